Background: an optimization exercise with open tools, aiming at small area, a short achievable clock period and few clock cycles per item. Do not read the settings as production practice. At most, simulation tests tie the RTL to the original design; equivalence was not proved. The runs stand in the order in which they began. Some may have run side by side, so a run need not build on the results above it, and the first need not be the original design. Not every run is shown, and edits may drop behaviour that the tests do not exercise. For runs 2 to 4, 6 to 9 and 16, only the layout was checked, not whether the RTL still works.

**flow/design.v**
```verilog
module dtc_core (
    input  wire               clk,
    input  wire               rst,           
    input  wire               start,
    input  wire signed [15:0] ia,
    input  wire signed [15:0] ib,
    input  wire signed [15:0] ic,
    input  wire        [11:0] vms,
    input  wire               model_en,
    input  wire signed [15:0] cos_th,
    input  wire signed [15:0] sin_th,
    input  wire signed [23:0] t_ref,
    input  wire signed [23:0] f_ref,
    input  wire        [15:0] rs,
    input  wire        [15:0] kv,
    input  wire        [15:0] ld,
    input  wire        [15:0] lq,
    input  wire signed [23:0] psi_pm,
    input  wire        [14:0] model_gain,
    input  wire        [15:0] tq_gain,
    input  wire        [15:0] i_max,
    input  wire        [22:0] t_max,
    input  wire signed [23:0] f_min,
    input  wire signed [23:0] f_max,
    input  wire        [22:0] ht,
    input  wire        [22:0] hf,
    output wire               ready,
    output reg                done,
    output reg         [2:0]  vec,
    output reg  signed [23:0] t_est,
    output reg         [23:0] f_est,
    output reg         [1:0]  tq_code,
    output reg                fx_code,
    output reg         [2:0]  sector,
    output reg                cur_lim,
    output reg                ref_lim,
    output reg                sense_fault,
    output reg         [15:0] switches
);
    localparam signed [17:0] K_THIRD    = 18'sd21845;   
    localparam signed [17:0] K_ISQRT3   = 18'sd37837;   
    localparam        [16:0] K_TENTH    = 17'd6554;     
    localparam signed [17:0] K_SQRT3    = 18'sd56756;   
    localparam [3:0] S_IDLE = 4'd0,
                     S_CLK  = 4'd1,    
                     S_ROT  = 4'd2,    
                     S_VM   = 4'd3,    
                     S_IROT = 4'd4,    
                     S_BLND = 4'd5,    
                     S_PRD  = 4'd6,    
                     S_TQ   = 4'd7,    
                     S_SQRT = 4'd8,    
                     S_FIN  = 4'd9;    
    reg [3:0] state;
    assign ready = (state == S_IDLE);
    reg signed [15:0] x_ia, x_ib, x_ic, x_cos, x_sin;
    reg        [11:0] x_vms;
    reg               x_model;
    reg signed [23:0] x_tref, x_fref, x_pm, x_fmin, x_fmax;
    reg        [15:0] x_rs, x_kv, x_ld, x_lq, x_tqg, x_imax;
    reg        [14:0] x_g;
    reg        [22:0] x_tmax, x_ht, x_hf;
    reg signed [23:0] psi_al, psi_be;
    reg        [1:0]  sense_cnt;
    reg signed [17:0] i_al, i_be;
    reg        [15:0] vstep;
    reg               cur_over, sense_over;
    reg signed [23:0] t_lim, f_lim;
    reg               lim_hit;
    reg        [14:0] v3;
    reg        [15:0] vq;
    reg signed [21:0] r_al, r_be;
    reg signed [19:0] i_d, i_q;
    reg signed [23:0] pv_al, pv_be;
    reg signed [23:0] pc_d, pc_q;
    reg signed [23:0] pc_al, pc_be;
    reg signed [42:0] tq_cross;
    reg        [47:0] sq;
    reg        [2:0]  sec_n;
    reg signed [23:0] t_new;
    reg        [47:0] sq_op, sq_res, sq_one;
    function signed [23:0] sat24;
        input signed [47:0] v;
        begin
            if (v > 48'sd8388607)
                sat24 = 24'sd8388607;
            else if (v < -48'sd8388608)
                sat24 = -24'sd8388608;
            else
                sat24 = v[23:0];
        end
    endfunction
    function [16:0] abs16;
        input signed [15:0] v;
        begin
            abs16 = v[15] ? -{v[15], v} : {1'b0, v};
        end
    endfunction
    function [2:0] vcode;      
        input [2:0] n;
        begin
            case (n)
                3'd1: vcode = 3'b100;
                3'd2: vcode = 3'b110;
                3'd3: vcode = 3'b010;
                3'd4: vcode = 3'b011;
                3'd5: vcode = 3'b001;
                default: vcode = 3'b101;
            endcase
        end
    endfunction
    function [2:0] wrap6;       
        input signed [4:0] n;
        begin
            if (n < 5'sd1)
                wrap6 = n + 5'sd6;
            else if (n > 5'sd6)
                wrap6 = n - 5'sd6;
            else
                wrap6 = n[2:0];
        end
    endfunction
    wire signed [17:0] s_al   = 2 * x_ia - x_ib - x_ic;
    wire signed [17:0] s_be   = x_ib - x_ic;
    wire signed [35:0] p_ial  = s_al * K_THIRD;
    wire signed [35:0] p_ibe  = s_be * K_ISQRT3;
    wire        [27:0] p_vst  = x_vms * x_kv;
    wire        [16:0] a_ia   = abs16(x_ia);
    wire        [16:0] a_ib   = abs16(x_ib);
    wire        [16:0] a_ic   = abs16(x_ic);
    wire signed [17:0] i_sum  = x_ia + x_ib + x_ic;
    wire        [17:0] a_sum  = i_sum[17] ? -i_sum : i_sum;
    wire        [32:0] p_thr  = x_imax * K_TENTH;
    wire        [16:0] thr    = p_thr[32:16];
    wire signed [23:0] tmax_s = {1'b0, x_tmax};
    wire signed [23:0] t_hi   = (x_tref > tmax_s) ? tmax_s : x_tref;
    wire signed [23:0] t_cl   = (t_hi < -tmax_s) ? -tmax_s : t_hi;
    wire signed [23:0] f_lo   = (x_fref < x_fmin) ? x_fmin : x_fref;
    wire signed [23:0] f_cl   = (f_lo > x_fmax) ? x_fmax : f_lo;
    wire        [31:0] p_v3   = vstep * K_THIRD[16:0];
    wire        [32:0] p_vq   = vstep * K_ISQRT3[16:0];
    wire signed [34:0] p_ral  = i_al * $signed({1'b0, x_rs});
    wire signed [34:0] p_rbe  = i_be * $signed({1'b0, x_rs});
    wire signed [34:0] p_dc   = i_al * x_cos + i_be * x_sin;
    wire signed [34:0] p_qc   = i_be * x_cos - i_al * x_sin;
    wire signed [2:0]  u_al   = 2 * $signed({2'b00, vec[2]}) - $signed({2'b00, vec[1]})
                                  - $signed({2'b00, vec[0]});
    wire signed [1:0]  u_be   = $signed({1'b0, vec[1]}) - $signed({1'b0, vec[0]});
    wire signed [17:0] v_al   = u_al * $signed({1'b0, v3});
    wire signed [17:0] v_be   = u_be * $signed({1'b0, vq});
    wire signed [35:0] p_ld   = i_d * $signed({1'b0, x_ld});
    wire signed [35:0] p_lq   = i_q * $signed({1'b0, x_lq});
    wire signed [47:0] w_pval = psi_al + v_al - r_al;
    wire signed [47:0] w_pvbe = psi_be + v_be - r_be;
    wire signed [47:0] w_pcd  = (p_ld >>> 12) + x_pm;
    wire signed [47:0] w_pcq  = p_lq >>> 12;
    wire signed [40:0] p_pal  = pc_d * x_cos - pc_q * x_sin;
    wire signed [40:0] p_pbe  = pc_d * x_sin + pc_q * x_cos;
    wire signed [47:0] w_pal  = p_pal >>> 15;
    wire signed [47:0] w_pbe  = p_pbe >>> 15;
    wire signed [24:0] d_al   = pc_al - pv_al;
    wire signed [24:0] d_be   = pc_be - pv_be;
    wire signed [40:0] p_bal  = d_al * $signed({1'b0, x_g});
    wire signed [40:0] p_bbe  = d_be * $signed({1'b0, x_g});
    wire signed [41:0] p_c1   = psi_al * i_be;
    wire signed [41:0] p_c2   = psi_be * i_al;
    wire signed [47:0] p_s1   = psi_al * psi_al;
    wire signed [47:0] p_s2   = psi_be * psi_be;
    wire signed [41:0] p_y3   = psi_be * K_SQRT3;
    wire signed [26:0] y3     = p_y3 >>> 15;
    wire signed [26:0] sx     = psi_al;
    wire signed [26:0] sp     = sx - y3;
    wire signed [26:0] sqq    = sx + y3;
    wire signed [26:0] c_hi   = tq_cross >>> 16;
    wire signed [43:0] p_tq   = c_hi * $signed({1'b0, x_tqg});
    wire signed [47:0] w_tq   = p_tq >>> 12;
    wire        [47:0] sq_try = sq_res + sq_one;
    wire signed [25:0] e_t    = t_lim - t_new;
    wire signed [25:0] ht_s   = {3'b000, x_ht};
    wire signed [25:0] hf_s   = {3'b000, x_hf};
    wire signed [25:0] e_f    = f_lim - $signed({1'b0, sq_res[23:0]});
    wire signed [26:0] e_f2   = 2 * e_f;
    reg         [1:0]  tq_nx;
    reg                fx_nx;
    reg         [2:0]  vec_nx;
    reg signed  [4:0]  vnum;
    wire        [2:0]  vdiff  = vec ^ vec_nx;
    wire        [1:0]  nsw    = vdiff[0] + vdiff[1] + vdiff[2];
    always @(*) begin
        case (tq_code)
            2'b01:   tq_nx = (e_t < -ht_s) ? 2'b11 : (e_t <= 0) ? 2'b00 : 2'b01;
            2'b11:   tq_nx = (e_t > ht_s)  ? 2'b01 : (e_t >= 0) ? 2'b00 : 2'b11;
            default: tq_nx = (e_t > ht_s)  ? 2'b01 : (e_t < -ht_s) ? 2'b11 : 2'b00;
        endcase
        if (cur_over) begin
            if (t_new > 0)
                tq_nx = 2'b11;
            else if (t_new < 0)
                tq_nx = 2'b01;
            else
                tq_nx = 2'b00;
        end
        if (e_f2 > $signed({1'b0, hf_s}))
            fx_nx = 1'b1;
        else if (e_f2 < -$signed({1'b0, hf_s}))
            fx_nx = 1'b0;
        else
            fx_nx = fx_code;
        vnum = 5'sd0;
        case ({fx_nx, tq_nx})
            3'b101: vnum = $signed({2'b00, sec_n}) + 5'sd1;
            3'b111: vnum = $signed({2'b00, sec_n}) - 5'sd1;
            3'b001: vnum = $signed({2'b00, sec_n}) + 5'sd2;
            3'b011: vnum = $signed({2'b00, sec_n}) - 5'sd2;
            default: vnum = 5'sd0;
        endcase
        if (vnum != 5'sd0)
            vec_nx = vcode(wrap6(vnum));
        else if (vec == 3'b000 || vec == 3'b111)
            vec_nx = vec;
        else if (vec == 3'b100 || vec == 3'b010 || vec == 3'b001)
            vec_nx = 3'b000;
        else
            vec_nx = 3'b111;
    end
    always @(posedge clk) begin
        if (rst) begin
            state       <= S_IDLE;
            done        <= 1'b0;
            vec         <= 3'b000;
            t_est       <= 24'sd0;
            f_est       <= 24'd0;
            tq_code     <= 2'b00;
            fx_code     <= 1'b1;
            sector      <= 3'd1;
            cur_lim     <= 1'b0;
            ref_lim     <= 1'b0;
            sense_fault <= 1'b0;
            switches    <= 16'd0;
            psi_al      <= 24'sd0;
            psi_be      <= 24'sd0;
            sense_cnt   <= 2'd0;
        end else begin
            done <= 1'b0;
            case (state)
                S_IDLE: begin
                    if (start) begin
                        x_ia    <= ia;
                        x_ib    <= ib;
                        x_ic    <= ic;
                        x_vms   <= vms;
                        x_model <= model_en;
                        x_cos   <= cos_th;
                        x_sin   <= sin_th;
                        x_tref  <= t_ref;
                        x_fref  <= f_ref;
                        x_rs    <= rs;
                        x_kv    <= kv;
                        x_ld    <= ld;
                        x_lq    <= lq;
                        x_pm    <= psi_pm;
                        x_g     <= model_gain;
                        x_tqg   <= tq_gain;
                        x_imax  <= i_max;
                        x_tmax  <= t_max;
                        x_fmin  <= f_min;
                        x_fmax  <= f_max;
                        x_ht    <= ht;
                        x_hf    <= hf;
                        state   <= S_CLK;
                    end
                end
                S_CLK: begin
                    i_al       <= p_ial >>> 16;
                    i_be       <= p_ibe >>> 16;
                    vstep      <= p_vst[27:12];
                    cur_over   <= (a_ia > {1'b0, x_imax}) || (a_ib > {1'b0, x_imax})
                                  || (a_ic > {1'b0, x_imax});
                    sense_over <= a_sum > {1'b0, thr};
                    t_lim      <= t_cl;
                    f_lim      <= f_cl;
                    lim_hit    <= (t_cl != x_tref) || (f_cl != x_fref);
                    state      <= S_ROT;
                end
                S_ROT: begin
                    v3    <= p_v3[30:16];
                    vq    <= p_vq[31:16];
                    r_al  <= p_ral >>> 12;
                    r_be  <= p_rbe >>> 12;
                    i_d   <= p_dc >>> 15;
                    i_q   <= p_qc >>> 15;
                    state <= S_VM;
                end
                S_VM: begin
                    pv_al <= sat24(w_pval);
                    pv_be <= sat24(w_pvbe);
                    pc_d  <= sat24(w_pcd);
                    pc_q  <= sat24(w_pcq);
                    state <= S_IROT;
                end
                S_IROT: begin
                    pc_al <= sat24(w_pal);
                    pc_be <= sat24(w_pbe);
                    state <= S_BLND;
                end
                S_BLND: begin
                    if (x_model) begin
                        psi_al <= pv_al + (p_bal >>> 15);
                        psi_be <= pv_be + (p_bbe >>> 15);
                    end else begin
                        psi_al <= pv_al;
                        psi_be <= pv_be;
                    end
                    state <= S_PRD;
                end
                S_PRD: begin
                    tq_cross <= p_c1 - p_c2;
                    sq    <= p_s1 + p_s2;
                    if (sp > 0 && sqq >= 0)
                        sec_n <= 3'd1;
                    else if (sp <= 0 && sx > 0)
                        sec_n <= 3'd2;
                    else if (sx <= 0 && sqq > 0)
                        sec_n <= 3'd3;
                    else if (sqq <= 0 && sp < 0)
                        sec_n <= 3'd4;
                    else if (sp >= 0 && sx < 0)
                        sec_n <= 3'd5;
                    else if (sx >= 0 && sqq < 0)
                        sec_n <= 3'd6;
                    else
                        sec_n <= 3'd1;
                    state <= S_TQ;
                end
                S_TQ: begin
                    t_new  <= sat24(w_tq);
                    sq_op  <= sq;
                    sq_res <= 48'd0;
                    sq_one <= 48'd1 << 46;
                    state  <= S_SQRT;
                end
                S_SQRT: begin
                    if (sq_op >= sq_try) begin
                        sq_op  <= sq_op - sq_try;
                        sq_res <= (sq_res >> 1) + sq_one;
                    end else begin
                        sq_res <= sq_res >> 1;
                    end
                    sq_one <= sq_one >> 2;
                    if (sq_one[0])
                        state <= S_FIN;
                end
                S_FIN: begin
                    t_est    <= t_new;
                    f_est    <= sq_res[23:0];
                    tq_code  <= tq_nx;
                    fx_code  <= fx_nx;
                    vec      <= vec_nx;
                    sector   <= sec_n;
                    cur_lim  <= cur_over;
                    ref_lim  <= lim_hit;
                    switches <= switches + nsw;
                    if (sense_over) begin
                        if (sense_cnt == 2'd3)
                            sense_fault <= 1'b1;
                        else
                            sense_cnt <= sense_cnt + 2'd1;
                    end else begin
                        sense_cnt <= 2'd0;
                    end
                    done  <= 1'b1;
                    state <= S_IDLE;
                end
                default: state <= S_IDLE;
            endcase
        end
    end
endmodule
```
**flow/constraint.sdc**
```tcl
create_clock -name core_clock -period 15.0 [get_ports {clk}]
set_input_delay 3.0000 -clock core_clock [delete_from_list [all_inputs] [get_ports {clk}]]
set_output_delay 3.0000 -clock core_clock [all_outputs]
set_load 0.01 [all_outputs]
```
**flow/config.mk**
```make
export PLATFORM = sky130hd
export DESIGN_NAME = dtc_core
export DESIGN_NICKNAME = dtc_core
export VERILOG_FILES = /design/flow/design.v
export SDC_FILE = /design/flow/constraint.sdc
export NUM_CORES = 8
export LEC_CHECK = 0
export CAP_MARGIN = 20
export CORE_MARGIN = 2
export CORE_UTILIZATION = 40
export PLACE_DENSITY = 0.6
export SLEW_MARGIN = 20
```
**flow/run.sh**
```bash
#!/bin/bash
# synth_recipe.tcl (not shown) runs the flow's synth.tcl, then flattens the netlist and writes it again
# the make line also repeats each setting of config.mk as NAME=value (left out here)
make -C /OpenROAD-flow-scripts/flow DESIGN_CONFIG=/design/flow/config.mk WORK_HOME=/design/flow/orfs CLKGATE_MAP_FILE= SYNTH_SCRIPT=/design/flow/synth_recipe.tcl finish
```
==> results by group, run 1 <==
CTS
  – Clock root cell: clkbuf_16
  – Cts repair resizes: 0
  – CTS max path bufs: 4
  – TritonCTS clock tree: done
  – CTS buffer count: 161
  – # hold bufs at CTS: 0
  – CTS H-tree depth: 4
  – Clk sinks: 1,108
  – Clock latency on the worst-skew pair: 1.06 ns
  – Post CTS Setup Buffer Count: 0
  – Clock Pin Slew Worst Setup and Hold Paths: 0.06 ns

Layout
  – Nets: 47,910
  – Share of cells above drive strength 1: 0.02868
  – Area grow syn2layout: 6.863%

Place
  – Number of port buffers: 473
  – Placed wire-length estimate: 850,300 um
  – GPL Wtd Cong: 0.9407

Worst setup path
  – WP data arrival: 13.46 ns
  – Startpoint types: register
  – CP Max Fanout: 15
  – Crit path launch: pv_be[1]
  – Reg2reg setup slack: 2.43 ns
  – Worst Reg-to-Reg Cells: 52
  – CP endpoint kind: register
  – Worst path required time: 15.89 ns
  – Worst r2r dst: psi_be[22]
  – Worst r2r src: pv_be[1]
  – Cell with the largest stage delay on the worst path: fa_1
  – Crit-path most repeated cell: fa_1
  – Crit Path Class: reg -> reg
  – CP peak stage delay: 0.53 ns

STA
  – Clk_skew: 0.1270 ns
  – Tcrit/Tclk final: 0.8378
  – Fin crit period: 12.57 ns
  – Max Freq: 0.07957 GHz
  – Post-route setup TNS: 0 ns
  – Max-slew violations: 0
  – Slew headroom: 0.1564
  – Final Hold Vio Count: 0
  – Worst slew pin tran: 1.259 ns
  – Unrepaired setup endpoints after global routing: false
  – Final Setup Violations: 0

Yosys
  – Ys async rst share: 0
  – Cell taking the most area after synthesis: fa_1
  – Post-synth EDFFs: 977
  – Yosys cell types: 106
  – Mapped Area: 349,800 um^2
  – Synthesis-stage register bit count: 1,108
  – Avg Cell Area, Syn: 9.638 um^2
  – Syn Inst Count: 36,290
  – Sequential area share after synthesis: 0.09136
  – Largest cells by area after synthesis: fa_1 47%, ha_1 12%, inv_1 9.7%, edfxtp_1 8.4%, nand2_1 4.8%
  – Share of the synthesized area in the top cell type: 0.4720
  – Synth Warn #: 1
  – Top FF cell, synth: edfxtp_1

Detailed routing
  – Total wire length: 1,062,000 um
  – 1st-iter DRT viols: 17,440
  – WL met2: 492,500 um
  – Max layer used: met5
  – Final ANT Viol Nets: 0
  – Routed len/inst: 22.19 um
  – M1 WL: 430,200 um
  – Avg Vias per Cell: 5.141
  – WL met3: 85,810 um
  – Drt drc: 0
  – Vias: 245,900
  – First-pass detailed-route iteration total: 6

Floorplanning
  – Chip Width: 939.2 um
  – Full die area: 882,000 um^2
  – Initial Util: 0.4011
  – Die height: 939.2 um
  – Cell row count: 343
  – CORE AREA: 872,100 um^2
  – IO Count: 474

Worst hold path
  – Min-Delay Path Class: reg -> reg
  – Hold Path End: f_est[18]
  – Hold Path Depth: 2
  – Worst Min Path Start: f_est[18]

Global routing
  – Largest net degree at the start of global routing: 76
  – Total grt overflow: 0
  – Total GRT Usage: 0.2431
  – Initial antenna violation count: 111
  – First-pass GRT wire length: 1,647,000 um
  – Vias in the first global route: 271,400

Job
  – Max Cap Violations: 0

Outcome
  – Outcome: timing/DRC/antenna clean
## layout make-up
type                            count  area [um^2]
Timing Repair Buffer              976         8641
Tap cell                        11560        14460
Clock inverter                     97         1179
Inverter                         9079        34080
Multi-Input combinational cell  24630       278600
Sequential cell                  1108        32020
Clock buffer                      197         4328
Fill cell                       84340       498200
Antenna cell                      195        488.0
## per-layer routing
layer,track usage,vias up
met5,0,-
met4,0.09644,54
met3,0.04809,1949
met2,0.3985,8658
met1,0.3179,128100
li1,-,107100
## how the worst max path moves through the flow
stage | end | slack [ns] | depth (start not counted)
6_report | psi_be[22] | 2.43 | 52
4_1_cts | psi_be[23] | 2.48 | 51
5_1_grt | psi_be[23] | 1.32 | 50
2_1_floorplan | x_cos[0] | 2.12 | 2
3_3_place_gp | psi_be[23] | 2.06 | 50
3_5_place_dp | psi_be[23] | 2.53 | 51
## sequential cells by signal (all words and copies together), names as in the netlist, 27 cells and up
register / count
sq_res: 48
sq_op: 48
sq: 48
tq_cross: 27
## synth_stat cells (all sizes together), types with 15 or more instances
cell,count
xnor2,855
o31a,17
mux2i,70
inv,9071
a211o,26
o2111ai,19
and3,92
clkbuf,1395
nor2b,198
nor2,941
and2,2531
a2111oi,33
or3,78
or2,56
or4,15
o21ai,544
a211oi,119
fa,8247
a31o,35
a21o,269
nor4,61
nand2b,267
a221oi,17
nor3,266
edfxtp,977
o21bai,124
o22ai,28
xor2,332
mux2,28
and4,18
a41oi,16
nand2,4499
buf,84
dfxtp,131
o41ai,24
o21a,152
o211ai,40
a31oi,76
nand3,171
a21oi,677
ha,3315
nand4,99
a21boi,29
o31ai,54
## metrics by stage
stage	hold WS (ns)	worst slack [ns]	utilization	cells	area, um^2
floorplan	0.4713	2.119	-	36290	349800
global placement	0.4434	2.062	0.4216	47340	367700
detailed placement	0.4497	2.528	0.4217	47350	367800
CTS	0.4579	2.480	0.4280	47640	373300
global route	0.4669	1.317	0.4285	47780	373700
finish	0.4546	2.432	0.4287	47840	373800
## worst max-delay path: cells and delay by family, from the launching register on
kind | cells | cell delay, ns
adders and majority gates | 10 | 4.06
buffers and inverters | 7 | 0.64
DFF | 1 | 0.46
xor gates and xnor gates | 1 | 0.17
and+or+nand+nor | 6 | 1.02
AOI/OAI and AO/OA | 28 | 6.10
## layout by cell type, fill, tap and decap left out, types with 124 or more instances in the layout
| cell | n |
|---|---|
| edfxtp_1 | 977 |
| diode_2 | 195 |
| clkdlybuf4s50_1 | 472 |
| o21ai_0 | 529 |
| nand3_1 | 170 |
| nand2b_1 | 267 |
| xor2_1 | 321 |
| xnor2_1 | 836 |
| o21bai_1 | 124 |
| nand2_1 | 4499 |
| a21oi_1 | 673 |
| nor2_1 | 932 |
| fa_1 | 8247 |
| a21o_1 | 268 |
| o21a_1 | 151 |
| inv_1 | 9066 |
| nor3_1 | 263 |
| and2_1 | 2530 |
| ha_1 | 3315 |
| clkbuf_16 | 164 |
| buf_4 | 492 |
| nor2b_1 | 198 |
## cell families (layout without fill, tap and decap cells)
logic type | Yosys count | in the layout | synth area share
other | 0 | 195 | 0
multiplexers | 98 | 98 | 0.002904
AND/OR/NAND/NOR | 9338 | 9338 | 0.1270
XOR/XNOR | 1187 | 1187 | 0.02972
adder cells (fa/ha/maj) | 11560 | 11560 | 0.5905
buffers and inverters | 10560 | 10350 | 0.1134
AO/OA/AOI/OAI | 2443 | 2443 | 0.04507
flip-flops | 1108 | 1108 | 0.09136
Testbench counts, summed over its fixed seeds: cycles 79,200, items 2,400.
Power of run 1 is not shown: default switching activity piles up to over one toggle a cycle in this logic, so the estimate is an artifact.
==> run 2: changes to the inputs <==
==> flow/design.v (replaced) <==
module dtc_core (
    input  wire               clk,
    input  wire               rst,           
    input  wire               start,
    input  wire signed [15:0] ia,
    input  wire signed [15:0] ib,
    input  wire signed [15:0] ic,
    input  wire        [11:0] vms,
    input  wire               model_en,
    input  wire signed [15:0] cos_th,
    input  wire signed [15:0] sin_th,
    input  wire signed [23:0] t_ref,
    input  wire signed [23:0] f_ref,
    input  wire        [15:0] rs,
    input  wire        [15:0] kv,
    input  wire        [15:0] ld,
    input  wire        [15:0] lq,
    input  wire signed [23:0] psi_pm,
    input  wire        [14:0] model_gain,
    input  wire        [15:0] tq_gain,
    input  wire        [15:0] i_max,
    input  wire        [22:0] t_max,
    input  wire signed [23:0] f_min,
    input  wire signed [23:0] f_max,
    input  wire        [22:0] ht,
    input  wire        [22:0] hf,
    output wire               ready,
    output reg                done,
    output reg         [2:0]  vec,
    output reg  signed [23:0] t_est,
    output reg         [23:0] f_est,
    output reg         [1:0]  tq_code,
    output reg                fx_code,
    output reg         [2:0]  sector,
    output reg                cur_lim,
    output reg                ref_lim,
    output reg                sense_fault,
    output reg         [15:0] switches
);
    function signed [23:0] sat24;
        input signed [47:0] v;
        begin
            if (v > 48'sd8388607)
                sat24 = 24'sd8388607;
            else if (v < -48'sd8388608)
                sat24 = -24'sd8388608;
            else
                sat24 = v[23:0];
        end
    endfunction
    function [16:0] abs16;
        input signed [15:0] v;
        begin
            abs16 = v[15] ? -{v[15], v} : {1'b0, v};
        end
    endfunction
    function [2:0] vcode;      
        input [2:0] n;
        begin
            case (n)
                3'd1: vcode = 3'b100;
                3'd2: vcode = 3'b110;
                3'd3: vcode = 3'b010;
                3'd4: vcode = 3'b011;
                3'd5: vcode = 3'b001;
                default: vcode = 3'b101;
            endcase
        end
    endfunction
    function [2:0] wrap6;       
        input signed [4:0] n;
        begin
            if (n < 5'sd1)
                wrap6 = n + 5'sd6;
            else if (n > 5'sd6)
                wrap6 = n - 5'sd6;
            else
                wrap6 = n[2:0];
        end
    endfunction
    function [23:0] clampu24;
        input signed [26:0] v;
        begin
            if (v[26])
                clampu24 = 24'd0;
            else if (v[25:24] != 2'b00)
                clampu24 = 24'hffffff;
            else
                clampu24 = v[23:0];
        end
    endfunction
    reg [1:0] ph;
    reg       rdy;
    reg       v1, v2, v3, v4;      
    assign ready = rdy;
    wire acc = start & rdy;
    always @(posedge clk) begin
        if (rst) begin
            ph  <= 2'd0;
            rdy <= 1'b0;
            v1  <= 1'b0;
            v2  <= 1'b0;
            v3  <= 1'b0;
            v4  <= 1'b0;
        end else begin
            ph  <= ph + 2'd1;
            rdy <= (ph == 2'd2);
            if (ph == 2'd3) begin
                v1 <= acc;
                v2 <= v1;
                v3 <= v2;
                v4 <= v3;
            end
        end
    end
    wire signed [17:0] w_sal  = 2 * ia - ib - ic;
    wire signed [16:0] w_sbe  = ib - ic;
    wire signed [17:0] w_isum = ia + ib + ic;
    wire        [16:0] w_aia  = abs16(ia);
    wire        [16:0] w_aib  = abs16(ib);
    wire        [16:0] w_aic  = abs16(ic);
    wire               w_cur  = (w_aia > {1'b0, i_max}) || (w_aib > {1'b0, i_max})
                                || (w_aic > {1'b0, i_max});
    wire signed [23:0] w_tmax = {1'b0, t_max};
    wire signed [23:0] w_thi  = (t_ref > w_tmax) ? w_tmax : t_ref;
    wire signed [23:0] w_tlim = (w_thi < -w_tmax) ? -w_tmax : w_thi;
    wire signed [23:0] w_flo  = (f_ref < f_min) ? f_min : f_ref;
    wire signed [23:0] w_flim = (w_flo > f_max) ? f_max : w_flo;
    wire               w_rlim = (w_tlim != t_ref) || (w_flim != f_ref);
    reg signed [17:0] c_sal, c_isum;
    reg signed [16:0] c_sbe;
    reg               c_cur, c_rlim, c_men;
    reg signed [23:0] c_tlim, c_flim, c_pm;
    reg        [11:0] c_vms;
    reg        [15:0] c_kv, c_rs, c_ld, c_lq, c_tqg, c_imax;
    reg signed [15:0] c_cos, c_sin;
    reg        [14:0] c_g;
    reg        [22:0] c_ht, c_hf;
    always @(posedge clk) begin
        if (rdy) begin
            c_sal  <= w_sal;
            c_sbe  <= w_sbe;
            c_isum <= w_isum;
            c_cur  <= w_cur;
            c_tlim <= w_tlim;
            c_flim <= w_flim;
            c_rlim <= w_rlim;
            c_vms  <= vms;
            c_kv   <= kv;
            c_men  <= model_en;
            c_cos  <= cos_th;
            c_sin  <= sin_th;
            c_rs   <= rs;
            c_ld   <= ld;
            c_lq   <= lq;
            c_pm   <= psi_pm;
            c_g    <= model_gain;
            c_tqg  <= tq_gain;
            c_imax <= i_max;
            c_ht   <= ht;
            c_hf   <= hf;
        end
    end
    reg signed [16:0] fr_ial, fr_ibe, fr_nsin;
    reg        [15:0] fr_vstep;
    reg signed [17:0] fr_id, fr_iq;
    reg signed [23:0] fr_pcd, fr_pcq;
    reg signed [20:0] fr_rbe;
    reg signed [23:0] b_pcal, b_pcbe;
    reg signed [20:0] b_ral, b_rbe;
    reg        [14:0] b_v3;
    reg        [15:0] b_vq;
    reg        [14:0] b_g;
    reg signed [16:0] b_ibe, b_nial;
    reg        [15:0] b_tqg;
    reg        [23:0] b_a1, b_t2;
    reg signed [23:0] b_tlim;
    reg        [22:0] b_ht;
    reg               b_cur, b_sense, b_rlim;
    reg signed [23:0] psi_al, psi_be;
    reg signed [23:0] pv_al, pv_be;
    reg signed [24:0] d_al, d_be;
    reg signed [24:0] c_hi;
    reg        [47:0] sq;
    reg        [2:0]  sec_n;
    reg signed [23:0] t_new;
    reg               f_lt1, f_ge2;
    reg signed [23:0] k_tlim;
    reg        [22:0] k_ht;
    reg               k_cur, k_sense, k_rlim;
    reg        [2:0]  s_vec;
    reg        [1:0]  s_tq;
    reg               s_fx;
    reg        [15:0] s_sw;
    reg        [1:0]  s_scnt;
    reg               s_sf;
    reg signed [23:0] h_test;
    reg        [2:0]  h_sec;
    reg               h_cur, h_rlim;
    reg signed [23:0] u1_a0, u1_a1, u2_a0, u2_a1;
    reg signed [16:0] u1_b0, u1_b1, u2_b0, u2_b1;
    reg signed [24:0] u3_a, u4_a;
    reg signed [16:0] u3_b, u4_b;
    reg signed [41:0] u3_c, u4_c;
    always @(*) begin
        u1_a0 = 24'sd0; u1_b0 = 17'sd0; u1_a1 = 24'sd0; u1_b1 = 17'sd0;
        u2_a0 = 24'sd0; u2_b0 = 17'sd0; u2_a1 = 24'sd0; u2_b1 = 17'sd0;
        u3_a = 25'sd0; u3_b = 17'sd0; u3_c = 42'sd0;
        u4_a = 25'sd0; u4_b = 17'sd0; u4_c = 42'sd0;
        case (ph)
            2'd0: begin
                u3_a = {13'd0, c_vms};
                u3_b = {1'b0, c_kv};
            end
            2'd1: begin
                u1_a0 = fr_ial;  u1_b0 = c_cos;
                u1_a1 = fr_ibe;  u1_b1 = c_sin;
                u2_a0 = fr_ibe;  u2_b0 = c_cos;
                u2_a1 = fr_ial;  u2_b1 = fr_nsin;
                u3_a = d_al; u3_b = {2'b00, b_g}; u3_c = {{3{pv_al[23]}}, pv_al, 15'd0};
                u4_a = d_be; u4_b = {2'b00, b_g}; u4_c = {{3{pv_be[23]}}, pv_be, 15'd0};
            end
            2'd2: begin
                u1_a0 = psi_al;  u1_b0 = b_ibe;
                u1_a1 = psi_be;  u1_b1 = b_nial;
                u2_a0 = fr_ibe;  u2_b0 = {1'b0, c_rs};
                u3_a = fr_id; u3_b = {1'b0, c_ld}; u3_c = {{6{c_pm[23]}}, c_pm, 12'd0};
                u4_a = fr_iq; u4_b = {1'b0, c_lq};
            end
            default: begin
                u1_a0 = fr_pcd;  u1_b0 = c_cos;
                u1_a1 = fr_pcq;  u1_b1 = fr_nsin;
                u2_a0 = fr_pcd;  u2_b0 = c_sin;
                u2_a1 = fr_pcq;  u2_b1 = c_cos;
                u3_a = c_hi; u3_b = {1'b0, b_tqg};
                u4_a = fr_ial; u4_b = {1'b0, c_rs};
            end
        endcase
    end
    wire signed [41:0] y1 = u1_a0 * u1_b0 + u1_a1 * u1_b1;
    wire signed [41:0] y2 = u2_a0 * u2_b0 + u2_a1 * u2_b1;
    wire signed [41:0] y3 = u3_a * u3_b + u3_c;
    wire signed [41:0] y4 = u4_a * u4_b + u4_c;
    wire signed [35:0] p_ial = c_sal * 18'sd21845;
    wire signed [35:0] p_ibe = c_sbe * 18'sd37837;
    wire        [32:0] p_thr = c_imax * 17'd6554;
    wire        [17:0] a_sum = c_isum[17] ? -c_isum : c_isum;
    wire               w_sense = a_sum > {1'b0, p_thr[32:16]};
    wire signed [26:0] w_a1 = (2 * c_flim - $signed({1'b0, c_hf}) + 1) >>> 1;
    wire signed [26:0] w_t2 = (2 * c_flim + $signed({1'b0, c_hf}) + 2) >>> 1;
    wire        [31:0] p_v3 = fr_vstep * 17'd21845;
    wire        [32:0] p_vq = fr_vstep * 17'd37837;
    always @(posedge clk) begin
        if (ph == 2'd0) begin
            fr_ial   <= p_ial >>> 16;
            fr_ibe   <= p_ibe >>> 16;
            fr_nsin  <= -c_sin;
            fr_vstep <= y3[27:12];
        end
        fr_id  <= y1 >>> 15;
        fr_iq  <= y2 >>> 15;
        fr_pcd <= sat24(y3 >>> 12);
        fr_pcq <= y4 >>> 12;
        fr_rbe <= y2 >>> 12;
        if (ph == 2'd3) begin
            b_pcal  <= sat24(y1 >>> 15);
            b_pcbe  <= sat24(y2 >>> 15);
            b_ral   <= y4 >>> 12;
            b_rbe   <= fr_rbe;
            b_v3    <= p_v3[30:16];
            b_vq    <= p_vq[31:16];
            b_g     <= c_men ? c_g : 15'd0;
            b_ibe   <= fr_ibe;
            b_nial  <= -fr_ial;
            b_tqg   <= c_tqg;
            b_a1    <= clampu24(w_a1);
            b_t2    <= clampu24(w_t2);
            b_tlim  <= c_tlim;
            b_ht    <= c_ht;
            b_cur   <= c_cur;
            b_sense <= w_sense;
            b_rlim  <= c_rlim;
        end
    end
    wire signed [25:0] e_t  = k_tlim - t_new;
    wire signed [25:0] ht_s = {3'b000, k_ht};
    reg         [1:0]  tq_nx;
    reg                fx_nx;
    reg         [2:0]  vec_nx;
    reg signed  [4:0]  vnum;
    always @(*) begin
        case (s_tq)
            2'b01:   tq_nx = (e_t < -ht_s) ? 2'b11 : (e_t <= 0) ? 2'b00 : 2'b01;
            2'b11:   tq_nx = (e_t > ht_s)  ? 2'b01 : (e_t >= 0) ? 2'b00 : 2'b11;
            default: tq_nx = (e_t > ht_s)  ? 2'b01 : (e_t < -ht_s) ? 2'b11 : 2'b00;
        endcase
        if (k_cur) begin
            if (t_new > 0)
                tq_nx = 2'b11;
            else if (t_new < 0)
                tq_nx = 2'b01;
            else
                tq_nx = 2'b00;
        end
        if (f_lt1)
            fx_nx = 1'b1;
        else if (f_ge2)
            fx_nx = 1'b0;
        else
            fx_nx = s_fx;
        vnum = 5'sd0;
        case ({fx_nx, tq_nx})
            3'b101: vnum = $signed({2'b00, sec_n}) + 5'sd1;
            3'b111: vnum = $signed({2'b00, sec_n}) - 5'sd1;
            3'b001: vnum = $signed({2'b00, sec_n}) + 5'sd2;
            3'b011: vnum = $signed({2'b00, sec_n}) - 5'sd2;
            default: vnum = 5'sd0;
        endcase
        if (vnum != 5'sd0)
            vec_nx = vcode(wrap6(vnum));
        else if (s_vec == 3'b000 || s_vec == 3'b111)
            vec_nx = s_vec;
        else if (s_vec == 3'b100 || s_vec == 3'b010 || s_vec == 3'b001)
            vec_nx = 3'b000;
        else
            vec_nx = 3'b111;
    end
    wire        [2:0]  vdiff = s_vec ^ vec_nx;
    wire        [1:0]  nsw   = vdiff[0] + vdiff[1] + vdiff[2];
    wire        [2:0]  vprev = v3 ? vec_nx : s_vec;
    wire signed [2:0]  u_al  = 2 * $signed({2'b00, vprev[2]}) - $signed({2'b00, vprev[1]})
                               - $signed({2'b00, vprev[0]});
    wire signed [1:0]  u_be  = $signed({1'b0, vprev[1]}) - $signed({1'b0, vprev[0]});
    wire signed [17:0] v_al  = u_al * $signed({1'b0, b_v3});
    wire signed [17:0] v_be  = u_be * $signed({1'b0, b_vq});
    wire signed [47:0] w_pval = psi_al + v_al - b_ral;
    wire signed [47:0] w_pvbe = psi_be + v_be - b_rbe;
    wire signed [23:0] w_pv_al = sat24(w_pval);
    wire signed [23:0] w_pv_be = sat24(w_pvbe);
    wire signed [41:0] p_y3 = psi_be * 18'sd56756;
    wire signed [26:0] y3s  = p_y3 >>> 15;
    wire signed [26:0] sx   = psi_al;
    wire signed [26:0] sp   = sx - y3s;
    wire signed [26:0] sqq  = sx + y3s;
    reg         [2:0]  w_sec;
    always @(*) begin
        if (sp > 0 && sqq >= 0)
            w_sec = 3'd1;
        else if (sp <= 0 && sx > 0)
            w_sec = 3'd2;
        else if (sx <= 0 && sqq > 0)
            w_sec = 3'd3;
        else if (sqq <= 0 && sp < 0)
            w_sec = 3'd4;
        else if (sp >= 0 && sx < 0)
            w_sec = 3'd5;
        else if (sx >= 0 && sqq < 0)
            w_sec = 3'd6;
        else
            w_sec = 3'd1;
    end
    wire signed [47:0] w_sq = psi_al * psi_al + psi_be * psi_be;
    wire        [47:0] q1   = b_a1 * b_a1;
    wire        [47:0] q2   = b_t2 * b_t2;
    always @(posedge clk) begin
        pv_al <= w_pv_al;
        pv_be <= w_pv_be;
        d_al  <= b_pcal - w_pv_al;
        d_be  <= b_pcbe - w_pv_be;
        if (ph == 2'd1 && v2) begin
            psi_al <= y3 >>> 15;
            psi_be <= y4 >>> 15;
        end
        c_hi <= y1 >>> 16;
        if (ph == 2'd2) begin
            sq    <= w_sq;
            sec_n <= w_sec;
        end
        t_new  <= sat24(y3 >>> 12);
        f_lt1  <= sq < q1;
        f_ge2  <= sq >= q2;
        k_tlim <= b_tlim;
        k_ht   <= b_ht;
        k_cur  <= b_cur;
        k_sense <= b_sense;
        k_rlim <= b_rlim;
        if (rst) begin
            psi_al <= 24'sd0;
            psi_be <= 24'sd0;
        end
    end
    always @(posedge clk) begin
        if (rst) begin
            s_vec  <= 3'b000;
            s_tq   <= 2'b00;
            s_fx   <= 1'b1;
            s_sw   <= 16'd0;
            s_scnt <= 2'd0;
            s_sf   <= 1'b0;
        end else if (ph == 2'd0 && v3) begin
            s_vec <= vec_nx;
            s_tq  <= tq_nx;
            s_fx  <= fx_nx;
            s_sw  <= s_sw + nsw;
            if (k_sense) begin
                if (s_scnt == 2'd3)
                    s_sf <= 1'b1;
                else
                    s_scnt <= s_scnt + 2'd1;
            end else begin
                s_scnt <= 2'd0;
            end
        end
        if (ph == 2'd0 && v3) begin
            h_test <= t_new;
            h_sec  <= sec_n;
            h_cur  <= k_cur;
            h_rlim <= k_rlim;
        end
    end
    function [36:0] sqrt3;     
        input [24:0] rem_i;
        input [23:0] root_i;
        input [5:0]  bits;
        reg   [26:0] r;
        reg   [26:0] t;
        reg   [23:0] q;
        integer k;
        begin
            r = {2'b00, rem_i};
            q = root_i;
            for (k = 2; k >= 0; k = k - 1) begin
                r = {r[24:0], bits[2*k+1], bits[2*k]};
                t = {1'b0, q, 2'b01};
                if (r >= t) begin
                    r = r - t;
                    q = {q[22:0], 1'b1};
                end else begin
                    q = {q[22:0], 1'b0};
                end
            end
            sqrt3 = {r[24:0], q[11:0]};
        end
    endfunction
    reg  [24:0] ra_rem;
    reg  [11:0] ra_root;
    reg  [24:0] rb_rem;
    reg  [23:0] rb_root;
    reg  [23:0] rb_s;
    wire [5:0]  sa_bits = (ph == 2'd3) ? sq[47:42] : (ph == 2'd0) ? sq[41:36]
                        : (ph == 2'd1) ? sq[35:30] : sq[29:24];
    wire [24:0] sa_rin  = (ph == 2'd3) ? 25'd0 : ra_rem;
    wire [23:0] sa_qin  = (ph == 2'd3) ? 24'd0 : {12'd0, ra_root};
    wire [36:0] sa_out  = sqrt3(sa_rin, sa_qin, sa_bits);
    wire [5:0]  sb_bits = rb_s[23:18];
    wire [24:0] sb_rin  = (ph == 2'd3) ? ra_rem : rb_rem;
    wire [23:0] sb_qin  = (ph == 2'd3) ? {12'd0, ra_root} : rb_root;
    wire [36:0] sb_out  = sqrt3(sb_rin, sb_qin, sb_bits);
    always @(posedge clk) begin
        ra_rem  <= sa_out[36:12];
        ra_root <= sa_out[11:0];
        rb_rem  <= sb_out[36:12];
        rb_root <= {sb_qin[20:0], sb_out[2:0]};
        rb_s    <= (ph == 2'd2) ? sq[23:0] : {rb_s[17:0], 6'd0};
    end
    always @(posedge clk) begin
        if (rst) begin
            done <= 1'b0;
        end else begin
            done <= (ph == 2'd2) && v4;
        end
        if (ph == 2'd0 && v4) begin
            vec         <= s_vec;
            tq_code     <= s_tq;
            fx_code     <= s_fx;
            switches    <= s_sw;
            sense_fault <= s_sf;
            t_est       <= h_test;
            sector      <= h_sec;
            cur_lim     <= h_cur;
            ref_lim     <= h_rlim;
        end
        if (ph == 2'd2 && v4)
            f_est <= {sb_qin[20:0], sb_out[2:0]};
    end
endmodule
==> results by group, run 2 <==
Detailed routing
  – Drt drc: 0 (unchanged)
  – Avg Vias per Cell: 5.180 (+0.78%)
  – Vias: 192,400 (-22%)
  – Routed len/inst: 23.55 um (+6.1%)
  – Final ANT Viol Nets: 0 (unchanged)
  – First-pass detailed-route iteration total: 9 (+3)
  – Total wire length: 874,700 um (-18%)
  – 1st-iter DRT viols: 14,730 (-16%)

STA
  – Clk_skew: 0.1416 ns (+0.01466 ns)
  – Tcrit/Tclk final: 1.077 (+0.2388)
  – Fin crit period: 16.15 ns (+3.582 ns)
  – Slew headroom: 0.1301 (-0.02636)
  – Unrepaired setup endpoints after global routing: true
  – Max Freq: 0.06192 GHz (-22%)
  – Final Hold Vio Count: 0 (unchanged)
  – Final Setup Violations: 28 (+28)
  – Worst slew pin tran: 1.303 ns (+0.04395 ns)
  – Final WS setup: -1.149 ns (-3.582 ns)
  – Post-route setup TNS: -22.40 ns (-22.40 ns)
  – Max-slew violations: 0 (unchanged)

Global routing
  – Total GRT Usage: 0.2690 (+0.02589)
  – Total grt overflow: 0 (unchanged)
  – Initial antenna violation count: 113 (+1.8%)
  – Largest net degree at the start of global routing: 121 (+59%)
  – First-pass GRT wire length: 1,315,000 um (-20%)
  – Vias in the first global route: 205,900 (-24%)

Yosys
  – Most frequent cell after synthesis: inv_1
  – Post-synth EDFFs: 835 (-15%)
  – Mapped Area: 260,300 um^2 (-26%)
  – Sequential area share after synthesis: 0.1299 (+0.03849)
  – Top FF cell, synth: edfxtp_1
  – Share of the synthesized area in the top cell type: 0.4128 (-0.05914)
  – Synthesis-stage register bit count: 1,271 (+15%)
  – Syn Inst Count: 27,110 (-25%)
  – Ys async rst share: 0 (unchanged)
  – Avg Cell Area, Syn: 9.601 um^2 (-0.39%)
  – Synth Warn #: 1 (unchanged)
  – Largest cells by area after synthesis: fa_1 41%, ha_1 13%, edfxtp_1 9.6%, inv_1 9.5%, nand2_1 4.0%
  – Cell taking the most area after synthesis: fa_1
  – Most instantiated cells after synthesis: 6,595 x inv_1, 5,368 x fa_1, 2,744 x nand2_1, 2,698 x ha_1, 1,769 x nor2_1
  – Yosys cell types: 103 (-2.8%)

Layout
  – Final instance area: 290,100 um^2 (-22%)
  – Largest Register: sq
  – Nets: 36,570 (-24%)
  – Commonest non-fill, non-tap cells in the layout: 6,578 x inv_1, 5,361 x fa_1, 2,733 x nand2_1
  – Area grow syn2layout: 11.44%
  – Share of cells above drive strength 1: 0.07034 (+0.04166)
  – Max reg flops: 48
  – Layout Utilization: 0.4468 (+0.01815)
  – Commonest non-fill, non-tap cell in the layout: inv_1

Place
  – Number of port buffers: 472 (-0.21%)
  – Placed wire-length estimate: 740,700 um (-13%)
  – DP Area: 281,400 um^2 (-23%)
  – GPL Wtd Cong: 1.006 (+7.0%)

CTS
  – Clock latency on the worst-skew pair: 1.03 ns (-0.03 ns)
  – Clk sinks: 1,271 (+15%)
  – # hold bufs at CTS: 0 (unchanged)
  – CTS H-tree depth: 4 (unchanged)
  – CTS max path bufs: 4 (unchanged)
  – Clock Pin Slew Worst Setup and Hold Paths: 0.06 ns (about the same)
  – CTS buffer count: 171 (+6.2%)
  – Clock root cell: clkbuf_16
  – TritonCTS clock tree: done

Worst setup path
  – Cell with the largest stage delay on the worst path: fa_1
  – WP data arrival: 17.12 ns (+3.66 ns)
  – Worst path required time: 15.97 ns (+0.08 ns)
  – Crit-path most repeated cell: buf_6
  – CP Max Fanout: 3 (-12)
  – CP peak stage delay: 0.57 ns (+0.04 ns)
  – Startpoint types: register
  – CP endpoint kind: register
  – Crit Path Class: reg -> reg

Floorplanning
  – IO Count: 474 (unchanged)
  – Cell row count: 296 (-14%)
  – Full die area: 657,300 um^2 (-25%)
  – CORE AREA: 649,200 um^2 (-26%)
  – Initial Util: 0.4010 (about the same)
  – Die height: 810.7 um (-14%)
  – Chip Width: 810.7 um (-14%)

Job
  – Max Cap Violations: 0 (unchanged)

Outcome
  – Outcome: failed layout checks
  – Failed Checks: negative setup slack

Worst hold path
  – Min-Delay Path Class: reg -> reg
[run 2: kinds of logic after synthesis]
logic type | count (synthesis) | synth area share
adders and majority gates | 8071 | 0.5427
xor gates and xnor gates | 984 | 0.03314
buffers and inverters | 7398 | 0.1068
DFF | 1271 | 0.1299
and+or+nand+nor | 6151 | 0.1038
AOI/OAI and AO/OA | 3018 | 0.07460
muxes | 221 | 0.009127
[run 2: what timing repair did]
| item | CTS | global route |
|---|---|---|
| pin swaps | 116 | 198 |
| setup buffers | 137 | 49 |
| setup endpoints to repair | 36 | 43 |
| gates cloned | 0 | 0 |
| resized for setup | 166 | 139 |
[run 2: metal layers]
metal	share of wire	routed length, um	vias up	GRT usage
met5	0.00049	426	-	0.001899
met1	0.39	338900	98310	0.3352
met3	0.081	71130	1676	0.05769
met2	0.46	401000	6880	0.4316
li1	-	-	85470	-
met4	0.072	63240	40	0.1580
[run 2: worst paths after layout]
path / startpoint / endpoint / slack, ns / depth (start not counted)
hold / removal: b_ht[2] / k_ht[2] / 0.32 / 0
hold reg to reg: b_ht[2] / k_ht[2] / 0.32 / 0
setup reg to reg: fr_pcd[1] / d_be[23] / -1.15 / 96
setup / recovery: fr_pcd[1] / d_be[23] / -1.15 / 96
[run 2: final cells by class]
type / instances / area, um^2
antenna: 244 / 610.6
clock buffer: 214 / 4681
fill: 62330 / 359100
timing repair buffer: 1597 / 13440
clock inverter: 101 / 1175
multi-input combinational: 18450 / 200700
sequential: 1271 / 33820
tap: 8642 / 10810
inverter: 6620 / 24860
[run 2: worst max-delay path, delay by kind of cell, from the launching register on]
kind / cells / cell delay (ns)
buf+inv: 21 / 2.14
flops: 1 / 0.34
compound gates: 51 / 8.24
simple gates: 10 / 1.82
mux: 2 / 0.34
fa+ha+maj: 10 / 2.86
xor+xnor: 2 / 0.35
[run 2: stage by stage]
stage	cells	worst slack [ns]	hold WS, ns
6_report	37130	-1.149	0.3229
5_1_grt	37100	-1.872	0.3264
4_1_cts	36900	-1.084	0.3352
3_5_place_dp	36450	-1.716	0.3285
3_3_place_gp	36450	-1.553	0.3290
2_1_floorplan	27110	0.01237	0.3233
Power of run 2 is left out for the same reason.
==> run 3: changes to the inputs <==
--- a/flow/design.v
+++ b/flow/design.v
@@ -78,6 +78,47 @@
                 wrap6 = n[2:0];
         end
     endfunction
+    function [49:0] sqr24;
+        input [23:0] y;
+        input        s;
+        integer i;
+        reg [49:0] acc;
+        begin
+            acc = s ? {25'd0, y, 1'b1} : 50'd0;
+            for (i = 0; i < 24; i = i + 1)
+                acc = acc + ((({26'd0, y} >> (i + 1)) & {50{y[i]}}) << (2 * i + 2))
+                          + ({49'd0, y[i]} << (2 * i));
+            sqr24 = acc;
+        end
+    endfunction
+    function [47:0] booth;
+        input signed [24:0] a;
+        input signed [16:0] b;
+        input               ng;
+        integer i;
+        reg [18:0] bx;
+        reg [26:0] ax, sl, y;
+        reg [2:0]  d;
+        reg        n;
+        reg [47:0] acc;
+        begin
+            bx  = {b[16], b, 1'b0};
+            ax  = {{2{a[24]}}, a};
+            acc = 48'd0;
+            for (i = 0; i < 9; i = i + 1) begin
+                d  = bx[2 * i +: 3];
+                sl = (d[1] ^ d[0]) ? ax
+                   : (d == 3'b100 || d == 3'b011) ? {ax[25:0], 1'b0} : 27'd0;
+                n  = (d[2] & ~(d[1] & d[0])) ^ ng;
+                y  = sl ^ {27{n}};
+                acc = acc + ({21'd0, ~y[26], y[25:0]} << (2 * i))
+                          + ({47'd0, n} << (2 * i));
+            end
+            booth = acc;
+        end
+    endfunction
+    localparam [47:0] BK  = 48'hfaaa_ac00_0000;
+    localparam [47:0] BK2 = 48'hf555_5800_0000;
     function [23:0] clampu24;
         input signed [26:0] v;
         begin
@@ -209,8 +250,12 @@
         u4_a = 25'sd0; u4_b = 17'sd0; u4_c = 42'sd0;
         case (ph)
             2'd0: begin
+                u1_a0 = c_sal;   u1_b0 = 17'sd21845;
+                u2_a0 = c_sbe;   u2_b0 = 17'sd37837;
                 u3_a = {13'd0, c_vms};
                 u3_b = {1'b0, c_kv};
+                u4_a = {9'd0, c_imax};
+                u4_b = 17'sd6554;
             end
             2'd1: begin
                 u1_a0 = fr_ial;  u1_b0 = c_cos;
@@ -237,26 +282,31 @@
             end
         endcase
     end
-    wire signed [41:0] y1 = u1_a0 * u1_b0 + u1_a1 * u1_b1;
-    wire signed [41:0] y2 = u2_a0 * u2_b0 + u2_a1 * u2_b1;
-    wire signed [41:0] y3 = u3_a * u3_b + u3_c;
-    wire signed [41:0] y4 = u4_a * u4_b + u4_c;
-    wire signed [35:0] p_ial = c_sal * 18'sd21845;
-    wire signed [35:0] p_ibe = c_sbe * 18'sd37837;
-    wire        [32:0] p_thr = c_imax * 17'd6554;
+    wire        [47:0] z1 = booth(u1_a0, u1_b0, 1'b0) + booth(u1_a1, u1_b1, 1'b0) + BK2;
+    wire        [47:0] z2 = booth(u2_a0, u2_b0, 1'b0) + booth(u2_a1, u2_b1, 1'b0) + BK2;
+    wire        [47:0] z3 = booth(u3_a, u3_b, 1'b0) + {{6{u3_c[41]}}, u3_c} + BK;
+    wire        [47:0] z4 = booth(u4_a, u4_b, 1'b0) + {{6{u4_c[41]}}, u4_c} + BK;
+    wire signed [41:0] y1 = z1[41:0];
+    wire signed [41:0] y2 = z2[41:0];
+    wire signed [41:0] y3 = z3[41:0];
+    wire signed [41:0] y4 = z4[41:0];
+    reg         [16:0] fr_thr;
+    reg                fr_sense;
     wire        [17:0] a_sum = c_isum[17] ? -c_isum : c_isum;
-    wire               w_sense = a_sum > {1'b0, p_thr[32:16]};
     wire signed [26:0] w_a1 = (2 * c_flim - $signed({1'b0, c_hf}) + 1) >>> 1;
     wire signed [26:0] w_t2 = (2 * c_flim + $signed({1'b0, c_hf}) + 2) >>> 1;
     wire        [31:0] p_v3 = fr_vstep * 17'd21845;
     wire        [32:0] p_vq = fr_vstep * 17'd37837;
     always @(posedge clk) begin
         if (ph == 2'd0) begin
-            fr_ial   <= p_ial >>> 16;
-            fr_ibe   <= p_ibe >>> 16;
+            fr_ial   <= y1 >>> 16;
+            fr_ibe   <= y2 >>> 16;
             fr_nsin  <= -c_sin;
             fr_vstep <= y3[27:12];
         end
+        fr_thr <= y4[32:16];
+        if (ph == 2'd1)
+            fr_sense <= a_sum > {1'b0, fr_thr};
         fr_id  <= y1 >>> 15;
         fr_iq  <= y2 >>> 15;
         fr_pcd <= sat24(y3 >>> 12);
@@ -278,7 +328,7 @@
             b_tlim  <= c_tlim;
             b_ht    <= c_ht;
             b_cur   <= c_cur;
-            b_sense <= w_sense;
+            b_sense <= fr_sense;
             b_rlim  <= c_rlim;
         end
     end
@@ -337,7 +387,9 @@
     wire signed [47:0] w_pvbe = psi_be + v_be - b_rbe;
     wire signed [23:0] w_pv_al = sat24(w_pval);
     wire signed [23:0] w_pv_be = sat24(w_pvbe);
-    wire signed [41:0] p_y3 = psi_be * 18'sd56756;
+    wire signed [41:0] pbe_x = psi_be;
+    wire signed [41:0] p_y3 = (pbe_x <<< 16) - (pbe_x <<< 13) - (pbe_x <<< 9)
+                              - (pbe_x <<< 6) - (pbe_x <<< 3) - (pbe_x <<< 2);
     wire signed [26:0] y3s  = p_y3 >>> 15;
     wire signed [26:0] sx   = psi_al;
     wire signed [26:0] sp   = sx - y3s;
@@ -359,9 +411,14 @@
         else
             w_sec = 3'd1;
     end
-    wire signed [47:0] w_sq = psi_al * psi_al + psi_be * psi_be;
-    wire        [47:0] q1   = b_a1 * b_a1;
-    wire        [47:0] q2   = b_t2 * b_t2;
+    reg  [47:0] sq_a, sq_b;
+    wire        sa_s = (ph == 2'd2) ? psi_al[23] : 1'b0;
+    wire        sb_s = (ph == 2'd2) ? psi_be[23] : 1'b0;
+    wire [23:0] sa_y = (ph == 2'd2) ? {1'b0, psi_al[22:0] ^ {23{psi_al[23]}}} : b_a1;
+    wire [23:0] sb_y = (ph == 2'd2) ? {1'b0, psi_be[22:0] ^ {23{psi_be[23]}}} : b_t2;
+    wire [49:0] sq_add = (ph == 2'd2) ? 50'd0 : ({2'b11, ~sq_a} + {2'b11, ~sq_b} + 50'd1);
+    wire [49:0] za = sqr24(sa_y, sa_s) + sq_add;
+    wire [49:0] zb = sqr24(sb_y, sb_s) + sq_add;
     always @(posedge clk) begin
         pv_al <= w_pv_al;
         pv_be <= w_pv_be;
@@ -372,13 +429,15 @@
             psi_be <= y4 >>> 15;
         end
         c_hi <= y1 >>> 16;
-        if (ph == 2'd2) begin
-            sq    <= w_sq;
+        sq_a <= za[47:0];
+        sq_b <= zb[47:0];
+        if (ph == 2'd3)
+            sq <= sq_a + sq_b;
+        if (ph == 2'd2)
             sec_n <= w_sec;
-        end
         t_new  <= sat24(y3 >>> 12);
-        f_lt1  <= sq < q1;
-        f_ge2  <= sq >= q2;
+        f_lt1  <= ~za[49];
+        f_ge2  <= zb[49];
         k_tlim <= b_tlim;
         k_ht   <= b_ht;
         k_cur  <= b_cur;
@@ -447,27 +506,27 @@
     reg  [24:0] rb_rem;
     reg  [23:0] rb_root;
     reg  [23:0] rb_s;
-    wire [5:0]  sa_bits = (ph == 2'd3) ? sq[47:42] : (ph == 2'd0) ? sq[41:36]
-                        : (ph == 2'd1) ? sq[35:30] : sq[29:24];
-    wire [24:0] sa_rin  = (ph == 2'd3) ? 25'd0 : ra_rem;
-    wire [23:0] sa_qin  = (ph == 2'd3) ? 24'd0 : {12'd0, ra_root};
+    wire [5:0]  sa_bits = (ph == 2'd0) ? sq[47:42] : (ph == 2'd1) ? sq[41:36]
+                        : (ph == 2'd2) ? sq[35:30] : sq[29:24];
+    wire [24:0] sa_rin  = (ph == 2'd0) ? 25'd0 : ra_rem;
+    wire [23:0] sa_qin  = (ph == 2'd0) ? 24'd0 : {12'd0, ra_root};
     wire [36:0] sa_out  = sqrt3(sa_rin, sa_qin, sa_bits);
     wire [5:0]  sb_bits = rb_s[23:18];
-    wire [24:0] sb_rin  = (ph == 2'd3) ? ra_rem : rb_rem;
-    wire [23:0] sb_qin  = (ph == 2'd3) ? {12'd0, ra_root} : rb_root;
+    wire [24:0] sb_rin  = (ph == 2'd0) ? ra_rem : rb_rem;
+    wire [23:0] sb_qin  = (ph == 2'd0) ? {12'd0, ra_root} : rb_root;
     wire [36:0] sb_out  = sqrt3(sb_rin, sb_qin, sb_bits);
     always @(posedge clk) begin
         ra_rem  <= sa_out[36:12];
         ra_root <= sa_out[11:0];
         rb_rem  <= sb_out[36:12];
         rb_root <= {sb_qin[20:0], sb_out[2:0]};
-        rb_s    <= (ph == 2'd2) ? sq[23:0] : {rb_s[17:0], 6'd0};
+        rb_s    <= (ph == 2'd3) ? sq[23:0] : {rb_s[17:0], 6'd0};
     end
     always @(posedge clk) begin
         if (rst) begin
             done <= 1'b0;
         end else begin
-            done <= (ph == 2'd2) && v4;
+            done <= (ph == 2'd3) && v4;
         end
         if (ph == 2'd0 && v4) begin
             vec         <= s_vec;
@@ -480,7 +539,7 @@
             cur_lim     <= h_cur;
             ref_lim     <= h_rlim;
         end
-        if (ph == 2'd2 && v4)
+        if (ph == 2'd3 && v4)
             f_est <= {sb_qin[20:0], sb_out[2:0]};
     end
 endmodule
--- a/flow/config.mk
+++ b/flow/config.mk
@@ -5,8 +5,10 @@
 export SDC_FILE = /design/flow/constraint.sdc
 export NUM_CORES = 8
 export LEC_CHECK = 0
+export ABC_CLOCK_PERIOD_IN_PS = 6000
 export CAP_MARGIN = 20
 export CORE_MARGIN = 2
 export CORE_UTILIZATION = 40
 export PLACE_DENSITY = 0.6
+export SETUP_SLACK_MARGIN = 5
 export SLEW_MARGIN = 20
==> results by group, run 3 <==
Outcome
  – Outcome: failed layout checks
  – Failed Checks: negative setup slack

Job
  – Max Cap Violations: 0 (unchanged)

Place
  – DP Cell Count: 26,750 (-27%)
  – GPL Wtd Cong: 1.055 (+4.8%)
  – Placement Setup Slack: -1.578 ns (+0.1384 ns)
  – Placed wire-length estimate: 563,400 um (-24%)
  – Number of port buffers: 472 (unchanged)

STA
  – Tcrit/Tclk final: 1.070 (-0.007036)
  – Clk_skew: 0.1008 ns (-0.04085 ns)
  – Final WS setup: -1.044 ns (+0.1055 ns)
  – Fin crit period: 16.04 ns (-0.1055 ns)
  – Unrepaired setup endpoints after global routing: true
  – Final Setup Violations: 28 (unchanged)
  – Max Freq: 0.06233 GHz (+0.66%)
  – Worst slew pin tran: 1.337 ns (+0.03438 ns)
  – Slew headroom: 0.1053 (-0.02476)
  – Final Hold Vio Count: 0 (unchanged)
  – Hold Slack: 0.3337 ns (+0.01082 ns)
  – Max-slew violations: 0 (unchanged)

Global routing
  – Total GRT Usage: 0.2926 (+0.02362)
  – Largest net degree at the start of global routing: 143 (+18%)
  – Total grt overflow: 0 (unchanged)
  – Initial antenna violation count: 72 (-36%)
  – First-pass GRT wire length: 1,024,000 um (-22%)
  – Vias in the first global route: 151,300 (-27%)

Layout
  – Finished Layout Cells: 27,220 (-27%)
  – Nets: 25,490 (-30%)
  – Area grow syn2layout: 14.27%
  – Commonest non-fill, non-tap cell in the layout: inv_1
  – Regs by FF count: sq: 48 flops, sq_a: 48 flops, sq_b: 48 flops
  – Share of cells above drive strength 1: 0.1018 (+0.03146)
  – Commonest non-fill, non-tap cells in the layout: 2,852 x inv_1, 2,107 x fa_1, 2,042 x ha_1

Worst setup path
  – Crit Path Class: reg -> reg
  – Crit-path most repeated cell: a21oi_2
  – CP endpoint kind: register
  – WP data arrival: 16.82 ns (-0.30 ns)
  – CP peak stage delay: 0.58 ns (about the same)
  – Worst path required time: 15.78 ns (-0.19 ns)
  – CP Max Fanout: 7 (+4)
  – Cell with the largest stage delay on the worst path: fa_1
  – Startpoint types: register

Yosys
  – Mapped Area: 186,200 um^2 (-28%)
  – Largest cells by area after synthesis: fa_1 23%, ha_1 14%, edfxtp_1 13%, xnor2_1 6.7%, inv_1 5.8%
  – Share of the synthesized area in the top cell type: 0.2280 (-0.1848)
  – Post-synthesis mux area share: 0.01372 (+0.004593)
  – Ys async rst share: 0 (unchanged)
  – Main combinational cell family by area after synthesis: adder cells
  – Simple-gate area share of the yosys netlist: 0.1008 (-0.002914)
  – Complex-gate fraction of the synthesized area: 0.1500 (+0.07536)
  – XOR/XNOR Fraction of Synth Area: 0.09579 (+0.06265)
  – Syn Inst Count: 20,100 (-26%)
  – Most frequent cell after synthesis: inv_1
  – Cell taking the most area after synthesis: fa_1
  – Most instantiated cells after synthesis: 2,878 x inv_1, 2,121 x fa_1, 2,107 x ha_1, 1,415 x xnor2_1, 1,375 x nand2_1
  – Avg Cell Area, Syn: 9.264 um^2 (-3.5%)
  – Sequential area share after synthesis: 0.1920 (+0.06215)
  – Synthesis-stage register bit count: 1,368 (+7.6%)
  – Top FF cell, synth: edfxtp_1
  – Post-synthesis adder-cell area fraction: 0.3697 (-0.1730)
  – Post-synth EDFFs: 836 (+0.12%)
  – Yosys cell types: 113 (+9.7%)
  – Synth Warn #: 1 (unchanged)

Detailed routing
  – Max layer used: met5
  – 1st-iter DRT viols: 16,230 (+10%)
  – M1 WL: 290,600 um (-14%)
  – Routed len/inst: 25.80 um (+9.5%)
  – Total wire length: 702,300 um (-20%)
  – Vias: 153,400 (-20%)
  – Avg Vias per Cell: 5.637 (+8.8%)
  – Drt drc: 0 (unchanged)
  – WL met2: 298,500 um (-26%)
  – WL met3: 71,030 um (-0.15%)
  – Final ANT Viol Nets: 0 (unchanged)
  – First-pass detailed-route iteration total: 9 (unchanged)

Floorplanning
  – Die height: 686.3 um (-15%)
  – CORE AREA: 463,600 um^2 (-29%)
  – Chip Width: 686.3 um (-15%)
  – Cell row count: 250 (-16%)
  – IO Count: 474 (unchanged)
  – Initial Util: 0.4017 (+0.0007372)
  – Full die area: 471,000 um^2 (-28%)

CTS
  – Clock Pin Slew Worst Setup and Hold Paths: 0.07 ns (about the same)
  – TritonCTS clock tree: done
  – CTS max path bufs: 4 (unchanged)
  – # hold bufs at CTS: 0 (unchanged)
  – Clk sinks: 1,368 (+7.6%)
  – Clock root cell: clkbuf_16
  – CTS H-tree depth: 4 (unchanged)
  – Clock latency on the worst-skew pair: 0.93 ns (-0.10 ns)
  – CTS buffer count: 170 (-0.58%)

Worst hold path
  – Min-Delay Path Class: reg -> reg
[run 3: cell types whose count changed after synthesis, sizes merged, moves of 567 or more]
| cell | previous run | this run |
|---|---|---|
| nor2 | 1769 | 1202 |
| fa | 5368 | 2121 |
| ha | 2698 | 2107 |
| xnor2 | 683 | 1415 |
| nand2 | 2744 | 1375 |
| inv | 6605 | 2899 |
| a22oi | 164 | 899 |
[run 3: cell families after synthesis]
logic type / Yosys count
buf+inv: 3859
flops: 1368
compound gates: 4248
fa+ha+maj: 4230
mux: 241
simple gates: 4118
xor+xnor: 2035
other cells: 1
[run 3: final cells by class]
cell class	count	area, um^2
Clock buffer	198	4537
Clock inverter	114	1290
Inverter	2926	11030
Antenna cell	44	110.1
Tap cell	6174	7725
Sequential cell	1368	35770
Fill cell	44620	250800
Timing Repair Buffer	1522	12860
Multi-Input combinational cell	14870	139500
[run 3: path summary, 6_finish.rpt]
path / from / cells past startpoint / end / slack [ns]
min reg2reg: b_tlim[0] / 0 / k_tlim[0] / 0.33
min: b_tlim[0] / 0 / k_tlim[0] / 0.33
max reg2reg: t_new[6] / 86 / d_al[24] / -1.04
max: t_new[6] / 86 / d_al[24] / -1.04
[run 3: per-layer routing]
metal | track usage | vias to the layer above
li1 | - | 69140
met1 | 0.3966 | 75850
met2 | 0.4351 | 7139
met3 | 0.06962 | 1288
met4 | 0.1471 | 24
met5 | 0.005510 | -
[run 3: what timing repair did]
item | CTS | global route
setup buffers | 77 | 39
gates cloned | 0 | 0
setup endpoints to repair | 407 | 429
pin swaps | 105 | 134
gates resized for setup | 158 | 238
[run 3: through the flow]
stage	util	instance area, um^2	setup TNS, ns
floorplan	-	188400	-2.861
global placement	0.4403	204100	-31.60
detailed placement	0.4404	204200	-33.31
CTS	0.4557	211200	-18.83
global route	0.4589	212700	-40.30
finish	0.4590	212800	-17.09
[run 3: critical path, delay by kind of cell (launching register included)]
family	cells	cell delay (ns)
buffers and inverters	13	1.64
AOI/OAI and AO/OA	44	7.40
DFF	1	0.34
xor gates and xnor gates	3	0.52
and+or+nand+nor	15	2.61
adders and majority gates	11	3.34
Power of run 3 is left out for the same reason.
==> run 4: changes to the inputs <==
==> flow/design.v (replaced) <==
module dtc_core (
    input  wire               clk,
    input  wire               rst,           
    input  wire               start,
    input  wire signed [15:0] ia,
    input  wire signed [15:0] ib,
    input  wire signed [15:0] ic,
    input  wire        [11:0] vms,
    input  wire               model_en,
    input  wire signed [15:0] cos_th,
    input  wire signed [15:0] sin_th,
    input  wire signed [23:0] t_ref,
    input  wire signed [23:0] f_ref,
    input  wire        [15:0] rs,
    input  wire        [15:0] kv,
    input  wire        [15:0] ld,
    input  wire        [15:0] lq,
    input  wire signed [23:0] psi_pm,
    input  wire        [14:0] model_gain,
    input  wire        [15:0] tq_gain,
    input  wire        [15:0] i_max,
    input  wire        [22:0] t_max,
    input  wire signed [23:0] f_min,
    input  wire signed [23:0] f_max,
    input  wire        [22:0] ht,
    input  wire        [22:0] hf,
    output wire               ready,
    output reg                done,
    output wire        [2:0]  vec,
    output wire signed [23:0] t_est,
    output reg         [23:0] f_est,
    output wire        [1:0]  tq_code,
    output wire               fx_code,
    output wire        [2:0]  sector,
    output wire               cur_lim,
    output wire               ref_lim,
    output wire               sense_fault,
    output wire        [15:0] switches
);
    function signed [23:0] sat24;
        input signed [47:0] v;
        begin
            if (v > 48'sd8388607)
                sat24 = 24'sd8388607;
            else if (v < -48'sd8388608)
                sat24 = -24'sd8388608;
            else
                sat24 = v[23:0];
        end
    endfunction
    function [16:0] abs16;
        input signed [15:0] v;
        begin
            abs16 = v[15] ? -{v[15], v} : {1'b0, v};
        end
    endfunction
    function [2:0] vcode;      
        input [2:0] n;
        begin
            case (n)
                3'd1: vcode = 3'b100;
                3'd2: vcode = 3'b110;
                3'd3: vcode = 3'b010;
                3'd4: vcode = 3'b011;
                3'd5: vcode = 3'b001;
                default: vcode = 3'b101;
            endcase
        end
    endfunction
    function [2:0] wrap6;       
        input signed [4:0] n;
        begin
            if (n < 5'sd1)
                wrap6 = n + 5'sd6;
            else if (n > 5'sd6)
                wrap6 = n - 5'sd6;
            else
                wrap6 = n[2:0];
        end
    endfunction
    function [47:0] booth;
        input signed [24:0] a;
        input signed [16:0] b;
        input               ng;
        integer i;
        reg [18:0] bx;
        reg [26:0] ax, sl, y;
        reg [2:0]  d;
        reg        n;
        reg [47:0] acc;
        begin
            bx  = {b[16], b, 1'b0};
            ax  = {{2{a[24]}}, a};
            acc = 48'd0;
            for (i = 0; i < 9; i = i + 1) begin
                d  = bx[2 * i +: 3];
                sl = (d[1] ^ d[0]) ? ax
                   : (d == 3'b100 || d == 3'b011) ? {ax[25:0], 1'b0} : 27'd0;
                n  = (d[2] & ~(d[1] & d[0])) ^ ng;
                y  = sl ^ {27{n}};
                acc = acc + ({21'd0, ~y[26], y[25:0]} << (2 * i))
                          + ({47'd0, n} << (2 * i));
            end
            booth = acc;
        end
    endfunction
    localparam [47:0] BK  = 48'hfaaa_ac00_0000;
    localparam [47:0] BK2 = 48'hf555_5800_0000;
    function [23:0] clampu24;
        input signed [26:0] v;
        begin
            if (v[26])
                clampu24 = 24'd0;
            else if (v[25:24] != 2'b00)
                clampu24 = 24'hffffff;
            else
                clampu24 = v[23:0];
        end
    endfunction
    reg [1:0] ph;
    reg       rdy;
    reg       v1, v2, v3;          
    assign ready = rdy;
    wire acc = start & rdy;
    reg [3:0] q1, q2, q3, q4, qs, qe, qb, qr;
    always @(posedge clk) begin
        if (rst) begin
            q1 <= 4'b0001;
            q2 <= 4'b0001;
            q3 <= 4'b0001;
            q4 <= 4'b0001;
            qs <= 4'b0001;
            qe <= 4'b0001;
            qb <= 4'b0001;
            qr <= 4'b0001;
        end else begin
            q1 <= {q1[2:0], q1[3]};
            q2 <= {q2[2:0], q2[3]};
            q3 <= {q3[2:0], q3[3]};
            q4 <= {q4[2:0], q4[3]};
            qs <= {qs[2:0], qs[3]};
            qe <= {qe[2:0], qe[3]};
            qb <= {qb[2:0], qb[3]};
            qr <= {qr[2:0], qr[3]};
        end
    end
    always @(posedge clk) begin
        if (rst) begin
            ph  <= 2'd0;
            rdy <= 1'b0;
            v1  <= 1'b0;
            v2  <= 1'b0;
            v3  <= 1'b0;
        end else begin
            ph  <= ph + 2'd1;
            rdy <= (ph == 2'd2);
            if (ph == 2'd3) begin
                v1 <= acc;
                v2 <= v1;
                v3 <= v2;
            end
        end
    end
    wire signed [17:0] w_sal  = 2 * ia - ib - ic;
    wire signed [16:0] w_sbe  = ib - ic;
    wire signed [17:0] w_isum = ia + ib + ic;
    wire        [16:0] w_aia  = abs16(ia);
    wire        [16:0] w_aib  = abs16(ib);
    wire        [16:0] w_aic  = abs16(ic);
    wire               w_cur  = (w_aia > {1'b0, i_max}) || (w_aib > {1'b0, i_max})
                                || (w_aic > {1'b0, i_max});
    wire signed [23:0] w_tmax = {1'b0, t_max};
    wire signed [23:0] w_thi  = (t_ref > w_tmax) ? w_tmax : t_ref;
    wire signed [23:0] w_tlim = (w_thi < -w_tmax) ? -w_tmax : w_thi;
    wire signed [23:0] w_flo  = (f_ref < f_min) ? f_min : f_ref;
    wire signed [23:0] w_flim = (w_flo > f_max) ? f_max : w_flo;
    wire               w_rlim = (w_tlim != t_ref) || (w_flim != f_ref);
    reg signed [17:0] c_sal, c_isum;
    reg signed [16:0] c_sbe;
    reg               c_cur, c_rlim, c_men;
    reg signed [23:0] c_tlim, c_flim, c_pm;
    reg        [11:0] c_vms;
    reg        [15:0] c_kv, c_rs, c_ld, c_lq, c_tqg, c_imax;
    reg signed [15:0] c_cos, c_sin;
    reg        [14:0] c_g;
    reg        [22:0] c_ht, c_hf;
    always @(posedge clk) begin
        if (rdy) begin
            c_sal  <= w_sal;
            c_sbe  <= w_sbe;
            c_isum <= w_isum;
            c_cur  <= w_cur;
            c_tlim <= w_tlim;
            c_flim <= w_flim;
            c_rlim <= w_rlim;
            c_vms  <= vms;
            c_kv   <= kv;
            c_men  <= model_en;
            c_cos  <= cos_th;
            c_sin  <= sin_th;
            c_rs   <= rs;
            c_ld   <= ld;
            c_lq   <= lq;
            c_pm   <= psi_pm;
            c_g    <= model_gain;
            c_tqg  <= tq_gain;
            c_imax <= i_max;
            c_ht   <= ht;
            c_hf   <= hf;
        end
    end
    reg signed [16:0] fr_ial, fr_ibe;
    reg        [15:0] fr_vstep;
    reg signed [17:0] fr_id, fr_iq;
    reg signed [23:0] fr_pcd, fr_pcq;
    reg signed [20:0] fr_rbe;
    reg signed [23:0] b_pcal, b_pcbe;
    reg signed [20:0] b_ral;
    wire signed [20:0] b_rbe = fr_rbe;
    reg        [14:0] b_v3;
    reg        [15:0] b_vq;
    reg        [14:0] b_g;
    reg signed [16:0] b_ibe, b_ial;
    reg        [15:0] b_tqg;
    reg        [23:0] b_a1, b_t2;
    reg signed [23:0] b_tlim;
    reg        [22:0] b_ht;
    reg               b_cur, b_sense, b_rlim;
    reg signed [23:0] psi_al, psi_be;
    reg signed [23:0] pv_al, pv_be;
    reg signed [24:0] d_al, d_be;
    reg signed [24:0] c_hi;
    reg        [47:0] sq;
    reg        [2:0]  sec_n;
    reg signed [23:0] t_new;
    reg               f_lt1, f_ge2;
    reg signed [23:0] k_tlim;
    reg signed [25:0] k_th, k_tl;
    reg               k_cur, k_sense, k_rlim;
    reg        [2:0]  s_vec;
    reg        [1:0]  s_tq;
    reg               s_fx;
    reg        [15:0] s_sw;
    reg        [1:0]  s_scnt;
    reg               s_sf;
    reg signed [23:0] h_test;
    reg        [2:0]  h_sec;
    reg               h_cur, h_rlim;
    wire signed [23:0] e_sal  = c_sal;
    wire signed [23:0] e_sbe  = c_sbe;
    wire signed [23:0] e_ial  = fr_ial;
    wire signed [23:0] e_ibe  = fr_ibe;
    wire signed [16:0] e_cos  = c_cos;
    wire signed [16:0] e_sin  = c_sin;
    wire signed [16:0] e_rs   = {1'b0, c_rs};
    wire signed [24:0] e_id   = fr_id;
    wire signed [24:0] e_iq   = fr_iq;
    wire signed [24:0] e_ial4 = fr_ial;
    wire signed [23:0] u1_a0 = ({24{q1[0]}} & e_sal) | ({24{q1[1]}} & e_ial)
                             | ({24{q1[2]}} & psi_al) | ({24{q1[3]}} & fr_pcd);
    wire signed [16:0] u1_b0 = ({17{q1[0]}} & 17'sd21845) | ({17{q1[1]}} & e_cos)
                             | ({17{q1[2]}} & b_ibe) | ({17{q1[3]}} & e_cos);
    wire signed [23:0] u1_a1 = ({24{q1[1]}} & e_ibe)
                             | ({24{q1[2]}} & psi_be) | ({24{q1[3]}} & fr_pcq);
    wire signed [16:0] u1_b1 = ({17{q1[1]}} & e_sin)
                             | ({17{q1[2]}} & b_ial) | ({17{q1[3]}} & e_sin);
    wire               u1_n1 = q1[2] | q1[3];
    wire signed [23:0] u2_a0 = ({24{q2[0]}} & e_sbe) | ({24{q2[1] | q2[2]}} & e_ibe)
                             | ({24{q2[3]}} & fr_pcd);
    wire signed [16:0] u2_b0 = ({17{q2[0]}} & 17'sd37837) | ({17{q2[1]}} & e_cos)
                             | ({17{q2[2]}} & e_rs) | ({17{q2[3]}} & e_sin);
    wire signed [23:0] u2_a1 = ({24{q2[1]}} & e_ial) | ({24{q2[3]}} & fr_pcq);
    wire signed [16:0] u2_b1 = ({17{q2[1]}} & e_sin) | ({17{q2[3]}} & e_cos);
    wire               u2_n1 = q2[1];
    wire signed [24:0] u3_a = ({25{q3[0]}} & {13'd0, c_vms}) | ({25{q3[1]}} & d_al)
                            | ({25{q3[2]}} & e_id) | ({25{q3[3]}} & c_hi);
    wire signed [16:0] u3_b = ({17{q3[0]}} & {1'b0, c_kv}) | ({17{q3[1]}} & {2'b00, b_g})
                            | ({17{q3[2]}} & {1'b0, c_ld}) | ({17{q3[3]}} & {1'b0, b_tqg});
    wire signed [41:0] u3_c = ({42{q3[1]}} & {{3{pv_al[23]}}, pv_al, 15'd0})
                            | ({42{q3[2]}} & {{6{c_pm[23]}}, c_pm, 12'd0});
    wire signed [24:0] u4_a = ({25{q4[0]}} & {9'd0, c_imax}) | ({25{q4[1]}} & d_be)
                            | ({25{q4[2]}} & e_iq) | ({25{q4[3]}} & e_ial4);
    wire signed [16:0] u4_b = ({17{q4[0]}} & 17'sd6554) | ({17{q4[1]}} & {2'b00, b_g})
                            | ({17{q4[2]}} & {1'b0, c_lq}) | ({17{q4[3]}} & e_rs);
    wire signed [41:0] u4_c = ({42{q4[1]}} & {{3{pv_be[23]}}, pv_be, 15'd0});
    wire        [47:0] z1 = booth(u1_a0, u1_b0, 1'b0) + booth(u1_a1, u1_b1, u1_n1) + BK2;
    wire        [47:0] z2 = booth(u2_a0, u2_b0, 1'b0) + booth(u2_a1, u2_b1, u2_n1) + BK2;
    wire        [47:0] z3 = booth(u3_a, u3_b, 1'b0) + {{6{u3_c[41]}}, u3_c} + BK;
    wire        [47:0] z4 = booth(u4_a, u4_b, 1'b0) + {{6{u4_c[41]}}, u4_c} + BK;
    wire signed [41:0] y1 = z1[41:0];
    wire signed [41:0] y2 = z2[41:0];
    wire signed [41:0] y3 = z3[41:0];
    wire signed [41:0] y4 = z4[41:0];
    reg         [16:0] fr_thr;
    reg                fr_sense;
    wire        [17:0] a_sum = c_isum[17] ? -c_isum : c_isum;
    wire signed [26:0] w_a1 = (2 * c_flim - $signed({1'b0, c_hf}) + 1) >>> 1;
    wire signed [26:0] w_t2 = (2 * c_flim + $signed({1'b0, c_hf}) + 2) >>> 1;
    wire        [31:0] p_v3 = fr_vstep * 17'd21845;
    wire        [32:0] p_vq = fr_vstep * 17'd37837;
    always @(posedge clk) begin
        if (qe[0]) begin
            fr_ial   <= y1 >>> 16;
            fr_ibe   <= y2 >>> 16;
            fr_vstep <= y3[27:12];
        end
        fr_thr <= y4[32:16];
        if (qe[1])
            fr_sense <= a_sum > {1'b0, fr_thr};
        fr_id  <= y1 >>> 15;
        fr_iq  <= y2 >>> 15;
        fr_pcd <= sat24(y3 >>> 12);
        fr_pcq <= y4 >>> 12;
        if (qe[2])
            fr_rbe <= y2 >>> 12;
        b_pcal  <= sat24(y1 >>> 15);
        b_pcbe  <= sat24(y2 >>> 15);
        b_ral   <= y4 >>> 12;
        b_v3    <= p_v3[30:16];
        b_vq    <= p_vq[31:16];
        if (qe[3]) begin
            b_g     <= c_men ? c_g : 15'd0;
            b_ibe   <= fr_ibe;
            b_ial   <= fr_ial;
            b_tqg   <= c_tqg;
            b_a1    <= clampu24(w_a1);
            b_t2    <= clampu24(w_t2);
            b_tlim  <= c_tlim;
            b_ht    <= c_ht;
            b_cur   <= c_cur;
            b_sense <= fr_sense;
            b_rlim  <= c_rlim;
        end
    end
    wire               c_gth = t_new > k_th;        
    wire               c_ltl = t_new < k_tl;        
    wire               c_gem = t_new >= k_tlim;     
    wire               c_lem = t_new <= k_tlim;     
    wire               c_pos = ~t_new[23] & (t_new != 24'sd0);
    wire               c_neg = t_new[23];
    reg         [1:0]  tq_nx;
    wire               fx_nx = f_lt1 | (~f_ge2 & s_fx);
    always @(*) begin
        if (k_cur)
            tq_nx = c_pos ? 2'b11 : c_neg ? 2'b01 : 2'b00;
        else case (s_tq)
            2'b01:   tq_nx = c_gth ? 2'b11 : c_gem ? 2'b00 : 2'b01;
            2'b11:   tq_nx = c_ltl ? 2'b01 : c_lem ? 2'b00 : 2'b11;
            default: tq_nx = c_ltl ? 2'b01 : c_gth ? 2'b11 : 2'b00;
        endcase
    end
    wire signed [4:0]  vn_p = $signed({2'b00, sec_n}) + (fx_nx ? 5'sd1 : 5'sd2);
    wire signed [4:0]  vn_m = $signed({2'b00, sec_n}) - (fx_nx ? 5'sd1 : 5'sd2);
    wire        [2:0]  vc_z = (s_vec == 3'b000 || s_vec == 3'b100 || s_vec == 3'b010
                               || s_vec == 3'b001) ? 3'b000 : 3'b111;
    wire        [2:0]  vc_p = vcode(wrap6(vn_p));
    wire        [2:0]  vc_m = (vn_m == 5'sd0) ? vc_z : vcode(wrap6(vn_m));
    wire        [2:0]  vec_nx = (tq_nx == 2'b01) ? vc_p : (tq_nx == 2'b11) ? vc_m : vc_z;
    wire        [2:0]  vdiff = s_vec ^ vec_nx;
    wire        [1:0]  nsw   = vdiff[0] + vdiff[1] + vdiff[2];
    wire        [2:0]  vprev = v3 ? vec_nx : s_vec;
    wire               ua2   = (vprev == 3'b100) || (vprev == 3'b011);
    wire               ua_1  = (vprev == 3'b110) || (vprev == 3'b010)
                               || (vprev == 3'b001) || (vprev == 3'b101);
    wire               ua_n  = ~vprev[2] & (vprev[1] | vprev[0]);
    wire               ub_1  = vprev[1] ^ vprev[0];
    wire               ub_n  = ~vprev[1] & vprev[0];
    wire        [16:0] m_al  = ua2 ? {1'b0, b_v3, 1'b0} : ua_1 ? {2'b00, b_v3} : 17'd0;
    wire        [16:0] m_be  = ub_1 ? {1'b0, b_vq} : 17'd0;
    wire signed [25:0] x_mal = {9'd0, m_al} ^ {26{ua_n}};
    wire signed [25:0] x_mbe = {9'd0, m_be} ^ {26{ub_n}};
    wire signed [25:0] p0_al = psi_al - b_ral;
    wire signed [25:0] p0_be = psi_be - b_rbe;
    wire signed [25:0] d0_al = b_pcal + b_ral - psi_al;
    wire signed [25:0] d0_be = b_pcbe + b_rbe - psi_be;
    wire signed [24:0] ds_al = p0_al[25] ? b_pcal + 25'sd8388608 : b_pcal - 25'sd8388607;
    wire signed [24:0] ds_be = p0_be[25] ? b_pcbe + 25'sd8388608 : b_pcbe - 25'sd8388607;
    wire signed [25:0] pr_al = p0_al + x_mal + ua_n;
    wire signed [25:0] pr_be = p0_be + x_mbe + ub_n;
    wire signed [25:0] dr_al = d0_al + ~x_mal + {25'd0, ~ua_n};
    wire signed [25:0] dr_be = d0_be + ~x_mbe + {25'd0, ~ub_n};
    wire               o_al  = pr_al[25:23] != {3{pr_al[25]}};
    wire               o_be  = pr_be[25:23] != {3{pr_be[25]}};
    wire signed [23:0] sv_al = p0_al[25] ? -24'sd8388608 : 24'sd8388607;
    wire signed [23:0] sv_be = p0_be[25] ? -24'sd8388608 : 24'sd8388607;
    wire signed [23:0] w_pv_al = o_al ? sv_al : pr_al[23:0];
    wire signed [23:0] w_pv_be = o_be ? sv_be : pr_be[23:0];
    wire signed [24:0] w_d_al  = o_al ? ds_al : dr_al[24:0];
    wire signed [24:0] w_d_be  = o_be ? ds_be : dr_be[24:0];
    wire signed [41:0] pbe_x = psi_be;
    wire signed [41:0] p_y3 = (pbe_x <<< 16) - (pbe_x <<< 13) - (pbe_x <<< 9)
                              - (pbe_x <<< 6) - (pbe_x <<< 3) - (pbe_x <<< 2);
    wire signed [26:0] y3s  = p_y3 >>> 15;
    wire signed [26:0] sx   = psi_al;
    wire signed [26:0] sp   = sx - y3s;
    wire signed [26:0] sqq  = sx + y3s;
    reg         [2:0]  w_sec;
    always @(*) begin
        if (sp > 0 && sqq >= 0)
            w_sec = 3'd1;
        else if (sp <= 0 && sx > 0)
            w_sec = 3'd2;
        else if (sx <= 0 && sqq > 0)
            w_sec = 3'd3;
        else if (sqq <= 0 && sp < 0)
            w_sec = 3'd4;
        else if (sp >= 0 && sx < 0)
            w_sec = 3'd5;
        else if (sx >= 0 && sqq < 0)
            w_sec = 3'd6;
        else
            w_sec = 3'd1;
    end
    wire        sa_s = qs[2] & psi_al[23];
    wire        sb_s = qs[2] & psi_be[23];
    wire [23:0] sa_y = qs[2] ? {1'b0, psi_al[22:0] ^ {23{psi_al[23]}}} : b_a1;
    wire [23:0] sb_y = qs[2] ? {1'b0, psi_be[22:0] ^ {23{psi_be[23]}}} : b_t2;
    wire [49:0] sq_n = qs[2] ? 50'd0 : {2'b11, ~sq};
    wire [49:0] ra0, ra1, rb0, rb1;
    dtc_sqr u_sqa (.y(sa_y), .s(sa_s), .a1(sq_n), .ci(1'b0), .r0(ra0), .r1(ra1));
    dtc_sqr u_sqb (.y(sb_y), .s(sb_s), .a1(sq_n), .ci(1'b0), .r0(rb0), .r1(rb1));
    wire [49:0] za = ra0 + ra1;
    wire [49:0] zb = rb0 + rb1;
    wire [49:0] w_s = ra0 + ra1 + rb0 + rb1;
    always @(posedge clk) begin
        pv_al <= w_pv_al;
        pv_be <= w_pv_be;
        d_al  <= w_d_al;
        d_be  <= w_d_be;
        if (qb[1] && v2) begin
            psi_al <= y3 >>> 15;
            psi_be <= y4 >>> 15;
        end
        c_hi <= y1 >>> 16;
        if (qb[2])
            sq <= w_s[47:0];
        if (qb[2])
            sec_n <= w_sec;
        t_new  <= sat24(y3 >>> 12);
        f_lt1  <= ~za[49];
        f_ge2  <= zb[49];
        k_tlim <= b_tlim;
        k_th   <= b_tlim + $signed({3'b000, b_ht});
        k_tl   <= b_tlim - $signed({3'b000, b_ht});
        k_cur  <= b_cur;
        k_sense <= b_sense;
        k_rlim <= b_rlim;
        if (rst) begin
            psi_al <= 24'sd0;
            psi_be <= 24'sd0;
        end
    end
    always @(posedge clk) begin
        if (rst) begin
            s_vec  <= 3'b000;
            s_tq   <= 2'b00;
            s_fx   <= 1'b1;
            s_sw   <= 16'd0;
            s_scnt <= 2'd0;
            s_sf   <= 1'b0;
        end else if (qb[0] && v3) begin
            s_vec <= vec_nx;
            s_tq  <= tq_nx;
            s_fx  <= fx_nx;
            s_sw  <= s_sw + nsw;
            if (k_sense) begin
                if (s_scnt == 2'd3)
                    s_sf <= 1'b1;
                else
                    s_scnt <= s_scnt + 2'd1;
            end else begin
                s_scnt <= 2'd0;
            end
        end
        if (qb[0] && v3) begin
            h_test <= t_new;
            h_sec  <= sec_n;
            h_cur  <= k_cur;
            h_rlim <= k_rlim;
        end
    end
    function [50:0] sqstep;    
        input [26:0] rem_i;
        input [23:0] root_i;
        input [1:0]  b;
        reg   [26:0] r;
        reg   [27:0] df;
        begin
            r  = {rem_i[24:0], b};
            df = {1'b0, r} - {2'b00, root_i, 2'b01};
            if (!df[27])
                r = df[26:0];
            sqstep = {r, root_i[22:0], ~df[27]};
        end
    endfunction
    function [50:0] sqrt5;
        input [26:0] rem_i;
        input [23:0] root_i;
        input [9:0]  bits;
        reg   [50:0] x;
        begin
            x = sqstep(rem_i, root_i, bits[9:8]);
            x = sqstep(x[50:24], x[23:0], bits[7:6]);
            x = sqstep(x[50:24], x[23:0], bits[5:4]);
            x = sqstep(x[50:24], x[23:0], bits[3:2]);
            sqrt5 = sqstep(x[50:24], x[23:0], bits[1:0]);
        end
    endfunction
    function [50:0] sqrt4;
        input [26:0] rem_i;
        input [23:0] root_i;
        input [7:0]  bits;
        reg   [50:0] x;
        begin
            x = sqstep(rem_i, root_i, bits[7:6]);
            x = sqstep(x[50:24], x[23:0], bits[5:4]);
            x = sqstep(x[50:24], x[23:0], bits[3:2]);
            sqrt4 = sqstep(x[50:24], x[23:0], bits[1:0]);
        end
    endfunction
    reg  [10:0] ra_rem;         
    reg  [9:0]  ra_root;
    reg  [22:0] rb_rem;         
    reg  [21:0] rb_root;
    reg  [15:0] rb_lo;          
    wire [9:0]  sa_bits = qr[3] ? {4'b0000, sq[47:42]} : sq[41:32];
    wire [50:0] sa_out  = sqrt5(qr[3] ? 27'd0 : {16'd0, ra_rem},
                                qr[3] ? 24'd0 : {14'd0, ra_root}, sa_bits);
    wire [7:0]  sb_bits = ({8{qr[1]}} & sq[31:24]) | ({8{qr[2]}} & sq[23:16])
                        | ({8{qr[3]}} & rb_lo[15:8]) | ({8{qr[0]}} & rb_lo[7:0]);
    wire [26:0] sb_rin  = qr[1] ? {16'd0, ra_rem} : {4'd0, rb_rem};
    wire [23:0] sb_qin  = qr[1] ? {14'd0, ra_root} : {2'd0, rb_root};
    wire [50:0] sb_out  = sqrt4(sb_rin, sb_qin, sb_bits);
    always @(posedge clk) begin
        ra_rem  <= sa_out[34:24];
        ra_root <= sa_out[9:0];
        rb_rem  <= sb_out[46:24];
        rb_root <= sb_out[21:0];
        if (qr[2])
            rb_lo <= sq[15:0];
    end
    reg               v4;
    reg        [2:0]  o_vec;
    reg        [1:0]  o_tq;
    reg               o_fx, o_sf, o_cur, o_rlim;
    reg        [15:0] o_sw;
    reg signed [23:0] o_test;
    reg        [2:0]  o_sec;
    always @(posedge clk) begin
        if (rst) begin
            done <= 1'b0;
            v4   <= 1'b0;
        end else begin
            done <= qr[0] && v4;
            if (qr[3])
                v4 <= v3;
        end
        if (qr[0] && v4)
            f_est <= sb_out[23:0];
        o_vec  <= s_vec;
        o_tq   <= s_tq;
        o_fx   <= s_fx;
        o_sw   <= s_sw;
        o_sf   <= s_sf;
        o_test <= h_test;
        o_sec  <= h_sec;
        o_cur  <= h_cur;
        o_rlim <= h_rlim;
    end
    assign vec         = o_vec;
    assign tq_code     = o_tq;
    assign fx_code     = o_fx;
    assign switches    = o_sw;
    assign sense_fault = o_sf;
    assign t_est       = o_test;
    assign sector      = o_sec;
    assign cur_lim     = o_cur;
    assign ref_lim     = o_rlim;
endmodule
module dtc_sqr (
    input  wire [23:0] y,
    input  wire        s,
    input  wire [49:0] a1,
    input  wire        ci,
    output wire [49:0] r0,
    output wire [49:0] r1
);
    wire sq_1 = (y[0] & y[21]) ^ (y[1] & y[20]);
    wire sq_2 = (y[0] & y[21]) & (y[1] & y[20]);
    wire sq_3 = (y[0] & y[22]) ^ (y[1] & y[21]);
    wire sq_4 = (y[0] & y[22]) & (y[1] & y[21]);
    wire sq_5 = (y[0] & y[23]) ^ (y[1] & y[22]) ^ (y[2] & y[21]);
    wire sq_6 = ((y[0] & y[23]) & (y[1] & y[22])) | ((y[0] & y[23]) & (y[2] & y[21])) | ((y[1] & y[22]) & (y[2] & y[21]));
    wire sq_7 = (y[3] & y[20]) ^ (y[4] & y[19]);
    wire sq_8 = (y[3] & y[20]) & (y[4] & y[19]);
    wire sq_9 = (y[1] & y[23]) ^ (y[2] & y[22]);
    wire sq_10 = (y[1] & y[23]) & (y[2] & y[22]);
    wire sq_11 = (y[2] & y[23]) ^ (y[3] & y[22]);
    wire sq_12 = (y[2] & y[23]) & (y[3] & y[22]);
    wire sq_13 = (y[0] & y[13]) ^ (y[1] & y[12]);
    wire sq_14 = (y[0] & y[13]) & (y[1] & y[12]);
    wire sq_15 = (y[0] & y[14]) ^ (y[1] & y[13]);
    wire sq_16 = (y[0] & y[14]) & (y[1] & y[13]);
    wire sq_17 = (y[0] & y[15]) ^ (y[1] & y[14]) ^ (y[2] & y[13]);
    wire sq_18 = ((y[0] & y[15]) & (y[1] & y[14])) | ((y[0] & y[15]) & (y[2] & y[13])) | ((y[1] & y[14]) & (y[2] & y[13]));
    wire sq_19 = (y[3] & y[12]) ^ (y[4] & y[11]);
    wire sq_20 = (y[3] & y[12]) & (y[4] & y[11]);
    wire sq_21 = (y[0] & y[16]) ^ (y[1] & y[15]) ^ (y[2] & y[14]);
    wire sq_22 = ((y[0] & y[16]) & (y[1] & y[15])) | ((y[0] & y[16]) & (y[2] & y[14])) | ((y[1] & y[15]) & (y[2] & y[14]));
    wire sq_23 = (y[3] & y[13]) ^ (y[4] & y[12]);
    wire sq_24 = (y[3] & y[13]) & (y[4] & y[12]);
    wire sq_25 = (y[0] & y[17]) ^ (y[1] & y[16]) ^ (y[2] & y[15]);
    wire sq_26 = ((y[0] & y[17]) & (y[1] & y[16])) | ((y[0] & y[17]) & (y[2] & y[15])) | ((y[1] & y[16]) & (y[2] & y[15]));
    wire sq_27 = (y[3] & y[14]) ^ (y[4] & y[13]) ^ (y[5] & y[12]);
    wire sq_28 = ((y[3] & y[14]) & (y[4] & y[13])) | ((y[3] & y[14]) & (y[5] & y[12])) | ((y[4] & y[13]) & (y[5] & y[12]));
    wire sq_29 = (y[6] & y[11]) ^ (y[7] & y[10]);
    wire sq_30 = (y[6] & y[11]) & (y[7] & y[10]);
    wire sq_31 = (y[0] & y[18]) ^ (y[1] & y[17]) ^ (y[2] & y[16]);
    wire sq_32 = ((y[0] & y[18]) & (y[1] & y[17])) | ((y[0] & y[18]) & (y[2] & y[16])) | ((y[1] & y[17]) & (y[2] & y[16]));
    wire sq_33 = (y[3] & y[15]) ^ (y[4] & y[14]) ^ (y[5] & y[13]);
    wire sq_34 = ((y[3] & y[15]) & (y[4] & y[14])) | ((y[3] & y[15]) & (y[5] & y[13])) | ((y[4] & y[14]) & (y[5] & y[13]));
    wire sq_35 = (y[6] & y[12]) ^ (y[7] & y[11]);
    wire sq_36 = (y[6] & y[12]) & (y[7] & y[11]);
    wire sq_37 = (y[0] & y[19]) ^ (y[1] & y[18]) ^ (y[2] & y[17]);
    wire sq_38 = ((y[0] & y[19]) & (y[1] & y[18])) | ((y[0] & y[19]) & (y[2] & y[17])) | ((y[1] & y[18]) & (y[2] & y[17]));
    wire sq_39 = (y[3] & y[16]) ^ (y[4] & y[15]) ^ (y[5] & y[14]);
    wire sq_40 = ((y[3] & y[16]) & (y[4] & y[15])) | ((y[3] & y[16]) & (y[5] & y[14])) | ((y[4] & y[15]) & (y[5] & y[14]));
    wire sq_41 = (y[6] & y[13]) ^ (y[7] & y[12]) ^ (y[8] & y[11]);
    wire sq_42 = ((y[6] & y[13]) & (y[7] & y[12])) | ((y[6] & y[13]) & (y[8] & y[11])) | ((y[7] & y[12]) & (y[8] & y[11]));
    wire sq_43 = (y[9] & y[10]) ^ y[10];
    wire sq_44 = (y[9] & y[10]) & y[10];
    wire sq_45 = (y[0] & y[20]) ^ (y[1] & y[19]) ^ (y[2] & y[18]);
    wire sq_46 = ((y[0] & y[20]) & (y[1] & y[19])) | ((y[0] & y[20]) & (y[2] & y[18])) | ((y[1] & y[19]) & (y[2] & y[18]));
    wire sq_47 = (y[3] & y[17]) ^ (y[4] & y[16]) ^ (y[5] & y[15]);
    wire sq_48 = ((y[3] & y[17]) & (y[4] & y[16])) | ((y[3] & y[17]) & (y[5] & y[15])) | ((y[4] & y[16]) & (y[5] & y[15]));
    wire sq_49 = (y[6] & y[14]) ^ (y[7] & y[13]) ^ (y[8] & y[12]);
    wire sq_50 = ((y[6] & y[14]) & (y[7] & y[13])) | ((y[6] & y[14]) & (y[8] & y[12])) | ((y[7] & y[13]) & (y[8] & y[12]));
    wire sq_51 = (y[9] & y[11]) ^ (s & y[20]);
    wire sq_52 = (y[9] & y[11]) & (s & y[20]);
    wire sq_53 = sq_1 ^ (y[2] & y[19]) ^ (y[3] & y[18]);
    wire sq_54 = (sq_1 & (y[2] & y[19])) | (sq_1 & (y[3] & y[18])) | ((y[2] & y[19]) & (y[3] & y[18]));
    wire sq_55 = (y[4] & y[17]) ^ (y[5] & y[16]) ^ (y[6] & y[15]);
    wire sq_56 = ((y[4] & y[17]) & (y[5] & y[16])) | ((y[4] & y[17]) & (y[6] & y[15])) | ((y[5] & y[16]) & (y[6] & y[15]));
    wire sq_57 = (y[7] & y[14]) ^ (y[8] & y[13]) ^ (y[9] & y[12]);
    wire sq_58 = ((y[7] & y[14]) & (y[8] & y[13])) | ((y[7] & y[14]) & (y[9] & y[12])) | ((y[8] & y[13]) & (y[9] & y[12]));
    wire sq_59 = (y[10] & y[11]) ^ y[11] ^ (s & y[21]);
    wire sq_60 = ((y[10] & y[11]) & y[11]) | ((y[10] & y[11]) & (s & y[21])) | (y[11] & (s & y[21]));
    wire sq_61 = sq_2 ^ sq_3 ^ (y[2] & y[20]);
    wire sq_62 = (sq_2 & sq_3) | (sq_2 & (y[2] & y[20])) | (sq_3 & (y[2] & y[20]));
    wire sq_63 = (y[3] & y[19]) ^ (y[4] & y[18]) ^ (y[5] & y[17]);
    wire sq_64 = ((y[3] & y[19]) & (y[4] & y[18])) | ((y[3] & y[19]) & (y[5] & y[17])) | ((y[4] & y[18]) & (y[5] & y[17]));
    wire sq_65 = (y[6] & y[16]) ^ (y[7] & y[15]) ^ (y[8] & y[14]);
    wire sq_66 = ((y[6] & y[16]) & (y[7] & y[15])) | ((y[6] & y[16]) & (y[8] & y[14])) | ((y[7] & y[15]) & (y[8] & y[14]));
    wire sq_67 = (y[9] & y[13]) ^ (y[10] & y[12]) ^ (s & y[22]);
    wire sq_68 = ((y[9] & y[13]) & (y[10] & y[12])) | ((y[9] & y[13]) & (s & y[22])) | ((y[10] & y[12]) & (s & y[22]));
    wire sq_69 = sq_4 ^ sq_5 ^ sq_7;
    wire sq_70 = (sq_4 & sq_5) | (sq_4 & sq_7) | (sq_5 & sq_7);
    wire sq_71 = (y[5] & y[18]) ^ (y[6] & y[17]) ^ (y[7] & y[16]);
    wire sq_72 = ((y[5] & y[18]) & (y[6] & y[17])) | ((y[5] & y[18]) & (y[7] & y[16])) | ((y[6] & y[17]) & (y[7] & y[16]));
    wire sq_73 = (y[8] & y[15]) ^ (y[9] & y[14]) ^ (y[10] & y[13]);
    wire sq_74 = ((y[8] & y[15]) & (y[9] & y[14])) | ((y[8] & y[15]) & (y[10] & y[13])) | ((y[9] & y[14]) & (y[10] & y[13]));
    wire sq_75 = (y[11] & y[12]) ^ y[12] ^ (s & y[23]);
    wire sq_76 = ((y[11] & y[12]) & y[12]) | ((y[11] & y[12]) & (s & y[23])) | (y[12] & (s & y[23]));
    wire sq_77 = sq_6 ^ sq_8 ^ sq_9;
    wire sq_78 = (sq_6 & sq_8) | (sq_6 & sq_9) | (sq_8 & sq_9);
    wire sq_79 = (y[3] & y[21]) ^ (y[4] & y[20]) ^ (y[5] & y[19]);
    wire sq_80 = ((y[3] & y[21]) & (y[4] & y[20])) | ((y[3] & y[21]) & (y[5] & y[19])) | ((y[4] & y[20]) & (y[5] & y[19]));
    wire sq_81 = (y[6] & y[18]) ^ (y[7] & y[17]) ^ (y[8] & y[16]);
    wire sq_82 = ((y[6] & y[18]) & (y[7] & y[17])) | ((y[6] & y[18]) & (y[8] & y[16])) | ((y[7] & y[17]) & (y[8] & y[16]));
    wire sq_83 = (y[9] & y[15]) ^ (y[10] & y[14]) ^ (y[11] & y[13]);
    wire sq_84 = ((y[9] & y[15]) & (y[10] & y[14])) | ((y[9] & y[15]) & (y[11] & y[13])) | ((y[10] & y[14]) & (y[11] & y[13]));
    wire sq_85 = sq_10 ^ sq_11 ^ (y[4] & y[21]);
    wire sq_86 = (sq_10 & sq_11) | (sq_10 & (y[4] & y[21])) | (sq_11 & (y[4] & y[21]));
    wire sq_87 = (y[5] & y[20]) ^ (y[6] & y[19]) ^ (y[7] & y[18]);
    wire sq_88 = ((y[5] & y[20]) & (y[6] & y[19])) | ((y[5] & y[20]) & (y[7] & y[18])) | ((y[6] & y[19]) & (y[7] & y[18]));
    wire sq_89 = (y[8] & y[17]) ^ (y[9] & y[16]) ^ (y[10] & y[15]);
    wire sq_90 = ((y[8] & y[17]) & (y[9] & y[16])) | ((y[8] & y[17]) & (y[10] & y[15])) | ((y[9] & y[16]) & (y[10] & y[15]));
    wire sq_91 = (y[11] & y[14]) ^ (y[12] & y[13]) ^ y[13];
    wire sq_92 = ((y[11] & y[14]) & (y[12] & y[13])) | ((y[11] & y[14]) & y[13]) | ((y[12] & y[13]) & y[13]);
    wire sq_93 = sq_12 ^ (y[3] & y[23]) ^ (y[4] & y[22]);
    wire sq_94 = (sq_12 & (y[3] & y[23])) | (sq_12 & (y[4] & y[22])) | ((y[3] & y[23]) & (y[4] & y[22]));
    wire sq_95 = (y[5] & y[21]) ^ (y[6] & y[20]) ^ (y[7] & y[19]);
    wire sq_96 = ((y[5] & y[21]) & (y[6] & y[20])) | ((y[5] & y[21]) & (y[7] & y[19])) | ((y[6] & y[20]) & (y[7] & y[19]));
    wire sq_97 = (y[8] & y[18]) ^ (y[9] & y[17]) ^ (y[10] & y[16]);
    wire sq_98 = ((y[8] & y[18]) & (y[9] & y[17])) | ((y[8] & y[18]) & (y[10] & y[16])) | ((y[9] & y[17]) & (y[10] & y[16]));
    wire sq_99 = (y[11] & y[15]) ^ (y[12] & y[14]);
    wire sq_100 = (y[11] & y[15]) & (y[12] & y[14]);
    wire sq_101 = (y[4] & y[23]) ^ (y[5] & y[22]) ^ (y[6] & y[21]);
    wire sq_102 = ((y[4] & y[23]) & (y[5] & y[22])) | ((y[4] & y[23]) & (y[6] & y[21])) | ((y[5] & y[22]) & (y[6] & y[21]));
    wire sq_103 = (y[7] & y[20]) ^ (y[8] & y[19]) ^ (y[9] & y[18]);
    wire sq_104 = ((y[7] & y[20]) & (y[8] & y[19])) | ((y[7] & y[20]) & (y[9] & y[18])) | ((y[8] & y[19]) & (y[9] & y[18]));
    wire sq_105 = (y[10] & y[17]) ^ (y[11] & y[16]) ^ (y[12] & y[15]);
    wire sq_106 = ((y[10] & y[17]) & (y[11] & y[16])) | ((y[10] & y[17]) & (y[12] & y[15])) | ((y[11] & y[16]) & (y[12] & y[15]));
    wire sq_107 = (y[13] & y[14]) ^ y[14];
    wire sq_108 = (y[13] & y[14]) & y[14];
    wire sq_109 = (y[5] & y[23]) ^ (y[6] & y[22]) ^ (y[7] & y[21]);
    wire sq_110 = ((y[5] & y[23]) & (y[6] & y[22])) | ((y[5] & y[23]) & (y[7] & y[21])) | ((y[6] & y[22]) & (y[7] & y[21]));
    wire sq_111 = (y[8] & y[20]) ^ (y[9] & y[19]) ^ (y[10] & y[18]);
    wire sq_112 = ((y[8] & y[20]) & (y[9] & y[19])) | ((y[8] & y[20]) & (y[10] & y[18])) | ((y[9] & y[19]) & (y[10] & y[18]));
    wire sq_113 = (y[11] & y[17]) ^ (y[12] & y[16]);
    wire sq_114 = (y[11] & y[17]) & (y[12] & y[16]);
    wire sq_115 = (y[6] & y[23]) ^ (y[7] & y[22]) ^ (y[8] & y[21]);
    wire sq_116 = ((y[6] & y[23]) & (y[7] & y[22])) | ((y[6] & y[23]) & (y[8] & y[21])) | ((y[7] & y[22]) & (y[8] & y[21]));
    wire sq_117 = (y[9] & y[20]) ^ (y[10] & y[19]) ^ (y[11] & y[18]);
    wire sq_118 = ((y[9] & y[20]) & (y[10] & y[19])) | ((y[9] & y[20]) & (y[11] & y[18])) | ((y[10] & y[19]) & (y[11] & y[18]));
    wire sq_119 = (y[12] & y[17]) ^ (y[13] & y[16]);
    wire sq_120 = (y[12] & y[17]) & (y[13] & y[16]);
    wire sq_121 = (y[7] & y[23]) ^ (y[8] & y[22]) ^ (y[9] & y[21]);
    wire sq_122 = ((y[7] & y[23]) & (y[8] & y[22])) | ((y[7] & y[23]) & (y[9] & y[21])) | ((y[8] & y[22]) & (y[9] & y[21]));
    wire sq_123 = (y[10] & y[20]) ^ (y[11] & y[19]);
    wire sq_124 = (y[10] & y[20]) & (y[11] & y[19]);
    wire sq_125 = (y[8] & y[23]) ^ (y[9] & y[22]) ^ (y[10] & y[21]);
    wire sq_126 = ((y[8] & y[23]) & (y[9] & y[22])) | ((y[8] & y[23]) & (y[10] & y[21])) | ((y[9] & y[22]) & (y[10] & y[21]));
    wire sq_127 = (y[11] & y[20]) ^ (y[12] & y[19]);
    wire sq_128 = (y[11] & y[20]) & (y[12] & y[19]);
    wire sq_129 = (y[9] & y[23]) ^ (y[10] & y[22]);
    wire sq_130 = (y[9] & y[23]) & (y[10] & y[22]);
    wire sq_131 = (y[10] & y[23]) ^ (y[11] & y[22]);
    wire sq_132 = (y[10] & y[23]) & (y[11] & y[22]);
    wire sq_133 = (y[0] & y[7]) ^ (y[1] & y[6]);
    wire sq_134 = (y[0] & y[7]) & (y[1] & y[6]);
    wire sq_135 = (y[0] & y[8]) ^ (y[1] & y[7]);
    wire sq_136 = (y[0] & y[8]) & (y[1] & y[7]);
    wire sq_137 = (y[0] & y[9]) ^ (y[1] & y[8]) ^ (y[2] & y[7]);
    wire sq_138 = ((y[0] & y[9]) & (y[1] & y[8])) | ((y[0] & y[9]) & (y[2] & y[7])) | ((y[1] & y[8]) & (y[2] & y[7]));
    wire sq_139 = (y[3] & y[6]) ^ (y[4] & y[5]);
    wire sq_140 = (y[3] & y[6]) & (y[4] & y[5]);
    wire sq_141 = (y[0] & y[10]) ^ (y[1] & y[9]) ^ (y[2] & y[8]);
    wire sq_142 = ((y[0] & y[10]) & (y[1] & y[9])) | ((y[0] & y[10]) & (y[2] & y[8])) | ((y[1] & y[9]) & (y[2] & y[8]));
    wire sq_143 = (y[3] & y[7]) ^ (y[4] & y[6]);
    wire sq_144 = (y[3] & y[7]) & (y[4] & y[6]);
    wire sq_145 = (y[0] & y[11]) ^ (y[1] & y[10]) ^ (y[2] & y[9]);
    wire sq_146 = ((y[0] & y[11]) & (y[1] & y[10])) | ((y[0] & y[11]) & (y[2] & y[9])) | ((y[1] & y[10]) & (y[2] & y[9]));
    wire sq_147 = (y[3] & y[8]) ^ (y[4] & y[7]) ^ (y[5] & y[6]);
    wire sq_148 = ((y[3] & y[8]) & (y[4] & y[7])) | ((y[3] & y[8]) & (y[5] & y[6])) | ((y[4] & y[7]) & (y[5] & y[6]));
    wire sq_149 = y[6] ^ (s & y[11]);
    wire sq_150 = y[6] & (s & y[11]);
    wire sq_151 = (y[0] & y[12]) ^ (y[1] & y[11]) ^ (y[2] & y[10]);
    wire sq_152 = ((y[0] & y[12]) & (y[1] & y[11])) | ((y[0] & y[12]) & (y[2] & y[10])) | ((y[1] & y[11]) & (y[2] & y[10]));
    wire sq_153 = (y[3] & y[9]) ^ (y[4] & y[8]) ^ (y[5] & y[7]);
    wire sq_154 = ((y[3] & y[9]) & (y[4] & y[8])) | ((y[3] & y[9]) & (y[5] & y[7])) | ((y[4] & y[8]) & (y[5] & y[7]));
    wire sq_155 = (s & y[12]) ^ a1[13];
    wire sq_156 = (s & y[12]) & a1[13];
    wire sq_157 = sq_13 ^ (y[2] & y[11]) ^ (y[3] & y[10]);
    wire sq_158 = (sq_13 & (y[2] & y[11])) | (sq_13 & (y[3] & y[10])) | ((y[2] & y[11]) & (y[3] & y[10]));
    wire sq_159 = (y[4] & y[9]) ^ (y[5] & y[8]) ^ (y[6] & y[7]);
    wire sq_160 = ((y[4] & y[9]) & (y[5] & y[8])) | ((y[4] & y[9]) & (y[6] & y[7])) | ((y[5] & y[8]) & (y[6] & y[7]));
    wire sq_161 = y[7] ^ (s & y[13]) ^ a1[14];
    wire sq_162 = (y[7] & (s & y[13])) | (y[7] & a1[14]) | ((s & y[13]) & a1[14]);
    wire sq_163 = sq_14 ^ sq_15 ^ (y[2] & y[12]);
    wire sq_164 = (sq_14 & sq_15) | (sq_14 & (y[2] & y[12])) | (sq_15 & (y[2] & y[12]));
    wire sq_165 = (y[3] & y[11]) ^ (y[4] & y[10]) ^ (y[5] & y[9]);
    wire sq_166 = ((y[3] & y[11]) & (y[4] & y[10])) | ((y[3] & y[11]) & (y[5] & y[9])) | ((y[4] & y[10]) & (y[5] & y[9]));
    wire sq_167 = (y[6] & y[8]) ^ (s & y[14]) ^ a1[15];
    wire sq_168 = ((y[6] & y[8]) & (s & y[14])) | ((y[6] & y[8]) & a1[15]) | ((s & y[14]) & a1[15]);
    wire sq_169 = sq_16 ^ sq_17 ^ sq_19;
    wire sq_170 = (sq_16 & sq_17) | (sq_16 & sq_19) | (sq_17 & sq_19);
    wire sq_171 = (y[5] & y[10]) ^ (y[6] & y[9]) ^ (y[7] & y[8]);
    wire sq_172 = ((y[5] & y[10]) & (y[6] & y[9])) | ((y[5] & y[10]) & (y[7] & y[8])) | ((y[6] & y[9]) & (y[7] & y[8]));
    wire sq_173 = y[8] ^ (s & y[15]) ^ a1[16];
    wire sq_174 = (y[8] & (s & y[15])) | (y[8] & a1[16]) | ((s & y[15]) & a1[16]);
    wire sq_175 = sq_18 ^ sq_20 ^ sq_21;
    wire sq_176 = (sq_18 & sq_20) | (sq_18 & sq_21) | (sq_20 & sq_21);
    wire sq_177 = sq_23 ^ (y[5] & y[11]) ^ (y[6] & y[10]);
    wire sq_178 = (sq_23 & (y[5] & y[11])) | (sq_23 & (y[6] & y[10])) | ((y[5] & y[11]) & (y[6] & y[10]));
    wire sq_179 = (y[7] & y[9]) ^ (s & y[16]) ^ a1[17];
    wire sq_180 = ((y[7] & y[9]) & (s & y[16])) | ((y[7] & y[9]) & a1[17]) | ((s & y[16]) & a1[17]);
    wire sq_181 = sq_22 ^ sq_24 ^ sq_25;
    wire sq_182 = (sq_22 & sq_24) | (sq_22 & sq_25) | (sq_24 & sq_25);
    wire sq_183 = sq_27 ^ sq_29 ^ (y[8] & y[9]);
    wire sq_184 = (sq_27 & sq_29) | (sq_27 & (y[8] & y[9])) | (sq_29 & (y[8] & y[9]));
    wire sq_185 = y[9] ^ (s & y[17]) ^ a1[18];
    wire sq_186 = (y[9] & (s & y[17])) | (y[9] & a1[18]) | ((s & y[17]) & a1[18]);
    wire sq_187 = sq_26 ^ sq_28 ^ sq_30;
    wire sq_188 = (sq_26 & sq_28) | (sq_26 & sq_30) | (sq_28 & sq_30);
    wire sq_189 = sq_31 ^ sq_33 ^ sq_35;
    wire sq_190 = (sq_31 & sq_33) | (sq_31 & sq_35) | (sq_33 & sq_35);
    wire sq_191 = (y[8] & y[10]) ^ (s & y[18]) ^ a1[19];
    wire sq_192 = ((y[8] & y[10]) & (s & y[18])) | ((y[8] & y[10]) & a1[19]) | ((s & y[18]) & a1[19]);
    wire sq_193 = sq_32 ^ sq_34 ^ sq_36;
    wire sq_194 = (sq_32 & sq_34) | (sq_32 & sq_36) | (sq_34 & sq_36);
    wire sq_195 = sq_37 ^ sq_39 ^ sq_41;
    wire sq_196 = (sq_37 & sq_39) | (sq_37 & sq_41) | (sq_39 & sq_41);
    wire sq_197 = sq_43 ^ (s & y[19]) ^ a1[20];
    wire sq_198 = (sq_43 & (s & y[19])) | (sq_43 & a1[20]) | ((s & y[19]) & a1[20]);
    wire sq_199 = sq_38 ^ sq_40 ^ sq_42;
    wire sq_200 = (sq_38 & sq_40) | (sq_38 & sq_42) | (sq_40 & sq_42);
    wire sq_201 = sq_44 ^ sq_45 ^ sq_47;
    wire sq_202 = (sq_44 & sq_45) | (sq_44 & sq_47) | (sq_45 & sq_47);
    wire sq_203 = sq_49 ^ sq_51 ^ a1[21];
    wire sq_204 = (sq_49 & sq_51) | (sq_49 & a1[21]) | (sq_51 & a1[21]);
    wire sq_205 = sq_46 ^ sq_48 ^ sq_50;
    wire sq_206 = (sq_46 & sq_48) | (sq_46 & sq_50) | (sq_48 & sq_50);
    wire sq_207 = sq_52 ^ sq_53 ^ sq_55;
    wire sq_208 = (sq_52 & sq_53) | (sq_52 & sq_55) | (sq_53 & sq_55);
    wire sq_209 = sq_57 ^ sq_59 ^ a1[22];
    wire sq_210 = (sq_57 & sq_59) | (sq_57 & a1[22]) | (sq_59 & a1[22]);
    wire sq_211 = sq_54 ^ sq_56 ^ sq_58;
    wire sq_212 = (sq_54 & sq_56) | (sq_54 & sq_58) | (sq_56 & sq_58);
    wire sq_213 = sq_60 ^ sq_61 ^ sq_63;
    wire sq_214 = (sq_60 & sq_61) | (sq_60 & sq_63) | (sq_61 & sq_63);
    wire sq_215 = sq_65 ^ sq_67 ^ a1[23];
    wire sq_216 = (sq_65 & sq_67) | (sq_65 & a1[23]) | (sq_67 & a1[23]);
    wire sq_217 = sq_62 ^ sq_64 ^ sq_66;
    wire sq_218 = (sq_62 & sq_64) | (sq_62 & sq_66) | (sq_64 & sq_66);
    wire sq_219 = sq_68 ^ sq_69 ^ sq_71;
    wire sq_220 = (sq_68 & sq_69) | (sq_68 & sq_71) | (sq_69 & sq_71);
    wire sq_221 = sq_73 ^ sq_75 ^ a1[24];
    wire sq_222 = (sq_73 & sq_75) | (sq_73 & a1[24]) | (sq_75 & a1[24]);
    wire sq_223 = sq_70 ^ sq_72 ^ sq_74;
    wire sq_224 = (sq_70 & sq_72) | (sq_70 & sq_74) | (sq_72 & sq_74);
    wire sq_225 = sq_76 ^ sq_77 ^ sq_79;
    wire sq_226 = (sq_76 & sq_77) | (sq_76 & sq_79) | (sq_77 & sq_79);
    wire sq_227 = sq_81 ^ sq_83 ^ a1[25];
    wire sq_228 = (sq_81 & sq_83) | (sq_81 & a1[25]) | (sq_83 & a1[25]);
    wire sq_229 = sq_78 ^ sq_80 ^ sq_82;
    wire sq_230 = (sq_78 & sq_80) | (sq_78 & sq_82) | (sq_80 & sq_82);
    wire sq_231 = sq_84 ^ sq_85 ^ sq_87;
    wire sq_232 = (sq_84 & sq_85) | (sq_84 & sq_87) | (sq_85 & sq_87);
    wire sq_233 = sq_89 ^ sq_91 ^ a1[26];
    wire sq_234 = (sq_89 & sq_91) | (sq_89 & a1[26]) | (sq_91 & a1[26]);
    wire sq_235 = sq_86 ^ sq_88 ^ sq_90;
    wire sq_236 = (sq_86 & sq_88) | (sq_86 & sq_90) | (sq_88 & sq_90);
    wire sq_237 = sq_92 ^ sq_93 ^ sq_95;
    wire sq_238 = (sq_92 & sq_93) | (sq_92 & sq_95) | (sq_93 & sq_95);
    wire sq_239 = sq_97 ^ sq_99 ^ a1[27];
    wire sq_240 = (sq_97 & sq_99) | (sq_97 & a1[27]) | (sq_99 & a1[27]);
    wire sq_241 = sq_94 ^ sq_96 ^ sq_98;
    wire sq_242 = (sq_94 & sq_96) | (sq_94 & sq_98) | (sq_96 & sq_98);
    wire sq_243 = sq_100 ^ sq_101 ^ sq_103;
    wire sq_244 = (sq_100 & sq_101) | (sq_100 & sq_103) | (sq_101 & sq_103);
    wire sq_245 = sq_105 ^ sq_107 ^ a1[28];
    wire sq_246 = (sq_105 & sq_107) | (sq_105 & a1[28]) | (sq_107 & a1[28]);
    wire sq_247 = sq_102 ^ sq_104 ^ sq_106;
    wire sq_248 = (sq_102 & sq_104) | (sq_102 & sq_106) | (sq_104 & sq_106);
    wire sq_249 = sq_108 ^ sq_109 ^ sq_111;
    wire sq_250 = (sq_108 & sq_109) | (sq_108 & sq_111) | (sq_109 & sq_111);
    wire sq_251 = sq_113 ^ (y[13] & y[15]) ^ a1[29];
    wire sq_252 = (sq_113 & (y[13] & y[15])) | (sq_113 & a1[29]) | ((y[13] & y[15]) & a1[29]);
    wire sq_253 = sq_110 ^ sq_112 ^ sq_114;
    wire sq_254 = (sq_110 & sq_112) | (sq_110 & sq_114) | (sq_112 & sq_114);
    wire sq_255 = sq_115 ^ sq_117 ^ sq_119;
    wire sq_256 = (sq_115 & sq_117) | (sq_115 & sq_119) | (sq_117 & sq_119);
    wire sq_257 = (y[14] & y[15]) ^ y[15] ^ a1[30];
    wire sq_258 = ((y[14] & y[15]) & y[15]) | ((y[14] & y[15]) & a1[30]) | (y[15] & a1[30]);
    wire sq_259 = sq_116 ^ sq_118 ^ sq_120;
    wire sq_260 = (sq_116 & sq_118) | (sq_116 & sq_120) | (sq_118 & sq_120);
    wire sq_261 = sq_121 ^ sq_123 ^ (y[12] & y[18]);
    wire sq_262 = (sq_121 & sq_123) | (sq_121 & (y[12] & y[18])) | (sq_123 & (y[12] & y[18]));
    wire sq_263 = (y[13] & y[17]) ^ (y[14] & y[16]) ^ a1[31];
    wire sq_264 = ((y[13] & y[17]) & (y[14] & y[16])) | ((y[13] & y[17]) & a1[31]) | ((y[14] & y[16]) & a1[31]);
    wire sq_265 = sq_122 ^ sq_124 ^ sq_125;
    wire sq_266 = (sq_122 & sq_124) | (sq_122 & sq_125) | (sq_124 & sq_125);
    wire sq_267 = sq_127 ^ (y[13] & y[18]) ^ (y[14] & y[17]);
    wire sq_268 = (sq_127 & (y[13] & y[18])) | (sq_127 & (y[14] & y[17])) | ((y[13] & y[18]) & (y[14] & y[17]));
    wire sq_269 = (y[15] & y[16]) ^ y[16] ^ a1[32];
    wire sq_270 = ((y[15] & y[16]) & y[16]) | ((y[15] & y[16]) & a1[32]) | (y[16] & a1[32]);
    wire sq_271 = sq_126 ^ sq_128 ^ sq_129;
    wire sq_272 = (sq_126 & sq_128) | (sq_126 & sq_129) | (sq_128 & sq_129);
    wire sq_273 = (y[11] & y[21]) ^ (y[12] & y[20]) ^ (y[13] & y[19]);
    wire sq_274 = ((y[11] & y[21]) & (y[12] & y[20])) | ((y[11] & y[21]) & (y[13] & y[19])) | ((y[12] & y[20]) & (y[13] & y[19]));
    wire sq_275 = (y[14] & y[18]) ^ (y[15] & y[17]) ^ a1[33];
    wire sq_276 = ((y[14] & y[18]) & (y[15] & y[17])) | ((y[14] & y[18]) & a1[33]) | ((y[15] & y[17]) & a1[33]);
    wire sq_277 = sq_130 ^ sq_131 ^ (y[12] & y[21]);
    wire sq_278 = (sq_130 & sq_131) | (sq_130 & (y[12] & y[21])) | (sq_131 & (y[12] & y[21]));
    wire sq_279 = (y[13] & y[20]) ^ (y[14] & y[19]) ^ (y[15] & y[18]);
    wire sq_280 = ((y[13] & y[20]) & (y[14] & y[19])) | ((y[13] & y[20]) & (y[15] & y[18])) | ((y[14] & y[19]) & (y[15] & y[18]));
    wire sq_281 = (y[16] & y[17]) ^ y[17] ^ a1[34];
    wire sq_282 = ((y[16] & y[17]) & y[17]) | ((y[16] & y[17]) & a1[34]) | (y[17] & a1[34]);
    wire sq_283 = sq_132 ^ (y[11] & y[23]) ^ (y[12] & y[22]);
    wire sq_284 = (sq_132 & (y[11] & y[23])) | (sq_132 & (y[12] & y[22])) | ((y[11] & y[23]) & (y[12] & y[22]));
    wire sq_285 = (y[13] & y[21]) ^ (y[14] & y[20]) ^ (y[15] & y[19]);
    wire sq_286 = ((y[13] & y[21]) & (y[14] & y[20])) | ((y[13] & y[21]) & (y[15] & y[19])) | ((y[14] & y[20]) & (y[15] & y[19]));
    wire sq_287 = (y[16] & y[18]) ^ a1[35];
    wire sq_288 = (y[16] & y[18]) & a1[35];
    wire sq_289 = (y[12] & y[23]) ^ (y[13] & y[22]) ^ (y[14] & y[21]);
    wire sq_290 = ((y[12] & y[23]) & (y[13] & y[22])) | ((y[12] & y[23]) & (y[14] & y[21])) | ((y[13] & y[22]) & (y[14] & y[21]));
    wire sq_291 = (y[15] & y[20]) ^ (y[16] & y[19]) ^ (y[17] & y[18]);
    wire sq_292 = ((y[15] & y[20]) & (y[16] & y[19])) | ((y[15] & y[20]) & (y[17] & y[18])) | ((y[16] & y[19]) & (y[17] & y[18]));
    wire sq_293 = y[18] ^ a1[36];
    wire sq_294 = y[18] & a1[36];
    wire sq_295 = (y[13] & y[23]) ^ (y[14] & y[22]) ^ (y[15] & y[21]);
    wire sq_296 = ((y[13] & y[23]) & (y[14] & y[22])) | ((y[13] & y[23]) & (y[15] & y[21])) | ((y[14] & y[22]) & (y[15] & y[21]));
    wire sq_297 = (y[16] & y[20]) ^ (y[17] & y[19]);
    wire sq_298 = (y[16] & y[20]) & (y[17] & y[19]);
    wire sq_299 = (y[14] & y[23]) ^ (y[15] & y[22]) ^ (y[16] & y[21]);
    wire sq_300 = ((y[14] & y[23]) & (y[15] & y[22])) | ((y[14] & y[23]) & (y[16] & y[21])) | ((y[15] & y[22]) & (y[16] & y[21]));
    wire sq_301 = (y[17] & y[20]) ^ (y[18] & y[19]);
    wire sq_302 = (y[17] & y[20]) & (y[18] & y[19]);
    wire sq_303 = (y[15] & y[23]) ^ (y[16] & y[22]);
    wire sq_304 = (y[15] & y[23]) & (y[16] & y[22]);
    wire sq_305 = (y[16] & y[23]) ^ (y[17] & y[22]);
    wire sq_306 = (y[16] & y[23]) & (y[17] & y[22]);
    wire sq_307 = (y[0] & y[3]) ^ (y[1] & y[2]);
    wire sq_308 = (y[0] & y[3]) & (y[1] & y[2]);
    wire sq_309 = (y[0] & y[4]) ^ (y[1] & y[3]);
    wire sq_310 = (y[0] & y[4]) & (y[1] & y[3]);
    wire sq_311 = (y[0] & y[5]) ^ (y[1] & y[4]) ^ (y[2] & y[3]);
    wire sq_312 = ((y[0] & y[5]) & (y[1] & y[4])) | ((y[0] & y[5]) & (y[2] & y[3])) | ((y[1] & y[4]) & (y[2] & y[3]));
    wire sq_313 = y[3] ^ (s & y[5]);
    wire sq_314 = y[3] & (s & y[5]);
    wire sq_315 = (y[0] & y[6]) ^ (y[1] & y[5]) ^ (y[2] & y[4]);
    wire sq_316 = ((y[0] & y[6]) & (y[1] & y[5])) | ((y[0] & y[6]) & (y[2] & y[4])) | ((y[1] & y[5]) & (y[2] & y[4]));
    wire sq_317 = (s & y[6]) ^ a1[7];
    wire sq_318 = (s & y[6]) & a1[7];
    wire sq_319 = sq_133 ^ (y[2] & y[5]) ^ (y[3] & y[4]);
    wire sq_320 = (sq_133 & (y[2] & y[5])) | (sq_133 & (y[3] & y[4])) | ((y[2] & y[5]) & (y[3] & y[4]));
    wire sq_321 = y[4] ^ (s & y[7]) ^ a1[8];
    wire sq_322 = (y[4] & (s & y[7])) | (y[4] & a1[8]) | ((s & y[7]) & a1[8]);
    wire sq_323 = sq_134 ^ sq_135 ^ (y[2] & y[6]);
    wire sq_324 = (sq_134 & sq_135) | (sq_134 & (y[2] & y[6])) | (sq_135 & (y[2] & y[6]));
    wire sq_325 = (y[3] & y[5]) ^ (s & y[8]) ^ a1[9];
    wire sq_326 = ((y[3] & y[5]) & (s & y[8])) | ((y[3] & y[5]) & a1[9]) | ((s & y[8]) & a1[9]);
    wire sq_327 = sq_136 ^ sq_137 ^ sq_139;
    wire sq_328 = (sq_136 & sq_137) | (sq_136 & sq_139) | (sq_137 & sq_139);
    wire sq_329 = y[5] ^ (s & y[9]) ^ a1[10];
    wire sq_330 = (y[5] & (s & y[9])) | (y[5] & a1[10]) | ((s & y[9]) & a1[10]);
    wire sq_331 = sq_138 ^ sq_140 ^ sq_141;
    wire sq_332 = (sq_138 & sq_140) | (sq_138 & sq_141) | (sq_140 & sq_141);
    wire sq_333 = sq_143 ^ (s & y[10]) ^ a1[11];
    wire sq_334 = (sq_143 & (s & y[10])) | (sq_143 & a1[11]) | ((s & y[10]) & a1[11]);
    wire sq_335 = sq_142 ^ sq_144 ^ sq_145;
    wire sq_336 = (sq_142 & sq_144) | (sq_142 & sq_145) | (sq_144 & sq_145);
    wire sq_337 = sq_147 ^ sq_149 ^ a1[12];
    wire sq_338 = (sq_147 & sq_149) | (sq_147 & a1[12]) | (sq_149 & a1[12]);
    wire sq_339 = sq_146 ^ sq_148 ^ sq_150;
    wire sq_340 = (sq_146 & sq_148) | (sq_146 & sq_150) | (sq_148 & sq_150);
    wire sq_341 = sq_151 ^ sq_153 ^ sq_155;
    wire sq_342 = (sq_151 & sq_153) | (sq_151 & sq_155) | (sq_153 & sq_155);
    wire sq_343 = sq_152 ^ sq_154 ^ sq_156;
    wire sq_344 = (sq_152 & sq_154) | (sq_152 & sq_156) | (sq_154 & sq_156);
    wire sq_345 = sq_157 ^ sq_159 ^ sq_161;
    wire sq_346 = (sq_157 & sq_159) | (sq_157 & sq_161) | (sq_159 & sq_161);
    wire sq_347 = sq_158 ^ sq_160 ^ sq_162;
    wire sq_348 = (sq_158 & sq_160) | (sq_158 & sq_162) | (sq_160 & sq_162);
    wire sq_349 = sq_163 ^ sq_165 ^ sq_167;
    wire sq_350 = (sq_163 & sq_165) | (sq_163 & sq_167) | (sq_165 & sq_167);
    wire sq_351 = sq_164 ^ sq_166 ^ sq_168;
    wire sq_352 = (sq_164 & sq_166) | (sq_164 & sq_168) | (sq_166 & sq_168);
    wire sq_353 = sq_169 ^ sq_171 ^ sq_173;
    wire sq_354 = (sq_169 & sq_171) | (sq_169 & sq_173) | (sq_171 & sq_173);
    wire sq_355 = sq_170 ^ sq_172 ^ sq_174;
    wire sq_356 = (sq_170 & sq_172) | (sq_170 & sq_174) | (sq_172 & sq_174);
    wire sq_357 = sq_175 ^ sq_177 ^ sq_179;
    wire sq_358 = (sq_175 & sq_177) | (sq_175 & sq_179) | (sq_177 & sq_179);
    wire sq_359 = sq_176 ^ sq_178 ^ sq_180;
    wire sq_360 = (sq_176 & sq_178) | (sq_176 & sq_180) | (sq_178 & sq_180);
    wire sq_361 = sq_181 ^ sq_183 ^ sq_185;
    wire sq_362 = (sq_181 & sq_183) | (sq_181 & sq_185) | (sq_183 & sq_185);
    wire sq_363 = sq_182 ^ sq_184 ^ sq_186;
    wire sq_364 = (sq_182 & sq_184) | (sq_182 & sq_186) | (sq_184 & sq_186);
    wire sq_365 = sq_187 ^ sq_189 ^ sq_191;
    wire sq_366 = (sq_187 & sq_189) | (sq_187 & sq_191) | (sq_189 & sq_191);
    wire sq_367 = sq_188 ^ sq_190 ^ sq_192;
    wire sq_368 = (sq_188 & sq_190) | (sq_188 & sq_192) | (sq_190 & sq_192);
    wire sq_369 = sq_193 ^ sq_195 ^ sq_197;
    wire sq_370 = (sq_193 & sq_195) | (sq_193 & sq_197) | (sq_195 & sq_197);
    wire sq_371 = sq_194 ^ sq_196 ^ sq_198;
    wire sq_372 = (sq_194 & sq_196) | (sq_194 & sq_198) | (sq_196 & sq_198);
    wire sq_373 = sq_199 ^ sq_201 ^ sq_203;
    wire sq_374 = (sq_199 & sq_201) | (sq_199 & sq_203) | (sq_201 & sq_203);
    wire sq_375 = sq_200 ^ sq_202 ^ sq_204;
    wire sq_376 = (sq_200 & sq_202) | (sq_200 & sq_204) | (sq_202 & sq_204);
    wire sq_377 = sq_205 ^ sq_207 ^ sq_209;
    wire sq_378 = (sq_205 & sq_207) | (sq_205 & sq_209) | (sq_207 & sq_209);
    wire sq_379 = sq_206 ^ sq_208 ^ sq_210;
    wire sq_380 = (sq_206 & sq_208) | (sq_206 & sq_210) | (sq_208 & sq_210);
    wire sq_381 = sq_211 ^ sq_213 ^ sq_215;
    wire sq_382 = (sq_211 & sq_213) | (sq_211 & sq_215) | (sq_213 & sq_215);
    wire sq_383 = sq_212 ^ sq_214 ^ sq_216;
    wire sq_384 = (sq_212 & sq_214) | (sq_212 & sq_216) | (sq_214 & sq_216);
    wire sq_385 = sq_217 ^ sq_219 ^ sq_221;
    wire sq_386 = (sq_217 & sq_219) | (sq_217 & sq_221) | (sq_219 & sq_221);
    wire sq_387 = sq_218 ^ sq_220 ^ sq_222;
    wire sq_388 = (sq_218 & sq_220) | (sq_218 & sq_222) | (sq_220 & sq_222);
    wire sq_389 = sq_223 ^ sq_225 ^ sq_227;
    wire sq_390 = (sq_223 & sq_225) | (sq_223 & sq_227) | (sq_225 & sq_227);
    wire sq_391 = sq_224 ^ sq_226 ^ sq_228;
    wire sq_392 = (sq_224 & sq_226) | (sq_224 & sq_228) | (sq_226 & sq_228);
    wire sq_393 = sq_229 ^ sq_231 ^ sq_233;
    wire sq_394 = (sq_229 & sq_231) | (sq_229 & sq_233) | (sq_231 & sq_233);
    wire sq_395 = sq_230 ^ sq_232 ^ sq_234;
    wire sq_396 = (sq_230 & sq_232) | (sq_230 & sq_234) | (sq_232 & sq_234);
    wire sq_397 = sq_235 ^ sq_237 ^ sq_239;
    wire sq_398 = (sq_235 & sq_237) | (sq_235 & sq_239) | (sq_237 & sq_239);
    wire sq_399 = sq_236 ^ sq_238 ^ sq_240;
    wire sq_400 = (sq_236 & sq_238) | (sq_236 & sq_240) | (sq_238 & sq_240);
    wire sq_401 = sq_241 ^ sq_243 ^ sq_245;
    wire sq_402 = (sq_241 & sq_243) | (sq_241 & sq_245) | (sq_243 & sq_245);
    wire sq_403 = sq_242 ^ sq_244 ^ sq_246;
    wire sq_404 = (sq_242 & sq_244) | (sq_242 & sq_246) | (sq_244 & sq_246);
    wire sq_405 = sq_247 ^ sq_249 ^ sq_251;
    wire sq_406 = (sq_247 & sq_249) | (sq_247 & sq_251) | (sq_249 & sq_251);
    wire sq_407 = sq_248 ^ sq_250 ^ sq_252;
    wire sq_408 = (sq_248 & sq_250) | (sq_248 & sq_252) | (sq_250 & sq_252);
    wire sq_409 = sq_253 ^ sq_255 ^ sq_257;
    wire sq_410 = (sq_253 & sq_255) | (sq_253 & sq_257) | (sq_255 & sq_257);
    wire sq_411 = sq_254 ^ sq_256 ^ sq_258;
    wire sq_412 = (sq_254 & sq_256) | (sq_254 & sq_258) | (sq_256 & sq_258);
    wire sq_413 = sq_259 ^ sq_261 ^ sq_263;
    wire sq_414 = (sq_259 & sq_261) | (sq_259 & sq_263) | (sq_261 & sq_263);
    wire sq_415 = sq_260 ^ sq_262 ^ sq_264;
    wire sq_416 = (sq_260 & sq_262) | (sq_260 & sq_264) | (sq_262 & sq_264);
    wire sq_417 = sq_265 ^ sq_267 ^ sq_269;
    wire sq_418 = (sq_265 & sq_267) | (sq_265 & sq_269) | (sq_267 & sq_269);
    wire sq_419 = sq_266 ^ sq_268 ^ sq_270;
    wire sq_420 = (sq_266 & sq_268) | (sq_266 & sq_270) | (sq_268 & sq_270);
    wire sq_421 = sq_271 ^ sq_273 ^ sq_275;
    wire sq_422 = (sq_271 & sq_273) | (sq_271 & sq_275) | (sq_273 & sq_275);
    wire sq_423 = sq_272 ^ sq_274 ^ sq_276;
    wire sq_424 = (sq_272 & sq_274) | (sq_272 & sq_276) | (sq_274 & sq_276);
    wire sq_425 = sq_277 ^ sq_279 ^ sq_281;
    wire sq_426 = (sq_277 & sq_279) | (sq_277 & sq_281) | (sq_279 & sq_281);
    wire sq_427 = sq_278 ^ sq_280 ^ sq_282;
    wire sq_428 = (sq_278 & sq_280) | (sq_278 & sq_282) | (sq_280 & sq_282);
    wire sq_429 = sq_283 ^ sq_285 ^ sq_287;
    wire sq_430 = (sq_283 & sq_285) | (sq_283 & sq_287) | (sq_285 & sq_287);
    wire sq_431 = sq_284 ^ sq_286 ^ sq_288;
    wire sq_432 = (sq_284 & sq_286) | (sq_284 & sq_288) | (sq_286 & sq_288);
    wire sq_433 = sq_289 ^ sq_291 ^ sq_293;
    wire sq_434 = (sq_289 & sq_291) | (sq_289 & sq_293) | (sq_291 & sq_293);
    wire sq_435 = sq_290 ^ sq_292 ^ sq_294;
    wire sq_436 = (sq_290 & sq_292) | (sq_290 & sq_294) | (sq_292 & sq_294);
    wire sq_437 = sq_295 ^ sq_297 ^ a1[37];
    wire sq_438 = (sq_295 & sq_297) | (sq_295 & a1[37]) | (sq_297 & a1[37]);
    wire sq_439 = sq_296 ^ sq_298 ^ sq_299;
    wire sq_440 = (sq_296 & sq_298) | (sq_296 & sq_299) | (sq_298 & sq_299);
    wire sq_441 = sq_301 ^ y[19] ^ a1[38];
    wire sq_442 = (sq_301 & y[19]) | (sq_301 & a1[38]) | (y[19] & a1[38]);
    wire sq_443 = sq_300 ^ sq_302 ^ sq_303;
    wire sq_444 = (sq_300 & sq_302) | (sq_300 & sq_303) | (sq_302 & sq_303);
    wire sq_445 = (y[17] & y[21]) ^ (y[18] & y[20]) ^ a1[39];
    wire sq_446 = ((y[17] & y[21]) & (y[18] & y[20])) | ((y[17] & y[21]) & a1[39]) | ((y[18] & y[20]) & a1[39]);
    wire sq_447 = sq_304 ^ sq_305 ^ (y[18] & y[21]);
    wire sq_448 = (sq_304 & sq_305) | (sq_304 & (y[18] & y[21])) | (sq_305 & (y[18] & y[21]));
    wire sq_449 = (y[19] & y[20]) ^ y[20] ^ a1[40];
    wire sq_450 = ((y[19] & y[20]) & y[20]) | ((y[19] & y[20]) & a1[40]) | (y[20] & a1[40]);
    wire sq_451 = sq_306 ^ (y[17] & y[23]) ^ (y[18] & y[22]);
    wire sq_452 = (sq_306 & (y[17] & y[23])) | (sq_306 & (y[18] & y[22])) | ((y[17] & y[23]) & (y[18] & y[22]));
    wire sq_453 = (y[19] & y[21]) ^ a1[41];
    wire sq_454 = (y[19] & y[21]) & a1[41];
    wire sq_455 = (y[18] & y[23]) ^ (y[19] & y[22]) ^ (y[20] & y[21]);
    wire sq_456 = ((y[18] & y[23]) & (y[19] & y[22])) | ((y[18] & y[23]) & (y[20] & y[21])) | ((y[19] & y[22]) & (y[20] & y[21]));
    wire sq_457 = y[21] ^ a1[42];
    wire sq_458 = y[21] & a1[42];
    wire sq_459 = (y[19] & y[23]) ^ (y[20] & y[22]);
    wire sq_460 = (y[19] & y[23]) & (y[20] & y[22]);
    wire sq_461 = (y[20] & y[23]) ^ (y[21] & y[22]);
    wire sq_462 = (y[20] & y[23]) & (y[21] & y[22]);
    wire sq_463 = y[0] ^ s;
    wire sq_464 = y[0] & s;
    wire sq_465 = (y[0] & y[1]) ^ y[1];
    wire sq_466 = (y[0] & y[1]) & y[1];
    wire sq_467 = (y[0] & y[2]) ^ (s & y[2]);
    wire sq_468 = (y[0] & y[2]) & (s & y[2]);
    wire sq_469 = sq_307 ^ y[2] ^ (s & y[3]);
    wire sq_470 = (sq_307 & y[2]) | (sq_307 & (s & y[3])) | (y[2] & (s & y[3]));
    wire sq_471 = sq_308 ^ sq_309 ^ (s & y[4]);
    wire sq_472 = (sq_308 & sq_309) | (sq_308 & (s & y[4])) | (sq_309 & (s & y[4]));
    wire sq_473 = sq_310 ^ sq_311 ^ sq_313;
    wire sq_474 = (sq_310 & sq_311) | (sq_310 & sq_313) | (sq_311 & sq_313);
    wire sq_475 = sq_312 ^ sq_314 ^ sq_315;
    wire sq_476 = (sq_312 & sq_314) | (sq_312 & sq_315) | (sq_314 & sq_315);
    wire sq_477 = sq_316 ^ sq_318 ^ sq_319;
    wire sq_478 = (sq_316 & sq_318) | (sq_316 & sq_319) | (sq_318 & sq_319);
    wire sq_479 = sq_320 ^ sq_322 ^ sq_323;
    wire sq_480 = (sq_320 & sq_322) | (sq_320 & sq_323) | (sq_322 & sq_323);
    wire sq_481 = sq_324 ^ sq_326 ^ sq_327;
    wire sq_482 = (sq_324 & sq_326) | (sq_324 & sq_327) | (sq_326 & sq_327);
    wire sq_483 = sq_328 ^ sq_330 ^ sq_331;
    wire sq_484 = (sq_328 & sq_330) | (sq_328 & sq_331) | (sq_330 & sq_331);
    wire sq_485 = sq_332 ^ sq_334 ^ sq_335;
    wire sq_486 = (sq_332 & sq_334) | (sq_332 & sq_335) | (sq_334 & sq_335);
    wire sq_487 = sq_336 ^ sq_338 ^ sq_339;
    wire sq_488 = (sq_336 & sq_338) | (sq_336 & sq_339) | (sq_338 & sq_339);
    wire sq_489 = sq_340 ^ sq_342 ^ sq_343;
    wire sq_490 = (sq_340 & sq_342) | (sq_340 & sq_343) | (sq_342 & sq_343);
    wire sq_491 = sq_344 ^ sq_346 ^ sq_347;
    wire sq_492 = (sq_344 & sq_346) | (sq_344 & sq_347) | (sq_346 & sq_347);
    wire sq_493 = sq_348 ^ sq_350 ^ sq_351;
    wire sq_494 = (sq_348 & sq_350) | (sq_348 & sq_351) | (sq_350 & sq_351);
    wire sq_495 = sq_352 ^ sq_354 ^ sq_355;
    wire sq_496 = (sq_352 & sq_354) | (sq_352 & sq_355) | (sq_354 & sq_355);
    wire sq_497 = sq_356 ^ sq_358 ^ sq_359;
    wire sq_498 = (sq_356 & sq_358) | (sq_356 & sq_359) | (sq_358 & sq_359);
    wire sq_499 = sq_360 ^ sq_362 ^ sq_363;
    wire sq_500 = (sq_360 & sq_362) | (sq_360 & sq_363) | (sq_362 & sq_363);
    wire sq_501 = sq_364 ^ sq_366 ^ sq_367;
    wire sq_502 = (sq_364 & sq_366) | (sq_364 & sq_367) | (sq_366 & sq_367);
    wire sq_503 = sq_368 ^ sq_370 ^ sq_371;
    wire sq_504 = (sq_368 & sq_370) | (sq_368 & sq_371) | (sq_370 & sq_371);
    wire sq_505 = sq_372 ^ sq_374 ^ sq_375;
    wire sq_506 = (sq_372 & sq_374) | (sq_372 & sq_375) | (sq_374 & sq_375);
    wire sq_507 = sq_376 ^ sq_378 ^ sq_379;
    wire sq_508 = (sq_376 & sq_378) | (sq_376 & sq_379) | (sq_378 & sq_379);
    wire sq_509 = sq_380 ^ sq_382 ^ sq_383;
    wire sq_510 = (sq_380 & sq_382) | (sq_380 & sq_383) | (sq_382 & sq_383);
    wire sq_511 = sq_384 ^ sq_386 ^ sq_387;
    wire sq_512 = (sq_384 & sq_386) | (sq_384 & sq_387) | (sq_386 & sq_387);
    wire sq_513 = sq_388 ^ sq_390 ^ sq_391;
    wire sq_514 = (sq_388 & sq_390) | (sq_388 & sq_391) | (sq_390 & sq_391);
    wire sq_515 = sq_392 ^ sq_394 ^ sq_395;
    wire sq_516 = (sq_392 & sq_394) | (sq_392 & sq_395) | (sq_394 & sq_395);
    wire sq_517 = sq_396 ^ sq_398 ^ sq_399;
    wire sq_518 = (sq_396 & sq_398) | (sq_396 & sq_399) | (sq_398 & sq_399);
    wire sq_519 = sq_400 ^ sq_402 ^ sq_403;
    wire sq_520 = (sq_400 & sq_402) | (sq_400 & sq_403) | (sq_402 & sq_403);
    wire sq_521 = sq_404 ^ sq_406 ^ sq_407;
    wire sq_522 = (sq_404 & sq_406) | (sq_404 & sq_407) | (sq_406 & sq_407);
    wire sq_523 = sq_408 ^ sq_410 ^ sq_411;
    wire sq_524 = (sq_408 & sq_410) | (sq_408 & sq_411) | (sq_410 & sq_411);
    wire sq_525 = sq_412 ^ sq_414 ^ sq_415;
    wire sq_526 = (sq_412 & sq_414) | (sq_412 & sq_415) | (sq_414 & sq_415);
    wire sq_527 = sq_416 ^ sq_418 ^ sq_419;
    wire sq_528 = (sq_416 & sq_418) | (sq_416 & sq_419) | (sq_418 & sq_419);
    wire sq_529 = sq_420 ^ sq_422 ^ sq_423;
    wire sq_530 = (sq_420 & sq_422) | (sq_420 & sq_423) | (sq_422 & sq_423);
    wire sq_531 = sq_424 ^ sq_426 ^ sq_427;
    wire sq_532 = (sq_424 & sq_426) | (sq_424 & sq_427) | (sq_426 & sq_427);
    wire sq_533 = sq_428 ^ sq_430 ^ sq_431;
    wire sq_534 = (sq_428 & sq_430) | (sq_428 & sq_431) | (sq_430 & sq_431);
    wire sq_535 = sq_432 ^ sq_434 ^ sq_435;
    wire sq_536 = (sq_432 & sq_434) | (sq_432 & sq_435) | (sq_434 & sq_435);
    wire sq_537 = sq_436 ^ sq_438 ^ sq_439;
    wire sq_538 = (sq_436 & sq_438) | (sq_436 & sq_439) | (sq_438 & sq_439);
    wire sq_539 = sq_440 ^ sq_442 ^ sq_443;
    wire sq_540 = (sq_440 & sq_442) | (sq_440 & sq_443) | (sq_442 & sq_443);
    wire sq_541 = sq_444 ^ sq_446 ^ sq_447;
    wire sq_542 = (sq_444 & sq_446) | (sq_444 & sq_447) | (sq_446 & sq_447);
    wire sq_543 = sq_448 ^ sq_450 ^ sq_451;
    wire sq_544 = (sq_448 & sq_450) | (sq_448 & sq_451) | (sq_450 & sq_451);
    wire sq_545 = sq_452 ^ sq_454 ^ sq_455;
    wire sq_546 = (sq_452 & sq_454) | (sq_452 & sq_455) | (sq_454 & sq_455);
    wire sq_547 = sq_456 ^ sq_458 ^ sq_459;
    wire sq_548 = (sq_456 & sq_458) | (sq_456 & sq_459) | (sq_458 & sq_459);
    wire sq_549 = sq_460 ^ sq_461 ^ y[22];
    wire sq_550 = (sq_460 & sq_461) | (sq_460 & y[22]) | (sq_461 & y[22]);
    wire sq_551 = sq_462 ^ (y[21] & y[23]);
    wire sq_552 = sq_462 & (y[21] & y[23]);
    wire sq_553 = (y[22] & y[23]) ^ y[23];
    wire sq_554 = (y[22] & y[23]) & y[23];
    wire sq_555 = sq_463 ^ a1[0];
    wire sq_556 = sq_463 & a1[0];
    wire sq_557 = sq_464 ^ (s & y[0]) ^ a1[1];
    wire sq_558 = (sq_464 & (s & y[0])) | (sq_464 & a1[1]) | ((s & y[0]) & a1[1]);
    wire sq_559 = sq_465 ^ (s & y[1]) ^ a1[2];
    wire sq_560 = (sq_465 & (s & y[1])) | (sq_465 & a1[2]) | ((s & y[1]) & a1[2]);
    wire sq_561 = sq_466 ^ sq_467 ^ a1[3];
    wire sq_562 = (sq_466 & sq_467) | (sq_466 & a1[3]) | (sq_467 & a1[3]);
    wire sq_563 = sq_468 ^ sq_469 ^ a1[4];
    wire sq_564 = (sq_468 & sq_469) | (sq_468 & a1[4]) | (sq_469 & a1[4]);
    wire sq_565 = sq_470 ^ sq_471 ^ a1[5];
    wire sq_566 = (sq_470 & sq_471) | (sq_470 & a1[5]) | (sq_471 & a1[5]);
    wire sq_567 = sq_472 ^ sq_473 ^ a1[6];
    wire sq_568 = (sq_472 & sq_473) | (sq_472 & a1[6]) | (sq_473 & a1[6]);
    wire sq_569 = sq_474 ^ sq_475 ^ sq_317;
    wire sq_570 = (sq_474 & sq_475) | (sq_474 & sq_317) | (sq_475 & sq_317);
    wire sq_571 = sq_476 ^ sq_477 ^ sq_321;
    wire sq_572 = (sq_476 & sq_477) | (sq_476 & sq_321) | (sq_477 & sq_321);
    wire sq_573 = sq_478 ^ sq_479 ^ sq_325;
    wire sq_574 = (sq_478 & sq_479) | (sq_478 & sq_325) | (sq_479 & sq_325);
    wire sq_575 = sq_480 ^ sq_481 ^ sq_329;
    wire sq_576 = (sq_480 & sq_481) | (sq_480 & sq_329) | (sq_481 & sq_329);
    wire sq_577 = sq_482 ^ sq_483 ^ sq_333;
    wire sq_578 = (sq_482 & sq_483) | (sq_482 & sq_333) | (sq_483 & sq_333);
    wire sq_579 = sq_484 ^ sq_485 ^ sq_337;
    wire sq_580 = (sq_484 & sq_485) | (sq_484 & sq_337) | (sq_485 & sq_337);
    wire sq_581 = sq_486 ^ sq_487 ^ sq_341;
    wire sq_582 = (sq_486 & sq_487) | (sq_486 & sq_341) | (sq_487 & sq_341);
    wire sq_583 = sq_488 ^ sq_489 ^ sq_345;
    wire sq_584 = (sq_488 & sq_489) | (sq_488 & sq_345) | (sq_489 & sq_345);
    wire sq_585 = sq_490 ^ sq_491 ^ sq_349;
    wire sq_586 = (sq_490 & sq_491) | (sq_490 & sq_349) | (sq_491 & sq_349);
    wire sq_587 = sq_492 ^ sq_493 ^ sq_353;
    wire sq_588 = (sq_492 & sq_493) | (sq_492 & sq_353) | (sq_493 & sq_353);
    wire sq_589 = sq_494 ^ sq_495 ^ sq_357;
    wire sq_590 = (sq_494 & sq_495) | (sq_494 & sq_357) | (sq_495 & sq_357);
    wire sq_591 = sq_496 ^ sq_497 ^ sq_361;
    wire sq_592 = (sq_496 & sq_497) | (sq_496 & sq_361) | (sq_497 & sq_361);
    wire sq_593 = sq_498 ^ sq_499 ^ sq_365;
    wire sq_594 = (sq_498 & sq_499) | (sq_498 & sq_365) | (sq_499 & sq_365);
    wire sq_595 = sq_500 ^ sq_501 ^ sq_369;
    wire sq_596 = (sq_500 & sq_501) | (sq_500 & sq_369) | (sq_501 & sq_369);
    wire sq_597 = sq_502 ^ sq_503 ^ sq_373;
    wire sq_598 = (sq_502 & sq_503) | (sq_502 & sq_373) | (sq_503 & sq_373);
    wire sq_599 = sq_504 ^ sq_505 ^ sq_377;
    wire sq_600 = (sq_504 & sq_505) | (sq_504 & sq_377) | (sq_505 & sq_377);
    wire sq_601 = sq_506 ^ sq_507 ^ sq_381;
    wire sq_602 = (sq_506 & sq_507) | (sq_506 & sq_381) | (sq_507 & sq_381);
    wire sq_603 = sq_508 ^ sq_509 ^ sq_385;
    wire sq_604 = (sq_508 & sq_509) | (sq_508 & sq_385) | (sq_509 & sq_385);
    wire sq_605 = sq_510 ^ sq_511 ^ sq_389;
    wire sq_606 = (sq_510 & sq_511) | (sq_510 & sq_389) | (sq_511 & sq_389);
    wire sq_607 = sq_512 ^ sq_513 ^ sq_393;
    wire sq_608 = (sq_512 & sq_513) | (sq_512 & sq_393) | (sq_513 & sq_393);
    wire sq_609 = sq_514 ^ sq_515 ^ sq_397;
    wire sq_610 = (sq_514 & sq_515) | (sq_514 & sq_397) | (sq_515 & sq_397);
    wire sq_611 = sq_516 ^ sq_517 ^ sq_401;
    wire sq_612 = (sq_516 & sq_517) | (sq_516 & sq_401) | (sq_517 & sq_401);
    wire sq_613 = sq_518 ^ sq_519 ^ sq_405;
    wire sq_614 = (sq_518 & sq_519) | (sq_518 & sq_405) | (sq_519 & sq_405);
    wire sq_615 = sq_520 ^ sq_521 ^ sq_409;
    wire sq_616 = (sq_520 & sq_521) | (sq_520 & sq_409) | (sq_521 & sq_409);
    wire sq_617 = sq_522 ^ sq_523 ^ sq_413;
    wire sq_618 = (sq_522 & sq_523) | (sq_522 & sq_413) | (sq_523 & sq_413);
    wire sq_619 = sq_524 ^ sq_525 ^ sq_417;
    wire sq_620 = (sq_524 & sq_525) | (sq_524 & sq_417) | (sq_525 & sq_417);
    wire sq_621 = sq_526 ^ sq_527 ^ sq_421;
    wire sq_622 = (sq_526 & sq_527) | (sq_526 & sq_421) | (sq_527 & sq_421);
    wire sq_623 = sq_528 ^ sq_529 ^ sq_425;
    wire sq_624 = (sq_528 & sq_529) | (sq_528 & sq_425) | (sq_529 & sq_425);
    wire sq_625 = sq_530 ^ sq_531 ^ sq_429;
    wire sq_626 = (sq_530 & sq_531) | (sq_530 & sq_429) | (sq_531 & sq_429);
    wire sq_627 = sq_532 ^ sq_533 ^ sq_433;
    wire sq_628 = (sq_532 & sq_533) | (sq_532 & sq_433) | (sq_533 & sq_433);
    wire sq_629 = sq_534 ^ sq_535 ^ sq_437;
    wire sq_630 = (sq_534 & sq_535) | (sq_534 & sq_437) | (sq_535 & sq_437);
    wire sq_631 = sq_536 ^ sq_537 ^ sq_441;
    wire sq_632 = (sq_536 & sq_537) | (sq_536 & sq_441) | (sq_537 & sq_441);
    wire sq_633 = sq_538 ^ sq_539 ^ sq_445;
    wire sq_634 = (sq_538 & sq_539) | (sq_538 & sq_445) | (sq_539 & sq_445);
    wire sq_635 = sq_540 ^ sq_541 ^ sq_449;
    wire sq_636 = (sq_540 & sq_541) | (sq_540 & sq_449) | (sq_541 & sq_449);
    wire sq_637 = sq_542 ^ sq_543 ^ sq_453;
    wire sq_638 = (sq_542 & sq_543) | (sq_542 & sq_453) | (sq_543 & sq_453);
    wire sq_639 = sq_544 ^ sq_545 ^ sq_457;
    wire sq_640 = (sq_544 & sq_545) | (sq_544 & sq_457) | (sq_545 & sq_457);
    wire sq_641 = sq_546 ^ sq_547 ^ a1[43];
    wire sq_642 = (sq_546 & sq_547) | (sq_546 & a1[43]) | (sq_547 & a1[43]);
    wire sq_643 = sq_548 ^ sq_549 ^ a1[44];
    wire sq_644 = (sq_548 & sq_549) | (sq_548 & a1[44]) | (sq_549 & a1[44]);
    wire sq_645 = sq_550 ^ sq_551 ^ a1[45];
    wire sq_646 = (sq_550 & sq_551) | (sq_550 & a1[45]) | (sq_551 & a1[45]);
    wire sq_647 = sq_552 ^ sq_553 ^ a1[46];
    wire sq_648 = (sq_552 & sq_553) | (sq_552 & a1[46]) | (sq_553 & a1[46]);
    wire sq_649 = sq_554 ^ a1[47];
    wire sq_650 = sq_554 & a1[47];
    assign r0 = {a1[49], sq_650, sq_648, sq_646, sq_644, sq_642, sq_640, sq_638, sq_636, sq_634, sq_632, sq_630, sq_628, sq_626, sq_624, sq_622, sq_620, sq_618, sq_616, sq_614, sq_612, sq_610, sq_608, sq_606, sq_604, sq_602, sq_600, sq_598, sq_596, sq_594, sq_592, sq_590, sq_588, sq_586, sq_584, sq_582, sq_580, sq_578, sq_576, sq_574, sq_572, sq_570, sq_568, sq_566, sq_564, sq_562, sq_560, sq_558, sq_556, sq_555};
    assign r1 = {1'b0, a1[48], sq_649, sq_647, sq_645, sq_643, sq_641, sq_639, sq_637, sq_635, sq_633, sq_631, sq_629, sq_627, sq_625, sq_623, sq_621, sq_619, sq_617, sq_615, sq_613, sq_611, sq_609, sq_607, sq_605, sq_603, sq_601, sq_599, sq_597, sq_595, sq_593, sq_591, sq_589, sq_587, sq_585, sq_583, sq_581, sq_579, sq_577, sq_575, sq_573, sq_571, sq_569, sq_567, sq_565, sq_563, sq_561, sq_559, sq_557, ci};
endmodule
==> results by group, run 4 <==
Outcome
  – Outcome: timing/DRC/antenna clean

STA
  – Tcrit/Tclk final: 0.6771 (-0.3924)
  – Clk_skew: 0.1136 ns (+0.01277 ns)
  – Max Freq: 0.09845 GHz (+58%)
  – Unrepaired setup endpoints after global routing: true
  – Fin crit period: 10.16 ns (-5.887 ns)
  – Max-slew violations: 0 (unchanged)
  – Final Setup Violations: 0 (-100%)
  – Slew headroom: 0.1266 (+0.02131)
  – Worst slew pin tran: 1.301 ns (-0.03678 ns)
  – Post-route setup TNS: 0 ns (+17.09 ns)
  – Final Hold Vio Count: 0 (unchanged)

Floorplanning
  – Die height: 674.9 um (-1.7%)
  – CORE AREA: 448,500 um^2 (-3.3%)
  – Full die area: 455,400 um^2 (-3.3%)
  – Chip Width: 674.9 um (-1.7%)
  – Cell row count: 246 (-1.6%)
  – IO Count: 474 (unchanged)
  – Initial Util: 0.4014 (about the same)

Yosys
  – Mapped Area: 180,000 um^2 (-3.3%)
  – Syn Inst Count: 19,580 (-2.6%)
  – Ys async rst share: 0 (unchanged)
  – Share of the synthesized area in the top cell type: 0.2400 (+0.01196)
  – Synthesis-stage register bit count: 1,261 (-7.8%)
  – Synth Warn #: 1 (unchanged)
  – Top FF cell, synth: edfxtp_1
  – Sequential area share after synthesis: 0.1782 (-0.01380)
  – Post-synth EDFFs: 683 (-18%)
  – Largest cells by area after synthesis: fa_1 24%, ha_1 13%, edfxtp_1 11%, xnor2_1 6.6%, inv_1 6.6%
  – Cell taking the most area after synthesis: fa_1
  – Most instantiated cells after synthesis: 3,148 x inv_1, 2,158 x fa_1, 1,926 x ha_1, 1,352 x xnor2_1, 1,323 x nor2_1
  – Most frequent cell after synthesis: inv_1
  – Yosys cell types: 108 (-4.4%)
  – Avg Cell Area, Syn: 9.196 um^2 (-0.74%)

Detailed routing
  – First-pass detailed-route iteration total: 8 (-1)
  – Avg Vias per Cell: 5.668 (+0.56%)
  – 1st-iter DRT viols: 16,050 (-1.1%)
  – Drt drc: 0 (unchanged)
  – Routed len/inst: 26.10 um (+1.1%)
  – Vias: 149,300 (-2.7%)
  – Total wire length: 687,500 um (-2.1%)
  – Final ANT Viol Nets: 0 (unchanged)

Global routing
  – Total GRT Usage: 0.2944 (+0.001850)
  – Vias in the first global route: 145,600 (-3.8%)
  – First-pass GRT wire length: 984,600 um (-3.9%)
  – Total grt overflow: 0 (unchanged)
  – Largest net degree at the start of global routing: 152 (+6.3%)
  – Initial antenna violation count: 116 (+61%)

CTS
  – CTS max path bufs: 4 (unchanged)
  – CTS H-tree depth: 4 (unchanged)
  – # hold bufs at CTS: 0 (unchanged)
  – Clock latency on the worst-skew pair: 0.96 ns (+0.03 ns)
  – TritonCTS clock tree: done
  – CTS buffer count: 153 (-10%)
  – Clock root cell: clkbuf_16
  – Clk sinks: 1,261 (-7.8%)
  – Clock Pin Slew Worst Setup and Hold Paths: 0.07 ns (about the same)

Worst setup path
  – CP Max Fanout: 7 (unchanged)
  – Crit-path most repeated cell: a21o_1
  – Crit Path Class: reg -> reg
  – Cell with the largest stage delay on the worst path: dfxtp_4
  – CP peak stage delay: 0.44 ns (-0.14 ns)
  – CP endpoint kind: register
  – WP data arrival: 10.93 ns (-5.89 ns)
  – Startpoint types: register
  – Worst path required time: 15.77 ns (about the same)

Layout
  – # fillers: 42,720 (-4.3%)
  – Largest Register: sq
  – Share of cells above drive strength 1: 0.09847 (-0.003328)
  – Nets: 24,650 (-3.3%)
  – Commonest non-fill, non-tap cell in the layout: inv_1
  – Commonest non-fill, non-tap cells in the layout: 3,117 x inv_1, 2,156 x fa_1, 1,845 x ha_1
  – Max reg flops: 48
  – Area grow syn2layout: 14.80%

Place
  – Placed wire-length estimate: 540,200 um (-4.1%)
  – Number of port buffers: 472 (unchanged)
  – GPL Wtd Cong: 1.020 (-3.3%)

Worst hold path
  – Min-Delay Path Class: reg -> reg

Job
  – Max Cap Violations: 0 (unchanged)
==> run 4: worst paths after layout <==
path	slack (ns)	cells after the start	from	to
setup reg to reg	4.84	52	qr[1]	rb_rem[20]
hold / removal	0.33	0	h_test[10]	o_test[10]
hold reg to reg	0.33	0	h_test[10]	o_test[10]
setup / recovery	4.84	52	qr[1]	rb_rem[20]
==> run 4: cell type report <==
type / count / area [um^2] / area share
multi-input cells: 14250 / 136900 / 0.6624
flip-flops and latches: 1261 / 32180 / 0.1557
repair buffers: 1318 / 12580 / 0.06085
inverters: 3172 / 12080 / 0.05844
well taps: 5952 / 7447 / 0.03603
clock buffers: 214 / 4443 / 0.02150
clock inverters: 66 / 708.2 / 0.003427
diodes: 103 / 257.7 / 0.001247
repair inverters: 7 / 75.07 / 0.0003632
==> run 4: repair_timing <==
action,CTS,global route
cloned,24,28
setup buffers,186,192
endpoints found under the setup margin,334,252
pin swaps,97,237
resized for setup,456,509
==> run 4: metal layers <==
layer,wire (um),track usage,part of all wire
met1,272000,0.3840,0.40
met2,289000,0.4311,0.42
met3,73750,0.07477,0.11
met4,52490,0.1934,0.076
met5,276,0,0.00040
==> run 4: kinds of logic (layout without fill, tap and decap cells) <==
group | Yosys count | after routing | share of synthesized area
buffers and inverters | 4077 | 4777 | 0.08530
xor gates and xnor gates | 2101 | 2101 | 0.1023
muxes | 229 | 229 | 0.01361
other | 0 | 103 | 0
AOI/OAI and AO/OA | 4131 | 4137 | 0.1523
adders and majority gates | 4086 | 4086 | 0.3739
DFF | 1261 | 1261 | 0.1782
and+or+nand+nor | 3691 | 3699 | 0.09435
==> run 4: critical path: cells and delay by family (launching register included) <==
kind / cells / cell delay [ns]
AO/OA/AOI/OAI: 28 / 4.94
AND/OR/NAND/NOR: 8 / 1.32
adder cells (fa/ha/maj): 4 / 1.17
multiplexers: 4 / 1.06
buffers and inverters: 6 / 0.91
flip-flops: 1 / 0.44
XOR/XNOR: 2 / 0.16
==> run 4: through the flow <==
stage / cells / cell area [um^2] / hold slack [ns] / util / setup WS [ns]
after global placement: 25530 / 192800 / 0.3258 / 0.4300 / 2.705
after floorplan: 19580 / 180600 / 0.3233 / - / 4.999
final: 26350 / 206700 / 0.3334 / 0.4609 / 4.843
after global routing: 26320 / 206600 / 0.3411 / 0.4607 / 4.377
after CTS: 26020 / 202200 / 0.3322 / 0.4508 / 5.000
after detailed placement: 25530 / 192900 / 0.3269 / 0.4301 / 2.723
Power of run 4 is left out for the same reason.
==> run 5: changes to the inputs <==
==> flow/design.v (replaced) <==
module dtc_core (
    input  wire               clk,
    input  wire               rst,           
    input  wire               start,
    input  wire signed [15:0] ia,
    input  wire signed [15:0] ib,
    input  wire signed [15:0] ic,
    input  wire        [11:0] vms,
    input  wire               model_en,
    input  wire signed [15:0] cos_th,
    input  wire signed [15:0] sin_th,
    input  wire signed [23:0] t_ref,
    input  wire signed [23:0] f_ref,
    input  wire        [15:0] rs,
    input  wire        [15:0] kv,
    input  wire        [15:0] ld,
    input  wire        [15:0] lq,
    input  wire signed [23:0] psi_pm,
    input  wire        [14:0] model_gain,
    input  wire        [15:0] tq_gain,
    input  wire        [15:0] i_max,
    input  wire        [22:0] t_max,
    input  wire signed [23:0] f_min,
    input  wire signed [23:0] f_max,
    input  wire        [22:0] ht,
    input  wire        [22:0] hf,
    output wire               ready,
    output reg                done,
    output reg         [2:0]  vec,
    output reg  signed [23:0] t_est,
    output reg         [23:0] f_est,
    output reg         [1:0]  tq_code,
    output reg                fx_code,
    output reg         [2:0]  sector,
    output reg                cur_lim,
    output reg                ref_lim,
    output reg                sense_fault,
    output reg         [15:0] switches
);
    function signed [23:0] sat24;
        input signed [47:0] v;
        begin
            if (v > 48'sd8388607)
                sat24 = 24'sd8388607;
            else if (v < -48'sd8388608)
                sat24 = -24'sd8388608;
            else
                sat24 = v[23:0];
        end
    endfunction
    function [16:0] abs16;
        input signed [15:0] v;
        begin
            abs16 = v[15] ? -{v[15], v} : {1'b0, v};
        end
    endfunction
    function [2:0] vcode;      
        input [2:0] n;
        begin
            case (n)
                3'd1: vcode = 3'b100;
                3'd2: vcode = 3'b110;
                3'd3: vcode = 3'b010;
                3'd4: vcode = 3'b011;
                3'd5: vcode = 3'b001;
                default: vcode = 3'b101;
            endcase
        end
    endfunction
    function [2:0] wrap6;       
        input signed [4:0] n;
        begin
            if (n < 5'sd1)
                wrap6 = n + 5'sd6;
            else if (n > 5'sd6)
                wrap6 = n - 5'sd6;
            else
                wrap6 = n[2:0];
        end
    endfunction
    function [49:0] sqr24;
        input [23:0] y;
        input        s;
        integer i;
        reg [49:0] acc;
        begin
            acc = s ? {25'd0, y, 1'b1} : 50'd0;
            for (i = 0; i < 24; i = i + 1)
                acc = acc + ((({26'd0, y} >> (i + 1)) & {50{y[i]}}) << (2 * i + 2))
                          + ({49'd0, y[i]} << (2 * i));
            sqr24 = acc;
        end
    endfunction
    function [47:0] booth;
        input signed [24:0] a;
        input signed [16:0] b;
        input               ng;
        integer i;
        reg [18:0] bx;
        reg [26:0] ax, sl, y;
        reg [2:0]  d;
        reg        n;
        reg [47:0] acc;
        begin
            bx  = {b[16], b, 1'b0};
            ax  = {{2{a[24]}}, a};
            acc = 48'd0;
            for (i = 0; i < 9; i = i + 1) begin
                d  = bx[2 * i +: 3];
                sl = (d[1] ^ d[0]) ? ax
                   : (d == 3'b100 || d == 3'b011) ? {ax[25:0], 1'b0} : 27'd0;
                n  = (d[2] & ~(d[1] & d[0])) ^ ng;
                y  = sl ^ {27{n}};
                acc = acc + ({21'd0, ~y[26], y[25:0]} << (2 * i))
                          + ({47'd0, n} << (2 * i));
            end
            booth = acc;
        end
    endfunction
    localparam [47:0] BK  = 48'hfaaa_ac00_0000;
    localparam [47:0] BK2 = 48'hf555_5800_0000;
    function [23:0] clampu24;
        input signed [26:0] v;
        begin
            if (v[26])
                clampu24 = 24'd0;
            else if (v[25:24] != 2'b00)
                clampu24 = 24'hffffff;
            else
                clampu24 = v[23:0];
        end
    endfunction
    reg [1:0] ph;
    reg       rdy;
    reg       v1, v2, v3, v4;      
    assign ready = rdy;
    wire acc = start & rdy;
    reg [3:0] q1, q2, q3, q4, qs;
    always @(posedge clk) begin
        if (rst) begin
            q1 <= 4'b0001;
            q2 <= 4'b0001;
            q3 <= 4'b0001;
            q4 <= 4'b0001;
            qs <= 4'b0001;
        end else begin
            q1 <= {q1[2:0], q1[3]};
            q2 <= {q2[2:0], q2[3]};
            q3 <= {q3[2:0], q3[3]};
            q4 <= {q4[2:0], q4[3]};
            qs <= {qs[2:0], qs[3]};
        end
    end
    always @(posedge clk) begin
        if (rst) begin
            ph  <= 2'd0;
            rdy <= 1'b0;
            v1  <= 1'b0;
            v2  <= 1'b0;
            v3  <= 1'b0;
            v4  <= 1'b0;
        end else begin
            ph  <= ph + 2'd1;
            rdy <= (ph == 2'd2);
            if (ph == 2'd3) begin
                v1 <= acc;
                v2 <= v1;
                v3 <= v2;
                v4 <= v3;
            end
        end
    end
    wire signed [17:0] w_sal  = 2 * ia - ib - ic;
    wire signed [16:0] w_sbe  = ib - ic;
    wire signed [17:0] w_isum = ia + ib + ic;
    wire        [16:0] w_aia  = abs16(ia);
    wire        [16:0] w_aib  = abs16(ib);
    wire        [16:0] w_aic  = abs16(ic);
    wire               w_cur  = (w_aia > {1'b0, i_max}) || (w_aib > {1'b0, i_max})
                                || (w_aic > {1'b0, i_max});
    wire signed [23:0] w_tmax = {1'b0, t_max};
    wire signed [23:0] w_thi  = (t_ref > w_tmax) ? w_tmax : t_ref;
    wire signed [23:0] w_tlim = (w_thi < -w_tmax) ? -w_tmax : w_thi;
    wire signed [23:0] w_flo  = (f_ref < f_min) ? f_min : f_ref;
    wire signed [23:0] w_flim = (w_flo > f_max) ? f_max : w_flo;
    wire               w_rlim = (w_tlim != t_ref) || (w_flim != f_ref);
    reg signed [17:0] c_sal, c_isum;
    reg signed [16:0] c_sbe;
    reg               c_cur, c_rlim, c_men;
    reg signed [23:0] c_tlim, c_flim, c_pm;
    reg        [11:0] c_vms;
    reg        [15:0] c_kv, c_rs, c_ld, c_lq, c_tqg, c_imax;
    reg signed [15:0] c_cos, c_sin;
    reg        [14:0] c_g;
    reg        [22:0] c_ht, c_hf;
    always @(posedge clk) begin
        if (rdy) begin
            c_sal  <= w_sal;
            c_sbe  <= w_sbe;
            c_isum <= w_isum;
            c_cur  <= w_cur;
            c_tlim <= w_tlim;
            c_flim <= w_flim;
            c_rlim <= w_rlim;
            c_vms  <= vms;
            c_kv   <= kv;
            c_men  <= model_en;
            c_cos  <= cos_th;
            c_sin  <= sin_th;
            c_rs   <= rs;
            c_ld   <= ld;
            c_lq   <= lq;
            c_pm   <= psi_pm;
            c_g    <= model_gain;
            c_tqg  <= tq_gain;
            c_imax <= i_max;
            c_ht   <= ht;
            c_hf   <= hf;
        end
    end
    reg signed [16:0] fr_ial, fr_ibe;
    reg        [15:0] fr_vstep;
    reg signed [17:0] fr_id, fr_iq;
    reg signed [23:0] fr_pcd, fr_pcq;
    reg signed [20:0] fr_rbe;
    reg signed [23:0] b_pcal, b_pcbe;
    reg signed [20:0] b_ral;
    wire signed [20:0] b_rbe = fr_rbe;
    reg        [14:0] b_v3;
    reg        [15:0] b_vq;
    reg        [14:0] b_g;
    reg signed [16:0] b_ibe, b_ial;
    reg        [15:0] b_tqg;
    reg        [23:0] b_a1, b_t2;
    reg signed [23:0] b_tlim;
    reg        [22:0] b_ht;
    reg               b_cur, b_sense, b_rlim;
    reg signed [23:0] psi_al, psi_be;
    reg signed [23:0] pv_al, pv_be;
    reg signed [24:0] d_al, d_be;
    reg signed [24:0] c_hi;
    reg        [47:0] sq;
    reg        [2:0]  sec_n;
    reg signed [23:0] t_new;
    reg               f_lt1, f_ge2;
    reg signed [23:0] k_tlim;
    reg signed [25:0] k_th, k_tl;
    reg               k_cur, k_sense, k_rlim;
    reg        [2:0]  s_vec;
    reg        [1:0]  s_tq;
    reg               s_fx;
    reg        [15:0] s_sw;
    reg        [1:0]  s_scnt;
    reg               s_sf;
    reg signed [23:0] h_test;
    reg        [2:0]  h_sec;
    reg               h_cur, h_rlim;
    wire signed [23:0] e_sal  = c_sal;
    wire signed [23:0] e_sbe  = c_sbe;
    wire signed [23:0] e_ial  = fr_ial;
    wire signed [23:0] e_ibe  = fr_ibe;
    wire signed [16:0] e_cos  = c_cos;
    wire signed [16:0] e_sin  = c_sin;
    wire signed [16:0] e_rs   = {1'b0, c_rs};
    wire signed [24:0] e_id   = fr_id;
    wire signed [24:0] e_iq   = fr_iq;
    wire signed [24:0] e_ial4 = fr_ial;
    wire signed [23:0] u1_a0 = ({24{q1[0]}} & e_sal) | ({24{q1[1]}} & e_ial)
                             | ({24{q1[2]}} & psi_al) | ({24{q1[3]}} & fr_pcd);
    wire signed [16:0] u1_b0 = ({17{q1[0]}} & 17'sd21845) | ({17{q1[1]}} & e_cos)
                             | ({17{q1[2]}} & b_ibe) | ({17{q1[3]}} & e_cos);
    wire signed [23:0] u1_a1 = ({24{q1[1]}} & e_ibe)
                             | ({24{q1[2]}} & psi_be) | ({24{q1[3]}} & fr_pcq);
    wire signed [16:0] u1_b1 = ({17{q1[1]}} & e_sin)
                             | ({17{q1[2]}} & b_ial) | ({17{q1[3]}} & e_sin);
    wire               u1_n1 = q1[2] | q1[3];
    wire signed [23:0] u2_a0 = ({24{q2[0]}} & e_sbe) | ({24{q2[1] | q2[2]}} & e_ibe)
                             | ({24{q2[3]}} & fr_pcd);
    wire signed [16:0] u2_b0 = ({17{q2[0]}} & 17'sd37837) | ({17{q2[1]}} & e_cos)
                             | ({17{q2[2]}} & e_rs) | ({17{q2[3]}} & e_sin);
    wire signed [23:0] u2_a1 = ({24{q2[1]}} & e_ial) | ({24{q2[3]}} & fr_pcq);
    wire signed [16:0] u2_b1 = ({17{q2[1]}} & e_sin) | ({17{q2[3]}} & e_cos);
    wire               u2_n1 = q2[1];
    wire signed [24:0] u3_a = ({25{q3[0]}} & {13'd0, c_vms}) | ({25{q3[1]}} & d_al)
                            | ({25{q3[2]}} & e_id) | ({25{q3[3]}} & c_hi);
    wire signed [16:0] u3_b = ({17{q3[0]}} & {1'b0, c_kv}) | ({17{q3[1]}} & {2'b00, b_g})
                            | ({17{q3[2]}} & {1'b0, c_ld}) | ({17{q3[3]}} & {1'b0, b_tqg});
    wire signed [41:0] u3_c = ({42{q3[1]}} & {{3{pv_al[23]}}, pv_al, 15'd0})
                            | ({42{q3[2]}} & {{6{c_pm[23]}}, c_pm, 12'd0});
    wire signed [24:0] u4_a = ({25{q4[0]}} & {9'd0, c_imax}) | ({25{q4[1]}} & d_be)
                            | ({25{q4[2]}} & e_iq) | ({25{q4[3]}} & e_ial4);
    wire signed [16:0] u4_b = ({17{q4[0]}} & 17'sd6554) | ({17{q4[1]}} & {2'b00, b_g})
                            | ({17{q4[2]}} & {1'b0, c_lq}) | ({17{q4[3]}} & e_rs);
    wire signed [41:0] u4_c = ({42{q4[1]}} & {{3{pv_be[23]}}, pv_be, 15'd0});
    wire        [47:0] z1 = booth(u1_a0, u1_b0, 1'b0) + booth(u1_a1, u1_b1, u1_n1) + BK2;
    wire        [47:0] z2 = booth(u2_a0, u2_b0, 1'b0) + booth(u2_a1, u2_b1, u2_n1) + BK2;
    wire        [47:0] z3 = booth(u3_a, u3_b, 1'b0) + {{6{u3_c[41]}}, u3_c} + BK;
    wire        [47:0] z4 = booth(u4_a, u4_b, 1'b0) + {{6{u4_c[41]}}, u4_c} + BK;
    wire signed [41:0] y1 = z1[41:0];
    wire signed [41:0] y2 = z2[41:0];
    wire signed [41:0] y3 = z3[41:0];
    wire signed [41:0] y4 = z4[41:0];
    reg         [16:0] fr_thr;
    reg                fr_sense;
    wire        [17:0] a_sum = c_isum[17] ? -c_isum : c_isum;
    wire signed [26:0] w_a1 = (2 * c_flim - $signed({1'b0, c_hf}) + 1) >>> 1;
    wire signed [26:0] w_t2 = (2 * c_flim + $signed({1'b0, c_hf}) + 2) >>> 1;
    wire        [31:0] p_v3 = fr_vstep * 17'd21845;
    wire        [32:0] p_vq = fr_vstep * 17'd37837;
    always @(posedge clk) begin
        if (ph == 2'd0) begin
            fr_ial   <= y1 >>> 16;
            fr_ibe   <= y2 >>> 16;
            fr_vstep <= y3[27:12];
        end
        fr_thr <= y4[32:16];
        if (ph == 2'd1)
            fr_sense <= a_sum > {1'b0, fr_thr};
        fr_id  <= y1 >>> 15;
        fr_iq  <= y2 >>> 15;
        fr_pcd <= sat24(y3 >>> 12);
        fr_pcq <= y4 >>> 12;
        if (ph == 2'd2)
            fr_rbe <= y2 >>> 12;
        b_pcal  <= sat24(y1 >>> 15);
        b_pcbe  <= sat24(y2 >>> 15);
        b_ral   <= y4 >>> 12;
        b_v3    <= p_v3[30:16];
        b_vq    <= p_vq[31:16];
        if (ph == 2'd3) begin
            b_g     <= c_men ? c_g : 15'd0;
            b_ibe   <= fr_ibe;
            b_ial   <= fr_ial;
            b_tqg   <= c_tqg;
            b_a1    <= clampu24(w_a1);
            b_t2    <= clampu24(w_t2);
            b_tlim  <= c_tlim;
            b_ht    <= c_ht;
            b_cur   <= c_cur;
            b_sense <= fr_sense;
            b_rlim  <= c_rlim;
        end
    end
    wire               c_gth = t_new > k_th;        
    wire               c_ltl = t_new < k_tl;        
    wire               c_gem = t_new >= k_tlim;     
    wire               c_lem = t_new <= k_tlim;     
    wire               c_pos = ~t_new[23] & (t_new != 24'sd0);
    wire               c_neg = t_new[23];
    reg         [1:0]  tq_nx;
    wire               fx_nx = f_lt1 | (~f_ge2 & s_fx);
    always @(*) begin
        if (k_cur)
            tq_nx = c_pos ? 2'b11 : c_neg ? 2'b01 : 2'b00;
        else case (s_tq)
            2'b01:   tq_nx = c_gth ? 2'b11 : c_gem ? 2'b00 : 2'b01;
            2'b11:   tq_nx = c_ltl ? 2'b01 : c_lem ? 2'b00 : 2'b11;
            default: tq_nx = c_ltl ? 2'b01 : c_gth ? 2'b11 : 2'b00;
        endcase
    end
    wire signed [4:0]  vn_p = $signed({2'b00, sec_n}) + (fx_nx ? 5'sd1 : 5'sd2);
    wire signed [4:0]  vn_m = $signed({2'b00, sec_n}) - (fx_nx ? 5'sd1 : 5'sd2);
    wire        [2:0]  vc_z = (s_vec == 3'b000 || s_vec == 3'b100 || s_vec == 3'b010
                               || s_vec == 3'b001) ? 3'b000 : 3'b111;
    wire        [2:0]  vc_p = vcode(wrap6(vn_p));
    wire        [2:0]  vc_m = (vn_m == 5'sd0) ? vc_z : vcode(wrap6(vn_m));
    wire        [2:0]  vec_nx = (tq_nx == 2'b01) ? vc_p : (tq_nx == 2'b11) ? vc_m : vc_z;
    wire        [2:0]  vdiff = s_vec ^ vec_nx;
    wire        [1:0]  nsw   = vdiff[0] + vdiff[1] + vdiff[2];
    wire        [2:0]  vprev = v3 ? vec_nx : s_vec;
    wire               ua2   = (vprev == 3'b100) || (vprev == 3'b011);
    wire               ua_1  = (vprev == 3'b110) || (vprev == 3'b010)
                               || (vprev == 3'b001) || (vprev == 3'b101);
    wire               ua_n  = ~vprev[2] & (vprev[1] | vprev[0]);
    wire               ub_1  = vprev[1] ^ vprev[0];
    wire               ub_n  = ~vprev[1] & vprev[0];
    wire        [16:0] m_al  = ua2 ? {1'b0, b_v3, 1'b0} : ua_1 ? {2'b00, b_v3} : 17'd0;
    wire        [16:0] m_be  = ub_1 ? {1'b0, b_vq} : 17'd0;
    wire signed [25:0] x_mal = {9'd0, m_al} ^ {26{ua_n}};
    wire signed [25:0] x_mbe = {9'd0, m_be} ^ {26{ub_n}};
    wire signed [25:0] p0_al = psi_al - b_ral;
    wire signed [25:0] p0_be = psi_be - b_rbe;
    wire signed [25:0] d0_al = b_pcal + b_ral - psi_al;
    wire signed [25:0] d0_be = b_pcbe + b_rbe - psi_be;
    wire signed [24:0] ds_al = p0_al[25] ? b_pcal + 25'sd8388608 : b_pcal - 25'sd8388607;
    wire signed [24:0] ds_be = p0_be[25] ? b_pcbe + 25'sd8388608 : b_pcbe - 25'sd8388607;
    wire signed [25:0] pr_al = p0_al + x_mal + ua_n;
    wire signed [25:0] pr_be = p0_be + x_mbe + ub_n;
    wire signed [25:0] dr_al = d0_al + ~x_mal + {25'd0, ~ua_n};
    wire signed [25:0] dr_be = d0_be + ~x_mbe + {25'd0, ~ub_n};
    wire               o_al  = pr_al[25:23] != {3{pr_al[25]}};
    wire               o_be  = pr_be[25:23] != {3{pr_be[25]}};
    wire signed [23:0] sv_al = p0_al[25] ? -24'sd8388608 : 24'sd8388607;
    wire signed [23:0] sv_be = p0_be[25] ? -24'sd8388608 : 24'sd8388607;
    wire signed [23:0] w_pv_al = o_al ? sv_al : pr_al[23:0];
    wire signed [23:0] w_pv_be = o_be ? sv_be : pr_be[23:0];
    wire signed [24:0] w_d_al  = o_al ? ds_al : dr_al[24:0];
    wire signed [24:0] w_d_be  = o_be ? ds_be : dr_be[24:0];
    wire signed [41:0] pbe_x = psi_be;
    wire signed [41:0] p_y3 = (pbe_x <<< 16) - (pbe_x <<< 13) - (pbe_x <<< 9)
                              - (pbe_x <<< 6) - (pbe_x <<< 3) - (pbe_x <<< 2);
    wire signed [26:0] y3s  = p_y3 >>> 15;
    wire signed [26:0] sx   = psi_al;
    wire signed [26:0] sp   = sx - y3s;
    wire signed [26:0] sqq  = sx + y3s;
    reg         [2:0]  w_sec;
    always @(*) begin
        if (sp > 0 && sqq >= 0)
            w_sec = 3'd1;
        else if (sp <= 0 && sx > 0)
            w_sec = 3'd2;
        else if (sx <= 0 && sqq > 0)
            w_sec = 3'd3;
        else if (sqq <= 0 && sp < 0)
            w_sec = 3'd4;
        else if (sp >= 0 && sx < 0)
            w_sec = 3'd5;
        else if (sx >= 0 && sqq < 0)
            w_sec = 3'd6;
        else
            w_sec = 3'd1;
    end
    reg  [47:0] sq_a, sq_b;
    wire        sa_s = qs[2] & psi_al[23];
    wire        sb_s = qs[2] & psi_be[23];
    wire [23:0] sa_y = qs[2] ? {1'b0, psi_al[22:0] ^ {23{psi_al[23]}}} : b_a1;
    wire [23:0] sb_y = qs[2] ? {1'b0, psi_be[22:0] ^ {23{psi_be[23]}}} : b_t2;
    wire [49:0] sq_na = qs[2] ? 50'd0 : {2'b11, ~sq_a};
    wire [49:0] sq_nb = qs[2] ? 50'd0 : {2'b11, ~sq_b};
    wire [49:0] za = sqr24(sa_y, sa_s) + sq_na + sq_nb + {49'd0, ~qs[2]};
    wire [49:0] zb = sqr24(sb_y, sb_s) + sq_na + sq_nb + {49'd0, ~qs[2]};
    always @(posedge clk) begin
        pv_al <= w_pv_al;
        pv_be <= w_pv_be;
        d_al  <= w_d_al;
        d_be  <= w_d_be;
        if (ph == 2'd1 && v2) begin
            psi_al <= y3 >>> 15;
            psi_be <= y4 >>> 15;
        end
        c_hi <= y1 >>> 16;
        sq_a <= za[47:0];
        sq_b <= zb[47:0];
        if (ph == 2'd3)
            sq <= sq_a + sq_b;
        if (ph == 2'd2)
            sec_n <= w_sec;
        t_new  <= sat24(y3 >>> 12);
        f_lt1  <= ~za[49];
        f_ge2  <= zb[49];
        k_tlim <= b_tlim;
        k_th   <= b_tlim + $signed({3'b000, b_ht});
        k_tl   <= b_tlim - $signed({3'b000, b_ht});
        k_cur  <= b_cur;
        k_sense <= b_sense;
        k_rlim <= b_rlim;
        if (rst) begin
            psi_al <= 24'sd0;
            psi_be <= 24'sd0;
        end
    end
    always @(posedge clk) begin
        if (rst) begin
            s_vec  <= 3'b000;
            s_tq   <= 2'b00;
            s_fx   <= 1'b1;
            s_sw   <= 16'd0;
            s_scnt <= 2'd0;
            s_sf   <= 1'b0;
        end else if (ph == 2'd0 && v3) begin
            s_vec <= vec_nx;
            s_tq  <= tq_nx;
            s_fx  <= fx_nx;
            s_sw  <= s_sw + nsw;
            if (k_sense) begin
                if (s_scnt == 2'd3)
                    s_sf <= 1'b1;
                else
                    s_scnt <= s_scnt + 2'd1;
            end else begin
                s_scnt <= 2'd0;
            end
        end
        if (ph == 2'd0 && v3) begin
            h_test <= t_new;
            h_sec  <= sec_n;
            h_cur  <= k_cur;
            h_rlim <= k_rlim;
        end
    end
    function [36:0] sqrt3;     
        input [24:0] rem_i;
        input [23:0] root_i;
        input [5:0]  bits;
        reg   [26:0] r;
        reg   [26:0] t;
        reg   [23:0] q;
        integer k;
        begin
            r = {2'b00, rem_i};
            q = root_i;
            for (k = 2; k >= 0; k = k - 1) begin
                r = {r[24:0], bits[2*k+1], bits[2*k]};
                t = {1'b0, q, 2'b01};
                if (r >= t) begin
                    r = r - t;
                    q = {q[22:0], 1'b1};
                end else begin
                    q = {q[22:0], 1'b0};
                end
            end
            sqrt3 = {r[24:0], q[11:0]};
        end
    endfunction
    reg  [12:0] ra_rem;
    reg  [11:0] ra_root;
    reg  [24:0] rb_rem;
    reg  [23:0] rb_root;
    reg  [23:0] rb_s;
    wire [5:0]  sa_bits = (ph == 2'd0) ? sq[47:42] : (ph == 2'd1) ? sq[41:36]
                        : (ph == 2'd2) ? sq[35:30] : sq[29:24];
    wire [24:0] sa_rin  = (ph == 2'd0) ? 25'd0 : {12'd0, ra_rem};
    wire [23:0] sa_qin  = (ph == 2'd0) ? 24'd0 : {12'd0, ra_root};
    wire [36:0] sa_out  = sqrt3(sa_rin, sa_qin, sa_bits);
    wire [5:0]  sb_bits = rb_s[23:18];
    wire [24:0] sb_rin  = (ph == 2'd0) ? {12'd0, ra_rem} : rb_rem;
    wire [23:0] sb_qin  = (ph == 2'd0) ? {12'd0, ra_root} : rb_root;
    wire [36:0] sb_out  = sqrt3(sb_rin, sb_qin, sb_bits);
    always @(posedge clk) begin
        ra_rem  <= sa_out[24:12];
        ra_root <= sa_out[11:0];
        rb_rem  <= sb_out[36:12];
        rb_root <= {sb_qin[20:0], sb_out[2:0]};
        rb_s    <= (ph == 2'd3) ? sq[23:0] : {rb_s[17:0], 6'd0};
    end
    always @(posedge clk) begin
        if (rst) begin
            done <= 1'b0;
        end else begin
            done <= (ph == 2'd3) && v4;
        end
        if (ph == 2'd0 && v4) begin
            vec         <= s_vec;
            tq_code     <= s_tq;
            fx_code     <= s_fx;
            switches    <= s_sw;
            sense_fault <= s_sf;
            t_est       <= h_test;
            sector      <= h_sec;
            cur_lim     <= h_cur;
            ref_lim     <= h_rlim;
        end
        if (ph == 2'd3 && v4)
            f_est <= {sb_qin[20:0], sb_out[2:0]};
    end
endmodule
==> results by group, run 5 <==
Yosys
  – Simple-gate area share of the yosys netlist: 0.09424 (-0.0001131)
  – Sequential area share after synthesis: 0.1853 (+0.007105)
  – Cell taking the most area after synthesis: fa_1
  – Share of the synthesized area in the top cell type: 0.2398 (about the same)
  – Syn Inst Count: 19,910 (+1.7%)
  – Post-synth EDFFs: 719 (+5.3%)
  – Largest cells by area after synthesis: fa_1 24%, ha_1 14%, edfxtp_1 12%, xnor2_1 6.9%, dfxtp_1 6.9%
  – Yosys cell types: 94 (-13%)
  – Synthesis-stage register bit count: 1,361 (+7.9%)
  – Complex-gate fraction of the synthesized area: 0.1440 (-0.008263)
  – Post-synthesis adder-cell area fraction: 0.3777 (+0.003722)
  – Most frequent cell after synthesis: inv_1
  – Main combinational cell family by area after synthesis: adder cells
  – Mapped Area: 185,900 um^2 (+3.2%)
  – Ys async rst share: 0 (unchanged)
  – Top FF cell, synth: edfxtp_1
  – XOR/XNOR Fraction of Synth Area: 0.09872 (-0.003581)
  – Most instantiated cells after synthesis: 3,042 x inv_1, 2,226 x fa_1, 2,048 x ha_1, 1,470 x xnor2_1, 1,235 x nand2_1
  – Avg Cell Area, Syn: 9.335 um^2 (+1.5%)
  – Synth Warn #: 1 (unchanged)
  – Post-synthesis mux area share: 0.01899 (+0.005381)

Floorplanning
  – Die height: 685.7 um (+1.6%)
  – CORE AREA: 463,300 um^2 (+3.3%)
  – Full die area: 470,100 um^2 (+3.2%)
  – Initial Util: 0.4012 (about the same)
  – IO Count: 474 (unchanged)
  – Cell row count: 250 (+1.6%)
  – Chip Width: 685.7 um (+1.6%)

Detailed routing
  – Final ANT Viol Nets: 0 (unchanged)
  – Vias: 150,500 (+0.80%)
  – Total wire length: 701,500 um (+2.0%)
  – Routed len/inst: 26.41 um (+1.2%)
  – Drt drc: 0 (unchanged)
  – 1st-iter DRT viols: 16,110 (+0.38%)
  – First-pass detailed-route iteration total: 10 (+2)
  – Avg Vias per Cell: 5.668 (about the same)

Global routing
  – Vias in the first global route: 147,400 (+1.2%)
  – Total grt overflow: 0 (unchanged)
  – Total GRT Usage: 0.2912 (-0.003261)
  – First-pass GRT wire length: 1,008,000 um (+2.4%)
  – Initial antenna violation count: 70 (-40%)
  – Largest net degree at the start of global routing: 84 (-45%)

Worst setup path
  – CP endpoint: sq_b[46]
  – Crit Path Class: reg -> reg
  – Crit path depth: 29 (-44%)
  – Cell with the largest stage delay on the worst path: ha_1
  – Reg2reg setup slack: 5.25 ns (+0.40 ns)
  – Startpoint types: register
  – Worst r2r src: psi_be[23]
  – WP data arrival: 10.57 ns (-0.36 ns)
  – Worst r2r dst: sq_b[46]
  – CP endpoint kind: register
  – Crit-path most repeated cell: fa_1
  – Crit path launch: psi_be[23]
  – Worst Path Buf+Inv: 4 (-2)
  – Worst path required time: 15.82 ns (+0.05 ns)
  – Worst Reg-to-Reg Cells: 29 (-44%)
  – Crit-path leading delay family: adder cells
  – CP Max Fanout: 17 (+10)
  – CP peak stage delay: 0.64 ns (+0.20 ns)

Layout
  – Nets: 24,880 (+0.96%)
  – Area grow syn2layout: 11.51%
  – Commonest non-fill, non-tap cells in the layout: 3,031 x inv_1, 2,226 x fa_1, 2,025 x ha_1
  – Regs by FF count: sq: 48 flops, sq_a: 48 flops, sq_b: 48 flops
  – Commonest non-fill, non-tap cell in the layout: inv_1
  – Share of cells above drive strength 1: 0.07184 (-0.02664)
  – # fillers: 44,750 (+4.8%)

Worst hold path
  – Min-Delay Path Class: reg -> reg

STA
  – Tcrit/Tclk final: 0.6502 (-0.02693)
  – Final Hold Vio Count: 0 (unchanged)
  – Final Setup Violations: 0 (unchanged)
  – Unrepaired setup endpoints after global routing: true
  – Clk_skew: 0.06414 ns (-0.04941 ns)
  – Slew headroom: 0.09989 (-0.02675)
  – Post-route setup TNS: 0 ns (unchanged)
  – Max-slew violations: 0 (unchanged)
  – Max Freq: 0.1025 GHz (+4.1%)
  – Fin crit period: 9.753 ns (-0.4040 ns)
  – Worst slew pin tran: 1.341 ns (+0.03984 ns)

CTS
  – TritonCTS clock tree: done
  – CTS max path bufs: 4 (unchanged)
  – Clock Pin Slew Worst Setup and Hold Paths: 0.06 ns (about the same)
  – Clk sinks: 1,361 (+7.9%)
  – Clock root cell: clkbuf_16
  – CTS buffer count: 170 (+11%)
  – CTS H-tree depth: 4 (unchanged)
  – # hold bufs at CTS: 0 (unchanged)
  – Clock latency on the worst-skew pair: 0.94 ns (-0.02 ns)

Place
  – Number of port buffers: 472 (unchanged)
  – GPL Wtd Cong: 1.018 (-0.19%)
  – Placed wire-length estimate: 563,300 um (+4.3%)

Outcome
  – Outcome: timing/DRC/antenna clean

Job
  – Max Cap Violations: 0 (unchanged)
-- run 5: changes by cell type after synthesis, sizes merged, moves of 51 or more --
cell / change
a21oi: -51
dfxtp: +64
fa: +68
ha: +122
inv: -101
mux2i: +82
nand2: +234
nor2: -184
o21ai: -62
xnor2: +118
xor2: -123
-- run 5: metrics by stage --
stage	cells	hold slack (ns)	area [um^2]	util	setup WS (ns)
CTS	26430	0.3426	205300	0.4432	4.965
floorplan	19910	0.3233	186000	-	5.008
detailed placement	26070	0.3291	198500	0.4286	2.642
global placement	26070	0.3258	198500	0.4285	2.802
finish	26560	0.3395	207300	0.4474	5.247
global route	26530	0.3469	207200	0.4473	4.948
-- run 5: cell families (layout without fill, tap and decap cells) --
group           after synthesis  count (layout)
mux                         336             336
compound gates             4033            4033
fa+ha+maj                  4275            4275
xor+xnor                   2095            2095
buf+inv                    3999            4433
other cells                   1              36
flops                      1361            1361
simple gates               3810            3817
-- run 5: worst min-delay path by stage --
stage	from	endpoint	slack, ns	cells after the start
2_1_floorplan	b_cur	k_cur	0.32	0
3_3_place_gp	b_rlim	k_rlim	0.33	0
3_5_place_dp	b_rlim	k_rlim	0.33	0
4_1_cts	b_rlim	k_rlim	0.34	0
5_1_grt	b_rlim	k_rlim	0.35	0
6_report	b_cur	k_cur	0.34	0
-- run 5: repair_timing --
action | 4_1_cts | 5_1_grt
gates resized for setup | 183 | 242
setup endpoints to repair | 290 | 225
setup buffers | 39 | 81
pin swaps | 17 | 45
cloned | 8 | 11
-- run 5: layer usage --
layer  GRT usage  part of all wire
met2      0.4426              0.43
met4      0.1556             0.066
met3     0.07534              0.11
met5    0.001122           0.00050
met1      0.3797              0.40
-- run 5: worst reg2reg max path: cells and delay by family, from the launching register on --
family	cells	cell delay, ns
compound gates	10	2.44
xor+xnor	1	0.14
fa+ha+maj	8	3.85
buf+inv	4	1.04
flops	1	0.61
mux	1	0.53
simple gates	5	1.04
-- run 5: cell type report --
type | instances | area [um^2] | share of cell area
clock buffer | 202 | 4497 | 0.02170
tap | 6174 | 7725 | 0.03727
sequential | 1361 | 34490 | 0.1664
multi-input combinational | 14560 | 138100 | 0.6664
inverter | 3085 | 11650 | 0.05622
clock inverter | 110 | 1127 | 0.005439
timing repair buffer | 1035 | 9555 | 0.04610
antenna | 34 | 85.08 | 0.0004105
timing repair inverter | 1 | 5.005 | 0.00002415
Testbench counts for the RTL of run 5, summed over its fixed seeds: cycles 9,652, items 2,400.
Power of run 5 is left out for the same reason.
==> run 6: changes to the inputs <==
--- a/flow/design.v
+++ b/flow/design.v
@@ -26,16 +26,16 @@
     input  wire        [22:0] hf,
     output wire               ready,
     output reg                done,
-    output reg         [2:0]  vec,
-    output reg  signed [23:0] t_est,
+    output wire        [2:0]  vec,
+    output wire signed [23:0] t_est,
     output reg         [23:0] f_est,
-    output reg         [1:0]  tq_code,
-    output reg                fx_code,
-    output reg         [2:0]  sector,
-    output reg                cur_lim,
-    output reg                ref_lim,
-    output reg                sense_fault,
-    output reg         [15:0] switches
+    output wire        [1:0]  tq_code,
+    output wire               fx_code,
+    output wire        [2:0]  sector,
+    output wire               cur_lim,
+    output wire               ref_lim,
+    output wire               sense_fault,
+    output wire        [15:0] switches
 );
     function signed [23:0] sat24;
         input signed [47:0] v;
@@ -78,47 +78,6 @@
                 wrap6 = n[2:0];
         end
     endfunction
-    function [49:0] sqr24;
-        input [23:0] y;
-        input        s;
-        integer i;
-        reg [49:0] acc;
-        begin
-            acc = s ? {25'd0, y, 1'b1} : 50'd0;
-            for (i = 0; i < 24; i = i + 1)
-                acc = acc + ((({26'd0, y} >> (i + 1)) & {50{y[i]}}) << (2 * i + 2))
-                          + ({49'd0, y[i]} << (2 * i));
-            sqr24 = acc;
-        end
-    endfunction
-    function [47:0] booth;
-        input signed [24:0] a;
-        input signed [16:0] b;
-        input               ng;
-        integer i;
-        reg [18:0] bx;
-        reg [26:0] ax, sl, y;
-        reg [2:0]  d;
-        reg        n;
-        reg [47:0] acc;
-        begin
-            bx  = {b[16], b, 1'b0};
-            ax  = {{2{a[24]}}, a};
-            acc = 48'd0;
-            for (i = 0; i < 9; i = i + 1) begin
-                d  = bx[2 * i +: 3];
-                sl = (d[1] ^ d[0]) ? ax
-                   : (d == 3'b100 || d == 3'b011) ? {ax[25:0], 1'b0} : 27'd0;
-                n  = (d[2] & ~(d[1] & d[0])) ^ ng;
-                y  = sl ^ {27{n}};
-                acc = acc + ({21'd0, ~y[26], y[25:0]} << (2 * i))
-                          + ({47'd0, n} << (2 * i));
-            end
-            booth = acc;
-        end
-    endfunction
-    localparam [47:0] BK  = 48'hfaaa_ac00_0000;
-    localparam [47:0] BK2 = 48'hf555_5800_0000;
     function [23:0] clampu24;
         input signed [26:0] v;
         begin
@@ -131,11 +90,11 @@
         end
     endfunction
     reg [1:0] ph;
-    reg       rdy;
-    reg       v1, v2, v3, v4;      
-    assign ready = rdy;
+    reg       rdy, rdy_o;
+    reg       v1, v2, v3;          
+    assign ready = rdy_o;
     wire acc = start & rdy;
-    reg [3:0] q1, q2, q3, q4, qs;
+    reg [3:0] q1, q2, q3, q4, qs, qe, qb, qr;
     always @(posedge clk) begin
         if (rst) begin
             q1 <= 4'b0001;
@@ -143,30 +102,36 @@
             q3 <= 4'b0001;
             q4 <= 4'b0001;
             qs <= 4'b0001;
+            qe <= 4'b0001;
+            qb <= 4'b0001;
+            qr <= 4'b0001;
         end else begin
             q1 <= {q1[2:0], q1[3]};
             q2 <= {q2[2:0], q2[3]};
             q3 <= {q3[2:0], q3[3]};
             q4 <= {q4[2:0], q4[3]};
             qs <= {qs[2:0], qs[3]};
+            qe <= {qe[2:0], qe[3]};
+            qb <= {qb[2:0], qb[3]};
+            qr <= {qr[2:0], qr[3]};
         end
     end
     always @(posedge clk) begin
         if (rst) begin
             ph  <= 2'd0;
             rdy <= 1'b0;
+            rdy_o <= 1'b0;
             v1  <= 1'b0;
             v2  <= 1'b0;
             v3  <= 1'b0;
-            v4  <= 1'b0;
         end else begin
             ph  <= ph + 2'd1;
             rdy <= (ph == 2'd2);
+            rdy_o <= qs[2];
             if (ph == 2'd3) begin
                 v1 <= acc;
                 v2 <= v1;
                 v3 <= v2;
-                v4 <= v3;
             end
         end
     end
@@ -179,11 +144,16 @@
     wire               w_cur  = (w_aia > {1'b0, i_max}) || (w_aib > {1'b0, i_max})
                                 || (w_aic > {1'b0, i_max});
     wire signed [23:0] w_tmax = {1'b0, t_max};
-    wire signed [23:0] w_thi  = (t_ref > w_tmax) ? w_tmax : t_ref;
-    wire signed [23:0] w_tlim = (w_thi < -w_tmax) ? -w_tmax : w_thi;
-    wire signed [23:0] w_flo  = (f_ref < f_min) ? f_min : f_ref;
-    wire signed [23:0] w_flim = (w_flo > f_max) ? f_max : w_flo;
-    wire               w_rlim = (w_tlim != t_ref) || (w_flim != f_ref);
+    wire signed [23:0] w_ntmax = -w_tmax;
+    wire               w_thi  = t_ref > w_tmax;
+    wire               w_tlo  = t_ref < w_ntmax;
+    wire signed [23:0] w_tlim = w_thi ? w_tmax : w_tlo ? w_ntmax : t_ref;
+    wire               w_flo  = f_ref < f_min;
+    wire               w_fhi  = f_ref > f_max;
+    wire               w_fmm  = f_min > f_max;
+    wire               w_feq  = f_ref == f_max;
+    wire signed [23:0] w_flim = w_flo ? (w_fmm ? f_max : f_min) : (w_fhi ? f_max : f_ref);
+    wire               w_rlim = w_thi | w_tlo | w_fhi | (w_flo & ~w_feq);
     reg signed [17:0] c_sal, c_isum;
     reg signed [16:0] c_sbe;
     reg               c_cur, c_rlim, c_men;
@@ -292,10 +262,11 @@
     wire signed [16:0] u4_b = ({17{q4[0]}} & 17'sd6554) | ({17{q4[1]}} & {2'b00, b_g})
                             | ({17{q4[2]}} & {1'b0, c_lq}) | ({17{q4[3]}} & e_rs);
     wire signed [41:0] u4_c = ({42{q4[1]}} & {{3{pv_be[23]}}, pv_be, 15'd0});
-    wire        [47:0] z1 = booth(u1_a0, u1_b0, 1'b0) + booth(u1_a1, u1_b1, u1_n1) + BK2;
-    wire        [47:0] z2 = booth(u2_a0, u2_b0, 1'b0) + booth(u2_a1, u2_b1, u2_n1) + BK2;
-    wire        [47:0] z3 = booth(u3_a, u3_b, 1'b0) + {{6{u3_c[41]}}, u3_c} + BK;
-    wire        [47:0] z4 = booth(u4_a, u4_b, 1'b0) + {{6{u4_c[41]}}, u4_c} + BK;
+    wire        [47:0] z1, z2, z3, z4;
+    dtc_mul2 u_m1 (.a0(u1_a0), .b0(u1_b0), .a1(u1_a1), .b1(u1_b1), .n1(u1_n1), .y(z1));
+    dtc_mul2 u_m2 (.a0(u2_a0), .b0(u2_b0), .a1(u2_a1), .b1(u2_b1), .n1(u2_n1), .y(z2));
+    dtc_mul1 u_m3 (.a(u3_a), .b(u3_b), .c(u3_c), .y(z3));
+    dtc_mul1 u_m4 (.a(u4_a), .b(u4_b), .c(u4_c), .y(z4));
     wire signed [41:0] y1 = z1[41:0];
     wire signed [41:0] y2 = z2[41:0];
     wire signed [41:0] y3 = z3[41:0];
@@ -308,26 +279,26 @@
     wire        [31:0] p_v3 = fr_vstep * 17'd21845;
     wire        [32:0] p_vq = fr_vstep * 17'd37837;
     always @(posedge clk) begin
-        if (ph == 2'd0) begin
+        if (qe[0]) begin
             fr_ial   <= y1 >>> 16;
             fr_ibe   <= y2 >>> 16;
             fr_vstep <= y3[27:12];
         end
         fr_thr <= y4[32:16];
-        if (ph == 2'd1)
+        if (qe[1])
             fr_sense <= a_sum > {1'b0, fr_thr};
         fr_id  <= y1 >>> 15;
         fr_iq  <= y2 >>> 15;
         fr_pcd <= sat24(y3 >>> 12);
         fr_pcq <= y4 >>> 12;
-        if (ph == 2'd2)
+        if (qe[2])
             fr_rbe <= y2 >>> 12;
         b_pcal  <= sat24(y1 >>> 15);
         b_pcbe  <= sat24(y2 >>> 15);
         b_ral   <= y4 >>> 12;
         b_v3    <= p_v3[30:16];
         b_vq    <= p_vq[31:16];
-        if (ph == 2'd3) begin
+        if (qe[3]) begin
             b_g     <= c_men ? c_g : 15'd0;
             b_ibe   <= fr_ibe;
             b_ial   <= fr_ial;
@@ -420,30 +391,30 @@
         else
             w_sec = 3'd1;
     end
-    reg  [47:0] sq_a, sq_b;
     wire        sa_s = qs[2] & psi_al[23];
     wire        sb_s = qs[2] & psi_be[23];
     wire [23:0] sa_y = qs[2] ? {1'b0, psi_al[22:0] ^ {23{psi_al[23]}}} : b_a1;
     wire [23:0] sb_y = qs[2] ? {1'b0, psi_be[22:0] ^ {23{psi_be[23]}}} : b_t2;
-    wire [49:0] sq_na = qs[2] ? 50'd0 : {2'b11, ~sq_a};
-    wire [49:0] sq_nb = qs[2] ? 50'd0 : {2'b11, ~sq_b};
-    wire [49:0] za = sqr24(sa_y, sa_s) + sq_na + sq_nb + {49'd0, ~qs[2]};
-    wire [49:0] zb = sqr24(sb_y, sb_s) + sq_na + sq_nb + {49'd0, ~qs[2]};
+    wire [49:0] sq_n = qs[2] ? 50'd0 : {2'b11, ~sq};
+    wire [49:0] ra0, ra1, rb0, rb1;
+    dtc_sqr u_sqa (.y(sa_y), .s(sa_s), .a1(sq_n), .ci(1'b0), .r0(ra0), .r1(ra1));
+    dtc_sqr u_sqb (.y(sb_y), .s(sb_s), .a1(sq_n), .ci(1'b0), .r0(rb0), .r1(rb1));
+    wire [49:0] za = ra0 + ra1;
+    wire [49:0] zb = rb0 + rb1;
+    wire [49:0] w_s = ra0 + ra1 + rb0 + rb1;
     always @(posedge clk) begin
         pv_al <= w_pv_al;
         pv_be <= w_pv_be;
         d_al  <= w_d_al;
         d_be  <= w_d_be;
-        if (ph == 2'd1 && v2) begin
+        if (qb[1] && v2) begin
             psi_al <= y3 >>> 15;
             psi_be <= y4 >>> 15;
         end
         c_hi <= y1 >>> 16;
-        sq_a <= za[47:0];
-        sq_b <= zb[47:0];
-        if (ph == 2'd3)
-            sq <= sq_a + sq_b;
-        if (ph == 2'd2)
+        if (qb[2])
+            sq <= w_s[47:0];
+        if (qb[2])
             sec_n <= w_sec;
         t_new  <= sat24(y3 >>> 12);
         f_lt1  <= ~za[49];
@@ -467,7 +438,7 @@
             s_sw   <= 16'd0;
             s_scnt <= 2'd0;
             s_sf   <= 1'b0;
-        end else if (ph == 2'd0 && v3) begin
+        end else if (qb[0] && v3) begin
             s_vec <= vec_nx;
             s_tq  <= tq_nx;
             s_fx  <= fx_nx;
@@ -481,76 +452,829 @@
                 s_scnt <= 2'd0;
             end
         end
-        if (ph == 2'd0 && v3) begin
+        if (qb[0] && v3) begin
             h_test <= t_new;
             h_sec  <= sec_n;
             h_cur  <= k_cur;
             h_rlim <= k_rlim;
         end
     end
-    function [36:0] sqrt3;     
-        input [24:0] rem_i;
+    function [50:0] sqstep;    
+        input [26:0] rem_i;
         input [23:0] root_i;
-        input [5:0]  bits;
+        input [1:0]  b;
         reg   [26:0] r;
-        reg   [26:0] t;
-        reg   [23:0] q;
-        integer k;
+        reg   [27:0] df;
         begin
-            r = {2'b00, rem_i};
-            q = root_i;
-            for (k = 2; k >= 0; k = k - 1) begin
-                r = {r[24:0], bits[2*k+1], bits[2*k]};
-                t = {1'b0, q, 2'b01};
-                if (r >= t) begin
-                    r = r - t;
-                    q = {q[22:0], 1'b1};
-                end else begin
-                    q = {q[22:0], 1'b0};
-                end
-            end
-            sqrt3 = {r[24:0], q[11:0]};
+            r  = {rem_i[24:0], b};
+            df = {1'b0, r} - {2'b00, root_i, 2'b01};
+            if (!df[27])
+                r = df[26:0];
+            sqstep = {r, root_i[22:0], ~df[27]};
+        end
+    endfunction
+    function [50:0] sqrt3;
+        input [26:0] rem_i;
+        input [23:0] root_i;
+        input [5:0]  bits;
+        reg   [50:0] x;
+        begin
+            x = sqstep(rem_i, root_i, bits[5:4]);
+            x = sqstep(x[50:24], x[23:0], bits[3:2]);
+            sqrt3 = sqstep(x[50:24], x[23:0], bits[1:0]);
         end
     endfunction
-    reg  [12:0] ra_rem;
+    reg  [12:0] ra_rem;         
     reg  [11:0] ra_root;
-    reg  [24:0] rb_rem;
-    reg  [23:0] rb_root;
-    reg  [23:0] rb_s;
-    wire [5:0]  sa_bits = (ph == 2'd0) ? sq[47:42] : (ph == 2'd1) ? sq[41:36]
-                        : (ph == 2'd2) ? sq[35:30] : sq[29:24];
-    wire [24:0] sa_rin  = (ph == 2'd0) ? 25'd0 : {12'd0, ra_rem};
-    wire [23:0] sa_qin  = (ph == 2'd0) ? 24'd0 : {12'd0, ra_root};
-    wire [36:0] sa_out  = sqrt3(sa_rin, sa_qin, sa_bits);
-    wire [5:0]  sb_bits = rb_s[23:18];
-    wire [24:0] sb_rin  = (ph == 2'd0) ? {12'd0, ra_rem} : rb_rem;
-    wire [23:0] sb_qin  = (ph == 2'd0) ? {12'd0, ra_root} : rb_root;
-    wire [36:0] sb_out  = sqrt3(sb_rin, sb_qin, sb_bits);
+    reg  [24:0] rb_rem;         
+    reg  [20:0] rb_root;
+    reg  [23:0] rb_s;           
+    wire [5:0]  sa_bits = ({6{qr[3]}} & sq[47:42]) | ({6{qr[0]}} & sq[41:36])
+                        | ({6{qr[1]}} & sq[35:30]) | ({6{qr[2]}} & sq[29:24]);
+    wire [50:0] sa_out  = sqrt3({14'd0, ra_rem & {13{~qr[3]}}},
+                                {12'd0, ra_root & {12{~qr[3]}}}, sa_bits);
+    wire [26:0] sb_rin  = qr[3] ? {14'd0, ra_rem} : {2'd0, rb_rem};
+    wire [23:0] sb_qin  = qr[3] ? {12'd0, ra_root} : {3'd0, rb_root};
+    wire [50:0] sb_out  = sqrt3(sb_rin, sb_qin, rb_s[23:18]);
     always @(posedge clk) begin
-        ra_rem  <= sa_out[24:12];
+        ra_rem  <= sa_out[36:24];
         ra_root <= sa_out[11:0];
-        rb_rem  <= sb_out[36:12];
-        rb_root <= {sb_qin[20:0], sb_out[2:0]};
-        rb_s    <= (ph == 2'd3) ? sq[23:0] : {rb_s[17:0], 6'd0};
+        rb_rem  <= sb_out[48:24];
+        rb_root <= sb_out[20:0];
+        rb_s    <= qr[2] ? sq[23:0] : {rb_s[17:0], 6'd0};
     end
+    reg               v4;
+    reg        [2:0]  o_vec;
+    reg        [1:0]  o_tq;
+    reg               o_fx, o_sf, o_cur, o_rlim;
+    reg        [15:0] o_sw;
+    reg signed [23:0] o_test;
+    reg        [2:0]  o_sec;
     always @(posedge clk) begin
         if (rst) begin
             done <= 1'b0;
+            v4   <= 1'b0;
         end else begin
-            done <= (ph == 2'd3) && v4;
+            done <= qr[2] && v4;
+            if (qr[3])
+                v4 <= v3;
         end
-        if (ph == 2'd0 && v4) begin
-            vec         <= s_vec;
-            tq_code     <= s_tq;
-            fx_code     <= s_fx;
-            switches    <= s_sw;
-            sense_fault <= s_sf;
-            t_est       <= h_test;
-            sector      <= h_sec;
-            cur_lim     <= h_cur;
-            ref_lim     <= h_rlim;
+        if (qr[2] && v4)
+            f_est <= sb_out[23:0];
+        if (qr[0] && v4) begin
+            o_vec  <= s_vec;
+            o_tq   <= s_tq;
+            o_fx   <= s_fx;
+            o_sw   <= s_sw;
+            o_sf   <= s_sf;
+            o_test <= h_test;
+            o_sec  <= h_sec;
+            o_cur  <= h_cur;
+            o_rlim <= h_rlim;
         end
-        if (ph == 2'd3 && v4)
-            f_est <= {sb_qin[20:0], sb_out[2:0]};
     end
+    assign vec         = o_vec;
+    assign tq_code     = o_tq;
+    assign fx_code     = o_fx;
+    assign switches    = o_sw;
+    assign sense_fault = o_sf;
+    assign t_est       = o_test;
+    assign sector      = o_sec;
+    assign cur_lim     = o_cur;
+    assign ref_lim     = o_rlim;
+endmodule
+module dtc_sqr (
+    input  wire [23:0] y,
+    input  wire        s,
+    input  wire [49:0] a1,
+    input  wire        ci,
+    output wire [49:0] r0,
+    output wire [49:0] r1
+);
+    wire sq_1 = (y[0] & y[21]) ^ (y[1] & y[20]);
+    wire sq_2 = (y[0] & y[21]) & (y[1] & y[20]);
+    wire sq_3 = (y[0] & y[22]) ^ (y[1] & y[21]);
+    wire sq_4 = (y[0] & y[22]) & (y[1] & y[21]);
+    wire sq_5 = (y[0] & y[23]) ^ (y[1] & y[22]) ^ (y[2] & y[21]);
+    wire sq_6 = ((y[0] & y[23]) & (y[1] & y[22])) | ((y[0] & y[23]) & (y[2] & y[21])) | ((y[1] & y[22]) & (y[2] & y[21]));
+    wire sq_7 = (y[3] & y[20]) ^ (y[4] & y[19]);
+    wire sq_8 = (y[3] & y[20]) & (y[4] & y[19]);
+    wire sq_9 = (y[1] & y[23]) ^ (y[2] & y[22]);
+    wire sq_10 = (y[1] & y[23]) & (y[2] & y[22]);
+    wire sq_11 = (y[2] & y[23]) ^ (y[3] & y[22]);
+    wire sq_12 = (y[2] & y[23]) & (y[3] & y[22]);
+    wire sq_13 = (y[0] & y[13]) ^ (y[1] & y[12]);
+    wire sq_14 = (y[0] & y[13]) & (y[1] & y[12]);
+    wire sq_15 = (y[0] & y[14]) ^ (y[1] & y[13]);
+    wire sq_16 = (y[0] & y[14]) & (y[1] & y[13]);
+    wire sq_17 = (y[0] & y[15]) ^ (y[1] & y[14]) ^ (y[2] & y[13]);
+    wire sq_18 = ((y[0] & y[15]) & (y[1] & y[14])) | ((y[0] & y[15]) & (y[2] & y[13])) | ((y[1] & y[14]) & (y[2] & y[13]));
+    wire sq_19 = (y[3] & y[12]) ^ (y[4] & y[11]);
+    wire sq_20 = (y[3] & y[12]) & (y[4] & y[11]);
+    wire sq_21 = (y[0] & y[16]) ^ (y[1] & y[15]) ^ (y[2] & y[14]);
+    wire sq_22 = ((y[0] & y[16]) & (y[1] & y[15])) | ((y[0] & y[16]) & (y[2] & y[14])) | ((y[1] & y[15]) & (y[2] & y[14]));
+    wire sq_23 = (y[3] & y[13]) ^ (y[4] & y[12]);
+    wire sq_24 = (y[3] & y[13]) & (y[4] & y[12]);
+    wire sq_25 = (y[0] & y[17]) ^ (y[1] & y[16]) ^ (y[2] & y[15]);
+    wire sq_26 = ((y[0] & y[17]) & (y[1] & y[16])) | ((y[0] & y[17]) & (y[2] & y[15])) | ((y[1] & y[16]) & (y[2] & y[15]));
+    wire sq_27 = (y[3] & y[14]) ^ (y[4] & y[13]) ^ (y[5] & y[12]);
+    wire sq_28 = ((y[3] & y[14]) & (y[4] & y[13])) | ((y[3] & y[14]) & (y[5] & y[12])) | ((y[4] & y[13]) & (y[5] & y[12]));
+    wire sq_29 = (y[6] & y[11]) ^ (y[7] & y[10]);
+    wire sq_30 = (y[6] & y[11]) & (y[7] & y[10]);
+    wire sq_31 = (y[0] & y[18]) ^ (y[1] & y[17]) ^ (y[2] & y[16]);
+    wire sq_32 = ((y[0] & y[18]) & (y[1] & y[17])) | ((y[0] & y[18]) & (y[2] & y[16])) | ((y[1] & y[17]) & (y[2] & y[16]));
+    wire sq_33 = (y[3] & y[15]) ^ (y[4] & y[14]) ^ (y[5] & y[13]);
+    wire sq_34 = ((y[3] & y[15]) & (y[4] & y[14])) | ((y[3] & y[15]) & (y[5] & y[13])) | ((y[4] & y[14]) & (y[5] & y[13]));
+    wire sq_35 = (y[6] & y[12]) ^ (y[7] & y[11]);
+    wire sq_36 = (y[6] & y[12]) & (y[7] & y[11]);
+    wire sq_37 = (y[0] & y[19]) ^ (y[1] & y[18]) ^ (y[2] & y[17]);
+    wire sq_38 = ((y[0] & y[19]) & (y[1] & y[18])) | ((y[0] & y[19]) & (y[2] & y[17])) | ((y[1] & y[18]) & (y[2] & y[17]));
+    wire sq_39 = (y[3] & y[16]) ^ (y[4] & y[15]) ^ (y[5] & y[14]);
+    wire sq_40 = ((y[3] & y[16]) & (y[4] & y[15])) | ((y[3] & y[16]) & (y[5] & y[14])) | ((y[4] & y[15]) & (y[5] & y[14]));
+    wire sq_41 = (y[6] & y[13]) ^ (y[7] & y[12]) ^ (y[8] & y[11]);
+    wire sq_42 = ((y[6] & y[13]) & (y[7] & y[12])) | ((y[6] & y[13]) & (y[8] & y[11])) | ((y[7] & y[12]) & (y[8] & y[11]));
+    wire sq_43 = (y[9] & y[10]) ^ y[10];
+    wire sq_44 = (y[9] & y[10]) & y[10];
+    wire sq_45 = (y[0] & y[20]) ^ (y[1] & y[19]) ^ (y[2] & y[18]);
+    wire sq_46 = ((y[0] & y[20]) & (y[1] & y[19])) | ((y[0] & y[20]) & (y[2] & y[18])) | ((y[1] & y[19]) & (y[2] & y[18]));
+    wire sq_47 = (y[3] & y[17]) ^ (y[4] & y[16]) ^ (y[5] & y[15]);
+    wire sq_48 = ((y[3] & y[17]) & (y[4] & y[16])) | ((y[3] & y[17]) & (y[5] & y[15])) | ((y[4] & y[16]) & (y[5] & y[15]));
+    wire sq_49 = (y[6] & y[14]) ^ (y[7] & y[13]) ^ (y[8] & y[12]);
+    wire sq_50 = ((y[6] & y[14]) & (y[7] & y[13])) | ((y[6] & y[14]) & (y[8] & y[12])) | ((y[7] & y[13]) & (y[8] & y[12]));
+    wire sq_51 = (y[9] & y[11]) ^ (s & y[20]);
+    wire sq_52 = (y[9] & y[11]) & (s & y[20]);
+    wire sq_53 = sq_1 ^ (y[2] & y[19]) ^ (y[3] & y[18]);
+    wire sq_54 = (sq_1 & (y[2] & y[19])) | (sq_1 & (y[3] & y[18])) | ((y[2] & y[19]) & (y[3] & y[18]));
+    wire sq_55 = (y[4] & y[17]) ^ (y[5] & y[16]) ^ (y[6] & y[15]);
+    wire sq_56 = ((y[4] & y[17]) & (y[5] & y[16])) | ((y[4] & y[17]) & (y[6] & y[15])) | ((y[5] & y[16]) & (y[6] & y[15]));
+    wire sq_57 = (y[7] & y[14]) ^ (y[8] & y[13]) ^ (y[9] & y[12]);
+    wire sq_58 = ((y[7] & y[14]) & (y[8] & y[13])) | ((y[7] & y[14]) & (y[9] & y[12])) | ((y[8] & y[13]) & (y[9] & y[12]));
+    wire sq_59 = (y[10] & y[11]) ^ y[11] ^ (s & y[21]);
+    wire sq_60 = ((y[10] & y[11]) & y[11]) | ((y[10] & y[11]) & (s & y[21])) | (y[11] & (s & y[21]));
+    wire sq_61 = sq_2 ^ sq_3 ^ (y[2] & y[20]);
+    wire sq_62 = (sq_2 & sq_3) | (sq_2 & (y[2] & y[20])) | (sq_3 & (y[2] & y[20]));
+    wire sq_63 = (y[3] & y[19]) ^ (y[4] & y[18]) ^ (y[5] & y[17]);
+    wire sq_64 = ((y[3] & y[19]) & (y[4] & y[18])) | ((y[3] & y[19]) & (y[5] & y[17])) | ((y[4] & y[18]) & (y[5] & y[17]));
+    wire sq_65 = (y[6] & y[16]) ^ (y[7] & y[15]) ^ (y[8] & y[14]);
+    wire sq_66 = ((y[6] & y[16]) & (y[7] & y[15])) | ((y[6] & y[16]) & (y[8] & y[14])) | ((y[7] & y[15]) & (y[8] & y[14]));
+    wire sq_67 = (y[9] & y[13]) ^ (y[10] & y[12]) ^ (s & y[22]);
+    wire sq_68 = ((y[9] & y[13]) & (y[10] & y[12])) | ((y[9] & y[13]) & (s & y[22])) | ((y[10] & y[12]) & (s & y[22]));
+    wire sq_69 = sq_4 ^ sq_5 ^ sq_7;
+    wire sq_70 = (sq_4 & sq_5) | (sq_4 & sq_7) | (sq_5 & sq_7);
+    wire sq_71 = (y[5] & y[18]) ^ (y[6] & y[17]) ^ (y[7] & y[16]);
+    wire sq_72 = ((y[5] & y[18]) & (y[6] & y[17])) | ((y[5] & y[18]) & (y[7] & y[16])) | ((y[6] & y[17]) & (y[7] & y[16]));
+    wire sq_73 = (y[8] & y[15]) ^ (y[9] & y[14]) ^ (y[10] & y[13]);
+    wire sq_74 = ((y[8] & y[15]) & (y[9] & y[14])) | ((y[8] & y[15]) & (y[10] & y[13])) | ((y[9] & y[14]) & (y[10] & y[13]));
+    wire sq_75 = (y[11] & y[12]) ^ y[12] ^ (s & y[23]);
+    wire sq_76 = ((y[11] & y[12]) & y[12]) | ((y[11] & y[12]) & (s & y[23])) | (y[12] & (s & y[23]));
+    wire sq_77 = sq_6 ^ sq_8 ^ sq_9;
+    wire sq_78 = (sq_6 & sq_8) | (sq_6 & sq_9) | (sq_8 & sq_9);
+    wire sq_79 = (y[3] & y[21]) ^ (y[4] & y[20]) ^ (y[5] & y[19]);
+    wire sq_80 = ((y[3] & y[21]) & (y[4] & y[20])) | ((y[3] & y[21]) & (y[5] & y[19])) | ((y[4] & y[20]) & (y[5] & y[19]));
+    wire sq_81 = (y[6] & y[18]) ^ (y[7] & y[17]) ^ (y[8] & y[16]);
+    wire sq_82 = ((y[6] & y[18]) & (y[7] & y[17])) | ((y[6] & y[18]) & (y[8] & y[16])) | ((y[7] & y[17]) & (y[8] & y[16]));
+    wire sq_83 = (y[9] & y[15]) ^ (y[10] & y[14]) ^ (y[11] & y[13]);
+    wire sq_84 = ((y[9] & y[15]) & (y[10] & y[14])) | ((y[9] & y[15]) & (y[11] & y[13])) | ((y[10] & y[14]) & (y[11] & y[13]));
+    wire sq_85 = sq_10 ^ sq_11 ^ (y[4] & y[21]);
+    wire sq_86 = (sq_10 & sq_11) | (sq_10 & (y[4] & y[21])) | (sq_11 & (y[4] & y[21]));
+    wire sq_87 = (y[5] & y[20]) ^ (y[6] & y[19]) ^ (y[7] & y[18]);
+    wire sq_88 = ((y[5] & y[20]) & (y[6] & y[19])) | ((y[5] & y[20]) & (y[7] & y[18])) | ((y[6] & y[19]) & (y[7] & y[18]));
+    wire sq_89 = (y[8] & y[17]) ^ (y[9] & y[16]) ^ (y[10] & y[15]);
+    wire sq_90 = ((y[8] & y[17]) & (y[9] & y[16])) | ((y[8] & y[17]) & (y[10] & y[15])) | ((y[9] & y[16]) & (y[10] & y[15]));
+    wire sq_91 = (y[11] & y[14]) ^ (y[12] & y[13]) ^ y[13];
+    wire sq_92 = ((y[11] & y[14]) & (y[12] & y[13])) | ((y[11] & y[14]) & y[13]) | ((y[12] & y[13]) & y[13]);
+    wire sq_93 = sq_12 ^ (y[3] & y[23]) ^ (y[4] & y[22]);
+    wire sq_94 = (sq_12 & (y[3] & y[23])) | (sq_12 & (y[4] & y[22])) | ((y[3] & y[23]) & (y[4] & y[22]));
+    wire sq_95 = (y[5] & y[21]) ^ (y[6] & y[20]) ^ (y[7] & y[19]);
+    wire sq_96 = ((y[5] & y[21]) & (y[6] & y[20])) | ((y[5] & y[21]) & (y[7] & y[19])) | ((y[6] & y[20]) & (y[7] & y[19]));
+    wire sq_97 = (y[8] & y[18]) ^ (y[9] & y[17]) ^ (y[10] & y[16]);
+    wire sq_98 = ((y[8] & y[18]) & (y[9] & y[17])) | ((y[8] & y[18]) & (y[10] & y[16])) | ((y[9] & y[17]) & (y[10] & y[16]));
+    wire sq_99 = (y[11] & y[15]) ^ (y[12] & y[14]);
+    wire sq_100 = (y[11] & y[15]) & (y[12] & y[14]);
+    wire sq_101 = (y[4] & y[23]) ^ (y[5] & y[22]) ^ (y[6] & y[21]);
+    wire sq_102 = ((y[4] & y[23]) & (y[5] & y[22])) | ((y[4] & y[23]) & (y[6] & y[21])) | ((y[5] & y[22]) & (y[6] & y[21]));
+    wire sq_103 = (y[7] & y[20]) ^ (y[8] & y[19]) ^ (y[9] & y[18]);
+    wire sq_104 = ((y[7] & y[20]) & (y[8] & y[19])) | ((y[7] & y[20]) & (y[9] & y[18])) | ((y[8] & y[19]) & (y[9] & y[18]));
+    wire sq_105 = (y[10] & y[17]) ^ (y[11] & y[16]) ^ (y[12] & y[15]);
+    wire sq_106 = ((y[10] & y[17]) & (y[11] & y[16])) | ((y[10] & y[17]) & (y[12] & y[15])) | ((y[11] & y[16]) & (y[12] & y[15]));
+    wire sq_107 = (y[13] & y[14]) ^ y[14];
+    wire sq_108 = (y[13] & y[14]) & y[14];
+    wire sq_109 = (y[5] & y[23]) ^ (y[6] & y[22]) ^ (y[7] & y[21]);
+    wire sq_110 = ((y[5] & y[23]) & (y[6] & y[22])) | ((y[5] & y[23]) & (y[7] & y[21])) | ((y[6] & y[22]) & (y[7] & y[21]));
+    wire sq_111 = (y[8] & y[20]) ^ (y[9] & y[19]) ^ (y[10] & y[18]);
+    wire sq_112 = ((y[8] & y[20]) & (y[9] & y[19])) | ((y[8] & y[20]) & (y[10] & y[18])) | ((y[9] & y[19]) & (y[10] & y[18]));
+    wire sq_113 = (y[11] & y[17]) ^ (y[12] & y[16]);
+    wire sq_114 = (y[11] & y[17]) & (y[12] & y[16]);
+    wire sq_115 = (y[6] & y[23]) ^ (y[7] & y[22]) ^ (y[8] & y[21]);
+    wire sq_116 = ((y[6] & y[23]) & (y[7] & y[22])) | ((y[6] & y[23]) & (y[8] & y[21])) | ((y[7] & y[22]) & (y[8] & y[21]));
+    wire sq_117 = (y[9] & y[20]) ^ (y[10] & y[19]) ^ (y[11] & y[18]);
+    wire sq_118 = ((y[9] & y[20]) & (y[10] & y[19])) | ((y[9] & y[20]) & (y[11] & y[18])) | ((y[10] & y[19]) & (y[11] & y[18]));
+    wire sq_119 = (y[12] & y[17]) ^ (y[13] & y[16]);
+    wire sq_120 = (y[12] & y[17]) & (y[13] & y[16]);
+    wire sq_121 = (y[7] & y[23]) ^ (y[8] & y[22]) ^ (y[9] & y[21]);
+    wire sq_122 = ((y[7] & y[23]) & (y[8] & y[22])) | ((y[7] & y[23]) & (y[9] & y[21])) | ((y[8] & y[22]) & (y[9] & y[21]));
+    wire sq_123 = (y[10] & y[20]) ^ (y[11] & y[19]);
+    wire sq_124 = (y[10] & y[20]) & (y[11] & y[19]);
+    wire sq_125 = (y[8] & y[23]) ^ (y[9] & y[22]) ^ (y[10] & y[21]);
+    wire sq_126 = ((y[8] & y[23]) & (y[9] & y[22])) | ((y[8] & y[23]) & (y[10] & y[21])) | ((y[9] & y[22]) & (y[10] & y[21]));
+    wire sq_127 = (y[11] & y[20]) ^ (y[12] & y[19]);
+    wire sq_128 = (y[11] & y[20]) & (y[12] & y[19]);
+    wire sq_129 = (y[9] & y[23]) ^ (y[10] & y[22]);
+    wire sq_130 = (y[9] & y[23]) & (y[10] & y[22]);
+    wire sq_131 = (y[10] & y[23]) ^ (y[11] & y[22]);
+    wire sq_132 = (y[10] & y[23]) & (y[11] & y[22]);
+    wire sq_133 = (y[0] & y[7]) ^ (y[1] & y[6]);
+    wire sq_134 = (y[0] & y[7]) & (y[1] & y[6]);
+    wire sq_135 = (y[0] & y[8]) ^ (y[1] & y[7]);
+    wire sq_136 = (y[0] & y[8]) & (y[1] & y[7]);
+    wire sq_137 = (y[0] & y[9]) ^ (y[1] & y[8]) ^ (y[2] & y[7]);
+    wire sq_138 = ((y[0] & y[9]) & (y[1] & y[8])) | ((y[0] & y[9]) & (y[2] & y[7])) | ((y[1] & y[8]) & (y[2] & y[7]));
+    wire sq_139 = (y[3] & y[6]) ^ (y[4] & y[5]);
+    wire sq_140 = (y[3] & y[6]) & (y[4] & y[5]);
+    wire sq_141 = (y[0] & y[10]) ^ (y[1] & y[9]) ^ (y[2] & y[8]);
+    wire sq_142 = ((y[0] & y[10]) & (y[1] & y[9])) | ((y[0] & y[10]) & (y[2] & y[8])) | ((y[1] & y[9]) & (y[2] & y[8]));
+    wire sq_143 = (y[3] & y[7]) ^ (y[4] & y[6]);
+    wire sq_144 = (y[3] & y[7]) & (y[4] & y[6]);
+    wire sq_145 = (y[0] & y[11]) ^ (y[1] & y[10]) ^ (y[2] & y[9]);
+    wire sq_146 = ((y[0] & y[11]) & (y[1] & y[10])) | ((y[0] & y[11]) & (y[2] & y[9])) | ((y[1] & y[10]) & (y[2] & y[9]));
+    wire sq_147 = (y[3] & y[8]) ^ (y[4] & y[7]) ^ (y[5] & y[6]);
+    wire sq_148 = ((y[3] & y[8]) & (y[4] & y[7])) | ((y[3] & y[8]) & (y[5] & y[6])) | ((y[4] & y[7]) & (y[5] & y[6]));
+    wire sq_149 = y[6] ^ (s & y[11]);
+    wire sq_150 = y[6] & (s & y[11]);
+    wire sq_151 = (y[0] & y[12]) ^ (y[1] & y[11]) ^ (y[2] & y[10]);
+    wire sq_152 = ((y[0] & y[12]) & (y[1] & y[11])) | ((y[0] & y[12]) & (y[2] & y[10])) | ((y[1] & y[11]) & (y[2] & y[10]));
+    wire sq_153 = (y[3] & y[9]) ^ (y[4] & y[8]) ^ (y[5] & y[7]);
+    wire sq_154 = ((y[3] & y[9]) & (y[4] & y[8])) | ((y[3] & y[9]) & (y[5] & y[7])) | ((y[4] & y[8]) & (y[5] & y[7]));
+    wire sq_155 = (s & y[12]) ^ a1[13];
+    wire sq_156 = (s & y[12]) & a1[13];
+    wire sq_157 = sq_13 ^ (y[2] & y[11]) ^ (y[3] & y[10]);
+    wire sq_158 = (sq_13 & (y[2] & y[11])) | (sq_13 & (y[3] & y[10])) | ((y[2] & y[11]) & (y[3] & y[10]));
+    wire sq_159 = (y[4] & y[9]) ^ (y[5] & y[8]) ^ (y[6] & y[7]);
+    wire sq_160 = ((y[4] & y[9]) & (y[5] & y[8])) | ((y[4] & y[9]) & (y[6] & y[7])) | ((y[5] & y[8]) & (y[6] & y[7]));
+    wire sq_161 = y[7] ^ (s & y[13]) ^ a1[14];
+    wire sq_162 = (y[7] & (s & y[13])) | (y[7] & a1[14]) | ((s & y[13]) & a1[14]);
+    wire sq_163 = sq_14 ^ sq_15 ^ (y[2] & y[12]);
+    wire sq_164 = (sq_14 & sq_15) | (sq_14 & (y[2] & y[12])) | (sq_15 & (y[2] & y[12]));
+    wire sq_165 = (y[3] & y[11]) ^ (y[4] & y[10]) ^ (y[5] & y[9]);
+    wire sq_166 = ((y[3] & y[11]) & (y[4] & y[10])) | ((y[3] & y[11]) & (y[5] & y[9])) | ((y[4] & y[10]) & (y[5] & y[9]));
+    wire sq_167 = (y[6] & y[8]) ^ (s & y[14]) ^ a1[15];
+    wire sq_168 = ((y[6] & y[8]) & (s & y[14])) | ((y[6] & y[8]) & a1[15]) | ((s & y[14]) & a1[15]);
+    wire sq_169 = sq_16 ^ sq_17 ^ sq_19;
+    wire sq_170 = (sq_16 & sq_17) | (sq_16 & sq_19) | (sq_17 & sq_19);
+    wire sq_171 = (y[5] & y[10]) ^ (y[6] & y[9]) ^ (y[7] & y[8]);
+    wire sq_172 = ((y[5] & y[10]) & (y[6] & y[9])) | ((y[5] & y[10]) & (y[7] & y[8])) | ((y[6] & y[9]) & (y[7] & y[8]));
+    wire sq_173 = y[8] ^ (s & y[15]) ^ a1[16];
+    wire sq_174 = (y[8] & (s & y[15])) | (y[8] & a1[16]) | ((s & y[15]) & a1[16]);
+    wire sq_175 = sq_18 ^ sq_20 ^ sq_21;
+    wire sq_176 = (sq_18 & sq_20) | (sq_18 & sq_21) | (sq_20 & sq_21);
+    wire sq_177 = sq_23 ^ (y[5] & y[11]) ^ (y[6] & y[10]);
+    wire sq_178 = (sq_23 & (y[5] & y[11])) | (sq_23 & (y[6] & y[10])) | ((y[5] & y[11]) & (y[6] & y[10]));
+    wire sq_179 = (y[7] & y[9]) ^ (s & y[16]) ^ a1[17];
+    wire sq_180 = ((y[7] & y[9]) & (s & y[16])) | ((y[7] & y[9]) & a1[17]) | ((s & y[16]) & a1[17]);
+    wire sq_181 = sq_22 ^ sq_24 ^ sq_25;
+    wire sq_182 = (sq_22 & sq_24) | (sq_22 & sq_25) | (sq_24 & sq_25);
+    wire sq_183 = sq_27 ^ sq_29 ^ (y[8] & y[9]);
+    wire sq_184 = (sq_27 & sq_29) | (sq_27 & (y[8] & y[9])) | (sq_29 & (y[8] & y[9]));
+    wire sq_185 = y[9] ^ (s & y[17]) ^ a1[18];
+    wire sq_186 = (y[9] & (s & y[17])) | (y[9] & a1[18]) | ((s & y[17]) & a1[18]);
+    wire sq_187 = sq_26 ^ sq_28 ^ sq_30;
+    wire sq_188 = (sq_26 & sq_28) | (sq_26 & sq_30) | (sq_28 & sq_30);
+    wire sq_189 = sq_31 ^ sq_33 ^ sq_35;
+    wire sq_190 = (sq_31 & sq_33) | (sq_31 & sq_35) | (sq_33 & sq_35);
+    wire sq_191 = (y[8] & y[10]) ^ (s & y[18]) ^ a1[19];
+    wire sq_192 = ((y[8] & y[10]) & (s & y[18])) | ((y[8] & y[10]) & a1[19]) | ((s & y[18]) & a1[19]);
+    wire sq_193 = sq_32 ^ sq_34 ^ sq_36;
+    wire sq_194 = (sq_32 & sq_34) | (sq_32 & sq_36) | (sq_34 & sq_36);
+    wire sq_195 = sq_37 ^ sq_39 ^ sq_41;
+    wire sq_196 = (sq_37 & sq_39) | (sq_37 & sq_41) | (sq_39 & sq_41);
+    wire sq_197 = sq_43 ^ (s & y[19]) ^ a1[20];
+    wire sq_198 = (sq_43 & (s & y[19])) | (sq_43 & a1[20]) | ((s & y[19]) & a1[20]);
+    wire sq_199 = sq_38 ^ sq_40 ^ sq_42;
+    wire sq_200 = (sq_38 & sq_40) | (sq_38 & sq_42) | (sq_40 & sq_42);
+    wire sq_201 = sq_44 ^ sq_45 ^ sq_47;
+    wire sq_202 = (sq_44 & sq_45) | (sq_44 & sq_47) | (sq_45 & sq_47);
+    wire sq_203 = sq_49 ^ sq_51 ^ a1[21];
+    wire sq_204 = (sq_49 & sq_51) | (sq_49 & a1[21]) | (sq_51 & a1[21]);
+    wire sq_205 = sq_46 ^ sq_48 ^ sq_50;
+    wire sq_206 = (sq_46 & sq_48) | (sq_46 & sq_50) | (sq_48 & sq_50);
+    wire sq_207 = sq_52 ^ sq_53 ^ sq_55;
+    wire sq_208 = (sq_52 & sq_53) | (sq_52 & sq_55) | (sq_53 & sq_55);
+    wire sq_209 = sq_57 ^ sq_59 ^ a1[22];
+    wire sq_210 = (sq_57 & sq_59) | (sq_57 & a1[22]) | (sq_59 & a1[22]);
+    wire sq_211 = sq_54 ^ sq_56 ^ sq_58;
+    wire sq_212 = (sq_54 & sq_56) | (sq_54 & sq_58) | (sq_56 & sq_58);
+    wire sq_213 = sq_60 ^ sq_61 ^ sq_63;
+    wire sq_214 = (sq_60 & sq_61) | (sq_60 & sq_63) | (sq_61 & sq_63);
+    wire sq_215 = sq_65 ^ sq_67 ^ a1[23];
+    wire sq_216 = (sq_65 & sq_67) | (sq_65 & a1[23]) | (sq_67 & a1[23]);
+    wire sq_217 = sq_62 ^ sq_64 ^ sq_66;
+    wire sq_218 = (sq_62 & sq_64) | (sq_62 & sq_66) | (sq_64 & sq_66);
+    wire sq_219 = sq_68 ^ sq_69 ^ sq_71;
+    wire sq_220 = (sq_68 & sq_69) | (sq_68 & sq_71) | (sq_69 & sq_71);
+    wire sq_221 = sq_73 ^ sq_75 ^ a1[24];
+    wire sq_222 = (sq_73 & sq_75) | (sq_73 & a1[24]) | (sq_75 & a1[24]);
+    wire sq_223 = sq_70 ^ sq_72 ^ sq_74;
+    wire sq_224 = (sq_70 & sq_72) | (sq_70 & sq_74) | (sq_72 & sq_74);
+    wire sq_225 = sq_76 ^ sq_77 ^ sq_79;
+    wire sq_226 = (sq_76 & sq_77) | (sq_76 & sq_79) | (sq_77 & sq_79);
+    wire sq_227 = sq_81 ^ sq_83 ^ a1[25];
+    wire sq_228 = (sq_81 & sq_83) | (sq_81 & a1[25]) | (sq_83 & a1[25]);
+    wire sq_229 = sq_78 ^ sq_80 ^ sq_82;
+    wire sq_230 = (sq_78 & sq_80) | (sq_78 & sq_82) | (sq_80 & sq_82);
+    wire sq_231 = sq_84 ^ sq_85 ^ sq_87;
+    wire sq_232 = (sq_84 & sq_85) | (sq_84 & sq_87) | (sq_85 & sq_87);
+    wire sq_233 = sq_89 ^ sq_91 ^ a1[26];
+    wire sq_234 = (sq_89 & sq_91) | (sq_89 & a1[26]) | (sq_91 & a1[26]);
+    wire sq_235 = sq_86 ^ sq_88 ^ sq_90;
+    wire sq_236 = (sq_86 & sq_88) | (sq_86 & sq_90) | (sq_88 & sq_90);
+    wire sq_237 = sq_92 ^ sq_93 ^ sq_95;
+    wire sq_238 = (sq_92 & sq_93) | (sq_92 & sq_95) | (sq_93 & sq_95);
+    wire sq_239 = sq_97 ^ sq_99 ^ a1[27];
+    wire sq_240 = (sq_97 & sq_99) | (sq_97 & a1[27]) | (sq_99 & a1[27]);
+    wire sq_241 = sq_94 ^ sq_96 ^ sq_98;
+    wire sq_242 = (sq_94 & sq_96) | (sq_94 & sq_98) | (sq_96 & sq_98);
+    wire sq_243 = sq_100 ^ sq_101 ^ sq_103;
+    wire sq_244 = (sq_100 & sq_101) | (sq_100 & sq_103) | (sq_101 & sq_103);
+    wire sq_245 = sq_105 ^ sq_107 ^ a1[28];
+    wire sq_246 = (sq_105 & sq_107) | (sq_105 & a1[28]) | (sq_107 & a1[28]);
+    wire sq_247 = sq_102 ^ sq_104 ^ sq_106;
+    wire sq_248 = (sq_102 & sq_104) | (sq_102 & sq_106) | (sq_104 & sq_106);
+    wire sq_249 = sq_108 ^ sq_109 ^ sq_111;
+    wire sq_250 = (sq_108 & sq_109) | (sq_108 & sq_111) | (sq_109 & sq_111);
+    wire sq_251 = sq_113 ^ (y[13] & y[15]) ^ a1[29];
+    wire sq_252 = (sq_113 & (y[13] & y[15])) | (sq_113 & a1[29]) | ((y[13] & y[15]) & a1[29]);
+    wire sq_253 = sq_110 ^ sq_112 ^ sq_114;
+    wire sq_254 = (sq_110 & sq_112) | (sq_110 & sq_114) | (sq_112 & sq_114);
+    wire sq_255 = sq_115 ^ sq_117 ^ sq_119;
+    wire sq_256 = (sq_115 & sq_117) | (sq_115 & sq_119) | (sq_117 & sq_119);
+    wire sq_257 = (y[14] & y[15]) ^ y[15] ^ a1[30];
+    wire sq_258 = ((y[14] & y[15]) & y[15]) | ((y[14] & y[15]) & a1[30]) | (y[15] & a1[30]);
+    wire sq_259 = sq_116 ^ sq_118 ^ sq_120;
+    wire sq_260 = (sq_116 & sq_118) | (sq_116 & sq_120) | (sq_118 & sq_120);
+    wire sq_261 = sq_121 ^ sq_123 ^ (y[12] & y[18]);
+    wire sq_262 = (sq_121 & sq_123) | (sq_121 & (y[12] & y[18])) | (sq_123 & (y[12] & y[18]));
+    wire sq_263 = (y[13] & y[17]) ^ (y[14] & y[16]) ^ a1[31];
+    wire sq_264 = ((y[13] & y[17]) & (y[14] & y[16])) | ((y[13] & y[17]) & a1[31]) | ((y[14] & y[16]) & a1[31]);
+    wire sq_265 = sq_122 ^ sq_124 ^ sq_125;
+    wire sq_266 = (sq_122 & sq_124) | (sq_122 & sq_125) | (sq_124 & sq_125);
+    wire sq_267 = sq_127 ^ (y[13] & y[18]) ^ (y[14] & y[17]);
+    wire sq_268 = (sq_127 & (y[13] & y[18])) | (sq_127 & (y[14] & y[17])) | ((y[13] & y[18]) & (y[14] & y[17]));
+    wire sq_269 = (y[15] & y[16]) ^ y[16] ^ a1[32];
+    wire sq_270 = ((y[15] & y[16]) & y[16]) | ((y[15] & y[16]) & a1[32]) | (y[16] & a1[32]);
+    wire sq_271 = sq_126 ^ sq_128 ^ sq_129;
+    wire sq_272 = (sq_126 & sq_128) | (sq_126 & sq_129) | (sq_128 & sq_129);
+    wire sq_273 = (y[11] & y[21]) ^ (y[12] & y[20]) ^ (y[13] & y[19]);
+    wire sq_274 = ((y[11] & y[21]) & (y[12] & y[20])) | ((y[11] & y[21]) & (y[13] & y[19])) | ((y[12] & y[20]) & (y[13] & y[19]));
+    wire sq_275 = (y[14] & y[18]) ^ (y[15] & y[17]) ^ a1[33];
+    wire sq_276 = ((y[14] & y[18]) & (y[15] & y[17])) | ((y[14] & y[18]) & a1[33]) | ((y[15] & y[17]) & a1[33]);
+    wire sq_277 = sq_130 ^ sq_131 ^ (y[12] & y[21]);
+    wire sq_278 = (sq_130 & sq_131) | (sq_130 & (y[12] & y[21])) | (sq_131 & (y[12] & y[21]));
+    wire sq_279 = (y[13] & y[20]) ^ (y[14] & y[19]) ^ (y[15] & y[18]);
+    wire sq_280 = ((y[13] & y[20]) & (y[14] & y[19])) | ((y[13] & y[20]) & (y[15] & y[18])) | ((y[14] & y[19]) & (y[15] & y[18]));
+    wire sq_281 = (y[16] & y[17]) ^ y[17] ^ a1[34];
+    wire sq_282 = ((y[16] & y[17]) & y[17]) | ((y[16] & y[17]) & a1[34]) | (y[17] & a1[34]);
+    wire sq_283 = sq_132 ^ (y[11] & y[23]) ^ (y[12] & y[22]);
+    wire sq_284 = (sq_132 & (y[11] & y[23])) | (sq_132 & (y[12] & y[22])) | ((y[11] & y[23]) & (y[12] & y[22]));
+    wire sq_285 = (y[13] & y[21]) ^ (y[14] & y[20]) ^ (y[15] & y[19]);
+    wire sq_286 = ((y[13] & y[21]) & (y[14] & y[20])) | ((y[13] & y[21]) & (y[15] & y[19])) | ((y[14] & y[20]) & (y[15] & y[19]));
+    wire sq_287 = (y[16] & y[18]) ^ a1[35];
+    wire sq_288 = (y[16] & y[18]) & a1[35];
+    wire sq_289 = (y[12] & y[23]) ^ (y[13] & y[22]) ^ (y[14] & y[21]);
+    wire sq_290 = ((y[12] & y[23]) & (y[13] & y[22])) | ((y[12] & y[23]) & (y[14] & y[21])) | ((y[13] & y[22]) & (y[14] & y[21]));
+    wire sq_291 = (y[15] & y[20]) ^ (y[16] & y[19]) ^ (y[17] & y[18]);
+    wire sq_292 = ((y[15] & y[20]) & (y[16] & y[19])) | ((y[15] & y[20]) & (y[17] & y[18])) | ((y[16] & y[19]) & (y[17] & y[18]));
+    wire sq_293 = y[18] ^ a1[36];
+    wire sq_294 = y[18] & a1[36];
+    wire sq_295 = (y[13] & y[23]) ^ (y[14] & y[22]) ^ (y[15] & y[21]);
+    wire sq_296 = ((y[13] & y[23]) & (y[14] & y[22])) | ((y[13] & y[23]) & (y[15] & y[21])) | ((y[14] & y[22]) & (y[15] & y[21]));
+    wire sq_297 = (y[16] & y[20]) ^ (y[17] & y[19]);
+    wire sq_298 = (y[16] & y[20]) & (y[17] & y[19]);
+    wire sq_299 = (y[14] & y[23]) ^ (y[15] & y[22]) ^ (y[16] & y[21]);
+    wire sq_300 = ((y[14] & y[23]) & (y[15] & y[22])) | ((y[14] & y[23]) & (y[16] & y[21])) | ((y[15] & y[22]) & (y[16] & y[21]));
+    wire sq_301 = (y[17] & y[20]) ^ (y[18] & y[19]);
+    wire sq_302 = (y[17] & y[20]) & (y[18] & y[19]);
+    wire sq_303 = (y[15] & y[23]) ^ (y[16] & y[22]);
+    wire sq_304 = (y[15] & y[23]) & (y[16] & y[22]);
+    wire sq_305 = (y[16] & y[23]) ^ (y[17] & y[22]);
+    wire sq_306 = (y[16] & y[23]) & (y[17] & y[22]);
+    wire sq_307 = (y[0] & y[3]) ^ (y[1] & y[2]);
+    wire sq_308 = (y[0] & y[3]) & (y[1] & y[2]);
+    wire sq_309 = (y[0] & y[4]) ^ (y[1] & y[3]);
+    wire sq_310 = (y[0] & y[4]) & (y[1] & y[3]);
+    wire sq_311 = (y[0] & y[5]) ^ (y[1] & y[4]) ^ (y[2] & y[3]);
+    wire sq_312 = ((y[0] & y[5]) & (y[1] & y[4])) | ((y[0] & y[5]) & (y[2] & y[3])) | ((y[1] & y[4]) & (y[2] & y[3]));
+    wire sq_313 = y[3] ^ (s & y[5]);
+    wire sq_314 = y[3] & (s & y[5]);
+    wire sq_315 = (y[0] & y[6]) ^ (y[1] & y[5]) ^ (y[2] & y[4]);
+    wire sq_316 = ((y[0] & y[6]) & (y[1] & y[5])) | ((y[0] & y[6]) & (y[2] & y[4])) | ((y[1] & y[5]) & (y[2] & y[4]));
+    wire sq_317 = (s & y[6]) ^ a1[7];
+    wire sq_318 = (s & y[6]) & a1[7];
+    wire sq_319 = sq_133 ^ (y[2] & y[5]) ^ (y[3] & y[4]);
+    wire sq_320 = (sq_133 & (y[2] & y[5])) | (sq_133 & (y[3] & y[4])) | ((y[2] & y[5]) & (y[3] & y[4]));
+    wire sq_321 = y[4] ^ (s & y[7]) ^ a1[8];
+    wire sq_322 = (y[4] & (s & y[7])) | (y[4] & a1[8]) | ((s & y[7]) & a1[8]);
+    wire sq_323 = sq_134 ^ sq_135 ^ (y[2] & y[6]);
+    wire sq_324 = (sq_134 & sq_135) | (sq_134 & (y[2] & y[6])) | (sq_135 & (y[2] & y[6]));
+    wire sq_325 = (y[3] & y[5]) ^ (s & y[8]) ^ a1[9];
+    wire sq_326 = ((y[3] & y[5]) & (s & y[8])) | ((y[3] & y[5]) & a1[9]) | ((s & y[8]) & a1[9]);
+    wire sq_327 = sq_136 ^ sq_137 ^ sq_139;
+    wire sq_328 = (sq_136 & sq_137) | (sq_136 & sq_139) | (sq_137 & sq_139);
+    wire sq_329 = y[5] ^ (s & y[9]) ^ a1[10];
+    wire sq_330 = (y[5] & (s & y[9])) | (y[5] & a1[10]) | ((s & y[9]) & a1[10]);
+    wire sq_331 = sq_138 ^ sq_140 ^ sq_141;
+    wire sq_332 = (sq_138 & sq_140) | (sq_138 & sq_141) | (sq_140 & sq_141);
+    wire sq_333 = sq_143 ^ (s & y[10]) ^ a1[11];
+    wire sq_334 = (sq_143 & (s & y[10])) | (sq_143 & a1[11]) | ((s & y[10]) & a1[11]);
+    wire sq_335 = sq_142 ^ sq_144 ^ sq_145;
+    wire sq_336 = (sq_142 & sq_144) | (sq_142 & sq_145) | (sq_144 & sq_145);
+    wire sq_337 = sq_147 ^ sq_149 ^ a1[12];
+    wire sq_338 = (sq_147 & sq_149) | (sq_147 & a1[12]) | (sq_149 & a1[12]);
+    wire sq_339 = sq_146 ^ sq_148 ^ sq_150;
+    wire sq_340 = (sq_146 & sq_148) | (sq_146 & sq_150) | (sq_148 & sq_150);
+    wire sq_341 = sq_151 ^ sq_153 ^ sq_155;
+    wire sq_342 = (sq_151 & sq_153) | (sq_151 & sq_155) | (sq_153 & sq_155);
+    wire sq_343 = sq_152 ^ sq_154 ^ sq_156;
+    wire sq_344 = (sq_152 & sq_154) | (sq_152 & sq_156) | (sq_154 & sq_156);
+    wire sq_345 = sq_157 ^ sq_159 ^ sq_161;
+    wire sq_346 = (sq_157 & sq_159) | (sq_157 & sq_161) | (sq_159 & sq_161);
+    wire sq_347 = sq_158 ^ sq_160 ^ sq_162;
+    wire sq_348 = (sq_158 & sq_160) | (sq_158 & sq_162) | (sq_160 & sq_162);
+    wire sq_349 = sq_163 ^ sq_165 ^ sq_167;
+    wire sq_350 = (sq_163 & sq_165) | (sq_163 & sq_167) | (sq_165 & sq_167);
+    wire sq_351 = sq_164 ^ sq_166 ^ sq_168;
+    wire sq_352 = (sq_164 & sq_166) | (sq_164 & sq_168) | (sq_166 & sq_168);
+    wire sq_353 = sq_169 ^ sq_171 ^ sq_173;
+    wire sq_354 = (sq_169 & sq_171) | (sq_169 & sq_173) | (sq_171 & sq_173);
+    wire sq_355 = sq_170 ^ sq_172 ^ sq_174;
+    wire sq_356 = (sq_170 & sq_172) | (sq_170 & sq_174) | (sq_172 & sq_174);
+    wire sq_357 = sq_175 ^ sq_177 ^ sq_179;
+    wire sq_358 = (sq_175 & sq_177) | (sq_175 & sq_179) | (sq_177 & sq_179);
+    wire sq_359 = sq_176 ^ sq_178 ^ sq_180;
+    wire sq_360 = (sq_176 & sq_178) | (sq_176 & sq_180) | (sq_178 & sq_180);
+    wire sq_361 = sq_181 ^ sq_183 ^ sq_185;
+    wire sq_362 = (sq_181 & sq_183) | (sq_181 & sq_185) | (sq_183 & sq_185);
+    wire sq_363 = sq_182 ^ sq_184 ^ sq_186;
+    wire sq_364 = (sq_182 & sq_184) | (sq_182 & sq_186) | (sq_184 & sq_186);
+    wire sq_365 = sq_187 ^ sq_189 ^ sq_191;
+    wire sq_366 = (sq_187 & sq_189) | (sq_187 & sq_191) | (sq_189 & sq_191);
+    wire sq_367 = sq_188 ^ sq_190 ^ sq_192;
+    wire sq_368 = (sq_188 & sq_190) | (sq_188 & sq_192) | (sq_190 & sq_192);
+    wire sq_369 = sq_193 ^ sq_195 ^ sq_197;
+    wire sq_370 = (sq_193 & sq_195) | (sq_193 & sq_197) | (sq_195 & sq_197);
+    wire sq_371 = sq_194 ^ sq_196 ^ sq_198;
+    wire sq_372 = (sq_194 & sq_196) | (sq_194 & sq_198) | (sq_196 & sq_198);
+    wire sq_373 = sq_199 ^ sq_201 ^ sq_203;
+    wire sq_374 = (sq_199 & sq_201) | (sq_199 & sq_203) | (sq_201 & sq_203);
+    wire sq_375 = sq_200 ^ sq_202 ^ sq_204;
+    wire sq_376 = (sq_200 & sq_202) | (sq_200 & sq_204) | (sq_202 & sq_204);
+    wire sq_377 = sq_205 ^ sq_207 ^ sq_209;
+    wire sq_378 = (sq_205 & sq_207) | (sq_205 & sq_209) | (sq_207 & sq_209);
+    wire sq_379 = sq_206 ^ sq_208 ^ sq_210;
+    wire sq_380 = (sq_206 & sq_208) | (sq_206 & sq_210) | (sq_208 & sq_210);
+    wire sq_381 = sq_211 ^ sq_213 ^ sq_215;
+    wire sq_382 = (sq_211 & sq_213) | (sq_211 & sq_215) | (sq_213 & sq_215);
+    wire sq_383 = sq_212 ^ sq_214 ^ sq_216;
+    wire sq_384 = (sq_212 & sq_214) | (sq_212 & sq_216) | (sq_214 & sq_216);
+    wire sq_385 = sq_217 ^ sq_219 ^ sq_221;
+    wire sq_386 = (sq_217 & sq_219) | (sq_217 & sq_221) | (sq_219 & sq_221);
+    wire sq_387 = sq_218 ^ sq_220 ^ sq_222;
+    wire sq_388 = (sq_218 & sq_220) | (sq_218 & sq_222) | (sq_220 & sq_222);
+    wire sq_389 = sq_223 ^ sq_225 ^ sq_227;
+    wire sq_390 = (sq_223 & sq_225) | (sq_223 & sq_227) | (sq_225 & sq_227);
+    wire sq_391 = sq_224 ^ sq_226 ^ sq_228;
+    wire sq_392 = (sq_224 & sq_226) | (sq_224 & sq_228) | (sq_226 & sq_228);
+    wire sq_393 = sq_229 ^ sq_231 ^ sq_233;
+    wire sq_394 = (sq_229 & sq_231) | (sq_229 & sq_233) | (sq_231 & sq_233);
+    wire sq_395 = sq_230 ^ sq_232 ^ sq_234;
+    wire sq_396 = (sq_230 & sq_232) | (sq_230 & sq_234) | (sq_232 & sq_234);
+    wire sq_397 = sq_235 ^ sq_237 ^ sq_239;
+    wire sq_398 = (sq_235 & sq_237) | (sq_235 & sq_239) | (sq_237 & sq_239);
+    wire sq_399 = sq_236 ^ sq_238 ^ sq_240;
+    wire sq_400 = (sq_236 & sq_238) | (sq_236 & sq_240) | (sq_238 & sq_240);
+    wire sq_401 = sq_241 ^ sq_243 ^ sq_245;
+    wire sq_402 = (sq_241 & sq_243) | (sq_241 & sq_245) | (sq_243 & sq_245);
+    wire sq_403 = sq_242 ^ sq_244 ^ sq_246;
+    wire sq_404 = (sq_242 & sq_244) | (sq_242 & sq_246) | (sq_244 & sq_246);
+    wire sq_405 = sq_247 ^ sq_249 ^ sq_251;
+    wire sq_406 = (sq_247 & sq_249) | (sq_247 & sq_251) | (sq_249 & sq_251);
+    wire sq_407 = sq_248 ^ sq_250 ^ sq_252;
+    wire sq_408 = (sq_248 & sq_250) | (sq_248 & sq_252) | (sq_250 & sq_252);
+    wire sq_409 = sq_253 ^ sq_255 ^ sq_257;
+    wire sq_410 = (sq_253 & sq_255) | (sq_253 & sq_257) | (sq_255 & sq_257);
+    wire sq_411 = sq_254 ^ sq_256 ^ sq_258;
+    wire sq_412 = (sq_254 & sq_256) | (sq_254 & sq_258) | (sq_256 & sq_258);
+    wire sq_413 = sq_259 ^ sq_261 ^ sq_263;
+    wire sq_414 = (sq_259 & sq_261) | (sq_259 & sq_263) | (sq_261 & sq_263);
+    wire sq_415 = sq_260 ^ sq_262 ^ sq_264;
+    wire sq_416 = (sq_260 & sq_262) | (sq_260 & sq_264) | (sq_262 & sq_264);
+    wire sq_417 = sq_265 ^ sq_267 ^ sq_269;
+    wire sq_418 = (sq_265 & sq_267) | (sq_265 & sq_269) | (sq_267 & sq_269);
+    wire sq_419 = sq_266 ^ sq_268 ^ sq_270;
+    wire sq_420 = (sq_266 & sq_268) | (sq_266 & sq_270) | (sq_268 & sq_270);
+    wire sq_421 = sq_271 ^ sq_273 ^ sq_275;
+    wire sq_422 = (sq_271 & sq_273) | (sq_271 & sq_275) | (sq_273 & sq_275);
+    wire sq_423 = sq_272 ^ sq_274 ^ sq_276;
+    wire sq_424 = (sq_272 & sq_274) | (sq_272 & sq_276) | (sq_274 & sq_276);
+    wire sq_425 = sq_277 ^ sq_279 ^ sq_281;
+    wire sq_426 = (sq_277 & sq_279) | (sq_277 & sq_281) | (sq_279 & sq_281);
+    wire sq_427 = sq_278 ^ sq_280 ^ sq_282;
+    wire sq_428 = (sq_278 & sq_280) | (sq_278 & sq_282) | (sq_280 & sq_282);
+    wire sq_429 = sq_283 ^ sq_285 ^ sq_287;
+    wire sq_430 = (sq_283 & sq_285) | (sq_283 & sq_287) | (sq_285 & sq_287);
+    wire sq_431 = sq_284 ^ sq_286 ^ sq_288;
+    wire sq_432 = (sq_284 & sq_286) | (sq_284 & sq_288) | (sq_286 & sq_288);
+    wire sq_433 = sq_289 ^ sq_291 ^ sq_293;
+    wire sq_434 = (sq_289 & sq_291) | (sq_289 & sq_293) | (sq_291 & sq_293);
+    wire sq_435 = sq_290 ^ sq_292 ^ sq_294;
+    wire sq_436 = (sq_290 & sq_292) | (sq_290 & sq_294) | (sq_292 & sq_294);
+    wire sq_437 = sq_295 ^ sq_297 ^ a1[37];
+    wire sq_438 = (sq_295 & sq_297) | (sq_295 & a1[37]) | (sq_297 & a1[37]);
+    wire sq_439 = sq_296 ^ sq_298 ^ sq_299;
+    wire sq_440 = (sq_296 & sq_298) | (sq_296 & sq_299) | (sq_298 & sq_299);
+    wire sq_441 = sq_301 ^ y[19] ^ a1[38];
+    wire sq_442 = (sq_301 & y[19]) | (sq_301 & a1[38]) | (y[19] & a1[38]);
+    wire sq_443 = sq_300 ^ sq_302 ^ sq_303;
+    wire sq_444 = (sq_300 & sq_302) | (sq_300 & sq_303) | (sq_302 & sq_303);
+    wire sq_445 = (y[17] & y[21]) ^ (y[18] & y[20]) ^ a1[39];
+    wire sq_446 = ((y[17] & y[21]) & (y[18] & y[20])) | ((y[17] & y[21]) & a1[39]) | ((y[18] & y[20]) & a1[39]);
+    wire sq_447 = sq_304 ^ sq_305 ^ (y[18] & y[21]);
+    wire sq_448 = (sq_304 & sq_305) | (sq_304 & (y[18] & y[21])) | (sq_305 & (y[18] & y[21]));
+    wire sq_449 = (y[19] & y[20]) ^ y[20] ^ a1[40];
+    wire sq_450 = ((y[19] & y[20]) & y[20]) | ((y[19] & y[20]) & a1[40]) | (y[20] & a1[40]);
+    wire sq_451 = sq_306 ^ (y[17] & y[23]) ^ (y[18] & y[22]);
+    wire sq_452 = (sq_306 & (y[17] & y[23])) | (sq_306 & (y[18] & y[22])) | ((y[17] & y[23]) & (y[18] & y[22]));
+    wire sq_453 = (y[19] & y[21]) ^ a1[41];
+    wire sq_454 = (y[19] & y[21]) & a1[41];
+    wire sq_455 = (y[18] & y[23]) ^ (y[19] & y[22]) ^ (y[20] & y[21]);
+    wire sq_456 = ((y[18] & y[23]) & (y[19] & y[22])) | ((y[18] & y[23]) & (y[20] & y[21])) | ((y[19] & y[22]) & (y[20] & y[21]));
+    wire sq_457 = y[21] ^ a1[42];
+    wire sq_458 = y[21] & a1[42];
+    wire sq_459 = (y[19] & y[23]) ^ (y[20] & y[22]);
+    wire sq_460 = (y[19] & y[23]) & (y[20] & y[22]);
+    wire sq_461 = (y[20] & y[23]) ^ (y[21] & y[22]);
+    wire sq_462 = (y[20] & y[23]) & (y[21] & y[22]);
+    wire sq_463 = y[0] ^ s;
+    wire sq_464 = y[0] & s;
+    wire sq_465 = (y[0] & y[1]) ^ y[1];
+    wire sq_466 = (y[0] & y[1]) & y[1];
+    wire sq_467 = (y[0] & y[2]) ^ (s & y[2]);
+    wire sq_468 = (y[0] & y[2]) & (s & y[2]);
+    wire sq_469 = sq_307 ^ y[2] ^ (s & y[3]);
+    wire sq_470 = (sq_307 & y[2]) | (sq_307 & (s & y[3])) | (y[2] & (s & y[3]));
+    wire sq_471 = sq_308 ^ sq_309 ^ (s & y[4]);
+    wire sq_472 = (sq_308 & sq_309) | (sq_308 & (s & y[4])) | (sq_309 & (s & y[4]));
+    wire sq_473 = sq_310 ^ sq_311 ^ sq_313;
+    wire sq_474 = (sq_310 & sq_311) | (sq_310 & sq_313) | (sq_311 & sq_313);
+    wire sq_475 = sq_312 ^ sq_314 ^ sq_315;
+    wire sq_476 = (sq_312 & sq_314) | (sq_312 & sq_315) | (sq_314 & sq_315);
+    wire sq_477 = sq_316 ^ sq_318 ^ sq_319;
+    wire sq_478 = (sq_316 & sq_318) | (sq_316 & sq_319) | (sq_318 & sq_319);
+    wire sq_479 = sq_320 ^ sq_322 ^ sq_323;
+    wire sq_480 = (sq_320 & sq_322) | (sq_320 & sq_323) | (sq_322 & sq_323);
+    wire sq_481 = sq_324 ^ sq_326 ^ sq_327;
+    wire sq_482 = (sq_324 & sq_326) | (sq_324 & sq_327) | (sq_326 & sq_327);
+    wire sq_483 = sq_328 ^ sq_330 ^ sq_331;
+    wire sq_484 = (sq_328 & sq_330) | (sq_328 & sq_331) | (sq_330 & sq_331);
+    wire sq_485 = sq_332 ^ sq_334 ^ sq_335;
+    wire sq_486 = (sq_332 & sq_334) | (sq_332 & sq_335) | (sq_334 & sq_335);
+    wire sq_487 = sq_336 ^ sq_338 ^ sq_339;
+    wire sq_488 = (sq_336 & sq_338) | (sq_336 & sq_339) | (sq_338 & sq_339);
+    wire sq_489 = sq_340 ^ sq_342 ^ sq_343;
+    wire sq_490 = (sq_340 & sq_342) | (sq_340 & sq_343) | (sq_342 & sq_343);
+    wire sq_491 = sq_344 ^ sq_346 ^ sq_347;
+    wire sq_492 = (sq_344 & sq_346) | (sq_344 & sq_347) | (sq_346 & sq_347);
+    wire sq_493 = sq_348 ^ sq_350 ^ sq_351;
+    wire sq_494 = (sq_348 & sq_350) | (sq_348 & sq_351) | (sq_350 & sq_351);
+    wire sq_495 = sq_352 ^ sq_354 ^ sq_355;
+    wire sq_496 = (sq_352 & sq_354) | (sq_352 & sq_355) | (sq_354 & sq_355);
+    wire sq_497 = sq_356 ^ sq_358 ^ sq_359;
+    wire sq_498 = (sq_356 & sq_358) | (sq_356 & sq_359) | (sq_358 & sq_359);
+    wire sq_499 = sq_360 ^ sq_362 ^ sq_363;
+    wire sq_500 = (sq_360 & sq_362) | (sq_360 & sq_363) | (sq_362 & sq_363);
+    wire sq_501 = sq_364 ^ sq_366 ^ sq_367;
+    wire sq_502 = (sq_364 & sq_366) | (sq_364 & sq_367) | (sq_366 & sq_367);
+    wire sq_503 = sq_368 ^ sq_370 ^ sq_371;
+    wire sq_504 = (sq_368 & sq_370) | (sq_368 & sq_371) | (sq_370 & sq_371);
+    wire sq_505 = sq_372 ^ sq_374 ^ sq_375;
+    wire sq_506 = (sq_372 & sq_374) | (sq_372 & sq_375) | (sq_374 & sq_375);
+    wire sq_507 = sq_376 ^ sq_378 ^ sq_379;
+    wire sq_508 = (sq_376 & sq_378) | (sq_376 & sq_379) | (sq_378 & sq_379);
+    wire sq_509 = sq_380 ^ sq_382 ^ sq_383;
+    wire sq_510 = (sq_380 & sq_382) | (sq_380 & sq_383) | (sq_382 & sq_383);
+    wire sq_511 = sq_384 ^ sq_386 ^ sq_387;
+    wire sq_512 = (sq_384 & sq_386) | (sq_384 & sq_387) | (sq_386 & sq_387);
+    wire sq_513 = sq_388 ^ sq_390 ^ sq_391;
+    wire sq_514 = (sq_388 & sq_390) | (sq_388 & sq_391) | (sq_390 & sq_391);
+    wire sq_515 = sq_392 ^ sq_394 ^ sq_395;
+    wire sq_516 = (sq_392 & sq_394) | (sq_392 & sq_395) | (sq_394 & sq_395);
+    wire sq_517 = sq_396 ^ sq_398 ^ sq_399;
+    wire sq_518 = (sq_396 & sq_398) | (sq_396 & sq_399) | (sq_398 & sq_399);
+    wire sq_519 = sq_400 ^ sq_402 ^ sq_403;
+    wire sq_520 = (sq_400 & sq_402) | (sq_400 & sq_403) | (sq_402 & sq_403);
+    wire sq_521 = sq_404 ^ sq_406 ^ sq_407;
+    wire sq_522 = (sq_404 & sq_406) | (sq_404 & sq_407) | (sq_406 & sq_407);
+    wire sq_523 = sq_408 ^ sq_410 ^ sq_411;
+    wire sq_524 = (sq_408 & sq_410) | (sq_408 & sq_411) | (sq_410 & sq_411);
+    wire sq_525 = sq_412 ^ sq_414 ^ sq_415;
+    wire sq_526 = (sq_412 & sq_414) | (sq_412 & sq_415) | (sq_414 & sq_415);
+    wire sq_527 = sq_416 ^ sq_418 ^ sq_419;
+    wire sq_528 = (sq_416 & sq_418) | (sq_416 & sq_419) | (sq_418 & sq_419);
+    wire sq_529 = sq_420 ^ sq_422 ^ sq_423;
+    wire sq_530 = (sq_420 & sq_422) | (sq_420 & sq_423) | (sq_422 & sq_423);
+    wire sq_531 = sq_424 ^ sq_426 ^ sq_427;
+    wire sq_532 = (sq_424 & sq_426) | (sq_424 & sq_427) | (sq_426 & sq_427);
+    wire sq_533 = sq_428 ^ sq_430 ^ sq_431;
+    wire sq_534 = (sq_428 & sq_430) | (sq_428 & sq_431) | (sq_430 & sq_431);
+    wire sq_535 = sq_432 ^ sq_434 ^ sq_435;
+    wire sq_536 = (sq_432 & sq_434) | (sq_432 & sq_435) | (sq_434 & sq_435);
+    wire sq_537 = sq_436 ^ sq_438 ^ sq_439;
+    wire sq_538 = (sq_436 & sq_438) | (sq_436 & sq_439) | (sq_438 & sq_439);
+    wire sq_539 = sq_440 ^ sq_442 ^ sq_443;
+    wire sq_540 = (sq_440 & sq_442) | (sq_440 & sq_443) | (sq_442 & sq_443);
+    wire sq_541 = sq_444 ^ sq_446 ^ sq_447;
+    wire sq_542 = (sq_444 & sq_446) | (sq_444 & sq_447) | (sq_446 & sq_447);
+    wire sq_543 = sq_448 ^ sq_450 ^ sq_451;
+    wire sq_544 = (sq_448 & sq_450) | (sq_448 & sq_451) | (sq_450 & sq_451);
+    wire sq_545 = sq_452 ^ sq_454 ^ sq_455;
+    wire sq_546 = (sq_452 & sq_454) | (sq_452 & sq_455) | (sq_454 & sq_455);
+    wire sq_547 = sq_456 ^ sq_458 ^ sq_459;
+    wire sq_548 = (sq_456 & sq_458) | (sq_456 & sq_459) | (sq_458 & sq_459);
+    wire sq_549 = sq_460 ^ sq_461 ^ y[22];
+    wire sq_550 = (sq_460 & sq_461) | (sq_460 & y[22]) | (sq_461 & y[22]);
+    wire sq_551 = sq_462 ^ (y[21] & y[23]);
+    wire sq_552 = sq_462 & (y[21] & y[23]);
+    wire sq_553 = (y[22] & y[23]) ^ y[23];
+    wire sq_554 = (y[22] & y[23]) & y[23];
+    wire sq_555 = sq_463 ^ a1[0];
+    wire sq_556 = sq_463 & a1[0];
+    wire sq_557 = sq_464 ^ (s & y[0]) ^ a1[1];
+    wire sq_558 = (sq_464 & (s & y[0])) | (sq_464 & a1[1]) | ((s & y[0]) & a1[1]);
+    wire sq_559 = sq_465 ^ (s & y[1]) ^ a1[2];
+    wire sq_560 = (sq_465 & (s & y[1])) | (sq_465 & a1[2]) | ((s & y[1]) & a1[2]);
+    wire sq_561 = sq_466 ^ sq_467 ^ a1[3];
+    wire sq_562 = (sq_466 & sq_467) | (sq_466 & a1[3]) | (sq_467 & a1[3]);
+    wire sq_563 = sq_468 ^ sq_469 ^ a1[4];
+    wire sq_564 = (sq_468 & sq_469) | (sq_468 & a1[4]) | (sq_469 & a1[4]);
+    wire sq_565 = sq_470 ^ sq_471 ^ a1[5];
+    wire sq_566 = (sq_470 & sq_471) | (sq_470 & a1[5]) | (sq_471 & a1[5]);
+    wire sq_567 = sq_472 ^ sq_473 ^ a1[6];
+    wire sq_568 = (sq_472 & sq_473) | (sq_472 & a1[6]) | (sq_473 & a1[6]);
+    wire sq_569 = sq_474 ^ sq_475 ^ sq_317;
+    wire sq_570 = (sq_474 & sq_475) | (sq_474 & sq_317) | (sq_475 & sq_317);
+    wire sq_571 = sq_476 ^ sq_477 ^ sq_321;
+    wire sq_572 = (sq_476 & sq_477) | (sq_476 & sq_321) | (sq_477 & sq_321);
+    wire sq_573 = sq_478 ^ sq_479 ^ sq_325;
+    wire sq_574 = (sq_478 & sq_479) | (sq_478 & sq_325) | (sq_479 & sq_325);
+    wire sq_575 = sq_480 ^ sq_481 ^ sq_329;
+    wire sq_576 = (sq_480 & sq_481) | (sq_480 & sq_329) | (sq_481 & sq_329);
+    wire sq_577 = sq_482 ^ sq_483 ^ sq_333;
+    wire sq_578 = (sq_482 & sq_483) | (sq_482 & sq_333) | (sq_483 & sq_333);
+    wire sq_579 = sq_484 ^ sq_485 ^ sq_337;
+    wire sq_580 = (sq_484 & sq_485) | (sq_484 & sq_337) | (sq_485 & sq_337);
+    wire sq_581 = sq_486 ^ sq_487 ^ sq_341;
+    wire sq_582 = (sq_486 & sq_487) | (sq_486 & sq_341) | (sq_487 & sq_341);
+    wire sq_583 = sq_488 ^ sq_489 ^ sq_345;
+    wire sq_584 = (sq_488 & sq_489) | (sq_488 & sq_345) | (sq_489 & sq_345);
+    wire sq_585 = sq_490 ^ sq_491 ^ sq_349;
+    wire sq_586 = (sq_490 & sq_491) | (sq_490 & sq_349) | (sq_491 & sq_349);
+    wire sq_587 = sq_492 ^ sq_493 ^ sq_353;
+    wire sq_588 = (sq_492 & sq_493) | (sq_492 & sq_353) | (sq_493 & sq_353);
+    wire sq_589 = sq_494 ^ sq_495 ^ sq_357;
+    wire sq_590 = (sq_494 & sq_495) | (sq_494 & sq_357) | (sq_495 & sq_357);
+    wire sq_591 = sq_496 ^ sq_497 ^ sq_361;
+    wire sq_592 = (sq_496 & sq_497) | (sq_496 & sq_361) | (sq_497 & sq_361);
+    wire sq_593 = sq_498 ^ sq_499 ^ sq_365;
+    wire sq_594 = (sq_498 & sq_499) | (sq_498 & sq_365) | (sq_499 & sq_365);
+    wire sq_595 = sq_500 ^ sq_501 ^ sq_369;
+    wire sq_596 = (sq_500 & sq_501) | (sq_500 & sq_369) | (sq_501 & sq_369);
+    wire sq_597 = sq_502 ^ sq_503 ^ sq_373;
+    wire sq_598 = (sq_502 & sq_503) | (sq_502 & sq_373) | (sq_503 & sq_373);
+    wire sq_599 = sq_504 ^ sq_505 ^ sq_377;
+    wire sq_600 = (sq_504 & sq_505) | (sq_504 & sq_377) | (sq_505 & sq_377);
+    wire sq_601 = sq_506 ^ sq_507 ^ sq_381;
+    wire sq_602 = (sq_506 & sq_507) | (sq_506 & sq_381) | (sq_507 & sq_381);
+    wire sq_603 = sq_508 ^ sq_509 ^ sq_385;
+    wire sq_604 = (sq_508 & sq_509) | (sq_508 & sq_385) | (sq_509 & sq_385);
+    wire sq_605 = sq_510 ^ sq_511 ^ sq_389;
+    wire sq_606 = (sq_510 & sq_511) | (sq_510 & sq_389) | (sq_511 & sq_389);
+    wire sq_607 = sq_512 ^ sq_513 ^ sq_393;
+    wire sq_608 = (sq_512 & sq_513) | (sq_512 & sq_393) | (sq_513 & sq_393);
+    wire sq_609 = sq_514 ^ sq_515 ^ sq_397;
+    wire sq_610 = (sq_514 & sq_515) | (sq_514 & sq_397) | (sq_515 & sq_397);
+    wire sq_611 = sq_516 ^ sq_517 ^ sq_401;
+    wire sq_612 = (sq_516 & sq_517) | (sq_516 & sq_401) | (sq_517 & sq_401);
+    wire sq_613 = sq_518 ^ sq_519 ^ sq_405;
+    wire sq_614 = (sq_518 & sq_519) | (sq_518 & sq_405) | (sq_519 & sq_405);
+    wire sq_615 = sq_520 ^ sq_521 ^ sq_409;
+    wire sq_616 = (sq_520 & sq_521) | (sq_520 & sq_409) | (sq_521 & sq_409);
+    wire sq_617 = sq_522 ^ sq_523 ^ sq_413;
+    wire sq_618 = (sq_522 & sq_523) | (sq_522 & sq_413) | (sq_523 & sq_413);
+    wire sq_619 = sq_524 ^ sq_525 ^ sq_417;
+    wire sq_620 = (sq_524 & sq_525) | (sq_524 & sq_417) | (sq_525 & sq_417);
+    wire sq_621 = sq_526 ^ sq_527 ^ sq_421;
+    wire sq_622 = (sq_526 & sq_527) | (sq_526 & sq_421) | (sq_527 & sq_421);
+    wire sq_623 = sq_528 ^ sq_529 ^ sq_425;
+    wire sq_624 = (sq_528 & sq_529) | (sq_528 & sq_425) | (sq_529 & sq_425);
+    wire sq_625 = sq_530 ^ sq_531 ^ sq_429;
+    wire sq_626 = (sq_530 & sq_531) | (sq_530 & sq_429) | (sq_531 & sq_429);
+    wire sq_627 = sq_532 ^ sq_533 ^ sq_433;
+    wire sq_628 = (sq_532 & sq_533) | (sq_532 & sq_433) | (sq_533 & sq_433);
+    wire sq_629 = sq_534 ^ sq_535 ^ sq_437;
+    wire sq_630 = (sq_534 & sq_535) | (sq_534 & sq_437) | (sq_535 & sq_437);
+    wire sq_631 = sq_536 ^ sq_537 ^ sq_441;
+    wire sq_632 = (sq_536 & sq_537) | (sq_536 & sq_441) | (sq_537 & sq_441);
+    wire sq_633 = sq_538 ^ sq_539 ^ sq_445;
+    wire sq_634 = (sq_538 & sq_539) | (sq_538 & sq_445) | (sq_539 & sq_445);
+    wire sq_635 = sq_540 ^ sq_541 ^ sq_449;
+    wire sq_636 = (sq_540 & sq_541) | (sq_540 & sq_449) | (sq_541 & sq_449);
+    wire sq_637 = sq_542 ^ sq_543 ^ sq_453;
+    wire sq_638 = (sq_542 & sq_543) | (sq_542 & sq_453) | (sq_543 & sq_453);
+    wire sq_639 = sq_544 ^ sq_545 ^ sq_457;
+    wire sq_640 = (sq_544 & sq_545) | (sq_544 & sq_457) | (sq_545 & sq_457);
+    wire sq_641 = sq_546 ^ sq_547 ^ a1[43];
+    wire sq_642 = (sq_546 & sq_547) | (sq_546 & a1[43]) | (sq_547 & a1[43]);
+    wire sq_643 = sq_548 ^ sq_549 ^ a1[44];
+    wire sq_644 = (sq_548 & sq_549) | (sq_548 & a1[44]) | (sq_549 & a1[44]);
+    wire sq_645 = sq_550 ^ sq_551 ^ a1[45];
+    wire sq_646 = (sq_550 & sq_551) | (sq_550 & a1[45]) | (sq_551 & a1[45]);
+    wire sq_647 = sq_552 ^ sq_553 ^ a1[46];
+    wire sq_648 = (sq_552 & sq_553) | (sq_552 & a1[46]) | (sq_553 & a1[46]);
+    wire sq_649 = sq_554 ^ a1[47];
+    wire sq_650 = sq_554 & a1[47];
+    assign r0 = {a1[49], sq_650, sq_648, sq_646, sq_644, sq_642, sq_640, sq_638, sq_636, sq_634, sq_632, sq_630, sq_628, sq_626, sq_624, sq_622, sq_620, sq_618, sq_616, sq_614, sq_612, sq_610, sq_608, sq_606, sq_604, sq_602, sq_600, sq_598, sq_596, sq_594, sq_592, sq_590, sq_588, sq_586, sq_584, sq_582, sq_580, sq_578, sq_576, sq_574, sq_572, sq_570, sq_568, sq_566, sq_564, sq_562, sq_560, sq_558, sq_556, sq_555};
+    assign r1 = {1'b0, a1[48], sq_649, sq_647, sq_645, sq_643, sq_641, sq_639, sq_637, sq_635, sq_633, sq_631, sq_629, sq_627, sq_625, sq_623, sq_621, sq_619, sq_617, sq_615, sq_613, sq_611, sq_609, sq_607, sq_605, sq_603, sq_601, sq_599, sq_597, sq_595, sq_593, sq_591, sq_589, sq_587, sq_585, sq_583, sq_581, sq_579, sq_577, sq_575, sq_573, sq_571, sq_569, sq_567, sq_565, sq_563, sq_561, sq_559, sq_557, ci};
+endmodule
+module dtc_mul2 (
+    input  wire signed [23:0] a0,
+    input  wire signed [16:0] b0,
+    input  wire signed [23:0] a1,
+    input  wire signed [16:0] b1,
+    input  wire               n1,
+    output wire        [47:0] y
+);
+    function [47:0] booth;
+        input signed [24:0] a;
+        input signed [16:0] b;
+        input               ng;
+        integer i;
+        reg [18:0] bx;
+        reg [26:0] ax, sl, y;
+        reg [2:0]  d;
+        reg        n;
+        reg [47:0] acc;
+        begin
+            bx  = {b[16], b, 1'b0};
+            ax  = {{2{a[24]}}, a};
+            acc = 48'd0;
+            for (i = 0; i < 9; i = i + 1) begin
+                d  = bx[2 * i +: 3];
+                sl = (d[1] ^ d[0]) ? ax
+                   : (d == 3'b100 || d == 3'b011) ? {ax[25:0], 1'b0} : 27'd0;
+                n  = (d[2] & ~(d[1] & d[0])) ^ ng;
+                y  = sl ^ {27{n}};
+                acc = acc + ({21'd0, ~y[26], y[25:0]} << (2 * i))
+                          + ({47'd0, n} << (2 * i));
+            end
+            booth = acc;
+        end
+    endfunction
+    localparam [47:0] BK  = 48'hfaaa_ac00_0000;
+    localparam [47:0] BK2 = 48'hf555_5800_0000;
+    assign y = booth(a0, b0, 1'b0) + booth(a1, b1, n1) + BK2;
+endmodule
+module dtc_mul1 (
+    input  wire signed [24:0] a,
+    input  wire signed [16:0] b,
+    input  wire signed [41:0] c,
+    output wire        [47:0] y
+);
+    function [47:0] booth;
+        input signed [24:0] a;
+        input signed [16:0] b;
+        input               ng;
+        integer i;
+        reg [18:0] bx;
+        reg [26:0] ax, sl, y;
+        reg [2:0]  d;
+        reg        n;
+        reg [47:0] acc;
+        begin
+            bx  = {b[16], b, 1'b0};
+            ax  = {{2{a[24]}}, a};
+            acc = 48'd0;
+            for (i = 0; i < 9; i = i + 1) begin
+                d  = bx[2 * i +: 3];
+                sl = (d[1] ^ d[0]) ? ax
+                   : (d == 3'b100 || d == 3'b011) ? {ax[25:0], 1'b0} : 27'd0;
+                n  = (d[2] & ~(d[1] & d[0])) ^ ng;
+                y  = sl ^ {27{n}};
+                acc = acc + ({21'd0, ~y[26], y[25:0]} << (2 * i))
+                          + ({47'd0, n} << (2 * i));
+            end
+            booth = acc;
+        end
+    endfunction
+    localparam [47:0] BK  = 48'hfaaa_ac00_0000;
+    localparam [47:0] BK2 = 48'hf555_5800_0000;
+    assign y = booth(a, b, 1'b0) + {{6{c[41]}}, c} + BK;
 endmodule
==> results by group, run 6 <==
Place
  – Number of port buffers: 472 (unchanged)
  – GPL Wtd Cong: 1.004 (-1.4%)
  – Placed wire-length estimate: 539,300 um (-4.3%)

Yosys
  – Ys async rst share: 0 (unchanged)
  – Syn Inst Count: 19,930 (+0.12%)
  – Share of the synthesized area in the top cell type: 0.2218 (-0.01793)
  – Most frequent cell after synthesis: inv_1
  – Synthesis-stage register bit count: 1,274 (-6.4%)
  – Mapped Area: 181,100 um^2 (-2.5%)
  – Yosys cell types: 97 (+3.2%)
  – Top FF cell, synth: edfxtp_1
  – Post-synth EDFFs: 719 (unchanged)
  – Largest cells by area after synthesis: fa_1 22%, ha_1 14%, edfxtp_1 12%, inv_1 6.7%, xnor2_1 6.6%
  – Most instantiated cells after synthesis: 3,217 x inv_1, 2,024 x ha_1, 2,007 x fa_1, 1,412 x nor2_1, 1,370 x xnor2_1
  – Sequential area share after synthesis: 0.1805 (-0.004769)
  – Synth Warn #: 3 (+2)
  – Cell taking the most area after synthesis: fa_1
  – Avg Cell Area, Syn: 9.087 um^2 (-2.7%)

Detailed routing
  – First-pass detailed-route iteration total: 10 (unchanged)
  – Drt drc: 0 (unchanged)
  – Avg Vias per Cell: 5.702 (+0.60%)
  – Final ANT Viol Nets: 0 (unchanged)
  – Vias: 151,800 (+0.84%)
  – 1st-iter DRT viols: 15,980 (-0.86%)
  – Total wire length: 692,300 um (-1.3%)
  – Routed len/inst: 26.01 um (-1.5%)

Layout
  – Max reg flops: 48
  – Area grow syn2layout: 14.89%
  – Largest Register: sq
  – Commonest non-fill, non-tap cells in the layout: 3,161 x inv_1, 1,998 x fa_1, 1,969 x ha_1
  – Multi-input gate area: 137,600 um^2 (-0.37%)
  – Sequential Area: 32,820 um^2 (-4.9%)
  – Share of cells above drive strength 1: 0.1023 (+0.03043)
  – # fillers: 43,180 (-3.5%)
  – Nets: 24,910 (+0.11%)
  – Commonest non-fill, non-tap cell in the layout: inv_1

Worst setup path
  – Startpoint types: register
  – Cell with the largest stage delay on the worst path: a21o_1
  – CP peak stage delay: 0.71 ns (+0.07 ns)
  – CP Max Fanout: 20 (+3)
  – Crit Path Class: reg -> reg
  – Worst path required time: 15.89 ns (+0.07 ns)
  – WP data arrival: 11.80 ns (+1.23 ns)
  – CP endpoint kind: register
  – Crit-path most repeated cell: fa_1

STA
  – Fin crit period: 10.91 ns (+1.155 ns)
  – Post-route setup TNS: 0 ns (unchanged)
  – Slew headroom: 0.1866 (+0.08666)
  – Tcrit/Tclk final: 0.7272 (+0.07699)
  – Final Hold Vio Count: 0 (unchanged)
  – Unrepaired setup endpoints after global routing: true
  – Final Setup Violations: 0 (unchanged)
  – Max Freq: 0.09168 GHz (-11%)
  – Clk_skew: 0.1354 ns (+0.07128 ns)
  – Worst slew pin tran: 1.220 ns (-0.1204 ns)
  – Max-slew violations: 0 (unchanged)

CTS
  – CTS max path bufs: 4 (unchanged)
  – Clk sinks: 1,274 (-6.4%)
  – Clock Pin Slew Worst Setup and Hold Paths: 0.06 ns (about the same)
  – Clock latency on the worst-skew pair: 0.96 ns (+0.02 ns)
  – # hold bufs at CTS: 0 (unchanged)
  – Clock root cell: clkbuf_16
  – CTS H-tree depth: 4 (unchanged)
  – CTS buffer count: 159 (-6.5%)
  – TritonCTS clock tree: done

Outcome
  – Outcome: timing/DRC/antenna clean

Global routing
  – Vias in the first global route: 148,900 (+1.0%)
  – Largest net degree at the start of global routing: 82 (-2.4%)
  – Total GRT Usage: 0.2939 (+0.002754)
  – First-pass GRT wire length: 1,004,000 um (-0.41%)
  – Total grt overflow: 0 (unchanged)
  – Initial antenna violation count: 85 (+21%)

Floorplanning
  – CORE AREA: 451,800 um^2 (-2.5%)
  – IO Count: 474 (unchanged)
  – Full die area: 458,200 um^2 (-2.5%)
  – Die height: 676.9 um (-1.3%)
  – Chip Width: 676.9 um (-1.3%)
  – Initial Util: 0.4009 (about the same)
  – Cell row count: 247 (-1.2%)

Worst hold path
  – Min-Delay Path Class: reg -> reg

Job
  – Max Cap Violations: 0 (unchanged)
## run 6: cell types whose count changed in the layout (fill, tap and decap cells not counted), moves of 109 or more
| cell | before | now |
|---|---|---|
| fa_1 | 2226 | 1998 |
| buf_4 | 475 | 639 |
| dfxtp_1 | 620 | 511 |
| xnor2_1 | 1446 | 1300 |
| nand2_1 | 1213 | 880 |
| nor2_1 | 1097 | 1363 |
| nand2b_1 | 113 | 241 |
| inv_1 | 3031 | 3161 |
| xor2_1 | 623 | 732 |
## run 6: final cells by class
class | instances | area share
Multi-Input combinational cell | 14530 | 0.6613
Sequential cell | 1274 | 0.1577
Timing Repair Buffer | 1281 | 0.05987
Inverter | 3238 | 0.05892
Tap cell | 5976 | 0.03593
Clock buffer | 200 | 0.02071
Clock inverter | 91 | 0.005093
Antenna cell | 33 | 0.0003968
Timing Repair inverter | 2 | 0.00006614
## run 6: logic make-up after synthesis
kind of cell,share of synthesized area
mux,0.01320
compound gates,0.1572
fa+ha+maj,0.3617
xor+xnor,0.1030
flops,0.1805
buf+inv,0.08610
simple gates,0.09828
## run 6: repair_timing
item / 4_1_cts / 5_1_grt
setup buffers: 241 / 161
endpoints found under the setup margin: 381 / 323
resized for setup: 537 / 470
cloned: 33 / 10
pin swaps: 190 / 228
## run 6: critical path: cells and delay by family, from the launching register on
kind            cells  cell delay (ns)
compound gates     15             4.04
fa+ha+maj           8             3.75
simple gates        7             1.51
flops               1             0.66
xor+xnor            3             0.53
buf+inv             5             0.38
## run 6: path summary, 6_finish.rpt
kind              startpoint         end  slack, ns  cells after the start
setup / recovery       q2[2]  b_pcbe[18]       4.09                     38
hold / removal         b_cur       k_cur       0.34                      0
setup reg to reg       q2[2]  b_pcbe[18]       4.09                     38
hold reg to reg        b_cur       k_cur       0.34                      0
## run 6: per-stage QoR
stage	instances	instance area, um^2	hold WS (ns)	setup WS, ns	util
final	26620	208100	0.3436	4.092	0.4606
after global routing	26590	208000	0.3622	3.719	0.4604
after CTS	26420	204300	0.3476	4.256	0.4521
after detailed placement	25850	193800	0.3414	1.809	0.4290
after global placement	25850	193800	0.3286	1.911	0.4290
after floorplan	19930	182400	0.3233	4.518	-
## run 6: per-layer routing
metal,vias up,GRT usage,share of wire
li1,67750,-,-
met1,74790,0.3848,0.40
met2,7476,0.4335,0.41
met3,1697,0.08865,0.11
met4,84,0.1597,0.069
met5,-,0,0.0012
Power of run 6 is left out for the same reason.
==> run 7: changes to the inputs <==
--- a/flow/config.mk
+++ b/flow/config.mk
@@ -8,7 +8,7 @@
 export ABC_CLOCK_PERIOD_IN_PS = 6000
 export CAP_MARGIN = 20
 export CORE_MARGIN = 2
-export CORE_UTILIZATION = 40
-export PLACE_DENSITY = 0.6
+export CORE_UTILIZATION = 60
+export PLACE_DENSITY = 0.75
 export SETUP_SLACK_MARGIN = 5
 export SLEW_MARGIN = 20
==> results by group, run 7 <==
Detailed routing
  – Avg Vias per Cell: 6.315 (+11%)
  – Final ANT Viol Nets: 0 (unchanged)
  – Max layer used: met5
  – Routed len/inst: 27.03 um (+4.0%)
  – 1st-iter DRT viols: 19,680 (+23%)
  – Vias: 155,400 (+2.4%)
  – WL met2: 275,500 um (-4.1%)
  – M1 WL: 240,100 um (-14%)
  – Drt drc: 0 (unchanged)
  – WL met3: 98,110 um (+24%)
  – Total wire length: 665,200 um (-3.9%)
  – First-pass detailed-route iteration total: 10 (unchanged)

Yosys
  – Syn Inst Count: 19,930 (unchanged)
  – Yosys cell types: 97 (unchanged)
  – Cell taking the most area after synthesis: fa_1
  – Top FF cell, synth: edfxtp_1
  – Synthesis-stage register bit count: 1,274 (unchanged)
  – Mapped Area: 181,100 um^2 (unchanged)
  – Most frequent cell after synthesis: inv_1
  – Post-synth EDFFs: 719 (unchanged)
  – Avg Cell Area, Syn: 9.087 um^2 (unchanged)
  – Sequential area share after synthesis: 0.1805 (unchanged)
  – Most instantiated cells after synthesis: 3,217 x inv_1, 2,024 x ha_1, 2,007 x fa_1, 1,412 x nor2_1, 1,370 x xnor2_1
  – Largest cells by area after synthesis: fa_1 22%, ha_1 14%, edfxtp_1 12%, inv_1 6.7%, xnor2_1 6.6%
  – Ys async rst share: 0 (unchanged)
  – Share of the synthesized area in the top cell type: 0.2218 (unchanged)
  – Synth Warn #: 3 (unchanged)

Floorplanning
  – Cell row count: 201 (-19%)
  – Full die area: 306,300 um^2 (-33%)
  – CORE AREA: 300,000 um^2 (-34%)
  – Die height: 553.4 um (-18%)
  – Initial Util: 0.6037 (+0.2028)
  – IO Count: 474 (unchanged)
  – Chip Width: 553.4 um (-18%)

Global routing
  – Largest net degree at the start of global routing: 93 (+13%)
  – First-pass GRT wire length: 975,800 um (-2.8%)
  – Total GRT Usage: 0.4268 (+0.1329)
  – Initial antenna violation count: 94 (+11%)
  – Vias in the first global route: 152,300 (+2.3%)
  – Total grt overflow: 0 (unchanged)

STA
  – Max-slew violations: 0 (unchanged)
  – Final Hold Vio Count: 0 (unchanged)
  – Fin crit period: 10.93 ns (+0.02294 ns)
  – Clk_skew: 0.08982 ns (-0.04560 ns)
  – Slew headroom: 0.1825 (-0.004074)
  – Final Setup Violations: 0 (unchanged)
  – Worst slew pin tran: 1.213 ns (-0.006713 ns)
  – Tcrit/Tclk final: 0.7287 (+0.001529)
  – Max Freq: 0.09148 GHz (-0.21%)
  – Post-route setup TNS: 0 ns (unchanged)
  – Unrepaired setup endpoints after global routing: true

Worst setup path
  – Worst r2r dst: b_pcbe[0]
  – WP data arrival: 11.72 ns (-0.08 ns)
  – Worst r2r src: c_sin[0]
  – CP peak stage delay: 0.64 ns (-0.07 ns)
  – Crit-path most repeated cell: a21oi_2
  – Reg2reg setup slack: 4.07 ns (-0.02 ns)
  – Crit Path Class: reg -> reg
  – CP Max Fanout: 6 (-70%)
  – Worst Reg-to-Reg Cells: 47 (+24%)
  – Startpoint types: register
  – Worst path required time: 15.79 ns (-0.10 ns)
  – CP endpoint kind: register
  – Cell with the largest stage delay on the worst path: o211ai_1

CTS
  – CTS max path bufs: 4 (unchanged)
  – CTS buffer count: 152 (-4.4%)
  – CTS H-tree depth: 4 (unchanged)
  – Clock latency on the worst-skew pair: 0.93 ns (-0.03 ns)
  – Clock Pin Slew Worst Setup and Hold Paths: 0.06 ns (about the same)
  – Clock root cell: clkbuf_16
  – TritonCTS clock tree: done
  – Clk sinks: 1,274 (unchanged)

Layout
  – Share of cells above drive strength 1: 0.09741 (-0.004854)
  – Commonest non-fill, non-tap cells in the layout: 3,176 x inv_1, 1,994 x fa_1, 1,971 x ha_1
  – Area grow syn2layout: 13.09%
  – Commonest non-fill, non-tap cell in the layout: inv_1
  – Nets: 24,900 (-0.048%)
  – Max reg flops: 48 (unchanged)
  – Largest Register: sq

Outcome
  – Outcome: timing/DRC/antenna clean

Place
  – GPL Wtd Cong: 1.087 (+8.3%)
  – Number of port buffers: 472 (unchanged)
  – Placed wire-length estimate: 506,000 um (-6.2%)

Worst hold path
  – Hold Path End: k_cur
  – Worst Min Path Start: b_cur
  – Min-Delay Path Class: reg -> reg
  – Hold Path Depth: 0 (unchanged)

Job
  – Max Cap Violations: 0 (unchanged)
-- run 7: final cells by class --
type,count,area [um^2]
sequential,1274,32800
antenna,57,142.6
fill,23460,95190
clock buffer,192,4141
timing repair inverter,2,16.27
multi-input combinational,14540,137300
inverter,3238,12260
clock inverter,84,997.2
tap,3958,4952
timing repair buffer,1266,12210
-- run 7: timing repair --
action	4_1_cts	5_1_grt
endpoints found under the setup margin	364	302
setup buffers	299	111
gates resized for setup	539	343
pin swaps	270	190
cloned	43	6
hold buffers	0	0
-- run 7: how the worst max path moves through the flow --
stage               startpoint  slack [ns]  cells past startpoint          to
floorplan                q1[2]        4.52                     57  b_pcal[15]
global placement         q1[1]        2.22                     47   b_pcal[1]
detailed placement       q2[1]        2.02                     43  b_pcbe[20]
CTS                   c_sin[1]        4.35                     49   b_pcbe[1]
global route          c_sin[1]        3.71                     49  b_pcbe[17]
finish                c_sin[0]        4.07                     47   b_pcbe[0]
-- run 7: kinds of logic (layout without fill, tap and decap cells) --
logic type	count (synthesis)	after routing	synth area share
xor+xnor	2129	2130	0.1030
compound gates	4282	4294	0.1572
fa+ha+maj	4032	4032	0.3617
flops	1274	1274	0.1805
simple gates	3840	3853	0.09828
buf+inv	4148	4782	0.08610
other cells	0	57	0
mux	228	228	0.01320
-- run 7: metal layers --
metal	track usage	vias to the layer above
met5	0	-
met2	0.6214	10090
li1	-	67740
met1	0.5312	75050
met3	0.1637	2461
met4	0.2680	48
-- run 7: worst max-delay path: cells and delay by family (launching register included) --
family                     cells  cell delay [ns]
AOI/OAI and AO/OA             26             4.91
xor gates and xnor gates       2             0.34
adders and majority gates      8             3.46
buffers and inverters          5             0.64
DFF                            1             0.55
and+or+nand+nor                6             0.94
-- run 7: stage by stage --
stage                 util  instances  hold WS, ns  cell area (um^2)  worst slack, ns
floorplan                -      19930       0.3233            182400            4.518
global placement    0.6370      23810       0.3290            191100            2.218
detailed placement  0.6370      23810       0.3308            191100            2.016
CTS                 0.6735      24430       0.3543            202100            4.350
global route        0.6824      24570       0.3703            204700            3.709
finish              0.6827      24610       0.3519            204800            4.069
Power of run 7 is left out for the same reason.
==> run 8: changes to the inputs <==
--- a/flow/design.v
+++ b/flow/design.v
@@ -154,26 +154,31 @@
     wire               w_feq  = f_ref == f_max;
     wire signed [23:0] w_flim = w_flo ? (w_fmm ? f_max : f_min) : (w_fhi ? f_max : f_ref);
     wire               w_rlim = w_thi | w_tlo | w_fhi | (w_flo & ~w_feq);
-    reg signed [17:0] c_sal, c_isum;
+    reg signed [17:0] c_sal;
+    reg        [17:0] c_aisum;
     reg signed [16:0] c_sbe;
     reg               c_cur, c_rlim, c_men;
     reg signed [23:0] c_tlim, c_flim, c_pm;
     reg        [11:0] c_vms;
     reg        [15:0] c_kv, c_rs, c_ld, c_lq, c_tqg, c_imax;
+    wire       [17:0] w_aisum = w_isum[17] ? -w_isum : w_isum;
+    always @(posedge clk) begin
+        c_sal   <= w_sal;
+        c_sbe   <= w_sbe;
+        c_aisum <= w_aisum;
+        c_vms   <= vms;
+        c_kv    <= kv;
+        c_imax  <= i_max;
+    end
     reg signed [15:0] c_cos, c_sin;
     reg        [14:0] c_g;
     reg        [22:0] c_ht, c_hf;
     always @(posedge clk) begin
         if (rdy) begin
-            c_sal  <= w_sal;
-            c_sbe  <= w_sbe;
-            c_isum <= w_isum;
             c_cur  <= w_cur;
             c_tlim <= w_tlim;
             c_flim <= w_flim;
             c_rlim <= w_rlim;
-            c_vms  <= vms;
-            c_kv   <= kv;
             c_men  <= model_en;
             c_cos  <= cos_th;
             c_sin  <= sin_th;
@@ -183,7 +188,6 @@
             c_pm   <= psi_pm;
             c_g    <= model_gain;
             c_tqg  <= tq_gain;
-            c_imax <= i_max;
             c_ht   <= ht;
             c_hf   <= hf;
         end
@@ -261,32 +265,33 @@
                             | ({25{q4[2]}} & e_iq) | ({25{q4[3]}} & e_ial4);
     wire signed [16:0] u4_b = ({17{q4[0]}} & 17'sd6554) | ({17{q4[1]}} & {2'b00, b_g})
                             | ({17{q4[2]}} & {1'b0, c_lq}) | ({17{q4[3]}} & e_rs);
-    wire signed [41:0] u4_c = ({42{q4[1]}} & {{3{pv_be[23]}}, pv_be, 15'd0});
+    wire signed [41:0] u4_c = ({42{q4[1]}} & {{3{pv_be[23]}}, pv_be, 15'd0})
+                            | ({42{q4[0]}} & {8'd0, c_aisum, 16'd0});
+    wire               u4_n = q4[0];
     wire        [47:0] z1, z2, z3, z4;
     dtc_mul2 u_m1 (.a0(u1_a0), .b0(u1_b0), .a1(u1_a1), .b1(u1_b1), .n1(u1_n1), .y(z1));
     dtc_mul2 u_m2 (.a0(u2_a0), .b0(u2_b0), .a1(u2_a1), .b1(u2_b1), .n1(u2_n1), .y(z2));
-    dtc_mul1 u_m3 (.a(u3_a), .b(u3_b), .c(u3_c), .y(z3));
-    dtc_mul1 u_m4 (.a(u4_a), .b(u4_b), .c(u4_c), .y(z4));
+    dtc_mul1 u_m3 (.a(u3_a), .b(u3_b), .n(1'b0), .c(u3_c), .y(z3));
+    dtc_mul1 u_m4 (.a(u4_a), .b(u4_b), .n(u4_n), .c(u4_c), .y(z4));
     wire signed [41:0] y1 = z1[41:0];
     wire signed [41:0] y2 = z2[41:0];
     wire signed [41:0] y3 = z3[41:0];
     wire signed [41:0] y4 = z4[41:0];
-    reg         [16:0] fr_thr;
     reg                fr_sense;
-    wire        [17:0] a_sum = c_isum[17] ? -c_isum : c_isum;
     wire signed [26:0] w_a1 = (2 * c_flim - $signed({1'b0, c_hf}) + 1) >>> 1;
     wire signed [26:0] w_t2 = (2 * c_flim + $signed({1'b0, c_hf}) + 2) >>> 1;
     wire        [31:0] p_v3 = fr_vstep * 17'd21845;
-    wire        [32:0] p_vq = fr_vstep * 17'd37837;
+    wire        [32:0] vs_x = fr_vstep;
+    wire        [32:0] p_vq = (vs_x << 15) + (vs_x << 12) + (vs_x << 10) - (vs_x << 6)
+                            + (vs_x << 4) - (vs_x << 2) + vs_x;
     always @(posedge clk) begin
         if (qe[0]) begin
             fr_ial   <= y1 >>> 16;
             fr_ibe   <= y2 >>> 16;
             fr_vstep <= y3[27:12];
         end
-        fr_thr <= y4[32:16];
-        if (qe[1])
-            fr_sense <= a_sum > {1'b0, fr_thr};
+        if (qe[0])
+            fr_sense <= ~y4[41] & (y4 != 42'sd0);
         fr_id  <= y1 >>> 15;
         fr_iq  <= y2 >>> 15;
         fr_pcd <= sat24(y3 >>> 12);
@@ -1245,6 +1250,7 @@
 module dtc_mul1 (
     input  wire signed [24:0] a,
     input  wire signed [16:0] b,
+    input  wire               n,
     input  wire signed [41:0] c,
     output wire        [47:0] y
 );
@@ -1276,5 +1282,5 @@
     endfunction
     localparam [47:0] BK  = 48'hfaaa_ac00_0000;
     localparam [47:0] BK2 = 48'hf555_5800_0000;
-    assign y = booth(a, b, 1'b0) + {{6{c[41]}}, c} + BK;
+    assign y = booth(a, b, n) + {{6{c[41]}}, c} + BK;
 endmodule
==> flow/flow/run.sh (new file) <==
#!/bin/bash
# The standard layout (standard.sh, unchanged synthesis, floorplan,
# placement, clock tree and routing) with a tighter target for the timing
# repair: the resizer works until the setup slack at the design's clock
# period is at least 7 ns. The constraints and the clock are the design's.
set -euo pipefail
bash standard.sh SETUP_SLACK_MARGIN=7 finish > standard.log 2>&1
==> flow/standard.sh (new file) <==
#!/bin/bash
# synth_recipe.tcl (not shown) runs the flow's synth.tcl, then flattens the netlist and writes it again
# the make line also repeats each setting of config.mk as NAME=value (left out here)
make -C /OpenROAD-flow-scripts/flow DESIGN_CONFIG=/design/flow/config.mk WORK_HOME=/design/flow/orfs CLKGATE_MAP_FILE= SYNTH_SCRIPT=/design/flow/synth_recipe.tcl "${@:-finish}"
==> flow/config.mk (replaced) <==
export PLATFORM = sky130hd
export DESIGN_NAME = dtc_core
export DESIGN_NICKNAME = dtc_core
export VERILOG_FILES = /design/flow/design.v
export SDC_FILE = /design/flow/constraint.sdc
export NUM_CORES = 8
export LEC_CHECK = 0
export CAP_MARGIN = 20
export CORE_MARGIN = 2
export CORE_UTILIZATION = 40
export PLACE_DENSITY = 0.6
export SLEW_MARGIN = 20
removed: flow/run.sh
==> results by group, run 8 <==
Worst setup path
  – Crit Path Class: reg -> reg
  – Worst Reg-to-Reg Cells: 40 (-15%)
  – CP Max Fanout: 16 (+10)
  – WP data arrival: 12.26 ns (+0.54 ns)
  – CP peak stage delay: 0.72 ns (+0.08 ns)
  – Worst Path Buf+Inv: 3 (-2)
  – Worst r2r dst: b_pcal[21]
  – Startpoint types: register
  – Cell with the largest stage delay on the worst path: nand2_1
  – Reg2reg setup slack: 3.52 ns (-0.55 ns)
  – CP endpoint kind: register
  – Crit-path most repeated cell: a21oi_2
  – Worst path required time: 15.77 ns (-0.02 ns)
  – Crit-path leading delay family: compound AO/OA/AOI/OAI gates
  – Worst r2r src: fr_ibe[5]

Place
  – GPL Wtd Cong: 1.040 (-4.4%)
  – Placed wire-length estimate: 541,800 um (+7.1%)
  – DP Cell Count: 25,960 (+9.0%)
  – Placement Setup Slack: 1.679 ns (-0.3373 ns)
  – Number of port buffers: 472 (unchanged)

STA
  – Clk_skew: 0.06830 ns (-0.02152 ns)
  – Final WS setup: 3.519 ns (-0.5500 ns)
  – Final Hold Vio Count: 0 (unchanged)
  – Tcrit/Tclk final: 0.7654 (+0.03667)
  – Max Freq: 0.08710 GHz (-4.8%)
  – Final Setup Violations: 0 (unchanged)
  – Slew headroom: 0.1911 (+0.008579)
  – Worst slew pin tran: 1.209 ns (-0.004146 ns)
  – Max-slew violations: 0 (unchanged)
  – Post-route setup TNS: 0 ns (unchanged)
  – Unrepaired setup endpoints after global routing: true
  – Fin crit period: 11.48 ns (+0.5500 ns)

CTS
  – Clock root cell: clkbuf_16
  – CTS buffer count: 159 (+4.6%)
  – CTS max path bufs: 4 (unchanged)
  – # hold bufs at CTS: 0 (unchanged)
  – CTS H-tree depth: 4 (unchanged)
  – TritonCTS clock tree: done
  – Clk sinks: 1,274 (unchanged)
  – Clock latency on the worst-skew pair: 0.94 ns (about the same)
  – Clock Pin Slew Worst Setup and Hold Paths: 0.06 ns (about the same)

Worst hold path
  – Min-Delay Path Class: reg -> reg
  – Hold Path End: k_rlim
  – Worst Min Path Start: b_rlim
  – Hold Path Depth: 0 (unchanged)

Yosys
  – Yosys cell types: 114 (+18%)
  – Most frequent cell after synthesis: inv_1
  – Sequential area share after synthesis: 0.1757 (-0.004802)
  – Cell taking the most area after synthesis: fa_1
  – Most instantiated cells after synthesis: 3,230 x inv_1, 1,980 x fa_1, 1,969 x ha_1, 1,492 x xnor2_1, 1,316 x nor2_1
  – Largest cells by area after synthesis: fa_1 22%, ha_1 14%, edfxtp_1 10%, xnor2_1 7.2%, dfxtp_1 7.2%
  – Avg Cell Area, Syn: 9.000 um^2 (-0.96%)
  – Mapped Area: 180,600 um^2 (-0.32%)
  – Top FF cell, synth: dfxtp_1
  – Post-synth EDFFs: 622 (-13%)
  – Synthesis-stage register bit count: 1,274 (unchanged)
  – Syn Inst Count: 20,060 (+0.65%)
  – Synth Warn #: 3 (unchanged)
  – Ys async rst share: 0 (unchanged)
  – Share of the synthesized area in the top cell type: 0.2195 (-0.002287)

Detailed routing
  – Final ANT Viol Nets: 0 (unchanged)
  – Total wire length: 724,500 um (+8.9%)
  – WL met3: 75,270 um (-23%)
  – M1 WL: 277,600 um (+16%)
  – Max layer used: met5
  – Drt drc: 0 (unchanged)
  – Avg Vias per Cell: 5.721 (-9.4%)
  – First-pass detailed-route iteration total: 10 (unchanged)
  – 1st-iter DRT viols: 16,630 (-16%)
  – Vias: 156,700 (+0.82%)
  – Routed len/inst: 26.46 um (-2.1%)
  – WL met2: 312,000 um (+13%)

Layout
  – Share of cells above drive strength 1: 0.1674 (+0.06996)
  – # fillers: 41,540 (+77%)
  – Finished Layout Cells: 27,380 (+11%)
  – Area grow syn2layout: 21.96%
  – Max reg flops: 48 (unchanged)
  – Layout Utilization: 0.4904 (-0.1924)
  – Commonest non-fill, non-tap cells in the layout: 3,084 x inv_1, 1,931 x fa_1, 1,790 x ha_1
  – Nets: 25,580 (+2.7%)
  – Commonest non-fill, non-tap cell in the layout: inv_1
  – Largest Register: sq

Floorplanning
  – Full die area: 456,800 um^2 (+49%)
  – IO Count: 474 (unchanged)
  – CORE AREA: 449,100 um^2 (+50%)
  – Die height: 675.9 um (+22%)
  – Chip Width: 675.9 um (+22%)
  – Cell row count: 246 (+22%)
  – Initial Util: 0.4021 (-0.2017)

Global routing
  – First-pass GRT wire length: 1,032,000 um (+5.7%)
  – Total grt overflow: 0 (unchanged)
  – Initial antenna violation count: 52 (-45%)
  – Largest net degree at the start of global routing: 74 (-20%)
  – Vias in the first global route: 152,800 (+0.32%)
  – Total GRT Usage: 0.3067 (-0.1201)

Outcome
  – Outcome: timing/DRC/antenna clean

Job
  – Max Cap Violations: 0 (unchanged)
-- run 8: cells by family (layout without fill, tap and decap cells) --
logic type / count (synthesis) / after routing / share of synthesized area
compound gates: 4418 / 4425 / 0.1638
simple gates: 3854 / 3869 / 0.09930
mux: 215 / 217 / 0.01263
flops: 1274 / 1274 / 0.1757
xor+xnor: 2162 / 2162 / 0.1050
other cells: 0 / 67 / 0
fa+ha+maj: 3950 / 3950 / 0.3560
buf+inv: 4189 / 5468 / 0.08749
-- run 8: worst max path at each step --
| stage | start | endpoint | slack, ns | cells after the start |
|---|---|---|---|---|
| floorplan | q1[2] | b_pcal[17] | 4.09 | 52 |
| finish | fr_ibe[5] | b_pcal[21] | 3.52 | 40 |
| global route | q1[1] | b_pcal[21] | 3.35 | 52 |
| global placement | q1[1] | b_pcal[14] | 1.85 | 45 |
| detailed placement | q1[1] | b_pcal[16] | 1.68 | 45 |
| CTS | q1[1] | b_pcal[19] | 3.88 | 50 |
-- run 8: stage by stage --
step	cell area, um^2	hold slack, ns
2_1_floorplan	182800	0.3233
3_3_place_gp	194100	0.3252
3_5_place_dp	194100	0.3301
4_1_cts	213600	0.3432
5_1_grt	220100	0.3580
6_report	220200	0.3425
-- run 8: area by class of cell --
class,instances,area (um^2),area share
Multi-Input combinational cell,14620,143700,0.6524
Sequential cell,1274,31840,0.1446
Timing Repair Buffer,1920,19300,0.08764
Inverter,3251,12450,0.05652
Tap cell,5952,7447,0.03382
Clock buffer,192,4330,0.01966
Clock inverter,100,987.2,0.004483
Antenna cell,67,167.7,0.0007614
Timing Repair inverter,5,36.28,0.0001648
-- run 8: what timing repair did --
item / 4_1_cts / 5_1_grt
gates cloned: 58 / 14
endpoints found under the setup margin: 440 / 447
pin swaps: 621 / 531
setup buffers: 681 / 315
resized for setup: 1555 / 819
-- run 8: routing by layer --
metal  track usage  vias to the layer above
met5             0                        -
met4        0.2056                       22
met3       0.08455                     2069
met2        0.4656                     7910
met1        0.3806                    77240
li1              -                    69430
Power of run 8 is left out for the same reason.
==> run 9: too many edits to list; what changed since run 8 <==
flow/design.v: 1286 -> 3446 lines; modules unchanged: 1
  dtc_core: edited, 550 -> 576 lines
  dtc_mul2: edited, 38 -> 1418 lines, shown in part
  dtc_mul1: edited, 37 -> 791 lines, not shown
==> module dtc_core, changes in run 9 <==
@@ -94,23 +94,49 @@
     reg       v1, v2, v3;          
     assign ready = rdy_o;
     wire acc = start & rdy;
-    reg [3:0] q1, q2, q3, q4, qs, qe, qb, qr;
+    reg [3:0] q1a, q1b, q1c, q1d, q2a, q2b, q2c, q2d, q3a, q3b, q3c, q4a, q4b, q4c, qsa, qsb, qsc, qsd, qe, qb, qr;
     always @(posedge clk) begin
         if (rst) begin
-            q1 <= 4'b0001;
-            q2 <= 4'b0001;
-            q3 <= 4'b0001;
-            q4 <= 4'b0001;
-            qs <= 4'b0001;
+            q1a <= 4'b0001;
+            q1b <= 4'b0001;
+            q1c <= 4'b0001;
+            q1d <= 4'b0001;
+            q2a <= 4'b0001;
+            q2b <= 4'b0001;
+            q2c <= 4'b0001;
+            q2d <= 4'b0001;
+            q3a <= 4'b0001;
+            q3b <= 4'b0001;
+            q3c <= 4'b0001;
+            q4a <= 4'b0001;
+            q4b <= 4'b0001;
+            q4c <= 4'b0001;
+            qsa <= 4'b0001;
+            qsb <= 4'b0001;
+            qsc <= 4'b0001;
+            qsd <= 4'b0001;
             qe <= 4'b0001;
             qb <= 4'b0001;
             qr <= 4'b0001;
         end else begin
-            q1 <= {q1[2:0], q1[3]};
-            q2 <= {q2[2:0], q2[3]};
-            q3 <= {q3[2:0], q3[3]};
-            q4 <= {q4[2:0], q4[3]};
-            qs <= {qs[2:0], qs[3]};
+            q1a <= {q1a[2:0], q1a[3]};
+            q1b <= {q1b[2:0], q1b[3]};
+            q1c <= {q1c[2:0], q1c[3]};
+            q1d <= {q1d[2:0], q1d[3]};
+            q2a <= {q2a[2:0], q2a[3]};
+            q2b <= {q2b[2:0], q2b[3]};
+            q2c <= {q2c[2:0], q2c[3]};
+            q2d <= {q2d[2:0], q2d[3]};
+            q3a <= {q3a[2:0], q3a[3]};
+            q3b <= {q3b[2:0], q3b[3]};
+            q3c <= {q3c[2:0], q3c[3]};
+            q4a <= {q4a[2:0], q4a[3]};
+            q4b <= {q4b[2:0], q4b[3]};
+            q4c <= {q4c[2:0], q4c[3]};
+            qsa <= {qsa[2:0], qsa[3]};
+            qsb <= {qsb[2:0], qsb[3]};
+            qsc <= {qsc[2:0], qsc[3]};
+            qsd <= {qsd[2:0], qsd[3]};
             qe <= {qe[2:0], qe[3]};
             qb <= {qb[2:0], qb[3]};
             qr <= {qr[2:0], qr[3]};
@@ -127,7 +153,7 @@
         end else begin
             ph  <= ph + 2'd1;
             rdy <= (ph == 2'd2);
-            rdy_o <= qs[2];
+            rdy_o <= qsd[2];
             if (ph == 2'd3) begin
                 v1 <= acc;
                 v2 <= v1;
@@ -239,35 +265,35 @@
     wire signed [24:0] e_id   = fr_id;
     wire signed [24:0] e_iq   = fr_iq;
     wire signed [24:0] e_ial4 = fr_ial;
-    wire signed [23:0] u1_a0 = ({24{q1[0]}} & e_sal) | ({24{q1[1]}} & e_ial)
-                             | ({24{q1[2]}} & psi_al) | ({24{q1[3]}} & fr_pcd);
-    wire signed [16:0] u1_b0 = ({17{q1[0]}} & 17'sd21845) | ({17{q1[1]}} & e_cos)
-                             | ({17{q1[2]}} & b_ibe) | ({17{q1[3]}} & e_cos);
-    wire signed [23:0] u1_a1 = ({24{q1[1]}} & e_ibe)
-                             | ({24{q1[2]}} & psi_be) | ({24{q1[3]}} & fr_pcq);
-    wire signed [16:0] u1_b1 = ({17{q1[1]}} & e_sin)
-                             | ({17{q1[2]}} & b_ial) | ({17{q1[3]}} & e_sin);
-    wire               u1_n1 = q1[2] | q1[3];
-    wire signed [23:0] u2_a0 = ({24{q2[0]}} & e_sbe) | ({24{q2[1] | q2[2]}} & e_ibe)
-                             | ({24{q2[3]}} & fr_pcd);
-    wire signed [16:0] u2_b0 = ({17{q2[0]}} & 17'sd37837) | ({17{q2[1]}} & e_cos)
-                             | ({17{q2[2]}} & e_rs) | ({17{q2[3]}} & e_sin);
-    wire signed [23:0] u2_a1 = ({24{q2[1]}} & e_ial) | ({24{q2[3]}} & fr_pcq);
-    wire signed [16:0] u2_b1 = ({17{q2[1]}} & e_sin) | ({17{q2[3]}} & e_cos);
-    wire               u2_n1 = q2[1];
-    wire signed [24:0] u3_a = ({25{q3[0]}} & {13'd0, c_vms}) | ({25{q3[1]}} & d_al)
-                            | ({25{q3[2]}} & e_id) | ({25{q3[3]}} & c_hi);
-    wire signed [16:0] u3_b = ({17{q3[0]}} & {1'b0, c_kv}) | ({17{q3[1]}} & {2'b00, b_g})
-                            | ({17{q3[2]}} & {1'b0, c_ld}) | ({17{q3[3]}} & {1'b0, b_tqg});
-    wire signed [41:0] u3_c = ({42{q3[1]}} & {{3{pv_al[23]}}, pv_al, 15'd0})
-                            | ({42{q3[2]}} & {{6{c_pm[23]}}, c_pm, 12'd0});
-    wire signed [24:0] u4_a = ({25{q4[0]}} & {9'd0, c_imax}) | ({25{q4[1]}} & d_be)
-                            | ({25{q4[2]}} & e_iq) | ({25{q4[3]}} & e_ial4);
-    wire signed [16:0] u4_b = ({17{q4[0]}} & 17'sd6554) | ({17{q4[1]}} & {2'b00, b_g})
-                            | ({17{q4[2]}} & {1'b0, c_lq}) | ({17{q4[3]}} & e_rs);
-    wire signed [41:0] u4_c = ({42{q4[1]}} & {{3{pv_be[23]}}, pv_be, 15'd0})
-                            | ({42{q4[0]}} & {8'd0, c_aisum, 16'd0});
-    wire               u4_n = q4[0];
+    wire signed [23:0] u1_a0 = ({24{q1a[0]}} & e_sal) | ({24{q1a[1]}} & e_ial)
+                             | ({24{q1a[2]}} & psi_al) | ({24{q1a[3]}} & fr_pcd);
+    wire signed [16:0] u1_b0 = ({17{q1b[0]}} & 17'sd21845) | ({17{q1b[1]}} & e_cos)
+                             | ({17{q1b[2]}} & b_ibe) | ({17{q1b[3]}} & e_cos);
+    wire signed [23:0] u1_a1 = ({24{q1c[1]}} & e_ibe)
+                             | ({24{q1c[2]}} & psi_be) | ({24{q1c[3]}} & fr_pcq);
+    wire signed [16:0] u1_b1 = ({17{q1d[1]}} & e_sin)
+                             | ({17{q1d[2]}} & b_ial) | ({17{q1d[3]}} & e_sin);
+    wire               u1_n1 = q1d[2] | q1d[3];
+    wire signed [23:0] u2_a0 = ({24{q2a[0]}} & e_sbe) | ({24{q2a[1] | q2a[2]}} & e_ibe)
+                             | ({24{q2a[3]}} & fr_pcd);
+    wire signed [16:0] u2_b0 = ({17{q2b[0]}} & 17'sd37837) | ({17{q2b[1]}} & e_cos)
+                             | ({17{q2b[2]}} & e_rs) | ({17{q2b[3]}} & e_sin);
+    wire signed [23:0] u2_a1 = ({24{q2c[1]}} & e_ial) | ({24{q2c[3]}} & fr_pcq);
+    wire signed [16:0] u2_b1 = ({17{q2d[1]}} & e_sin) | ({17{q2d[3]}} & e_cos);
+    wire               u2_n1 = q2d[1];
+    wire signed [24:0] u3_a = ({25{q3a[0]}} & {13'd0, c_vms}) | ({25{q3a[1]}} & d_al)
+                            | ({25{q3a[2]}} & e_id) | ({25{q3a[3]}} & c_hi);
+    wire signed [16:0] u3_b = ({17{q3b[0]}} & {1'b0, c_kv}) | ({17{q3b[1]}} & {2'b00, b_g})
+                            | ({17{q3b[2]}} & {1'b0, c_ld}) | ({17{q3b[3]}} & {1'b0, b_tqg});
+    wire signed [41:0] u3_c = ({42{q3c[1]}} & {{3{pv_al[23]}}, pv_al, 15'd0})
+                            | ({42{q3c[2]}} & {{6{c_pm[23]}}, c_pm, 12'd0});
+    wire signed [24:0] u4_a = ({25{q4a[0]}} & {9'd0, c_imax}) | ({25{q4a[1]}} & d_be)
+                            | ({25{q4a[2]}} & e_iq) | ({25{q4a[3]}} & e_ial4);
+    wire signed [16:0] u4_b = ({17{q4b[0]}} & 17'sd6554) | ({17{q4b[1]}} & {2'b00, b_g})
+                            | ({17{q4b[2]}} & {1'b0, c_lq}) | ({17{q4b[3]}} & e_rs);
+    wire signed [41:0] u4_c = ({42{q4c[1]}} & {{3{pv_be[23]}}, pv_be, 15'd0})
+                            | ({42{q4c[0]}} & {8'd0, c_aisum, 16'd0});
+    wire               u4_n = q4c[0];
     wire        [47:0] z1, z2, z3, z4;
     dtc_mul2 u_m1 (.a0(u1_a0), .b0(u1_b0), .a1(u1_a1), .b1(u1_b1), .n1(u1_n1), .y(z1));
     dtc_mul2 u_m2 (.a0(u2_a0), .b0(u2_b0), .a1(u2_a1), .b1(u2_b1), .n1(u2_n1), .y(z2));
@@ -396,11 +422,11 @@
         else
             w_sec = 3'd1;
     end
-    wire        sa_s = qs[2] & psi_al[23];
-    wire        sb_s = qs[2] & psi_be[23];
-    wire [23:0] sa_y = qs[2] ? {1'b0, psi_al[22:0] ^ {23{psi_al[23]}}} : b_a1;
-    wire [23:0] sb_y = qs[2] ? {1'b0, psi_be[22:0] ^ {23{psi_be[23]}}} : b_t2;
-    wire [49:0] sq_n = qs[2] ? 50'd0 : {2'b11, ~sq};
+    wire        sa_s = qsa[2] & psi_al[23];
+    wire        sb_s = qsb[2] & psi_be[23];
+    wire [23:0] sa_y = qsa[2] ? {1'b0, psi_al[22:0] ^ {23{psi_al[23]}}} : b_a1;
+    wire [23:0] sb_y = qsb[2] ? {1'b0, psi_be[22:0] ^ {23{psi_be[23]}}} : b_t2;
+    wire [49:0] sq_n = qsc[2] ? 50'd0 : {2'b11, ~sq};
     wire [49:0] ra0, ra1, rb0, rb1;
     dtc_sqr u_sqa (.y(sa_y), .s(sa_s), .a1(sq_n), .ci(1'b0), .r0(ra0), .r1(ra1));
     dtc_sqr u_sqb (.y(sb_y), .s(sb_s), .a1(sq_n), .ci(1'b0), .r0(rb0), .r1(rb1));
==> module dtc_mul2, changes in run 9, first 43 of 1443 lines <==
@@ -6,33 +6,1413 @@
     input  wire               n1,
     output wire        [47:0] y
 );
-    function [47:0] booth;
-        input signed [24:0] a;
-        input signed [16:0] b;
-        input               ng;
-        integer i;
-        reg [18:0] bx;
-        reg [26:0] ax, sl, y;
-        reg [2:0]  d;
-        reg        n;
-        reg [47:0] acc;
-        begin
-            bx  = {b[16], b, 1'b0};
-            ax  = {{2{a[24]}}, a};
-            acc = 48'd0;
-            for (i = 0; i < 9; i = i + 1) begin
-                d  = bx[2 * i +: 3];
-                sl = (d[1] ^ d[0]) ? ax
-                   : (d == 3'b100 || d == 3'b011) ? {ax[25:0], 1'b0} : 27'd0;
-                n  = (d[2] & ~(d[1] & d[0])) ^ ng;
-                y  = sl ^ {27{n}};
-                acc = acc + ({21'd0, ~y[26], y[25:0]} << (2 * i))
-                          + ({47'd0, n} << (2 * i));
-            end
-            booth = acc;
-        end
-    endfunction
-    localparam [47:0] BK  = 48'hfaaa_ac00_0000;
-    localparam [47:0] BK2 = 48'hf555_5800_0000;
-    assign y = booth(a0, b0, 1'b0) + booth(a1, b1, n1) + BK2;
+    wire p0_one0 = b0[0] ^ 1'b0;
+    wire p0_two0 = (b0[1] & ~b0[0] & ~1'b0) | (~b0[1] & b0[0] & 1'b0);
+    wire p0_neg0 = b0[1];
+    wire p0_y0_0 = ((p0_one0 & a0[0]) | (p0_two0 & 1'b0)) ^ p0_neg0;
+    wire p0_y0_1 = ((p0_one0 & a0[1]) | (p0_two0 & a0[0])) ^ p0_neg0;
+    wire p0_y0_2 = ((p0_one0 & a0[2]) | (p0_two0 & a0[1])) ^ p0_neg0;
+    wire p0_y0_3 = ((p0_one0 & a0[3]) | (p0_two0 & a0[2])) ^ p0_neg0;
+    wire p0_y0_4 = ((p0_one0 & a0[4]) | (p0_two0 & a0[3])) ^ p0_neg0;
+    wire p0_y0_5 = ((p0_one0 & a0[5]) | (p0_two0 & a0[4])) ^ p0_neg0;
+    wire p0_y0_6 = ((p0_one0 & a0[6]) | (p0_two0 & a0[5])) ^ p0_neg0;
removed: flow/flow/run.sh
removed: flow/standard.sh
==> flow/run.sh (new file) <==
#!/bin/bash
# synth_recipe.tcl (not shown) runs the flow's synth.tcl, then flattens the netlist and writes it again
# the make line also repeats each setting of config.mk as NAME=value (left out here)
make -C /OpenROAD-flow-scripts/flow DESIGN_CONFIG=/design/flow/config.mk WORK_HOME=/design/flow/orfs CLKGATE_MAP_FILE= SYNTH_SCRIPT=/design/flow/synth_recipe.tcl finish
--- a/flow/config.mk
+++ b/flow/config.mk
@@ -5,8 +5,10 @@
 export SDC_FILE = /design/flow/constraint.sdc
 export NUM_CORES = 8
 export LEC_CHECK = 0
+export ABC_CLOCK_PERIOD_IN_PS = 6000
 export CAP_MARGIN = 20
 export CORE_MARGIN = 2
 export CORE_UTILIZATION = 40
 export PLACE_DENSITY = 0.6
+export SETUP_SLACK_MARGIN = 5
 export SLEW_MARGIN = 20
==> results by group, run 9 <==
Detailed routing
  – Routed len/inst: 26.97 um (+1.9%)
  – Total wire length: 736,300 um (+1.6%)
  – Avg Vias per Cell: 5.926 (+3.6%)
  – 1st-iter DRT viols: 19,330 (+16%)
  – Vias: 161,800 (+3.3%)
  – First-pass detailed-route iteration total: 10 (unchanged)
  – Final ANT Viol Nets: 0 (unchanged)
  – Drt drc: 0 (unchanged)

Worst setup path
  – Cell with the largest stage delay on the worst path: and2_1
  – Worst path required time: 15.75 ns (-0.02 ns)
  – Crit Path Class: reg -> reg
  – Worst r2r src: fr_pcd[2]
  – CP Max Fanout: 23 (+7)
  – Crit-path most repeated cell: fa_1
  – Startpoint types: register
  – CP peak stage delay: 0.89 ns (+0.17 ns)
  – Worst Reg-to-Reg Cells: 32 (-20%)
  – CP endpoint kind: register
  – Worst r2r dst: b_pcbe[18]
  – Reg2reg setup slack: 5.18 ns (+1.66 ns)
  – WP data arrival: 10.58 ns (-1.68 ns)

Floorplanning
  – Die height: 680.3 um (+0.65%)
  – Full die area: 462,700 um^2 (+1.3%)
  – Chip Width: 680.3 um (+0.65%)
  – Initial Util: 0.4013 (-0.0007531)
  – Cell row count: 248 (+0.81%)
  – IO Count: 474 (unchanged)
  – CORE AREA: 455,800 um^2 (+1.5%)

STA
  – Final Hold Vio Count: 0 (unchanged)
  – Final WS setup: 5.176 ns (+1.657 ns)
  – Max Freq: 0.1018 GHz (+17%)
  – Max-slew violations: 0 (unchanged)
  – Worst slew pin tran: 1.328 ns (+0.1188 ns)
  – Final Setup Violations: 0 (unchanged)
  – Post-route setup TNS: 0 ns (unchanged)
  – Fin crit period: 9.824 ns (-1.657 ns)
  – Tcrit/Tclk final: 0.6549 (-0.1105)
  – Clk_skew: 0.1125 ns (+0.04419 ns)
  – Slew headroom: 0.1078 (-0.08327)
  – Unrepaired setup endpoints after global routing: true

CTS
  – Clock Pin Slew Worst Setup and Hold Paths: 0.06 ns (about the same)
  – CTS buffer count: 162 (+1.9%)
  – # hold bufs at CTS: 0 (unchanged)
  – Clock root cell: clkbuf_16
  – TritonCTS clock tree: done
  – CTS max path bufs: 4 (unchanged)
  – Clk sinks: 1,325 (+4.0%)
  – Clock latency on the worst-skew pair: 0.98 ns (+0.04 ns)
  – CTS H-tree depth: 4 (unchanged)

Worst hold path
  – Hold Path End: k_sense
  – Min-Delay Path Class: reg -> reg
  – Worst Min Path Start: b_sense
  – Hold Path Depth: 0 (unchanged)

Yosys
  – Post-synth EDFFs: 622 (unchanged)
  – Share of the synthesized area in the top cell type: 0.2301 (+0.01061)
  – Most frequent cell after synthesis: inv_1
  – Avg Cell Area, Syn: 8.649 um^2 (-3.9%)
  – Cell taking the most area after synthesis: fa_1
  – Yosys cell types: 107 (-6.1%)
  – Syn Inst Count: 21,150 (+5.4%)
  – Ys async rst share: 0 (unchanged)
  – Mapped Area: 182,900 um^2 (+1.3%)
  – Synthesis-stage register bit count: 1,325 (+4.0%)
  – Top FF cell, synth: dfxtp_1
  – Synth Warn #: 1 (-2)
  – Most instantiated cells after synthesis: 3,173 x inv_1, 2,103 x fa_1, 1,601 x a21oi_1, 1,600 x ha_1, 1,368 x nor2_1
  – Largest cells by area after synthesis: fa_1 23%, ha_1 11%, edfxtp_1 10%, dfxtp_1 7.7%, inv_1 6.5%
  – Sequential area share after synthesis: 0.1790 (+0.003302)

Place
  – Placement Setup Slack: 2.620 ns (+0.9418 ns)
  – GPL Wtd Cong: 0.9984 (-4.0%)
  – Number of port buffers: 472 (unchanged)
  – Placed wire-length estimate: 564,700 um (+4.2%)

Global routing
  – Total grt overflow: 0 (unchanged)
  – Largest net degree at the start of global routing: 87 (+18%)
  – Initial antenna violation count: 49 (-5.8%)
  – Total GRT Usage: 0.3097 (+0.002932)
  – Vias in the first global route: 155,500 (+1.7%)
  – First-pass GRT wire length: 1,064,000 um (+3.1%)

Layout
  – Nets: 25,240 (-1.3%)
  – Max reg flops: 48 (unchanged)
  – Largest Register: sq
  – Commonest non-fill, non-tap cell in the layout: inv_1
  – Share of cells above drive strength 1: 0.07572 (-0.09166)
  – Commonest non-fill, non-tap cells in the layout: 3,162 x inv_1, 2,103 x fa_1, 1,591 x ha_1
  – # fillers: 44,300 (+6.6%)
  – Area grow syn2layout: 11.60%

Job
  – Max Cap Violations: 0 (unchanged)

Outcome
  – Outcome: timing/DRC/antenna clean
==> run 9: cell families (layout without fill, tap and decap cells) <==
kind of cell	Yosys count	in the layout	share of synthesized area
AO/OA/AOI/OAI	5768	5770	0.1980
AND/OR/NAND/NOR	4029	4031	0.1024
flip-flops	1325	1325	0.1790
adder cells (fa/ha/maj)	3726	3726	0.3408
multiplexers	181	181	0.01051
buffers and inverters	4533	4654	0.09324
XOR/XNOR	1588	1589	0.07603
other	0	29	0
==> run 9: cell type report <==
cell class,count,area (um^2),share of cell area
tap,6000,7507,0.03677
inverter,3189,12020,0.05888
clock inverter,82,932.1,0.004566
timing repair buffer,1163,10520,0.05155
timing repair inverter,3,17.52,0.00008581
sequential,1325,32820,0.1608
antenna,29,72.57,0.0003555
clock buffer,217,4551,0.02229
multi-input combinational,15300,135700,0.6647
==> run 9: worst max path at each step <==
stage	cells past startpoint	slack, ns	end	start
after detailed placement	35	2.62	b_pcal[18]	q1b[1]
after global placement	35	2.70	b_pcal[4]	q1b[1]
after global routing	34	4.94	rb_rem[7]	qr[3]
after floorplan	41	5.35	sq[45]	psi_al[23]
final	32	5.18	b_pcbe[18]	fr_pcd[2]
after CTS	39	5.01	sq[45]	psi_al[23]
==> run 9: per-stage QoR <==
step / std cells / cell area [um^2] / hold slack [ns] / utilization
detailed placement: 26860 / 195600 / 0.3285 / 0.4292
CTS: 27190 / 202200 / 0.3338 / 0.4435
finish: 27310 / 204100 / 0.3326 / 0.4479
global placement: 26850 / 195600 / 0.3255 / 0.4291
global route: 27290 / 204100 / 0.3525 / 0.4478
floorplan: 21150 / 182900 / 0.3233 / -
==> run 9: worst max-delay path: cells and delay by family (launching register included) <==
family,cells,cell delay [ns]
AND/OR/NAND/NOR,3,1.08
flip-flops,1,0.42
buffers and inverters,4,0.56
XOR/XNOR,1,0.19
adder cells (fa/ha/maj),6,2.78
AO/OA/AOI/OAI,18,4.51
==> run 9: metal layers <==
| metal | global-route usage | vias up | wire length (um) |
|---|---|---|---|
| li1 | - | 71790 | - |
| met5 | 0 | - | 70 |
| met3 | 0.07766 | 1658 | 80410 |
| met1 | 0.4127 | 79630 | 297600 |
| met2 | 0.4555 | 8708 | 307100 |
| met4 | 0.1771 | 12 | 51160 |
==> run 9: repair_timing <==
item	in CTS	in global routing
endpoints found under the setup margin	245	231
gates resized for setup	152	247
setup buffers	35	70
pin swaps	22	46
cloned	4	10
Power of run 9 is left out for the same reason.
==> run 10: changes to the inputs <==
--- a/flow/design.v
+++ b/flow/design.v
@@ -172,7 +172,8 @@
     wire signed [23:0] w_tmax = {1'b0, t_max};
     wire signed [23:0] w_ntmax = -w_tmax;
     wire               w_thi  = t_ref > w_tmax;
-    wire               w_tlo  = t_ref < w_ntmax;
+    wire signed [24:0] w_tsum = t_ref + $signed({1'b0, t_max});
+    wire               w_tlo  = w_tsum[24];           
     wire signed [23:0] w_tlim = w_thi ? w_tmax : w_tlo ? w_ntmax : t_ref;
     wire               w_flo  = f_ref < f_min;
     wire               w_fhi  = f_ref > f_max;
==> flow/flow/run.sh (new file) <==
#!/bin/bash
# The standard layout (standard.sh, unchanged synthesis, floorplan,
# placement, clock tree and routing) with a tighter target for the timing
# repair: the resizer works until the setup slack at the design's clock
# period is at least 6 ns. The constraints and the clock are the design's.
set -euo pipefail
bash standard.sh SETUP_SLACK_MARGIN=6 finish > standard.log 2>&1
==> flow/standard.sh (new file) <==
#!/bin/bash
# synth_recipe.tcl (not shown) runs the flow's synth.tcl, then flattens the netlist and writes it again
# the make line also repeats each setting of config.mk as NAME=value (left out here)
make -C /OpenROAD-flow-scripts/flow DESIGN_CONFIG=/design/flow/config.mk WORK_HOME=/design/flow/orfs CLKGATE_MAP_FILE= SYNTH_SCRIPT=/design/flow/synth_recipe.tcl "${@:-finish}"
==> flow/config.mk (replaced) <==
export PLATFORM = sky130hd
export DESIGN_NAME = dtc_core
export DESIGN_NICKNAME = dtc_core
export VERILOG_FILES = /design/flow/design.v
export SDC_FILE = /design/flow/constraint.sdc
export NUM_CORES = 8
export LEC_CHECK = 0
export CAP_MARGIN = 20
export CORE_MARGIN = 2
export CORE_UTILIZATION = 40
export PLACE_DENSITY = 0.6
export SLEW_MARGIN = 20
removed: flow/run.sh
==> results by group, run 10 <==
Outcome
  – Outcome: timing/DRC/antenna clean

STA
  – Fin crit period: 9.127 ns (-0.6967 ns)
  – Clk_skew: 0.1076 ns (-0.004919 ns)
  – Max-slew violations: 0 (unchanged)
  – Final Hold Vio Count: 0 (unchanged)
  – Final Setup Violations: 0 (unchanged)
  – Post-route setup TNS: 0 ns (unchanged)
  – Unrepaired setup endpoints after global routing: true
  – Slew headroom: 0.1619 (+0.05416)
  – Worst slew pin tran: 1.248 ns (-0.07999 ns)
  – Max Freq: 0.1096 GHz (+7.6%)
  – Tcrit/Tclk final: 0.6085 (-0.04644)

Layout
  – Max reg flops: 48 (unchanged)
  – Area grow syn2layout: 16.07%
  – Share of cells above drive strength 1: 0.1160 (+0.04024)
  – Finished Layout Cells: 28,050 (+2.7%)
  – Layout Utilization: 0.4660 (+0.01818)
  – Commonest non-fill, non-tap cells in the layout: 3,040 x inv_1, 2,073 x fa_1, 1,543 x ha_1
  – Nets: 25,820 (+2.3%)
  – Commonest non-fill, non-tap cell in the layout: inv_1
  – Final instance area: 214,200 um^2 (+4.9%)
  – Largest Register: sq

Worst setup path
  – Worst r2r dst: sq[47]
  – Startpoint types: register
  – WP data arrival: 9.78 ns (-0.80 ns)
  – CP Max Fanout: 8 (-65%)
  – Crit Path Class: reg -> reg
  – CP peak stage delay: 0.53 ns (-0.36 ns)
  – Worst path required time: 15.65 ns (-0.10 ns)
  – Crit path launch: psi_al[23]
  – Worst r2r src: psi_al[23]
  – CP endpoint kind: register
  – Reg2reg setup slack: 5.87 ns (+0.70 ns)
  – CP endpoint: sq[47]
  – Cell with the largest stage delay on the worst path: fa_1
  – Worst Reg-to-Reg Cells: 39 (+22%)

CTS
  – CTS buffer count: 161 (-0.62%)
  – CTS H-tree depth: 4 (unchanged)
  – Clk sinks: 1,326 (+0.075%)
  – Clock latency on the worst-skew pair: 0.99 ns (about the same)
  – CTS max path bufs: 4 (unchanged)
  – TritonCTS clock tree: done
  – # hold bufs at CTS: 0 (unchanged)
  – Clock root cell: clkbuf_16
  – Clock Pin Slew Worst Setup and Hold Paths: 0.07 ns (about the same)

Detailed routing
  – Vias: 167,700 (+3.7%)
  – Total wire length: 761,500 um (+3.4%)
  – 1st-iter DRT viols: 21,980 (+14%)
  – Final ANT Viol Nets: 0 (unchanged)
  – First-pass detailed-route iteration total: 10 (unchanged)
  – Avg Vias per Cell: 5.980 (+0.91%)
  – Routed len/inst: 27.15 um (+0.68%)
  – Drt drc: 0 (unchanged)

Global routing
  – First-pass GRT wire length: 1,085,000 um (+2.0%)
  – Initial antenna violation count: 54 (+10%)
  – Vias in the first global route: 157,700 (+1.5%)
  – Total grt overflow: 0 (unchanged)
  – Largest net degree at the start of global routing: 91 (+4.6%)
  – Total GRT Usage: 0.3115 (+0.001796)

Yosys
  – Post-synth EDFFs: 622 (unchanged)
  – Ys async rst share: 0 (unchanged)
  – Avg Cell Area, Syn: 8.618 um^2 (-0.36%)
  – Share of the synthesized area in the top cell type: 0.2281 (-0.002081)
  – Yosys cell types: 98 (-8.4%)
  – Mapped Area: 184,500 um^2 (+0.86%)
  – Sequential area share after synthesis: 0.1776 (-0.001426)
  – Synthesis-stage register bit count: 1,326 (+0.075%)
  – Syn Inst Count: 21,410 (+1.2%)
  – Cell taking the most area after synthesis: fa_1
  – Top FF cell, synth: dfxtp_1
  – Most frequent cell after synthesis: inv_1
  – Largest cells by area after synthesis: fa_1 23%, ha_1 11%, edfxtp_1 10%, dfxtp_1 7.6%, inv_1 6.3%
  – Most instantiated cells after synthesis: 3,103 x inv_1, 2,102 x fa_1, 1,599 x ha_1, 1,501 x a21oi_1, 1,378 x o21ai_0
  – Synth Warn #: 1 (unchanged)

Worst hold path
  – Min-Delay Path Class: reg -> reg

Floorplanning
  – Full die area: 466,700 um^2 (+0.86%)
  – Initial Util: 0.4015 (about the same)
  – CORE AREA: 459,500 um^2 (+0.81%)
  – Cell row count: 249 (+0.40%)
  – Die height: 683.2 um (+0.43%)
  – IO Count: 474 (unchanged)
  – Chip Width: 683.2 um (+0.43%)

Place
  – Number of port buffers: 472 (unchanged)
  – DP Area: 197,000 um^2 (+0.68%)
  – Placed wire-length estimate: 562,500 um (-0.39%)
  – GPL Wtd Cong: 1.002 (+0.36%)
  – DP Cell Count: 27,160 (+1.1%)

Job
  – Max Cap Violations: 0 (unchanged)
[run 10: what timing repair did]
action / CTS / global route
gates cloned: 35 / 50
hold endpoints to repair: 0 / 0
setup buffers: 197 / 261
resized for setup: 730 / 795
pin swaps: 138 / 267
setup endpoints to repair: 314 / 238
[run 10: worst max-delay path: cells and delay by family, from the launching register on]
| family | cells | cell delay [ns] |
|---|---|---|
| xor gates and xnor gates | 3 | 0.31 |
| DFF | 1 | 0.38 |
| AOI/OAI and AO/OA | 15 | 3.06 |
| adders and majority gates | 8 | 3.46 |
| and+or+nand+nor | 3 | 0.37 |
| buffers and inverters | 10 | 1.18 |
[run 10: layout make-up]
class	count	area (um^2)
flip-flops and latches	1326	32960
repair buffers	1528	15300
repair inverters	4	35.03
diodes	47	117.6
clock inverters	91	1097
inverters	3117	11900
multi-input cells	15580	140600
clock buffers	206	4444
well taps	6149	7694
fillers	43900	245400
[run 10: cell families after synthesis]
kind of cell,Yosys count,synth area share
muxes,225,0.01278
DFF,1326,0.1776
and+or+nand+nor,4085,0.1031
adders and majority gates,3725,0.3378
AOI/OAI and AO/OA,5970,0.2028
buffers and inverters,4534,0.09241
xor gates and xnor gates,1546,0.07346
[run 10: metal layers]
metal  GRT usage  wire, um  share of wire  up-vias
li1            -         -              -    73810
met1      0.4054    294700           0.39    81890
met2      0.4541    314700           0.41     9903
met3     0.08969     91810           0.12     2106
met4      0.1949     59940          0.079       10
met5           0       279        0.00037        -
[run 10: worst min path at each step]
| stage | startpoint | endpoint | slack (ns) | cells past startpoint |
|---|---|---|---|---|
| after floorplan | b_cur | k_cur | 0.32 | 0 |
| final | b_rlim | k_rlim | 0.35 | 0 |
| after detailed placement | b_rlim | k_rlim | 0.33 | 0 |
| after global placement | b_sense | k_sense | 0.33 | 0 |
| after CTS | b_rlim | k_rlim | 0.35 | 0 |
| after global routing | b_rlim | k_rlim | 0.36 | 0 |
[run 10: through the flow]
| stage | worst slack [ns] | hold slack [ns] |
|---|---|---|
| after floorplan | 5.990 | 0.3233 |
| after global placement | 2.406 | 0.3261 |
| after detailed placement | 2.776 | 0.3318 |
| after CTS | 5.995 | 0.3486 |
| after global routing | 5.584 | 0.3629 |
| final | 5.873 | 0.3453 |
Testbench counts for the RTL of run 10, summed over its fixed seeds: cycles 9,648, items 2,400.
Power of run 10 is left out for the same reason.
==> run 11: changes to the inputs <==
==> flow/run.sh (new file) <==
#!/bin/bash
# synth_recipe.tcl (not shown) runs the flow's synth.tcl, then flattens the netlist and writes it again
# the make line also repeats each setting of config.mk as NAME=value (left out here)
make -C /OpenROAD-flow-scripts/flow DESIGN_CONFIG=/design/flow/config.mk WORK_HOME=/design/flow/orfs CLKGATE_MAP_FILE= SYNTH_SCRIPT=/design/flow/synth_recipe.tcl finish
--- a/flow/config.mk
+++ b/flow/config.mk
@@ -5,8 +5,10 @@
 export SDC_FILE = /design/flow/constraint.sdc
 export NUM_CORES = 8
 export LEC_CHECK = 0
+export ABC_CLOCK_PERIOD_IN_PS = 6000
 export CAP_MARGIN = 20
 export CORE_MARGIN = 2
 export CORE_UTILIZATION = 40
 export PLACE_DENSITY = 0.6
+export SETUP_SLACK_MARGIN = 5
 export SLEW_MARGIN = 20
removed: flow/flow/run.sh
removed: flow/standard.sh
==> results by group, run 11 <==
Layout
  – Commonest non-fill, non-tap cell in the layout: inv_1
  – Area grow syn2layout: 11.02%
  – Largest Register: sq
  – Finished Layout Cells: 27,560 (-1.7%)
  – Nets: 25,350 (-1.8%)
  – # fillers: 44,750 (+1.9%)
  – Final instance area: 204,900 um^2 (-4.3%)
  – Multi-input gate area: 137,200 um^2 (-2.4%)
  – Sequential Area: 32,840 um^2 (-0.37%)
  – Share of cells above drive strength 1: 0.07165 (-0.04431)
  – Commonest non-fill, non-tap cells in the layout: 3,088 x inv_1, 2,102 x fa_1, 1,597 x ha_1
  – Max reg flops: 48 (unchanged)

Global routing
  – Largest net degree at the start of global routing: 90 (-1.1%)
  – Initial antenna violation count: 52 (-3.7%)
  – Total grt overflow: 0 (unchanged)
  – First-pass GRT wire length: 1,060,000 um (-2.3%)
  – Vias in the first global route: 157,100 (-0.43%)
  – Total GRT Usage: 0.3030 (-0.008465)

Worst setup path
  – Worst Path Buf+Inv: 10 (unchanged)
  – CP peak stage delay: 0.62 ns (+0.09 ns)
  – CP endpoint kind: register
  – Worst Reg-to-Reg Cells: 37 (-5.1%)
  – WP data arrival: 10.60 ns (+0.82 ns)
  – Crit-path leading delay family: adder cells
  – Startpoint types: register
  – CP Max Fanout: 21 (+13)
  – Worst path required time: 15.77 ns (+0.12 ns)
  – Reg2reg setup slack: 5.17 ns (-0.70 ns)
  – Cell with the largest stage delay on the worst path: edfxtp_1
  – Crit Path Class: reg -> reg
  – Crit-path most repeated cell: fa_1
  – Crit path depth: 37 (-5.1%)
  – Worst r2r dst: b_pcbe[19]
  – Worst r2r src: c_rs[1]

CTS
  – Clock Pin Slew Worst Setup and Hold Paths: 0.06 ns (about the same)
  – Clock root cell: clkbuf_16
  – CTS max path bufs: 4 (unchanged)
  – TritonCTS clock tree: done
  – Clock latency on the worst-skew pair: 0.97 ns (-0.02 ns)
  – CTS buffer count: 153 (-5.0%)
  – Clk sinks: 1,326 (unchanged)
  – CTS H-tree depth: 4 (unchanged)

Detailed routing
  – Routed len/inst: 26.49 um (-2.4%)
  – Final ANT Viol Nets: 0 (unchanged)
  – Drt drc: 0 (unchanged)
  – Avg Vias per Cell: 5.942 (-0.64%)
  – Total wire length: 730,000 um (-4.1%)
  – First-pass detailed-route iteration total: 10 (unchanged)
  – 1st-iter DRT viols: 20,300 (-7.6%)
  – Vias: 163,700 (-2.4%)

Place
  – Number of port buffers: 472 (unchanged)
  – Placed wire-length estimate: 560,600 um (-0.34%)
  – DP Cell Count: 27,160 (+0.0037%)
  – DP Area: 197,000 um^2 (about the same)
  – GPL Wtd Cong: 1.019 (+1.7%)

Yosys
  – Top FF cell, synth: dfxtp_1
  – Mapped Area: 184,500 um^2 (unchanged)
  – Synth Warn #: 1 (unchanged)
  – Share of the synthesized area in the top cell type: 0.2281 (unchanged)
  – Most frequent cell after synthesis: inv_1
  – Syn Inst Count: 21,410 (unchanged)
  – Synthesis-stage register bit count: 1,326 (unchanged)
  – Yosys cell types: 98 (unchanged)
  – Cell taking the most area after synthesis: fa_1
  – Post-synth EDFFs: 622 (unchanged)
  – Sequential area share after synthesis: 0.1776 (unchanged)
  – Most instantiated cells after synthesis: 3,103 x inv_1, 2,102 x fa_1, 1,599 x ha_1, 1,501 x a21oi_1, 1,378 x o21ai_0
  – Avg Cell Area, Syn: 8.618 um^2 (unchanged)
  – Largest cells by area after synthesis: fa_1 23%, ha_1 11%, edfxtp_1 10%, dfxtp_1 7.6%, inv_1 6.3%
  – Ys async rst share: 0 (unchanged)

Floorplanning
  – Initial Util: 0.4015 (unchanged)
  – Cell row count: 249 (unchanged)
  – Full die area: 466,700 um^2 (unchanged)
  – CORE AREA: 459,500 um^2 (unchanged)
  – Chip Width: 683.2 um (unchanged)
  – Die height: 683.2 um (unchanged)
  – IO Count: 474 (unchanged)

Worst hold path
  – Worst Min Path Start: b_sense
  – Hold Path End: k_sense
  – Min-Delay Path Class: reg -> reg
  – Hold Path Depth: 0 (unchanged)

Outcome
  – Outcome: timing/DRC/antenna clean

STA
  – Max-slew violations: 0 (unchanged)
  – Tcrit/Tclk final: 0.6553 (+0.04682)
  – Worst slew pin tran: 1.222 ns (-0.02589 ns)
  – Max Freq: 0.1017 GHz (-7.1%)
  – Final Hold Vio Count: 0 (unchanged)
  – Post-route setup TNS: 0 ns (unchanged)
  – Fin crit period: 9.829 ns (+0.7023 ns)
  – Unrepaired setup endpoints after global routing: false
  – Hold Slack: 0.3386 ns (-0.006661 ns)
  – Slew headroom: 0.1793 (+0.01738)
  – Clk_skew: 0.08768 ns (-0.01989 ns)
  – Final Setup Violations: 0 (unchanged)

Job
  – Max Cap Violations: 0 (unchanged)
run 11: changes by cell type in the layout (fill, tap and decap cells not counted), moves of 33 or more:
cell | previous run | this run
a21oi_1 | 1404 | 1465
a21oi_2 | 76 | 22
a22oi_1 | 509 | 546
a22oi_2 | 64 | 27
buf_12 | 92 | 17
buf_4 | 784 | 565
buf_6 | 96 | 30
dfxtp_1 | 628 | 667
ha_1 | 1543 | 1597
ha_4 | 50 | 2
inv_1 | 3040 | 3088
nand2_1 | 899 | 960
o21ai_0 | 1288 | 1357
o21ai_1 | 57 | 24
run 11: area by class of cell:
| class | instances | share of cell area |
|---|---|---|
| timing repair inverter | 3 | 0.00007329 |
| sequential | 1326 | 0.1603 |
| multi-input combinational | 15560 | 0.6699 |
| tap | 6149 | 0.03756 |
| inverter | 3117 | 0.05749 |
| antenna | 28 | 0.0003420 |
| timing repair buffer | 1096 | 0.04822 |
| clock inverter | 95 | 0.005839 |
| clock buffer | 184 | 0.02024 |
run 11: cells by family after synthesis:
| group | share of synthesized area |
|---|---|
| buffers and inverters | 0.09241 |
| adder cells (fa/ha/maj) | 0.3378 |
| XOR/XNOR | 0.07346 |
| AO/OA/AOI/OAI | 0.2028 |
| multiplexers | 0.01278 |
| flip-flops | 0.1776 |
| AND/OR/NAND/NOR | 0.1031 |
run 11: routing by layer:
layer	vias to the layer above	share of wire	track usage	wire, um
met5	-	0.00023	0.001122	169
met4	18	0.076	0.1889	55680
met3	1907	0.11	0.07819	80920
met2	9150	0.42	0.4511	307100
met1	79960	0.39	0.3924	286100
li1	72710	-	-	-
run 11: metrics by stage:
step / setup slack (ns) / utilization
floorplan: 5.098 / -
global placement: 2.860 / 0.4286
detailed placement: 2.758 / 0.4287
CTS: 5.002 / 0.4423
global route: 4.975 / 0.4457
finish: 5.171 / 0.4458
run 11: worst max-delay path by stage:
stage	start	end	slack (ns)
final	c_rs[1]	b_pcbe[19]	5.17
after global routing	c_cos[11]	b_pcbe[19]	4.97
after CTS	q1d[1]	b_pcal[2]	5.00
after detailed placement	q2b[1]	b_pcbe[10]	2.76
after global placement	q2b[1]	b_pcbe[10]	2.86
after floorplan	qr[3]	f_est[0]	5.10
run 11: what timing repair did:
| item | 4_1_cts | 5_1_grt |
|---|---|---|
| setup endpoints to repair | 252 | 231 |
| hold buffers | 0 | 0 |
| pin swaps | 13 | 32 |
| resized for setup | 162 | 212 |
| cloned | 10 | 6 |
| setup buffers | 15 | 60 |
Power of run 11 is left out for the same reason.
==> run 12: changes to the inputs <==
--- a/flow/config.mk
+++ b/flow/config.mk
@@ -9,6 +9,7 @@
 export CAP_MARGIN = 20
 export CORE_MARGIN = 2
 export CORE_UTILIZATION = 40
+export CTS_BUF_LIST = sky130_fd_sc_hd__clkbuf_4 sky130_fd_sc_hd__clkbuf_8
 export PLACE_DENSITY = 0.6
 export SETUP_SLACK_MARGIN = 5
 export SLEW_MARGIN = 20
==> results by group, run 12 <==
Outcome
  – Outcome: timing/DRC/antenna clean

Yosys
  – Synthesis-stage register bit count: 1,326 (unchanged)
  – Most instantiated cells after synthesis: 3,103 x inv_1, 2,102 x fa_1, 1,599 x ha_1, 1,501 x a21oi_1, 1,378 x o21ai_0
  – Ys async rst share: 0 (unchanged)
  – Cell taking the most area after synthesis: fa_1
  – Top FF cell, synth: dfxtp_1
  – Yosys cell types: 98 (unchanged)
  – Mapped Area: 184,500 um^2 (unchanged)
  – Most frequent cell after synthesis: inv_1
  – Syn Inst Count: 21,410 (unchanged)
  – Avg Cell Area, Syn: 8.618 um^2 (unchanged)
  – Synth Warn #: 1 (unchanged)
  – Share of the synthesized area in the top cell type: 0.2281 (unchanged)
  – Post-synth EDFFs: 622 (unchanged)
  – Largest cells by area after synthesis: fa_1 23%, ha_1 11%, edfxtp_1 10%, dfxtp_1 7.6%, inv_1 6.3%
  – Sequential area share after synthesis: 0.1776 (unchanged)

Place
  – Placed wire-length estimate: 560,600 um (unchanged)
  – GPL Wtd Cong: 1.019 (unchanged)
  – Placement Setup Slack: 2.758 ns (unchanged)
  – DP Cell Count: 27,160 (unchanged)
  – Number of port buffers: 472 (unchanged)

STA
  – Final Hold Vio Count: 0 (unchanged)
  – Slew headroom: 0.1471 (-0.03221)
  – Fin crit period: 9.836 ns (+0.007100 ns)
  – Tcrit/Tclk final: 0.6558 (about the same)
  – Final Setup Violations: 0 (unchanged)
  – Unrepaired setup endpoints after global routing: false
  – Clk_skew: 0.1384 ns (+0.05073 ns)
  – Worst slew pin tran: 1.279 ns (+0.05709 ns)
  – Post-route setup TNS: 0 ns (unchanged)
  – Max-slew violations: 0 (unchanged)
  – Final WS setup: 5.164 ns (-0.007100 ns)
  – Max Freq: 0.1017 GHz (about the same)
  – Hold Slack: 0.3350 ns (-0.003598 ns)

Layout
  – Commonest non-fill, non-tap cell in the layout: inv_1
  – Share of cells above drive strength 1: 0.07993 (+0.008279)
  – Nets: 25,450 (+0.37%)
  – Sequential Area: 32,840 um^2 (about the same)
  – Multi-input gate area: 137,300 um^2 (about the same)
  – # fillers: 44,770 (+0.031%)
  – Finished Layout Cells: 27,730 (+0.62%)
  – Largest Register: sq
  – Commonest non-fill, non-tap cells in the layout: 3,088 x inv_1, 2,102 x fa_1, 1,595 x ha_1
  – Max reg flops: 48 (unchanged)
  – Area grow syn2layout: 11.18%

Worst setup path
  – Crit-path most repeated cell: fa_1
  – CP endpoint kind: register
  – Startpoint types: register
  – CP Max Fanout: 16 (-24%)
  – Crit Path Class: reg -> reg
  – WP data arrival: 10.80 ns (+0.20 ns)
  – Cell with the largest stage delay on the worst path: a22o_1
  – CP peak stage delay: 1.10 ns (+0.48 ns)
  – Worst path required time: 15.97 ns (+0.20 ns)

Global routing
  – Largest net degree at the start of global routing: 90 (unchanged)
  – Total grt overflow: 0 (unchanged)
  – First-pass GRT wire length: 1,063,000 um (+0.24%)
  – Vias in the first global route: 157,800 (+0.44%)
  – Total GRT Usage: 0.3037 (+0.0006897)
  – Initial antenna violation count: 45 (-13%)

CTS
  – Clock root cell: clkbuf_8
  – CTS buffer count: 233 (+52%)
  – CTS max path bufs: 4 (unchanged)
  – Clock Pin Slew Worst Setup and Hold Paths: 0.07 ns (about the same)
  – CTS H-tree depth: 4 (unchanged)
  – TritonCTS clock tree: done
  – Clock latency on the worst-skew pair: 1.23 ns (+0.26 ns)
  – Clk sinks: 1,326 (unchanged)
  – # hold bufs at CTS: 0 (unchanged)

Detailed routing
  – Routed len/inst: 26.41 um (-0.31%)
  – Avg Vias per Cell: 5.923 (-0.33%)
  – Total wire length: 732,200 um (+0.31%)
  – 1st-iter DRT viols: 20,100 (-1.0%)
  – Vias: 164,200 (+0.30%)
  – First-pass detailed-route iteration total: 14 (+4)
  – Final ANT Viol Nets: 0 (unchanged)
  – Drt drc: 0 (unchanged)

Floorplanning
  – Chip Width: 683.2 um (unchanged)
  – Cell row count: 249 (unchanged)
  – CORE AREA: 459,500 um^2 (unchanged)
  – Die height: 683.2 um (unchanged)
  – IO Count: 474 (unchanged)
  – Full die area: 466,700 um^2 (unchanged)
  – Initial Util: 0.4015 (unchanged)

Job
  – Max Cap Violations: 0 (unchanged)

Worst hold path
  – Min-Delay Path Class: reg -> reg
## run 12: cell counts after synthesis
Identical to the previous run, type by type.
## run 12: cells by family after synthesis
logic type	Yosys count	synth area share
and+or+nand+nor	4085	0.1031
DFF	1326	0.1776
AOI/OAI and AO/OA	5970	0.2028
buffers and inverters	4534	0.09241
adders and majority gates	3725	0.3378
xor gates and xnor gates	1546	0.07346
muxes	225	0.01278
## run 12: worst max-delay path: cells and delay by family, from the launching register on
kind                       cells  cell delay, ns
DFF                            1            0.84
adders and majority gates      7            3.60
and+or+nand+nor                5            0.74
buffers and inverters          6            0.87
xor gates and xnor gates       2            0.38
AOI/OAI and AO/OA              9            3.06
## run 12: layout make-up
class	count	share of cell area
clock buffer	325	0.02004
timing repair buffer	1110	0.04867
multi-input combinational	15560	0.6692
tap	6149	0.03750
inverter	3117	0.05741
clock inverter	114	0.006709
sequential	1326	0.1601
antenna	25	0.0003050
timing repair inverter	3	0.00007319
## run 12: path summary, 6_finish.rpt
path	startpoint	endpoint	slack, ns	cells after the start
min reg2reg	b_sense	k_sense	0.34	0
max reg2reg	fr_ial[15]	b_pcbe[20]	5.16	29
min	b_sense	k_sense	0.34	0
max	fr_ial[15]	b_pcbe[20]	5.16	29
## run 12: repair_timing
action / 4_1_cts / 5_1_grt
setup buffers: 20 / 67
pin swaps: 15 / 40
cloned: 11 / 7
endpoints found under the setup margin: 253 / 230
gates resized for setup: 171 / 210
## run 12: layer usage
layer,vias up,share of wire,track usage
met5,-,0.00022,0.0009184
met4,18,0.078,0.1944
li1,72970,-,-
met1,80260,0.39,0.3923
met2,9054,0.42,0.4498
met3,1931,0.11,0.07996
## run 12: through the flow
stage / instance area, um^2 / util
floorplan: 184500 / -
global placement: 196900 / 0.4286
detailed placement: 197000 / 0.4287
CTS: 203500 / 0.4428
global route: 205100 / 0.4463
finish: 205100 / 0.4464
Power of run 12 is left out for the same reason.
==> run 13: changes to the inputs <==
==> flow/flow/run.sh (new file) <==
#!/bin/bash
# The standard layout (standard.sh, unchanged synthesis, floorplan,
# placement, clock tree and routing) with a tighter target for the timing
# repair: the resizer works until the setup slack at the design's clock
# period is at least 6 ns. The constraints and the clock are the design's.
set -euo pipefail
bash standard.sh SETUP_SLACK_MARGIN=6 finish > standard.log 2>&1
==> flow/standard.sh (new file) <==
#!/bin/bash
# synth_recipe.tcl (not shown) runs the flow's synth.tcl, then flattens the netlist and writes it again
# the make line also repeats each setting of config.mk as NAME=value (left out here)
make -C /OpenROAD-flow-scripts/flow DESIGN_CONFIG=/design/flow/config.mk WORK_HOME=/design/flow/orfs CLKGATE_MAP_FILE= SYNTH_SCRIPT=/design/flow/synth_recipe.tcl "${@:-finish}"
==> flow/config.mk (replaced) <==
export PLATFORM = sky130hd
export DESIGN_NAME = dtc_core
export DESIGN_NICKNAME = dtc_core
export VERILOG_FILES = /design/flow/design.v
export SDC_FILE = /design/flow/constraint.sdc
export NUM_CORES = 8
export LEC_CHECK = 0
export ABC_AREA = 1
export CAP_MARGIN = 20
export CORE_MARGIN = 2
export CORE_UTILIZATION = 40
export PLACE_DENSITY = 0.6
export SLEW_MARGIN = 20
removed: flow/run.sh
==> results by group, run 13 <==
Outcome
  – Outcome: timing/DRC/antenna clean

Detailed routing
  – First-pass detailed-route iteration total: 9 (-5)
  – Avg Vias per Cell: 5.475 (-7.6%)
  – Routed len/inst: 24.53 um (-7.1%)
  – 1st-iter DRT viols: 15,270 (-24%)
  – Total wire length: 668,200 um (-8.7%)
  – Vias: 149,200 (-9.2%)
  – Drt drc: 0 (unchanged)
  – Final ANT Viol Nets: 0 (unchanged)

STA
  – Worst slew pin tran: 1.275 ns (-0.003903 ns)
  – Slew headroom: 0.1436 (-0.003508)
  – Max Freq: 0.1126 GHz (+11%)
  – Tcrit/Tclk final: 0.5922 (-0.06359)
  – Clk_skew: 0.08399 ns (-0.05442 ns)
  – Final Setup Violations: 0 (unchanged)
  – Final Hold Vio Count: 0 (unchanged)
  – Max-slew violations: 0 (unchanged)
  – Unrepaired setup endpoints after global routing: true
  – Post-route setup TNS: 0 ns (unchanged)
  – Fin crit period: 8.882 ns (-0.9539 ns)

Layout
  – # fillers: 43,120 (-3.7%)
  – Nets: 25,430 (-0.094%)
  – Commonest non-fill, non-tap cells in the layout: 3,983 x inv_1, 2,711 x nand2_1, 2,101 x fa_1
  – Share of cells above drive strength 1: 0.06389 (-0.01605)
  – Commonest non-fill, non-tap cell in the layout: inv_1
  – Largest Register: sq
  – Max reg flops: 48 (unchanged)
  – Area grow syn2layout: 11.79%

Worst hold path
  – Min-Delay Path Class: reg -> reg

Yosys
  – Syn Inst Count: 20,960 (-2.1%)
  – Yosys cell types: 82 (-16%)
  – Synthesis-stage register bit count: 1,326 (unchanged)
  – Share of the synthesized area in the top cell type: 0.2394 (+0.01130)
  – Largest cells by area after synthesis: fa_1 24%, ha_1 11%, edfxtp_1 11%, xor2_1 9.1%, inv_1 8.6%
  – Most instantiated cells after synthesis: 4,029 x inv_1, 2,728 x nand2_1, 2,102 x fa_1, 1,831 x xor2_1, 1,599 x ha_1
  – Sequential area share after synthesis: 0.1864 (+0.008797)
  – Post-synth EDFFs: 622 (unchanged)
  – Most frequent cell after synthesis: inv_1
  – Mapped Area: 175,800 um^2 (-4.7%)
  – Synth Warn #: 1 (unchanged)
  – Top FF cell, synth: dfxtp_1
  – Cell taking the most area after synthesis: fa_1
  – Ys async rst share: 0 (unchanged)
  – Avg Cell Area, Syn: 8.390 um^2 (-2.6%)

CTS
  – Clock root cell: clkbuf_16
  – Clock latency on the worst-skew pair: 0.94 ns (-0.29 ns)
  – Clk sinks: 1,326 (unchanged)
  – CTS max path bufs: 4 (unchanged)
  – # hold bufs at CTS: 0 (unchanged)
  – Clock Pin Slew Worst Setup and Hold Paths: 0.06 ns (about the same)
  – TritonCTS clock tree: done
  – CTS H-tree depth: 4 (unchanged)
  – CTS buffer count: 163 (-30%)

Worst setup path
  – Crit-path most repeated cell: fa_1
  – Worst path required time: 15.56 ns (-0.41 ns)
  – Startpoint types: register
  – CP Max Fanout: 11 (-5)
  – CP peak stage delay: 0.85 ns (-0.25 ns)
  – Worst Path Buf+Inv: 8 (+2)
  – CP endpoint kind: register
  – Cell with the largest stage delay on the worst path: xnor2_1
  – Crit-path leading delay family: adder cells
  – Crit Path Class: reg -> reg
  – WP data arrival: 9.44 ns (-1.36 ns)

Global routing
  – Grt met3 use: 0.07613 (-0.003827)
  – Largest net degree at the start of global routing: 85 (-5.6%)
  – Total GRT Usage: 0.2927 (-0.01096)
  – Grt met2 use: 0.4444 (-0.005331)
  – Total grt overflow: 0 (unchanged)
  – Initial antenna violation count: 51 (+13%)
  – Vias in the first global route: 145,200 (-7.9%)
  – Grt peak-use layer: met2
  – Met1 Usage GRT: 0.3826 (-0.009710)
  – First-pass GRT wire length: 966,900 um (-9.0%)

Place
  – GPL Wtd Cong: 1.025 (+0.61%)
  – Placed wire-length estimate: 532,000 um (-5.1%)
  – Number of port buffers: 472 (unchanged)

Floorplanning
  – Cell row count: 243 (-2.4%)
  – Initial Util: 0.4015 (about the same)
  – CORE AREA: 437,800 um^2 (-4.7%)
  – IO Count: 474 (unchanged)
  – Full die area: 444,800 um^2 (-4.7%)
  – Chip Width: 667.0 um (-2.4%)
  – Die height: 667.0 um (-2.4%)

Job
  – Max Cap Violations: 0 (unchanged)
run 13: stage by stage:
step	cells	utilization	hold slack, ns	setup slack [ns]	instance area [um^2]
after detailed placement	26770	0.4292	0.3285	4.455	187900
after floorplan	20960	-	0.3233	6.299	175800
after global routing	27230	0.4488	0.3541	5.934	196500
after global placement	26770	0.4291	0.3255	4.581	187900
final	27240	0.4489	0.3408	6.118	196500
after CTS	27110	0.4445	0.3424	6.003	194600
run 13: final cells by class:
| class | count | area [um^2] | area share |
|---|---|---|---|
| multi-input combinational | 14730 | 126100 | 0.6418 |
| sequential | 1326 | 32840 | 0.1671 |
| inverter | 4121 | 15730 | 0.08005 |
| timing repair buffer | 976 | 8853 | 0.04505 |
| tap | 5757 | 7203 | 0.03665 |
| clock buffer | 207 | 4492 | 0.02286 |
| clock inverter | 90 | 1129 | 0.005743 |
| timing repair inverter | 15 | 90.09 | 0.0004584 |
| antenna | 25 | 62.56 | 0.0003183 |
run 13: cells by family (layout without fill, tap and decap cells):
| logic type | Yosys count | in the layout | synth area share |
|---|---|---|---|
| AOI/OAI and AO/OA | 3837 | 3837 | 0.1286 |
| other | 0 | 25 | 0 |
| adders and majority gates | 3703 | 3703 | 0.3533 |
| DFF | 1326 | 1326 | 0.1864 |
| buffers and inverters | 4912 | 5409 | 0.1062 |
| muxes | 6 | 6 | 0.0003630 |
| and+or+nand+nor | 5014 | 5022 | 0.1175 |
| xor gates and xnor gates | 2157 | 2157 | 0.1077 |
run 13: repair_timing:
action / CTS / global route
endpoints found under the setup margin: 286 / 243
pin swaps: 1 / 34
resized for setup: 203 / 258
setup buffers: 36 / 89
cloned: 13 / 15
run 13: final timing paths:
check,start,to,slack [ns],cells after the start
setup / recovery,c_sin[0],fr_rbe[18],6.12,32
hold / removal,b_sense,k_sense,0.34,0
setup reg to reg,c_sin[0],fr_rbe[18],6.12,32
hold reg to reg,b_sense,k_sense,0.34,0
run 13: worst register-to-register path: cells and delay by family, from the launching register on:
family | cells | cell delay, ns
adder cells (fa/ha/maj) | 8 | 3.66
AND/OR/NAND/NOR | 10 | 1.39
buffers and inverters | 8 | 1.18
XOR/XNOR | 2 | 1.01
flip-flops | 1 | 0.69
AO/OA/AOI/OAI | 4 | 0.63
run 13: routing by layer:
layer / wire length (um) / vias up
li1: - / 68000
met1: 267700 / 72380
met5: 129 / -
met3: 71850 / 1518
met4: 43550 / 20
met2: 285000 / 7242
Power of run 13 is left out for the same reason.
==> run 14: changes to the inputs <==
==> flow/run.sh (new file) <==
#!/bin/bash
# synth_recipe.tcl (not shown) runs the flow's synth.tcl, then flattens the netlist and writes it again
# the make line also repeats each setting of config.mk as NAME=value (left out here)
make -C /OpenROAD-flow-scripts/flow DESIGN_CONFIG=/design/flow/config.mk WORK_HOME=/design/flow/orfs CLKGATE_MAP_FILE= SYNTH_SCRIPT=/design/flow/synth_recipe.tcl finish
--- a/flow/config.mk
+++ b/flow/config.mk
@@ -10,4 +10,5 @@
 export CORE_MARGIN = 2
 export CORE_UTILIZATION = 40
 export PLACE_DENSITY = 0.6
+export SETUP_SLACK_MARGIN = 5
 export SLEW_MARGIN = 20
removed: flow/flow/run.sh
removed: flow/standard.sh
==> results by group, run 14 <==
Yosys
  – Sequential area share after synthesis: 0.1864 (unchanged)
  – Synthesis-stage register bit count: 1,326 (unchanged)
  – Top FF cell, synth: dfxtp_1
  – Most frequent cell after synthesis: inv_1
  – Synth Warn #: 1 (unchanged)
  – Ys async rst share: 0 (unchanged)
  – Cell taking the most area after synthesis: fa_1
  – Mapped Area: 175,800 um^2 (unchanged)
  – Most instantiated cells after synthesis: 4,029 x inv_1, 2,728 x nand2_1, 2,102 x fa_1, 1,831 x xor2_1, 1,599 x ha_1
  – Share of the synthesized area in the top cell type: 0.2394 (unchanged)
  – Largest cells by area after synthesis: fa_1 24%, ha_1 11%, edfxtp_1 11%, xor2_1 9.1%, inv_1 8.6%
  – Avg Cell Area, Syn: 8.390 um^2 (unchanged)
  – Yosys cell types: 82 (unchanged)
  – Post-synth EDFFs: 622 (unchanged)
  – Syn Inst Count: 20,960 (unchanged)

CTS
  – CTS buffer count: 163 (unchanged)
  – Clock latency on the worst-skew pair: 0.93 ns (about the same)
  – Clock root cell: clkbuf_16
  – Clk sinks: 1,326 (unchanged)
  – TritonCTS clock tree: done
  – CTS max path bufs: 4 (unchanged)
  – CTS H-tree depth: 4 (unchanged)
  – Clock Pin Slew Worst Setup and Hold Paths: 0.06 ns (about the same)

Global routing
  – Total GRT Usage: 0.2916 (-0.001127)
  – Largest net degree at the start of global routing: 85 (unchanged)
  – Initial antenna violation count: 58 (+14%)
  – First-pass GRT wire length: 963,400 um (-0.36%)
  – Total grt overflow: 0 (unchanged)
  – Vias in the first global route: 144,900 (-0.25%)

STA
  – Tcrit/Tclk final: 0.6550 (+0.06283)
  – Post-route setup TNS: 0 ns (unchanged)
  – Slew headroom: 0.1260 (-0.01761)
  – Worst slew pin tran: 1.307 ns (+0.03115 ns)
  – Unrepaired setup endpoints after global routing: true
  – Clk_skew: 0.07103 ns (-0.01296 ns)
  – Fin crit period: 9.825 ns (+0.9425 ns)
  – Max Freq: 0.1018 GHz (-9.6%)
  – Final Setup Violations: 0 (unchanged)
  – Final Hold Vio Count: 0 (unchanged)
  – Hold Slack: 0.3403 ns (-0.0005640 ns)
  – Max-slew violations: 0 (unchanged)

Detailed routing
  – First-pass detailed-route iteration total: 8 (-1)
  – Avg Vias per Cell: 5.472 (about the same)
  – Drt drc: 0 (unchanged)
  – Vias: 148,400 (-0.48%)
  – Total wire length: 662,700 um (-0.82%)
  – Routed len/inst: 24.43 um (-0.40%)
  – Final ANT Viol Nets: 0 (unchanged)
  – 1st-iter DRT viols: 15,340 (+0.43%)

Worst setup path
  – CP peak stage delay: 0.78 ns (-0.07 ns)
  – Cell with the largest stage delay on the worst path: edfxtp_1
  – Startpoint types: register
  – Worst Reg-to-Reg Cells: 34 (+6.3%)
  – CP Max Fanout: 24 (+13)
  – Crit Path Class: reg -> reg
  – Crit-path most repeated cell: inv_1
  – Worst Path Buf+Inv: 8 (unchanged)
  – Crit-path leading delay family: adder cells
  – WP data arrival: 10.61 ns (+1.17 ns)
  – Worst path required time: 15.79 ns (+0.23 ns)
  – Crit path depth: 34 (+6.3%)
  – CP endpoint kind: register

Floorplanning
  – Chip Width: 667.0 um (unchanged)
  – IO Count: 474 (unchanged)
  – Initial Util: 0.4015 (unchanged)
  – CORE AREA: 437,800 um^2 (unchanged)
  – Cell row count: 243 (unchanged)
  – Die height: 667.0 um (unchanged)
  – Full die area: 444,800 um^2 (unchanged)

Layout
  – Commonest non-fill, non-tap cell in the layout: inv_1
  – Nets: 25,310 (-0.46%)
  – # fillers: 43,350 (+0.52%)
  – Max reg flops: 48 (unchanged)
  – Commonest non-fill, non-tap cells in the layout: 4,011 x inv_1, 2,719 x nand2_1, 2,102 x fa_1
  – Area grow syn2layout: 10.49%
  – Layout Utilization: 0.4437 (-0.005213)
  – Share of cells above drive strength 1: 0.05042 (-0.01347)
  – Largest Register: sq

Place
  – Number of port buffers: 472 (unchanged)
  – Placed wire-length estimate: 532,000 um (unchanged)
  – GPL Wtd Cong: 1.025 (unchanged)

Worst hold path
  – Hold Path Depth: 0 (unchanged)
  – Min-Delay Path Class: reg -> reg

Outcome
  – Outcome: timing/DRC/antenna clean

Job
  – Max Cap Violations: 0 (unchanged)
-- run 14: path summary, 6_finish.rpt --
path	to	from	slack, ns
max	b_pcbe[17]	c_sin[14]	5.18
min	k_sense	b_sense	0.34
max reg2reg	b_pcbe[17]	c_sin[14]	5.18
min reg2reg	k_sense	b_sense	0.34
-- run 14: cells by family (layout without fill, tap and decap cells) --
group / after synthesis / after routing / share of synthesized area
muxes: 6 / 6 / 0.0003630
and+or+nand+nor: 5014 / 5014 / 0.1175
other: 0 / 30 / 0
adders and majority gates: 3703 / 3703 / 0.3533
xor gates and xnor gates: 2157 / 2157 / 0.1077
buffers and inverters: 4912 / 5299 / 0.1062
AOI/OAI and AO/OA: 3837 / 3837 / 0.1286
DFF: 1326 / 1326 / 0.1864
-- run 14: layer usage --
layer,vias to the layer above,wire length [um],GRT usage
met5,-,281,0.001953
met4,26,42770,0.1527
met3,1493,71920,0.07613
met2,7346,281600,0.4414
met1,71850,266200,0.3817
li1,67720,-,-
-- run 14: per-stage QoR --
stage          instances  cell area (um^2)  setup WS, ns
2_1_floorplan      20960            175800         6.299
3_3_place_gp       26770            187900         4.581
3_5_place_dp       26770            187900         4.455
4_1_cts            27060            193600         5.007
5_1_grt            27110            194200         4.960
6_report           27130            194200         5.175
-- run 14: repair_timing --
item,4_1_cts,5_1_grt
resized for setup,26,86
gates cloned,1,9
setup buffers,0,25
hold buffers,0,0
setup endpoints to repair,105,209
-- run 14: cell type report --
| cell class | count | area (um^2) | share of cell area |
|---|---|---|---|
| diodes | 30 | 75.07 | 0.0003865 |
| clock buffers | 207 | 4492 | 0.02312 |
| clock inverters | 90 | 1129 | 0.005810 |
| inverters | 4121 | 15560 | 0.08012 |
| multi-input cells | 14720 | 125200 | 0.6444 |
| flip-flops and latches | 1326 | 32800 | 0.1689 |
| well taps | 5757 | 7203 | 0.03708 |
| repair buffers | 871 | 7761 | 0.03996 |
| repair inverters | 10 | 55.05 | 0.0002834 |
-- run 14: worst register-to-register path: cells and delay by family, from the launching register on --
kind	cells	cell delay, ns
adders and majority gates	7	3.27
AOI/OAI and AO/OA	10	2.97
and+or+nand+nor	7	1.58
buffers and inverters	8	0.86
DFF	1	0.78
xor gates and xnor gates	2	0.30
Power of run 14 is left out for the same reason.
==> run 15: changes to the inputs <==
==> flow/flow/run.sh (new file) <==
#!/bin/bash
# The standard layout (standard.sh, unchanged synthesis, floorplan,
# placement, clock tree and routing) with a tighter target for the timing
# repair: the resizer works until the setup slack at the design's clock
# period is at least 8 ns. The constraints and the clock are the design's.
set -euo pipefail
bash standard.sh SETUP_SLACK_MARGIN=8 finish > standard.log 2>&1
==> flow/standard.sh (new file) <==
#!/bin/bash
# synth_recipe.tcl (not shown) runs the flow's synth.tcl, then flattens the netlist and writes it again
# the make line also repeats each setting of config.mk as NAME=value (left out here)
make -C /OpenROAD-flow-scripts/flow DESIGN_CONFIG=/design/flow/config.mk WORK_HOME=/design/flow/orfs CLKGATE_MAP_FILE= SYNTH_SCRIPT=/design/flow/synth_recipe.tcl "${@:-finish}"
--- a/flow/config.mk
+++ b/flow/config.mk
@@ -10,5 +10,4 @@
 export CORE_MARGIN = 2
 export CORE_UTILIZATION = 40
 export PLACE_DENSITY = 0.6
-export SETUP_SLACK_MARGIN = 5
 export SLEW_MARGIN = 20
removed: flow/run.sh
==> results by group, run 15 <==
Outcome
  – Outcome: timing/DRC/antenna clean

Worst setup path
  – Startpoint types: register
  – CP endpoint kind: register
  – Crit Path Class: reg -> reg
  – Crit-path most repeated cell: fa_1
  – Cell with the largest stage delay on the worst path: fa_1
  – WP data arrival: 9.00 ns (-1.61 ns)
  – Worst path required time: 15.68 ns (-0.11 ns)
  – Worst r2r src: psi_al[23]
  – Crit path launch: psi_al[23]
  – CP Max Fanout: 7 (-71%)
  – CP peak stage delay: 0.54 ns (-0.24 ns)

STA
  – Final Setup Violations: 0 (unchanged)
  – Worst slew pin tran: 1.259 ns (-0.04780 ns)
  – Unrepaired setup endpoints after global routing: true
  – Tcrit/Tclk final: 0.5546 (-0.1004)
  – Slew headroom: 0.1548 (+0.02879)
  – Clk_skew: 0.08333 ns (+0.01230 ns)
  – Fin crit period: 8.320 ns (-1.505 ns)
  – Final Hold Vio Count: 0 (unchanged)
  – Post-route setup TNS: 0 ns (unchanged)
  – Max Freq: 0.1202 GHz (+18%)
  – Max-slew violations: 0 (unchanged)

Layout
  – Nets: 26,570 (+5.0%)
  – Final instance area: 220,700 um^2 (+14%)
  – # fillers: 40,790 (-5.9%)
  – Commonest non-fill, non-tap cells in the layout: 3,764 x inv_1, 2,354 x nand2_1, 1,965 x fa_1
  – Commonest non-fill, non-tap cell in the layout: inv_1
  – Largest Register: sq
  – Share of cells above drive strength 1: 0.1908 (+0.1404)
  – Area grow syn2layout: 25.55%
  – Max reg flops: 48 (unchanged)
  – Layout Utilization: 0.5042 (+0.06049)

Place
  – DP Area: 189,000 um^2 (+0.56%)
  – Number of port buffers: 472 (unchanged)
  – GPL Wtd Cong: 1.017 (-0.86%)
  – Placed wire-length estimate: 539,600 um (+1.4%)

Job
  – Max Cap Violations: 0 (unchanged)

Detailed routing
  – First-pass detailed-route iteration total: 9 (+1)
  – Final ANT Viol Nets: 0 (unchanged)
  – Vias: 158,200 (+6.6%)
  – 1st-iter DRT viols: 16,890 (+10%)
  – Routed len/inst: 25.72 um (+5.3%)
  – Total wire length: 730,600 um (+10%)
  – Avg Vias per Cell: 5.571 (+1.8%)
  – Drt drc: 0 (unchanged)

Yosys
  – Synth Warn #: 1 (unchanged)
  – Simple-gate area share of the yosys netlist: 0.1175 (unchanged)
  – Main combinational cell family by area after synthesis: adder cells
  – Mapped Area: 175,800 um^2 (unchanged)
  – Ys async rst share: 0 (unchanged)
  – Most frequent cell after synthesis: inv_1
  – Post-synth EDFFs: 622 (unchanged)
  – Share of the synthesized area in the top cell type: 0.2394 (unchanged)
  – Post-synthesis mux area share: 0.0003630 (unchanged)
  – Largest cells by area after synthesis: fa_1 24%, ha_1 11%, edfxtp_1 11%, xor2_1 9.1%, inv_1 8.6%
  – Synthesis-stage register bit count: 1,326 (unchanged)
  – Post-synthesis adder-cell area fraction: 0.3533 (unchanged)
  – Most instantiated cells after synthesis: 4,029 x inv_1, 2,728 x nand2_1, 2,102 x fa_1, 1,831 x xor2_1, 1,599 x ha_1
  – Sequential area share after synthesis: 0.1864 (unchanged)
  – Complex-gate fraction of the synthesized area: 0.1286 (unchanged)
  – Top FF cell, synth: dfxtp_1
  – Cell taking the most area after synthesis: fa_1
  – Syn Inst Count: 20,960 (unchanged)
  – XOR/XNOR Fraction of Synth Area: 0.1077 (unchanged)
  – Yosys cell types: 82 (unchanged)
  – Avg Cell Area, Syn: 8.390 um^2 (unchanged)

CTS
  – TritonCTS clock tree: done
  – Clk sinks: 1,326 (unchanged)
  – CTS max path bufs: 4 (unchanged)
  – # hold bufs at CTS: 0 (unchanged)
  – Clock root cell: clkbuf_16
  – CTS buffer count: 166 (+1.8%)
  – Clock Pin Slew Worst Setup and Hold Paths: 0.08 ns (+0.02 ns)
  – CTS H-tree depth: 4 (unchanged)
  – Clock latency on the worst-skew pair: 0.97 ns (+0.04 ns)

Worst hold path
  – Min-Delay Path Class: reg -> reg
  – Worst Min Path Start: b_rlim

Floorplanning
  – Initial Util: 0.4015 (unchanged)
  – CORE AREA: 437,800 um^2 (unchanged)
  – Cell row count: 243 (unchanged)
  – Die height: 667.0 um (unchanged)
  – Full die area: 444,800 um^2 (unchanged)
  – Chip Width: 667.0 um (unchanged)
  – IO Count: 474 (unchanged)

Global routing
  – Vias in the first global route: 154,400 (+6.6%)
  – Largest net degree at the start of global routing: 85 (unchanged)
  – Total grt overflow: 0 (unchanged)
  – Total GRT Usage: 0.3177 (+0.02612)
  – Initial antenna violation count: 48 (-17%)
  – First-pass GRT wire length: 1,044,000 um (+8.4%)
-- run 15: critical path, delay by kind of cell (launching register included) --
kind	cells	cell delay, ns
xor+xnor	4	0.93
flops	1	0.43
simple gates	4	0.34
fa+ha+maj	8	3.42
buf+inv	10	1.24
compound gates	10	1.65
-- run 15: kinds of logic (layout without fill, tap and decap cells) --
logic type	after synthesis	after routing
AND/OR/NAND/NOR	5014	5063
flip-flops	1326	1326
AO/OA/AOI/OAI	3837	3843
other	0	30
adder cells (fa/ha/maj)	3703	3703
buffers and inverters	4912	6514
multiplexers	6	9
XOR/XNOR	2157	2157
-- run 15: through the flow --
stage | worst slack (ns) | std cells | hold slack, ns
floorplan | 7.434 | 20960 | 0.3233
global placement | 4.655 | 26730 | 0.3308
detailed placement | 4.709 | 26730 | 0.3285
CTS | 6.798 | 28000 | 0.3233
global route | 6.465 | 28380 | 0.3506
finish | 6.680 | 28400 | 0.3219
-- run 15: layer usage --
metal  global-route usage  share of wire  vias up
met4               0.1872          0.076       32
met3              0.09074           0.11     2109
met5                    0        0.00029        -
li1                     -              -    70420
met1               0.4043           0.39    77280
met2               0.4797           0.43     8384
-- run 15: layout make-up --
class	instances	area, um^2	share of cell area
Sequential cell	1326	32970	0.1494
Timing Repair inverter	33	307.8	0.001394
Inverter	4121	16270	0.07371
Timing Repair Buffer	2053	20230	0.09167
Clock inverter	85	934.6	0.004234
Multi-Input combinational cell	14780	138000	0.6254
Clock buffer	222	4687	0.02123
Antenna cell	30	75.07	0.0003401
Tap cell	5757	7203	0.03263
-- run 15: final timing paths --
| check | cells past startpoint | slack, ns | to |
|---|---|---|---|
| max reg2reg | 36 | 6.68 | sq[47] |
| min reg2reg | 0 | 0.32 | k_rlim |
| max | 36 | 6.68 | sq[47] |
| min | 0 | 0.32 | k_rlim |
-- run 15: repair_timing --
action / CTS / global route
hold endpoints to repair: 0 / 0
setup endpoints to repair: 437 / 379
cloned: 113 / 18
pin swaps: 674 / 690
gates resized for setup: 2218 / 1082
setup buffers: 855 / 352
Power of run 15 is left out for the same reason.
==> run 16: changes to the inputs <==
--- a/flow/design.v
+++ b/flow/design.v
@@ -423,10 +423,16 @@
         else
             w_sec = 3'd1;
     end
-    wire        sa_s = qsa[2] & psi_al[23];
-    wire        sb_s = qsb[2] & psi_be[23];
-    wire [23:0] sa_y = qsa[2] ? {1'b0, psi_al[22:0] ^ {23{psi_al[23]}}} : b_a1;
-    wire [23:0] sb_y = qsb[2] ? {1'b0, psi_be[22:0] ^ {23{psi_be[23]}}} : b_t2;
+    reg         sa_s, sb_s;
+    reg  [23:0] sa_y, sb_y;
+    wire [23:0] w_psa = y3[38:15];
+    wire [23:0] w_psb = y4[38:15];
+    always @(posedge clk) begin
+        sa_s <= qsa[1] & w_psa[23];
+        sb_s <= qsb[1] & w_psb[23];
+        sa_y <= qsa[1] ? {1'b0, w_psa[22:0] ^ {23{w_psa[23]}}} : b_a1;
+        sb_y <= qsb[1] ? {1'b0, w_psb[22:0] ^ {23{w_psb[23]}}} : b_t2;
+    end
     wire [49:0] sq_n = qsc[2] ? 50'd0 : {2'b11, ~sq};
     wire [49:0] ra0, ra1, rb0, rb1;
     dtc_sqr u_sqa (.y(sa_y), .s(sa_s), .a1(sq_n), .ci(1'b0), .r0(ra0), .r1(ra1));
==> flow/flow/run.sh (replaced) <==
#!/bin/bash
# The standard layout (standard.sh, unchanged synthesis, floorplan,
# placement, clock tree and routing) with a tighter target for the timing
# repair: the resizer works until the setup slack at the design's clock
# period is at least 7 ns. The constraints and the clock are the design's.
set -euo pipefail
bash standard.sh SETUP_SLACK_MARGIN=7 finish > standard.log 2>&1
==> results by group, run 16 <==
Worst setup path
  – WP data arrival: 9.17 ns (+0.17 ns)
  – Crit-path most repeated cell: fa_1
  – Startpoint types: register
  – Worst r2r src: fr_pcd[15]
  – Worst path required time: 15.78 ns (+0.10 ns)
  – CP endpoint kind: register
  – Reg2reg setup slack: 6.61 ns (-0.07 ns)
  – CP Max Fanout: 15 (+8)
  – CP peak stage delay: 0.54 ns (about the same)
  – Worst Reg-to-Reg Cells: 36 (unchanged)
  – Crit Path Class: reg -> reg
  – Worst r2r dst: b_pcal[22]
  – Cell with the largest stage delay on the worst path: fa_1

STA
  – Final WS setup: 6.610 ns (-0.07073 ns)
  – Unrepaired setup endpoints after global routing: true
  – Post-route setup TNS: 0 ns (unchanged)
  – Clk_skew: 0.07937 ns (-0.003968 ns)
  – Final Hold Vio Count: 0 (unchanged)
  – Worst slew pin tran: 1.197 ns (-0.06152 ns)
  – Max-slew violations: 0 (unchanged)
  – Final Setup Violations: 0 (unchanged)
  – Fin crit period: 8.390 ns (+0.07073 ns)
  – Tcrit/Tclk final: 0.5594 (+0.004715)
  – Slew headroom: 0.2018 (+0.04704)
  – Max Freq: 0.1192 GHz (-0.84%)

Floorplanning
  – CORE AREA: 444,800 um^2 (+1.6%)
  – IO Count: 474 (unchanged)
  – Chip Width: 671.9 um (+0.75%)
  – Initial Util: 0.4012 (about the same)
  – Cell row count: 245 (+0.82%)
  – Full die area: 451,500 um^2 (+1.5%)
  – Die height: 671.9 um (+0.75%)

Yosys
  – Synthesis-stage register bit count: 1,376 (+3.8%)
  – Syn Inst Count: 21,530 (+2.7%)
  – Mapped Area: 178,500 um^2 (+1.5%)
  – Synth Warn #: 1 (unchanged)
  – Post-synth EDFFs: 622 (unchanged)
  – Most instantiated cells after synthesis: 4,653 x inv_1, 3,132 x nand2_1, 2,102 x fa_1, 1,813 x xor2_1, 1,598 x ha_1
  – Avg Cell Area, Syn: 8.289 um^2 (-1.2%)
  – Share of the synthesized area in the top cell type: 0.2358 (-0.003561)
  – Sequential area share after synthesis: 0.1892 (+0.002836)
  – Most frequent cell after synthesis: inv_1
  – Yosys cell types: 84 (+2.4%)
  – Largest cells by area after synthesis: fa_1 24%, ha_1 11%, edfxtp_1 10%, inv_1 9.8%, xor2_1 8.9%
  – Cell taking the most area after synthesis: fa_1
  – Ys async rst share: 0 (unchanged)
  – Top FF cell, synth: dfxtp_1

Outcome
  – Outcome: timing/DRC/antenna clean

Place
  – DP Cell Count: 27,490 (+2.8%)
  – Placement Setup Slack: 3.404 ns (-1.306 ns)
  – Placed wire-length estimate: 534,100 um (-1.0%)
  – Number of port buffers: 472 (unchanged)
  – GPL Wtd Cong: 1.008 (-0.86%)
  – DP Area: 190,900 um^2 (+1.0%)

Layout
  – Commonest non-fill, non-tap cell in the layout: inv_1
  – Finished Layout Cells: 28,480 (+0.28%)
  – Final instance area: 208,800 um^2 (-5.4%)
  – Nets: 26,480 (-0.35%)
  – Largest Register: sq
  – Commonest non-fill, non-tap cells in the layout: 4,528 x inv_1, 2,998 x nand2_1, 2,050 x fa_1
  – Share of cells above drive strength 1: 0.1097 (-0.08119)
  – Area grow syn2layout: 16.98%
  – Max reg flops: 48 (unchanged)

Detailed routing
  – First-pass detailed-route iteration total: 7 (-2)
  – Vias: 153,800 (-2.8%)
  – Routed len/inst: 24.31 um (-5.5%)
  – Avg Vias per Cell: 5.399 (-3.1%)
  – Total wire length: 692,400 um (-5.2%)
  – 1st-iter DRT viols: 14,800 (-12%)
  – Final ANT Viol Nets: 0 (unchanged)
  – Drt drc: 0 (unchanged)

Global routing
  – Total GRT Usage: 0.2980 (-0.01976)
  – Total grt overflow: 0 (unchanged)
  – Vias in the first global route: 151,000 (-2.2%)
  – First-pass GRT wire length: 1,001,000 um (-4.1%)
  – Largest net degree at the start of global routing: 96 (+13%)
  – Initial antenna violation count: 47 (-2.1%)

CTS
  – TritonCTS clock tree: done
  – CTS max path bufs: 4 (unchanged)
  – # hold bufs at CTS: 0 (unchanged)
  – Clock root cell: clkbuf_16
  – CTS H-tree depth: 4 (unchanged)
  – Clk sinks: 1,376 (+3.8%)
  – Clock Pin Slew Worst Setup and Hold Paths: 0.07 ns (about the same)
  – CTS buffer count: 169 (+1.8%)
  – Clock latency on the worst-skew pair: 0.94 ns (-0.03 ns)

Worst hold path
  – Hold Path End: k_cur
  – Worst Min Path Start: b_cur
  – Hold Path Depth: 0 (unchanged)
  – Min-Delay Path Class: reg -> reg

Job
  – Max Cap Violations: 0 (unchanged)
run 16: cell count changes in the layout (fill, tap and decap cells not counted), sizes merged, moves of 40 or more:
cell / before / now
dfxtp: 704 / 754
inv: 4034 / 4623
nand3: 479 / 439
buf: 1556 / 980
nor2: 1348 / 880
nand2: 2826 / 3173
a21oi: 1105 / 1160
run 16: kinds of logic after synthesis:
family | after synthesis | share of synthesized area
buffers and inverters | 5549 | 0.1178
and+or+nand+nor | 4862 | 0.1114
AOI/OAI and AO/OA | 3917 | 0.1293
adders and majority gates | 3702 | 0.3479
xor gates and xnor gates | 2118 | 0.1040
DFF | 1376 | 0.1892
muxes | 6 | 0.0003576
run 16: repair_timing:
item                                    in CTS  in global routing
resized for setup                          909                661
pin swaps                                  169                233
gates cloned                                55                 27
endpoints found under the setup margin     409                332
setup buffers                              305                267
run 16: routing by layer:
layer  GRT usage  wire (um)  vias up
met4      0.1898      56020       32
met2      0.4670     303700     7137
li1            -          -    70140
met3     0.07308      65730     1817
met1      0.3673     266700    74640
met5           0        196        -
run 16: area by class of cell:
type | instances | area (um^2)
Fill cell | 43070 | 236000
Multi-Input combinational cell | 14630 | 128600
Sequential cell | 1376 | 34000
Inverter | 4711 | 18240
Timing Repair Buffer | 1481 | 14410
Tap cell | 5928 | 7417
Clock buffer | 217 | 4753
Clock inverter | 94 | 1149
Timing Repair inverter | 19 | 131.4
Antenna cell | 29 | 72.57
run 16: worst max-delay path by stage:
stage	slack, ns	depth (start not counted)	start	end
finish	6.61	36	fr_pcd[15]	b_pcal[22]
global route	6.50	39	q1b[1]	b_pcal[22]
CTS	6.69	38	q1b[3]	b_pcal[22]
detailed placement	3.40	38	q1b[1]	b_pcal[3]
global placement	3.43	35	q1b[2]	b_pcal[0]
floorplan	7.06	36	q1a[3]	b_pcal[10]
run 16: worst max-delay path, delay by kind of cell (launching register included):
family                     cells  cell delay [ns]
xor gates and xnor gates       2             0.46
buffers and inverters          8             1.18
adders and majority gates      8             3.45
and+or+nand+nor                8             0.82
DFF                            1             0.35
AOI/OAI and AO/OA             10             1.97
run 16: through the flow:
| step | utilization | hold slack [ns] |
|---|---|---|
| after floorplan | - | 0.3233 |
| after detailed placement | 0.4293 | 0.3296 |
| final | 0.4693 | 0.3389 |
| after CTS | 0.4574 | 0.3398 |
| after global placement | 0.4292 | 0.3326 |
| after global routing | 0.4692 | 0.3572 |
Power of run 16 is left out for the same reason.
==> run 17: changes to the inputs <==
--- a/flow/design.v
+++ b/flow/design.v
@@ -423,16 +423,10 @@
         else
             w_sec = 3'd1;
     end
-    reg         sa_s, sb_s;
-    reg  [23:0] sa_y, sb_y;
-    wire [23:0] w_psa = y3[38:15];
-    wire [23:0] w_psb = y4[38:15];
-    always @(posedge clk) begin
-        sa_s <= qsa[1] & w_psa[23];
-        sb_s <= qsb[1] & w_psb[23];
-        sa_y <= qsa[1] ? {1'b0, w_psa[22:0] ^ {23{w_psa[23]}}} : b_a1;
-        sb_y <= qsb[1] ? {1'b0, w_psb[22:0] ^ {23{w_psb[23]}}} : b_t2;
-    end
+    wire        sa_s = qsa[2] & psi_al[23];
+    wire        sb_s = qsb[2] & psi_be[23];
+    wire [23:0] sa_y = qsa[2] ? {1'b0, psi_al[22:0] ^ {23{psi_al[23]}}} : b_a1;
+    wire [23:0] sb_y = qsb[2] ? {1'b0, psi_be[22:0] ^ {23{psi_be[23]}}} : b_t2;
     wire [49:0] sq_n = qsc[2] ? 50'd0 : {2'b11, ~sq};
     wire [49:0] ra0, ra1, rb0, rb1;
     dtc_sqr u_sqa (.y(sa_y), .s(sa_s), .a1(sq_n), .ci(1'b0), .r0(ra0), .r1(ra1));
==> results by group, run 17 <==
Place
  – GPL Wtd Cong: 1.015 (+0.72%)
  – Placed wire-length estimate: 534,100 um (about the same)
  – Number of port buffers: 472 (unchanged)

Worst setup path
  – CP endpoint: sq[47]
  – CP Max Fanout: 7 (-8)
  – Cell with the largest stage delay on the worst path: fa_1
  – Crit path depth: 36 (unchanged)
  – WP data arrival: 8.93 ns (-0.24 ns)
  – Worst Path Buf+Inv: 10 (+2)
  – Worst Reg-to-Reg Cells: 36 (unchanged)
  – Worst path required time: 15.61 ns (-0.17 ns)
  – Worst r2r dst: sq[47]
  – Reg2reg setup slack: 6.68 ns (+0.07 ns)
  – Crit Path Class: reg -> reg
  – Worst r2r src: psi_al[23]
  – Crit-path leading delay family: adder cells
  – Startpoint types: register
  – Crit-path most repeated cell: fa_1
  – Crit path launch: psi_al[23]
  – CP endpoint kind: register
  – CP peak stage delay: 0.55 ns (about the same)

Detailed routing
  – 1st-iter DRT viols: 17,270 (+17%)
  – Routed len/inst: 25.05 um (+3.0%)
  – Drt drc: 0 (unchanged)
  – Final ANT Viol Nets: 0 (unchanged)
  – Vias: 153,900 (+0.079%)
  – First-pass detailed-route iteration total: 9 (+2)
  – Avg Vias per Cell: 5.538 (+2.6%)
  – Total wire length: 696,100 um (+0.53%)

STA
  – Fin crit period: 8.319 ns (-0.07175 ns)
  – Clk_skew: 0.09307 ns (+0.01370 ns)
  – Final Setup Violations: 0 (unchanged)
  – Worst slew pin tran: 1.351 ns (+0.1539 ns)
  – Unrepaired setup endpoints after global routing: true
  – Post-route setup TNS: 0 ns (unchanged)
  – Max-slew violations: 0 (unchanged)
  – Final Hold Vio Count: 0 (unchanged)
  – Tcrit/Tclk final: 0.5546 (-0.004783)
  – Slew headroom: 0.09275 (-0.1091)
  – Max Freq: 0.1202 GHz (+0.86%)

Yosys
  – Cell taking the most area after synthesis: fa_1
  – Post-synth EDFFs: 622 (unchanged)
  – Largest cells by area after synthesis: fa_1 24%, ha_1 11%, edfxtp_1 11%, xor2_1 9.1%, inv_1 8.6%
  – Top FF cell, synth: dfxtp_1
  – Ys async rst share: 0 (unchanged)
  – Synth Warn #: 1 (unchanged)
  – Avg Cell Area, Syn: 8.390 um^2 (+1.2%)
  – Syn Inst Count: 20,960 (-2.7%)
  – Most frequent cell after synthesis: inv_1
  – Synthesis-stage register bit count: 1,326 (-3.6%)
  – Sequential area share after synthesis: 0.1864 (-0.002836)
  – Share of the synthesized area in the top cell type: 0.2394 (+0.003561)
  – Yosys cell types: 82 (-2.4%)
  – Most instantiated cells after synthesis: 4,029 x inv_1, 2,728 x nand2_1, 2,102 x fa_1, 1,831 x xor2_1, 1,599 x ha_1
  – Mapped Area: 175,800 um^2 (-1.5%)

Layout
  – Area grow syn2layout: 17.58%
  – # fillers: 42,170 (-2.1%)
  – Max reg flops: 48 (unchanged)
  – Share of cells above drive strength 1: 0.1228 (+0.01312)
  – Largest Register: sq
  – Multi-input gate area: 130,600 um^2 (+1.6%)
  – Sequential Area: 33,010 um^2 (-2.9%)
  – Commonest non-fill, non-tap cell in the layout: inv_1
  – Commonest non-fill, non-tap cells in the layout: 3,880 x inv_1, 2,577 x nand2_1, 2,033 x fa_1
  – Nets: 25,950 (-2.0%)

Outcome
  – Outcome: timing/DRC/antenna clean

CTS
  – CTS H-tree depth: 4 (unchanged)
  – CTS max path bufs: 4 (unchanged)
  – CTS buffer count: 164 (-3.0%)
  – Clk sinks: 1,326 (-3.6%)
  – Clock root cell: clkbuf_16
  – TritonCTS clock tree: done
  – Clock latency on the worst-skew pair: 0.95 ns (about the same)
  – Clock Pin Slew Worst Setup and Hold Paths: 0.07 ns (about the same)

Worst hold path
  – Min-Delay Path Class: reg -> reg

Job
  – Max Cap Violations: 0 (unchanged)

Global routing
  – Total grt overflow: 0 (unchanged)
  – First-pass GRT wire length: 997,300 um (-0.40%)
  – Vias in the first global route: 149,200 (-1.2%)
  – Largest net degree at the start of global routing: 85 (-11%)
  – Total GRT Usage: 0.3022 (+0.004237)
  – Initial antenna violation count: 51 (+8.5%)

Floorplanning
  – Chip Width: 667.0 um (-0.74%)
  – IO Count: 474 (unchanged)
  – Initial Util: 0.4015 (about the same)
  – Cell row count: 243 (-0.82%)
  – Die height: 667.0 um (-0.74%)
  – Full die area: 444,800 um^2 (-1.5%)
  – CORE AREA: 437,800 um^2 (-1.6%)
-- run 17: cell types whose count changed after synthesis, moves of 19 or more --
| cell | delta |
|---|---|
| dfxtp_1 | -50 |
| nand2_2 | +25 |
| clkbuf_1 | -41 |
| inv_1 | -624 |
| nand3_1 | +22 |
| nand2_1 | -404 |
| o21ai_0 | -24 |
| nor2_1 | +474 |
| o21a_1 | +30 |
| o21bai_1 | -19 |
| a21oi_1 | -52 |
-- run 17: repair_timing --
item | in CTS | in global routing
pin swaps | 151 | 440
gates cloned | 51 | 28
hold buffers | 0 | 0
setup endpoints to repair | 376 | 308
gates resized for setup | 844 | 1037
setup buffers | 326 | 290
-- run 17: metrics by stage --
stage | worst slack, ns | area (um^2) | hold WS, ns | util | instances
final | 6.681 | 206700 | 0.3445 | 0.4721 | 27790
after global routing | 6.499 | 206600 | 0.3698 | 0.4720 | 27760
after global placement | 4.496 | 187800 | 0.3280 | 0.4289 | 26740
after floorplan | 7.019 | 175900 | 0.3233 | - | 20960
after detailed placement | 4.437 | 187800 | 0.3291 | 0.4289 | 26740
after CTS | 6.752 | 199700 | 0.3422 | 0.4562 | 27420
-- run 17: worst min path at each step --
stage	from	end	slack, ns	cells after the start
after CTS	b_sense	k_sense	0.34	0
after detailed placement	b_sense	k_sense	0.33	0
after global routing	b_cur	k_cur	0.37	0
after floorplan	b_cur	k_cur	0.32	0
final	b_sense	k_sense	0.34	0
after global placement	b_sense	k_sense	0.33	0
-- run 17: layout make-up --
type,instances,share of cell area
Multi-Input combinational cell,14740,0.6319
Sequential cell,1326,0.1597
Inverter,4121,0.07795
Timing Repair Buffer,1476,0.06804
Tap cell,5757,0.03485
Clock buffer,222,0.02221
Clock inverter,78,0.004043
Timing Repair inverter,21,0.0006779
Antenna cell,52,0.0006295
-- run 17: metal layers --
metal,GRT usage,routed length (um),vias up
li1,-,-,69150
met1,0.3949,273800,74520
met2,0.4539,294100,8326
met3,0.08125,79100,1887
met4,0.1642,48810,20
met5,0,217,-
-- run 17: cell families (layout without fill, tap and decap cells) --
| logic type | after synthesis | after routing | synth area share |
|---|---|---|---|
| adders and majority gates | 3703 | 3703 | 0.3533 |
| and+or+nand+nor | 5014 | 5031 | 0.1175 |
| xor gates and xnor gates | 2157 | 2157 | 0.1077 |
| DFF | 1326 | 1326 | 0.1864 |
| AOI/OAI and AO/OA | 3837 | 3840 | 0.1286 |
| muxes | 6 | 7 | 0.0003630 |
| buffers and inverters | 4912 | 5918 | 0.1062 |
| other | 0 | 52 | 0 |
Testbench counts for the RTL of run 17, summed over its fixed seeds: cycles 9,648, items 2,400.
Power of run 17 is left out for the same reason.

## separate check: timing with driven ports
The results above use ideal ports. As a check the final layouts listed here were re-extracted and re-timed, cells and wires unchanged.
Step 1 assumes that a clkbuf_16 drives the clock port and a buf_2 every other input.
Step 2, shift: input delay + t, output delay - t, t = (earliest + latest rising clock arrival at the registers) / 2. This alone moves slack from input paths to output paths.
Three values: ideal, step 1, step 2; two values: the first two.
run | t, ns | setup WS [ns] | worst setup path after step 2 | pins driven straight from the clock port
run 1 | 1.144 | 2.432 / 2.432 / 2.432 | register to register | 1
run 2 | 1.113 | -1.149 / -1.149 / -1.149 | register to register | 1
run 3 | 1.000 | -1.044 / -1.044 / -1.044 | register to register | 1
run 4 | 1.012 | 4.843 / 4.843 / 4.686 | input to register | 1
run 5 | 1.035 | 5.247 / 5.247 / 4.382 | input to register | 1
run 6 | 1.012 | 4.092 / 4.092 / 4.092 | register to register | 1
run 7 | 0.994 | 4.069 / 4.069 / 4.069 | register to register | 1
run 8 | 1.022 | 3.519 / 3.519 / 3.519 | register to register | 1
run 9 | 1.046 | 5.176 / 5.176 / 4.949 | input to register | 1
run 10 | 1.078 | 5.873 / 5.873 / 5.873 | register to register | 1
run 11 | 1.047 | 5.171 / 5.171 / 5.171 | register to register | 1
run 12 | 1.278 | 5.164 / 5.164 / 5.164 | register to register | 1
run 13 | 1.027 | 6.118 / 6.118 / 6.118 | register to register | 1
run 14 | 1.022 | 5.175 / 5.175 / 5.175 | register to register | 1
run 15 | 1.054 | 6.680 / 6.680 / 6.680 | register to register | 1
run 16 | 1.015 | 6.610 / 6.610 / 6.610 | register to register | 1
run 17 | 1.022 | 6.681 / 6.681 / 6.681 | register to register | 1
The setup slack of run 5, which loses most, moves by 0.000 ns with the drivers and by -0.865 ns with both steps.
